Context: an optimization exercise on an open-source flow, tuned for small area, a short achievable clock period and few clock cycles per item. The choices shown serve that exercise and are no tape-out recipe.
Where RTL was checked, it was by simulation tests only, not by an equivalence proof against the original.
Order is by start time. A run may have started before the one above it ended, and the first run may already hold edits.
Some runs may be left out. An edit can pass the tests and still lose a function that they never use.
Function not checked in runs 2 to 6, 12, 23, 24, 28 and 29: the RTL went through the layout flow alone.

File: flow/design.v
module qg_screen_lane (
    input  wire         clk,
    input  wire         rst,
    input  wire         in_valid,
    output wire         in_ready,
    input  wire [1:0]   in_fmt,         
    input  wire         in_grey3,       
    input  wire         in_two_rowsets,
    input  wire [7:0]   in_p0,          
    input  wire [7:0]   in_ph,          
    input  wire [7:0]   in_pv,          
    input  wire [7:0]   in_phv,         
    input  wire [15:0]  in_gain,        
    input  wire [111:0] in_theta,       
    input  wire [15:0]  in_mask,        
    input  wire [8:0]   in_share,       
    input  wire         in_zone,        
    input  wire [10:0]  in_k,           
    input  wire [10:0]  in_s,           
    input  wire [11:0]  in_dots2_map,   
    output reg          out_valid,
    output reg  [2:0]   out_logical,
    output reg  [2:0]   out_level,
    output reg          out_rowset,
    output reg          out_pick_b,
    output reg          out_clip
);
    localparam FMT_C600  = 2'd0;
    localparam FMT_C1200 = 2'd1;
    localparam FMT_DOTS2 = 2'd2;
    assign in_ready = 1'b1;
    function [2:0] level_of;
        input [15:0]  s;
        input [111:0] th;
        input         grey3;
        integer k;
        reg [2:0] n;
        begin
            n = 3'd0;
            for (k = 0; k < 7; k = k + 1)
                if ((grey3 || k < 3) && s > th[16*k +: 16])
                    n = n + 3'd1;
            level_of = n;
        end
    endfunction
    reg         s1_valid;
    reg [1:0]   s1_fmt;
    reg         s1_grey3, s1_two;
    reg [7:0]   s1_p0, s1_ph, s1_pv, s1_phv;
    reg [15:0]  s1_gain;
    reg [111:0] s1_theta;
    reg [15:0]  s1_mask;
    reg [8:0]   s1_share;
    reg         s1_zone;
    reg [10:0]  s1_k, s1_s;
    reg [11:0]  s1_map;
    always @(posedge clk) begin
        if (rst) begin
            s1_valid <= 1'b0;
        end else begin
            s1_valid <= in_valid;
        end
        if (in_valid) begin
            s1_fmt   <= in_fmt;
            s1_grey3 <= in_grey3;
            s1_two   <= in_two_rowsets;
            s1_p0    <= in_p0;
            s1_ph    <= in_ph;
            s1_pv    <= in_pv;
            s1_phv   <= in_phv;
            s1_gain  <= in_gain;
            s1_theta <= in_theta;
            s1_mask  <= in_mask;
            s1_share <= in_share;
            s1_zone  <= in_zone;
            s1_k     <= in_k;
            s1_s     <= in_s;
            s1_map   <= in_dots2_map;
        end
    end
    wire [11:0] up_sum = 12'd9 * s1_p0 + 12'd3 * s1_ph + 12'd3 * s1_pv + {4'd0, s1_phv};
    wire [9:0]  u      = (s1_fmt == FMT_C600) ? ((up_sum + 12'd2) >> 2) : {s1_p0, 2'b00};
    wire [17:0] t_num  = u * 18'd257;
    wire [15:0] t      = t_num[17:2];
    wire [31:0] prod   = t * s1_gain;
    wire [18:0] ramp_num = ({8'd0, s1_k} + 19'd1) << 8;
    wire [11:0] ramp_den = {1'b0, s1_s} + 12'd1;
    wire [18:0] ramp     = ramp_num / ramp_den;
    wire        rowset   = s1_two && ({1'b0, s1_mask[7:0]} < s1_share);
    wire [2:0]  dots_v   = (s1_fmt == FMT_DOTS2) ? {1'b0, s1_p0[1:0]} : s1_p0[2:0];
    wire [2:0]  dots_lv  = (s1_fmt == FMT_DOTS2 && s1_grey3) ? s1_map[3*s1_p0[1:0] +: 3]
                                                             : dots_v;
    reg         s2_valid;
    reg         s2_contone, s2_grey3;
    reg [15:0]  s2_t;
    reg [31:0]  s2_prod;
    reg [111:0] s2_theta;
    reg [2:0]   s2_dots;
    reg         s2_rowset, s2_pick_b;
    always @(posedge clk) begin
        if (rst) begin
            s2_valid <= 1'b0;
        end else begin
            s2_valid <= s1_valid;
        end
        s2_contone <= (s1_fmt == FMT_C600) || (s1_fmt == FMT_C1200);
        s2_grey3   <= s1_grey3;
        s2_t       <= t;
        s2_prod    <= prod;
        s2_theta   <= s1_theta;
        s2_dots    <= dots_lv;
        s2_rowset  <= rowset;
        s2_pick_b  <= s1_zone && ({11'd0, s1_mask[15:8]} < ramp);
    end
    wire [32:0] e_full = ({1'b0, s2_prod} + 33'h2000) >> 14;
    wire        clip   = e_full > 33'd65535;
    wire [15:0] e      = clip ? 16'hFFFF : e_full[15:0];
    always @(posedge clk) begin
        if (rst) begin
            out_valid <= 1'b0;
        end else begin
            out_valid <= s2_valid;
        end
        out_rowset <= s2_rowset;
        out_pick_b <= s2_pick_b;
        if (s2_contone) begin
            out_logical <= level_of(s2_t, s2_theta, s2_grey3);
            out_level   <= level_of(e, s2_theta, s2_grey3);
            out_clip    <= clip;
        end else begin
            out_logical <= s2_dots;
            out_level   <= s2_dots;
            out_clip    <= 1'b0;
        end
    end
endmodule
File: flow/run.sh
#!/bin/bash
# synth_recipe.tcl (not shown) runs the flow's synth.tcl, then flattens the netlist and writes it again
# the make line also repeats each setting of config.mk as NAME=value (left out here)
make -C /OpenROAD-flow-scripts/flow DESIGN_CONFIG=/design/flow/config.mk WORK_HOME=/design/flow/orfs CLKGATE_MAP_FILE= SYNTH_SCRIPT=/design/flow/synth_recipe.tcl finish
File: flow/config.mk
export PLATFORM = sky130hd
export DESIGN_NAME = qg_screen_lane
export DESIGN_NICKNAME = qg_screen_lane
export VERILOG_FILES = /design/flow/design.v
export SDC_FILE = /design/flow/constraint.sdc
export NUM_CORES = 4
export LEC_CHECK = 0
export CAP_MARGIN = 20
export CORE_MARGIN = 2
export CORE_UTILIZATION = 40
export PLACE_DENSITY = 0.6
export SLEW_MARGIN = 20
File: flow/constraint.sdc
create_clock -name core_clock -period 48.0 [get_ports {clk}]
set_input_delay 9.6000 -clock core_clock [delete_from_list [all_inputs] [get_ports {clk}]]
set_output_delay 9.6000 -clock core_clock [all_outputs]
set_load 0.01 [all_outputs]
==> results of run 1 <==
registers in the layout, summed over array words and instances, names as in the netlist, 8 cells and up:
register / flops
s1_k: 11
s1_pv: 8
s1_map: 12
s2_t: 16
s1_p0: 8
s2_prod: 19
s2_theta: 112
s1_s: 11
s1_mask: 16
s1_share: 9
s1_phv: 8
s1_theta: 112
s1_gain: 16
s1_ph: 8
cell usage in the layout, fill, tap and decap left out, types with 23 or more instances in the layout:
master	Yosys	layout
a21o_1	93	93
a21oi_1	228	218
and2_1	100	99
and3_1	25	23
buf_4	3	58
clkbuf_16	0	47
clkdlybuf4s50_1	0	235
dfxtp_1	166	166
edfxtp_1	224	224
fa_1	229	229
ha_1	554	552
inv_1	453	451
mux2_2	51	51
nand2_1	342	339
nand2b_1	66	65
nand3_1	69	69
nand4_1	72	72
nor2_1	173	169
nor2b_1	67	67
nor3_1	58	57
o21a_1	67	66
o21ai_0	147	138
o21bai_1	41	41
xnor2_1	119	113
xor2_1	54	52
logic make-up (layout without fill, tap and decap cells):
kind of cell | Yosys count | in the layout | share of synthesized area
flip-flops | 390 | 390 | 0.273
buffers and inverters | 546 | 840 | 0.0576
XOR/XNOR | 175 | 175 | 0.0421
AO/OA/AOI/OAI | 783 | 783 | 0.139
AND/OR/NAND/NOR | 1081 | 1081 | 0.150
adder cells (fa/ha/maj) | 783 | 783 | 0.313
multiplexers | 80 | 80 | 0.0252
other | 1 | 3 | 0.000102
critical path, delay by kind of cell, from the launching register on:
family	cells	cell delay, ns
fa+ha+maj	19	5.88
simple gates	51	7.87
compound gates	146	25.86
mux	5	1.62
buf+inv	12	1.83
xor+xnor	3	0.45
flops	1	0.49
layout make-up:
cell class                 count  area [µm²]  area share
clock buffer                  62        1290      0.0303
antenna                        2        5.00    0.000117
tap                         1186        1480      0.0348
inverter                     457        1720      0.0404
timing repair buffer         296        2840      0.0667
multi-input combinational   2903       24900       0.585
clock inverter                25         318     0.00745
sequential                   390       10000       0.236
metal layers:
metal  vias to the layer above  part of all wire  track usage
li1                      14000                 -            -
met1                     13900              0.46        0.296
met2                       781              0.45        0.353
met3                       169             0.064       0.0387
met4                        10             0.026       0.0627
met5                         -           0.00067            0
path summary, 6_finish.rpt:
path                      from           end  slack (ns)  cells after the start
setup / recovery       s1_s[1]     s2_pick_b        3.86                    236
hold / removal    s1_theta[64]  s2_theta[64]        0.33                      0
setup reg to reg       s1_s[1]     s2_pick_b        3.86                    236
hold reg to reg   s1_theta[64]  s2_theta[64]        0.33                      0
synth_stat cells (7+ instances only):
cell type,count
inv_1,453
and2_1,100
nor2b_1,67
o211a_1,7
a211o_1,11
and4_1,13
o22ai_1,13
dfxtp_1,166
nand4_1,72
nand3_1,69
nor2_1,173
fa_1,229
xor2_1,54
nand2b_1,66
nand2_1,342
a21boi_0,13
xnor2_1,119
o211ai_1,11
a21o_1,93
nor4_1,10
or3_1,19
o21bai_1,41
a211oi_1,12
o21a_1,67
a21oi_1,228
buf_2,12
ha_1,554
o21ai_1,7
a21oi_2,7
nor3b_1,7
o31ai_1,22
o21ai_0,147
mux2_2,51
a31oi_1,21
mux2i_1,19
nor3_1,58
clkbuf_1,63
edfxtp_1,224
and3_1,25
o41ai_1,8
or2_2,17
repair_timing:
action,in CTS,in global routing
hold buffers,0,0
setup buffers,0,22
endpoints found under the setup margin,0,1
gates resized for setup,0,79
through the flow:
step,utilization,hold WS [ns],worst slack [ns]
after floorplan,-,0.310,4.54
after global placement,0.444,0.324,1.22
after detailed placement,0.444,0.328,0.165
after CTS,0.462,0.331,0.0579
after global routing,0.467,0.333,0.00350
final,0.467,0.334,3.86
==> qor.txt, run 1 <==
====================================================================================================
Crit path capture type                                                                          flop
Final count of pins violating max slew                                                             0
Worst Max-Slew Pin Slew                                                                     0.962 ns
Half-perimeter wire length of the detailed placement result                                79,400 µm
Final routed DRC violation total                                                                   0
Number of global-route vias before repair                                                     29,100
Main area contributors after synthesis                                                  ha_1, edfxtp_1, fa_1, dfxtp_1, inv_1
Outcome                                                                                 finished clean
Setup crit start kind                                                                           flop
Num ports                                                                                        238
Post-Synthesis Mean Instance Area                                                           9.58 µm²
Number of max-cap violations                                                                       0
Clock-pin slew reported for the worst setup and hold paths after clock tree synthesis        0.07 ns
Setup_tns                                                                                       0 ns
Drt via density                                                                                 5.41
First-pass detailed-route iteration total                                                          7
Delay contributed by the slowest stage of the critical path                                  0.58 ns
# nets final                                                                                   5,105
Relative slew margins                                                                          0.359
Period Utilization, post-route                                                                 0.920
Classification of the worst setup path                                                       reg2reg
Total of buffers placed on input and output ports                                                236
Number of cells in the finished layout apart from fillers                                      5,321
Crit path time final                                                                        44.14 ns
Clock Skew                                                                                 0.0405 ns
Root cell of the clock tree                                                                clkbuf_16
Fraction of final layout cells sized beyond drive strength 1                                  0.0767
Bufs on Longest Clock Path                                                                         3
Sequential share of the synthesized area                                                       0.273
Cell area after synthesis                                                                 0.0368 mm²
Total number of vias                                                                          28,800
Number of enable flip-flop cells after synthesis                                                 224
Cell taking the most area after synthesis                                                       ha_1
Mapped Cells                                                                                   3,839
Initial core utilization                                                                       0.403
Number of placed instances with taps included                                                  5,210
Area growth, synth to finish                                                                   15.9%
Total CTS buffers                                                                                 47
Number of antenna violations at the first check in global routing                                  9
Async set-reset flop share out of synthesis                                                        0
Worst EP required                                                                           48.50 ns
Maximum level of the CTS H-tree                                                                    2
Final setup fails                                                                                  0
Worst EP arrival                                                                            44.64 ns
Highest-delay cell along the critical path                                                    or4b_4
Count of antenna-violating nets left after detailed routing                                        0
Distinct cells, synth                                                                            109
Flip-flop and latch count after synthesis                                                        390
Count of filler cells inserted in the layout                                                   8,607
Clock tree from TritonCTS                                                                      built
First-pass GRT wire length                                                                161,000 µm
Aggregate global-route resource usage                                                          0.217
Critical Path Most Common Cell                                                               a21oi_1
Largest net degree at the start of global routing                                                127
Final Wtd Congestion                                                                           0.944
Routed wire length                                                                        103,000 µm
Count of final hold-check violations                                                               0
Die area                                                                                  0.0944 mm²
Synthesized net count                                                                          4,849
Count of standard-cell rows                                                                      111
Aggregate global routing overflow                                                                  0
Achievable clock frequency                                                                  22.7 MHz
CP max FO                                                                                         18
Die span in x                                                                                 307 µm
Final design area excluding fillers                                                       0.0426 mm²
Post-DR wirelength/cell                                                                      19.3 µm
Total of warnings raised by yosys                                                                  1
Worst hold-check path type                                                                   reg2reg
Top flip-flop cell by instance count after synthesis                                        edfxtp_1
Share of Yosys cell area claimed by the top area cell type                                     0.188
Insertion delay to the later sink of the worst-skew pair                                     0.64 ns
Number of DRC markers after the initial detailed-route iteration                               1,706
Die outline height                                                                            307 µm
Unrepaired setup endpoints after global routing                                                   no
Placeable Area                                                                            0.0914 mm²
TritonCTS Sinks                                                                                  390
Placed inst area                                                                          0.0406 mm²
====================================================================================================
Testbench counts, summed over its fixed seeds: cycles 40,016, items 40,000.
Power of run 1 is not shown: default switching activity piles up to over one toggle a cycle in this logic, so the estimate is an artifact.
==> run 2: changes to the inputs <==
==> flow/design.v (replaced) <==
module qg_screen_lane (
    input  wire         clk,
    input  wire         rst,
    input  wire         in_valid,
    output wire         in_ready,
    input  wire [1:0]   in_fmt,         
    input  wire         in_grey3,       
    input  wire         in_two_rowsets,
    input  wire [7:0]   in_p0,          
    input  wire [7:0]   in_ph,          
    input  wire [7:0]   in_pv,          
    input  wire [7:0]   in_phv,         
    input  wire [15:0]  in_gain,        
    input  wire [111:0] in_theta,       
    input  wire [15:0]  in_mask,        
    input  wire [8:0]   in_share,       
    input  wire         in_zone,        
    input  wire [10:0]  in_k,           
    input  wire [10:0]  in_s,           
    input  wire [11:0]  in_dots2_map,   
    output reg          out_valid,
    output reg  [2:0]   out_logical,
    output reg  [2:0]   out_level,
    output reg          out_rowset,
    output reg          out_pick_b,
    output reg          out_clip
);
    assign in_ready = 1'b1;
    function gt16;
        input [15:0] a;
        input [15:0] b;
        integer i, w;
        reg [15:0] g, l;
        begin
            g = a & ~b;
            l = ~a & b;
            for (w = 1; w < 16; w = w * 2)
                for (i = 0; i < 16; i = i + 2 * w) begin
                    g[i] = g[i + w] | (~l[i + w] & g[i]);
                    l[i] = l[i + w] | (~g[i + w] & l[i]);
                end
            gt16 = g[0];
        end
    endfunction
    function [2:0] count7;
        input [6:0] f;
        reg s1, c1, s2, c2, s3, c3;
        begin
            s1 = f[0] ^ f[1] ^ f[2];
            c1 = (f[0] & f[1]) | (f[2] & (f[0] | f[1]));
            s2 = f[3] ^ f[4] ^ f[5];
            c2 = (f[3] & f[4]) | (f[5] & (f[3] | f[4]));
            s3 = s1 ^ s2 ^ f[6];
            c3 = (s1 & s2) | (f[6] & (s1 | s2));
            count7 = {(c1 & c2) | (c3 & (c1 | c2)), c1 ^ c2 ^ c3, s3};
        end
    endfunction
    wire        in_rank_lt_share = in_share[8] | gt16({8'd0, in_share[7:0]}, {8'd0, in_mask[7:0]});
    wire        in_rowset = in_two_rowsets && in_rank_lt_share;
    wire [2:0]  in_dots   = in_fmt[0]  ? in_p0[2:0] :
                            in_grey3   ? in_dots2_map[3*in_p0[1:0] +: 3] :
                                         {1'b0, in_p0[1:0]};
    reg         s1_valid;
    reg [1:0]   s1_fmt;
    reg         s1_grey3;
    reg [7:0]   s1_p0, s1_ph, s1_pv, s1_phv;
    reg [15:0]  s1_gain;
    reg [111:0] s1_theta;
    reg [2:0]   s1_dots;
    reg         s1_rowset;
    reg         s1_zone;
    reg [7:0]   s1_rank;
    reg [10:0]  s1_k, s1_s;
    always @(posedge clk) begin
        if (rst) s1_valid <= 1'b0;
        else     s1_valid <= in_valid;
        s1_fmt    <= in_fmt;
        s1_grey3  <= in_grey3;
        s1_p0     <= in_p0;
        s1_ph     <= in_ph;
        s1_pv     <= in_pv;
        s1_phv    <= in_phv;
        s1_gain   <= in_gain;
        s1_theta  <= in_theta;
        s1_dots   <= in_dots;
        s1_rowset <= in_rowset;
        s1_zone   <= in_zone;
        s1_rank   <= in_mask[15:8];
        s1_k      <= in_k;
        s1_s      <= in_s;
    end
    wire [11:0] up_sum = 12'd9 * s1_p0 + 12'd3 * s1_ph + 12'd3 * s1_pv + {4'd0, s1_phv} + 12'd2;
    wire [9:0]  u      = s1_fmt[0] ? {s1_p0, 2'b00} : up_sum[11:2];
    wire [9:0]  t_hi   = u + {8'd0, u[9:8]};
    wire [15:0] t      = {t_hi, u[7:2]};
    wire [18:0] gx = {2'b00, s1_gain, 1'b0};
    wire [31:0] rows [0:8];
    wire [8:0]  negs;
    genvar j;
    generate
        for (j = 0; j < 9; j = j + 1) begin : booth
            wire b0 = gx[2*j], b1 = gx[2*j+1], b2 = gx[2*j+2];
            wire one = b0 ^ b1;
            wire two = (b2 & ~b1 & ~b0) | (~b2 & b1 & b0);
            wire neg = b2 & ~(b1 & b0);
            wire [16:0] mag = ({17{one}} & {1'b0, t}) | ({17{two}} & {t, 1'b0});
            wire [16:0] q = mag ^ {17{neg}};
            wire [49:0] r = {32'd0, ~neg, q} << (2 * j);
            assign rows[j] = r[31:0];
            assign negs[j] = neg;
        end
    endgenerate
    wire [31:0] neg_bits = {14'd0, 1'b0, negs[8], 1'b0, negs[7], 1'b0, negs[6], 1'b0, negs[5],
                            1'b0, negs[4], 1'b0, negs[3], 1'b0, negs[2], 1'b0, negs[1], 1'b0, negs[0]};
    wire [31:0] prod = rows[0] + rows[1] + rows[2] + rows[3] + rows[4] + rows[5] + rows[6]
                     + rows[7] + rows[8] + neg_bits + 32'h55562000;
    wire        clip   = prod[31] | prod[30];
    wire [15:0] e_full = prod[29:14];
    wire [6:0]  use_k  = {{4{s1_grey3}}, 3'b111};
    wire [6:0]  gt_t, gt_e;
    genvar k;
    generate
        for (k = 0; k < 7; k = k + 1) begin : cmp
            wire [15:0] th = s1_theta[16*k +: 16];
            assign gt_t[k] = use_k[k] & gt16(t, th);
            assign gt_e[k] = use_k[k] & (clip ? ~&th : gt16(e_full, th));
        end
    endgenerate
    wire [18:0] pick_lhs = s1_rank * s1_s + {11'd0, s1_rank} + {8'd0, s1_s};
    wire        pick     = s1_zone && (pick_lhs[18:8] <= s1_k);
    always @(posedge clk) begin
        if (rst) out_valid <= 1'b0;
        else     out_valid <= s1_valid;
        out_rowset <= s1_rowset;
        out_pick_b <= pick;
        if (s1_fmt[1]) begin
            out_logical <= s1_dots;
            out_level   <= s1_dots;
            out_clip    <= 1'b0;
        end else begin
            out_logical <= count7(gt_t);
            out_level   <= count7(gt_e);
            out_clip    <= clip;
        end
    end
endmodule
==> run 2 against run 1 <==
Effect of this change: sequential cell count down 181; first-iteration DRC count decreased by 23%; count of clock-buffer cells in the layout shrank 36; routed wire length shrank 35%; sequential share of layout area down 7.1 points; still clean; register-to-register slack improved by 29 ns; worst hold slack worse by 0.0064 ns; critical endpoint is now out_level[1]; non-clock buffer count shrank 16.
==> qor.txt, run 2 <==
====================================================================================================
Die area                                                                                  0.0553 mm²   -41%
Bufs on Longest Clock Path                                                                         3   unchanged
Amount of wire on met2 after detailed routing                                              30,600 µm   -34%
Die outline height                                                                            235 µm   -23%
Largest register by flop count                                                              s1_theta
Initial core utilization                                                                       0.406   +0.00339
Final core area utilization                                                                    0.482   +0.0158
Number of enable flip-flop cells after synthesis                                                   0   -100%
Main area contributors after synthesis                                                  fa_1, dfxtp_1, ha_1, inv_1, xnor2_1
Smallest setup slack after layout                                                           32.83 ns   +28.97 ns
Routed length on met1                                                                      29,400 µm   -37%
Count of antenna-violating nets left after detailed routing                                        0   unchanged
Maximum level of the CTS H-tree                                                                    1   -1
Worst setup path start                                                                      s1_ph[2]
Total of buffers placed on input and output ports                                                236   unchanged
Cell area after synthesis                                                                 0.0214 mm²   -42%
# nets final                                                                                   3,205   -37%
Biggest regs                                                                            s1_theta: 112 flops, s1_gain: 16 flops
Num ports                                                                                        238   unchanged
First-pass GRT wire length                                                                106,000 µm   -34%
Most frequent standard cell in the layout excluding fill and tap cells                         inv_1
Count of standard-cell rows                                                                       84   -24%
Setup slack, reg-to-reg                                                                     32.83 ns   +28.97 ns
Number of DRC markers after the initial detailed-route iteration                               1,310   -23%
Final setup fails                                                                                  0   unchanged
Total number of vias                                                                          18,300   -36%
Flip-flop and latch count after synthesis                                                        209   -46%
Most frequent cells after synthesis                                                     inv_1, fa_1, dfxtp_1
Mapped Cells                                                                                   2,376   -38%
Drt via density                                                                                 5.61   +3.8%
Final Wtd Congestion                                                                           0.910   -3.7%
Met3 layer wire length in the routed design                                                  4420 µm   -32%
Number of global-route vias before repair                                                     19,000   -35%
Period Utilization, post-route                                                                 0.316   -0.604
Number of resized instances in the post-cts repair step                                            0   unchanged
Top Metal Used                                                                                  met4
Aggregate global-route resource usage                                                          0.242   +0.0244
Setup_tns                                                                                       0 ns   unchanged
Final hold slack                                                                            0.327 ns   -0.00642 ns
Total of warnings raised by yosys                                                                  1   unchanged
Worst EP required                                                                           48.45 ns   -0.05 ns
Worst Max-Slew Pin Slew                                                                      1.12 ns   +0.162 ns
Number of max-cap violations                                                                       0   unchanged
Min-Delay Startpoint                                                                       s1_rowset
Worst hold-check path type                                                                   reg2reg
Most used standard cell by instance count after synthesis                                      inv_1
TritonCTS Sinks                                                                                  209   -46%
Async set-reset flop share out of synthesis                                                        0   unchanged
Area growth, synth to finish                                                                   18.9%
Relative slew margins                                                                          0.250   -0.109
Highest-delay cell along the critical path                                                   xnor2_2
Setup crit start kind                                                                           flop
Clock-pin slew reported for the worst setup and hold paths after clock tree synthesis        0.06 ns   about the same
Number of antenna violations at the first check in global routing                                  0   -9
Clock tree from TritonCTS                                                                      built
Largest net degree at the start of global routing                                                 39   -69%
Crit path time final                                                                        15.17 ns   -28.97 ns
Placeable Area                                                                            0.0527 mm²   -42%
Antenna Cells                                                                                      0   -2
Half-perimeter wire length of the detailed placement result                                53,000 µm   -33%
Aggregate global routing overflow                                                                  0   unchanged
Worst slack, placed                                                                         32.98 ns   +32.81 ns
Flip-flop count of the largest register, all copies and words added                              112
Count of final hold-check violations                                                               0   unchanged
Post-Synthesis Mean Instance Area                                                           9.00 µm²   -6.1%
Outcome                                                                                 finished clean
Unrepaired setup endpoints after global routing                                                   no
Fraction of final layout cells sized beyond drive strength 1                                  0.0512   -0.0255
Count of filler cells inserted in the layout                                                   4,971   -42%
Classification of the worst setup path                                                       reg2reg
CP max FO                                                                                         17   -1
Number of buffers added to fix hold violations after cts                                           0   unchanged
Worst EP arrival                                                                            15.61 ns   -29.03 ns
Total CTS buffers                                                                                 24   -49%
Routed wire length                                                                         67,200 µm   -35%
Share of Yosys cell area claimed by the top area cell type                                     0.201   +0.0129
Delay contributed by the slowest stage of the critical path                                  0.59 ns   about the same
Top flip-flop cell by instance count after synthesis                                         dfxtp_1
Post-CTS setup-driven buffer insertion count                                                       0   unchanged
Insertion delay to the later sink of the worst-skew pair                                     0.56 ns   -0.08 ns
Startpoint of the most critical register-to-register path                                   s1_ph[2]
Cell taking the most area after synthesis                                                       fa_1
Critical Path Most Common Cell                                                                  fa_1
First-pass detailed-route iteration total                                                          5   -2
Die span in x                                                                                 235 µm   -23%
Post-DR wirelength/cell                                                                      20.6 µm   +6.4%
Final routed DRC violation total                                                                   0   unchanged
Sequential share of the synthesized area                                                       0.196   -0.0774
Distinct cells, synth                                                                             91   -17%
Achievable clock frequency                                                                  65.9 MHz   +190%
Final count of pins violating max slew                                                             0   unchanged
Root cell of the clock tree                                                                clkbuf_16
Crit path capture type                                                                          flop
Clock Skew                                                                                 0.0221 ns   -0.0183 ns
Synthesized net count                                                                          3,019   -38%
Highest-count cells in the layout ignoring fill and taps                                inv_1, clkdlybuf4s50_1, fa_1, dfxtp_1, ha_1
====================================================================================================
## run 2: cell types whose count changed after synthesis, sizes merged, moves of 52 or more
cell and delta:
a22oi +109, nand2 -187, edfxtp -224, ha -353, o21a -52, a21o -70, a21oi -145, mux2 -53
maj3 +69, o21ai -65, inv -139, nor2 -59
## run 2: logic make-up (layout without fill, tap and decap cells)
group,after synthesis,in the layout,synth area share
AND/OR/NAND/NOR,507,507,0.116
XOR/XNOR,156,156,0.0646
multiplexers,13,13,0.00708
flip-flops,209,209,0.196
buffers and inverters,439,643,0.0782
AO/OA/AOI/OAI,566,566,0.187
other,1,1,0.000175
adder cells (fa/ha/maj),485,485,0.352
## run 2: layer usage
metal / global-route usage / vias up
li1: - / 8596
met1: 0.320 / 8892
met2: 0.396 / 699
met3: 0.0376 / 158
met4: 0.0934 / 0
met5: 0 / -
## run 2: worst paths after layout
kind | endpoint | depth (start not counted)
max | out_level[1] | 49
min | out_rowset | 0
max reg2reg | out_level[1] | 49
min reg2reg | out_rowset | 0
## run 2: metrics by stage
| stage | std cells | instance area (µm²) |
|---|---|---|
| floorplan | 2376 | 21400 |
| global placement | 3224 | 24500 |
| detailed placement | 3224 | 24500 |
| CTS | 3268 | 25400 |
| global route | 3268 | 25400 |
| finish | 3268 | 25400 |
## run 2: final cells by class
cell class                 count  area, µm²  share of cell area
clock inverter                18        264              0.0104
multi-input combinational   1728      15600               0.613
sequential                   209       4180               0.165
inverter                     319       1200              0.0471
tap                          688        861              0.0339
timing repair buffer         280       2690               0.106
clock buffer                  26        629              0.0248
## run 2: worst max-delay path: cells and delay by family, from the launching register on
family	cells	cell delay, ns
XOR/XNOR	2	0.85
adder cells (fa/ha/maj)	17	7.17
buffers and inverters	8	0.96
AO/OA/AOI/OAI	16	4.00
multiplexers	1	0.26
flip-flops	1	0.31
AND/OR/NAND/NOR	5	1.51
Power of run 2 is left out for the same reason.
==> run 3: changes to the inputs <==
--- a/flow/design.v
+++ b/flow/design.v
@@ -89,13 +89,88 @@
         s1_k      <= in_k;
         s1_s      <= in_s;
     end
-    wire [11:0] up_sum = 12'd9 * s1_p0 + 12'd3 * s1_ph + 12'd3 * s1_pv + {4'd0, s1_phv} + 12'd2;
+    wire us_s_1 = s1_p0[0] ^ s1_ph[0] ^ s1_pv[0];
+    wire us_c_2 = (s1_p0[0] & s1_ph[0]) | (s1_p0[0] & s1_pv[0]) | (s1_ph[0] & s1_pv[0]);
+    wire us_s_3 = 1'b1 ^ s1_ph[0] ^ s1_pv[0];
+    wire us_c_4 = (1'b1 & s1_ph[0]) | (1'b1 & s1_pv[0]) | (s1_ph[0] & s1_pv[0]);
+    wire us_s_5 = s1_p0[1] ^ s1_ph[1] ^ s1_pv[1];
+    wire us_c_6 = (s1_p0[1] & s1_ph[1]) | (s1_p0[1] & s1_pv[1]) | (s1_ph[1] & s1_pv[1]);
+    wire us_s_7 = s1_phv[1] ^ us_c_2 ^ us_s_3;
+    wire us_c_8 = (s1_phv[1] & us_c_2) | (s1_phv[1] & us_s_3) | (us_c_2 & us_s_3);
+    wire us_s_9 = s1_ph[1] ^ s1_pv[1] ^ s1_p0[2];
+    wire us_c_10 = (s1_ph[1] & s1_pv[1]) | (s1_ph[1] & s1_p0[2]) | (s1_pv[1] & s1_p0[2]);
+    wire us_s_11 = s1_ph[2] ^ s1_pv[2] ^ s1_phv[2];
+    wire us_c_12 = (s1_ph[2] & s1_pv[2]) | (s1_ph[2] & s1_phv[2]) | (s1_pv[2] & s1_phv[2]);
+    wire us_s_13 = us_c_4 ^ us_c_6 ^ us_s_9;
+    wire us_c_14 = (us_c_4 & us_c_6) | (us_c_4 & us_s_9) | (us_c_6 & us_s_9);
+    wire us_s_15 = us_s_11 ^ us_c_8 ^ us_s_13;
+    wire us_c_16 = (us_s_11 & us_c_8) | (us_s_11 & us_s_13) | (us_c_8 & us_s_13);
+    wire us_s_17 = s1_p0[0] ^ s1_ph[2] ^ s1_pv[2];
+    wire us_c_18 = (s1_p0[0] & s1_ph[2]) | (s1_p0[0] & s1_pv[2]) | (s1_ph[2] & s1_pv[2]);
+    wire us_s_19 = s1_p0[3] ^ s1_ph[3] ^ s1_pv[3];
+    wire us_c_20 = (s1_p0[3] & s1_ph[3]) | (s1_p0[3] & s1_pv[3]) | (s1_ph[3] & s1_pv[3]);
+    wire us_s_21 = s1_phv[3] ^ us_c_10 ^ us_c_12;
+    wire us_c_22 = (s1_phv[3] & us_c_10) | (s1_phv[3] & us_c_12) | (us_c_10 & us_c_12);
+    wire us_s_23 = us_s_17 ^ us_s_19 ^ us_c_14;
+    wire us_c_24 = (us_s_17 & us_s_19) | (us_s_17 & us_c_14) | (us_s_19 & us_c_14);
+    wire us_s_25 = us_s_21 ^ us_c_16 ^ us_s_23;
+    wire us_c_26 = (us_s_21 & us_c_16) | (us_s_21 & us_s_23) | (us_c_16 & us_s_23);
+    wire us_s_27 = s1_p0[1] ^ s1_ph[3] ^ s1_pv[3];
+    wire us_c_28 = (s1_p0[1] & s1_ph[3]) | (s1_p0[1] & s1_pv[3]) | (s1_ph[3] & s1_pv[3]);
+    wire us_s_29 = s1_p0[4] ^ s1_ph[4] ^ s1_pv[4];
+    wire us_c_30 = (s1_p0[4] & s1_ph[4]) | (s1_p0[4] & s1_pv[4]) | (s1_ph[4] & s1_pv[4]);
+    wire us_s_31 = s1_phv[4] ^ us_c_18 ^ us_c_20;
+    wire us_c_32 = (s1_phv[4] & us_c_18) | (s1_phv[4] & us_c_20) | (us_c_18 & us_c_20);
+    wire us_s_33 = us_s_27 ^ us_s_29 ^ us_c_22;
+    wire us_c_34 = (us_s_27 & us_s_29) | (us_s_27 & us_c_22) | (us_s_29 & us_c_22);
+    wire us_s_35 = us_s_31 ^ us_c_24 ^ us_s_33;
+    wire us_c_36 = (us_s_31 & us_c_24) | (us_s_31 & us_s_33) | (us_c_24 & us_s_33);
+    wire us_s_37 = s1_p0[2] ^ s1_ph[4] ^ s1_pv[4];
+    wire us_c_38 = (s1_p0[2] & s1_ph[4]) | (s1_p0[2] & s1_pv[4]) | (s1_ph[4] & s1_pv[4]);
+    wire us_s_39 = s1_p0[5] ^ s1_ph[5] ^ s1_pv[5];
+    wire us_c_40 = (s1_p0[5] & s1_ph[5]) | (s1_p0[5] & s1_pv[5]) | (s1_ph[5] & s1_pv[5]);
+    wire us_s_41 = s1_phv[5] ^ us_c_28 ^ us_c_30;
+    wire us_c_42 = (s1_phv[5] & us_c_28) | (s1_phv[5] & us_c_30) | (us_c_28 & us_c_30);
+    wire us_s_43 = us_s_37 ^ us_s_39 ^ us_c_32;
+    wire us_c_44 = (us_s_37 & us_s_39) | (us_s_37 & us_c_32) | (us_s_39 & us_c_32);
+    wire us_s_45 = us_s_41 ^ us_c_34 ^ us_s_43;
+    wire us_c_46 = (us_s_41 & us_c_34) | (us_s_41 & us_s_43) | (us_c_34 & us_s_43);
+    wire us_s_47 = s1_p0[3] ^ s1_ph[5] ^ s1_pv[5];
+    wire us_c_48 = (s1_p0[3] & s1_ph[5]) | (s1_p0[3] & s1_pv[5]) | (s1_ph[5] & s1_pv[5]);
+    wire us_s_49 = s1_p0[6] ^ s1_ph[6] ^ s1_pv[6];
+    wire us_c_50 = (s1_p0[6] & s1_ph[6]) | (s1_p0[6] & s1_pv[6]) | (s1_ph[6] & s1_pv[6]);
+    wire us_s_51 = s1_phv[6] ^ us_c_38 ^ us_c_40;
+    wire us_c_52 = (s1_phv[6] & us_c_38) | (s1_phv[6] & us_c_40) | (us_c_38 & us_c_40);
+    wire us_s_53 = us_s_47 ^ us_s_49 ^ us_c_42;
+    wire us_c_54 = (us_s_47 & us_s_49) | (us_s_47 & us_c_42) | (us_s_49 & us_c_42);
+    wire us_s_55 = us_s_51 ^ us_c_44 ^ us_s_53;
+    wire us_c_56 = (us_s_51 & us_c_44) | (us_s_51 & us_s_53) | (us_c_44 & us_s_53);
+    wire us_s_57 = s1_p0[4] ^ s1_ph[6] ^ s1_pv[6];
+    wire us_c_58 = (s1_p0[4] & s1_ph[6]) | (s1_p0[4] & s1_pv[6]) | (s1_ph[6] & s1_pv[6]);
+    wire us_s_59 = s1_p0[7] ^ s1_ph[7] ^ s1_pv[7];
+    wire us_c_60 = (s1_p0[7] & s1_ph[7]) | (s1_p0[7] & s1_pv[7]) | (s1_ph[7] & s1_pv[7]);
+    wire us_s_61 = s1_phv[7] ^ us_c_48 ^ us_c_50;
+    wire us_c_62 = (s1_phv[7] & us_c_48) | (s1_phv[7] & us_c_50) | (us_c_48 & us_c_50);
+    wire us_s_63 = us_s_57 ^ us_s_59 ^ us_c_52;
+    wire us_c_64 = (us_s_57 & us_s_59) | (us_s_57 & us_c_52) | (us_s_59 & us_c_52);
+    wire us_s_65 = us_s_61 ^ us_c_54 ^ us_s_63;
+    wire us_c_66 = (us_s_61 & us_c_54) | (us_s_61 & us_s_63) | (us_c_54 & us_s_63);
+    wire us_s_67 = s1_p0[5] ^ s1_ph[7] ^ s1_pv[7];
+    wire us_c_68 = (s1_p0[5] & s1_ph[7]) | (s1_p0[5] & s1_pv[7]) | (s1_ph[7] & s1_pv[7]);
+    wire us_s_69 = us_c_58 ^ us_c_60 ^ us_s_67;
+    wire us_c_70 = (us_c_58 & us_c_60) | (us_c_58 & us_s_67) | (us_c_60 & us_s_67);
+    wire us_s_71 = us_c_62 ^ us_s_69 ^ us_c_64;
+    wire us_c_72 = (us_c_62 & us_s_69) | (us_c_62 & us_c_64) | (us_s_69 & us_c_64);
+    wire us_s_73 = s1_p0[6] ^ us_c_68 ^ us_c_70;
+    wire us_c_74 = (s1_p0[6] & us_c_68) | (s1_p0[6] & us_c_70) | (us_c_68 & us_c_70);
+    wire [11:0] us_x = {1'b0, s1_p0[7], us_c_72, us_c_66, us_c_56, us_c_46, us_c_36, us_c_26, us_s_25, us_s_15, us_s_5, s1_phv[0]};
+    wire [11:0] us_y = {1'b0, us_c_74, us_s_73, us_s_71, us_s_65, us_s_55, us_s_45, us_s_35, 1'b0, 1'b0, us_s_7, us_s_1};
+    wire [11:0] up_sum = us_x + us_y;
     wire [9:0]  u      = s1_fmt[0] ? {s1_p0, 2'b00} : up_sum[11:2];
     wire [9:0]  t_hi   = u + {8'd0, u[9:8]};
     wire [15:0] t      = {t_hi, u[7:2]};
+    wire [15:0] tm     = {u, u[7:2]};
     wire [18:0] gx = {2'b00, s1_gain, 1'b0};
-    wire [31:0] rows [0:8];
-    wire [8:0]  negs;
     genvar j;
     generate
         for (j = 0; j < 9; j = j + 1) begin : booth
@@ -103,17 +178,333 @@
             wire one = b0 ^ b1;
             wire two = (b2 & ~b1 & ~b0) | (~b2 & b1 & b0);
             wire neg = b2 & ~(b1 & b0);
-            wire [16:0] mag = ({17{one}} & {1'b0, t}) | ({17{two}} & {t, 1'b0});
+            wire [16:0] mag = ({17{one}} & {1'b0, tm}) | ({17{two}} & {tm, 1'b0});
             wire [16:0] q = mag ^ {17{neg}};
-            wire [49:0] r = {32'd0, ~neg, q} << (2 * j);
-            assign rows[j] = r[31:0];
-            assign negs[j] = neg;
         end
     endgenerate
-    wire [31:0] neg_bits = {14'd0, 1'b0, negs[8], 1'b0, negs[7], 1'b0, negs[6], 1'b0, negs[5],
-                            1'b0, negs[4], 1'b0, negs[3], 1'b0, negs[2], 1'b0, negs[1], 1'b0, negs[0]};
-    wire [31:0] prod = rows[0] + rows[1] + rows[2] + rows[3] + rows[4] + rows[5] + rows[6]
-                     + rows[7] + rows[8] + neg_bits + 32'h55562000;
+    wire pt_s_75 = booth[1].neg ^ booth[0].q[2] ^ booth[1].q[0];
+    wire pt_c_76 = (booth[1].neg & booth[0].q[2]) | (booth[1].neg & booth[1].q[0]) | (booth[0].q[2] & booth[1].q[0]);
+    wire pt_h_77 = booth[0].q[3] ^ booth[1].q[1];
+    wire pt_hc_78 = booth[0].q[3] & booth[1].q[1];
+    wire pt_s_79 = booth[2].neg ^ booth[0].q[4] ^ booth[1].q[2];
+    wire pt_c_80 = (booth[2].neg & booth[0].q[4]) | (booth[2].neg & booth[1].q[2]) | (booth[0].q[4] & booth[1].q[2]);
+    wire pt_h_81 = booth[2].q[0] ^ pt_hc_78;
+    wire pt_hc_82 = booth[2].q[0] & pt_hc_78;
+    wire pt_s_83 = booth[0].q[5] ^ booth[1].q[3] ^ booth[2].q[1];
+    wire pt_c_84 = (booth[0].q[5] & booth[1].q[3]) | (booth[0].q[5] & booth[2].q[1]) | (booth[1].q[3] & booth[2].q[1]);
+    wire pt_s_85 = pt_c_80 ^ pt_s_83 ^ pt_hc_82;
+    wire pt_c_86 = (pt_c_80 & pt_s_83) | (pt_c_80 & pt_hc_82) | (pt_s_83 & pt_hc_82);
+    wire pt_s_87 = booth[3].neg ^ (u[8] & s1_gain[0]) ^ booth[0].q[6];
+    wire pt_c_88 = (booth[3].neg & (u[8] & s1_gain[0])) | (booth[3].neg & booth[0].q[6]) | ((u[8] & s1_gain[0]) & booth[0].q[6]);
+    wire pt_s_89 = booth[1].q[4] ^ booth[2].q[2] ^ booth[3].q[0];
+    wire pt_c_90 = (booth[1].q[4] & booth[2].q[2]) | (booth[1].q[4] & booth[3].q[0]) | (booth[2].q[2] & booth[3].q[0]);
+    wire pt_s_91 = pt_c_84 ^ pt_s_87 ^ pt_s_89;
+    wire pt_c_92 = (pt_c_84 & pt_s_87) | (pt_c_84 & pt_s_89) | (pt_s_87 & pt_s_89);
+    wire pt_s_93 = (u[9] & s1_gain[0]) ^ (u[8] & s1_gain[1]) ^ booth[0].q[7];
+    wire pt_c_94 = ((u[9] & s1_gain[0]) & (u[8] & s1_gain[1])) | ((u[9] & s1_gain[0]) & booth[0].q[7]) | ((u[8] & s1_gain[1]) & booth[0].q[7]);
+    wire pt_s_95 = booth[1].q[5] ^ booth[2].q[3] ^ booth[3].q[1];
+    wire pt_c_96 = (booth[1].q[5] & booth[2].q[3]) | (booth[1].q[5] & booth[3].q[1]) | (booth[2].q[3] & booth[3].q[1]);
+    wire pt_s_97 = pt_c_88 ^ pt_c_90 ^ pt_s_93;
+    wire pt_c_98 = (pt_c_88 & pt_c_90) | (pt_c_88 & pt_s_93) | (pt_c_90 & pt_s_93);
+    wire pt_s_99 = pt_s_95 ^ pt_c_92 ^ pt_s_97;
+    wire pt_c_100 = (pt_s_95 & pt_c_92) | (pt_s_95 & pt_s_97) | (pt_c_92 & pt_s_97);
+    wire pt_s_101 = booth[4].neg ^ (u[9] & s1_gain[1]) ^ (u[8] & s1_gain[2]);
+    wire pt_c_102 = (booth[4].neg & (u[9] & s1_gain[1])) | (booth[4].neg & (u[8] & s1_gain[2])) | ((u[9] & s1_gain[1]) & (u[8] & s1_gain[2]));
+    wire pt_s_103 = booth[0].q[8] ^ booth[1].q[6] ^ booth[2].q[4];
+    wire pt_c_104 = (booth[0].q[8] & booth[1].q[6]) | (booth[0].q[8] & booth[2].q[4]) | (booth[1].q[6] & booth[2].q[4]);
+    wire pt_s_105 = booth[3].q[2] ^ booth[4].q[0] ^ pt_s_101;
+    wire pt_c_106 = (booth[3].q[2] & booth[4].q[0]) | (booth[3].q[2] & pt_s_101) | (booth[4].q[0] & pt_s_101);
+    wire pt_s_107 = pt_c_94 ^ pt_c_96 ^ pt_s_103;
+    wire pt_c_108 = (pt_c_94 & pt_c_96) | (pt_c_94 & pt_s_103) | (pt_c_96 & pt_s_103);
+    wire pt_s_109 = pt_s_105 ^ pt_c_98 ^ pt_s_107;
+    wire pt_c_110 = (pt_s_105 & pt_c_98) | (pt_s_105 & pt_s_107) | (pt_c_98 & pt_s_107);
+    wire pt_s_111 = (u[9] & s1_gain[2]) ^ (u[8] & s1_gain[3]) ^ booth[0].q[9];
+    wire pt_c_112 = ((u[9] & s1_gain[2]) & (u[8] & s1_gain[3])) | ((u[9] & s1_gain[2]) & booth[0].q[9]) | ((u[8] & s1_gain[3]) & booth[0].q[9]);
+    wire pt_s_113 = booth[1].q[7] ^ booth[2].q[5] ^ booth[3].q[3];
+    wire pt_c_114 = (booth[1].q[7] & booth[2].q[5]) | (booth[1].q[7] & booth[3].q[3]) | (booth[2].q[5] & booth[3].q[3]);
+    wire pt_s_115 = booth[4].q[1] ^ pt_c_102 ^ pt_c_104;
+    wire pt_c_116 = (booth[4].q[1] & pt_c_102) | (booth[4].q[1] & pt_c_104) | (pt_c_102 & pt_c_104);
+    wire pt_s_117 = pt_s_111 ^ pt_s_113 ^ pt_c_106;
+    wire pt_c_118 = (pt_s_111 & pt_s_113) | (pt_s_111 & pt_c_106) | (pt_s_113 & pt_c_106);
+    wire pt_s_119 = pt_s_115 ^ pt_c_108 ^ pt_s_117;
+    wire pt_c_120 = (pt_s_115 & pt_c_108) | (pt_s_115 & pt_s_117) | (pt_c_108 & pt_s_117);
+    wire pt_s_121 = booth[5].neg ^ (u[9] & s1_gain[3]) ^ (u[8] & s1_gain[4]);
+    wire pt_c_122 = (booth[5].neg & (u[9] & s1_gain[3])) | (booth[5].neg & (u[8] & s1_gain[4])) | ((u[9] & s1_gain[3]) & (u[8] & s1_gain[4]));
+    wire pt_s_123 = booth[0].q[10] ^ booth[1].q[8] ^ booth[2].q[6];
+    wire pt_c_124 = (booth[0].q[10] & booth[1].q[8]) | (booth[0].q[10] & booth[2].q[6]) | (booth[1].q[8] & booth[2].q[6]);
+    wire pt_s_125 = booth[3].q[4] ^ booth[4].q[2] ^ booth[5].q[0];
+    wire pt_c_126 = (booth[3].q[4] & booth[4].q[2]) | (booth[3].q[4] & booth[5].q[0]) | (booth[4].q[2] & booth[5].q[0]);
+    wire pt_s_127 = pt_s_121 ^ pt_c_112 ^ pt_c_114;
+    wire pt_c_128 = (pt_s_121 & pt_c_112) | (pt_s_121 & pt_c_114) | (pt_c_112 & pt_c_114);
+    wire pt_s_129 = pt_s_123 ^ pt_s_125 ^ pt_c_116;
+    wire pt_c_130 = (pt_s_123 & pt_s_125) | (pt_s_123 & pt_c_116) | (pt_s_125 & pt_c_116);
+    wire pt_s_131 = pt_s_127 ^ pt_c_118 ^ pt_s_129;
+    wire pt_c_132 = (pt_s_127 & pt_c_118) | (pt_s_127 & pt_s_129) | (pt_c_118 & pt_s_129);
+    wire pt_s_133 = (u[9] & s1_gain[4]) ^ (u[8] & s1_gain[5]) ^ booth[0].q[11];
+    wire pt_c_134 = ((u[9] & s1_gain[4]) & (u[8] & s1_gain[5])) | ((u[9] & s1_gain[4]) & booth[0].q[11]) | ((u[8] & s1_gain[5]) & booth[0].q[11]);
+    wire pt_s_135 = booth[1].q[9] ^ booth[2].q[7] ^ booth[3].q[5];
+    wire pt_c_136 = (booth[1].q[9] & booth[2].q[7]) | (booth[1].q[9] & booth[3].q[5]) | (booth[2].q[7] & booth[3].q[5]);
+    wire pt_s_137 = booth[4].q[3] ^ booth[5].q[1] ^ pt_c_122;
+    wire pt_c_138 = (booth[4].q[3] & booth[5].q[1]) | (booth[4].q[3] & pt_c_122) | (booth[5].q[1] & pt_c_122);
+    wire pt_s_139 = pt_c_124 ^ pt_c_126 ^ pt_s_133;
+    wire pt_c_140 = (pt_c_124 & pt_c_126) | (pt_c_124 & pt_s_133) | (pt_c_126 & pt_s_133);
+    wire pt_s_141 = pt_s_135 ^ pt_s_137 ^ pt_c_128;
+    wire pt_c_142 = (pt_s_135 & pt_s_137) | (pt_s_135 & pt_c_128) | (pt_s_137 & pt_c_128);
+    wire pt_s_143 = pt_s_139 ^ pt_c_130 ^ pt_s_141;
+    wire pt_c_144 = (pt_s_139 & pt_c_130) | (pt_s_139 & pt_s_141) | (pt_c_130 & pt_s_141);
+    wire pt_s_145 = booth[6].neg ^ (u[9] & s1_gain[5]) ^ (u[8] & s1_gain[6]);
+    wire pt_c_146 = (booth[6].neg & (u[9] & s1_gain[5])) | (booth[6].neg & (u[8] & s1_gain[6])) | ((u[9] & s1_gain[5]) & (u[8] & s1_gain[6]));
+    wire pt_s_147 = booth[0].q[12] ^ booth[1].q[10] ^ booth[2].q[8];
+    wire pt_c_148 = (booth[0].q[12] & booth[1].q[10]) | (booth[0].q[12] & booth[2].q[8]) | (booth[1].q[10] & booth[2].q[8]);
+    wire pt_s_149 = booth[3].q[6] ^ booth[4].q[4] ^ booth[5].q[2];
+    wire pt_c_150 = (booth[3].q[6] & booth[4].q[4]) | (booth[3].q[6] & booth[5].q[2]) | (booth[4].q[4] & booth[5].q[2]);
+    wire pt_s_151 = booth[6].q[0] ^ pt_s_145 ^ pt_c_134;
+    wire pt_c_152 = (booth[6].q[0] & pt_s_145) | (booth[6].q[0] & pt_c_134) | (pt_s_145 & pt_c_134);
+    wire pt_s_153 = pt_c_136 ^ pt_s_147 ^ pt_s_149;
+    wire pt_c_154 = (pt_c_136 & pt_s_147) | (pt_c_136 & pt_s_149) | (pt_s_147 & pt_s_149);
+    wire pt_s_155 = pt_c_138 ^ pt_s_151 ^ pt_c_140;
+    wire pt_c_156 = (pt_c_138 & pt_s_151) | (pt_c_138 & pt_c_140) | (pt_s_151 & pt_c_140);
+    wire pt_s_157 = pt_s_153 ^ pt_c_142 ^ pt_s_155;
+    wire pt_c_158 = (pt_s_153 & pt_c_142) | (pt_s_153 & pt_s_155) | (pt_c_142 & pt_s_155);
+    wire pt_s_159 = 1'b1 ^ (u[9] & s1_gain[6]) ^ (u[8] & s1_gain[7]);
+    wire pt_c_160 = (1'b1 & (u[9] & s1_gain[6])) | (1'b1 & (u[8] & s1_gain[7])) | ((u[9] & s1_gain[6]) & (u[8] & s1_gain[7]));
+    wire pt_s_161 = booth[0].q[13] ^ booth[1].q[11] ^ booth[2].q[9];
+    wire pt_c_162 = (booth[0].q[13] & booth[1].q[11]) | (booth[0].q[13] & booth[2].q[9]) | (booth[1].q[11] & booth[2].q[9]);
+    wire pt_s_163 = booth[3].q[7] ^ booth[4].q[5] ^ booth[5].q[3];
+    wire pt_c_164 = (booth[3].q[7] & booth[4].q[5]) | (booth[3].q[7] & booth[5].q[3]) | (booth[4].q[5] & booth[5].q[3]);
+    wire pt_s_165 = booth[6].q[1] ^ pt_c_146 ^ pt_s_159;
+    wire pt_c_166 = (booth[6].q[1] & pt_c_146) | (booth[6].q[1] & pt_s_159) | (pt_c_146 & pt_s_159);
+    wire pt_s_167 = pt_c_148 ^ pt_c_150 ^ pt_s_161;
+    wire pt_c_168 = (pt_c_148 & pt_c_150) | (pt_c_148 & pt_s_161) | (pt_c_150 & pt_s_161);
+    wire pt_s_169 = pt_s_163 ^ pt_s_165 ^ pt_c_152;
+    wire pt_c_170 = (pt_s_163 & pt_s_165) | (pt_s_163 & pt_c_152) | (pt_s_165 & pt_c_152);
+    wire pt_s_171 = pt_c_154 ^ pt_s_167 ^ pt_s_169;
+    wire pt_c_172 = (pt_c_154 & pt_s_167) | (pt_c_154 & pt_s_169) | (pt_s_167 & pt_s_169);
+    wire pt_s_173 = pt_c_156 ^ pt_s_171 ^ pt_c_158;
+    wire pt_c_174 = (pt_c_156 & pt_s_171) | (pt_c_156 & pt_c_158) | (pt_s_171 & pt_c_158);
+    wire pt_s_175 = booth[7].neg ^ (u[9] & s1_gain[7]) ^ (u[8] & s1_gain[8]);
+    wire pt_c_176 = (booth[7].neg & (u[9] & s1_gain[7])) | (booth[7].neg & (u[8] & s1_gain[8])) | ((u[9] & s1_gain[7]) & (u[8] & s1_gain[8]));
+    wire pt_s_177 = booth[0].q[14] ^ booth[1].q[12] ^ booth[2].q[10];
+    wire pt_c_178 = (booth[0].q[14] & booth[1].q[12]) | (booth[0].q[14] & booth[2].q[10]) | (booth[1].q[12] & booth[2].q[10]);
+    wire pt_s_179 = booth[3].q[8] ^ booth[4].q[6] ^ booth[5].q[4];
+    wire pt_c_180 = (booth[3].q[8] & booth[4].q[6]) | (booth[3].q[8] & booth[5].q[4]) | (booth[4].q[6] & booth[5].q[4]);
+    wire pt_s_181 = booth[6].q[2] ^ booth[7].q[0] ^ pt_c_160;
+    wire pt_c_182 = (booth[6].q[2] & booth[7].q[0]) | (booth[6].q[2] & pt_c_160) | (booth[7].q[0] & pt_c_160);
+    wire pt_s_183 = pt_s_175 ^ pt_c_162 ^ pt_c_164;
+    wire pt_c_184 = (pt_s_175 & pt_c_162) | (pt_s_175 & pt_c_164) | (pt_c_162 & pt_c_164);
+    wire pt_s_185 = pt_s_177 ^ pt_s_179 ^ pt_c_166;
+    wire pt_c_186 = (pt_s_177 & pt_s_179) | (pt_s_177 & pt_c_166) | (pt_s_179 & pt_c_166);
+    wire pt_s_187 = pt_s_181 ^ pt_s_183 ^ pt_c_168;
+    wire pt_c_188 = (pt_s_181 & pt_s_183) | (pt_s_181 & pt_c_168) | (pt_s_183 & pt_c_168);
+    wire pt_s_189 = pt_s_185 ^ pt_c_170 ^ pt_s_187;
+    wire pt_c_190 = (pt_s_185 & pt_c_170) | (pt_s_185 & pt_s_187) | (pt_c_170 & pt_s_187);
+    wire pt_h_191 = pt_c_172 ^ pt_s_189;
+    wire pt_hc_192 = pt_c_172 & pt_s_189;
+    wire pt_s_193 = (u[9] & s1_gain[8]) ^ (u[8] & s1_gain[9]) ^ booth[0].q[15];
+    wire pt_c_194 = ((u[9] & s1_gain[8]) & (u[8] & s1_gain[9])) | ((u[9] & s1_gain[8]) & booth[0].q[15]) | ((u[8] & s1_gain[9]) & booth[0].q[15]);
+    wire pt_s_195 = booth[1].q[13] ^ booth[2].q[11] ^ booth[3].q[9];
+    wire pt_c_196 = (booth[1].q[13] & booth[2].q[11]) | (booth[1].q[13] & booth[3].q[9]) | (booth[2].q[11] & booth[3].q[9]);
+    wire pt_s_197 = booth[4].q[7] ^ booth[5].q[5] ^ booth[6].q[3];
+    wire pt_c_198 = (booth[4].q[7] & booth[5].q[5]) | (booth[4].q[7] & booth[6].q[3]) | (booth[5].q[5] & booth[6].q[3]);
+    wire pt_s_199 = booth[7].q[1] ^ pt_c_176 ^ pt_c_178;
+    wire pt_c_200 = (booth[7].q[1] & pt_c_176) | (booth[7].q[1] & pt_c_178) | (pt_c_176 & pt_c_178);
+    wire pt_s_201 = pt_c_180 ^ pt_s_193 ^ pt_s_195;
+    wire pt_c_202 = (pt_c_180 & pt_s_193) | (pt_c_180 & pt_s_195) | (pt_s_193 & pt_s_195);
+    wire pt_s_203 = pt_s_197 ^ pt_c_182 ^ pt_c_184;
+    wire pt_c_204 = (pt_s_197 & pt_c_182) | (pt_s_197 & pt_c_184) | (pt_c_182 & pt_c_184);
+    wire pt_s_205 = pt_s_199 ^ pt_s_201 ^ pt_c_186;
+    wire pt_c_206 = (pt_s_199 & pt_s_201) | (pt_s_199 & pt_c_186) | (pt_s_201 & pt_c_186);
+    wire pt_s_207 = pt_s_203 ^ pt_c_188 ^ pt_s_205;
+    wire pt_c_208 = (pt_s_203 & pt_c_188) | (pt_s_203 & pt_s_205) | (pt_c_188 & pt_s_205);
+    wire pt_s_209 = pt_c_190 ^ pt_s_207 ^ pt_hc_192;
+    wire pt_c_210 = (pt_c_190 & pt_s_207) | (pt_c_190 & pt_hc_192) | (pt_s_207 & pt_hc_192);
+    wire pt_s_211 = (u[9] & s1_gain[9]) ^ (u[8] & s1_gain[10]) ^ booth[0].q[16];
+    wire pt_c_212 = ((u[9] & s1_gain[9]) & (u[8] & s1_gain[10])) | ((u[9] & s1_gain[9]) & booth[0].q[16]) | ((u[8] & s1_gain[10]) & booth[0].q[16]);
+    wire pt_s_213 = booth[1].q[14] ^ booth[2].q[12] ^ booth[3].q[10];
+    wire pt_c_214 = (booth[1].q[14] & booth[2].q[12]) | (booth[1].q[14] & booth[3].q[10]) | (booth[2].q[12] & booth[3].q[10]);
+    wire pt_s_215 = booth[4].q[8] ^ booth[5].q[6] ^ booth[6].q[4];
+    wire pt_c_216 = (booth[4].q[8] & booth[5].q[6]) | (booth[4].q[8] & booth[6].q[4]) | (booth[5].q[6] & booth[6].q[4]);
+    wire pt_s_217 = booth[7].q[2] ^ booth[8].q[0] ^ pt_c_194;
+    wire pt_c_218 = (booth[7].q[2] & booth[8].q[0]) | (booth[7].q[2] & pt_c_194) | (booth[8].q[0] & pt_c_194);
+    wire pt_s_219 = pt_c_196 ^ pt_c_198 ^ pt_s_211;
+    wire pt_c_220 = (pt_c_196 & pt_c_198) | (pt_c_196 & pt_s_211) | (pt_c_198 & pt_s_211);
+    wire pt_s_221 = pt_s_213 ^ pt_s_215 ^ pt_c_200;
+    wire pt_c_222 = (pt_s_213 & pt_s_215) | (pt_s_213 & pt_c_200) | (pt_s_215 & pt_c_200);
+    wire pt_s_223 = pt_s_217 ^ pt_c_202 ^ pt_s_219;
+    wire pt_c_224 = (pt_s_217 & pt_c_202) | (pt_s_217 & pt_s_219) | (pt_c_202 & pt_s_219);
+    wire pt_s_225 = pt_c_204 ^ pt_s_221 ^ pt_s_223;
+    wire pt_c_226 = (pt_c_204 & pt_s_221) | (pt_c_204 & pt_s_223) | (pt_s_221 & pt_s_223);
+    wire pt_s_227 = pt_c_206 ^ pt_s_225 ^ pt_c_208;
+    wire pt_c_228 = (pt_c_206 & pt_s_225) | (pt_c_206 & pt_c_208) | (pt_s_225 & pt_c_208);
+    wire pt_s_229 = 1'b1 ^ ~booth[0].neg ^ (u[9] & s1_gain[10]);
+    wire pt_c_230 = (1'b1 & ~booth[0].neg) | (1'b1 & (u[9] & s1_gain[10])) | (~booth[0].neg & (u[9] & s1_gain[10]));
+    wire pt_s_231 = (u[8] & s1_gain[11]) ^ booth[1].q[15] ^ booth[2].q[13];
+    wire pt_c_232 = ((u[8] & s1_gain[11]) & booth[1].q[15]) | ((u[8] & s1_gain[11]) & booth[2].q[13]) | (booth[1].q[15] & booth[2].q[13]);
+    wire pt_s_233 = booth[3].q[11] ^ booth[4].q[9] ^ booth[5].q[7];
+    wire pt_c_234 = (booth[3].q[11] & booth[4].q[9]) | (booth[3].q[11] & booth[5].q[7]) | (booth[4].q[9] & booth[5].q[7]);
+    wire pt_s_235 = booth[6].q[5] ^ booth[7].q[3] ^ booth[8].q[1];
+    wire pt_c_236 = (booth[6].q[5] & booth[7].q[3]) | (booth[6].q[5] & booth[8].q[1]) | (booth[7].q[3] & booth[8].q[1]);
+    wire pt_s_237 = pt_s_229 ^ pt_c_212 ^ pt_c_214;
+    wire pt_c_238 = (pt_s_229 & pt_c_212) | (pt_s_229 & pt_c_214) | (pt_c_212 & pt_c_214);
+    wire pt_s_239 = pt_c_216 ^ pt_s_231 ^ pt_s_233;
+    wire pt_c_240 = (pt_c_216 & pt_s_231) | (pt_c_216 & pt_s_233) | (pt_s_231 & pt_s_233);
+    wire pt_s_241 = pt_s_235 ^ pt_c_218 ^ pt_s_237;
+    wire pt_c_242 = (pt_s_235 & pt_c_218) | (pt_s_235 & pt_s_237) | (pt_c_218 & pt_s_237);
+    wire pt_s_243 = pt_c_220 ^ pt_s_239 ^ pt_c_222;
+    wire pt_c_244 = (pt_c_220 & pt_s_239) | (pt_c_220 & pt_c_222) | (pt_s_239 & pt_c_222);
+    wire pt_s_245 = pt_c_224 ^ pt_s_241 ^ pt_s_243;
+    wire pt_c_246 = (pt_c_224 & pt_s_241) | (pt_c_224 & pt_s_243) | (pt_s_241 & pt_s_243);
+    wire pt_s_247 = pt_c_226 ^ pt_s_245 ^ pt_c_228;
+    wire pt_c_248 = (pt_c_226 & pt_s_245) | (pt_c_226 & pt_c_228) | (pt_s_245 & pt_c_228);
+    wire pt_s_249 = 1'b1 ^ (u[9] & s1_gain[11]) ^ (u[8] & s1_gain[12]);
+    wire pt_c_250 = (1'b1 & (u[9] & s1_gain[11])) | (1'b1 & (u[8] & s1_gain[12])) | ((u[9] & s1_gain[11]) & (u[8] & s1_gain[12]));
+    wire pt_s_251 = booth[1].q[16] ^ booth[2].q[14] ^ booth[3].q[12];
+    wire pt_c_252 = (booth[1].q[16] & booth[2].q[14]) | (booth[1].q[16] & booth[3].q[12]) | (booth[2].q[14] & booth[3].q[12]);
+    wire pt_s_253 = booth[4].q[10] ^ booth[5].q[8] ^ booth[6].q[6];
+    wire pt_c_254 = (booth[4].q[10] & booth[5].q[8]) | (booth[4].q[10] & booth[6].q[6]) | (booth[5].q[8] & booth[6].q[6]);
+    wire pt_s_255 = booth[7].q[4] ^ booth[8].q[2] ^ pt_c_230;
+    wire pt_c_256 = (booth[7].q[4] & booth[8].q[2]) | (booth[7].q[4] & pt_c_230) | (booth[8].q[2] & pt_c_230);
+    wire pt_s_257 = pt_s_249 ^ pt_c_232 ^ pt_c_234;
+    wire pt_c_258 = (pt_s_249 & pt_c_232) | (pt_s_249 & pt_c_234) | (pt_c_232 & pt_c_234);
+    wire pt_s_259 = pt_c_236 ^ pt_s_251 ^ pt_s_253;
+    wire pt_c_260 = (pt_c_236 & pt_s_251) | (pt_c_236 & pt_s_253) | (pt_s_251 & pt_s_253);
+    wire pt_s_261 = pt_s_255 ^ pt_c_238 ^ pt_s_257;
+    wire pt_c_262 = (pt_s_255 & pt_c_238) | (pt_s_255 & pt_s_257) | (pt_c_238 & pt_s_257);
+    wire pt_s_263 = pt_c_240 ^ pt_s_259 ^ pt_c_242;
+    wire pt_c_264 = (pt_c_240 & pt_s_259) | (pt_c_240 & pt_c_242) | (pt_s_259 & pt_c_242);
+    wire pt_s_265 = pt_s_261 ^ pt_c_244 ^ pt_s_263;
+    wire pt_c_266 = (pt_s_261 & pt_c_244) | (pt_s_261 & pt_s_263) | (pt_c_244 & pt_s_263);
+    wire pt_h_267 = pt_c_246 ^ pt_s_265;
+    wire pt_hc_268 = pt_c_246 & pt_s_265;
+    wire pt_s_269 = ~booth[1].neg ^ (u[9] & s1_gain[12]) ^ (u[8] & s1_gain[13]);
+    wire pt_c_270 = (~booth[1].neg & (u[9] & s1_gain[12])) | (~booth[1].neg & (u[8] & s1_gain[13])) | ((u[9] & s1_gain[12]) & (u[8] & s1_gain[13]));
+    wire pt_s_271 = booth[2].q[15] ^ booth[3].q[13] ^ booth[4].q[11];
+    wire pt_c_272 = (booth[2].q[15] & booth[3].q[13]) | (booth[2].q[15] & booth[4].q[11]) | (booth[3].q[13] & booth[4].q[11]);
+    wire pt_s_273 = booth[5].q[9] ^ booth[6].q[7] ^ booth[7].q[5];
+    wire pt_c_274 = (booth[5].q[9] & booth[6].q[7]) | (booth[5].q[9] & booth[7].q[5]) | (booth[6].q[7] & booth[7].q[5]);
+    wire pt_s_275 = booth[8].q[3] ^ pt_c_250 ^ pt_s_269;
+    wire pt_c_276 = (booth[8].q[3] & pt_c_250) | (booth[8].q[3] & pt_s_269) | (pt_c_250 & pt_s_269);
+    wire pt_s_277 = pt_c_252 ^ pt_c_254 ^ pt_s_271;
+    wire pt_c_278 = (pt_c_252 & pt_c_254) | (pt_c_252 & pt_s_271) | (pt_c_254 & pt_s_271);
+    wire pt_s_279 = pt_s_273 ^ pt_c_256 ^ pt_s_275;
+    wire pt_c_280 = (pt_s_273 & pt_c_256) | (pt_s_273 & pt_s_275) | (pt_c_256 & pt_s_275);
+    wire pt_s_281 = pt_c_258 ^ pt_c_260 ^ pt_s_277;
+    wire pt_c_282 = (pt_c_258 & pt_c_260) | (pt_c_258 & pt_s_277) | (pt_c_260 & pt_s_277);
+    wire pt_s_283 = pt_s_279 ^ pt_c_262 ^ pt_s_281;
+    wire pt_c_284 = (pt_s_279 & pt_c_262) | (pt_s_279 & pt_s_281) | (pt_c_262 & pt_s_281);
+    wire pt_s_285 = pt_c_264 ^ pt_s_283 ^ pt_c_266;
+    wire pt_c_286 = (pt_c_264 & pt_s_283) | (pt_c_264 & pt_c_266) | (pt_s_283 & pt_c_266);
+    wire pt_s_287 = 1'b1 ^ (u[9] & s1_gain[13]) ^ (u[8] & s1_gain[14]);
+    wire pt_c_288 = (1'b1 & (u[9] & s1_gain[13])) | (1'b1 & (u[8] & s1_gain[14])) | ((u[9] & s1_gain[13]) & (u[8] & s1_gain[14]));
+    wire pt_s_289 = booth[2].q[16] ^ booth[3].q[14] ^ booth[4].q[12];
+    wire pt_c_290 = (booth[2].q[16] & booth[3].q[14]) | (booth[2].q[16] & booth[4].q[12]) | (booth[3].q[14] & booth[4].q[12]);
+    wire pt_s_291 = booth[5].q[10] ^ booth[6].q[8] ^ booth[7].q[6];
+    wire pt_c_292 = (booth[5].q[10] & booth[6].q[8]) | (booth[5].q[10] & booth[7].q[6]) | (booth[6].q[8] & booth[7].q[6]);
+    wire pt_s_293 = booth[8].q[4] ^ pt_c_270 ^ pt_s_287;
+    wire pt_c_294 = (booth[8].q[4] & pt_c_270) | (booth[8].q[4] & pt_s_287) | (pt_c_270 & pt_s_287);
+    wire pt_s_295 = pt_c_272 ^ pt_c_274 ^ pt_s_289;
+    wire pt_c_296 = (pt_c_272 & pt_c_274) | (pt_c_272 & pt_s_289) | (pt_c_274 & pt_s_289);
+    wire pt_s_297 = pt_s_291 ^ pt_c_276 ^ pt_s_293;
+    wire pt_c_298 = (pt_s_291 & pt_c_276) | (pt_s_291 & pt_s_293) | (pt_c_276 & pt_s_293);
+    wire pt_s_299 = pt_c_278 ^ pt_s_295 ^ pt_c_280;
+    wire pt_c_300 = (pt_c_278 & pt_s_295) | (pt_c_278 & pt_c_280) | (pt_s_295 & pt_c_280);
+    wire pt_s_301 = pt_s_297 ^ pt_c_282 ^ pt_s_299;
+    wire pt_c_302 = (pt_s_297 & pt_c_282) | (pt_s_297 & pt_s_299) | (pt_c_282 & pt_s_299);
+    wire pt_h_303 = pt_c_284 ^ pt_s_301;
+    wire pt_hc_304 = pt_c_284 & pt_s_301;
+    wire pt_s_305 = ~booth[2].neg ^ (u[9] & s1_gain[14]) ^ (u[8] & s1_gain[15]);
+    wire pt_c_306 = (~booth[2].neg & (u[9] & s1_gain[14])) | (~booth[2].neg & (u[8] & s1_gain[15])) | ((u[9] & s1_gain[14]) & (u[8] & s1_gain[15]));
+    wire pt_s_307 = booth[3].q[15] ^ booth[4].q[13] ^ booth[5].q[11];
+    wire pt_c_308 = (booth[3].q[15] & booth[4].q[13]) | (booth[3].q[15] & booth[5].q[11]) | (booth[4].q[13] & booth[5].q[11]);
+    wire pt_s_309 = booth[6].q[9] ^ booth[7].q[7] ^ booth[8].q[5];
+    wire pt_c_310 = (booth[6].q[9] & booth[7].q[7]) | (booth[6].q[9] & booth[8].q[5]) | (booth[7].q[7] & booth[8].q[5]);
+    wire pt_s_311 = pt_c_288 ^ pt_s_305 ^ pt_c_290;
+    wire pt_c_312 = (pt_c_288 & pt_s_305) | (pt_c_288 & pt_c_290) | (pt_s_305 & pt_c_290);
+    wire pt_s_313 = pt_c_292 ^ pt_s_307 ^ pt_s_309;
+    wire pt_c_314 = (pt_c_292 & pt_s_307) | (pt_c_292 & pt_s_309) | (pt_s_307 & pt_s_309);
+    wire pt_s_315 = pt_c_294 ^ pt_s_311 ^ pt_c_296;
+    wire pt_c_316 = (pt_c_294 & pt_s_311) | (pt_c_294 & pt_c_296) | (pt_s_311 & pt_c_296);
+    wire pt_s_317 = pt_s_313 ^ pt_c_298 ^ pt_s_315;
+    wire pt_c_318 = (pt_s_313 & pt_c_298) | (pt_s_313 & pt_s_315) | (pt_c_298 & pt_s_315);
+    wire pt_s_319 = pt_c_300 ^ pt_s_317 ^ pt_c_302;
+    wire pt_c_320 = (pt_c_300 & pt_s_317) | (pt_c_300 & pt_c_302) | (pt_s_317 & pt_c_302);
+    wire pt_s_321 = 1'b1 ^ (u[9] & s1_gain[15]) ^ booth[3].q[16];
+    wire pt_c_322 = (1'b1 & (u[9] & s1_gain[15])) | (1'b1 & booth[3].q[16]) | ((u[9] & s1_gain[15]) & booth[3].q[16]);
+    wire pt_s_323 = booth[4].q[14] ^ booth[5].q[12] ^ booth[6].q[10];
+    wire pt_c_324 = (booth[4].q[14] & booth[5].q[12]) | (booth[4].q[14] & booth[6].q[10]) | (booth[5].q[12] & booth[6].q[10]);
+    wire pt_s_325 = booth[7].q[8] ^ booth[8].q[6] ^ pt_c_306;
+    wire pt_c_326 = (booth[7].q[8] & booth[8].q[6]) | (booth[7].q[8] & pt_c_306) | (booth[8].q[6] & pt_c_306);
+    wire pt_s_327 = pt_c_308 ^ pt_c_310 ^ pt_s_321;
+    wire pt_c_328 = (pt_c_308 & pt_c_310) | (pt_c_308 & pt_s_321) | (pt_c_310 & pt_s_321);
+    wire pt_s_329 = pt_s_323 ^ pt_s_325 ^ pt_c_312;
+    wire pt_c_330 = (pt_s_323 & pt_s_325) | (pt_s_323 & pt_c_312) | (pt_s_325 & pt_c_312);
+    wire pt_s_331 = pt_c_314 ^ pt_s_327 ^ pt_s_329;
+    wire pt_c_332 = (pt_c_314 & pt_s_327) | (pt_c_314 & pt_s_329) | (pt_s_327 & pt_s_329);
+    wire pt_s_333 = pt_c_316 ^ pt_s_331 ^ pt_c_318;
+    wire pt_c_334 = (pt_c_316 & pt_s_331) | (pt_c_316 & pt_c_318) | (pt_s_331 & pt_c_318);
+    wire pt_s_335 = ~booth[3].neg ^ booth[4].q[15] ^ booth[5].q[13];
+    wire pt_c_336 = (~booth[3].neg & booth[4].q[15]) | (~booth[3].neg & booth[5].q[13]) | (booth[4].q[15] & booth[5].q[13]);
+    wire pt_s_337 = booth[6].q[11] ^ booth[7].q[9] ^ booth[8].q[7];
+    wire pt_c_338 = (booth[6].q[11] & booth[7].q[9]) | (booth[6].q[11] & booth[8].q[7]) | (booth[7].q[9] & booth[8].q[7]);
+    wire pt_s_339 = pt_c_322 ^ pt_c_324 ^ pt_s_335;
+    wire pt_c_340 = (pt_c_322 & pt_c_324) | (pt_c_322 & pt_s_335) | (pt_c_324 & pt_s_335);
+    wire pt_s_341 = pt_s_337 ^ pt_c_326 ^ pt_c_328;
+    wire pt_c_342 = (pt_s_337 & pt_c_326) | (pt_s_337 & pt_c_328) | (pt_c_326 & pt_c_328);
+    wire pt_s_343 = pt_s_339 ^ pt_c_330 ^ pt_s_341;
+    wire pt_c_344 = (pt_s_339 & pt_c_330) | (pt_s_339 & pt_s_341) | (pt_c_330 & pt_s_341);
+    wire pt_h_345 = pt_c_332 ^ pt_s_343;
+    wire pt_hc_346 = pt_c_332 & pt_s_343;
+    wire pt_s_347 = 1'b1 ^ booth[4].q[16] ^ booth[5].q[14];
+    wire pt_c_348 = (1'b1 & booth[4].q[16]) | (1'b1 & booth[5].q[14]) | (booth[4].q[16] & booth[5].q[14]);
+    wire pt_s_349 = booth[6].q[12] ^ booth[7].q[10] ^ booth[8].q[8];
+    wire pt_c_350 = (booth[6].q[12] & booth[7].q[10]) | (booth[6].q[12] & booth[8].q[8]) | (booth[7].q[10] & booth[8].q[8]);
+    wire pt_s_351 = pt_c_336 ^ pt_c_338 ^ pt_s_347;
+    wire pt_c_352 = (pt_c_336 & pt_c_338) | (pt_c_336 & pt_s_347) | (pt_c_338 & pt_s_347);
+    wire pt_s_353 = pt_s_349 ^ pt_c_340 ^ pt_s_351;
+    wire pt_c_354 = (pt_s_349 & pt_c_340) | (pt_s_349 & pt_s_351) | (pt_c_340 & pt_s_351);
+    wire pt_s_355 = pt_c_342 ^ pt_s_353 ^ pt_c_344;
+    wire pt_c_356 = (pt_c_342 & pt_s_353) | (pt_c_342 & pt_c_344) | (pt_s_353 & pt_c_344);
+    wire pt_s_357 = ~booth[4].neg ^ booth[5].q[15] ^ booth[6].q[13];
+    wire pt_c_358 = (~booth[4].neg & booth[5].q[15]) | (~booth[4].neg & booth[6].q[13]) | (booth[5].q[15] & booth[6].q[13]);
+    wire pt_s_359 = booth[7].q[11] ^ booth[8].q[9] ^ pt_c_348;
+    wire pt_c_360 = (booth[7].q[11] & booth[8].q[9]) | (booth[7].q[11] & pt_c_348) | (booth[8].q[9] & pt_c_348);
+    wire pt_s_361 = pt_c_350 ^ pt_s_357 ^ pt_s_359;
+    wire pt_c_362 = (pt_c_350 & pt_s_357) | (pt_c_350 & pt_s_359) | (pt_s_357 & pt_s_359);
+    wire pt_s_363 = pt_c_352 ^ pt_c_354 ^ pt_s_361;
+    wire pt_c_364 = (pt_c_352 & pt_c_354) | (pt_c_352 & pt_s_361) | (pt_c_354 & pt_s_361);
+    wire pt_s_365 = 1'b1 ^ booth[5].q[16] ^ booth[6].q[14];
+    wire pt_c_366 = (1'b1 & booth[5].q[16]) | (1'b1 & booth[6].q[14]) | (booth[5].q[16] & booth[6].q[14]);
+    wire pt_s_367 = booth[7].q[12] ^ booth[8].q[10] ^ pt_c_358;
+    wire pt_c_368 = (booth[7].q[12] & booth[8].q[10]) | (booth[7].q[12] & pt_c_358) | (booth[8].q[10] & pt_c_358);
+    wire pt_s_369 = pt_s_365 ^ pt_c_360 ^ pt_s_367;
+    wire pt_c_370 = (pt_s_365 & pt_c_360) | (pt_s_365 & pt_s_367) | (pt_c_360 & pt_s_367);
+    wire pt_h_371 = pt_c_362 ^ pt_s_369;
+    wire pt_hc_372 = pt_c_362 & pt_s_369;
+    wire pt_s_373 = ~booth[5].neg ^ booth[6].q[15] ^ booth[7].q[13];
+    wire pt_c_374 = (~booth[5].neg & booth[6].q[15]) | (~booth[5].neg & booth[7].q[13]) | (booth[6].q[15] & booth[7].q[13]);
+    wire pt_s_375 = booth[8].q[11] ^ pt_c_366 ^ pt_s_373;
+    wire pt_c_376 = (booth[8].q[11] & pt_c_366) | (booth[8].q[11] & pt_s_373) | (pt_c_366 & pt_s_373);
+    wire pt_s_377 = pt_c_368 ^ pt_s_375 ^ pt_c_370;
+    wire pt_c_378 = (pt_c_368 & pt_s_375) | (pt_c_368 & pt_c_370) | (pt_s_375 & pt_c_370);
+    wire pt_s_379 = 1'b1 ^ booth[6].q[16] ^ booth[7].q[14];
+    wire pt_c_380 = (1'b1 & booth[6].q[16]) | (1'b1 & booth[7].q[14]) | (booth[6].q[16] & booth[7].q[14]);
+    wire pt_s_381 = booth[8].q[12] ^ pt_c_374 ^ pt_s_379;
+    wire pt_c_382 = (booth[8].q[12] & pt_c_374) | (booth[8].q[12] & pt_s_379) | (pt_c_374 & pt_s_379);
+    wire pt_h_383 = pt_c_376 ^ pt_s_381;
+    wire pt_hc_384 = pt_c_376 & pt_s_381;
+    wire pt_s_385 = ~booth[6].neg ^ booth[7].q[15] ^ booth[8].q[13];
+    wire pt_c_386 = (~booth[6].neg & booth[7].q[15]) | (~booth[6].neg & booth[8].q[13]) | (booth[7].q[15] & booth[8].q[13]);
+    wire pt_s_387 = pt_c_380 ^ pt_s_385 ^ pt_c_382;
+    wire pt_c_388 = (pt_c_380 & pt_s_385) | (pt_c_380 & pt_c_382) | (pt_s_385 & pt_c_382);
+    wire pt_s_389 = 1'b1 ^ booth[7].q[16] ^ booth[8].q[14];
+    wire pt_c_390 = (1'b1 & booth[7].q[16]) | (1'b1 & booth[8].q[14]) | (booth[7].q[16] & booth[8].q[14]);
+    wire pt_h_391 = pt_c_386 ^ pt_s_389;
+    wire pt_hc_392 = pt_c_386 & pt_s_389;
+    wire pt_s_393 = ~booth[7].neg ^ booth[8].q[15] ^ pt_c_390;
+    wire pt_c_394 = (~booth[7].neg & booth[8].q[15]) | (~booth[7].neg & pt_c_390) | (booth[8].q[15] & pt_c_390);
+    wire [31:0] pt_x = {pt_hc_392, pt_c_388, pt_hc_384, pt_c_378, pt_hc_372, pt_c_364, pt_c_356, pt_hc_346, pt_c_334, pt_c_320, pt_hc_304, pt_c_286, pt_hc_268, pt_c_248, pt_s_247, pt_c_210, pt_s_209, pt_c_174, pt_s_173, pt_c_144, pt_c_132, pt_c_120, pt_c_110, pt_c_100, pt_s_99, pt_c_86, pt_s_85, pt_s_79, pt_c_76, pt_s_75, booth[0].q[1], booth[0].q[0]};
+    wire [31:0] pt_y = {pt_s_393, pt_h_391, pt_s_387, pt_h_383, pt_s_377, pt_h_371, pt_s_363, pt_s_355, pt_h_345, pt_s_333, pt_s_319, pt_h_303, pt_s_285, pt_h_267, 1'b0, pt_s_227, 1'b0, pt_h_191, 1'b0, pt_s_157, pt_s_143, pt_s_131, pt_s_119, pt_s_109, 1'b0, pt_s_91, 1'b0, pt_h_81, pt_h_77, 1'b0, 1'b0, booth[0].neg};
+    wire [31:0] prod = pt_x + pt_y;
     wire        clip   = prod[31] | prod[30];
     wire [15:0] e_full = prod[29:14];
     wire [6:0]  use_k  = {{4{s1_grey3}}, 3'b111};
@@ -126,8 +517,193 @@
             assign gt_e[k] = use_k[k] & (clip ? ~&th : gt16(e_full, th));
         end
     endgenerate
-    wire [18:0] pick_lhs = s1_rank * s1_s + {11'd0, s1_rank} + {8'd0, s1_s};
-    wire        pick     = s1_zone && (pick_lhs[18:8] <= s1_k);
+    wire [10:0] pk_pp [0:7];
+    genvar i;
+    generate
+        for (i = 0; i < 8; i = i + 1) begin : pkrow
+            assign pk_pp[i] = {11{s1_rank[i]}} & s1_s;
+        end
+    endgenerate
+    wire pk_s_395 = pk_pp[0][0] ^ s1_rank[0] ^ s1_s[0];
+    wire pk_c_396 = (pk_pp[0][0] & s1_rank[0]) | (pk_pp[0][0] & s1_s[0]) | (s1_rank[0] & s1_s[0]);
+    wire pk_s_397 = pk_pp[0][1] ^ pk_pp[1][0] ^ s1_rank[1];
+    wire pk_c_398 = (pk_pp[0][1] & pk_pp[1][0]) | (pk_pp[0][1] & s1_rank[1]) | (pk_pp[1][0] & s1_rank[1]);
+    wire pk_s_399 = s1_s[1] ^ pk_c_396 ^ pk_s_397;
+    wire pk_c_400 = (s1_s[1] & pk_c_396) | (s1_s[1] & pk_s_397) | (pk_c_396 & pk_s_397);
+    wire pk_s_401 = pk_pp[0][2] ^ pk_pp[1][1] ^ pk_pp[2][0];
+    wire pk_c_402 = (pk_pp[0][2] & pk_pp[1][1]) | (pk_pp[0][2] & pk_pp[2][0]) | (pk_pp[1][1] & pk_pp[2][0]);
+    wire pk_s_403 = s1_rank[2] ^ s1_s[2] ^ pk_c_398;
+    wire pk_c_404 = (s1_rank[2] & s1_s[2]) | (s1_rank[2] & pk_c_398) | (s1_s[2] & pk_c_398);
+    wire pk_s_405 = pk_s_401 ^ pk_c_400 ^ pk_s_403;
+    wire pk_c_406 = (pk_s_401 & pk_c_400) | (pk_s_401 & pk_s_403) | (pk_c_400 & pk_s_403);
+    wire pk_s_407 = pk_pp[0][3] ^ pk_pp[1][2] ^ pk_pp[2][1];
+    wire pk_c_408 = (pk_pp[0][3] & pk_pp[1][2]) | (pk_pp[0][3] & pk_pp[2][1]) | (pk_pp[1][2] & pk_pp[2][1]);
+    wire pk_s_409 = pk_pp[3][0] ^ s1_rank[3] ^ s1_s[3];
+    wire pk_c_410 = (pk_pp[3][0] & s1_rank[3]) | (pk_pp[3][0] & s1_s[3]) | (s1_rank[3] & s1_s[3]);
+    wire pk_s_411 = pk_c_402 ^ pk_s_407 ^ pk_s_409;
+    wire pk_c_412 = (pk_c_402 & pk_s_407) | (pk_c_402 & pk_s_409) | (pk_s_407 & pk_s_409);
+    wire pk_h_413 = pk_c_404 ^ pk_s_411;
+    wire pk_hc_414 = pk_c_404 & pk_s_411;
+    wire pk_s_415 = pk_pp[0][4] ^ pk_pp[1][3] ^ pk_pp[2][2];
+    wire pk_c_416 = (pk_pp[0][4] & pk_pp[1][3]) | (pk_pp[0][4] & pk_pp[2][2]) | (pk_pp[1][3] & pk_pp[2][2]);
+    wire pk_s_417 = pk_pp[3][1] ^ pk_pp[4][0] ^ s1_rank[4];
+    wire pk_c_418 = (pk_pp[3][1] & pk_pp[4][0]) | (pk_pp[3][1] & s1_rank[4]) | (pk_pp[4][0] & s1_rank[4]);
+    wire pk_s_419 = s1_s[4] ^ pk_c_408 ^ pk_c_410;
+    wire pk_c_420 = (s1_s[4] & pk_c_408) | (s1_s[4] & pk_c_410) | (pk_c_408 & pk_c_410);
+    wire pk_s_421 = pk_s_415 ^ pk_s_417 ^ pk_c_412;
+    wire pk_c_422 = (pk_s_415 & pk_s_417) | (pk_s_415 & pk_c_412) | (pk_s_417 & pk_c_412);
+    wire pk_s_423 = pk_s_419 ^ pk_hc_414 ^ pk_s_421;
+    wire pk_c_424 = (pk_s_419 & pk_hc_414) | (pk_s_419 & pk_s_421) | (pk_hc_414 & pk_s_421);
+    wire pk_s_425 = pk_pp[0][5] ^ pk_pp[1][4] ^ pk_pp[2][3];
+    wire pk_c_426 = (pk_pp[0][5] & pk_pp[1][4]) | (pk_pp[0][5] & pk_pp[2][3]) | (pk_pp[1][4] & pk_pp[2][3]);
+    wire pk_s_427 = pk_pp[3][2] ^ pk_pp[4][1] ^ pk_pp[5][0];
+    wire pk_c_428 = (pk_pp[3][2] & pk_pp[4][1]) | (pk_pp[3][2] & pk_pp[5][0]) | (pk_pp[4][1] & pk_pp[5][0]);
+    wire pk_s_429 = s1_rank[5] ^ s1_s[5] ^ pk_c_416;
+    wire pk_c_430 = (s1_rank[5] & s1_s[5]) | (s1_rank[5] & pk_c_416) | (s1_s[5] & pk_c_416);
+    wire pk_s_431 = pk_c_418 ^ pk_s_425 ^ pk_s_427;
+    wire pk_c_432 = (pk_c_418 & pk_s_425) | (pk_c_418 & pk_s_427) | (pk_s_425 & pk_s_427);
+    wire pk_s_433 = pk_c_420 ^ pk_s_429 ^ pk_s_431;
+    wire pk_c_434 = (pk_c_420 & pk_s_429) | (pk_c_420 & pk_s_431) | (pk_s_429 & pk_s_431);
+    wire pk_h_435 = pk_c_422 ^ pk_s_433;
+    wire pk_hc_436 = pk_c_422 & pk_s_433;
+    wire pk_s_437 = pk_pp[0][6] ^ pk_pp[1][5] ^ pk_pp[2][4];
+    wire pk_c_438 = (pk_pp[0][6] & pk_pp[1][5]) | (pk_pp[0][6] & pk_pp[2][4]) | (pk_pp[1][5] & pk_pp[2][4]);
+    wire pk_s_439 = pk_pp[3][3] ^ pk_pp[4][2] ^ pk_pp[5][1];
+    wire pk_c_440 = (pk_pp[3][3] & pk_pp[4][2]) | (pk_pp[3][3] & pk_pp[5][1]) | (pk_pp[4][2] & pk_pp[5][1]);
+    wire pk_s_441 = pk_pp[6][0] ^ s1_rank[6] ^ s1_s[6];
+    wire pk_c_442 = (pk_pp[6][0] & s1_rank[6]) | (pk_pp[6][0] & s1_s[6]) | (s1_rank[6] & s1_s[6]);
+    wire pk_s_443 = pk_c_426 ^ pk_c_428 ^ pk_s_437;
+    wire pk_c_444 = (pk_c_426 & pk_c_428) | (pk_c_426 & pk_s_437) | (pk_c_428 & pk_s_437);
+    wire pk_s_445 = pk_s_439 ^ pk_s_441 ^ pk_c_430;
+    wire pk_c_446 = (pk_s_439 & pk_s_441) | (pk_s_439 & pk_c_430) | (pk_s_441 & pk_c_430);
+    wire pk_s_447 = pk_c_432 ^ pk_s_443 ^ pk_s_445;
+    wire pk_c_448 = (pk_c_432 & pk_s_443) | (pk_c_432 & pk_s_445) | (pk_s_443 & pk_s_445);
+    wire pk_s_449 = pk_c_434 ^ pk_hc_436 ^ pk_s_447;
+    wire pk_c_450 = (pk_c_434 & pk_hc_436) | (pk_c_434 & pk_s_447) | (pk_hc_436 & pk_s_447);
+    wire pk_s_451 = pk_pp[0][7] ^ pk_pp[1][6] ^ pk_pp[2][5];
+    wire pk_c_452 = (pk_pp[0][7] & pk_pp[1][6]) | (pk_pp[0][7] & pk_pp[2][5]) | (pk_pp[1][6] & pk_pp[2][5]);
+    wire pk_s_453 = pk_pp[3][4] ^ pk_pp[4][3] ^ pk_pp[5][2];
+    wire pk_c_454 = (pk_pp[3][4] & pk_pp[4][3]) | (pk_pp[3][4] & pk_pp[5][2]) | (pk_pp[4][3] & pk_pp[5][2]);
+    wire pk_s_455 = pk_pp[6][1] ^ pk_pp[7][0] ^ s1_rank[7];
+    wire pk_c_456 = (pk_pp[6][1] & pk_pp[7][0]) | (pk_pp[6][1] & s1_rank[7]) | (pk_pp[7][0] & s1_rank[7]);
+    wire pk_s_457 = s1_s[7] ^ pk_c_438 ^ pk_c_440;
+    wire pk_c_458 = (s1_s[7] & pk_c_438) | (s1_s[7] & pk_c_440) | (pk_c_438 & pk_c_440);
+    wire pk_s_459 = pk_c_442 ^ pk_s_451 ^ pk_s_453;
+    wire pk_c_460 = (pk_c_442 & pk_s_451) | (pk_c_442 & pk_s_453) | (pk_s_451 & pk_s_453);
+    wire pk_s_461 = pk_s_455 ^ pk_c_444 ^ pk_s_457;
+    wire pk_c_462 = (pk_s_455 & pk_c_444) | (pk_s_455 & pk_s_457) | (pk_c_444 & pk_s_457);
+    wire pk_s_463 = pk_s_459 ^ pk_c_446 ^ pk_s_461;
+    wire pk_c_464 = (pk_s_459 & pk_c_446) | (pk_s_459 & pk_s_461) | (pk_c_446 & pk_s_461);
+    wire pk_h_465 = pk_c_448 ^ pk_s_463;
+    wire pk_hc_466 = pk_c_448 & pk_s_463;
+    wire pk_s_467 = pk_pp[0][8] ^ pk_pp[1][7] ^ pk_pp[2][6];
+    wire pk_c_468 = (pk_pp[0][8] & pk_pp[1][7]) | (pk_pp[0][8] & pk_pp[2][6]) | (pk_pp[1][7] & pk_pp[2][6]);
+    wire pk_s_469 = pk_pp[3][5] ^ pk_pp[4][4] ^ pk_pp[5][3];
+    wire pk_c_470 = (pk_pp[3][5] & pk_pp[4][4]) | (pk_pp[3][5] & pk_pp[5][3]) | (pk_pp[4][4] & pk_pp[5][3]);
+    wire pk_s_471 = pk_pp[6][2] ^ pk_pp[7][1] ^ s1_s[8];
+    wire pk_c_472 = (pk_pp[6][2] & pk_pp[7][1]) | (pk_pp[6][2] & s1_s[8]) | (pk_pp[7][1] & s1_s[8]);
+    wire pk_s_473 = ~s1_k[0] ^ pk_c_452 ^ pk_c_454;
+    wire pk_c_474 = (~s1_k[0] & pk_c_452) | (~s1_k[0] & pk_c_454) | (pk_c_452 & pk_c_454);
+    wire pk_s_475 = pk_c_456 ^ pk_s_467 ^ pk_s_469;
+    wire pk_c_476 = (pk_c_456 & pk_s_467) | (pk_c_456 & pk_s_469) | (pk_s_467 & pk_s_469);
+    wire pk_s_477 = pk_s_471 ^ pk_c_458 ^ pk_c_460;
+    wire pk_c_478 = (pk_s_471 & pk_c_458) | (pk_s_471 & pk_c_460) | (pk_c_458 & pk_c_460);
+    wire pk_s_479 = pk_s_473 ^ pk_s_475 ^ pk_c_462;
+    wire pk_c_480 = (pk_s_473 & pk_s_475) | (pk_s_473 & pk_c_462) | (pk_s_475 & pk_c_462);
+    wire pk_s_481 = pk_s_477 ^ pk_s_479 ^ pk_c_464;
+    wire pk_c_482 = (pk_s_477 & pk_s_479) | (pk_s_477 & pk_c_464) | (pk_s_479 & pk_c_464);
+    wire pk_s_483 = pk_pp[0][9] ^ pk_pp[1][8] ^ pk_pp[2][7];
+    wire pk_c_484 = (pk_pp[0][9] & pk_pp[1][8]) | (pk_pp[0][9] & pk_pp[2][7]) | (pk_pp[1][8] & pk_pp[2][7]);
+    wire pk_s_485 = pk_pp[3][6] ^ pk_pp[4][5] ^ pk_pp[5][4];
+    wire pk_c_486 = (pk_pp[3][6] & pk_pp[4][5]) | (pk_pp[3][6] & pk_pp[5][4]) | (pk_pp[4][5] & pk_pp[5][4]);
+    wire pk_s_487 = pk_pp[6][3] ^ pk_pp[7][2] ^ s1_s[9];
+    wire pk_c_488 = (pk_pp[6][3] & pk_pp[7][2]) | (pk_pp[6][3] & s1_s[9]) | (pk_pp[7][2] & s1_s[9]);
+    wire pk_s_489 = ~s1_k[1] ^ pk_c_468 ^ pk_c_470;
+    wire pk_c_490 = (~s1_k[1] & pk_c_468) | (~s1_k[1] & pk_c_470) | (pk_c_468 & pk_c_470);
+    wire pk_s_491 = pk_c_472 ^ pk_s_483 ^ pk_s_485;
+    wire pk_c_492 = (pk_c_472 & pk_s_483) | (pk_c_472 & pk_s_485) | (pk_s_483 & pk_s_485);
+    wire pk_s_493 = pk_s_487 ^ pk_c_474 ^ pk_c_476;
+    wire pk_c_494 = (pk_s_487 & pk_c_474) | (pk_s_487 & pk_c_476) | (pk_c_474 & pk_c_476);
+    wire pk_s_495 = pk_s_489 ^ pk_s_491 ^ pk_c_478;
+    wire pk_c_496 = (pk_s_489 & pk_s_491) | (pk_s_489 & pk_c_478) | (pk_s_491 & pk_c_478);
+    wire pk_s_497 = pk_s_493 ^ pk_c_480 ^ pk_s_495;
+    wire pk_c_498 = (pk_s_493 & pk_c_480) | (pk_s_493 & pk_s_495) | (pk_c_480 & pk_s_495);
+    wire pk_s_499 = pk_pp[0][10] ^ pk_pp[1][9] ^ pk_pp[2][8];
+    wire pk_c_500 = (pk_pp[0][10] & pk_pp[1][9]) | (pk_pp[0][10] & pk_pp[2][8]) | (pk_pp[1][9] & pk_pp[2][8]);
+    wire pk_s_501 = pk_pp[3][7] ^ pk_pp[4][6] ^ pk_pp[5][5];
+    wire pk_c_502 = (pk_pp[3][7] & pk_pp[4][6]) | (pk_pp[3][7] & pk_pp[5][5]) | (pk_pp[4][6] & pk_pp[5][5]);
+    wire pk_s_503 = pk_pp[6][4] ^ pk_pp[7][3] ^ s1_s[10];
+    wire pk_c_504 = (pk_pp[6][4] & pk_pp[7][3]) | (pk_pp[6][4] & s1_s[10]) | (pk_pp[7][3] & s1_s[10]);
+    wire pk_s_505 = ~s1_k[2] ^ pk_c_484 ^ pk_c_486;
+    wire pk_c_506 = (~s1_k[2] & pk_c_484) | (~s1_k[2] & pk_c_486) | (pk_c_484 & pk_c_486);
+    wire pk_s_507 = pk_c_488 ^ pk_s_499 ^ pk_s_501;
+    wire pk_c_508 = (pk_c_488 & pk_s_499) | (pk_c_488 & pk_s_501) | (pk_s_499 & pk_s_501);
+    wire pk_s_509 = pk_s_503 ^ pk_c_490 ^ pk_c_492;
+    wire pk_c_510 = (pk_s_503 & pk_c_490) | (pk_s_503 & pk_c_492) | (pk_c_490 & pk_c_492);
+    wire pk_s_511 = pk_s_505 ^ pk_s_507 ^ pk_c_494;
+    wire pk_c_512 = (pk_s_505 & pk_s_507) | (pk_s_505 & pk_c_494) | (pk_s_507 & pk_c_494);
+    wire pk_s_513 = pk_s_509 ^ pk_c_496 ^ pk_s_511;
+    wire pk_c_514 = (pk_s_509 & pk_c_496) | (pk_s_509 & pk_s_511) | (pk_c_496 & pk_s_511);
+    wire pk_s_515 = pk_pp[1][10] ^ pk_pp[2][9] ^ pk_pp[3][8];
+    wire pk_c_516 = (pk_pp[1][10] & pk_pp[2][9]) | (pk_pp[1][10] & pk_pp[3][8]) | (pk_pp[2][9] & pk_pp[3][8]);
+    wire pk_s_517 = pk_pp[4][7] ^ pk_pp[5][6] ^ pk_pp[6][5];
+    wire pk_c_518 = (pk_pp[4][7] & pk_pp[5][6]) | (pk_pp[4][7] & pk_pp[6][5]) | (pk_pp[5][6] & pk_pp[6][5]);
+    wire pk_s_519 = pk_pp[7][4] ^ ~s1_k[3] ^ pk_c_500;
+    wire pk_c_520 = (pk_pp[7][4] & ~s1_k[3]) | (pk_pp[7][4] & pk_c_500) | (~s1_k[3] & pk_c_500);
+    wire pk_s_521 = pk_c_502 ^ pk_c_504 ^ pk_s_515;
+    wire pk_c_522 = (pk_c_502 & pk_c_504) | (pk_c_502 & pk_s_515) | (pk_c_504 & pk_s_515);
+    wire pk_s_523 = pk_s_517 ^ pk_c_506 ^ pk_c_508;
+    wire pk_c_524 = (pk_s_517 & pk_c_506) | (pk_s_517 & pk_c_508) | (pk_c_506 & pk_c_508);
+    wire pk_s_525 = pk_s_519 ^ pk_s_521 ^ pk_c_510;
+    wire pk_c_526 = (pk_s_519 & pk_s_521) | (pk_s_519 & pk_c_510) | (pk_s_521 & pk_c_510);
+    wire pk_s_527 = pk_s_523 ^ pk_c_512 ^ pk_s_525;
+    wire pk_c_528 = (pk_s_523 & pk_c_512) | (pk_s_523 & pk_s_525) | (pk_c_512 & pk_s_525);
+    wire pk_s_529 = pk_pp[2][10] ^ pk_pp[3][9] ^ pk_pp[4][8];
+    wire pk_c_530 = (pk_pp[2][10] & pk_pp[3][9]) | (pk_pp[2][10] & pk_pp[4][8]) | (pk_pp[3][9] & pk_pp[4][8]);
+    wire pk_s_531 = pk_pp[5][7] ^ pk_pp[6][6] ^ pk_pp[7][5];
+    wire pk_c_532 = (pk_pp[5][7] & pk_pp[6][6]) | (pk_pp[5][7] & pk_pp[7][5]) | (pk_pp[6][6] & pk_pp[7][5]);
+    wire pk_s_533 = ~s1_k[4] ^ pk_c_516 ^ pk_c_518;
+    wire pk_c_534 = (~s1_k[4] & pk_c_516) | (~s1_k[4] & pk_c_518) | (pk_c_516 & pk_c_518);
+    wire pk_s_535 = pk_s_529 ^ pk_s_531 ^ pk_c_520;
+    wire pk_c_536 = (pk_s_529 & pk_s_531) | (pk_s_529 & pk_c_520) | (pk_s_531 & pk_c_520);
+    wire pk_s_537 = pk_c_522 ^ pk_s_533 ^ pk_c_524;
+    wire pk_c_538 = (pk_c_522 & pk_s_533) | (pk_c_522 & pk_c_524) | (pk_s_533 & pk_c_524);
+    wire pk_s_539 = pk_s_535 ^ pk_c_526 ^ pk_s_537;
+    wire pk_c_540 = (pk_s_535 & pk_c_526) | (pk_s_535 & pk_s_537) | (pk_c_526 & pk_s_537);
+    wire pk_s_541 = pk_pp[3][10] ^ pk_pp[4][9] ^ pk_pp[5][8];
+    wire pk_c_542 = (pk_pp[3][10] & pk_pp[4][9]) | (pk_pp[3][10] & pk_pp[5][8]) | (pk_pp[4][9] & pk_pp[5][8]);
+    wire pk_s_543 = pk_pp[6][7] ^ pk_pp[7][6] ^ ~s1_k[5];
+    wire pk_c_544 = (pk_pp[6][7] & pk_pp[7][6]) | (pk_pp[6][7] & ~s1_k[5]) | (pk_pp[7][6] & ~s1_k[5]);
+    wire pk_s_545 = pk_c_530 ^ pk_c_532 ^ pk_s_541;
+    wire pk_c_546 = (pk_c_530 & pk_c_532) | (pk_c_530 & pk_s_541) | (pk_c_532 & pk_s_541);
+    wire pk_s_547 = pk_s_543 ^ pk_c_534 ^ pk_s_545;
+    wire pk_c_548 = (pk_s_543 & pk_c_534) | (pk_s_543 & pk_s_545) | (pk_c_534 & pk_s_545);
+    wire pk_s_549 = pk_c_536 ^ pk_s_547 ^ pk_c_538;
+    wire pk_c_550 = (pk_c_536 & pk_s_547) | (pk_c_536 & pk_c_538) | (pk_s_547 & pk_c_538);
+    wire pk_s_551 = pk_pp[4][10] ^ pk_pp[5][9] ^ pk_pp[6][8];
+    wire pk_c_552 = (pk_pp[4][10] & pk_pp[5][9]) | (pk_pp[4][10] & pk_pp[6][8]) | (pk_pp[5][9] & pk_pp[6][8]);
+    wire pk_s_553 = pk_pp[7][7] ^ ~s1_k[6] ^ pk_c_542;
+    wire pk_c_554 = (pk_pp[7][7] & ~s1_k[6]) | (pk_pp[7][7] & pk_c_542) | (~s1_k[6] & pk_c_542);
+    wire pk_s_555 = pk_c_544 ^ pk_s_551 ^ pk_c_546;
+    wire pk_c_556 = (pk_c_544 & pk_s_551) | (pk_c_544 & pk_c_546) | (pk_s_551 & pk_c_546);
+    wire pk_s_557 = pk_s_553 ^ pk_c_548 ^ pk_s_555;
+    wire pk_c_558 = (pk_s_553 & pk_c_548) | (pk_s_553 & pk_s_555) | (pk_c_548 & pk_s_555);
+    wire pk_s_559 = pk_pp[5][10] ^ pk_pp[6][9] ^ pk_pp[7][8];
+    wire pk_c_560 = (pk_pp[5][10] & pk_pp[6][9]) | (pk_pp[5][10] & pk_pp[7][8]) | (pk_pp[6][9] & pk_pp[7][8]);
+    wire pk_s_561 = ~s1_k[7] ^ pk_c_552 ^ pk_s_559;
+    wire pk_c_562 = (~s1_k[7] & pk_c_552) | (~s1_k[7] & pk_s_559) | (pk_c_552 & pk_s_559);
+    wire pk_s_563 = pk_c_554 ^ pk_s_561 ^ pk_c_556;
+    wire pk_c_564 = (pk_c_554 & pk_s_561) | (pk_c_554 & pk_c_556) | (pk_s_561 & pk_c_556);
+    wire pk_s_565 = pk_pp[6][10] ^ pk_pp[7][9] ^ ~s1_k[8];
+    wire pk_c_566 = (pk_pp[6][10] & pk_pp[7][9]) | (pk_pp[6][10] & ~s1_k[8]) | (pk_pp[7][9] & ~s1_k[8]);
+    wire pk_s_567 = pk_c_560 ^ pk_s_565 ^ pk_c_562;
+    wire pk_c_568 = (pk_c_560 & pk_s_565) | (pk_c_560 & pk_c_562) | (pk_s_565 & pk_c_562);
+    wire pk_s_569 = pk_pp[7][10] ^ ~s1_k[9] ^ pk_c_566;
+    wire pk_c_570 = (pk_pp[7][10] & ~s1_k[9]) | (pk_pp[7][10] & pk_c_566) | (~s1_k[9] & pk_c_566);
+    wire [19:0] pk_x = {1'b1, ~s1_k[10], pk_c_568, pk_c_564, pk_c_558, pk_c_550, pk_c_540, pk_c_528, pk_c_514, pk_c_498, pk_c_482, pk_hc_466, pk_c_450, pk_s_449, pk_c_424, pk_s_423, pk_c_406, pk_s_405, pk_s_399, pk_s_395};
+    wire [19:0] pk_y = {1'b0, pk_c_570, pk_s_569, pk_s_567, pk_s_563, pk_s_557, pk_s_549, pk_s_539, pk_s_527, pk_s_513, pk_s_497, pk_s_481, pk_h_465, 1'b0, pk_h_435, 1'b0, pk_h_413, 1'b0, 1'b0, 1'b0};
+    wire [19:0] pk_sum = pk_x + pk_y;
+    wire        pick   = s1_zone & pk_sum[19];
     always @(posedge clk) begin
         if (rst) out_valid <= 1'b0;
         else     out_valid <= s1_valid;
==> flow/flow/run.sh (new file) <==
#!/bin/bash
# Standard layout (standard.sh) with two changes: ABC maps with a delay
# target (flow/abc.script, through flow/synth.tcl), and ports get buf_2
# buffers instead of the default cell.
set -euo pipefail
W=$PWD
bash standard.sh finish SYNTH_SCRIPT=$W/flow/synth.tcl \
  "BUFFER_PORTS_ARGS=-buffer_cell sky130_fd_sc_hd__buf_2" > $W/standard.log 2>&1
==> flow/flow/abc.script (new file) <==
strash
dch
map -D 6000
buffer
upsize -D 6000
dnsize -D 6000
stime -p
==> flow/flow/synth.tcl (new file) <==
# synth_recipe.tcl with ABC's script swapped for flow/abc.script.
proc synth {args} { yosys synth -nofsm -noshare {*}$args }
set ::my_flow_dir [file dirname [file normalize [info script]]]
proc abc {args} {
  set i [lsearch -exact $args -script]
  if {$i >= 0} { set args [lreplace $args $i [expr {$i + 1}] -script $::my_flow_dir/abc.script] }
  set i [lsearch -exact $args -D]
  if {$i >= 0} { set args [lreplace $args $i [expr {$i + 1}]] }
  yosys abc {*}$args
}
source $::env(SCRIPTS_DIR)/synth.tcl
# left out here: clear keep_hierarchy, flatten, clean up, hide names made inside functions, write 1_2_yosys.v
==> flow/standard.sh (new file) <==
#!/bin/bash
# synth_recipe.tcl (not shown) runs the flow's synth.tcl, then flattens the netlist and writes it again
# the make line also repeats each setting of config.mk as NAME=value (left out here)
make -C /OpenROAD-flow-scripts/flow DESIGN_CONFIG=/design/flow/config.mk WORK_HOME=/design/flow/orfs CLKGATE_MAP_FILE= SYNTH_SCRIPT=/design/flow/synth_recipe.tcl "${@:-finish}"
removed: flow/run.sh
==> run 3 against run 2 <==
Effect of this change: global-route usage increased by 2.4 points; synthesized area down 8.5%; die area is 8.3% lower; first-iteration DRC count grew 21%; worst hold slack better by 0.014 ns; largest cell class unchanged.
==> qor.txt, run 3 <==
====================================================================================================
Outcome                                                                                 finished clean
Count of antenna-violating nets left after detailed routing                                        0   unchanged
Cell area after synthesis                                                                 0.0196 mm²   -8.5%
Unrepaired setup endpoints after global routing                                                   no
Crit path to                                                                            out_level[1]
Clock tree from TritonCTS                                                                      built
Number of enable flip-flop cells after synthesis                                                   0   unchanged
Worst hold-check path type                                                                   reg2reg
Bufs on Longest Clock Path                                                                         3   unchanged
Clock Skew                                                                                 0.0502 ns   +0.0280 ns
Flip-flop count of the largest register, all copies and words added                              112   unchanged
Largest net degree at the start of global routing                                                 31   -21%
TritonCTS Sinks                                                                                  209   unchanged
Crit path capture type                                                                          flop
Num ports                                                                                        238   unchanged
Share of Yosys cell area claimed by the top area cell type                                     0.266   +0.0647
Most frequent cells after synthesis                                                     inv_1, nor2_1, fa_1
Delay contributed by the slowest stage of the critical path                                  0.65 ns   +0.06 ns
Largest register by flop count                                                              s1_theta
CP max FO                                                                                         19   +2
Startpoint of the most critical register-to-register path                                   s1_p0[0]
Mapped Cells                                                                                   2,480   +4.4%
Placeable Area                                                                            0.0486 mm²   -7.6%
Half-perimeter wire length of the detailed placement result                                55,000 µm   +3.7%
Insertion delay to the later sink of the worst-skew pair                                     0.59 ns   +0.03 ns
Final Wtd Congestion                                                                           0.988   +8.7%
Aggregate global-route resource usage                                                          0.265   +0.0236
Highest-count cells in the layout ignoring fill and taps                                inv_1, nor2_1, fa_1, nand2_1, buf_2
Drt via density                                                                                 5.36   -4.6%
Post-DR wirelength/cell                                                                      19.8 µm   -3.9%
Cell taking the most area after synthesis                                                       fa_1
Endpoint of the most critical register-to-register path                                 out_level[1]
Number of antenna violations at the first check in global routing                                  0   unchanged
Total of warnings raised by yosys                                                                  1   unchanged
Aggregate global routing overflow                                                                  0   unchanged
Main area contributors after synthesis                                                  fa_1, dfxtp_1, inv_1, nor2_1, ha_1
Antenna Cells                                                                                      0   unchanged
Most used standard cell by instance count after synthesis                                      inv_1
Distinct cells, synth                                                                             49   -46%
Root cell of the clock tree                                                                clkbuf_16
Setup crit start kind                                                                           flop
Worst setup path start                                                                      s1_p0[0]
Area growth, synth to finish                                                                   14.2%
Number of resized instances in the post-cts repair step                                            0   unchanged
Achievable clock frequency                                                                  74.3 MHz   +13%
Post-CTS setup-driven buffer insertion count                                                       0   unchanged
Number of max-cap violations                                                                       0   unchanged
Biggest regs                                                                            s1_theta: 112 flops, s1_gain: 16 flops
Fraction of final layout cells sized beyond drive strength 1                                   0.115   +0.0640
Post-Synthesis Mean Instance Area                                                           7.89 µm²   -12%
Count of filler cells inserted in the layout                                                   4,852   -2.4%
Routed wire length                                                                         66,300 µm   -1.2%
Setup_tns                                                                                       0 ns   unchanged
Reg2reg path depth                                                                                51   +4.1%
Total CTS buffers                                                                                 25   +4.2%
Count of final hold-check violations                                                               0   unchanged
Die outline height                                                                            225 µm   -4.3%
Worst Max-Slew Pin Slew                                                                      1.11 ns   -0.0140 ns
Synthesized net count                                                                          3,047   +0.93%
Relative slew margins                                                                          0.257   +0.00769
Initial core utilization                                                                       0.402   -0.00374
Placed inst area                                                                          0.0215 mm²   -12%
Classification of the worst setup path                                                       reg2reg
Number of DRC markers after the initial detailed-route iteration                               1,580   +21%
Most frequent standard cell in the layout excluding fill and tap cells                         inv_1
Clock-pin slew reported for the worst setup and hold paths after clock tree synthesis        0.07 ns   about the same
Die area                                                                                  0.0507 mm²   -8.3%
Setup slack, reg-to-reg                                                                     34.54 ns   +1.70 ns
Worst EP required                                                                           48.46 ns   about the same
Period Utilization, post-route                                                                 0.280   -0.0355
Maximum level of the CTS H-tree                                                                    1   unchanged
Final count of pins violating max slew                                                             0   unchanged
First-pass detailed-route iteration total                                                          6   +1
Number of buffers added to fix hold violations after cts                                           0   unchanged
Smallest setup slack after layout                                                           34.54 ns   +1.70 ns
Async set-reset flop share out of synthesis                                                        0   unchanged
Top flip-flop cell by instance count after synthesis                                         dfxtp_1
Highest-delay cell along the critical path                                                    xor2_1
Worst EP arrival                                                                            13.93 ns   -1.68 ns
Flip-flop and latch count after synthesis                                                        209   unchanged
Final routed DRC violation total                                                                   0   unchanged
Total of buffers placed on input and output ports                                                236   unchanged
Die span in x                                                                                 225 µm   -4.3%
Sequential share of the synthesized area                                                       0.214   +0.0181
Number of global-route vias before repair                                                     18,500   -2.3%
Critical Path Most Common Cell                                                                  fa_1
Final design area excluding fillers                                                       0.0223 mm²   -12%
First-pass GRT wire length                                                                103,000 µm   -3.2%
Final setup fails                                                                                  0   unchanged
Crit path time final                                                                        13.46 ns   -1.70 ns
Worst slack, placed                                                                         34.58 ns   +1.61 ns
Total number of vias                                                                          18,000   -2.0%
# nets final                                                                                   3,284   +2.5%
Count of standard-cell rows                                                                       81   -3.6%
====================================================================================================
[run 3: final cells by class]
class | count | area, µm² | area share
clock inverter | 14 | 183 | 0.00818
clock buffer | 31 | 668 | 0.0299
multi-input combinational | 1635 | 13000 | 0.582
timing repair buffer | 251 | 1290 | 0.0579
sequential | 209 | 4180 | 0.187
tap | 622 | 778 | 0.0348
inverter | 595 | 2230 | 0.100
[run 3: critical path: cells and delay by family, from the launching register on]
kind                       cells  cell delay, ns
adders and majority gates     15            6.63
DFF                            1            0.37
and+or+nand+nor               13            1.58
buffers and inverters          9            1.80
AOI/OAI and AO/OA             12            2.06
xor gates and xnor gates       2            0.88
[run 3: metrics by stage]
| step | instances | hold slack, ns | utilization |
|---|---|---|---|
| after CTS | 3357 | 0.341 | 0.459 |
| final | 3357 | 0.341 | 0.459 |
| after global routing | 3357 | 0.348 | 0.459 |
| after floorplan | 2480 | 0.310 | - |
| after global placement | 3312 | 0.315 | 0.442 |
| after detailed placement | 3312 | 0.320 | 0.442 |
[run 3: how the worst min path moves through the flow]
stage               startpoint          to  slack, ns  depth (start not counted)
global route         s1_rowset  out_rowset       0.35                          0
finish               s1_rowset  out_rowset       0.34                          0
floorplan            s1_rowset  out_rowset       0.31                          0
global placement     s1_rowset  out_rowset       0.32                          0
detailed placement   s1_rowset  out_rowset       0.32                          0
CTS                  s1_rowset  out_rowset       0.34                          0
[run 3: cells by family after synthesis]
group | count (synthesis) | synth area share
and+or+nand+nor | 687 | 0.144
buffers and inverters | 636 | 0.122
AOI/OAI and AO/OA | 506 | 0.157
adders and majority gates | 342 | 0.318
DFF | 209 | 0.214
xor gates and xnor gates | 99 | 0.0443
other | 1 | 0.000192
[run 3: per-layer routing]
| metal | track usage | share of wire | vias to the layer above |
|---|---|---|---|
| met5 | 0 | 0 | - |
| met4 | 0.116 | 0.046 | 0 |
| met3 | 0.0416 | 0.070 | 162 |
| met2 | 0.450 | 0.48 | 775 |
| met1 | 0.335 | 0.41 | 8677 |
| li1 | - | - | 8366 |
Power of run 3 is left out for the same reason.
==> run 4: changes to the inputs <==
==> flow/run.sh (new file) <==
#!/bin/bash
# synth_recipe.tcl (not shown) runs the flow's synth.tcl, then flattens the netlist and writes it again
# the make line also repeats each setting of config.mk as NAME=value (left out here)
make -C /OpenROAD-flow-scripts/flow DESIGN_CONFIG=/design/flow/config.mk WORK_HOME=/design/flow/orfs CLKGATE_MAP_FILE= SYNTH_SCRIPT=/design/flow/synth_recipe.tcl finish
removed: flow/flow/run.sh
removed: flow/flow/abc.script
removed: flow/flow/synth.tcl
removed: flow/standard.sh
==> run 4 against run 3 <==
Effect of this change: critical path depth fell by 9; synthesized area is 3.5% higher; fmax down 1.5%; non-clock buffer count rose by 13; die area up 3.4%; count of clock-buffer cells in the layout is 4 lower; via count down 5.1%; cell area increased by 8.1%.
==> qor.txt, run 4 <==
====================================================================================================
Outcome                                                                                 finished clean
Async set-reset flop share out of synthesis                                                        0   unchanged
Endpoint of the most critical register-to-register path                                 out_level[1]
Total CTS buffers                                                                                 23   -8.0%
Worst hold path cell count                                                                         0   unchanged
Highest-count cells in the layout ignoring fill and taps                                inv_1, fa_1, clkdlybuf4s50_1, dfxtp_1, nand2_1
Clock Skew                                                                                0.00909 ns   -0.0411 ns
Largest register by flop count                                                              s1_theta
Largest net degree at the start of global routing                                                 37   +19%
Met1 usage                                                                                     0.305   -0.0302
Critical Path Most Common Cell                                                                  fa_1
Relative slew margins                                                                          0.273   +0.0157
Number of enable flip-flop cells after synthesis                                                   0   unchanged
Cell area after synthesis                                                                 0.0203 mm²   +3.5%
Die area                                                                                  0.0524 mm²   +3.4%
Worst Max-Slew Pin Slew                                                                      1.08 ns   -0.0276 ns
Setup_tns                                                                                       0 ns   unchanged
Crit path time final                                                                        13.66 ns   +0.199 ns
Most frequent cells after synthesis                                                     inv_1, fa_1, dfxtp_1
Min-Delay Startpoint                                                                       s1_rowset
Most congested layer reported by global routing                                                 met2
GRT met3 Usage                                                                                0.0378   -0.00374
Period Utilization, post-route                                                                 0.285   +0.00415
Flip-flop and latch count after synthesis                                                        209   unchanged
Biggest regs                                                                            s1_theta: 112 flops, s1_gain: 16 flops
Delay contributed by the slowest stage of the critical path                                  0.86 ns   +0.21 ns
Sequential share of the synthesized area                                                       0.207   -0.00723
Drt via density                                                                                 5.47   +2.1%
Worst EP required                                                                           48.43 ns   -0.03 ns
Half-perimeter wire length of the detailed placement result                                50,300 µm   -8.6%
Unrepaired setup endpoints after global routing                                                   no
Achievable clock frequency                                                                  73.2 MHz   -1.5%
Worst hold-check path type                                                                   reg2reg
Number of antenna violations at the first check in global routing                                  1   +1
Total of warnings raised by yosys                                                                  1   unchanged
Number of buffers added to fix hold violations after cts                                           0   unchanged
Number of resized instances in the post-cts repair step                                            0   unchanged
Area growth, synth to finish                                                                   19.3%
Clock-pin slew reported for the worst setup and hold paths after clock tree synthesis        0.06 ns   about the same
Most frequent standard cell in the layout excluding fill and tap cells                         inv_1
First-pass GRT wire length                                                                 99,700 µm   -3.2%
Mapped Cells                                                                                   2,240   -9.7%
Final count of pins violating max slew                                                             0   unchanged
Setup slack, reg-to-reg                                                                     34.34 ns   -0.20 ns
# nets final                                                                                   2,997   -8.7%
Total number of vias                                                                          17,100   -5.1%
Cell taking the most area after synthesis                                                       fa_1
Post-Synthesis Mean Instance Area                                                           9.04 µm²   +15%
Count of antenna-violating nets left after detailed routing                                        0   unchanged
Highest-delay cell along the critical path                                                   xnor2_1
Number of DRC markers after the initial detailed-route iteration                               1,331   -16%
Share of Yosys cell area claimed by the top area cell type                                     0.257   -0.00899
Flip-flop count of the largest register, all copies and words added                              112   unchanged
Final Wtd Congestion                                                                           0.926   -6.3%
Count of final hold-check violations                                                               0   unchanged
Startpoint of the most critical register-to-register path                                   s1_p0[2]
Count of standard-cell rows                                                                       82   +1.2%
Synthesized net count                                                                          2,807   -7.9%
Post-DR wirelength/cell                                                                      20.2 µm   +2.3%
Bufs on Longest Clock Path                                                                         3   unchanged
Distinct cells, synth                                                                             88   +80%
Root cell of the clock tree                                                                clkbuf_16
Routed wire length                                                                         63,000 µm   -5.0%
CP max FO                                                                                         32   +13
Placeable Area                                                                            0.0501 mm²   +2.9%
Post-CTS setup-driven buffer insertion count                                                       0   unchanged
Fraction of final layout cells sized beyond drive strength 1                                  0.0466   -0.0686
Die span in x                                                                                 229 µm   +1.7%
Aggregate global-route resource usage                                                          0.243   -0.0224
Total of buffers placed on input and output ports                                                236   unchanged
Crit path capture type                                                                          flop
First-pass detailed-route iteration total                                                          7   +1
Number of max-cap violations                                                                       0   unchanged
Num ports                                                                                        238   unchanged
Initial core utilization                                                                       0.404   +0.00225
Insertion delay to the later sink of the worst-skew pair                                     0.54 ns   -0.05 ns
Most used standard cell by instance count after synthesis                                      inv_1
Count of filler cells inserted in the layout                                                   4,917   +1.3%
Die outline height                                                                            229 µm   +1.7%
Worst Hold Path EP                                                                        out_rowset
Maximum level of the CTS H-tree                                                                    1   unchanged
TritonCTS Sinks                                                                                  209   unchanged
Met2 global-route usage                                                                        0.415   -0.0346
Worst EP arrival                                                                            14.09 ns   +0.16 ns
Final setup fails                                                                                  0   unchanged
Classification of the worst setup path                                                       reg2reg
Main area contributors after synthesis                                                  fa_1, dfxtp_1, inv_1, ha_1, xnor2_1
Setup crit start kind                                                                           flop
Number of global-route vias before repair                                                     17,900   -3.2%
Aggregate global routing overflow                                                                  0   unchanged
Top flip-flop cell by instance count after synthesis                                         dfxtp_1
Reg2reg path depth                                                                                42   -18%
Final routed DRC violation total                                                                   0   unchanged
Clock tree from TritonCTS                                                                      built
====================================================================================================
==> run 4: changes by cell type in the layout (fill, tap and decap cells not counted), moves of 69 or more <==
| cell | previous run | this run |
|---|---|---|
| clkdlybuf4s50_1 | 0 | 236 |
| nand2_1 | 243 | 150 |
| and2_1 | 4 | 106 |
| nor2_1 | 322 | 81 |
| maj3_1 | 2 | 76 |
| xor2_1 | 89 | 20 |
| buf_2 | 236 | 0 |
| xnor2_1 | 10 | 92 |
| inv_1 | 572 | 372 |
==> run 4: kinds of logic (layout without fill, tap and decap cells) <==
| logic type | count (synthesis) | in the layout | synth area share |
|---|---|---|---|
| muxes | 16 | 16 | 0.00902 |
| DFF | 209 | 209 | 0.207 |
| other | 1 | 2 | 0.000185 |
| buffers and inverters | 477 | 684 | 0.0893 |
| xor gates and xnor gates | 116 | 116 | 0.0508 |
| and+or+nand+nor | 522 | 522 | 0.132 |
| AOI/OAI and AO/OA | 478 | 478 | 0.165 |
| adders and majority gates | 421 | 421 | 0.347 |
==> run 4: critical path, delay by kind of cell, from the launching register on <==
family / cells / cell delay [ns]
simple gates: 5 / 0.56
xor+xnor: 1 / 0.86
flops: 1 / 0.35
compound gates: 14 / 3.48
buf+inv: 4 / 0.55
fa+ha+maj: 18 / 7.68
==> run 4: final cells by class <==
type                            count  area, µm²  share of cell area
Clock inverter                     15        219             0.00907
Clock buffer                       27        611              0.0253
Timing Repair Buffer              264       2570               0.107
Inverter                          378       1420              0.0587
Sequential cell                   209       4180               0.173
Multi-Input combinational cell   1554      14300               0.592
Antenna cell                        1       2.50            0.000104
Tap cell                          672        841              0.0348
==> run 4: how the worst max path moves through the flow <==
stage / start / to / slack, ns / cells past startpoint
finish: s1_p0[2] / out_level[1] / 34.34 / 42
global route: s1_p0[2] / out_level[1] / 33.45 / 42
CTS: s1_p0[2] / out_level[1] / 34.30 / 42
detailed placement: s1_p0[2] / out_level[1] / 34.34 / 42
global placement: s1_ph[2] / out_level[1] / 34.66 / 44
floorplan: s1_p0[2] / out_level[1] / 35.43 / 43
==> run 4: metal layers <==
layer,vias up,part of all wire
li1,7884,-
met1,8371,0.41
met2,658,0.49
met3,152,0.065
met4,0,0.043
met5,-,0
==> run 4: through the flow <==
stage / util / cell area, µm² / hold slack, ns / setup WS, ns / std cells
2_1_floorplan: - / 20300 / 0.310 / 35.43 / 2240
3_3_place_gp: 0.465 / 23300 / 0.314 / 34.66 / 3077
3_5_place_dp: 0.465 / 23300 / 0.318 / 34.34 / 3077
4_1_cts: 0.482 / 24100 / 0.333 / 34.30 / 3119
5_1_grt: 0.482 / 24200 / 0.337 / 33.45 / 3120
6_report: 0.482 / 24200 / 0.330 / 34.34 / 3120
Power of run 4 is left out for the same reason.
==> run 5: changes to the inputs <==
--- a/flow/design.v
+++ b/flow/design.v
@@ -55,15 +55,51 @@
             count7 = {(c1 & c2) | (c3 & (c1 | c2)), c1 ^ c2 ^ c3, s3};
         end
     endfunction
-    wire        in_rank_lt_share = in_share[8] | gt16({8'd0, in_share[7:0]}, {8'd0, in_mask[7:0]});
-    wire        in_rowset = in_two_rowsets && in_rank_lt_share;
+    wire        in_rowset = in_two_rowsets &
+                            (in_share[8] | gt16({8'd0, in_share[7:0]}, {8'd0, in_mask[7:0]}));
     wire [2:0]  in_dots   = in_fmt[0]  ? in_p0[2:0] :
                             in_grey3   ? in_dots2_map[3*in_p0[1:0] +: 3] :
                                          {1'b0, in_p0[1:0]};
+    wire [7:0]  in_uh  = in_fmt[0] ? in_p0 : in_ph;
+    wire [7:0]  in_uv  = in_fmt[0] ? in_p0 : in_pv;
+    wire [7:0]  in_uhv = in_fmt[0] ? in_p0 : in_phv;
+    wire is_s_1 = in_p0[0] ^ in_uh[0] ^ in_uv[0];
+    wire is_c_2 = (in_p0[0] & in_uh[0]) | (in_p0[0] & in_uv[0]) | (in_uh[0] & in_uv[0]);
+    wire is_s_3 = in_uh[0] ^ in_uv[0] ^ in_p0[1];
+    wire is_c_4 = (in_uh[0] & in_uv[0]) | (in_uh[0] & in_p0[1]) | (in_uv[0] & in_p0[1]);
+    wire is_s_5 = in_uh[1] ^ in_uv[1] ^ in_uhv[1];
+    wire is_c_6 = (in_uh[1] & in_uv[1]) | (in_uh[1] & in_uhv[1]) | (in_uv[1] & in_uhv[1]);
+    wire is_s_7 = in_uh[1] ^ in_uv[1] ^ in_p0[2];
+    wire is_c_8 = (in_uh[1] & in_uv[1]) | (in_uh[1] & in_p0[2]) | (in_uv[1] & in_p0[2]);
+    wire is_s_9 = in_uh[2] ^ in_uv[2] ^ in_uhv[2];
+    wire is_c_10 = (in_uh[2] & in_uv[2]) | (in_uh[2] & in_uhv[2]) | (in_uv[2] & in_uhv[2]);
+    wire is_s_11 = in_p0[0] ^ in_uh[2] ^ in_uv[2];
+    wire is_c_12 = (in_p0[0] & in_uh[2]) | (in_p0[0] & in_uv[2]) | (in_uh[2] & in_uv[2]);
+    wire is_s_13 = in_p0[3] ^ in_uh[3] ^ in_uv[3];
+    wire is_c_14 = (in_p0[3] & in_uh[3]) | (in_p0[3] & in_uv[3]) | (in_uh[3] & in_uv[3]);
+    wire is_s_15 = in_p0[1] ^ in_uh[3] ^ in_uv[3];
+    wire is_c_16 = (in_p0[1] & in_uh[3]) | (in_p0[1] & in_uv[3]) | (in_uh[3] & in_uv[3]);
+    wire is_s_17 = in_p0[4] ^ in_uh[4] ^ in_uv[4];
+    wire is_c_18 = (in_p0[4] & in_uh[4]) | (in_p0[4] & in_uv[4]) | (in_uh[4] & in_uv[4]);
+    wire is_s_19 = in_p0[2] ^ in_uh[4] ^ in_uv[4];
+    wire is_c_20 = (in_p0[2] & in_uh[4]) | (in_p0[2] & in_uv[4]) | (in_uh[4] & in_uv[4]);
+    wire is_s_21 = in_p0[5] ^ in_uh[5] ^ in_uv[5];
+    wire is_c_22 = (in_p0[5] & in_uh[5]) | (in_p0[5] & in_uv[5]) | (in_uh[5] & in_uv[5]);
+    wire is_s_23 = in_p0[3] ^ in_uh[5] ^ in_uv[5];
+    wire is_c_24 = (in_p0[3] & in_uh[5]) | (in_p0[3] & in_uv[5]) | (in_uh[5] & in_uv[5]);
+    wire is_s_25 = in_p0[6] ^ in_uh[6] ^ in_uv[6];
+    wire is_c_26 = (in_p0[6] & in_uh[6]) | (in_p0[6] & in_uv[6]) | (in_uh[6] & in_uv[6]);
+    wire is_s_27 = in_p0[4] ^ in_uh[6] ^ in_uv[6];
+    wire is_c_28 = (in_p0[4] & in_uh[6]) | (in_p0[4] & in_uv[6]) | (in_uh[6] & in_uv[6]);
+    wire is_s_29 = in_p0[7] ^ in_uh[7] ^ in_uv[7];
+    wire is_c_30 = (in_p0[7] & in_uh[7]) | (in_p0[7] & in_uv[7]) | (in_uh[7] & in_uv[7]);
+    wire is_s_31 = in_p0[5] ^ in_uh[7] ^ in_uv[7];
+    wire is_c_32 = (in_p0[5] & in_uh[7]) | (in_p0[5] & in_uv[7]) | (in_uh[7] & in_uv[7]);
+    wire [39:0] in_us = {in_p0[7], in_p0[6], is_c_32, is_s_31, is_c_30, is_c_28, in_uhv[7], is_s_29, is_s_27, is_c_26, is_c_24, in_uhv[6], is_s_25, is_s_23, is_c_22, is_c_20, in_uhv[5], is_s_21, is_s_19, is_c_18, is_c_16, in_uhv[4], is_s_17, is_s_15, is_c_14, is_c_12, in_uhv[3], is_s_13, is_s_11, is_c_10, is_c_8, is_s_9, is_s_7, is_c_6, is_c_4, is_s_5, is_s_3, is_c_2, in_uhv[0], is_s_1};
     reg         s1_valid;
-    reg [1:0]   s1_fmt;
+    reg         s1_dotsfmt;
     reg         s1_grey3;
-    reg [7:0]   s1_p0, s1_ph, s1_pv, s1_phv;
+    reg [39:0] s1_us;
     reg [15:0]  s1_gain;
     reg [111:0] s1_theta;
     reg [2:0]   s1_dots;
@@ -74,99 +110,64 @@
     always @(posedge clk) begin
         if (rst) s1_valid <= 1'b0;
         else     s1_valid <= in_valid;
-        s1_fmt    <= in_fmt;
-        s1_grey3  <= in_grey3;
-        s1_p0     <= in_p0;
-        s1_ph     <= in_ph;
-        s1_pv     <= in_pv;
-        s1_phv    <= in_phv;
-        s1_gain   <= in_gain;
-        s1_theta  <= in_theta;
-        s1_dots   <= in_dots;
-        s1_rowset <= in_rowset;
-        s1_zone   <= in_zone;
-        s1_rank   <= in_mask[15:8];
-        s1_k      <= in_k;
-        s1_s      <= in_s;
+        s1_dotsfmt <= in_fmt[1];
+        s1_grey3   <= in_grey3;
+        s1_us      <= in_us;
+        s1_gain    <= in_gain;
+        s1_theta   <= in_theta;
+        s1_dots    <= in_dots;
+        s1_rowset  <= in_rowset;
+        s1_zone    <= in_zone;
+        s1_rank    <= in_mask[15:8];
+        s1_k       <= in_k;
+        s1_s       <= in_s;
     end
-    wire us_s_1 = s1_p0[0] ^ s1_ph[0] ^ s1_pv[0];
-    wire us_c_2 = (s1_p0[0] & s1_ph[0]) | (s1_p0[0] & s1_pv[0]) | (s1_ph[0] & s1_pv[0]);
-    wire us_s_3 = 1'b1 ^ s1_ph[0] ^ s1_pv[0];
-    wire us_c_4 = (1'b1 & s1_ph[0]) | (1'b1 & s1_pv[0]) | (s1_ph[0] & s1_pv[0]);
-    wire us_s_5 = s1_p0[1] ^ s1_ph[1] ^ s1_pv[1];
-    wire us_c_6 = (s1_p0[1] & s1_ph[1]) | (s1_p0[1] & s1_pv[1]) | (s1_ph[1] & s1_pv[1]);
-    wire us_s_7 = s1_phv[1] ^ us_c_2 ^ us_s_3;
-    wire us_c_8 = (s1_phv[1] & us_c_2) | (s1_phv[1] & us_s_3) | (us_c_2 & us_s_3);
-    wire us_s_9 = s1_ph[1] ^ s1_pv[1] ^ s1_p0[2];
-    wire us_c_10 = (s1_ph[1] & s1_pv[1]) | (s1_ph[1] & s1_p0[2]) | (s1_pv[1] & s1_p0[2]);
-    wire us_s_11 = s1_ph[2] ^ s1_pv[2] ^ s1_phv[2];
-    wire us_c_12 = (s1_ph[2] & s1_pv[2]) | (s1_ph[2] & s1_phv[2]) | (s1_pv[2] & s1_phv[2]);
-    wire us_s_13 = us_c_4 ^ us_c_6 ^ us_s_9;
-    wire us_c_14 = (us_c_4 & us_c_6) | (us_c_4 & us_s_9) | (us_c_6 & us_s_9);
-    wire us_s_15 = us_s_11 ^ us_c_8 ^ us_s_13;
-    wire us_c_16 = (us_s_11 & us_c_8) | (us_s_11 & us_s_13) | (us_c_8 & us_s_13);
-    wire us_s_17 = s1_p0[0] ^ s1_ph[2] ^ s1_pv[2];
-    wire us_c_18 = (s1_p0[0] & s1_ph[2]) | (s1_p0[0] & s1_pv[2]) | (s1_ph[2] & s1_pv[2]);
-    wire us_s_19 = s1_p0[3] ^ s1_ph[3] ^ s1_pv[3];
-    wire us_c_20 = (s1_p0[3] & s1_ph[3]) | (s1_p0[3] & s1_pv[3]) | (s1_ph[3] & s1_pv[3]);
-    wire us_s_21 = s1_phv[3] ^ us_c_10 ^ us_c_12;
-    wire us_c_22 = (s1_phv[3] & us_c_10) | (s1_phv[3] & us_c_12) | (us_c_10 & us_c_12);
-    wire us_s_23 = us_s_17 ^ us_s_19 ^ us_c_14;
-    wire us_c_24 = (us_s_17 & us_s_19) | (us_s_17 & us_c_14) | (us_s_19 & us_c_14);
-    wire us_s_25 = us_s_21 ^ us_c_16 ^ us_s_23;
-    wire us_c_26 = (us_s_21 & us_c_16) | (us_s_21 & us_s_23) | (us_c_16 & us_s_23);
-    wire us_s_27 = s1_p0[1] ^ s1_ph[3] ^ s1_pv[3];
-    wire us_c_28 = (s1_p0[1] & s1_ph[3]) | (s1_p0[1] & s1_pv[3]) | (s1_ph[3] & s1_pv[3]);
-    wire us_s_29 = s1_p0[4] ^ s1_ph[4] ^ s1_pv[4];
-    wire us_c_30 = (s1_p0[4] & s1_ph[4]) | (s1_p0[4] & s1_pv[4]) | (s1_ph[4] & s1_pv[4]);
-    wire us_s_31 = s1_phv[4] ^ us_c_18 ^ us_c_20;
-    wire us_c_32 = (s1_phv[4] & us_c_18) | (s1_phv[4] & us_c_20) | (us_c_18 & us_c_20);
-    wire us_s_33 = us_s_27 ^ us_s_29 ^ us_c_22;
-    wire us_c_34 = (us_s_27 & us_s_29) | (us_s_27 & us_c_22) | (us_s_29 & us_c_22);
-    wire us_s_35 = us_s_31 ^ us_c_24 ^ us_s_33;
-    wire us_c_36 = (us_s_31 & us_c_24) | (us_s_31 & us_s_33) | (us_c_24 & us_s_33);
-    wire us_s_37 = s1_p0[2] ^ s1_ph[4] ^ s1_pv[4];
-    wire us_c_38 = (s1_p0[2] & s1_ph[4]) | (s1_p0[2] & s1_pv[4]) | (s1_ph[4] & s1_pv[4]);
-    wire us_s_39 = s1_p0[5] ^ s1_ph[5] ^ s1_pv[5];
-    wire us_c_40 = (s1_p0[5] & s1_ph[5]) | (s1_p0[5] & s1_pv[5]) | (s1_ph[5] & s1_pv[5]);
-    wire us_s_41 = s1_phv[5] ^ us_c_28 ^ us_c_30;
-    wire us_c_42 = (s1_phv[5] & us_c_28) | (s1_phv[5] & us_c_30) | (us_c_28 & us_c_30);
-    wire us_s_43 = us_s_37 ^ us_s_39 ^ us_c_32;
-    wire us_c_44 = (us_s_37 & us_s_39) | (us_s_37 & us_c_32) | (us_s_39 & us_c_32);
-    wire us_s_45 = us_s_41 ^ us_c_34 ^ us_s_43;
-    wire us_c_46 = (us_s_41 & us_c_34) | (us_s_41 & us_s_43) | (us_c_34 & us_s_43);
-    wire us_s_47 = s1_p0[3] ^ s1_ph[5] ^ s1_pv[5];
-    wire us_c_48 = (s1_p0[3] & s1_ph[5]) | (s1_p0[3] & s1_pv[5]) | (s1_ph[5] & s1_pv[5]);
-    wire us_s_49 = s1_p0[6] ^ s1_ph[6] ^ s1_pv[6];
-    wire us_c_50 = (s1_p0[6] & s1_ph[6]) | (s1_p0[6] & s1_pv[6]) | (s1_ph[6] & s1_pv[6]);
-    wire us_s_51 = s1_phv[6] ^ us_c_38 ^ us_c_40;
-    wire us_c_52 = (s1_phv[6] & us_c_38) | (s1_phv[6] & us_c_40) | (us_c_38 & us_c_40);
-    wire us_s_53 = us_s_47 ^ us_s_49 ^ us_c_42;
-    wire us_c_54 = (us_s_47 & us_s_49) | (us_s_47 & us_c_42) | (us_s_49 & us_c_42);
-    wire us_s_55 = us_s_51 ^ us_c_44 ^ us_s_53;
-    wire us_c_56 = (us_s_51 & us_c_44) | (us_s_51 & us_s_53) | (us_c_44 & us_s_53);
-    wire us_s_57 = s1_p0[4] ^ s1_ph[6] ^ s1_pv[6];
-    wire us_c_58 = (s1_p0[4] & s1_ph[6]) | (s1_p0[4] & s1_pv[6]) | (s1_ph[6] & s1_pv[6]);
-    wire us_s_59 = s1_p0[7] ^ s1_ph[7] ^ s1_pv[7];
-    wire us_c_60 = (s1_p0[7] & s1_ph[7]) | (s1_p0[7] & s1_pv[7]) | (s1_ph[7] & s1_pv[7]);
-    wire us_s_61 = s1_phv[7] ^ us_c_48 ^ us_c_50;
-    wire us_c_62 = (s1_phv[7] & us_c_48) | (s1_phv[7] & us_c_50) | (us_c_48 & us_c_50);
-    wire us_s_63 = us_s_57 ^ us_s_59 ^ us_c_52;
-    wire us_c_64 = (us_s_57 & us_s_59) | (us_s_57 & us_c_52) | (us_s_59 & us_c_52);
-    wire us_s_65 = us_s_61 ^ us_c_54 ^ us_s_63;
-    wire us_c_66 = (us_s_61 & us_c_54) | (us_s_61 & us_s_63) | (us_c_54 & us_s_63);
-    wire us_s_67 = s1_p0[5] ^ s1_ph[7] ^ s1_pv[7];
-    wire us_c_68 = (s1_p0[5] & s1_ph[7]) | (s1_p0[5] & s1_pv[7]) | (s1_ph[7] & s1_pv[7]);
-    wire us_s_69 = us_c_58 ^ us_c_60 ^ us_s_67;
-    wire us_c_70 = (us_c_58 & us_c_60) | (us_c_58 & us_s_67) | (us_c_60 & us_s_67);
-    wire us_s_71 = us_c_62 ^ us_s_69 ^ us_c_64;
-    wire us_c_72 = (us_c_62 & us_s_69) | (us_c_62 & us_c_64) | (us_s_69 & us_c_64);
-    wire us_s_73 = s1_p0[6] ^ us_c_68 ^ us_c_70;
-    wire us_c_74 = (s1_p0[6] & us_c_68) | (s1_p0[6] & us_c_70) | (us_c_68 & us_c_70);
-    wire [11:0] us_x = {1'b0, s1_p0[7], us_c_72, us_c_66, us_c_56, us_c_46, us_c_36, us_c_26, us_s_25, us_s_15, us_s_5, s1_phv[0]};
-    wire [11:0] us_y = {1'b0, us_c_74, us_s_73, us_s_71, us_s_65, us_s_55, us_s_45, us_s_35, 1'b0, 1'b0, us_s_7, us_s_1};
+    wire us_s_33 = 1'b1 ^ s1_us[2] ^ s1_us[3];
+    wire us_c_34 = (1'b1 & s1_us[2]) | (1'b1 & s1_us[3]) | (s1_us[2] & s1_us[3]);
+    wire us_s_35 = s1_us[5] ^ s1_us[6] ^ s1_us[7];
+    wire us_c_36 = (s1_us[5] & s1_us[6]) | (s1_us[5] & s1_us[7]) | (s1_us[6] & s1_us[7]);
+    wire us_s_37 = s1_us[8] ^ us_c_34 ^ us_s_35;
+    wire us_c_38 = (s1_us[8] & us_c_34) | (s1_us[8] & us_s_35) | (us_c_34 & us_s_35);
+    wire us_s_39 = s1_us[9] ^ s1_us[10] ^ s1_us[11];
+    wire us_c_40 = (s1_us[9] & s1_us[10]) | (s1_us[9] & s1_us[11]) | (s1_us[10] & s1_us[11]);
+    wire us_s_41 = s1_us[12] ^ s1_us[13] ^ us_c_36;
+    wire us_c_42 = (s1_us[12] & s1_us[13]) | (s1_us[12] & us_c_36) | (s1_us[13] & us_c_36);
+    wire us_s_43 = us_s_39 ^ us_c_38 ^ us_s_41;
+    wire us_c_44 = (us_s_39 & us_c_38) | (us_s_39 & us_s_41) | (us_c_38 & us_s_41);
+    wire us_s_45 = s1_us[14] ^ s1_us[15] ^ s1_us[16];
+    wire us_c_46 = (s1_us[14] & s1_us[15]) | (s1_us[14] & s1_us[16]) | (s1_us[15] & s1_us[16]);
+    wire us_s_47 = s1_us[17] ^ s1_us[18] ^ us_c_40;
+    wire us_c_48 = (s1_us[17] & s1_us[18]) | (s1_us[17] & us_c_40) | (s1_us[18] & us_c_40);
+    wire us_s_49 = us_s_45 ^ us_c_42 ^ us_s_47;
+    wire us_c_50 = (us_s_45 & us_c_42) | (us_s_45 & us_s_47) | (us_c_42 & us_s_47);
+    wire us_s_51 = s1_us[19] ^ s1_us[20] ^ s1_us[21];
+    wire us_c_52 = (s1_us[19] & s1_us[20]) | (s1_us[19] & s1_us[21]) | (s1_us[20] & s1_us[21]);
+    wire us_s_53 = s1_us[22] ^ s1_us[23] ^ us_c_46;
+    wire us_c_54 = (s1_us[22] & s1_us[23]) | (s1_us[22] & us_c_46) | (s1_us[23] & us_c_46);
+    wire us_s_55 = us_s_51 ^ us_c_48 ^ us_s_53;
+    wire us_c_56 = (us_s_51 & us_c_48) | (us_s_51 & us_s_53) | (us_c_48 & us_s_53);
+    wire us_s_57 = s1_us[24] ^ s1_us[25] ^ s1_us[26];
+    wire us_c_58 = (s1_us[24] & s1_us[25]) | (s1_us[24] & s1_us[26]) | (s1_us[25] & s1_us[26]);
+    wire us_s_59 = s1_us[27] ^ s1_us[28] ^ us_c_52;
+    wire us_c_60 = (s1_us[27] & s1_us[28]) | (s1_us[27] & us_c_52) | (s1_us[28] & us_c_52);
+    wire us_s_61 = us_s_57 ^ us_c_54 ^ us_s_59;
+    wire us_c_62 = (us_s_57 & us_c_54) | (us_s_57 & us_s_59) | (us_c_54 & us_s_59);
+    wire us_s_63 = s1_us[29] ^ s1_us[30] ^ s1_us[31];
+    wire us_c_64 = (s1_us[29] & s1_us[30]) | (s1_us[29] & s1_us[31]) | (s1_us[30] & s1_us[31]);
+    wire us_s_65 = s1_us[32] ^ s1_us[33] ^ us_c_58;
+    wire us_c_66 = (s1_us[32] & s1_us[33]) | (s1_us[32] & us_c_58) | (s1_us[33] & us_c_58);
+    wire us_s_67 = us_s_63 ^ us_c_60 ^ us_s_65;
+    wire us_c_68 = (us_s_63 & us_c_60) | (us_s_63 & us_s_65) | (us_c_60 & us_s_65);
+    wire us_s_69 = s1_us[34] ^ s1_us[35] ^ s1_us[36];
+    wire us_c_70 = (s1_us[34] & s1_us[35]) | (s1_us[34] & s1_us[36]) | (s1_us[35] & s1_us[36]);
+    wire us_s_71 = us_c_64 ^ us_s_69 ^ us_c_66;
+    wire us_c_72 = (us_c_64 & us_s_69) | (us_c_64 & us_c_66) | (us_s_69 & us_c_66);
+    wire us_s_73 = s1_us[37] ^ s1_us[38] ^ us_c_70;
+    wire us_c_74 = (s1_us[37] & s1_us[38]) | (s1_us[37] & us_c_70) | (s1_us[38] & us_c_70);
+    wire [11:0] us_x = {1'b0, s1_us[39], us_c_72, us_c_68, us_c_62, us_c_56, us_c_50, us_c_44, us_s_43, us_s_37, s1_us[4], s1_us[0]};
+    wire [11:0] us_y = {1'b0, us_c_74, us_s_73, us_s_71, us_s_67, us_s_61, us_s_55, us_s_49, 1'b0, 1'b0, us_s_33, s1_us[1]};
     wire [11:0] up_sum = us_x + us_y;
-    wire [9:0]  u      = s1_fmt[0] ? {s1_p0, 2'b00} : up_sum[11:2];
+    wire [9:0]  u      = up_sum[11:2];
     wire [9:0]  t_hi   = u + {8'd0, u[9:8]};
     wire [15:0] t      = {t_hi, u[7:2]};
     wire [15:0] tm     = {u, u[7:2]};
@@ -709,7 +710,7 @@
         else     out_valid <= s1_valid;
         out_rowset <= s1_rowset;
         out_pick_b <= pick;
-        if (s1_fmt[1]) begin
+        if (s1_dotsfmt) begin
             out_logical <= s1_dots;
             out_level   <= s1_dots;
             out_clip    <= 1'b0;
==> flow/flow/run.sh (new file) <==
#!/bin/bash
# Standard layout (standard.sh) with two changes: ABC maps with a delay
# target (flow/abc.script, through flow/synth.tcl), and ports get buf_2
# buffers instead of the default cell.
set -euo pipefail
W=$PWD
bash standard.sh finish SYNTH_SCRIPT=$W/flow/synth.tcl \
  "BUFFER_PORTS_ARGS=-buffer_cell sky130_fd_sc_hd__buf_2" SETUP_SLACK_MARGIN=36 > $W/standard.log 2>&1
==> flow/flow/abc.script (new file) <==
strash
dch
map -D 6000
buffer
upsize -D 6000
dnsize -D 6000
stime -p
==> flow/flow/synth.tcl (new file) <==
# synth_recipe.tcl with ABC's script swapped for flow/abc.script.
proc synth {args} { yosys synth -nofsm -noshare {*}$args }
set ::my_flow_dir [file dirname [file normalize [info script]]]
proc abc {args} {
  set i [lsearch -exact $args -script]
  if {$i >= 0} { set args [lreplace $args $i [expr {$i + 1}] -script $::my_flow_dir/abc.script] }
  set i [lsearch -exact $args -D]
  if {$i >= 0} { set args [lreplace $args $i [expr {$i + 1}]] }
  yosys abc {*}$args
}
source $::env(SCRIPTS_DIR)/synth.tcl
# left out here: clear keep_hierarchy, flatten, clean up, hide names made inside functions, write 1_2_yosys.v
==> flow/standard.sh (new file) <==
#!/bin/bash
# synth_recipe.tcl (not shown) runs the flow's synth.tcl, then flattens the netlist and writes it again
# the make line also repeats each setting of config.mk as NAME=value (left out here)
make -C /OpenROAD-flow-scripts/flow DESIGN_CONFIG=/design/flow/config.mk WORK_HOME=/design/flow/orfs CLKGATE_MAP_FILE= SYNTH_SCRIPT=/design/flow/synth_recipe.tcl "${@:-finish}"
removed: flow/run.sh
==> run 5 against run 4 <==
Effect of this change: still clean; clock skew up 0.015 ns; sequential cell count up 7; global-route usage increased by 2.3 points; non-clock buffer count grew 14; fmax is 19% higher; worst setup slack better by 2.2 ns; critical endpoint unchanged; largest cell class unchanged; highest routed layer is now met5.
==> qor.txt, run 5 <==
====================================================================================================
Outcome                                                                                 finished clean
Number of antenna violations at the first check in global routing                                  3   +2
Cell area after synthesis                                                                 0.0200 mm²   -1.4%
Clock tree from TritonCTS                                                                      built
Count of antenna-violating nets left after detailed routing                                        0   unchanged
Flip-flop count of the largest register, all copies and words added                              112   unchanged
Biggest regs                                                                            s1_theta: 112 flops, s1_us: 40 flops, s1_gain: 16 flops
Fraction of final layout cells sized beyond drive strength 1                                   0.141   +0.0940
Delay contributed by the slowest stage of the critical path                                  0.54 ns   -0.32 ns
Mapped Cells                                                                                   2,565   +15%
Crit path capture type                                                                          flop
Die span in x                                                                                 227 µm   -0.71%
Area growth, synth to finish                                                                   17.1%
Most frequent standard cell in the layout excluding fill and tap cells                         inv_1
Die area                                                                                  0.0517 mm²   -1.4%
# nets final                                                                                   3,395   +13%
Synthesized net count                                                                          3,132   +12%
Worst Max-Slew Pin Slew                                                                      1.05 ns   -0.0364 ns
Count of final hold-check violations                                                               0   unchanged
Num ports                                                                                        238   unchanged
Total of warnings raised by yosys                                                                  1   unchanged
Maximum level of the CTS H-tree                                                                    1   unchanged
Highest-delay cell along the critical path                                                      fa_1
Top flip-flop cell by instance count after synthesis                                         dfxtp_1
Largest net degree at the start of global routing                                                 31   -16%
Cell taking the most area after synthesis                                                       fa_1
Share of Yosys cell area claimed by the top area cell type                                     0.261   +0.00374
Crit path time final                                                                        11.47 ns   -2.19 ns
Clock-pin slew reported for the worst setup and hold paths after clock tree synthesis        0.06 ns   about the same
Worst EP required                                                                           48.43 ns   about the same
Async set-reset flop share out of synthesis                                                        0   unchanged
Worst hold-check path type                                                                   reg2reg
Number of DRC markers after the initial detailed-route iteration                               1,416   +6.4%
First-pass detailed-route iteration total                                                          5   -2
Aggregate global-route resource usage                                                          0.266   +0.0233
Setup crit start kind                                                                           flop
TritonCTS Sinks                                                                                  216   +3.3%
Most used standard cell by instance count after synthesis                                      inv_1
Number of global-route vias before repair                                                     18,800   +4.8%
Distinct cells, synth                                                                             46   -48%
Worst EP arrival                                                                            11.90 ns   -2.19 ns
Antenna Cells                                                                                      0   -1
Root cell of the clock tree                                                                clkbuf_16
Setup_tns                                                                                       0 ns   unchanged
Post-DR wirelength/cell                                                                      19.4 µm   -3.8%
CP max FO                                                                                         11   -66%
Final count of pins violating max slew                                                             0   unchanged
Period Utilization, post-route                                                                 0.239   -0.0457
Initial core utilization                                                                       0.407   +0.00246
Aggregate global routing overflow                                                                  0   unchanged
Classification of the worst setup path                                                       reg2reg
Post-Synthesis Mean Instance Area                                                           7.78 µm²   -14%
Bufs on Longest Clock Path                                                                         3   unchanged
Drt via density                                                                                 5.30   -3.1%
Main area contributors after synthesis                                                  fa_1, dfxtp_1, inv_1, nor2_1, nand2_1
Unrepaired setup endpoints after global routing                                                   no
Final Wtd Congestion                                                                           0.981   +6.0%
Placeable Area                                                                            0.0491 mm²   -2.0%
Final routed DRC violation total                                                                   0   unchanged
Category of cells accounting for the largest share of critical-path delay                adder cells
Die outline height                                                                            227 µm   -0.71%
Total buffers and inverters traversed by the critical path                                        13   +9
Largest register by flop count                                                              s1_theta
Achievable clock frequency                                                                  87.2 MHz   +19%
Half-perimeter wire length of the detailed placement result                                56,400 µm   +12%
Sequential share of the synthesized area                                                       0.217   +0.0100
First-pass GRT wire length                                                                105,000 µm   +5.4%
Total of buffers placed on input and output ports                                                236   unchanged
Total CTS buffers                                                                                 24   +4.3%
Clock Skew                                                                                 0.0239 ns   +0.0148 ns
Flip-flop and latch count after synthesis                                                        216   +3.3%
Number of buffers added to fix hold violations after cts                                           0   unchanged
Total number of vias                                                                          18,600   +9.0%
Insertion delay to the later sink of the worst-skew pair                                     0.55 ns   about the same
Final setup fails                                                                                  0   unchanged
Most frequent cells after synthesis                                                     inv_1, nor2_1, nand2_1
Highest-count cells in the layout ignoring fill and taps                                inv_1, nor2_1, nand2_1, fa_1, buf_2
Count of standard-cell rows                                                                       81   -1.2%
Number of enable flip-flop cells after synthesis                                                   0   unchanged
Number of max-cap violations                                                                       0   unchanged
Relative slew margins                                                                          0.300   +0.0271
Routed wire length                                                                         68,200 µm   +8.2%
====================================================================================================
[run 5: cells by family after synthesis]
family | synth area share
AOI/OAI and AO/OA | 0.148
xor gates and xnor gates | 0.0426
adders and majority gates | 0.313
buffers and inverters | 0.125
DFF | 0.217
other | 0.000188
and+or+nand+nor | 0.155
[run 5: worst register-to-register path: cells and delay by family (launching register included)]
kind / cells / cell delay [ns]
AOI/OAI and AO/OA: 8 / 1.40
adders and majority gates: 13 / 5.95
buffers and inverters: 13 / 1.32
DFF: 1 / 0.32
and+or+nand+nor: 19 / 2.40
[run 5: worst paths after layout]
check	from	end	slack (ns)	cells past startpoint
max	s1_us[9]	out_level[1]	36.53	53
min	s1_rowset	out_rowset	0.33	0
max reg2reg	s1_us[9]	out_level[1]	36.53	53
min reg2reg	s1_rowset	out_rowset	0.33	0
[run 5: metrics by stage]
step / instance area (µm²) / setup WS [ns] / utilization / hold slack, ns / instances
5_1_grt: 23400 / 35.98 / 0.477 / 0.331 / 3509
3_3_place_gp: 21900 / 35.19 / 0.446 / 0.314 / 3435
4_1_cts: 22900 / 36.00 / 0.468 / 0.330 / 3491
2_1_floorplan: 20000 / 36.80 / - / 0.310 / 2565
3_5_place_dp: 21900 / 34.93 / 0.446 / 0.316 / 3435
6_report: 23400 / 36.53 / 0.477 / 0.328 / 3509
[run 5: area by class of cell]
class | instances | area, µm²
Timing Repair Buffer | 278 | 1540
Fill cell | 4947 | 25700
Clock inverter | 11 | 193
Inverter | 621 | 2360
Sequential cell | 216 | 4320
Clock buffer | 32 | 662
Tap cell | 664 | 831
Multi-Input combinational cell | 1687 | 13500
[run 5: routing by layer]
layer / GRT usage / vias up / routed length (µm)
li1: - / 8646 / -
met1: 0.352 / 9049 / 28800
met2: 0.455 / 787 / 32800
met3: 0.0323 / 121 / 4480
met4: 0.0820 / 4 / 2070
met5: 0 / - / 27
[run 5: timing repair]
item                                    CTS  global route
gates cloned                              0             1
setup buffers                            13            17
endpoints found under the setup margin    3             3
resized for setup                        41            73
pin swaps                                 2             7
Power of run 5 is left out for the same reason.
==> run 6: changes to the inputs <==
--- a/flow/flow/run.sh
+++ b/flow/flow/run.sh
@@ -5,4 +5,4 @@
 set -euo pipefail
 W=$PWD
 bash standard.sh finish SYNTH_SCRIPT=$W/flow/synth.tcl \
-  "BUFFER_PORTS_ARGS=-buffer_cell sky130_fd_sc_hd__buf_2" SETUP_SLACK_MARGIN=36 > $W/standard.log 2>&1
+  "BUFFER_PORTS_ARGS=-buffer_cell sky130_fd_sc_hd__buf_2" SETUP_SLACK_MARGIN=37.3 > $W/standard.log 2>&1
==> run 6 against run 5 <==
Effect of this change: largest cell class unchanged; critical path depth shrank 6; global-route usage rose by 0.29 points; routed wire length is 1.5% higher; non-clock buffer count increased by 24; worst setup slack better by 0.75 ns; register-to-register slack improved by 0.75 ns; via count about the same; synthesized cell count unchanged; critical path type unchanged; die area stayed put; count of clock-buffer cells in the layout shrank 3.
==> qor.txt, run 6 <==
====================================================================================================
Final count of pins violating max slew                                                             0   unchanged
Number of global-route vias before repair                                                     18,900   +0.52%
Relative slew margins                                                                          0.292   -0.00835
Count of antenna-violating nets left after detailed routing                                        0   unchanged
Multi-input combinational cell area                                                       0.0142 mm²   +5.5%
Die span in x                                                                                 227 µm   unchanged
Die area                                                                                  0.0517 mm²   unchanged
TritonCTS Sinks                                                                                  216   unchanged
Unrepaired setup endpoints after global routing                                                  yes
Period Utilization, post-route                                                                 0.223   -0.0157
Total of warnings raised by yosys                                                                  1   unchanged
Antenna Cells                                                                                      0   unchanged
Achievable clock frequency                                                                  93.3 MHz   +7.0%
# nets final                                                                                   3,425   +0.88%
Clock-pin slew reported for the worst setup and hold paths after clock tree synthesis        0.06 ns   about the same
Clock Skew                                                                                 0.0222 ns   -0.00172 ns
Num ports                                                                                        238   unchanged
Drt via density                                                                                 5.25   -0.96%
Distinct cells, synth                                                                             46   unchanged
CP max FO                                                                                          5   -6
Number of enable flip-flop cells after synthesis                                                   0   unchanged
Worst Max-Slew Pin Slew                                                                      1.05 ns   +0.00277 ns
Area growth, synth to finish                                                                   22.3%
Cell taking the most area after synthesis                                                       fa_1
Count of final hold-check violations                                                               0   unchanged
Top flip-flop cell by instance count after synthesis                                         dfxtp_1
Worst EP arrival                                                                            11.13 ns   -0.77 ns
Die outline height                                                                            227 µm   unchanged
Setup crit start kind                                                                           flop
Synthesized net count                                                                          3,132   unchanged
Crit path capture type                                                                          flop
Category of cells accounting for the largest share of critical-path delay                adder cells
Biggest regs                                                                            s1_theta: 112 flops, s1_us: 40 flops, s1_gain: 16 flops
First-pass GRT wire length                                                                105,000 µm   +0.32%
Number of antenna violations at the first check in global routing                                  2   -1
Highest-delay cell along the critical path                                                      fa_2
Largest register by flop count                                                              s1_theta
Maximum level of the CTS H-tree                                                                    1   unchanged
Count of standard-cell rows                                                                       81   unchanged
Worst EP required                                                                           48.41 ns   -0.02 ns
Outcome                                                                                 finished clean
Crit path time final                                                                        10.72 ns   -0.753 ns
Root cell of the clock tree                                                                clkbuf_16
Post-DR wirelength/cell                                                                      19.6 µm   +0.63%
Flip-flop and latch count after synthesis                                                        216   unchanged
Delay contributed by the slowest stage of the critical path                                  0.55 ns   about the same
Clock tree from TritonCTS                                                                      built
Highest-count cells in the layout ignoring fill and taps                                inv_1, nor2_1, nand2_1, buf_2, fa_1
Most frequent cells after synthesis                                                     inv_1, nor2_1, nand2_1
Routed wire length                                                                         69,300 µm   +1.5%
Post-Synthesis Mean Instance Area                                                           7.78 µm²   unchanged
Sequential share of the synthesized area                                                       0.217   unchanged
Number of DRC markers after the initial detailed-route iteration                               1,512   +6.8%
Total number of vias                                                                          18,600   -0.054%
Placeable Area                                                                            0.0491 mm²   unchanged
Largest net degree at the start of global routing                                                 31   unchanged
Total of buffers placed on input and output ports                                                236   unchanged
Flip-flop count of the largest register, all copies and words added                              112   unchanged
Critical Path Most Common Cell                                                                  fa_1
Worst hold-check path type                                                                   reg2reg
Most frequent standard cell in the layout excluding fill and tap cells                         inv_1
Main area contributors after synthesis                                                  fa_1, dfxtp_1, inv_1, nor2_1, nand2_1
Bufs on Longest Clock Path                                                                         3   unchanged
Final setup fails                                                                                  0   unchanged
Aggregate global routing overflow                                                                  0   unchanged
Count of filler cells inserted in the layout                                                   4,816   -2.6%
Most used standard cell by instance count after synthesis                                      inv_1
Share of Yosys cell area claimed by the top area cell type                                     0.261   unchanged
First-pass detailed-route iteration total                                                          6   +1
Setup_tns                                                                                       0 ns   unchanged
Cell area after synthesis                                                                 0.0200 mm²   unchanged
Classification of the worst setup path                                                       reg2reg
Async set-reset flop share out of synthesis                                                        0   unchanged
Area of all sequential standard cells                                                    0.00433 mm²   about the same
Initial core utilization                                                                       0.407   unchanged
Mapped Cells                                                                                   2,565   unchanged
Insertion delay to the later sink of the worst-skew pair                                     0.56 ns   about the same
Final routed DRC violation total                                                                   0   unchanged
Total buffers and inverters traversed by the critical path                                        13   unchanged
Total CTS buffers                                                                                 25   +4.2%
Fraction of final layout cells sized beyond drive strength 1                                   0.206   +0.0655
Aggregate global-route resource usage                                                          0.269   +0.00288
Final Wtd Congestion                                                                           0.978   -0.30%
Half-perimeter wire length of the detailed placement result                                55,600 µm   -1.4%
Number of max-cap violations                                                                       0   unchanged
====================================================================================================
[run 6: cell counts after synthesis]
Identical to the previous run, type by type.
[run 6: layout make-up]
class,count,share of cell area
Multi-Input combinational cell,1689,0.582
Sequential cell,216,0.177
Inverter,621,0.0981
Timing Repair Buffer,302,0.0706
Tap cell,664,0.0340
Clock buffer,29,0.0271
Clock inverter,17,0.0101
Timing Repair inverter,3,0.000718
[run 6: metrics by stage]
stage / util / hold slack, ns / instances / worst slack, ns / cell area [µm²]
after floorplan: - / 0.310 / 2565 / 37.30 / 20000
final: 0.498 / 0.328 / 3541 / 37.28 / 24400
after CTS: 0.484 / 0.329 / 3521 / 37.22 / 23700
after detailed placement: 0.446 / 0.318 / 3432 / 35.15 / 21900
after global placement: 0.446 / 0.323 / 3432 / 35.43 / 21900
after global routing: 0.498 / 0.342 / 3541 / 36.86 / 24400
[run 6: cell families (layout without fill, tap and decap cells)]
family                   count (synthesis)  after routing  synth area share
adder cells (fa/ha/maj)                344            344             0.313
buffers and inverters                  662            972             0.125
flip-flops                             216            216             0.217
XOR/XNOR                                97             97            0.0426
AO/OA/AOI/OAI                          485            485             0.148
AND/OR/NAND/NOR                        760            762             0.155
other                                    1              1          0.000188
[run 6: worst paths after layout]
check	startpoint	end	slack [ns]	cells past startpoint
max reg2reg	s1_us[9]	out_level[1]	37.28	47
min reg2reg	s1_rowset	out_rowset	0.33	0
max	s1_us[9]	out_level[1]	37.28	47
min	s1_rowset	out_rowset	0.33	0
[run 6: timing repair]
action / CTS / global route
setup buffers: 39 / 18
cloned: 4 / 2
hold buffers: 0 / 0
gates resized for setup: 168 / 150
setup endpoints to repair: 10 / 21
pin swaps: 57 / 75
[run 6: per-layer routing]
layer	vias to the layer above	part of all wire	GRT usage
met5	-	0.00035	0
met4	4	0.042	0.106
met3	150	0.067	0.0345
met2	779	0.48	0.461
met1	8932	0.41	0.345
li1	8732	-	-
Power of run 6 is left out for the same reason.
==> run 7: changes to the inputs <==
==> flow/design.v (replaced) <==
module qg_screen_lane (
    input  wire         clk,
    input  wire         rst,
    input  wire         in_valid,
    output wire         in_ready,
    input  wire [1:0]   in_fmt,         
    input  wire         in_grey3,       
    input  wire         in_two_rowsets,
    input  wire [7:0]   in_p0,          
    input  wire [7:0]   in_ph,          
    input  wire [7:0]   in_pv,          
    input  wire [7:0]   in_phv,         
    input  wire [15:0]  in_gain,        
    input  wire [111:0] in_theta,       
    input  wire [15:0]  in_mask,        
    input  wire [8:0]   in_share,       
    input  wire         in_zone,        
    input  wire [10:0]  in_k,           
    input  wire [10:0]  in_s,           
    input  wire [11:0]  in_dots2_map,   
    output reg          out_valid,
    output reg  [2:0]   out_logical,
    output reg  [2:0]   out_level,
    output reg          out_rowset,
    output reg          out_pick_b,
    output reg          out_clip
);
    assign in_ready = 1'b1;
    function gt16;
        input [15:0] a;
        input [15:0] b;
        integer i, w;
        reg [15:0] g, l;
        begin
            g = a & ~b;
            l = ~a & b;
            for (w = 1; w < 16; w = w * 2)
                for (i = 0; i < 16; i = i + 2 * w) begin
                    g[i] = g[i + w] | (~l[i + w] & g[i]);
                    l[i] = l[i + w] | (~g[i + w] & l[i]);
                end
            gt16 = g[0];
        end
    endfunction
    function [2:0] count7;
        input [6:0] f;
        reg s1, c1, s2, c2, s3, c3;
        begin
            s1 = f[0] ^ f[1] ^ f[2];
            c1 = (f[0] & f[1]) | (f[2] & (f[0] | f[1]));
            s2 = f[3] ^ f[4] ^ f[5];
            c2 = (f[3] & f[4]) | (f[5] & (f[3] | f[4]));
            s3 = s1 ^ s2 ^ f[6];
            c3 = (s1 & s2) | (f[6] & (s1 | s2));
            count7 = {(c1 & c2) | (c3 & (c1 | c2)), c1 ^ c2 ^ c3, s3};
        end
    endfunction
    wire        in_rowset = in_two_rowsets &
                            (in_share[8] | gt16({8'd0, in_share[7:0]}, {8'd0, in_mask[7:0]}));
    wire [2:0]  in_dots   = in_fmt[0]  ? in_p0[2:0] :
                            in_grey3   ? in_dots2_map[3*in_p0[1:0] +: 3] :
                                         {1'b0, in_p0[1:0]};
    wire [7:0]  in_uh  = in_fmt[0] ? in_p0 : in_ph;
    wire [7:0]  in_uv  = in_fmt[0] ? in_p0 : in_pv;
    wire [7:0]  in_uhv = in_fmt[0] ? in_p0 : in_phv;
    wire is_c_2, is_s_1;
    assign {is_c_2, is_s_1} = {1'b0, in_p0[0]} + {1'b0, in_uh[0]} + {1'b0, in_uv[0]};
    wire is_c_4, is_s_3;
    assign {is_c_4, is_s_3} = {1'b0, in_uh[0]} + {1'b0, in_uv[0]} + {1'b0, in_p0[1]};
    wire is_c_6, is_s_5;
    assign {is_c_6, is_s_5} = {1'b0, in_uh[1]} + {1'b0, in_uv[1]} + {1'b0, in_uhv[1]};
    wire is_c_8, is_s_7;
    assign {is_c_8, is_s_7} = {1'b0, in_uh[1]} + {1'b0, in_uv[1]} + {1'b0, in_p0[2]};
    wire is_c_10, is_s_9;
    assign {is_c_10, is_s_9} = {1'b0, in_uh[2]} + {1'b0, in_uv[2]} + {1'b0, in_uhv[2]};
    wire is_c_12, is_s_11;
    assign {is_c_12, is_s_11} = {1'b0, in_p0[0]} + {1'b0, in_uh[2]} + {1'b0, in_uv[2]};
    wire is_c_14, is_s_13;
    assign {is_c_14, is_s_13} = {1'b0, in_p0[3]} + {1'b0, in_uh[3]} + {1'b0, in_uv[3]};
    wire is_c_16, is_s_15;
    assign {is_c_16, is_s_15} = {1'b0, in_p0[1]} + {1'b0, in_uh[3]} + {1'b0, in_uv[3]};
    wire is_c_18, is_s_17;
    assign {is_c_18, is_s_17} = {1'b0, in_p0[4]} + {1'b0, in_uh[4]} + {1'b0, in_uv[4]};
    wire is_c_20, is_s_19;
    assign {is_c_20, is_s_19} = {1'b0, in_p0[2]} + {1'b0, in_uh[4]} + {1'b0, in_uv[4]};
    wire is_c_22, is_s_21;
    assign {is_c_22, is_s_21} = {1'b0, in_p0[5]} + {1'b0, in_uh[5]} + {1'b0, in_uv[5]};
    wire is_c_24, is_s_23;
    assign {is_c_24, is_s_23} = {1'b0, in_p0[3]} + {1'b0, in_uh[5]} + {1'b0, in_uv[5]};
    wire is_c_26, is_s_25;
    assign {is_c_26, is_s_25} = {1'b0, in_p0[6]} + {1'b0, in_uh[6]} + {1'b0, in_uv[6]};
    wire is_c_28, is_s_27;
    assign {is_c_28, is_s_27} = {1'b0, in_p0[4]} + {1'b0, in_uh[6]} + {1'b0, in_uv[6]};
    wire is_c_30, is_s_29;
    assign {is_c_30, is_s_29} = {1'b0, in_p0[7]} + {1'b0, in_uh[7]} + {1'b0, in_uv[7]};
    wire is_c_32, is_s_31;
    assign {is_c_32, is_s_31} = {1'b0, in_p0[5]} + {1'b0, in_uh[7]} + {1'b0, in_uv[7]};
    wire [39:0] in_us = {in_p0[7], in_p0[6], is_c_32, is_s_31, is_c_30, is_c_28, in_uhv[7], is_s_29, is_s_27, is_c_26, is_c_24, in_uhv[6], is_s_25, is_s_23, is_c_22, is_c_20, in_uhv[5], is_s_21, is_s_19, is_c_18, is_c_16, in_uhv[4], is_s_17, is_s_15, is_c_14, is_c_12, in_uhv[3], is_s_13, is_s_11, is_c_10, is_c_8, is_s_9, is_s_7, is_c_6, is_c_4, is_s_5, is_s_3, is_c_2, in_uhv[0], is_s_1};
    reg         s1_valid;
    reg         s1_dotsfmt;
    reg         s1_grey3;
    reg [39:0] s1_us;
    reg [15:0]  s1_gain;
    reg [111:0] s1_theta;
    reg [2:0]   s1_dots;
    reg         s1_rowset;
    reg         s1_zone;
    reg [7:0]   s1_rank;
    reg [10:0]  s1_k, s1_s;
    always @(posedge clk) begin
        if (rst) s1_valid <= 1'b0;
        else     s1_valid <= in_valid;
        s1_dotsfmt <= in_fmt[1];
        s1_grey3   <= in_grey3;
        s1_us      <= in_us;
        s1_gain    <= in_gain;
        s1_theta   <= in_theta;
        s1_dots    <= in_dots;
        s1_rowset  <= in_rowset;
        s1_zone    <= in_zone;
        s1_rank    <= in_mask[15:8];
        s1_k       <= in_k;
        s1_s       <= in_s;
    end
    wire us_c_34, us_s_33;
    assign {us_c_34, us_s_33} = {1'b0, 1'b1} + {1'b0, s1_us[2]} + {1'b0, s1_us[3]};
    wire us_c_36, us_s_35;
    assign {us_c_36, us_s_35} = {1'b0, s1_us[5]} + {1'b0, s1_us[6]} + {1'b0, s1_us[7]};
    wire us_c_38, us_s_37;
    assign {us_c_38, us_s_37} = {1'b0, s1_us[8]} + {1'b0, us_c_34} + {1'b0, us_s_35};
    wire us_c_40, us_s_39;
    assign {us_c_40, us_s_39} = {1'b0, s1_us[9]} + {1'b0, s1_us[10]} + {1'b0, s1_us[11]};
    wire us_c_42, us_s_41;
    assign {us_c_42, us_s_41} = {1'b0, s1_us[12]} + {1'b0, s1_us[13]} + {1'b0, us_c_36};
    wire us_c_44, us_s_43;
    assign {us_c_44, us_s_43} = {1'b0, us_s_39} + {1'b0, us_c_38} + {1'b0, us_s_41};
    wire us_c_46, us_s_45;
    assign {us_c_46, us_s_45} = {1'b0, s1_us[14]} + {1'b0, s1_us[15]} + {1'b0, s1_us[16]};
    wire us_c_48, us_s_47;
    assign {us_c_48, us_s_47} = {1'b0, s1_us[17]} + {1'b0, s1_us[18]} + {1'b0, us_c_40};
    wire us_c_50, us_s_49;
    assign {us_c_50, us_s_49} = {1'b0, us_s_45} + {1'b0, us_c_42} + {1'b0, us_s_47};
    wire us_c_52, us_s_51;
    assign {us_c_52, us_s_51} = {1'b0, s1_us[19]} + {1'b0, s1_us[20]} + {1'b0, s1_us[21]};
    wire us_c_54, us_s_53;
    assign {us_c_54, us_s_53} = {1'b0, s1_us[22]} + {1'b0, s1_us[23]} + {1'b0, us_c_46};
    wire us_c_56, us_s_55;
    assign {us_c_56, us_s_55} = {1'b0, us_s_51} + {1'b0, us_c_48} + {1'b0, us_s_53};
    wire us_c_58, us_s_57;
    assign {us_c_58, us_s_57} = {1'b0, s1_us[24]} + {1'b0, s1_us[25]} + {1'b0, s1_us[26]};
    wire us_c_60, us_s_59;
    assign {us_c_60, us_s_59} = {1'b0, s1_us[27]} + {1'b0, s1_us[28]} + {1'b0, us_c_52};
    wire us_c_62, us_s_61;
    assign {us_c_62, us_s_61} = {1'b0, us_s_57} + {1'b0, us_c_54} + {1'b0, us_s_59};
    wire us_c_64, us_s_63;
    assign {us_c_64, us_s_63} = {1'b0, s1_us[29]} + {1'b0, s1_us[30]} + {1'b0, s1_us[31]};
    wire us_c_66, us_s_65;
    assign {us_c_66, us_s_65} = {1'b0, s1_us[32]} + {1'b0, s1_us[33]} + {1'b0, us_c_58};
    wire us_c_68, us_s_67;
    assign {us_c_68, us_s_67} = {1'b0, us_s_63} + {1'b0, us_c_60} + {1'b0, us_s_65};
    wire us_c_70, us_s_69;
    assign {us_c_70, us_s_69} = {1'b0, s1_us[34]} + {1'b0, s1_us[35]} + {1'b0, s1_us[36]};
    wire us_c_72, us_s_71;
    assign {us_c_72, us_s_71} = {1'b0, us_c_64} + {1'b0, us_s_69} + {1'b0, us_c_66};
    wire us_c_74, us_s_73;
    assign {us_c_74, us_s_73} = {1'b0, s1_us[37]} + {1'b0, s1_us[38]} + {1'b0, us_c_70};
    wire [11:0] us_x = {1'b0, s1_us[39], us_c_72, us_c_68, us_c_62, us_c_56, us_c_50, us_c_44, us_s_43, us_s_37, s1_us[4], s1_us[0]};
    wire [11:0] us_y = {1'b0, us_c_74, us_s_73, us_s_71, us_s_67, us_s_61, us_s_55, us_s_49, 1'b0, 1'b0, us_s_33, s1_us[1]};
    wire [11:0] up_sum = us_x + us_y;
    wire [9:0]  u      = up_sum[11:2];
    wire [9:0]  t_hi   = u + {8'd0, u[9:8]};
    wire [15:0] t      = {t_hi, u[7:2]};
    wire [15:0] tm     = {u, u[7:2]};
    wire [18:0] gx = {2'b00, s1_gain, 1'b0};
    genvar j;
    generate
        for (j = 0; j < 9; j = j + 1) begin : booth
            wire b0 = gx[2*j], b1 = gx[2*j+1], b2 = gx[2*j+2];
            wire one = b0 ^ b1;
            wire two = (b2 & ~b1 & ~b0) | (~b2 & b1 & b0);
            wire neg = b2 & ~(b1 & b0);
            wire [16:0] mag = ({17{one}} & {1'b0, tm}) | ({17{two}} & {tm, 1'b0});
            wire [16:0] q = mag ^ {17{neg}};
        end
    endgenerate
    wire pt_c_76, pt_s_75;
    assign {pt_c_76, pt_s_75} = {1'b0, booth[1].neg} + {1'b0, booth[0].q[2]} + {1'b0, booth[1].q[0]};
    wire pt_hc_78, pt_h_77;
    assign {pt_hc_78, pt_h_77} = {1'b0, booth[0].q[3]} + {1'b0, booth[1].q[1]};
    wire pt_c_80, pt_s_79;
    assign {pt_c_80, pt_s_79} = {1'b0, booth[2].neg} + {1'b0, booth[0].q[4]} + {1'b0, booth[1].q[2]};
    wire pt_hc_82, pt_h_81;
    assign {pt_hc_82, pt_h_81} = {1'b0, booth[2].q[0]} + {1'b0, pt_hc_78};
    wire pt_c_84, pt_s_83;
    assign {pt_c_84, pt_s_83} = {1'b0, booth[0].q[5]} + {1'b0, booth[1].q[3]} + {1'b0, booth[2].q[1]};
    wire pt_c_86, pt_s_85;
    assign {pt_c_86, pt_s_85} = {1'b0, pt_c_80} + {1'b0, pt_s_83} + {1'b0, pt_hc_82};
    wire pt_c_88, pt_s_87;
    assign {pt_c_88, pt_s_87} = {1'b0, booth[3].neg} + {1'b0, (u[8] & s1_gain[0])} + {1'b0, booth[0].q[6]};
    wire pt_c_90, pt_s_89;
    assign {pt_c_90, pt_s_89} = {1'b0, booth[1].q[4]} + {1'b0, booth[2].q[2]} + {1'b0, booth[3].q[0]};
    wire pt_c_92, pt_s_91;
    assign {pt_c_92, pt_s_91} = {1'b0, pt_c_84} + {1'b0, pt_s_87} + {1'b0, pt_s_89};
    wire pt_c_94, pt_s_93;
    assign {pt_c_94, pt_s_93} = {1'b0, (u[9] & s1_gain[0])} + {1'b0, (u[8] & s1_gain[1])} + {1'b0, booth[0].q[7]};
    wire pt_c_96, pt_s_95;
    assign {pt_c_96, pt_s_95} = {1'b0, booth[1].q[5]} + {1'b0, booth[2].q[3]} + {1'b0, booth[3].q[1]};
    wire pt_c_98, pt_s_97;
    assign {pt_c_98, pt_s_97} = {1'b0, pt_c_88} + {1'b0, pt_c_90} + {1'b0, pt_s_93};
    wire pt_c_100, pt_s_99;
    assign {pt_c_100, pt_s_99} = {1'b0, pt_s_95} + {1'b0, pt_c_92} + {1'b0, pt_s_97};
    wire pt_c_102, pt_s_101;
    assign {pt_c_102, pt_s_101} = {1'b0, booth[4].neg} + {1'b0, (u[9] & s1_gain[1])} + {1'b0, (u[8] & s1_gain[2])};
    wire pt_c_104, pt_s_103;
    assign {pt_c_104, pt_s_103} = {1'b0, booth[0].q[8]} + {1'b0, booth[1].q[6]} + {1'b0, booth[2].q[4]};
    wire pt_c_106, pt_s_105;
    assign {pt_c_106, pt_s_105} = {1'b0, booth[3].q[2]} + {1'b0, booth[4].q[0]} + {1'b0, pt_s_101};
    wire pt_c_108, pt_s_107;
    assign {pt_c_108, pt_s_107} = {1'b0, pt_c_94} + {1'b0, pt_c_96} + {1'b0, pt_s_103};
    wire pt_c_110, pt_s_109;
    assign {pt_c_110, pt_s_109} = {1'b0, pt_s_105} + {1'b0, pt_c_98} + {1'b0, pt_s_107};
    wire pt_c_112, pt_s_111;
    assign {pt_c_112, pt_s_111} = {1'b0, (u[9] & s1_gain[2])} + {1'b0, (u[8] & s1_gain[3])} + {1'b0, booth[0].q[9]};
    wire pt_c_114, pt_s_113;
    assign {pt_c_114, pt_s_113} = {1'b0, booth[1].q[7]} + {1'b0, booth[2].q[5]} + {1'b0, booth[3].q[3]};
    wire pt_c_116, pt_s_115;
    assign {pt_c_116, pt_s_115} = {1'b0, booth[4].q[1]} + {1'b0, pt_c_102} + {1'b0, pt_c_104};
    wire pt_c_118, pt_s_117;
    assign {pt_c_118, pt_s_117} = {1'b0, pt_s_111} + {1'b0, pt_s_113} + {1'b0, pt_c_106};
    wire pt_c_120, pt_s_119;
    assign {pt_c_120, pt_s_119} = {1'b0, pt_s_115} + {1'b0, pt_c_108} + {1'b0, pt_s_117};
    wire pt_c_122, pt_s_121;
    assign {pt_c_122, pt_s_121} = {1'b0, booth[5].neg} + {1'b0, (u[9] & s1_gain[3])} + {1'b0, (u[8] & s1_gain[4])};
    wire pt_c_124, pt_s_123;
    assign {pt_c_124, pt_s_123} = {1'b0, booth[0].q[10]} + {1'b0, booth[1].q[8]} + {1'b0, booth[2].q[6]};
    wire pt_c_126, pt_s_125;
    assign {pt_c_126, pt_s_125} = {1'b0, booth[3].q[4]} + {1'b0, booth[4].q[2]} + {1'b0, booth[5].q[0]};
    wire pt_c_128, pt_s_127;
    assign {pt_c_128, pt_s_127} = {1'b0, pt_s_121} + {1'b0, pt_c_112} + {1'b0, pt_c_114};
    wire pt_c_130, pt_s_129;
    assign {pt_c_130, pt_s_129} = {1'b0, pt_s_123} + {1'b0, pt_s_125} + {1'b0, pt_c_116};
    wire pt_c_132, pt_s_131;
    assign {pt_c_132, pt_s_131} = {1'b0, pt_s_127} + {1'b0, pt_c_118} + {1'b0, pt_s_129};
    wire pt_c_134, pt_s_133;
    assign {pt_c_134, pt_s_133} = {1'b0, (u[9] & s1_gain[4])} + {1'b0, (u[8] & s1_gain[5])} + {1'b0, booth[0].q[11]};
    wire pt_c_136, pt_s_135;
    assign {pt_c_136, pt_s_135} = {1'b0, booth[1].q[9]} + {1'b0, booth[2].q[7]} + {1'b0, booth[3].q[5]};
    wire pt_c_138, pt_s_137;
    assign {pt_c_138, pt_s_137} = {1'b0, booth[4].q[3]} + {1'b0, booth[5].q[1]} + {1'b0, pt_c_122};
    wire pt_c_140, pt_s_139;
    assign {pt_c_140, pt_s_139} = {1'b0, pt_c_124} + {1'b0, pt_c_126} + {1'b0, pt_s_133};
    wire pt_c_142, pt_s_141;
    assign {pt_c_142, pt_s_141} = {1'b0, pt_s_135} + {1'b0, pt_s_137} + {1'b0, pt_c_128};
    wire pt_c_144, pt_s_143;
    assign {pt_c_144, pt_s_143} = {1'b0, pt_s_139} + {1'b0, pt_c_130} + {1'b0, pt_s_141};
    wire pt_c_146, pt_s_145;
    assign {pt_c_146, pt_s_145} = {1'b0, booth[6].neg} + {1'b0, (u[9] & s1_gain[5])} + {1'b0, (u[8] & s1_gain[6])};
    wire pt_c_148, pt_s_147;
    assign {pt_c_148, pt_s_147} = {1'b0, booth[0].q[12]} + {1'b0, booth[1].q[10]} + {1'b0, booth[2].q[8]};
    wire pt_c_150, pt_s_149;
    assign {pt_c_150, pt_s_149} = {1'b0, booth[3].q[6]} + {1'b0, booth[4].q[4]} + {1'b0, booth[5].q[2]};
    wire pt_c_152, pt_s_151;
    assign {pt_c_152, pt_s_151} = {1'b0, booth[6].q[0]} + {1'b0, pt_s_145} + {1'b0, pt_c_134};
    wire pt_c_154, pt_s_153;
    assign {pt_c_154, pt_s_153} = {1'b0, pt_c_136} + {1'b0, pt_s_147} + {1'b0, pt_s_149};
    wire pt_c_156, pt_s_155;
    assign {pt_c_156, pt_s_155} = {1'b0, pt_c_138} + {1'b0, pt_s_151} + {1'b0, pt_c_140};
    wire pt_c_158, pt_s_157;
    assign {pt_c_158, pt_s_157} = {1'b0, pt_s_153} + {1'b0, pt_c_142} + {1'b0, pt_s_155};
    wire pt_c_160, pt_s_159;
    assign {pt_c_160, pt_s_159} = {1'b0, 1'b1} + {1'b0, (u[9] & s1_gain[6])} + {1'b0, (u[8] & s1_gain[7])};
    wire pt_c_162, pt_s_161;
    assign {pt_c_162, pt_s_161} = {1'b0, booth[0].q[13]} + {1'b0, booth[1].q[11]} + {1'b0, booth[2].q[9]};
    wire pt_c_164, pt_s_163;
    assign {pt_c_164, pt_s_163} = {1'b0, booth[3].q[7]} + {1'b0, booth[4].q[5]} + {1'b0, booth[5].q[3]};
    wire pt_c_166, pt_s_165;
    assign {pt_c_166, pt_s_165} = {1'b0, booth[6].q[1]} + {1'b0, pt_c_146} + {1'b0, pt_s_159};
    wire pt_c_168, pt_s_167;
    assign {pt_c_168, pt_s_167} = {1'b0, pt_c_148} + {1'b0, pt_c_150} + {1'b0, pt_s_161};
    wire pt_c_170, pt_s_169;
    assign {pt_c_170, pt_s_169} = {1'b0, pt_s_163} + {1'b0, pt_s_165} + {1'b0, pt_c_152};
    wire pt_c_172, pt_s_171;
    assign {pt_c_172, pt_s_171} = {1'b0, pt_c_154} + {1'b0, pt_s_167} + {1'b0, pt_s_169};
    wire pt_c_174, pt_s_173;
    assign {pt_c_174, pt_s_173} = {1'b0, pt_c_156} + {1'b0, pt_s_171} + {1'b0, pt_c_158};
    wire pt_c_176, pt_s_175;
    assign {pt_c_176, pt_s_175} = {1'b0, booth[7].neg} + {1'b0, (u[9] & s1_gain[7])} + {1'b0, (u[8] & s1_gain[8])};
    wire pt_c_178, pt_s_177;
    assign {pt_c_178, pt_s_177} = {1'b0, booth[0].q[14]} + {1'b0, booth[1].q[12]} + {1'b0, booth[2].q[10]};
    wire pt_c_180, pt_s_179;
    assign {pt_c_180, pt_s_179} = {1'b0, booth[3].q[8]} + {1'b0, booth[4].q[6]} + {1'b0, booth[5].q[4]};
    wire pt_c_182, pt_s_181;
    assign {pt_c_182, pt_s_181} = {1'b0, booth[6].q[2]} + {1'b0, booth[7].q[0]} + {1'b0, pt_c_160};
    wire pt_c_184, pt_s_183;
    assign {pt_c_184, pt_s_183} = {1'b0, pt_s_175} + {1'b0, pt_c_162} + {1'b0, pt_c_164};
    wire pt_c_186, pt_s_185;
    assign {pt_c_186, pt_s_185} = {1'b0, pt_s_177} + {1'b0, pt_s_179} + {1'b0, pt_c_166};
    wire pt_c_188, pt_s_187;
    assign {pt_c_188, pt_s_187} = {1'b0, pt_s_181} + {1'b0, pt_s_183} + {1'b0, pt_c_168};
    wire pt_c_190, pt_s_189;
    assign {pt_c_190, pt_s_189} = {1'b0, pt_s_185} + {1'b0, pt_c_170} + {1'b0, pt_s_187};
    wire pt_hc_192, pt_h_191;
    assign {pt_hc_192, pt_h_191} = {1'b0, pt_c_172} + {1'b0, pt_s_189};
    wire pt_c_194, pt_s_193;
    assign {pt_c_194, pt_s_193} = {1'b0, (u[9] & s1_gain[8])} + {1'b0, (u[8] & s1_gain[9])} + {1'b0, booth[0].q[15]};
    wire pt_c_196, pt_s_195;
    assign {pt_c_196, pt_s_195} = {1'b0, booth[1].q[13]} + {1'b0, booth[2].q[11]} + {1'b0, booth[3].q[9]};
    wire pt_c_198, pt_s_197;
    assign {pt_c_198, pt_s_197} = {1'b0, booth[4].q[7]} + {1'b0, booth[5].q[5]} + {1'b0, booth[6].q[3]};
    wire pt_c_200, pt_s_199;
    assign {pt_c_200, pt_s_199} = {1'b0, booth[7].q[1]} + {1'b0, pt_c_176} + {1'b0, pt_c_178};
    wire pt_c_202, pt_s_201;
    assign {pt_c_202, pt_s_201} = {1'b0, pt_c_180} + {1'b0, pt_s_193} + {1'b0, pt_s_195};
    wire pt_c_204, pt_s_203;
    assign {pt_c_204, pt_s_203} = {1'b0, pt_s_197} + {1'b0, pt_c_182} + {1'b0, pt_c_184};
    wire pt_c_206, pt_s_205;
    assign {pt_c_206, pt_s_205} = {1'b0, pt_s_199} + {1'b0, pt_s_201} + {1'b0, pt_c_186};
    wire pt_c_208, pt_s_207;
    assign {pt_c_208, pt_s_207} = {1'b0, pt_s_203} + {1'b0, pt_c_188} + {1'b0, pt_s_205};
    wire pt_c_210, pt_s_209;
    assign {pt_c_210, pt_s_209} = {1'b0, pt_c_190} + {1'b0, pt_s_207} + {1'b0, pt_hc_192};
    wire pt_c_212, pt_s_211;
    assign {pt_c_212, pt_s_211} = {1'b0, (u[9] & s1_gain[9])} + {1'b0, (u[8] & s1_gain[10])} + {1'b0, booth[0].q[16]};
    wire pt_c_214, pt_s_213;
    assign {pt_c_214, pt_s_213} = {1'b0, booth[1].q[14]} + {1'b0, booth[2].q[12]} + {1'b0, booth[3].q[10]};
    wire pt_c_216, pt_s_215;
    assign {pt_c_216, pt_s_215} = {1'b0, booth[4].q[8]} + {1'b0, booth[5].q[6]} + {1'b0, booth[6].q[4]};
    wire pt_c_218, pt_s_217;
    assign {pt_c_218, pt_s_217} = {1'b0, booth[7].q[2]} + {1'b0, booth[8].q[0]} + {1'b0, pt_c_194};
    wire pt_c_220, pt_s_219;
    assign {pt_c_220, pt_s_219} = {1'b0, pt_c_196} + {1'b0, pt_c_198} + {1'b0, pt_s_211};
    wire pt_c_222, pt_s_221;
    assign {pt_c_222, pt_s_221} = {1'b0, pt_s_213} + {1'b0, pt_s_215} + {1'b0, pt_c_200};
    wire pt_c_224, pt_s_223;
    assign {pt_c_224, pt_s_223} = {1'b0, pt_s_217} + {1'b0, pt_c_202} + {1'b0, pt_s_219};
    wire pt_c_226, pt_s_225;
    assign {pt_c_226, pt_s_225} = {1'b0, pt_c_204} + {1'b0, pt_s_221} + {1'b0, pt_s_223};
    wire pt_c_228, pt_s_227;
    assign {pt_c_228, pt_s_227} = {1'b0, pt_c_206} + {1'b0, pt_s_225} + {1'b0, pt_c_208};
    wire pt_c_230, pt_s_229;
    assign {pt_c_230, pt_s_229} = {1'b0, 1'b1} + {1'b0, ~booth[0].neg} + {1'b0, (u[9] & s1_gain[10])};
    wire pt_c_232, pt_s_231;
    assign {pt_c_232, pt_s_231} = {1'b0, (u[8] & s1_gain[11])} + {1'b0, booth[1].q[15]} + {1'b0, booth[2].q[13]};
    wire pt_c_234, pt_s_233;
    assign {pt_c_234, pt_s_233} = {1'b0, booth[3].q[11]} + {1'b0, booth[4].q[9]} + {1'b0, booth[5].q[7]};
    wire pt_c_236, pt_s_235;
    assign {pt_c_236, pt_s_235} = {1'b0, booth[6].q[5]} + {1'b0, booth[7].q[3]} + {1'b0, booth[8].q[1]};
    wire pt_c_238, pt_s_237;
    assign {pt_c_238, pt_s_237} = {1'b0, pt_s_229} + {1'b0, pt_c_212} + {1'b0, pt_c_214};
    wire pt_c_240, pt_s_239;
    assign {pt_c_240, pt_s_239} = {1'b0, pt_c_216} + {1'b0, pt_s_231} + {1'b0, pt_s_233};
    wire pt_c_242, pt_s_241;
    assign {pt_c_242, pt_s_241} = {1'b0, pt_s_235} + {1'b0, pt_c_218} + {1'b0, pt_s_237};
    wire pt_c_244, pt_s_243;
    assign {pt_c_244, pt_s_243} = {1'b0, pt_c_220} + {1'b0, pt_s_239} + {1'b0, pt_c_222};
    wire pt_c_246, pt_s_245;
    assign {pt_c_246, pt_s_245} = {1'b0, pt_c_224} + {1'b0, pt_s_241} + {1'b0, pt_s_243};
    wire pt_c_248, pt_s_247;
    assign {pt_c_248, pt_s_247} = {1'b0, pt_c_226} + {1'b0, pt_s_245} + {1'b0, pt_c_228};
    wire pt_c_250, pt_s_249;
    assign {pt_c_250, pt_s_249} = {1'b0, 1'b1} + {1'b0, (u[9] & s1_gain[11])} + {1'b0, (u[8] & s1_gain[12])};
    wire pt_c_252, pt_s_251;
    assign {pt_c_252, pt_s_251} = {1'b0, booth[1].q[16]} + {1'b0, booth[2].q[14]} + {1'b0, booth[3].q[12]};
    wire pt_c_254, pt_s_253;
    assign {pt_c_254, pt_s_253} = {1'b0, booth[4].q[10]} + {1'b0, booth[5].q[8]} + {1'b0, booth[6].q[6]};
    wire pt_c_256, pt_s_255;
    assign {pt_c_256, pt_s_255} = {1'b0, booth[7].q[4]} + {1'b0, booth[8].q[2]} + {1'b0, pt_c_230};
    wire pt_c_258, pt_s_257;
    assign {pt_c_258, pt_s_257} = {1'b0, pt_s_249} + {1'b0, pt_c_232} + {1'b0, pt_c_234};
    wire pt_c_260, pt_s_259;
    assign {pt_c_260, pt_s_259} = {1'b0, pt_c_236} + {1'b0, pt_s_251} + {1'b0, pt_s_253};
    wire pt_c_262, pt_s_261;
    assign {pt_c_262, pt_s_261} = {1'b0, pt_s_255} + {1'b0, pt_c_238} + {1'b0, pt_s_257};
    wire pt_c_264, pt_s_263;
    assign {pt_c_264, pt_s_263} = {1'b0, pt_c_240} + {1'b0, pt_s_259} + {1'b0, pt_c_242};
    wire pt_c_266, pt_s_265;
    assign {pt_c_266, pt_s_265} = {1'b0, pt_s_261} + {1'b0, pt_c_244} + {1'b0, pt_s_263};
    wire pt_hc_268, pt_h_267;
    assign {pt_hc_268, pt_h_267} = {1'b0, pt_c_246} + {1'b0, pt_s_265};
    wire pt_c_270, pt_s_269;
    assign {pt_c_270, pt_s_269} = {1'b0, ~booth[1].neg} + {1'b0, (u[9] & s1_gain[12])} + {1'b0, (u[8] & s1_gain[13])};
    wire pt_c_272, pt_s_271;
    assign {pt_c_272, pt_s_271} = {1'b0, booth[2].q[15]} + {1'b0, booth[3].q[13]} + {1'b0, booth[4].q[11]};
    wire pt_c_274, pt_s_273;
    assign {pt_c_274, pt_s_273} = {1'b0, booth[5].q[9]} + {1'b0, booth[6].q[7]} + {1'b0, booth[7].q[5]};
    wire pt_c_276, pt_s_275;
    assign {pt_c_276, pt_s_275} = {1'b0, booth[8].q[3]} + {1'b0, pt_c_250} + {1'b0, pt_s_269};
    wire pt_c_278, pt_s_277;
    assign {pt_c_278, pt_s_277} = {1'b0, pt_c_252} + {1'b0, pt_c_254} + {1'b0, pt_s_271};
    wire pt_c_280, pt_s_279;
    assign {pt_c_280, pt_s_279} = {1'b0, pt_s_273} + {1'b0, pt_c_256} + {1'b0, pt_s_275};
    wire pt_c_282, pt_s_281;
    assign {pt_c_282, pt_s_281} = {1'b0, pt_c_258} + {1'b0, pt_c_260} + {1'b0, pt_s_277};
    wire pt_c_284, pt_s_283;
    assign {pt_c_284, pt_s_283} = {1'b0, pt_s_279} + {1'b0, pt_c_262} + {1'b0, pt_s_281};
    wire pt_c_286, pt_s_285;
    assign {pt_c_286, pt_s_285} = {1'b0, pt_c_264} + {1'b0, pt_s_283} + {1'b0, pt_c_266};
    wire pt_c_288, pt_s_287;
    assign {pt_c_288, pt_s_287} = {1'b0, 1'b1} + {1'b0, (u[9] & s1_gain[13])} + {1'b0, (u[8] & s1_gain[14])};
    wire pt_c_290, pt_s_289;
    assign {pt_c_290, pt_s_289} = {1'b0, booth[2].q[16]} + {1'b0, booth[3].q[14]} + {1'b0, booth[4].q[12]};
    wire pt_c_292, pt_s_291;
    assign {pt_c_292, pt_s_291} = {1'b0, booth[5].q[10]} + {1'b0, booth[6].q[8]} + {1'b0, booth[7].q[6]};
    wire pt_c_294, pt_s_293;
    assign {pt_c_294, pt_s_293} = {1'b0, booth[8].q[4]} + {1'b0, pt_c_270} + {1'b0, pt_s_287};
    wire pt_c_296, pt_s_295;
    assign {pt_c_296, pt_s_295} = {1'b0, pt_c_272} + {1'b0, pt_c_274} + {1'b0, pt_s_289};
    wire pt_c_298, pt_s_297;
    assign {pt_c_298, pt_s_297} = {1'b0, pt_s_291} + {1'b0, pt_c_276} + {1'b0, pt_s_293};
    wire pt_c_300, pt_s_299;
    assign {pt_c_300, pt_s_299} = {1'b0, pt_c_278} + {1'b0, pt_s_295} + {1'b0, pt_c_280};
    wire pt_c_302, pt_s_301;
    assign {pt_c_302, pt_s_301} = {1'b0, pt_s_297} + {1'b0, pt_c_282} + {1'b0, pt_s_299};
    wire pt_hc_304, pt_h_303;
    assign {pt_hc_304, pt_h_303} = {1'b0, pt_c_284} + {1'b0, pt_s_301};
    wire pt_c_306, pt_s_305;
    assign {pt_c_306, pt_s_305} = {1'b0, ~booth[2].neg} + {1'b0, (u[9] & s1_gain[14])} + {1'b0, (u[8] & s1_gain[15])};
    wire pt_c_308, pt_s_307;
    assign {pt_c_308, pt_s_307} = {1'b0, booth[3].q[15]} + {1'b0, booth[4].q[13]} + {1'b0, booth[5].q[11]};
    wire pt_c_310, pt_s_309;
    assign {pt_c_310, pt_s_309} = {1'b0, booth[6].q[9]} + {1'b0, booth[7].q[7]} + {1'b0, booth[8].q[5]};
    wire pt_c_312, pt_s_311;
    assign {pt_c_312, pt_s_311} = {1'b0, pt_c_288} + {1'b0, pt_s_305} + {1'b0, pt_c_290};
    wire pt_c_314, pt_s_313;
    assign {pt_c_314, pt_s_313} = {1'b0, pt_c_292} + {1'b0, pt_s_307} + {1'b0, pt_s_309};
    wire pt_c_316, pt_s_315;
    assign {pt_c_316, pt_s_315} = {1'b0, pt_c_294} + {1'b0, pt_s_311} + {1'b0, pt_c_296};
    wire pt_c_318, pt_s_317;
    assign {pt_c_318, pt_s_317} = {1'b0, pt_s_313} + {1'b0, pt_c_298} + {1'b0, pt_s_315};
    wire pt_c_320, pt_s_319;
    assign {pt_c_320, pt_s_319} = {1'b0, pt_c_300} + {1'b0, pt_s_317} + {1'b0, pt_c_302};
    wire pt_c_322, pt_s_321;
    assign {pt_c_322, pt_s_321} = {1'b0, 1'b1} + {1'b0, (u[9] & s1_gain[15])} + {1'b0, booth[3].q[16]};
    wire pt_c_324, pt_s_323;
    assign {pt_c_324, pt_s_323} = {1'b0, booth[4].q[14]} + {1'b0, booth[5].q[12]} + {1'b0, booth[6].q[10]};
    wire pt_c_326, pt_s_325;
    assign {pt_c_326, pt_s_325} = {1'b0, booth[7].q[8]} + {1'b0, booth[8].q[6]} + {1'b0, pt_c_306};
    wire pt_c_328, pt_s_327;
    assign {pt_c_328, pt_s_327} = {1'b0, pt_c_308} + {1'b0, pt_c_310} + {1'b0, pt_s_321};
    wire pt_c_330, pt_s_329;
    assign {pt_c_330, pt_s_329} = {1'b0, pt_s_323} + {1'b0, pt_s_325} + {1'b0, pt_c_312};
    wire pt_c_332, pt_s_331;
    assign {pt_c_332, pt_s_331} = {1'b0, pt_c_314} + {1'b0, pt_s_327} + {1'b0, pt_s_329};
    wire pt_c_334, pt_s_333;
    assign {pt_c_334, pt_s_333} = {1'b0, pt_c_316} + {1'b0, pt_s_331} + {1'b0, pt_c_318};
    wire pt_c_336, pt_s_335;
    assign {pt_c_336, pt_s_335} = {1'b0, ~booth[3].neg} + {1'b0, booth[4].q[15]} + {1'b0, booth[5].q[13]};
    wire pt_c_338, pt_s_337;
    assign {pt_c_338, pt_s_337} = {1'b0, booth[6].q[11]} + {1'b0, booth[7].q[9]} + {1'b0, booth[8].q[7]};
    wire pt_c_340, pt_s_339;
    assign {pt_c_340, pt_s_339} = {1'b0, pt_c_322} + {1'b0, pt_c_324} + {1'b0, pt_s_335};
    wire pt_c_342, pt_s_341;
    assign {pt_c_342, pt_s_341} = {1'b0, pt_s_337} + {1'b0, pt_c_326} + {1'b0, pt_c_328};
    wire pt_c_344, pt_s_343;
    assign {pt_c_344, pt_s_343} = {1'b0, pt_s_339} + {1'b0, pt_c_330} + {1'b0, pt_s_341};
    wire pt_hc_346, pt_h_345;
    assign {pt_hc_346, pt_h_345} = {1'b0, pt_c_332} + {1'b0, pt_s_343};
    wire pt_c_348, pt_s_347;
    assign {pt_c_348, pt_s_347} = {1'b0, 1'b1} + {1'b0, booth[4].q[16]} + {1'b0, booth[5].q[14]};
    wire pt_c_350, pt_s_349;
    assign {pt_c_350, pt_s_349} = {1'b0, booth[6].q[12]} + {1'b0, booth[7].q[10]} + {1'b0, booth[8].q[8]};
    wire pt_c_352, pt_s_351;
    assign {pt_c_352, pt_s_351} = {1'b0, pt_c_336} + {1'b0, pt_c_338} + {1'b0, pt_s_347};
    wire pt_c_354, pt_s_353;
    assign {pt_c_354, pt_s_353} = {1'b0, pt_s_349} + {1'b0, pt_c_340} + {1'b0, pt_s_351};
    wire pt_c_356, pt_s_355;
    assign {pt_c_356, pt_s_355} = {1'b0, pt_c_342} + {1'b0, pt_s_353} + {1'b0, pt_c_344};
    wire pt_c_358, pt_s_357;
    assign {pt_c_358, pt_s_357} = {1'b0, ~booth[4].neg} + {1'b0, booth[5].q[15]} + {1'b0, booth[6].q[13]};
    wire pt_c_360, pt_s_359;
    assign {pt_c_360, pt_s_359} = {1'b0, booth[7].q[11]} + {1'b0, booth[8].q[9]} + {1'b0, pt_c_348};
    wire pt_c_362, pt_s_361;
    assign {pt_c_362, pt_s_361} = {1'b0, pt_c_350} + {1'b0, pt_s_357} + {1'b0, pt_s_359};
    wire pt_c_364, pt_s_363;
    assign {pt_c_364, pt_s_363} = {1'b0, pt_c_352} + {1'b0, pt_c_354} + {1'b0, pt_s_361};
    wire pt_c_366, pt_s_365;
    assign {pt_c_366, pt_s_365} = {1'b0, 1'b1} + {1'b0, booth[5].q[16]} + {1'b0, booth[6].q[14]};
    wire pt_c_368, pt_s_367;
    assign {pt_c_368, pt_s_367} = {1'b0, booth[7].q[12]} + {1'b0, booth[8].q[10]} + {1'b0, pt_c_358};
    wire pt_c_370, pt_s_369;
    assign {pt_c_370, pt_s_369} = {1'b0, pt_s_365} + {1'b0, pt_c_360} + {1'b0, pt_s_367};
    wire pt_hc_372, pt_h_371;
    assign {pt_hc_372, pt_h_371} = {1'b0, pt_c_362} + {1'b0, pt_s_369};
    wire pt_c_374, pt_s_373;
    assign {pt_c_374, pt_s_373} = {1'b0, ~booth[5].neg} + {1'b0, booth[6].q[15]} + {1'b0, booth[7].q[13]};
    wire pt_c_376, pt_s_375;
    assign {pt_c_376, pt_s_375} = {1'b0, booth[8].q[11]} + {1'b0, pt_c_366} + {1'b0, pt_s_373};
    wire pt_c_378, pt_s_377;
    assign {pt_c_378, pt_s_377} = {1'b0, pt_c_368} + {1'b0, pt_s_375} + {1'b0, pt_c_370};
    wire pt_c_380, pt_s_379;
    assign {pt_c_380, pt_s_379} = {1'b0, 1'b1} + {1'b0, booth[6].q[16]} + {1'b0, booth[7].q[14]};
    wire pt_c_382, pt_s_381;
    assign {pt_c_382, pt_s_381} = {1'b0, booth[8].q[12]} + {1'b0, pt_c_374} + {1'b0, pt_s_379};
    wire pt_hc_384, pt_h_383;
    assign {pt_hc_384, pt_h_383} = {1'b0, pt_c_376} + {1'b0, pt_s_381};
    wire pt_c_386, pt_s_385;
    assign {pt_c_386, pt_s_385} = {1'b0, ~booth[6].neg} + {1'b0, booth[7].q[15]} + {1'b0, booth[8].q[13]};
    wire pt_c_388, pt_s_387;
    assign {pt_c_388, pt_s_387} = {1'b0, pt_c_380} + {1'b0, pt_s_385} + {1'b0, pt_c_382};
    wire pt_c_390, pt_s_389;
    assign {pt_c_390, pt_s_389} = {1'b0, 1'b1} + {1'b0, booth[7].q[16]} + {1'b0, booth[8].q[14]};
    wire pt_hc_392, pt_h_391;
    assign {pt_hc_392, pt_h_391} = {1'b0, pt_c_386} + {1'b0, pt_s_389};
    wire pt_c_394, pt_s_393;
    assign {pt_c_394, pt_s_393} = {1'b0, ~booth[7].neg} + {1'b0, booth[8].q[15]} + {1'b0, pt_c_390};
    wire [31:0] pt_x = {pt_hc_392, pt_c_388, pt_hc_384, pt_c_378, pt_hc_372, pt_c_364, pt_c_356, pt_hc_346, pt_c_334, pt_c_320, pt_hc_304, pt_c_286, pt_hc_268, pt_c_248, pt_s_247, pt_c_210, pt_s_209, pt_c_174, pt_s_173, pt_c_144, pt_c_132, pt_c_120, pt_c_110, pt_c_100, pt_s_99, pt_c_86, pt_s_85, pt_s_79, pt_c_76, pt_s_75, booth[0].q[1], booth[0].q[0]};
    wire [31:0] pt_y = {pt_s_393, pt_h_391, pt_s_387, pt_h_383, pt_s_377, pt_h_371, pt_s_363, pt_s_355, pt_h_345, pt_s_333, pt_s_319, pt_h_303, pt_s_285, pt_h_267, 1'b0, pt_s_227, 1'b0, pt_h_191, 1'b0, pt_s_157, pt_s_143, pt_s_131, pt_s_119, pt_s_109, 1'b0, pt_s_91, 1'b0, pt_h_81, pt_h_77, 1'b0, 1'b0, booth[0].neg};
    wire [31:0] prod = pt_x + pt_y;
    wire        clip   = prod[31] | prod[30];
    wire [15:0] e_full = prod[29:14];
    wire [6:0]  use_k  = {{4{s1_grey3}}, 3'b111};
    wire [6:0]  gt_t, gt_e;
    genvar k;
    generate
        for (k = 0; k < 7; k = k + 1) begin : cmp
            wire [15:0] th = s1_theta[16*k +: 16];
            assign gt_t[k] = use_k[k] & gt16(t, th);
            assign gt_e[k] = use_k[k] & (clip ? ~&th : gt16(e_full, th));
        end
    endgenerate
    wire [10:0] pk_pp [0:7];
    genvar i;
    generate
        for (i = 0; i < 8; i = i + 1) begin : pkrow
            assign pk_pp[i] = {11{s1_rank[i]}} & s1_s;
        end
    endgenerate
    wire pk_c_396, pk_s_395;
    assign {pk_c_396, pk_s_395} = {1'b0, pk_pp[0][0]} + {1'b0, s1_rank[0]} + {1'b0, s1_s[0]};
    wire pk_c_398, pk_s_397;
    assign {pk_c_398, pk_s_397} = {1'b0, pk_pp[0][1]} + {1'b0, pk_pp[1][0]} + {1'b0, s1_rank[1]};
    wire pk_c_400, pk_s_399;
    assign {pk_c_400, pk_s_399} = {1'b0, s1_s[1]} + {1'b0, pk_c_396} + {1'b0, pk_s_397};
    wire pk_c_402, pk_s_401;
    assign {pk_c_402, pk_s_401} = {1'b0, pk_pp[0][2]} + {1'b0, pk_pp[1][1]} + {1'b0, pk_pp[2][0]};
    wire pk_c_404, pk_s_403;
    assign {pk_c_404, pk_s_403} = {1'b0, s1_rank[2]} + {1'b0, s1_s[2]} + {1'b0, pk_c_398};
    wire pk_c_406, pk_s_405;
    assign {pk_c_406, pk_s_405} = {1'b0, pk_s_401} + {1'b0, pk_c_400} + {1'b0, pk_s_403};
    wire pk_c_408, pk_s_407;
    assign {pk_c_408, pk_s_407} = {1'b0, pk_pp[0][3]} + {1'b0, pk_pp[1][2]} + {1'b0, pk_pp[2][1]};
    wire pk_c_410, pk_s_409;
    assign {pk_c_410, pk_s_409} = {1'b0, pk_pp[3][0]} + {1'b0, s1_rank[3]} + {1'b0, s1_s[3]};
    wire pk_c_412, pk_s_411;
    assign {pk_c_412, pk_s_411} = {1'b0, pk_c_402} + {1'b0, pk_s_407} + {1'b0, pk_s_409};
    wire pk_hc_414, pk_h_413;
    assign {pk_hc_414, pk_h_413} = {1'b0, pk_c_404} + {1'b0, pk_s_411};
    wire pk_c_416, pk_s_415;
    assign {pk_c_416, pk_s_415} = {1'b0, pk_pp[0][4]} + {1'b0, pk_pp[1][3]} + {1'b0, pk_pp[2][2]};
    wire pk_c_418, pk_s_417;
    assign {pk_c_418, pk_s_417} = {1'b0, pk_pp[3][1]} + {1'b0, pk_pp[4][0]} + {1'b0, s1_rank[4]};
    wire pk_c_420, pk_s_419;
    assign {pk_c_420, pk_s_419} = {1'b0, s1_s[4]} + {1'b0, pk_c_408} + {1'b0, pk_c_410};
    wire pk_c_422, pk_s_421;
    assign {pk_c_422, pk_s_421} = {1'b0, pk_s_415} + {1'b0, pk_s_417} + {1'b0, pk_c_412};
    wire pk_c_424, pk_s_423;
    assign {pk_c_424, pk_s_423} = {1'b0, pk_s_419} + {1'b0, pk_hc_414} + {1'b0, pk_s_421};
    wire pk_c_426, pk_s_425;
    assign {pk_c_426, pk_s_425} = {1'b0, pk_pp[0][5]} + {1'b0, pk_pp[1][4]} + {1'b0, pk_pp[2][3]};
    wire pk_c_428, pk_s_427;
    assign {pk_c_428, pk_s_427} = {1'b0, pk_pp[3][2]} + {1'b0, pk_pp[4][1]} + {1'b0, pk_pp[5][0]};
    wire pk_c_430, pk_s_429;
    assign {pk_c_430, pk_s_429} = {1'b0, s1_rank[5]} + {1'b0, s1_s[5]} + {1'b0, pk_c_416};
    wire pk_c_432, pk_s_431;
    assign {pk_c_432, pk_s_431} = {1'b0, pk_c_418} + {1'b0, pk_s_425} + {1'b0, pk_s_427};
    wire pk_c_434, pk_s_433;
    assign {pk_c_434, pk_s_433} = {1'b0, pk_c_420} + {1'b0, pk_s_429} + {1'b0, pk_s_431};
    wire pk_hc_436, pk_h_435;
    assign {pk_hc_436, pk_h_435} = {1'b0, pk_c_422} + {1'b0, pk_s_433};
    wire pk_c_438, pk_s_437;
    assign {pk_c_438, pk_s_437} = {1'b0, pk_pp[0][6]} + {1'b0, pk_pp[1][5]} + {1'b0, pk_pp[2][4]};
    wire pk_c_440, pk_s_439;
    assign {pk_c_440, pk_s_439} = {1'b0, pk_pp[3][3]} + {1'b0, pk_pp[4][2]} + {1'b0, pk_pp[5][1]};
    wire pk_c_442, pk_s_441;
    assign {pk_c_442, pk_s_441} = {1'b0, pk_pp[6][0]} + {1'b0, s1_rank[6]} + {1'b0, s1_s[6]};
    wire pk_c_444, pk_s_443;
    assign {pk_c_444, pk_s_443} = {1'b0, pk_c_426} + {1'b0, pk_c_428} + {1'b0, pk_s_437};
    wire pk_c_446, pk_s_445;
    assign {pk_c_446, pk_s_445} = {1'b0, pk_s_439} + {1'b0, pk_s_441} + {1'b0, pk_c_430};
    wire pk_c_448, pk_s_447;
    assign {pk_c_448, pk_s_447} = {1'b0, pk_c_432} + {1'b0, pk_s_443} + {1'b0, pk_s_445};
    wire pk_c_450, pk_s_449;
    assign {pk_c_450, pk_s_449} = {1'b0, pk_c_434} + {1'b0, pk_hc_436} + {1'b0, pk_s_447};
    wire pk_c_452, pk_s_451;
    assign {pk_c_452, pk_s_451} = {1'b0, pk_pp[0][7]} + {1'b0, pk_pp[1][6]} + {1'b0, pk_pp[2][5]};
    wire pk_c_454, pk_s_453;
    assign {pk_c_454, pk_s_453} = {1'b0, pk_pp[3][4]} + {1'b0, pk_pp[4][3]} + {1'b0, pk_pp[5][2]};
    wire pk_c_456, pk_s_455;
    assign {pk_c_456, pk_s_455} = {1'b0, pk_pp[6][1]} + {1'b0, pk_pp[7][0]} + {1'b0, s1_rank[7]};
    wire pk_c_458, pk_s_457;
    assign {pk_c_458, pk_s_457} = {1'b0, s1_s[7]} + {1'b0, pk_c_438} + {1'b0, pk_c_440};
    wire pk_c_460, pk_s_459;
    assign {pk_c_460, pk_s_459} = {1'b0, pk_c_442} + {1'b0, pk_s_451} + {1'b0, pk_s_453};
    wire pk_c_462, pk_s_461;
    assign {pk_c_462, pk_s_461} = {1'b0, pk_s_455} + {1'b0, pk_c_444} + {1'b0, pk_s_457};
    wire pk_c_464, pk_s_463;
    assign {pk_c_464, pk_s_463} = {1'b0, pk_s_459} + {1'b0, pk_c_446} + {1'b0, pk_s_461};
    wire pk_hc_466, pk_h_465;
    assign {pk_hc_466, pk_h_465} = {1'b0, pk_c_448} + {1'b0, pk_s_463};
    wire pk_c_468, pk_s_467;
    assign {pk_c_468, pk_s_467} = {1'b0, pk_pp[0][8]} + {1'b0, pk_pp[1][7]} + {1'b0, pk_pp[2][6]};
    wire pk_c_470, pk_s_469;
    assign {pk_c_470, pk_s_469} = {1'b0, pk_pp[3][5]} + {1'b0, pk_pp[4][4]} + {1'b0, pk_pp[5][3]};
    wire pk_c_472, pk_s_471;
    assign {pk_c_472, pk_s_471} = {1'b0, pk_pp[6][2]} + {1'b0, pk_pp[7][1]} + {1'b0, s1_s[8]};
    wire pk_c_474, pk_s_473;
    assign {pk_c_474, pk_s_473} = {1'b0, ~s1_k[0]} + {1'b0, pk_c_452} + {1'b0, pk_c_454};
    wire pk_c_476, pk_s_475;
    assign {pk_c_476, pk_s_475} = {1'b0, pk_c_456} + {1'b0, pk_s_467} + {1'b0, pk_s_469};
    wire pk_c_478, pk_s_477;
    assign {pk_c_478, pk_s_477} = {1'b0, pk_s_471} + {1'b0, pk_c_458} + {1'b0, pk_c_460};
    wire pk_c_480, pk_s_479;
    assign {pk_c_480, pk_s_479} = {1'b0, pk_s_473} + {1'b0, pk_s_475} + {1'b0, pk_c_462};
    wire pk_c_482, pk_s_481;
    assign {pk_c_482, pk_s_481} = {1'b0, pk_s_477} + {1'b0, pk_s_479} + {1'b0, pk_c_464};
    wire pk_c_484, pk_s_483;
    assign {pk_c_484, pk_s_483} = {1'b0, pk_pp[0][9]} + {1'b0, pk_pp[1][8]} + {1'b0, pk_pp[2][7]};
    wire pk_c_486, pk_s_485;
    assign {pk_c_486, pk_s_485} = {1'b0, pk_pp[3][6]} + {1'b0, pk_pp[4][5]} + {1'b0, pk_pp[5][4]};
    wire pk_c_488, pk_s_487;
    assign {pk_c_488, pk_s_487} = {1'b0, pk_pp[6][3]} + {1'b0, pk_pp[7][2]} + {1'b0, s1_s[9]};
    wire pk_c_490, pk_s_489;
    assign {pk_c_490, pk_s_489} = {1'b0, ~s1_k[1]} + {1'b0, pk_c_468} + {1'b0, pk_c_470};
    wire pk_c_492, pk_s_491;
    assign {pk_c_492, pk_s_491} = {1'b0, pk_c_472} + {1'b0, pk_s_483} + {1'b0, pk_s_485};
    wire pk_c_494, pk_s_493;
    assign {pk_c_494, pk_s_493} = {1'b0, pk_s_487} + {1'b0, pk_c_474} + {1'b0, pk_c_476};
    wire pk_c_496, pk_s_495;
    assign {pk_c_496, pk_s_495} = {1'b0, pk_s_489} + {1'b0, pk_s_491} + {1'b0, pk_c_478};
    wire pk_c_498, pk_s_497;
    assign {pk_c_498, pk_s_497} = {1'b0, pk_s_493} + {1'b0, pk_c_480} + {1'b0, pk_s_495};
    wire pk_c_500, pk_s_499;
    assign {pk_c_500, pk_s_499} = {1'b0, pk_pp[0][10]} + {1'b0, pk_pp[1][9]} + {1'b0, pk_pp[2][8]};
    wire pk_c_502, pk_s_501;
    assign {pk_c_502, pk_s_501} = {1'b0, pk_pp[3][7]} + {1'b0, pk_pp[4][6]} + {1'b0, pk_pp[5][5]};
    wire pk_c_504, pk_s_503;
    assign {pk_c_504, pk_s_503} = {1'b0, pk_pp[6][4]} + {1'b0, pk_pp[7][3]} + {1'b0, s1_s[10]};
    wire pk_c_506, pk_s_505;
    assign {pk_c_506, pk_s_505} = {1'b0, ~s1_k[2]} + {1'b0, pk_c_484} + {1'b0, pk_c_486};
    wire pk_c_508, pk_s_507;
    assign {pk_c_508, pk_s_507} = {1'b0, pk_c_488} + {1'b0, pk_s_499} + {1'b0, pk_s_501};
    wire pk_c_510, pk_s_509;
    assign {pk_c_510, pk_s_509} = {1'b0, pk_s_503} + {1'b0, pk_c_490} + {1'b0, pk_c_492};
    wire pk_c_512, pk_s_511;
    assign {pk_c_512, pk_s_511} = {1'b0, pk_s_505} + {1'b0, pk_s_507} + {1'b0, pk_c_494};
    wire pk_c_514, pk_s_513;
    assign {pk_c_514, pk_s_513} = {1'b0, pk_s_509} + {1'b0, pk_c_496} + {1'b0, pk_s_511};
    wire pk_c_516, pk_s_515;
    assign {pk_c_516, pk_s_515} = {1'b0, pk_pp[1][10]} + {1'b0, pk_pp[2][9]} + {1'b0, pk_pp[3][8]};
    wire pk_c_518, pk_s_517;
    assign {pk_c_518, pk_s_517} = {1'b0, pk_pp[4][7]} + {1'b0, pk_pp[5][6]} + {1'b0, pk_pp[6][5]};
    wire pk_c_520, pk_s_519;
    assign {pk_c_520, pk_s_519} = {1'b0, pk_pp[7][4]} + {1'b0, ~s1_k[3]} + {1'b0, pk_c_500};
    wire pk_c_522, pk_s_521;
    assign {pk_c_522, pk_s_521} = {1'b0, pk_c_502} + {1'b0, pk_c_504} + {1'b0, pk_s_515};
    wire pk_c_524, pk_s_523;
    assign {pk_c_524, pk_s_523} = {1'b0, pk_s_517} + {1'b0, pk_c_506} + {1'b0, pk_c_508};
    wire pk_c_526, pk_s_525;
    assign {pk_c_526, pk_s_525} = {1'b0, pk_s_519} + {1'b0, pk_s_521} + {1'b0, pk_c_510};
    wire pk_c_528, pk_s_527;
    assign {pk_c_528, pk_s_527} = {1'b0, pk_s_523} + {1'b0, pk_c_512} + {1'b0, pk_s_525};
    wire pk_c_530, pk_s_529;
    assign {pk_c_530, pk_s_529} = {1'b0, pk_pp[2][10]} + {1'b0, pk_pp[3][9]} + {1'b0, pk_pp[4][8]};
    wire pk_c_532, pk_s_531;
    assign {pk_c_532, pk_s_531} = {1'b0, pk_pp[5][7]} + {1'b0, pk_pp[6][6]} + {1'b0, pk_pp[7][5]};
    wire pk_c_534, pk_s_533;
    assign {pk_c_534, pk_s_533} = {1'b0, ~s1_k[4]} + {1'b0, pk_c_516} + {1'b0, pk_c_518};
    wire pk_c_536, pk_s_535;
    assign {pk_c_536, pk_s_535} = {1'b0, pk_s_529} + {1'b0, pk_s_531} + {1'b0, pk_c_520};
    wire pk_c_538, pk_s_537;
    assign {pk_c_538, pk_s_537} = {1'b0, pk_c_522} + {1'b0, pk_s_533} + {1'b0, pk_c_524};
    wire pk_c_540, pk_s_539;
    assign {pk_c_540, pk_s_539} = {1'b0, pk_s_535} + {1'b0, pk_c_526} + {1'b0, pk_s_537};
    wire pk_c_542, pk_s_541;
    assign {pk_c_542, pk_s_541} = {1'b0, pk_pp[3][10]} + {1'b0, pk_pp[4][9]} + {1'b0, pk_pp[5][8]};
    wire pk_c_544, pk_s_543;
    assign {pk_c_544, pk_s_543} = {1'b0, pk_pp[6][7]} + {1'b0, pk_pp[7][6]} + {1'b0, ~s1_k[5]};
    wire pk_c_546, pk_s_545;
    assign {pk_c_546, pk_s_545} = {1'b0, pk_c_530} + {1'b0, pk_c_532} + {1'b0, pk_s_541};
    wire pk_c_548, pk_s_547;
    assign {pk_c_548, pk_s_547} = {1'b0, pk_s_543} + {1'b0, pk_c_534} + {1'b0, pk_s_545};
    wire pk_c_550, pk_s_549;
    assign {pk_c_550, pk_s_549} = {1'b0, pk_c_536} + {1'b0, pk_s_547} + {1'b0, pk_c_538};
    wire pk_c_552, pk_s_551;
    assign {pk_c_552, pk_s_551} = {1'b0, pk_pp[4][10]} + {1'b0, pk_pp[5][9]} + {1'b0, pk_pp[6][8]};
    wire pk_c_554, pk_s_553;
    assign {pk_c_554, pk_s_553} = {1'b0, pk_pp[7][7]} + {1'b0, ~s1_k[6]} + {1'b0, pk_c_542};
    wire pk_c_556, pk_s_555;
    assign {pk_c_556, pk_s_555} = {1'b0, pk_c_544} + {1'b0, pk_s_551} + {1'b0, pk_c_546};
    wire pk_c_558, pk_s_557;
    assign {pk_c_558, pk_s_557} = {1'b0, pk_s_553} + {1'b0, pk_c_548} + {1'b0, pk_s_555};
    wire pk_c_560, pk_s_559;
    assign {pk_c_560, pk_s_559} = {1'b0, pk_pp[5][10]} + {1'b0, pk_pp[6][9]} + {1'b0, pk_pp[7][8]};
    wire pk_c_562, pk_s_561;
    assign {pk_c_562, pk_s_561} = {1'b0, ~s1_k[7]} + {1'b0, pk_c_552} + {1'b0, pk_s_559};
    wire pk_c_564, pk_s_563;
    assign {pk_c_564, pk_s_563} = {1'b0, pk_c_554} + {1'b0, pk_s_561} + {1'b0, pk_c_556};
    wire pk_c_566, pk_s_565;
    assign {pk_c_566, pk_s_565} = {1'b0, pk_pp[6][10]} + {1'b0, pk_pp[7][9]} + {1'b0, ~s1_k[8]};
    wire pk_c_568, pk_s_567;
    assign {pk_c_568, pk_s_567} = {1'b0, pk_c_560} + {1'b0, pk_s_565} + {1'b0, pk_c_562};
    wire pk_c_570, pk_s_569;
    assign {pk_c_570, pk_s_569} = {1'b0, pk_pp[7][10]} + {1'b0, ~s1_k[9]} + {1'b0, pk_c_566};
    wire [19:0] pk_x = {1'b1, ~s1_k[10], pk_c_568, pk_c_564, pk_c_558, pk_c_550, pk_c_540, pk_c_528, pk_c_514, pk_c_498, pk_c_482, pk_hc_466, pk_c_450, pk_s_449, pk_c_424, pk_s_423, pk_c_406, pk_s_405, pk_s_399, pk_s_395};
    wire [19:0] pk_y = {1'b0, pk_c_570, pk_s_569, pk_s_567, pk_s_563, pk_s_557, pk_s_549, pk_s_539, pk_s_527, pk_s_513, pk_s_497, pk_s_481, pk_h_465, 1'b0, pk_h_435, 1'b0, pk_h_413, 1'b0, 1'b0, 1'b0};
    wire [19:0] pk_sum = pk_x + pk_y;
    wire        pick   = s1_zone & pk_sum[19];
    always @(posedge clk) begin
        if (rst) out_valid <= 1'b0;
        else     out_valid <= s1_valid;
        out_rowset <= s1_rowset;
        out_pick_b <= pick;
        if (s1_dotsfmt) begin
            out_logical <= s1_dots;
            out_level   <= s1_dots;
            out_clip    <= 1'b0;
        end else begin
            out_logical <= count7(gt_t);
            out_level   <= count7(gt_e);
            out_clip    <= clip;
        end
    end
endmodule
--- a/flow/flow/run.sh
+++ b/flow/flow/run.sh
@@ -5,4 +5,4 @@
 set -euo pipefail
 W=$PWD
 bash standard.sh finish SYNTH_SCRIPT=$W/flow/synth.tcl \
-  "BUFFER_PORTS_ARGS=-buffer_cell sky130_fd_sc_hd__buf_2" SETUP_SLACK_MARGIN=37.3 > $W/standard.log 2>&1
+  "BUFFER_PORTS_ARGS=-buffer_cell sky130_fd_sc_hd__buf_2" SYNTH_ARGS=-noabc SETUP_SLACK_MARGIN=36.5 > $W/standard.log 2>&1
==> run 7 against run 6 <==
Effect of this change: count of clock-buffer cells in the layout is 2 lower; cell area decreased by 9.8%; clock skew shrank 0.014 ns; non-clock buffer count fell by 38; sequential cell count is the same; worst hold slack gained 0.0058 ns; via count decreased by 7.3%; critical path depth is the same; synthesized area shrank 4.9%; fmax down 1.9%; synthesized cell count fell by 11%; routed wire length shrank 12%; critical endpoint unchanged; largest cell class unchanged.
==> qor.txt, run 7 <==
====================================================================================================
Worst Hold Path EP                                                                        out_rowset
Antenna Cells                                                                                      0   unchanged
Crit path time final                                                                        10.93 ns   +0.208 ns
Setup slack, reg-to-reg                                                                     37.07 ns   -0.21 ns
Worst EP required                                                                           48.45 ns   +0.04 ns
Largest register by flop count                                                              s1_theta
Xor and xnor area share after synthesis                                                       0.0434   +0.000810
Aggregate global routing overflow                                                                  0   unchanged
Classification of the worst setup path                                                       reg2reg
Area growth, synth to finish                                                                   15.9%
Number of placed instances with taps included                                                  3,080   -10%
Total of buffers placed on input and output ports                                                236   unchanged
Synthesized net count                                                                          2,845   -9.2%
Unrepaired setup endpoints after global routing                                                   no
Final Wtd Congestion                                                                           0.979   +0.10%
Cell area after synthesis                                                                 0.0190 mm²   -4.9%
Distinct cells, synth                                                                             48   +4.3%
Post-DR wirelength/cell                                                                      19.5 µm   -0.43%
Highest-count cells in the layout ignoring fill and taps                                inv_1, nor2_1, fa_1, nand2_1, buf_2
Routed wire length                                                                         61,000 µm   -12%
Highest-delay cell along the critical path                                                      fa_1
Worst hold path cell count                                                                         0   unchanged
Async set-reset flop share out of synthesis                                                        0   unchanged
Insertion delay to the later sink of the worst-skew pair                                     0.53 ns   -0.03 ns
Root cell of the clock tree                                                                clkbuf_16
First-pass GRT wire length                                                                 96,100 µm   -8.8%
Share of Yosys cell area claimed by the top area cell type                                     0.281   +0.0198
Aggregate global-route resource usage                                                          0.249   -0.0200
Drt via density                                                                                 5.51   +4.8%
Clock Skew                                                                                0.00833 ns   -0.0139 ns
First-pass detailed-route iteration total                                                          7   +1
Post-Synthesis Mean Instance Area                                                           8.35 µm²   +7.4%
# nets final                                                                                   3,081   -10%
Min-Delay Startpoint                                                                       s1_rowset
Total CTS buffers                                                                                 23   -8.0%
Reg2reg path depth                                                                                47   unchanged
Fraction of final layout cells sized beyond drive strength 1                                   0.149   -0.0575
Relative slew margins                                                                          0.467   +0.175
Biggest regs                                                                            s1_theta: 112 flops, s1_us: 40 flops, s1_gain: 16 flops
Startpoint of the most critical register-to-register path                                   s1_us[5]
Endpoint of the most critical register-to-register path                                 out_level[1]
Category of cells accounting for the largest share of critical-path delay                adder cells
Flip-flop and latch count after synthesis                                                        216   unchanged
Worst Max-Slew Pin Slew                                                                     0.798 ns   -0.251 ns
Flip-flop count of the largest register, all copies and words added                              112   unchanged
Top flip-flop cell by instance count after synthesis                                         dfxtp_1
Clock tree from TritonCTS                                                                      built
CP max FO                                                                                         26   +21
Number of max-cap violations                                                                       0   unchanged
Outcome                                                                                 finished clean
Compound-Gate Fraction of Synth Area                                                           0.159   +0.0108
Number of enable flip-flop cells after synthesis                                                   0   unchanged
Period Utilization, post-route                                                                 0.228   +0.00433
Final count of pins violating max slew                                                             0   unchanged
Count of antenna-violating nets left after detailed routing                                        0   unchanged
Count of final hold-check violations                                                               0   unchanged
Total number of vias                                                                          17,200   -7.3%
Die area                                                                                  0.0492 mm²   -4.8%
Worst hold-check path type                                                                   reg2reg
Sequential share of the synthesized area                                                       0.228   +0.0112
Number of DRC markers after the initial detailed-route iteration                               1,404   -7.1%
Count of standard-cell rows                                                                       79   -2.5%
Total of warnings raised by yosys                                                                  1   unchanged
Number of cells in the finished layout apart from fillers                                      3,131   -12%
Most used standard cell by instance count after synthesis                                      inv_1
Final setup fails                                                                                  0   unchanged
Synthesized-area fraction occupied by adder cells                                              0.334   +0.0214
Most frequent standard cell in the layout excluding fill and tap cells                         inv_1
Final core area utilization                                                                    0.472   -0.0259
Half-perimeter wire length of the detailed placement result                                50,600 µm   -9.1%
Die span in x                                                                                 222 µm   -2.4%
Crit path capture type                                                                          flop
Setup crit start kind                                                                           flop
Main combinational cell family by area after synthesis                                   adder cells
Clock-pin slew reported for the worst setup and hold paths after clock tree synthesis        0.06 ns   about the same
Maximum level of the CTS H-tree                                                                    1   unchanged
Most frequent cells after synthesis                                                     inv_1, nor2_1, fa_1
Worst EP arrival                                                                            11.38 ns   +0.25 ns
Delay contributed by the slowest stage of the critical path                                  0.56 ns   about the same
Multiplexer share of the synthesized area                                                          0   unchanged
Cell taking the most area after synthesis                                                       fa_1
Largest net degree at the start of global routing                                                 34   +9.7%
Mapped Cells                                                                                   2,272   -11%
Num ports                                                                                        238   unchanged
Initial core utilization                                                                       0.407   about the same
Bufs on Longest Clock Path                                                                         3   unchanged
TritonCTS Sinks                                                                                  216   unchanged
Critical Path Most Common Cell                                                                  fa_1
Number of antenna violations at the first check in global routing                                  0   -2
Setup_tns                                                                                       0 ns   unchanged
Placeable Area                                                                            0.0467 mm²   -4.9%
Final routed DRC violation total                                                                   0   unchanged
Number of global-route vias before repair                                                     17,400   -7.7%
Achievable clock frequency                                                                  91.5 MHz   -1.9%
Total buffers and inverters traversed by the critical path                                         6   -7
Area fraction in and, or, nand and nor cells after synthesis                                   0.156   +0.000815
Main area contributors after synthesis                                                  fa_1, dfxtp_1, inv_1, nor2_1, ha_1
Die outline height                                                                            222 µm   -2.4%
====================================================================================================
## run 7: logic make-up (layout without fill, tap and decap cells)
family | count (synthesis) | in the layout
adder cells (fa/ha/maj) | 348 | 348
flip-flops | 216 | 216
buffers and inverters | 402 | 654
other | 1 | 1
AND/OR/NAND/NOR | 719 | 719
XOR/XNOR | 94 | 94
AO/OA/AOI/OAI | 492 | 492
## run 7: metrics by stage
stage                     hold WS [ns]  area (µm²)  worst slack, ns
after floorplan                  0.310       19000            37.27
after global placement           0.312       20900            36.35
after detailed placement         0.322       20900            36.03
after CTS                        0.337       21700            36.50
after global routing             0.356       22000            36.46
final                            0.334       22000            37.07
## run 7: area by class of cell
type                       count  area, µm²
clock buffer                  27        601
clock inverter                14        176
inverter                     349       1350
fill                        4593      24600
timing repair buffer         264       1440
multi-input combinational   1654      13400
tap                          607        759
sequential                   216       4320
## run 7: what timing repair did
item                                    4_1_cts  5_1_grt
hold endpoints to repair                      0        0
setup buffers                                 4        6
endpoints found under the setup margin        3        3
hold buffers                                  0        0
resized for setup                            14       74
pin swaps                                     0        4
## run 7: worst max-delay path by stage
stage / start / end / depth (start not counted)
2_1_floorplan: s1_us[9] / out_level[1] / 48
3_3_place_gp: s1_us[9] / out_level[1] / 47
3_5_place_dp: s1_us[5] / out_level[1] / 47
4_1_cts: s1_us[5] / out_level[1] / 47
5_1_grt: s1_us[5] / out_level[1] / 45
6_report: s1_us[5] / out_level[1] / 47
## run 7: layer usage
| metal | share of wire | GRT usage | vias to the layer above | wire, µm |
|---|---|---|---|---|
| met5 | 0 | 0 | - | 0 |
| met2 | 0.46 | 0.411 | 751 | 28200 |
| met4 | 0.044 | 0.0979 | 0 | 2670 |
| met3 | 0.073 | 0.0353 | 162 | 4420 |
| met1 | 0.42 | 0.332 | 8336 | 25700 |
| li1 | - | - | 7988 | - |
Testbench counts for the RTL of run 7, summed over its fixed seeds: cycles 40,008, items 40,000.
Power of run 7 is left out for the same reason.
==> run 8: changes to the inputs <==
--- a/flow/flow/run.sh
+++ b/flow/flow/run.sh
@@ -5,4 +5,4 @@
 set -euo pipefail
 W=$PWD
 bash standard.sh finish SYNTH_SCRIPT=$W/flow/synth.tcl \
-  "BUFFER_PORTS_ARGS=-buffer_cell sky130_fd_sc_hd__buf_2" SYNTH_ARGS=-noabc SETUP_SLACK_MARGIN=36.5 > $W/standard.log 2>&1
+  "BUFFER_PORTS_ARGS=-buffer_cell sky130_fd_sc_hd__buf_2" SYNTH_ARGS=-noabc SETUP_SLACK_MARGIN=37.3 > $W/standard.log 2>&1
==> run 8 against run 7 <==
Effect of this change: global-route usage grew 0.18 points; still clean on timing, DRC and antenna; die area unchanged; clock skew grew 0.0020 ns; non-clock buffer count up 35; sequential share of layout area is 0.86 points lower; synthesized cell count is the same; worst hold slack got worse by 0.0058 ns; routed wire length up 3.3%; utilization is 2.2 points higher.
==> qor.txt, run 8 <==
====================================================================================================
First-pass GRT wire length                                                                 96,900 µm   +0.89%
Final count of pins violating max slew                                                             0   unchanged
Aggregate global routing overflow                                                                  0   unchanged
Biggest regs                                                                            s1_theta: 112 flops, s1_us: 40 flops, s1_gain: 16 flops
Top flip-flop cell by instance count after synthesis                                         dfxtp_1
Worst hold-check path type                                                                   reg2reg
Setup crit start kind                                                                           flop
Number of placed instances with taps included                                                  3,078   -0.065%
Count of final hold-check violations                                                               0   unchanged
Placed inst area                                                                          0.0208 mm²   about the same
Half-perimeter wire length of the detailed placement result                                50,700 µm   +0.28%
Fraction of final layout cells sized beyond drive strength 1                                   0.209   +0.0608
Endpoint of the most critical register-to-register path                                 out_level[1]
Main area contributors after synthesis                                                  fa_1, dfxtp_1, inv_1, nor2_1, ha_1
Clock Skew                                                                                 0.0104 ns   +0.00204 ns
Drt via density                                                                                 5.47   -0.58%
Worst EP required                                                                           38.40 ns   -10.05 ns
Final setup fails                                                                                  0   unchanged
Category of cells accounting for the largest share of critical-path delay                 flip-flops
Final hold slack                                                                            0.328 ns   -0.00582 ns
Crit path depth                                                                                    1   -98%
Number of global-route vias before repair                                                     17,500   +0.44%
Highest-delay cell along the critical path                                                   dfxtp_1
Final Wtd Congestion                                                                           0.952   -2.8%
Synthesized net count                                                                          2,845   unchanged
Clock-pin slew reported for the worst setup and hold paths after clock tree synthesis        0.06 ns   about the same
Outcome                                                                                 finished clean
Aggregate global-route resource usage                                                          0.251   +0.00178
Area growth, synth to finish                                                                   21.2%
Most frequent standard cell in the layout excluding fill and tap cells                         inv_1
Relative slew margins                                                                          0.432   -0.0346
Insertion delay to the later sink of the worst-skew pair                                     0.53 ns   about the same
Unrepaired setup endpoints after global routing                                                   no
Total of buffers placed on input and output ports                                                236   unchanged
Classification of the worst setup path                                                       reg2out
List of cells traversed by the critical path                                                   buf_2
Maximum level of the CTS H-tree                                                                    1   unchanged
Initial core utilization                                                                       0.407   unchanged
Worst EP arrival                                                                             1.03 ns   -10.35 ns
Mapped Cells                                                                                   2,272   unchanged
Total CTS buffers                                                                                 23   unchanged
Reg2reg path depth                                                                                47   unchanged
Post-DR wirelength/cell                                                                      19.9 µm   +2.1%
# nets final                                                                                   3,117   +1.2%
Routed wire length                                                                         63,000 µm   +3.3%
Root cell of the clock tree                                                                clkbuf_16
Largest net degree at the start of global routing                                                 34   unchanged
First-pass detailed-route iteration total                                                          6   -1
Number of max-cap violations                                                                       0   unchanged
Worst Max-Slew Pin Slew                                                                     0.850 ns   +0.0517 ns
Die outline height                                                                            222 µm   unchanged
TritonCTS Sinks                                                                                  216   unchanged
Clock tree from TritonCTS                                                                      built
Num ports                                                                                        238   unchanged
Bufs on Longest Clock Path                                                                         3   unchanged
Die area                                                                                  0.0492 mm²   unchanged
CP max FO                                                                                          1   -96%
Die span in x                                                                                 222 µm   unchanged
Placeable Area                                                                            0.0467 mm²   unchanged
Async set-reset flop share out of synthesis                                                        0   unchanged
Final design area excluding fillers                                                       0.0230 mm²   +4.6%
Count of standard-cell rows                                                                       79   unchanged
Count of antenna-violating nets left after detailed routing                                        0   unchanged
Antenna Cells                                                                                      0   unchanged
Final routed DRC violation total                                                                   0   unchanged
Total buffers and inverters traversed by the critical path                                         1   -5
Distinct cells, synth                                                                             48   unchanged
Achievable clock frequency                                                                  94.1 MHz   +2.8%
Crit path capture type                                                                    output pin
Number of enable flip-flop cells after synthesis                                                   0   unchanged
Most used standard cell by instance count after synthesis                                      inv_1
Period Utilization, post-route                                                                 0.221   -0.00616
Highest-count cells in the layout ignoring fill and taps                                inv_1, nor2_1, buf_2, nand2_1, fa_1
Setup slack, reg-to-reg                                                                     37.66 ns   +0.59 ns
Sequential share of the synthesized area                                                       0.228   unchanged
Cell area after synthesis                                                                 0.0190 mm²   unchanged
Number of antenna violations at the first check in global routing                                  1   +1
Largest register by flop count                                                              s1_theta
Number of DRC markers after the initial detailed-route iteration                               1,485   +5.8%
Cell taking the most area after synthesis                                                       fa_1
Total of warnings raised by yosys                                                                  1   unchanged
Most frequent cells after synthesis                                                     inv_1, nor2_1, fa_1
Delay contributed by the slowest stage of the critical path                                  0.35 ns   -0.21 ns
Total number of vias                                                                          17,300   +0.56%
Setup_tns                                                                                       0 ns   unchanged
Worst setup path start                                                                  out_logical[1]
Flip-flop and latch count after synthesis                                                        216   unchanged
Crit path time final                                                                        10.63 ns   -0.295 ns
Number of cells in the finished layout apart from fillers                                      3,167   +1.1%
Post-Synthesis Mean Instance Area                                                           8.35 µm²   unchanged
Crit path to                                                                            out_logical[1]
Share of Yosys cell area claimed by the top area cell type                                     0.281   unchanged
Flip-flop count of the largest register, all copies and words added                              112   unchanged
Startpoint of the most critical register-to-register path                                   s1_us[9]
====================================================================================================
run 8: logic make-up (layout without fill, tap and decap cells):
| group | count (synthesis) | in the layout | share of synthesized area |
|---|---|---|---|
| adders and majority gates | 348 | 348 | 0.334 |
| xor gates and xnor gates | 94 | 94 | 0.0434 |
| other | 1 | 1 | 0.000198 |
| AOI/OAI and AO/OA | 492 | 492 | 0.159 |
| DFF | 216 | 216 | 0.228 |
| buffers and inverters | 402 | 690 | 0.0797 |
| and+or+nand+nor | 719 | 719 | 0.156 |
run 8: per-layer routing:
| layer | vias to the layer above | GRT usage | wire length, µm |
|---|---|---|---|
| met5 | - | 0 | 0 |
| met4 | 0 | 0.0878 | 2380 |
| met3 | 158 | 0.0374 | 4600 |
| met2 | 771 | 0.421 | 29900 |
| met1 | 8346 | 0.331 | 26200 |
| li1 | 8059 | - | - |
run 8: worst min path at each step:
stage | cells after the start | slack, ns | to | from
floorplan | 0 | 0.31 | out_rowset | s1_rowset
global placement | 0 | 0.31 | out_rowset | s1_rowset
detailed placement | 0 | 0.32 | out_rowset | s1_rowset
CTS | 0 | 0.33 | out_rowset | s1_rowset
global route | 0 | 0.34 | out_rowset | s1_rowset
finish | 0 | 0.33 | out_rowset | s1_rowset
run 8: per-stage QoR:
stage                     utilization  setup slack (ns)
after floorplan                     -             37.28
after global placement          0.447             36.33
after detailed placement        0.447             36.08
after CTS                       0.470             37.30
after global routing            0.493             37.21
final                           0.493             37.37
run 8: timing repair:
| item | in CTS | in global routing |
|---|---|---|
| resized for setup | 74 | 173 |
| gates cloned | 1 | 3 |
| hold buffers | 0 | 0 |
| setup buffers | 8 | 36 |
| pin swaps | 3 | 65 |
| endpoints found under the hold margin | 0 | 0 |
| setup endpoints to repair | 3 | 3 |
run 8: final cells by class:
cell class	count	area (µm²)
Fill cell	4476	23600
Multi-Input combinational cell	1654	14000
Sequential cell	216	4320
Timing Repair Buffer	299	1780
Inverter	349	1380
Tap cell	607	759
Clock buffer	27	611
Clock inverter	14	148
Timing Repair inverter	1	5.00
Power of run 8 is left out for the same reason.
==> run 9: changes to the inputs <==
--- a/flow/flow/run.sh
+++ b/flow/flow/run.sh
@@ -5,4 +5,4 @@
 set -euo pipefail
 W=$PWD
 bash standard.sh finish SYNTH_SCRIPT=$W/flow/synth.tcl \
-  "BUFFER_PORTS_ARGS=-buffer_cell sky130_fd_sc_hd__buf_2" SYNTH_ARGS=-noabc SETUP_SLACK_MARGIN=37.3 > $W/standard.log 2>&1
+  "BUFFER_PORTS_ARGS=-buffer_cell sky130_fd_sc_hd__buf_1" SYNTH_ARGS=-noabc SETUP_SLACK_MARGIN=37.3 > $W/standard.log 2>&1
--- a/flow/config.mk
+++ b/flow/config.mk
@@ -7,6 +7,7 @@
 export LEC_CHECK = 0
 export CAP_MARGIN = 20
 export CORE_MARGIN = 2
-export CORE_UTILIZATION = 40
-export PLACE_DENSITY = 0.6
+export CORE_UTILIZATION = 60
+export CTS_BUF_LIST = sky130_fd_sc_hd__clkbuf_8
+export PLACE_DENSITY = 0.75
 export SLEW_MARGIN = 20
==> run 9 against run 8 <==
Effect of this change: still clean on timing, DRC and antenna; cell count down 6.0%; die area down 33%; sequential share of layout area up 0.62 points; utilization up 22 points; global-route usage up 12 points; register-to-register slack worse by 0.26 ns; non-clock buffer count down 2; synthesized area unchanged; sequential cell count unchanged; first-iteration DRC count up 41%; cell area down 3.1%; worst hold slack better by 0.00066 ns.
==> qor.txt, run 9 <==
====================================================================================================
Outcome                                                                                 finished clean
Die area                                                                                  0.0331 mm²   -33%
CP max FO                                                                                          1   unchanged
Die span in x                                                                                 182 µm   -18%
Worst Max-Slew Pin Slew                                                                     0.949 ns   +0.0992 ns
Flip-flop and latch count after synthesis                                                        216   unchanged
Final setup fails                                                                                  0   unchanged
Final routed DRC violation total                                                                   0   unchanged
Number of global-route vias before repair                                                     17,800   +1.8%
Area growth, synth to finish                                                                   17.4%
Async set-reset flop share out of synthesis                                                        0   unchanged
Aggregate global routing overflow                                                                  0   unchanged
Total number of vias                                                                          18,100   +4.2%
Flip-flop count of the largest register, all copies and words added                              112   unchanged
Highest-count cells in the layout ignoring fill and taps                                inv_1, nor2_1, fa_1, buf_1, nand2_1
Final design area excluding fillers                                                       0.0223 mm²   -3.1%
List of cells traversed by the critical path                                                clkbuf_2
Unrepaired setup endpoints after global routing                                                  yes
Share of Yosys cell area claimed by the top area cell type                                     0.281   unchanged
Worst EP required                                                                           38.40 ns   about the same
Largest register by flop count                                                              s1_theta
Achievable clock frequency                                                                  93.9 MHz   -0.23%
Post-Synthesis Mean Instance Area                                                           8.35 µm²   unchanged
Worst EP arrival                                                                             1.05 ns   +0.02 ns
Drt via density                                                                                 6.06   +11%
Most used standard cell by instance count after synthesis                                      inv_1
Number of max-cap violations                                                                       0   unchanged
First-pass GRT wire length                                                                 93,800 µm   -3.2%
Maximum level of the CTS H-tree                                                                    2   +1
Distinct cells, synth                                                                             48   unchanged
Count of final hold-check violations                                                               0   unchanged
Number of antenna violations at the first check in global routing                                  0   -1
Largest net degree at the start of global routing                                                 34   unchanged
Count of standard-cell rows                                                                       65   -18%
Number of DRC markers after the initial detailed-route iteration                               2,099   +41%
Clock tree from TritonCTS                                                                      built
TritonCTS Sinks                                                                                  216   unchanged
Root cell of the clock tree                                                                 clkbuf_8
Num ports                                                                                        238   unchanged
Category of cells accounting for the largest share of critical-path delay                 flip-flops
Sequential share of the synthesized area                                                       0.228   unchanged
Bufs on Longest Clock Path                                                                         3   unchanged
Most frequent cells after synthesis                                                     inv_1, nor2_1, fa_1
Total buffers and inverters traversed by the critical path                                         1   unchanged
Delay contributed by the slowest stage of the critical path                                  0.34 ns   about the same
Mapped Cells                                                                                   2,272   unchanged
Relative slew margins                                                                          0.365   -0.0669
Main area contributors after synthesis                                                  fa_1, dfxtp_1, inv_1, nor2_1, ha_1
Cell area after synthesis                                                                 0.0190 mm²   unchanged
Clock-pin slew reported for the worst setup and hold paths after clock tree synthesis        0.06 ns   about the same
Fraction of final layout cells sized beyond drive strength 1                                   0.110   -0.0999
Routed wire length                                                                         61,800 µm   -1.8%
Final count of pins violating max slew                                                             0   unchanged
Crit path capture type                                                                    output pin
Placed inst area                                                                          0.0203 mm²   -2.7%
Die outline height                                                                            182 µm   -18%
Total of buffers placed on input and output ports                                                236   unchanged
# nets final                                                                                   3,127   +0.32%
Insertion delay to the later sink of the worst-skew pair                                     0.60 ns   +0.07 ns
Initial core utilization                                                                       0.605   +0.198
First-pass detailed-route iteration total                                                          7   +1
Placeable Area                                                                            0.0314 mm²   -33%
Most frequent standard cell in the layout excluding fill and tap cells                         inv_1
Count of antenna-violating nets left after detailed routing                                        0   unchanged
Aggregate global-route resource usage                                                          0.369   +0.118
Half-perimeter wire length of the detailed placement result                                47,400 µm   -6.6%
Period Utilization, post-route                                                                 0.222   +0.000510
Antenna Cells                                                                                      0   unchanged
Biggest regs                                                                            s1_theta: 112 flops, s1_us: 40 flops, s1_gain: 16 flops
Top flip-flop cell by instance count after synthesis                                         dfxtp_1
Post-DR wirelength/cell                                                                      20.8 µm   +4.4%
Setup crit start kind                                                                           flop
Crit path time final                                                                        10.65 ns   +0.0245 ns
Worst hold-check path type                                                                   reg2reg
Setup_tns                                                                                       0 ns   unchanged
Highest-delay cell along the critical path                                                   dfxtp_1
Total of warnings raised by yosys                                                                  1   unchanged
Cell taking the most area after synthesis                                                       fa_1
Total CTS buffers                                                                                 35   +52%
Number of buffers added to fix hold violations after cts                                           0   unchanged
Clock Skew                                                                                 0.0259 ns   +0.0155 ns
Synthesized net count                                                                          2,845   unchanged
Number of enable flip-flop cells after synthesis                                                   0   unchanged
Classification of the worst setup path                                                       reg2out
Final Wtd Congestion                                                                           0.970   +1.9%
Count of filler cells inserted in the layout                                                   2,499   -44%
====================================================================================================
==> run 9: cells by family (layout without fill, tap and decap cells) <==
family	count (synthesis)	after routing	share of synthesized area
AND/OR/NAND/NOR	719	719	0.156
adder cells (fa/ha/maj)	348	348	0.334
XOR/XNOR	94	94	0.0434
flip-flops	216	216	0.228
buffers and inverters	402	705	0.0797
other	1	1	0.000198
AO/OA/AOI/OAI	492	492	0.159
==> run 9: area by class of cell <==
| class | count | area [µm²] | area share |
|---|---|---|---|
| tap | 402 | 503 | 0.0226 |
| timing repair inverter | 1 | 5.00 | 0.000225 |
| sequential | 216 | 4330 | 0.194 |
| timing repair buffer | 297 | 1510 | 0.0677 |
| clock buffer | 41 | 564 | 0.0253 |
| multi-input combinational | 1654 | 13800 | 0.621 |
| clock inverter | 17 | 149 | 0.00668 |
| inverter | 349 | 1390 | 0.0622 |
==> run 9: per-layer routing <==
metal	routed length, µm	part of all wire	global-route usage	up-vias
li1	-	-	-	8074
met5	0	0	0	-
met1	23100	0.37	0.465	8525
met4	3870	0.063	0.203	0
met3	6400	0.10	0.0714	259
met2	28500	0.46	0.604	1196
==> run 9: what timing repair did <==
action / 4_1_cts / 5_1_grt
cloned: 3 / 2
setup endpoints to repair: 35 / 5
pin swaps: 5 / 56
setup buffers: 18 / 27
gates resized for setup: 87 / 146
==> run 9: per-stage QoR <==
step / cells / utilization / setup WS, ns / hold slack, ns
2_1_floorplan: 2272 / - / 37.28 / 0.310
3_3_place_gp: 2868 / 0.645 / 35.99 / 0.313
3_5_place_dp: 2869 / 0.646 / 35.74 / 0.318
4_1_cts: 2948 / 0.684 / 37.20 / 0.332
5_1_grt: 2977 / 0.710 / 37.05 / 0.346
6_report: 2977 / 0.710 / 37.35 / 0.329
==> run 9: worst paths after layout <==
kind,startpoint,endpoint,slack (ns),depth (start not counted)
setup / recovery,out_logical[2],out_logical[2],37.35,1
hold / removal,s1_rowset,out_rowset,0.33,0
setup reg to reg,s1_us[5],out_level[1],37.40,37
hold reg to reg,s1_rowset,out_rowset,0.33,0
Power of run 9 is left out for the same reason.
==> run 10: changes to the inputs <==
--- a/flow/flow/run.sh
+++ b/flow/flow/run.sh
@@ -5,4 +5,4 @@
 set -euo pipefail
 W=$PWD
 bash standard.sh finish SYNTH_SCRIPT=$W/flow/synth.tcl \
-  "BUFFER_PORTS_ARGS=-buffer_cell sky130_fd_sc_hd__buf_1" SYNTH_ARGS=-noabc SETUP_SLACK_MARGIN=37.3 > $W/standard.log 2>&1
+  "BUFFER_PORTS_ARGS=-buffer_cell sky130_fd_sc_hd__buf_1" SYNTH_ARGS=-noabc SETUP_SLACK_MARGIN=37.6 > $W/standard.log 2>&1
==> run 10 against run 9 <==
Effect of this change: still clean on timing, DRC and antenna; worst hold slack lost 0.0026 ns; synthesized area is the same; cell count grew 0.60%; first-iteration DRC count grew 3.3%; synthesized cell count is the same; register-to-register slack gained 0.21 ns; critical path depth is the same; sequential share of layout area shrank 0.50 points; clock skew grew 0.047 ns; die area is the same; sequential cell count is the same; utilization grew 2.0 points; largest cell class unchanged; highest routed layer unchanged.
==> qor.txt, run 10 <==
====================================================================================================
Cell taking the most area after synthesis                                                       fa_1
# nets final                                                                                   3,144   +0.54%
Drt via density                                                                                 6.06   -0.11%
Number of buffers added to fix hold violations after cts                                           0   unchanged
Worst hold-check path type                                                                   reg2reg
Crit path time final                                                                        10.64 ns   -0.0161 ns
Post-Synthesis Mean Instance Area                                                           8.35 µm²   unchanged
Sequential share of the synthesized area                                                       0.228   unchanged
Total of warnings raised by yosys                                                                  1   unchanged
Area of all sequential standard cells                                                    0.00433 mm²   +0.20%
Most frequent cells after synthesis                                                     inv_1, nor2_1, fa_1
Bufs on Longest Clock Path                                                                         3   unchanged
Worst EP arrival                                                                             1.04 ns   about the same
Period Utilization, post-route                                                                 0.222   -0.000335
Highest-count cells in the layout ignoring fill and taps                                inv_1, nor2_1, buf_1, nand2_1, fa_1
Count of standard-cell rows                                                                       65   unchanged
Final setup fails                                                                                  0   unchanged
Async set-reset flop share out of synthesis                                                        0   unchanged
Final routed DRC violation total                                                                   0   unchanged
Distinct cells, synth                                                                             48   unchanged
Placeable Area                                                                            0.0314 mm²   unchanged
Crit path capture type                                                                    output pin
Die span in x                                                                                 182 µm   unchanged
TritonCTS Sinks                                                                                  216   unchanged
Flip-flop count of the largest register, all copies and words added                              112   unchanged
Multi-input combinational cell area                                                       0.0143 mm²   +3.1%
Main area contributors after synthesis                                                  fa_1, dfxtp_1, inv_1, nor2_1, ha_1
Worst Max-Slew Pin Slew                                                                     0.876 ns   -0.0730 ns
Top flip-flop cell by instance count after synthesis                                         dfxtp_1
Number of enable flip-flop cells after synthesis                                                   0   unchanged
Flip-flop and latch count after synthesis                                                        216   unchanged
Met2 global-route usage                                                                        0.608   +0.00414
Die area                                                                                  0.0331 mm²   unchanged
Initial core utilization                                                                       0.605   unchanged
Clock tree from TritonCTS                                                                      built
Most congested layer reported by global routing                                                 met2
Num ports                                                                                        238   unchanged
Synthesized net count                                                                          2,845   unchanged
Fraction of final layout cells sized beyond drive strength 1                                   0.150   +0.0409
Total buffers and inverters traversed by the critical path                                         1   unchanged
Setup slack, reg-to-reg                                                                     37.61 ns   +0.21 ns
Half-perimeter wire length of the detailed placement result                                48,100 µm   +1.4%
Most frequent standard cell in the layout excluding fill and tap cells                         inv_1
First-pass GRT wire length                                                                 96,300 µm   +2.6%
Achievable clock frequency                                                                  94.0 MHz   +0.15%
Mapped Cells                                                                                   2,272   unchanged
Cell area after synthesis                                                                 0.0190 mm²   unchanged
Setup_tns                                                                                       0 ns   unchanged
Share of Yosys cell area claimed by the top area cell type                                     0.281   unchanged
Number of global-route vias before repair                                                     18,100   +1.4%
Worst hold path cell count                                                                         0   unchanged
Number of DRC markers after the initial detailed-route iteration                               2,168   +3.3%
Routed wire length                                                                         62,900 µm   +1.7%
Endpoint of the most critical register-to-register path                                 out_level[1]
Post-DR wirelength/cell                                                                      21.0 µm   +1.0%
Largest register by flop count                                                              s1_theta
Largest net degree at the start of global routing                                                 34   unchanged
Category of cells accounting for the largest share of critical-path delay                 flip-flops
Worst EP required                                                                           38.40 ns   about the same
Reg2reg path depth                                                                                45   +22%
Outcome                                                                                 finished clean
Final Wtd Congestion                                                                           0.976   +0.63%
Root cell of the clock tree                                                                 clkbuf_8
GRT met3 Usage                                                                                0.0822   +0.0108
Clock-pin slew reported for the worst setup and hold paths after clock tree synthesis        0.06 ns   about the same
Count of final hold-check violations                                                               0   unchanged
Startpoint of the most critical register-to-register path                                  s1_us[11]
Most used standard cell by instance count after synthesis                                      inv_1
Die outline height                                                                            182 µm   unchanged
Count of filler cells inserted in the layout                                                   2,423   -3.0%
Aggregate global-route resource usage                                                          0.379   +0.00982
Clock Skew                                                                                 0.0728 ns   +0.0470 ns
Area growth, synth to finish                                                                   20.7%
CP max FO                                                                                          1   unchanged
Relative slew margins                                                                          0.415   +0.0500
Number of max-cap violations                                                                       0   unchanged
Number of antenna violations at the first check in global routing                                  0   unchanged
Insertion delay to the later sink of the worst-skew pair                                     0.61 ns   about the same
Final count of pins violating max slew                                                             0   unchanged
Total number of vias                                                                          18,100   +0.49%
Classification of the worst setup path                                                       reg2out
Total CTS buffers                                                                                 37   +5.7%
Maximum level of the CTS H-tree                                                                    2   unchanged
Met1 usage                                                                                     0.489   +0.0236
Delay contributed by the slowest stage of the critical path                                  0.36 ns   +0.02 ns
Highest-delay cell along the critical path                                                   dfxtp_2
First-pass detailed-route iteration total                                                         12   +5
List of cells traversed by the critical path                                                   buf_6
Biggest regs                                                                            s1_theta: 112 flops, s1_us: 40 flops, s1_gain: 16 flops
Count of antenna-violating nets left after detailed routing                                        0   unchanged
Aggregate global routing overflow                                                                  0   unchanged
Total of buffers placed on input and output ports                                                236   unchanged
Worst Hold Path EP                                                                        out_rowset
Antenna Cells                                                                                      0   unchanged
Setup crit start kind                                                                           flop
Min-Delay Startpoint                                                                       s1_rowset
Unrepaired setup endpoints after global routing                                                  yes
====================================================================================================
run 10: how the worst max path moves through the flow:
stage	start	slack [ns]	endpoint	depth (start not counted)
after CTS	out_level[1]	37.33	out_level[1]	1
final	out_level[2]	37.36	out_level[2]	1
after global placement	s1_us[9]	36.30	out_level[1]	47
after floorplan	in_mask[1]	37.37	s1_rowset	10
after detailed placement	s1_us[9]	35.79	out_level[1]	47
after global routing	s1_us[11]	37.26	out_level[1]	45
run 10: layout make-up:
type                       instances  area share
clock buffer                      46      0.0276
clock inverter                    15     0.00480
inverter                         349      0.0612
multi-input combinational       1655       0.623
sequential                       216       0.189
tap                              402      0.0219
timing repair buffer             310      0.0721
timing repair inverter             2    0.000655
run 10: cell families after synthesis:
group | share of synthesized area
other cells | 0.000198
fa+ha+maj | 0.334
xor+xnor | 0.0434
compound gates | 0.159
flops | 0.228
simple gates | 0.156
buf+inv | 0.0797
run 10: what timing repair did:
item                       in CTS  in global routing
gates cloned                    5                  1
gates resized for setup       138                150
setup buffers                  21                 34
setup endpoints to repair      33                 16
pin swaps                      16                 66
run 10: routing by layer:
layer | share of wire | vias to the layer above
li1 | - | 8111
met2 | 0.45 | 1190
met5 | 0 | -
met3 | 0.11 | 254
met4 | 0.057 | 0
met1 | 0.38 | 8588
run 10: per-stage QoR:
step / hold WS [ns] / instance area, µm² / utilization / cells / worst slack [ns]
floorplan: 0.310 / 19300 / - / 2272 / 37.37
global placement: 0.316 / 20600 / 0.656 / 2873 / 36.30
detailed placement: 0.315 / 20600 / 0.656 / 2873 / 35.79
CTS: 0.327 / 22100 / 0.704 / 2960 / 37.33
global route: 0.332 / 22900 / 0.730 / 2995 / 37.26
finish: 0.326 / 22900 / 0.730 / 2995 / 37.36
Power of run 10 is left out for the same reason.
==> run 11: changes to the inputs <==
--- a/flow/flow/run.sh
+++ b/flow/flow/run.sh
@@ -5,4 +5,4 @@
 set -euo pipefail
 W=$PWD
 bash standard.sh finish SYNTH_SCRIPT=$W/flow/synth.tcl \
-  "BUFFER_PORTS_ARGS=-buffer_cell sky130_fd_sc_hd__buf_1" SYNTH_ARGS=-noabc SETUP_SLACK_MARGIN=37.6 > $W/standard.log 2>&1
+  "BUFFER_PORTS_ARGS=-buffer_cell sky130_fd_sc_hd__buf_1" SYNTH_ARGS=-noabc SETUP_SLACK_MARGIN=37.3 > $W/standard.log 2>&1
--- a/flow/config.mk
+++ b/flow/config.mk
@@ -7,7 +7,7 @@
 export LEC_CHECK = 0
 export CAP_MARGIN = 20
 export CORE_MARGIN = 2
-export CORE_UTILIZATION = 60
+export CORE_UTILIZATION = 70
 export CTS_BUF_LIST = sky130_fd_sc_hd__clkbuf_8
-export PLACE_DENSITY = 0.75
+export PLACE_DENSITY = 0.85
 export SLEW_MARGIN = 20
==> run 11 against run 10 <==
Effect of this change: still clean on timing, DRC and antenna; cell area decreased by 1.3%; critical path depth is 48 higher; utilization increased by 11 points; critical endpoint is now out_level[1]; largest cell class unchanged; highest routed layer is now met5.
==> qor.txt, run 11 <==
====================================================================================================
Outcome                                                                                 finished clean
Largest net degree at the start of global routing                                                 34   unchanged
Total of buffers placed on input and output ports                                                236   unchanged
Final Wtd Congestion                                                                            1.10   +13%
Largest register by flop count                                                              s1_theta
Delay contributed by the slowest stage of the critical path                                  0.74 ns   +0.38 ns
Die outline height                                                                            169 µm   -7.3%
Number of buffers added to fix hold violations after cts                                           0   unchanged
Aggregate global-route resource usage                                                          0.483   +0.104
Flip-flop and latch count after synthesis                                                        216   unchanged
Final count of pins violating max slew                                                             0   unchanged
Die area                                                                                  0.0284 mm²   -14%
Startpoint of the most critical register-to-register path                                   s1_us[9]
Reg2reg path depth                                                                                49   +8.9%
Crit path time final                                                                        10.86 ns   +0.223 ns
First-pass detailed-route iteration total                                                         12   unchanged
Num ports                                                                                        238   unchanged
Biggest regs                                                                            s1_theta: 112 flops, s1_us: 40 flops, s1_gain: 16 flops
Worst hold path cell count                                                                         0   unchanged
Count of antenna-violating nets left after detailed routing                                        0   unchanged
Worst EP required                                                                           48.42 ns   +10.02 ns
Total CTS buffers                                                                                 35   -5.4%
Most frequent standard cell in the layout excluding fill and tap cells                         inv_1
Maximum level of the CTS H-tree                                                                    2   unchanged
Drt via density                                                                                 6.78   +12%
Half-perimeter wire length of the detailed placement result                                49,800 µm   +3.6%
CP max FO                                                                                         14   +13
Async set-reset flop share out of synthesis                                                        0   unchanged
Critical Path Most Common Cell                                                                  fa_1
Count of final hold-check violations                                                               0   unchanged
Count of standard-cell rows                                                                       60   -7.7%
Number of DRC markers after the initial detailed-route iteration                               3,306   +52%
Relative slew margins                                                                          0.361   -0.0539
Multi-input combinational cell area                                                       0.0141 mm²   -0.89%
Crit path to                                                                            out_level[1]
Achievable clock frequency                                                                  92.1 MHz   -2.1%
Setup crit start kind                                                                           flop
Setup slack, reg-to-reg                                                                     37.14 ns   -0.47 ns
Clock Skew                                                                                  0.109 ns   +0.0364 ns
Area of all sequential standard cells                                                    0.00433 mm²   -0.20%
Unrepaired setup endpoints after global routing                                                  yes
Mapped Cells                                                                                   2,272   unchanged
Most frequent cells after synthesis                                                     inv_1, nor2_1, fa_1
# nets final                                                                                   3,144   unchanged
Number of max-cap violations                                                                       0   unchanged
Post-Synthesis Mean Instance Area                                                           8.35 µm²   unchanged
Number of antenna violations at the first check in global routing                                  1   +1
Aggregate global routing overflow                                                                  0   unchanged
Sequential share of the synthesized area                                                       0.228   unchanged
Crit path depth                                                                                   49   +48
Routed wire length                                                                         73,200 µm   +16%
TritonCTS Sinks                                                                                  216   unchanged
Total of warnings raised by yosys                                                                  1   unchanged
Worst EP arrival                                                                            11.28 ns   +10.24 ns
Worst Max-Slew Pin Slew                                                                     0.956 ns   +0.0808 ns
Synthesized net count                                                                          2,845   unchanged
Final setup fails                                                                                  0   unchanged
Total number of vias                                                                          19,900   +9.8%
Flip-flop count of the largest register, all copies and words added                              112   unchanged
Highest-delay cell along the critical path                                                      fa_1
Number of global-route vias before repair                                                     19,400   +7.4%
Count of filler cells inserted in the layout                                                   1,476   -39%
Share of Yosys cell area claimed by the top area cell type                                     0.281   unchanged
Endpoint of the most critical register-to-register path                                 out_level[1]
Placeable Area                                                                            0.0268 mm²   -15%
Crit path capture type                                                                          flop
Period Utilization, post-route                                                                 0.226   +0.00465
Cell area after synthesis                                                                 0.0190 mm²   unchanged
Fraction of final layout cells sized beyond drive strength 1                                   0.134   -0.0164
Distinct cells, synth                                                                             48   unchanged
Cell taking the most area after synthesis                                                       fa_1
Bufs on Longest Clock Path                                                                         3   unchanged
Highest-count cells in the layout ignoring fill and taps                                inv_1, nor2_1, buf_1, fa_1, nand2_1
Category of cells accounting for the largest share of critical-path delay                adder cells
Top flip-flop cell by instance count after synthesis                                         dfxtp_1
Worst hold-check path type                                                                   reg2reg
Main area contributors after synthesis                                                  fa_1, dfxtp_1, inv_1, nor2_1, ha_1
Total buffers and inverters traversed by the critical path                                        10   +9
Classification of the worst setup path                                                       reg2reg
Setup_tns                                                                                       0 ns   unchanged
Insertion delay to the later sink of the worst-skew pair                                     0.65 ns   +0.04 ns
First-pass GRT wire length                                                                104,000 µm   +8.0%
Worst setup path start                                                                      s1_us[9]
Root cell of the clock tree                                                                 clkbuf_8
Final routed DRC violation total                                                                   0   unchanged
Most used standard cell by instance count after synthesis                                      inv_1
Number of enable flip-flop cells after synthesis                                                   0   unchanged
Clock-pin slew reported for the worst setup and hold paths after clock tree synthesis        0.06 ns   about the same
Initial core utilization                                                                       0.708   +0.104
Area growth, synth to finish                                                                   19.2%
Clock tree from TritonCTS                                                                      built
Post-DR wirelength/cell                                                                      24.9 µm   +19%
Die span in x                                                                                 169 µm   -7.3%
====================================================================================================
## run 11: cell counts after synthesis
Identical to the previous run, type by type.
## run 11: routing by layer
layer	share of wire	vias up	global-route usage
li1	-	8127	-
met1	0.31	9169	0.561
met2	0.43	1931	0.753
met3	0.15	685	0.160
met4	0.10	8	0.348
met5	0.0024	-	0.00696
## run 11: worst min path at each step
stage	startpoint	to	slack [ns]
4_1_cts	s1_rowset	out_rowset	0.35
6_report	s1_rowset	out_rowset	0.35
3_3_place_gp	s1_rowset	out_rowset	0.31
3_5_place_dp	s1_rowset	out_rowset	0.34
5_1_grt	s1_rowset	out_rowset	0.36
2_1_floorplan	s1_rowset	out_rowset	0.31
## run 11: layout make-up
type,instances,share of cell area
timing repair buffer,312,0.0707
clock inverter,22,0.00675
timing repair inverter,3,0.000885
antenna,2,0.000221
sequential,216,0.191
multi-input combinational,1654,0.625
clock buffer,41,0.0249
tap,341,0.0189
inverter,349,0.0611
## run 11: what timing repair did
action	CTS	global route
gates cloned	5	0
setup buffers	26	36
pin swaps	12	71
setup endpoints to repair	36	19
resized for setup	106	195
## run 11: cell families after synthesis
group           share of synthesized area
flops                               0.228
fa+ha+maj                           0.334
compound gates                      0.159
xor+xnor                           0.0434
simple gates                        0.156
other cells                      0.000198
buf+inv                            0.0797
## run 11: metrics by stage
stage / util / setup slack [ns] / cells / hold slack (ns) / area [µm²]
floorplan: - / 37.28 / 2272 / 0.310 / 19000
global placement: 0.753 / 36.00 / 2808 / 0.310 / 20200
detailed placement: 0.753 / 35.58 / 2808 / 0.337 / 20200
CTS: 0.806 / 37.19 / 2902 / 0.351 / 21600
global route: 0.844 / 36.86 / 2938 / 0.358 / 22600
finish: 0.844 / 37.14 / 2940 / 0.346 / 22600
Power of run 11 is left out for the same reason.
==> run 12: changes to the inputs <==
--- a/flow/design.v
+++ b/flow/design.v
@@ -44,15 +44,138 @@
     endfunction
     function [2:0] count7;
         input [6:0] f;
-        reg s1, c1, s2, c2, s3, c3;
         begin
-            s1 = f[0] ^ f[1] ^ f[2];
-            c1 = (f[0] & f[1]) | (f[2] & (f[0] | f[1]));
-            s2 = f[3] ^ f[4] ^ f[5];
-            c2 = (f[3] & f[4]) | (f[5] & (f[3] | f[4]));
-            s3 = s1 ^ s2 ^ f[6];
-            c3 = (s1 & s2) | (f[6] & (s1 | s2));
-            count7 = {(c1 & c2) | (c3 & (c1 | c2)), c1 ^ c2 ^ c3, s3};
+            case (f)
+                7'd0: count7 = 3'd0;
+                7'd1: count7 = 3'd1;
+                7'd2: count7 = 3'd1;
+                7'd3: count7 = 3'd2;
+                7'd4: count7 = 3'd1;
+                7'd5: count7 = 3'd2;
+                7'd6: count7 = 3'd2;
+                7'd7: count7 = 3'd3;
+                7'd8: count7 = 3'd1;
+                7'd9: count7 = 3'd2;
+                7'd10: count7 = 3'd2;
+                7'd11: count7 = 3'd3;
+                7'd12: count7 = 3'd2;
+                7'd13: count7 = 3'd3;
+                7'd14: count7 = 3'd3;
+                7'd15: count7 = 3'd4;
+                7'd16: count7 = 3'd1;
+                7'd17: count7 = 3'd2;
+                7'd18: count7 = 3'd2;
+                7'd19: count7 = 3'd3;
+                7'd20: count7 = 3'd2;
+                7'd21: count7 = 3'd3;
+                7'd22: count7 = 3'd3;
+                7'd23: count7 = 3'd4;
+                7'd24: count7 = 3'd2;
+                7'd25: count7 = 3'd3;
+                7'd26: count7 = 3'd3;
+                7'd27: count7 = 3'd4;
+                7'd28: count7 = 3'd3;
+                7'd29: count7 = 3'd4;
+                7'd30: count7 = 3'd4;
+                7'd31: count7 = 3'd5;
+                7'd32: count7 = 3'd1;
+                7'd33: count7 = 3'd2;
+                7'd34: count7 = 3'd2;
+                7'd35: count7 = 3'd3;
+                7'd36: count7 = 3'd2;
+                7'd37: count7 = 3'd3;
+                7'd38: count7 = 3'd3;
+                7'd39: count7 = 3'd4;
+                7'd40: count7 = 3'd2;
+                7'd41: count7 = 3'd3;
+                7'd42: count7 = 3'd3;
+                7'd43: count7 = 3'd4;
+                7'd44: count7 = 3'd3;
+                7'd45: count7 = 3'd4;
+                7'd46: count7 = 3'd4;
+                7'd47: count7 = 3'd5;
+                7'd48: count7 = 3'd2;
+                7'd49: count7 = 3'd3;
+                7'd50: count7 = 3'd3;
+                7'd51: count7 = 3'd4;
+                7'd52: count7 = 3'd3;
+                7'd53: count7 = 3'd4;
+                7'd54: count7 = 3'd4;
+                7'd55: count7 = 3'd5;
+                7'd56: count7 = 3'd3;
+                7'd57: count7 = 3'd4;
+                7'd58: count7 = 3'd4;
+                7'd59: count7 = 3'd5;
+                7'd60: count7 = 3'd4;
+                7'd61: count7 = 3'd5;
+                7'd62: count7 = 3'd5;
+                7'd63: count7 = 3'd6;
+                7'd64: count7 = 3'd1;
+                7'd65: count7 = 3'd2;
+                7'd66: count7 = 3'd2;
+                7'd67: count7 = 3'd3;
+                7'd68: count7 = 3'd2;
+                7'd69: count7 = 3'd3;
+                7'd70: count7 = 3'd3;
+                7'd71: count7 = 3'd4;
+                7'd72: count7 = 3'd2;
+                7'd73: count7 = 3'd3;
+                7'd74: count7 = 3'd3;
+                7'd75: count7 = 3'd4;
+                7'd76: count7 = 3'd3;
+                7'd77: count7 = 3'd4;
+                7'd78: count7 = 3'd4;
+                7'd79: count7 = 3'd5;
+                7'd80: count7 = 3'd2;
+                7'd81: count7 = 3'd3;
+                7'd82: count7 = 3'd3;
+                7'd83: count7 = 3'd4;
+                7'd84: count7 = 3'd3;
+                7'd85: count7 = 3'd4;
+                7'd86: count7 = 3'd4;
+                7'd87: count7 = 3'd5;
+                7'd88: count7 = 3'd3;
+                7'd89: count7 = 3'd4;
+                7'd90: count7 = 3'd4;
+                7'd91: count7 = 3'd5;
+                7'd92: count7 = 3'd4;
+                7'd93: count7 = 3'd5;
+                7'd94: count7 = 3'd5;
+                7'd95: count7 = 3'd6;
+                7'd96: count7 = 3'd2;
+                7'd97: count7 = 3'd3;
+                7'd98: count7 = 3'd3;
+                7'd99: count7 = 3'd4;
+                7'd100: count7 = 3'd3;
+                7'd101: count7 = 3'd4;
+                7'd102: count7 = 3'd4;
+                7'd103: count7 = 3'd5;
+                7'd104: count7 = 3'd3;
+                7'd105: count7 = 3'd4;
+                7'd106: count7 = 3'd4;
+                7'd107: count7 = 3'd5;
+                7'd108: count7 = 3'd4;
+                7'd109: count7 = 3'd5;
+                7'd110: count7 = 3'd5;
+                7'd111: count7 = 3'd6;
+                7'd112: count7 = 3'd3;
+                7'd113: count7 = 3'd4;
+                7'd114: count7 = 3'd4;
+                7'd115: count7 = 3'd5;
+                7'd116: count7 = 3'd4;
+                7'd117: count7 = 3'd5;
+                7'd118: count7 = 3'd5;
+                7'd119: count7 = 3'd6;
+                7'd120: count7 = 3'd4;
+                7'd121: count7 = 3'd5;
+                7'd122: count7 = 3'd5;
+                7'd123: count7 = 3'd6;
+                7'd124: count7 = 3'd5;
+                7'd125: count7 = 3'd6;
+                7'd126: count7 = 3'd6;
+                7'd127: count7 = 3'd7;
+                default: count7 = 3'd0;
+            endcase
         end
     endfunction
     wire        in_rowset = in_two_rowsets &
@@ -106,7 +229,8 @@
     reg         s1_rowset;
     reg         s1_zone;
     reg [7:0]   s1_rank;
-    reg [10:0]  s1_k, s1_s;
+    reg [9:0]   s1_k;     
+    reg [10:0]  s1_s;
     always @(posedge clk) begin
         if (rst) s1_valid <= 1'b0;
         else     s1_valid <= in_valid;
@@ -119,7 +243,7 @@
         s1_rowset  <= in_rowset;
         s1_zone    <= in_zone;
         s1_rank    <= in_mask[15:8];
-        s1_k       <= in_k;
+        s1_k       <= in_k[9:0];
         s1_s       <= in_s;
     end
     wire us_c_34, us_s_33;
@@ -508,6 +632,7 @@
     wire [31:0] prod = pt_x + pt_y;
     wire        clip   = prod[31] | prod[30];
     wire [15:0] e_full = prod[29:14];
+    wire [15:0] e_sat  = e_full | {16{clip}};      
     wire [6:0]  use_k  = {{4{s1_grey3}}, 3'b111};
     wire [6:0]  gt_t, gt_e;
     genvar k;
@@ -515,7 +640,7 @@
         for (k = 0; k < 7; k = k + 1) begin : cmp
             wire [15:0] th = s1_theta[16*k +: 16];
             assign gt_t[k] = use_k[k] & gt16(t, th);
-            assign gt_e[k] = use_k[k] & (clip ? ~&th : gt16(e_full, th));
+            assign gt_e[k] = use_k[k] & gt16(e_sat, th);
         end
     endgenerate
     wire [10:0] pk_pp [0:7];
@@ -701,8 +826,8 @@
     assign {pk_c_568, pk_s_567} = {1'b0, pk_c_560} + {1'b0, pk_s_565} + {1'b0, pk_c_562};
     wire pk_c_570, pk_s_569;
     assign {pk_c_570, pk_s_569} = {1'b0, pk_pp[7][10]} + {1'b0, ~s1_k[9]} + {1'b0, pk_c_566};
-    wire [19:0] pk_x = {1'b1, ~s1_k[10], pk_c_568, pk_c_564, pk_c_558, pk_c_550, pk_c_540, pk_c_528, pk_c_514, pk_c_498, pk_c_482, pk_hc_466, pk_c_450, pk_s_449, pk_c_424, pk_s_423, pk_c_406, pk_s_405, pk_s_399, pk_s_395};
-    wire [19:0] pk_y = {1'b0, pk_c_570, pk_s_569, pk_s_567, pk_s_563, pk_s_557, pk_s_549, pk_s_539, pk_s_527, pk_s_513, pk_s_497, pk_s_481, pk_h_465, 1'b0, pk_h_435, 1'b0, pk_h_413, 1'b0, 1'b0, 1'b0};
+    wire [19:0] pk_x = {1'b1, pk_c_570, pk_c_568, pk_c_564, pk_c_558, pk_c_550, pk_c_540, pk_c_528, pk_c_514, pk_c_498, pk_c_482, pk_hc_466, pk_c_450, pk_s_449, pk_c_424, pk_s_423, pk_c_406, pk_s_405, pk_s_399, pk_s_395};
+    wire [19:0] pk_y = {1'b0, 1'b1, pk_s_569, pk_s_567, pk_s_563, pk_s_557, pk_s_549, pk_s_539, pk_s_527, pk_s_513, pk_s_497, pk_s_481, pk_h_465, 1'b0, pk_h_435, 1'b0, pk_h_413, 1'b0, 1'b0, 1'b0};
     wire [19:0] pk_sum = pk_x + pk_y;
     wire        pick   = s1_zone & pk_sum[19];
     always @(posedge clk) begin
==> flow/flow/run.sh (replaced) <==
#!/bin/bash
# The standard layout (standard.sh), with these changes:
#  - synthesis (flow/synth.tcl): the standard script, but Yosys's generic
#    ABC pass inside synth is skipped (-noabc), so that the full adders
#    written in the RTL are extracted without inverters around them, and the
#    final ABC mapping uses flow/abc.script;
#  - ports get buf_1 buffers;
#  - repair_timing aims at a slack of SETUP_SLACK_MARGIN below the 48 ns
#    clock, i.e. at the period the design can reach.
# make's output goes to standard.log; ORFS keeps each step's log in orfs/logs.
set -euo pipefail
W=$PWD
bash standard.sh finish SYNTH_SCRIPT=$W/flow/synth.tcl SYNTH_ARGS=-noabc \
  "BUFFER_PORTS_ARGS=-buffer_cell sky130_fd_sc_hd__buf_1" \
  SETUP_SLACK_MARGIN=37.3 > $W/standard.log 2>&1
--- a/flow/config.mk
+++ b/flow/config.mk
@@ -7,7 +7,7 @@
 export LEC_CHECK = 0
 export CAP_MARGIN = 20
 export CORE_MARGIN = 2
-export CORE_UTILIZATION = 70
+export CORE_UTILIZATION = 60
 export CTS_BUF_LIST = sky130_fd_sc_hd__clkbuf_8
-export PLACE_DENSITY = 0.85
+export PLACE_DENSITY = 0.75
 export SLEW_MARGIN = 20
==> run 12 against run 11 <==
Effect of this change: register-to-register slack gained 0.11 ns; worst setup slack gained 0.11 ns; largest cell class unchanged; critical path depth is the same; global-route usage shrank 13 points; count of clock-buffer cells in the layout grew 5; sequential cell count shrank 1; routed wire length shrank 19%; first-iteration DRC count shrank 39%; die area grew 17%; synthesized area grew 0.41%; worst hold slack lost 0.015 ns; synthesized cell count grew 2.6%.
==> qor.txt, run 12 <==
====================================================================================================
Outcome                                                                                 finished clean
Worst slack, placed                                                                         35.71 ns   +0.121 ns
Min-Delay Startpoint                                                                       s1_rowset
TritonCTS Sinks                                                                                  215   -0.46%
Number of antenna violations at the first check in global routing                                  1   unchanged
Smallest setup slack after layout                                                           37.25 ns   +0.113 ns
Share of Yosys cell area claimed by the top area cell type                                     0.271   -0.00954
Flip-flop and latch count after synthesis                                                        215   -0.46%
Most used standard cell by instance count after synthesis                                      inv_1
Clock Skew                                                                                 0.0336 ns   -0.0757 ns
Achievable clock frequency                                                                  93.0 MHz   +1.1%
Placeable Area                                                                            0.0314 mm²   +17%
Final count of pins violating max slew                                                             0   unchanged
Largest net degree at the start of global routing                                                 34   unchanged
Initial core utilization                                                                       0.607   -0.101
Fraction of final layout cells sized beyond drive strength 1                                  0.0997   -0.0343
Maximum level of the CTS H-tree                                                                    2   unchanged
Area growth, synth to finish                                                                   17.2%
Aggregate global routing overflow                                                                  0   unchanged
Main area contributors after synthesis                                                  fa_1, dfxtp_1, inv_1, nor2_1, nand2_1
Total CTS buffers                                                                                 37   +5.7%
Root cell of the clock tree                                                                 clkbuf_8
Crit path capture type                                                                          flop
# nets final                                                                                   3,187   +1.4%
Delay contributed by the slowest stage of the critical path                                  0.61 ns   -0.13 ns
Aggregate global-route resource usage                                                          0.358   -0.125
Crit path time final                                                                        10.75 ns   -0.113 ns
Highest-delay cell along the critical path                                                      fa_1
Setup crit start kind                                                                           flop
Async set-reset flop share out of synthesis                                                        0   unchanged
Largest register by flop count                                                              s1_theta
First-pass GRT wire length                                                                 91,800 µm   -12%
Num ports                                                                                        238   unchanged
Startpoint of the most critical register-to-register path                                  s1_us[11]
Bufs on Longest Clock Path                                                                         3   unchanged
Clock-pin slew reported for the worst setup and hold paths after clock tree synthesis        0.06 ns   about the same
Clock tree from TritonCTS                                                                      built
Die area                                                                                  0.0332 mm²   +17%
Period Utilization, post-route                                                                 0.224   -0.00235
Final setup fails                                                                                  0   unchanged
Insertion delay to the later sink of the worst-skew pair                                     0.60 ns   -0.05 ns
Worst hold path cell count                                                                         0   unchanged
Number of enable flip-flop cells after synthesis                                                   0   unchanged
Cell area after synthesis                                                                 0.0191 mm²   +0.41%
Post-Synthesis Mean Instance Area                                                           8.18 µm²   -2.1%
Unrepaired setup endpoints after global routing                                                  yes
Worst EP required                                                                           48.48 ns   +0.06 ns
Most frequent standard cell in the layout excluding fill and tap cells                         inv_1
Count of antenna-violating nets left after detailed routing                                        0   unchanged
Number of global-route vias before repair                                                     18,100   -6.7%
Worst hold-check path type                                                                   reg2reg
First-pass detailed-route iteration total                                                          7   -5
Flip-flop count of the largest register, all copies and words added                              112   unchanged
Final routed DRC violation total                                                                   0   unchanged
Total of buffers placed on input and output ports                                                235   -0.42%
Cell taking the most area after synthesis                                                       fa_1
Top flip-flop cell by instance count after synthesis                                         dfxtp_1
Half-perimeter wire length of the detailed placement result                                45,700 µm   -8.2%
Count of filler cells inserted in the layout                                                   2,510   +70%
Setup_tns                                                                                       0 ns   unchanged
Final Wtd Congestion                                                                           0.964   -12%
Relative slew margins                                                                          0.434   +0.0727
Worst EP arrival                                                                            11.23 ns   -0.05 ns
Reg2reg path depth                                                                                49   unchanged
Total number of vias                                                                          18,000   -9.8%
Drt via density                                                                                 5.89   -13%
Highest-count cells in the layout ignoring fill and taps                                inv_1, nor2_1, fa_1, nand2_1, buf_1
Most frequent cells after synthesis                                                     inv_1, nor2_1, nand2_1
Post-DR wirelength/cell                                                                      19.4 µm   -22%
Classification of the worst setup path                                                       reg2reg
Distinct cells, synth                                                                             55   +15%
CP max FO                                                                                          8   -6
Worst setup path start                                                                     s1_us[11]
Biggest regs                                                                            s1_theta: 112 flops, s1_us: 40 flops, s1_gain: 16 flops
Total of warnings raised by yosys                                                                  1   unchanged
Number of max-cap violations                                                                       0   unchanged
Critical Path Most Common Cell                                                               nand2_2
Count of final hold-check violations                                                               0   unchanged
Count of standard-cell rows                                                                       65   +8.3%
Setup slack, reg-to-reg                                                                     37.25 ns   +0.11 ns
Routed wire length                                                                         59,200 µm   -19%
Synthesized net count                                                                          2,894   +1.7%
Die outline height                                                                            182 µm   +8.0%
Mapped Cells                                                                                   2,330   +2.6%
Die span in x                                                                                 182 µm   +8.0%
Number of DRC markers after the initial detailed-route iteration                               2,022   -39%
Sequential share of the synthesized area                                                       0.226   -0.00198
Worst Max-Slew Pin Slew                                                                     0.847 ns   -0.110 ns
====================================================================================================
## run 12: cell types whose count changed after synthesis, moves of 11 or more
cell / before / now
o211ai_1: 17 / 5
nor3_1: 25 / 41
o31ai_1: 14 / 29
inv_1: 340 / 360
o21ai_0: 131 / 165
nand3_1: 54 / 42
nand2_1: 253 / 264
xor2_1: 73 / 97
nor2_1: 324 / 355
nand4_1: 34 / 6
## run 12: cell families after synthesis
family	share of synthesized area
adders and majority gates	0.323
AOI/OAI and AO/OA	0.164
DFF	0.226
other	0.000197
and+or+nand+nor	0.150
xor gates and xnor gates	0.0538
buffers and inverters	0.0821
## run 12: stage by stage
step           utilization  hold slack [ns]  area (µm²)  cells
2_1_floorplan            -            0.310       19100   2330
3_3_place_gp         0.649            0.317       20400   2934
3_5_place_dp         0.649            0.320       20400   2934
4_1_cts              0.696            0.334       21800   3032
5_1_grt              0.712            0.344       22300   3051
6_report             0.712            0.331       22300   3052
## run 12: path summary, 6_finish.rpt
check | endpoint
hold reg to reg | out_rowset
setup / recovery | out_level[0]
setup reg to reg | out_level[0]
hold / removal | out_rowset
## run 12: area by class of cell
type,count,area [µm²],area share
Tap cell,402,503,0.0225
Timing Repair Buffer,298,1490,0.0667
Antenna cell,2,5.00,0.000224
Inverter,369,1440,0.0645
Multi-Input combinational cell,1699,13800,0.618
Clock inverter,18,144,0.00644
Timing Repair inverter,3,17.5,0.000784
Clock buffer,46,633,0.0283
Sequential cell,215,4310,0.193
## run 12: worst max-delay path: cells and delay by family, from the launching register on
| family | cells | cell delay [ns] |
|---|---|---|
| simple gates | 16 | 1.60 |
| xor+xnor | 5 | 1.00 |
| buf+inv | 6 | 0.81 |
| fa+ha+maj | 10 | 4.65 |
| compound gates | 12 | 2.25 |
| flops | 1 | 0.32 |
## run 12: what timing repair did
item | CTS | global route
setup buffers | 29 | 18
pin swaps | 16 | 48
gates resized for setup | 131 | 84
setup endpoints to repair | 37 | 4
hold buffers | 0 | 0
gates cloned | 5 | 0
## run 12: metal layers
metal  vias up  track usage  wire length (µm)
li1       8207            -                 -
met1      8516        0.441             22700
met2      1049        0.607             28500
met3       198       0.0710              5290
met4         0        0.165              2710
met5         -            0                 0
Power of run 12 is left out for the same reason.
==> run 13: changes to the inputs <==
--- a/flow/design.v
+++ b/flow/design.v
@@ -42,6 +42,18 @@
             gt16 = g[0];
         end
     endfunction
+    function gt16r;
+        input [15:0] a;
+        input [15:0] b;
+        integer i;
+        reg c;
+        begin
+            c = 1'b0;
+            for (i = 0; i < 16; i = i + 1)
+                c = (a[i] & ~b[i]) | (a[i] & c) | (~b[i] & c);
+            gt16r = c;
+        end
+    endfunction
     function [2:0] count7;
         input [6:0] f;
         begin
@@ -292,7 +304,17 @@
     wire [11:0] us_y = {1'b0, us_c_74, us_s_73, us_s_71, us_s_67, us_s_61, us_s_55, us_s_49, 1'b0, 1'b0, us_s_33, s1_us[1]};
     wire [11:0] up_sum = us_x + us_y;
     wire [9:0]  u      = up_sum[11:2];
-    wire [9:0]  t_hi   = u + {8'd0, u[9:8]};
+    wire [10:0] th_c;
+    wire [9:0]  t_hi;
+    assign th_c[0] = 1'b0;
+    genvar m;
+    generate
+        for (m = 0; m < 10; m = m + 1) begin : thr
+            wire addend = (m == 0) ? u[8] : (m == 1) ? u[9] : 1'b0;
+            assign t_hi[m]    = u[m] ^ addend ^ th_c[m];
+            assign th_c[m+1]  = (u[m] & addend) | (u[m] & th_c[m]) | (addend & th_c[m]);
+        end
+    endgenerate
     wire [15:0] t      = {t_hi, u[7:2]};
     wire [15:0] tm     = {u, u[7:2]};
     wire [18:0] gx = {2'b00, s1_gain, 1'b0};
@@ -639,7 +661,7 @@
     generate
         for (k = 0; k < 7; k = k + 1) begin : cmp
             wire [15:0] th = s1_theta[16*k +: 16];
-            assign gt_t[k] = use_k[k] & gt16(t, th);
+            assign gt_t[k] = use_k[k] & gt16r(t, th);
             assign gt_e[k] = use_k[k] & gt16(e_sat, th);
         end
     endgenerate
@@ -828,8 +850,14 @@
     assign {pk_c_570, pk_s_569} = {1'b0, pk_pp[7][10]} + {1'b0, ~s1_k[9]} + {1'b0, pk_c_566};
     wire [19:0] pk_x = {1'b1, pk_c_570, pk_c_568, pk_c_564, pk_c_558, pk_c_550, pk_c_540, pk_c_528, pk_c_514, pk_c_498, pk_c_482, pk_hc_466, pk_c_450, pk_s_449, pk_c_424, pk_s_423, pk_c_406, pk_s_405, pk_s_399, pk_s_395};
     wire [19:0] pk_y = {1'b0, 1'b1, pk_s_569, pk_s_567, pk_s_563, pk_s_557, pk_s_549, pk_s_539, pk_s_527, pk_s_513, pk_s_497, pk_s_481, pk_h_465, 1'b0, pk_h_435, 1'b0, pk_h_413, 1'b0, 1'b0, 1'b0};
-    wire [19:0] pk_sum = pk_x + pk_y;
-    wire        pick   = s1_zone & pk_sum[19];
+    wire [19:0] pk_c;
+    assign pk_c[0] = 1'b0;
+    generate
+        for (m = 0; m < 19; m = m + 1) begin : pkc
+            assign pk_c[m+1] = (pk_x[m] & pk_y[m]) | (pk_x[m] & pk_c[m]) | (pk_y[m] & pk_c[m]);
+        end
+    endgenerate
+    wire        pick   = s1_zone & (pk_x[19] ^ pk_y[19] ^ pk_c[19]);
     always @(posedge clk) begin
         if (rst) out_valid <= 1'b0;
         else     out_valid <= s1_valid;
==> run 13 against run 12 <==
Effect of this change: sequential cell count unchanged; via count shrank 8.7%; routed wire length down 8.9%; worst setup slack worse by 0.15 ns; still clean; highest routed layer is now met5; die area shrank 4.8%.
==> qor.txt, run 13 <==
====================================================================================================
Clock tree from TritonCTS                                                                      built
# nets final                                                                                   2,955   -7.3%
Post-DR wirelength/cell                                                                      19.2 µm   -0.98%
Biggest regs                                                                            s1_theta: 112 flops, s1_us: 40 flops, s1_gain: 16 flops
Classification of the worst setup path                                                       reg2reg
Area growth, synth to finish                                                                   18.7%
First-pass GRT wire length                                                                 82,800 µm   -9.8%
Achievable clock frequency                                                                  91.7 MHz   -1.4%
Relative slew margins                                                                          0.394   -0.0405
Worst EP required                                                                           48.44 ns   -0.04 ns
Count of final hold-check violations                                                               0   unchanged
Period Utilization, post-route                                                                 0.227   +0.00314
Worst EP arrival                                                                            11.34 ns   +0.11 ns
Clock-pin slew reported for the worst setup and hold paths after clock tree synthesis        0.06 ns   about the same
Synthesized net count                                                                          2,654   -8.3%
Multi-input combinational cell area                                                       0.0132 mm²   -4.1%
Top flip-flop cell by instance count after synthesis                                         dfxtp_1
Worst hold-check path type                                                                   reg2reg
TritonCTS Sinks                                                                                  215   unchanged
Highest-delay cell along the critical path                                                      fa_1
Total CTS buffers                                                                                 36   -2.7%
Final routed DRC violation total                                                                   0   unchanged
Number of antenna violations at the first check in global routing                                  3   +2
Unrepaired setup endpoints after global routing                                                  yes
Half-perimeter wire length of the detailed placement result                                40,400 µm   -12%
Flip-flop and latch count after synthesis                                                        215   unchanged
Number of DRC markers after the initial detailed-route iteration                               1,501   -26%
First-pass detailed-route iteration total                                                          5   -2
Sequential share of the synthesized area                                                       0.237   +0.0116
Worst Max-Slew Pin Slew                                                                     0.907 ns   +0.0606 ns
Die area                                                                                  0.0316 mm²   -4.8%
Main combinational cell family by area after synthesis                                   adder cells
Die outline height                                                                            178 µm   -2.4%
Main area contributors after synthesis                                                  fa_1, dfxtp_1, inv_1, nor2_1, nand2_1
Aggregate global routing overflow                                                                  0   unchanged
Total of warnings raised by yosys                                                                  1   unchanged
Crit path time final                                                                        10.90 ns   +0.151 ns
Area fraction in and, or, nand and nor cells after synthesis                                   0.121   -0.0293
Die span in x                                                                                 178 µm   -2.4%
Root cell of the clock tree                                                                 clkbuf_8
Crit path capture type                                                                          flop
Cell taking the most area after synthesis                                                       fa_1
Critical Path Most Common Cell                                                               nand2_4
Largest net degree at the start of global routing                                                 26   -24%
Most used standard cell by instance count after synthesis                                      inv_1
Async set-reset flop share out of synthesis                                                        0   unchanged
Total of buffers placed on input and output ports                                                235   unchanged
Routed wire length                                                                         53,900 µm   -8.9%
Fraction of final layout cells sized beyond drive strength 1                                   0.128   +0.0283
Share of Yosys cell area claimed by the top area cell type                                     0.285   +0.0139
Insertion delay to the later sink of the worst-skew pair                                     0.61 ns   about the same
Final Wtd Congestion                                                                           0.954   -1.1%
Number of max-cap violations                                                                       0   unchanged
CP max FO                                                                                         10   +2
Largest register by flop count                                                              s1_theta
Initial core utilization                                                                       0.610   +0.00286
Post-Synthesis Mean Instance Area                                                           8.65 µm²   +5.7%
Cell area after synthesis                                                                 0.0181 mm²   -4.9%
Count of filler cells inserted in the layout                                                   2,291   -8.7%
Number of enable flip-flop cells after synthesis                                                   0   unchanged
Num ports                                                                                        238   unchanged
Compound-Gate Fraction of Synth Area                                                           0.166   +0.00114
Drt via density                                                                                 5.84   -0.73%
Outcome                                                                                 finished clean
Setup_tns                                                                                       0 ns   unchanged
Count of standard-cell rows                                                                       63   -3.1%
Clock Skew                                                                                 0.0522 ns   +0.0187 ns
Flip-flop count of the largest register, all copies and words added                              112   unchanged
Aggregate global-route resource usage                                                          0.340   -0.0177
Mapped Cells                                                                                   2,096   -10%
Multiplexer share of the synthesized area                                                          0   unchanged
Distinct cells, synth                                                                             43   -22%
Xor and xnor area share after synthesis                                                       0.0546   +0.000832
Area of all sequential standard cells                                                    0.00431 mm²   about the same
Placeable Area                                                                            0.0297 mm²   -5.3%
Most frequent standard cell in the layout excluding fill and tap cells                         inv_1
Setup crit start kind                                                                           flop
Bufs on Longest Clock Path                                                                         3   unchanged
Final count of pins violating max slew                                                             0   unchanged
Final setup fails                                                                                  0   unchanged
Maximum level of the CTS H-tree                                                                    2   unchanged
Delay contributed by the slowest stage of the critical path                                  0.54 ns   -0.07 ns
Count of antenna-violating nets left after detailed routing                                        0   unchanged
Highest-count cells in the layout ignoring fill and taps                                inv_1, nor2_1, buf_1, fa_1, nand2_1
Most frequent cells after synthesis                                                     inv_1, nor2_1, fa_1
Total number of vias                                                                          16,400   -8.7%
Synthesized-area fraction occupied by adder cells                                              0.346   +0.0224
Number of global-route vias before repair                                                     16,600   -8.4%
====================================================================================================
[run 13: cell types whose count changed after synthesis, sizes merged, moves of 13 or more]
cell / change
clkbuf: +14
inv: -61
maj3: +18
nand2: -13
nand3: -18
nor2: -87
nor3: -31
o21ai: -34
o22ai: +17
o31ai: -17
[run 13: area by class of cell]
type                    count  area share
repair buffers            317      0.0733
clock buffers              46      0.0294
inverters                 305      0.0554
diodes                      2    0.000233
flip-flops and latches    215       0.200
well taps                 390      0.0227
multi-input cells        1518       0.615
repair inverters            4     0.00140
clock inverters            10     0.00227
[run 13: critical path, delay by kind of cell (launching register included)]
family          cells  cell delay [ns]
simple gates       22             2.40
fa+ha+maj          11             4.71
flops               1             0.32
compound gates     15             2.40
buf+inv             7             0.89
[run 13: cells by family (layout without fill, tap and decap cells)]
group,after synthesis,after routing
adder cells (fa/ha/maj),350,350
AND/OR/NAND/NOR,565,565
AO/OA/AOI/OAI,489,489
flip-flops,215,215
other,1,3
XOR/XNOR,113,113
buffers and inverters,363,682
[run 13: per-layer routing]
metal | GRT usage | vias to the layer above | wire, µm
li1 | - | 7494 | -
met2 | 0.582 | 858 | 26000
met5 | 0 | - | 27
met4 | 0.135 | 4 | 2180
met3 | 0.0838 | 171 | 5010
met1 | 0.411 | 7879 | 20600
[run 13: repair_timing]
action	4_1_cts	5_1_grt
setup buffers	46	25
hold buffers	0	0
pin swaps	57	81
endpoints found under the hold margin	0	0
resized for setup	116	110
setup endpoints to repair	3	3
gates cloned	4	1
[run 13: final timing paths]
kind	from	endpoint	slack, ns	depth (start not counted)
worst max register to register	s1_us[11]	out_level[2]	37.10	55
worst min-delay path	s1_rowset	out_rowset	0.36	0
worst max-delay path	s1_us[11]	out_level[2]	37.10	55
worst min register to register	s1_rowset	out_rowset	0.36	0
[run 13: metrics by stage]
stage	setup WS (ns)	area [µm²]	std cells	utilization	hold slack, ns
final	37.10	21500	2807	0.724	0.360
after global routing	36.70	21500	2805	0.724	0.360
after CTS	37.15	20900	2779	0.704	0.362
after detailed placement	34.57	19400	2673	0.652	0.343
after global placement	34.83	19400	2673	0.652	0.311
after floorplan	37.31	18200	2096	-	0.310
Testbench counts for the RTL of run 13, summed over its fixed seeds: cycles 40,008, items 40,000.
Power of run 13 is left out for the same reason.
==> run 14: changes to the inputs <==
==> flow/flow/abc.script (replaced) <==
strash
dch
map -D 4000
buffer
upsize -D 4000
dnsize -D 4000
stime -p
==> run 14 against run 13 <==
Effect of this change: register-to-register slack improved by 0.38 ns; synthesized area up 1.8%; sequential share of layout area down 0.44 points; global-route usage grew 0.90 points; cell count rose by 2.4%; synthesized cell count is 2.6% higher; fmax grew 2.4%; routed wire length rose by 5.3%; sequential cell count is the same.
==> qor.txt, run 14 <==
====================================================================================================
Die area                                                                                  0.0322 mm²   +1.8%
Total of buffers placed on input and output ports                                                235   unchanged
Largest net degree at the start of global routing                                                 28   +7.7%
Clock tree from TritonCTS                                                                      built
Most congested layer reported by global routing                                                 met2
# nets final                                                                                   3,014   +2.0%
Drt via density                                                                                 5.92   +1.3%
Crit path capture type                                                                    output pin
Sequential share of the synthesized area                                                       0.233   -0.00419
Number of antenna violations at the first check in global routing                                  0   -3
Top flip-flop cell by instance count after synthesis                                         dfxtp_1
Met2 global-route usage                                                                        0.577   -0.00493
Post-DR wirelength/cell                                                                      19.7 µm   +2.8%
Count of final hold-check violations                                                               0   unchanged
Die outline height                                                                            179 µm   +0.87%
Total number of vias                                                                          17,000   +3.8%
Distinct cells, synth                                                                             62   +44%
Flip-flop and latch count after synthesis                                                        215   unchanged
Cell taking the most area after synthesis                                                       fa_1
Final design area excluding fillers                                                       0.0220 mm²   +2.2%
Worst EP required                                                                           38.40 ns   -10.04 ns
Setup crit start kind                                                                           flop
Worst hold path cell count                                                                         0   unchanged
Half-perimeter wire length of the detailed placement result                                42,900 µm   +6.2%
List of cells traversed by the critical path                                                   buf_1
Highest-count cells in the layout ignoring fill and taps                                inv_1, nand2_1, buf_1, nor2_1, fa_1
Crit path time final                                                                        10.64 ns   -0.257 ns
Num ports                                                                                        238   unchanged
Maximum level of the CTS H-tree                                                                    2   unchanged
Cell area after synthesis                                                                 0.0185 mm²   +1.8%
Clock-pin slew reported for the worst setup and hold paths after clock tree synthesis        0.06 ns   about the same
Final setup fails                                                                                  0   unchanged
Root cell of the clock tree                                                                 clkbuf_8
Delay contributed by the slowest stage of the critical path                                  0.33 ns   -0.21 ns
Number of DRC markers after the initial detailed-route iteration                               1,498   -0.20%
Met1 usage                                                                                     0.428   +0.0173
Relative slew margins                                                                          0.363   -0.0302
First-pass detailed-route iteration total                                                          5   unchanged
Worst Max-Slew Pin Slew                                                                     0.953 ns   +0.0452 ns
Count of antenna-violating nets left after detailed routing                                        0   unchanged
Period Utilization, post-route                                                                 0.222   -0.00535
Total CTS buffers                                                                                 36   unchanged
Number of max-cap violations                                                                       0   unchanged
Highest-delay cell along the critical path                                                   dfxtp_1
Reg2reg path depth                                                                                43   -22%
Clock Skew                                                                                 0.0327 ns   -0.0196 ns
Most used standard cell by instance count after synthesis                                      inv_1
Min-Delay Startpoint                                                                       s1_rowset
Die span in x                                                                                 179 µm   +0.87%
Aggregate global routing overflow                                                                  0   unchanged
Worst EP arrival                                                                             1.04 ns   -10.30 ns
Achievable clock frequency                                                                  94.0 MHz   +2.4%
Largest register by flop count                                                              s1_theta
TritonCTS Sinks                                                                                  215   unchanged
Final Wtd Congestion                                                                           0.942   -1.3%
Number of buffers added to fix hold violations after cts                                           0   unchanged
Number of global-route vias before repair                                                     17,000   +2.7%
Main area contributors after synthesis                                                  fa_1, dfxtp_1, inv_1, nand2_1, ha_1
Startpoint of the most critical register-to-register path                                  s1_us[11]
Post-Synthesis Mean Instance Area                                                           8.58 µm²   -0.76%
Count of standard-cell rows                                                                       64   +1.6%
Most frequent cells after synthesis                                                     inv_1, nand2_1, fa_1
Antenna Cells                                                                                      0   -2
Synthesized net count                                                                          2,708   +2.0%
Async set-reset flop share out of synthesis                                                        0   unchanged
Fraction of final layout cells sized beyond drive strength 1                                   0.137   +0.00880
Total buffers and inverters traversed by the critical path                                         1   -6
Aggregate global-route resource usage                                                          0.349   +0.00898
Outcome                                                                                 finished clean
GRT met3 Usage                                                                                0.0791   -0.00465
Final count of pins violating max slew                                                             0   unchanged
Category of cells accounting for the largest share of critical-path delay                 flip-flops
Mapped Cells                                                                                   2,150   +2.6%
Bufs on Longest Clock Path                                                                         3   unchanged
Most frequent standard cell in the layout excluding fill and tap cells                         inv_1
Number of enable flip-flop cells after synthesis                                                   0   unchanged
Placeable Area                                                                            0.0304 mm²   +2.4%
Biggest regs                                                                            s1_theta: 112 flops, s1_us: 40 flops, s1_gain: 16 flops
Initial core utilization                                                                       0.606   -0.00358
Worst Hold Path EP                                                                        out_rowset
Endpoint of the most critical register-to-register path                                 out_level[2]
Share of Yosys cell area claimed by the top area cell type                                     0.280   -0.00502
Insertion delay to the later sink of the worst-skew pair                                     0.58 ns   -0.03 ns
Unrepaired setup endpoints after global routing                                                  yes
CP max FO                                                                                          1   -9
First-pass GRT wire length                                                                 86,100 µm   +4.0%
Setup_tns                                                                                       0 ns   unchanged
Placed inst area                                                                          0.0197 mm²   +1.8%
Routed wire length                                                                         56,700 µm   +5.3%
Total of warnings raised by yosys                                                                  1   unchanged
Setup slack, reg-to-reg                                                                     37.48 ns   +0.38 ns
Area growth, synth to finish                                                                   19.1%
Worst hold-check path type                                                                   reg2reg
Final routed DRC violation total                                                                   0   unchanged
Classification of the worst setup path                                                       reg2out
Flip-flop count of the largest register, all copies and words added                              112   unchanged
====================================================================================================
[run 14: changes by cell type after synthesis, sizes merged, moves of 11 or more]
cell,delta
a221oi,-11
clkbuf,-19
nand2,+58
nand3,+18
nor2,-25
[run 14: worst max-delay path by stage]
stage	slack, ns	from	depth (start not counted)	to
final	37.36	out_level[1]	1	out_level[1]
after global routing	36.96	s1_us[11]	52	out_level[2]
after CTS	37.31	s1_us[9]	58	out_level[2]
after detailed placement	35.35	s1_us[9]	54	out_level[2]
after global placement	35.58	s1_us[9]	54	out_level[2]
after floorplan	37.31	in_fmt[0]	6	s1_us[4]
[run 14: per-stage QoR]
| stage | hold slack [ns] | setup WS [ns] | util | instances |
|---|---|---|---|---|
| 2_1_floorplan | 0.310 | 37.31 | - | 2150 |
| 3_3_place_gp | 0.314 | 35.58 | 0.648 | 2745 |
| 3_5_place_dp | 0.314 | 35.35 | 0.648 | 2745 |
| 4_1_cts | 0.336 | 37.31 | 0.688 | 2837 |
| 5_1_grt | 0.346 | 36.96 | 0.722 | 2875 |
| 6_report | 0.340 | 37.36 | 0.722 | 2875 |
[run 14: per-layer routing]
| layer | part of all wire | routed length (µm) |
|---|---|---|
| met4 | 0.055 | 3140 |
| met3 | 0.094 | 5350 |
| met1 | 0.37 | 21100 |
| met2 | 0.48 | 27200 |
| met5 | 0 | 0 |
[run 14: kinds of logic after synthesis]
| group | Yosys count | synth area share |
|---|---|---|
| DFF | 215 | 0.233 |
| adders and majority gates | 344 | 0.336 |
| AOI/OAI and AO/OA | 485 | 0.165 |
| and+or+nand+nor | 634 | 0.138 |
| xor gates and xnor gates | 111 | 0.0527 |
| other | 1 | 0.000203 |
| buffers and inverters | 360 | 0.0747 |
[run 14: repair_timing]
| item | CTS | global route |
|---|---|---|
| setup buffers | 28 | 38 |
| pin swaps | 12 | 72 |
| setup endpoints to repair | 3 | 3 |
| gates resized for setup | 62 | 177 |
| gates cloned | 3 | 0 |
[run 14: cell type report]
| class | count | area, µm² |
|---|---|---|
| multi-input cells | 1575 | 13700 |
| fillers | 2370 | 8440 |
| flip-flops and latches | 215 | 4310 |
| repair buffers | 311 | 1550 |
| inverters | 314 | 1220 |
| clock buffers | 44 | 606 |
| well taps | 396 | 495 |
| clock inverters | 17 | 116 |
| repair inverters | 3 | 22.5 |
Power of run 14 is left out for the same reason.
==> run 15: changes to the inputs <==
==> flow/flow/abc.script (replaced) <==
strash
dc2
dch -f
map -D 4000
buffer
upsize -D 4000
dnsize -D 4000
stime -p
==> run 15 against run 14 <==
Effect of this change: highest routed layer unchanged; critical path type unchanged; largest cell class unchanged; global-route usage is 0.74 points lower; utilization is 0.082 points lower; still clean; non-clock buffer count is 4 higher; count of clock-buffer cells in the layout stayed put.
==> qor.txt, run 15 <==
====================================================================================================
Outcome                                                                                 finished clean
Top flip-flop cell by instance count after synthesis                                         dfxtp_1
Highest-count cells in the layout ignoring fill and taps                                inv_1, fa_1, buf_1, nor2_1, nand2_1
Classification of the worst setup path                                                       reg2out
Initial core utilization                                                                       0.612   +0.00549
Maximum level of the CTS H-tree                                                                    2   unchanged
Sequential share of the synthesized area                                                       0.236   +0.00282
Total buffers and inverters traversed by the critical path                                         1   unchanged
Drt via density                                                                                 6.09   +2.9%
Die span in x                                                                                 178 µm   -0.59%
Die area                                                                                  0.0318 mm²   -1.2%
Delay contributed by the slowest stage of the critical path                                  0.33 ns   about the same
Final setup fails                                                                                  0   unchanged
Half-perimeter wire length of the detailed placement result                                41,500 µm   -3.2%
# nets final                                                                                   2,917   -3.2%
Count of standard-cell rows                                                                       63   -1.6%
Number of enable flip-flop cells after synthesis                                                   0   unchanged
Placeable Area                                                                            0.0298 mm²   -2.1%
Crit path capture type                                                                    output pin
Relative slew margins                                                                          0.288   -0.0758
Routed wire length                                                                         55,500 µm   -2.2%
Setup crit start kind                                                                           flop
Mapped Cells                                                                                   2,057   -4.3%
Worst EP arrival                                                                             1.01 ns   -0.03 ns
Fraction of final layout cells sized beyond drive strength 1                                   0.133   -0.00372
Placed inst area                                                                          0.0195 mm²   -1.3%
Number of DRC markers after the initial detailed-route iteration                               1,388   -7.3%
Crit path time final                                                                        10.61 ns   -0.0282 ns
Count of antenna-violating nets left after detailed routing                                        0   unchanged
Number of antenna violations at the first check in global routing                                  0   unchanged
Worst hold-check path type                                                                   reg2reg
Clock-pin slew reported for the worst setup and hold paths after clock tree synthesis        0.07 ns   about the same
Number of global-route vias before repair                                                     16,800   -1.3%
Main area contributors after synthesis                                                  fa_1, dfxtp_1, inv_1, ha_1, nand2_1
Antenna Cells                                                                                      0   unchanged
Distinct cells, synth                                                                             75   +21%
Xor and xnor area share after synthesis                                                       0.0495   -0.00321
Final design area excluding fillers                                                       0.0215 mm²   -2.2%
List of cells traversed by the critical path                                                   buf_1
Category of cells accounting for the largest share of critical-path delay                 flip-flops
Setup_tns                                                                                       0 ns   unchanged
Achievable clock frequency                                                                  94.2 MHz   +0.27%
Root cell of the clock tree                                                                 clkbuf_8
Number of placed instances with taps included                                                  2,642   -3.8%
First-pass detailed-route iteration total                                                          7   +2
Highest-delay cell along the critical path                                                   dfxtp_1
Total of warnings raised by yosys                                                                  1   unchanged
Number of buffers added to fix hold violations after cts                                           0   unchanged
Worst EP required                                                                           38.40 ns   about the same
Most frequent cells after synthesis                                                     inv_1, fa_1, nand2_1
Number of cells in the finished layout apart from fillers                                      2,773   -3.5%
Most used standard cell by instance count after synthesis                                      inv_1
Total CTS buffers                                                                                 36   unchanged
Final routed DRC violation total                                                                   0   unchanged
Area growth, synth to finish                                                                   17.9%
Async set-reset flop share out of synthesis                                                        0   unchanged
Total number of vias                                                                          16,900   -0.77%
Aggregate global routing overflow                                                                  0   unchanged
CP max FO                                                                                          1   unchanged
Cell area after synthesis                                                                 0.0182 mm²   -1.2%
Insertion delay to the later sink of the worst-skew pair                                     0.55 ns   -0.03 ns
Flip-flop and latch count after synthesis                                                        215   unchanged
Multiplexer share of the synthesized area                                                   0.000549   +0.000549
Share of Yosys cell area claimed by the top area cell type                                     0.283   +0.00338
Count of final hold-check violations                                                               0   unchanged
Flip-flop count of the largest register, all copies and words added                              112   unchanged
Largest net degree at the start of global routing                                                 28   unchanged
Post-Synthesis Mean Instance Area                                                           8.86 µm²   +3.3%
Bufs on Longest Clock Path                                                                         3   unchanged
TritonCTS Sinks                                                                                  215   unchanged
Largest register by flop count                                                              s1_theta
Area fraction in and, or, nand and nor cells after synthesis                                   0.128   -0.0103
Biggest regs                                                                            s1_theta: 112 flops, s1_us: 40 flops, s1_gain: 16 flops
Synthesized net count                                                                          2,615   -3.4%
Final count of pins violating max slew                                                             0   unchanged
Clock Skew                                                                                 0.0345 ns   +0.00177 ns
Total of buffers placed on input and output ports                                                235   unchanged
Clock tree from TritonCTS                                                                      built
Final Wtd Congestion                                                                           0.949   +0.83%
Aggregate global-route resource usage                                                          0.341   -0.00740
Post-DR wirelength/cell                                                                      20.0 µm   +1.4%
Synthesized-area fraction occupied by adder cells                                              0.333   -0.00307
Compound-Gate Fraction of Synth Area                                                           0.180   +0.0154
Number of max-cap violations                                                                       0   unchanged
Period Utilization, post-route                                                                 0.221   -0.000587
Unrepaired setup endpoints after global routing                                                  yes
Die outline height                                                                            178 µm   -0.59%
First-pass GRT wire length                                                                 83,900 µm   -2.6%
Worst Max-Slew Pin Slew                                                                      1.07 ns   +0.116 ns
Main combinational cell family by area after synthesis                                   adder cells
Num ports                                                                                        238   unchanged
Most frequent standard cell in the layout excluding fill and tap cells                         inv_1
Cell taking the most area after synthesis                                                       fa_1
====================================================================================================
==> run 15: cell types whose count changed after synthesis, moves of 13 or more <==
cell	change
o21a_1	-13
o31ai_1	-14
xor2_1	-13
nor2_1	-14
o221ai_1	+24
maj3_1	-13
inv_1	-33
nand2_1	-62
==> run 15: through the flow <==
stage / setup slack [ns] / util / hold slack [ns]
after global placement: 36.42 / 0.653 / 0.311
after CTS: 37.27 / 0.688 / 0.331
after global routing: 37.03 / 0.722 / 0.343
final: 37.39 / 0.722 / 0.328
after detailed placement: 36.18 / 0.653 / 0.316
after floorplan: 37.31 / - / 0.310
==> run 15: timing repair <==
item / CTS / global route
endpoints found under the setup margin: 3 / 4
setup buffers: 22 / 42
gates cloned: 2 / 3
gates resized for setup: 33 / 145
pin swaps: 7 / 76
==> run 15: metal layers <==
| metal | vias up | GRT usage | share of wire |
|---|---|---|---|
| met5 | - | 0 | 0 |
| met1 | 8031 | 0.419 | 0.37 |
| met3 | 285 | 0.0712 | 0.10 |
| li1 | 7522 | - | - |
| met2 | 1057 | 0.569 | 0.47 |
| met4 | 0 | 0.175 | 0.058 |
==> run 15: worst paths after layout <==
path	startpoint	to	slack, ns	depth (start not counted)
worst min register to register	s1_rowset	out_rowset	0.33	0
worst min-delay path	s1_rowset	out_rowset	0.33	0
worst max register to register	s1_us[11]	out_level[2]	37.41	49
worst max-delay path	out_level[1]	out_level[1]	37.39	1
==> run 15: cell type report <==
type | count | area, µm²
multi-input cells | 1504 | 13300
fillers | 2347 | 8290
flip-flops and latches | 215 | 4310
repair buffers | 315 | 1580
inverters | 285 | 1090
clock buffers | 44 | 606
well taps | 390 | 488
clock inverters | 18 | 145
repair inverters | 2 | 12.5
==> run 15: cells by family (layout without fill, tap and decap cells) <==
| family | count (synthesis) | after routing |
|---|---|---|
| adders and majority gates | 331 | 331 |
| buffers and inverters | 338 | 664 |
| xor gates and xnor gates | 103 | 103 |
| AOI/OAI and AO/OA | 505 | 505 |
| other | 1 | 1 |
| and+or+nand+nor | 563 | 563 |
| DFF | 215 | 215 |
| muxes | 1 | 1 |
Power of run 15 is left out for the same reason.
==> run 16: changes to the inputs <==
==> flow/config.mk (replaced) <==
export PLATFORM = sky130hd
export DESIGN_NAME = qg_screen_lane
export DESIGN_NICKNAME = qg_screen_lane
export VERILOG_FILES = /design/flow/design.v
export SDC_FILE = /design/flow/constraint.sdc
export NUM_CORES = 4
export LEC_CHECK = 0
export CAP_MARGIN = 5
export CORE_MARGIN = 2
export CORE_UTILIZATION = 60
export CTS_BUF_LIST = sky130_fd_sc_hd__clkbuf_16
export CTS_CLUSTER_DIAMETER = 120
export CTS_CLUSTER_SIZE = 30
export PLACE_DENSITY = 0.75
export SLEW_MARGIN = 5
==> run 16 against run 15 <==
Effect of this change: die area unchanged; sequential cell count unchanged; fmax about the same; worst hold slack improved by 0.013 ns; utilization decreased by 1.1 points; via count decreased by 1.7%; synthesized area unchanged; cell count decreased by 1.9%; non-clock buffer count decreased by 7; critical path type unchanged; largest cell class unchanged.
==> qor.txt, run 16 <==
====================================================================================================
Outcome                                                                                 finished clean
Flip-flop count of the largest register, all copies and words added                              112   unchanged
Number of enable flip-flop cells after synthesis                                                   0   unchanged
Compound-Gate Fraction of Synth Area                                                           0.180   unchanged
Count of standard-cell rows                                                                       63   unchanged
First-pass detailed-route iteration total                                                          8   +1
Die outline height                                                                            178 µm   unchanged
Total of warnings raised by yosys                                                                  1   unchanged
Biggest regs                                                                            s1_theta: 112 flops, s1_us: 40 flops, s1_gain: 16 flops
Flip-flop and latch count after synthesis                                                        215   unchanged
Distinct cells, synth                                                                             75   unchanged
Synthesized-area fraction occupied by adder cells                                              0.333   unchanged
Final Wtd Congestion                                                                           0.949   unchanged
Number of placed instances with taps included                                                  2,642   unchanged
Total of buffers placed on input and output ports                                                235   unchanged
Maximum level of the CTS H-tree                                                                    1   -1
Worst EP arrival                                                                             1.02 ns   about the same
Main area contributors after synthesis                                                  fa_1, dfxtp_1, inv_1, ha_1, nand2_1
Area fraction in and, or, nand and nor cells after synthesis                                   0.128   unchanged
Most frequent standard cell in the layout excluding fill and tap cells                         inv_1
Number of cells in the finished layout apart from fillers                                      2,721   -1.9%
Clock Skew                                                                                 0.0540 ns   +0.0195 ns
Cell taking the most area after synthesis                                                       fa_1
Number of antenna violations at the first check in global routing                                  1   +1
# nets final                                                                                   2,886   -1.1%
Most frequent cells after synthesis                                                     inv_1, fa_1, nand2_1
Highest-count cells in the layout ignoring fill and taps                                inv_1, fa_1, buf_1, nand2_1, nor2_1
Setup crit start kind                                                                           flop
Worst Max-Slew Pin Slew                                                                      1.05 ns   -0.0193 ns
Area growth, synth to finish                                                                   16.1%
Synthesized net count                                                                          2,615   unchanged
Main combinational cell family by area after synthesis                                   adder cells
Initial core utilization                                                                       0.612   unchanged
Share of Yosys cell area claimed by the top area cell type                                     0.283   unchanged
Relative slew margins                                                                          0.299   +0.0112
Die span in x                                                                                 178 µm   unchanged
Half-perimeter wire length of the detailed placement result                                41,500 µm   unchanged
Post-DR wirelength/cell                                                                      20.2 µm   +1.1%
Number of global-route vias before repair                                                     16,400   -2.0%
Clock tree from TritonCTS                                                                      built
Routed wire length                                                                         55,100 µm   -0.80%
Total buffers and inverters traversed by the critical path                                         1   unchanged
Final setup fails                                                                                  0   unchanged
Final count of pins violating max slew                                                             0   unchanged
Count of antenna-violating nets left after detailed routing                                        0   unchanged
Number of max-cap violations                                                                       0   unchanged
Post-Synthesis Mean Instance Area                                                           8.86 µm²   unchanged
Die area                                                                                  0.0318 mm²   unchanged
Sequential share of the synthesized area                                                       0.236   unchanged
Cell area after synthesis                                                                 0.0182 mm²   unchanged
Aggregate global-route resource usage                                                          0.338   -0.00398
Count of filler cells inserted in the layout                                                   2,373   +1.1%
First-pass GRT wire length                                                                 82,900 µm   -1.2%
Async set-reset flop share out of synthesis                                                        0   unchanged
Period Utilization, post-route                                                                 0.221   about the same
TritonCTS Sinks                                                                                  215   unchanged
Root cell of the clock tree                                                                clkbuf_16
Multiplexer share of the synthesized area                                                   0.000549   unchanged
Achievable clock frequency                                                                  94.1 MHz   about the same
Bufs on Longest Clock Path                                                                         3   unchanged
Number of DRC markers after the initial detailed-route iteration                               1,550   +12%
Largest net degree at the start of global routing                                                 31   +11%
Worst hold-check path type                                                                   reg2reg
Total number of vias                                                                          16,600   -1.7%
Drt via density                                                                                 6.10   +0.20%
List of cells traversed by the critical path                                                   buf_1
Total CTS buffers                                                                                 12   -67%
Worst EP required                                                                           38.40 ns   about the same
Highest-delay cell along the critical path                                                   dfxtp_1
Final routed DRC violation total                                                                   0   unchanged
Category of cells accounting for the largest share of critical-path delay                 flip-flops
Mapped Cells                                                                                   2,057   unchanged
Unrepaired setup endpoints after global routing                                                  yes
Setup_tns                                                                                       0 ns   unchanged
Fraction of final layout cells sized beyond drive strength 1                                   0.121   -0.0124
Clock-pin slew reported for the worst setup and hold paths after clock tree synthesis        0.11 ns   +0.04 ns
Classification of the worst setup path                                                       reg2out
Xor and xnor area share after synthesis                                                       0.0495   unchanged
Num ports                                                                                        238   unchanged
Largest register by flop count                                                              s1_theta
Count of final hold-check violations                                                               0   unchanged
Aggregate global routing overflow                                                                  0   unchanged
Insertion delay to the later sink of the worst-skew pair                                     0.52 ns   -0.03 ns
Delay contributed by the slowest stage of the critical path                                  0.35 ns   +0.02 ns
Crit path capture type                                                                    output pin
Crit path time final                                                                        10.62 ns   +0.00830 ns
Most used standard cell by instance count after synthesis                                      inv_1
CP max FO                                                                                          1   unchanged
Placeable Area                                                                            0.0298 mm²   unchanged
Top flip-flop cell by instance count after synthesis                                         dfxtp_1
====================================================================================================
[run 16: logic make-up after synthesis]
group / Yosys count
simple gates: 563
fa+ha+maj: 331
compound gates: 505
xor+xnor: 103
buf+inv: 338
mux: 1
flops: 215
other cells: 1
[run 16: path summary, 6_finish.rpt]
| kind | start | end | slack, ns | depth (start not counted) |
|---|---|---|---|---|
| setup / recovery | out_level[1] | out_level[1] | 37.38 | 1 |
| hold / removal | s1_rowset | out_rowset | 0.34 | 0 |
| setup reg to reg | s1_us[9] | out_level[1] | 37.50 | 50 |
| hold reg to reg | s1_rowset | out_rowset | 0.34 | 0 |
[run 16: worst reg2reg max path: cells and delay by family (launching register included)]
family / cells / cell delay [ns]
buffers and inverters: 9 / 1.23
xor gates and xnor gates: 1 / 0.15
adders and majority gates: 10 / 4.41
DFF: 1 / 0.34
AOI/OAI and AO/OA: 16 / 2.68
and+or+nand+nor: 14 / 1.58
[run 16: cell type report]
class	count	area [µm²]	share of cell area
Inverter	285	1100	0.0519
Clock buffer	12	300	0.0142
Clock inverter	4	73.8	0.00349
Sequential cell	215	4310	0.203
Multi-Input combinational cell	1504	13300	0.630
Antenna cell	1	2.50	0.000118
Tap cell	390	488	0.0230
Timing Repair Buffer	308	1550	0.0732
Timing Repair inverter	2	12.5	0.000591
[run 16: through the flow]
step,area (µm²),hold slack [ns],setup slack [ns],util
after CTS,20200,0.342,37.30,0.676
after floorplan,18300,0.310,37.31,-
after detailed placement,19500,0.316,36.18,0.653
after global routing,21200,0.353,37.11,0.711
final,21200,0.342,37.38,0.711
after global placement,19500,0.311,36.42,0.653
[run 16: per-layer routing]
layer	up-vias	track usage	routed length (µm)
met5	-	0	0
met4	0	0.160	3140
met3	238	0.0695	5490
met2	999	0.566	26100
met1	7946	0.417	20300
li1	7428	-	-
[run 16: repair_timing]
action / in CTS / in global routing
hold buffers: 0 / 0
setup buffers: 23 / 34
cloned: 2 / 3
pin swaps: 6 / 62
endpoints found under the setup margin: 3 / 5
endpoints found under the hold margin: 0 / 0
resized for setup: 36 / 155
Power of run 16 is left out for the same reason.
==> run 17: changes to the inputs <==
--- a/flow/config.mk
+++ b/flow/config.mk
@@ -5,11 +5,11 @@
 export SDC_FILE = /design/flow/constraint.sdc
 export NUM_CORES = 4
 export LEC_CHECK = 0
-export CAP_MARGIN = 5
+export CAP_MARGIN = 20
 export CORE_MARGIN = 2
 export CORE_UTILIZATION = 60
 export CTS_BUF_LIST = sky130_fd_sc_hd__clkbuf_16
 export CTS_CLUSTER_DIAMETER = 120
 export CTS_CLUSTER_SIZE = 30
 export PLACE_DENSITY = 0.75
-export SLEW_MARGIN = 5
+export SLEW_MARGIN = 20
==> run 17 against run 16 <==
Effect of this change: still clean on timing, DRC and antenna; clock skew unchanged; cell area unchanged; sequential cell count stayed put; sequential share of layout area unchanged; via count is the same; count of clock-buffer cells in the layout did not move; cell count is the same; first-iteration DRC count is the same; worst setup slack did not move; critical path depth did not move; synthesized area unchanged.
==> qor.txt, run 17 <==
====================================================================================================
Cell taking the most area after synthesis                                                       fa_1
Top Metal Used                                                                                  met4
Clock-pin slew reported for the worst setup and hold paths after clock tree synthesis        0.11 ns   about the same
Top flip-flop cell by instance count after synthesis                                         dfxtp_1
Category of cells accounting for the largest share of critical-path delay                 flip-flops
Crit path time final                                                                        10.62 ns   unchanged
Crit path capture type                                                                    output pin
Root cell of the clock tree                                                                clkbuf_16
Endpoint of the most critical register-to-register path                                 out_level[1]
Number of antenna violations at the first check in global routing                                  1   unchanged
Period Utilization, post-route                                                                 0.221   unchanged
Flip-flop count of the largest register, all copies and words added                              112   unchanged
Final Wtd Congestion                                                                           0.949   unchanged
TritonCTS Sinks                                                                                  215   unchanged
Final core area utilization                                                                    0.711   unchanged
Clock tree from TritonCTS                                                                      built
Worst Hold Path EP                                                                        out_rowset
Half-perimeter wire length of the detailed placement result                                41,500 µm   unchanged
Startpoint of the most critical register-to-register path                                   s1_us[9]
Post-DR wirelength/cell                                                                      20.2 µm   unchanged
Final count of pins violating max slew                                                             0   unchanged
Total of buffers placed on input and output ports                                                235   unchanged
Setup_tns                                                                                       0 ns   unchanged
Most frequent standard cell in the layout excluding fill and tap cells                         inv_1
Delay contributed by the slowest stage of the critical path                                  0.35 ns   about the same
CP max FO                                                                                          1   unchanged
Cell area after synthesis                                                                 0.0182 mm²   unchanged
Aggregate global-route resource usage                                                          0.338   unchanged
Final routed DRC violation total                                                                   0   unchanged
Maximum level of the CTS H-tree                                                                    1   unchanged
Setup crit start kind                                                                           flop
Distinct cells, synth                                                                             75   unchanged
Compound-Gate Fraction of Synth Area                                                           0.180   unchanged
Sequential share of the synthesized area                                                       0.236   unchanged
Routed wire length                                                                         55,100 µm   unchanged
Post-Synthesis Mean Instance Area                                                           8.86 µm²   unchanged
Initial core utilization                                                                       0.612   unchanged
Synthesized-area fraction occupied by adder cells                                              0.333   unchanged
Min-Delay Startpoint                                                                       s1_rowset
Die span in x                                                                                 178 µm   unchanged
Worst Max-Slew Pin Slew                                                                      1.05 ns   unchanged
Setup slack, reg-to-reg                                                                     37.50 ns   about the same
Area growth, synth to finish                                                                   16.1%   unchanged
Total of warnings raised by yosys                                                                  1   unchanged
First-pass detailed-route iteration total                                                          8   unchanged
Count of antenna-violating nets left after detailed routing                                        0   unchanged
Num ports                                                                                        238   unchanged
Met3 layer wire length in the routed design                                                  5490 µm   unchanged
Reg2reg path depth                                                                                50   unchanged
Bufs on Longest Clock Path                                                                         3   unchanged
Placeable Area                                                                            0.0298 mm²   unchanged
Number of global-route vias before repair                                                     16,400   unchanged
Area of all sequential standard cells                                                    0.00431 mm²   unchanged
Multiplexer share of the synthesized area                                                   0.000549   unchanged
Number of DRC markers after the initial detailed-route iteration                               1,550   unchanged
Routed length on met1                                                                      20,300 µm   unchanged
Area fraction in and, or, nand and nor cells after synthesis                                   0.128   unchanged
Amount of wire on met2 after detailed routing                                              26,100 µm   unchanged
Largest register by flop count                                                              s1_theta
Unrepaired setup endpoints after global routing                                                  yes
Number of max-cap violations                                                                       0   unchanged
Highest-count cells in the layout ignoring fill and taps                                inv_1, fa_1, buf_1, nand2_1, nor2_1
Number of enable flip-flop cells after synthesis                                                   0   unchanged
Flip-flop and latch count after synthesis                                                        215   unchanged
Most frequent cells after synthesis                                                     inv_1, fa_1, nand2_1
Count of standard-cell rows                                                                       63   unchanged
Biggest regs                                                                            s1_theta: 112 flops, s1_us: 40 flops, s1_gain: 16 flops
First-pass GRT wire length                                                                 82,900 µm   unchanged
Highest-delay cell along the critical path                                                   dfxtp_1
# nets final                                                                                   2,886   unchanged
Worst hold path cell count                                                                         0   unchanged
Share of Yosys cell area claimed by the top area cell type                                     0.283   unchanged
Classification of the worst setup path                                                       reg2out
Outcome                                                                                 finished clean
Aggregate global routing overflow                                                                  0   unchanged
Worst hold-check path type                                                                   reg2reg
Count of filler cells inserted in the layout                                                   2,373   unchanged
Achievable clock frequency                                                                  94.1 MHz   unchanged
Die area                                                                                  0.0318 mm²   unchanged
Xor and xnor area share after synthesis                                                       0.0495   unchanged
Final setup fails                                                                                  0   unchanged
Main combinational cell family by area after synthesis                                   adder cells
Mapped Cells                                                                                   2,057   unchanged
Insertion delay to the later sink of the worst-skew pair                                     0.52 ns   about the same
Die outline height                                                                            178 µm   unchanged
Async set-reset flop share out of synthesis                                                        0   unchanged
Most used standard cell by instance count after synthesis                                      inv_1
Synthesized net count                                                                          2,615   unchanged
Count of final hold-check violations                                                               0   unchanged
Clock Skew                                                                                 0.0540 ns   unchanged
Main area contributors after synthesis                                                  fa_1, dfxtp_1, inv_1, ha_1, nand2_1
Multi-input combinational cell area                                                       0.0133 mm²   unchanged
Worst EP required                                                                           38.40 ns   about the same
List of cells traversed by the critical path                                                   buf_1
Total buffers and inverters traversed by the critical path                                         1   unchanged
Total number of vias                                                                          16,600   unchanged
Largest net degree at the start of global routing                                                 31   unchanged
Fraction of final layout cells sized beyond drive strength 1                                   0.121   unchanged
Drt via density                                                                                 6.10   unchanged
Worst EP arrival                                                                             1.02 ns   about the same
Relative slew margins                                                                          0.299   unchanged
Total CTS buffers                                                                                 12   unchanged
====================================================================================================
-- run 17: worst max-delay path by stage --
stage / to / slack [ns] / startpoint / cells past startpoint
after CTS: out_level[0] / 37.30 / s1_us[9] / 51
after detailed placement: out_level[1] / 36.18 / s1_us[9] / 46
after global placement: out_level[1] / 36.42 / s1_us[9] / 46
final: out_level[1] / 37.38 / out_level[1] / 1
after global routing: out_level[1] / 37.11 / s1_us[9] / 52
after floorplan: s1_us[4] / 37.31 / in_fmt[0] / 6
-- run 17: cells by family (layout without fill, tap and decap cells) --
group / after synthesis / count (layout)
simple gates: 563 / 563
compound gates: 505 / 505
buf+inv: 338 / 611
fa+ha+maj: 331 / 331
flops: 215 / 215
xor+xnor: 103 / 103
other cells: 1 / 2
mux: 1 / 1
-- run 17: repair_timing --
item                                    in CTS  in global routing
setup buffers                               23                 34
gates cloned                                 2                  3
endpoints found under the setup margin       3                  5
pin swaps                                    6                 62
hold buffers                                 0                  0
gates resized for setup                     36                155
-- run 17: layer usage --
layer,global-route usage,vias up
met5,0,-
met4,0.160,0
met3,0.0695,238
met2,0.566,999
met1,0.417,7946
li1,-,7428
-- run 17: area by class of cell --
class | count | share of cell area
clock inverters | 4 | 0.00349
diodes | 1 | 0.000118
inverters | 285 | 0.0519
multi-input cells | 1504 | 0.630
repair inverters | 2 | 0.000591
well taps | 390 | 0.0230
flip-flops and latches | 215 | 0.203
repair buffers | 308 | 0.0732
clock buffers | 12 | 0.0142
-- run 17: stage by stage --
stage | std cells | setup slack (ns) | cell area (µm²) | hold WS [ns]
after floorplan | 2057 | 37.31 | 18300 | 0.310
after global placement | 2642 | 36.42 | 19500 | 0.311
after detailed placement | 2642 | 36.18 | 19500 | 0.316
after CTS | 2683 | 37.30 | 20200 | 0.342
after global routing | 2720 | 37.11 | 21200 | 0.353
final | 2721 | 37.38 | 21200 | 0.342
Power of run 17 is left out for the same reason.
==> run 18: changes to the inputs <==
--- a/flow/config.mk
+++ b/flow/config.mk
@@ -7,9 +7,9 @@
 export LEC_CHECK = 0
 export CAP_MARGIN = 20
 export CORE_MARGIN = 2
-export CORE_UTILIZATION = 60
+export CORE_UTILIZATION = 45
 export CTS_BUF_LIST = sky130_fd_sc_hd__clkbuf_16
 export CTS_CLUSTER_DIAMETER = 120
 export CTS_CLUSTER_SIZE = 30
-export PLACE_DENSITY = 0.75
+export PLACE_DENSITY = 0.65
 export SLEW_MARGIN = 20
==> run 18 against run 17 <==
Effect of this change: still clean; via count decreased by 3.0%; count of clock-buffer cells in the layout unchanged; synthesized area unchanged; first-iteration DRC count decreased by 22%; synthesized cell count unchanged; sequential share of layout area increased by 0.081 points; worst hold slack improved by 0.0013 ns; critical path type unchanged; critical endpoint is now out_level[0].
==> qor.txt, run 18 <==
====================================================================================================
Post-Synthesis Mean Instance Area                                                           8.86 µm²   unchanged
Half-perimeter wire length of the detailed placement result                                43,600 µm   +5.0%
Most used standard cell by instance count after synthesis                                      inv_1
# nets final                                                                                   2,892   +0.21%
Clock Skew                                                                                 0.0448 ns   -0.00913 ns
Distinct cells, synth                                                                             75   unchanged
Area growth, synth to finish                                                                   15.7%
Main area contributors after synthesis                                                  fa_1, dfxtp_1, inv_1, ha_1, nand2_1
Achievable clock frequency                                                                  94.3 MHz   +0.20%
Initial core utilization                                                                       0.458   -0.154
Number of buffers added to fix hold violations after cts                                           0   unchanged
CP max FO                                                                                          1   unchanged
Bufs on Longest Clock Path                                                                         3   unchanged
Final Wtd Congestion                                                                           0.927   -2.3%
Number of DRC markers after the initial detailed-route iteration                               1,216   -22%
Final routed DRC violation total                                                                   0   unchanged
Period Utilization, post-route                                                                 0.221   -0.000442
First-pass GRT wire length                                                                 87,000 µm   +4.9%
Crit path time final                                                                        10.60 ns   -0.0212 ns
Total of warnings raised by yosys                                                                  1   unchanged
Root cell of the clock tree                                                                clkbuf_16
Worst hold-check path type                                                                   reg2reg
Largest net degree at the start of global routing                                                 31   unchanged
Most frequent standard cell in the layout excluding fill and tap cells                         inv_1
Num ports                                                                                        238   unchanged
Insertion delay to the later sink of the worst-skew pair                                     0.54 ns   +0.02 ns
Routed wire length                                                                         56,600 µm   +2.8%
Reg2reg path depth                                                                                52   +4.0%
Share of Yosys cell area claimed by the top area cell type                                     0.283   unchanged
Top flip-flop cell by instance count after synthesis                                         dfxtp_1
Classification of the worst setup path                                                       reg2out
Count of final hold-check violations                                                               0   unchanged
Crit path capture type                                                                    output pin
Number of enable flip-flop cells after synthesis                                                   0   unchanged
Flip-flop and latch count after synthesis                                                        215   unchanged
Die span in x                                                                                 205 µm   +15%
Total of buffers placed on input and output ports                                                235   unchanged
Worst Hold Path EP                                                                        out_rowset
Synthesized net count                                                                          2,615   unchanged
Aggregate global-route resource usage                                                          0.267   -0.0707
Number of max-cap violations                                                                       0   unchanged
Startpoint of the most critical register-to-register path                                  s1_us[11]
Async set-reset flop share out of synthesis                                                        0   unchanged
Biggest regs                                                                            s1_theta: 112 flops, s1_us: 40 flops, s1_gain: 16 flops
Outcome                                                                                 finished clean
Unrepaired setup endpoints after global routing                                                  yes
Sequential share of the synthesized area                                                       0.236   unchanged
Area of all sequential standard cells                                                    0.00431 mm²   about the same
Die area                                                                                  0.0421 mm²   +33%
Worst hold path cell count                                                                         0   unchanged
Clock-pin slew reported for the worst setup and hold paths after clock tree synthesis        0.11 ns   about the same
Setup slack, reg-to-reg                                                                     37.44 ns   -0.06 ns
Multi-input combinational cell area                                                       0.0131 mm²   -2.0%
Drt via density                                                                                 5.63   -7.8%
Cell area after synthesis                                                                 0.0182 mm²   unchanged
Total CTS buffers                                                                                 12   unchanged
Largest register by flop count                                                              s1_theta
Fraction of final layout cells sized beyond drive strength 1                                   0.110   -0.0111
Worst EP arrival                                                                             1.00 ns   -0.02 ns
Number of antenna violations at the first check in global routing                                  1   unchanged
Post-DR wirelength/cell                                                                      19.8 µm   -2.3%
Maximum level of the CTS H-tree                                                                    1   unchanged
Die outline height                                                                            205 µm   +15%
First-pass detailed-route iteration total                                                          6   -2
Clock tree from TritonCTS                                                                      built
Aggregate global routing overflow                                                                  0   unchanged
Setup crit start kind                                                                           flop
Highest-delay cell along the critical path                                                   dfxtp_1
Worst Max-Slew Pin Slew                                                                     0.977 ns   -0.0726 ns
Setup_tns                                                                                       0 ns   unchanged
List of cells traversed by the critical path                                                   buf_1
Mapped Cells                                                                                   2,057   unchanged
Total buffers and inverters traversed by the critical path                                         1   unchanged
Cell taking the most area after synthesis                                                       fa_1
Total number of vias                                                                          16,100   -3.0%
Min-Delay Startpoint                                                                       s1_rowset
Delay contributed by the slowest stage of the critical path                                  0.35 ns   about the same
Flip-flop count of the largest register, all copies and words added                              112   unchanged
Highest-count cells in the layout ignoring fill and taps                                inv_1, fa_1, buf_1, nor2_1, nand2_1
Endpoint of the most critical register-to-register path                                 out_level[2]
Final count of pins violating max slew                                                             0   unchanged
Placeable Area                                                                            0.0398 mm²   +34%
Count of antenna-violating nets left after detailed routing                                        0   unchanged
Count of standard-cell rows                                                                       73   +16%
TritonCTS Sinks                                                                                  215   unchanged
Final setup fails                                                                                  0   unchanged
Relative slew margins                                                                          0.347   +0.0485
Count of filler cells inserted in the layout                                                   3,811   +61%
Category of cells accounting for the largest share of critical-path delay                 flip-flops
Worst EP required                                                                           38.40 ns   about the same
Most frequent cells after synthesis                                                     inv_1, fa_1, nand2_1
Number of global-route vias before repair                                                     16,300   -0.88%
====================================================================================================
==> run 18: worst max path at each step <==
stage | from | to | slack (ns) | cells after the start
after floorplan | in_fmt[0] | s1_us[4] | 37.31 | 6
after global placement | s1_us[9] | out_level[1] | 36.12 | 48
after detailed placement | s1_us[9] | out_level[1] | 35.79 | 48
after CTS | s1_us[9] | out_level[1] | 37.30 | 54
after global routing | s1_us[11] | out_level[2] | 37.04 | 51
final | out_level[0] | out_level[0] | 37.40 | 1
==> run 18: layout make-up <==
cell class                      count  share of cell area
Antenna cell                        1            0.000119
Clock buffer                       12              0.0142
Clock inverter                      5             0.00409
Inverter                          285              0.0520
Multi-Input combinational cell   1505               0.620
Sequential cell                   215               0.204
Tap cell                          525              0.0311
Timing Repair Buffer              313              0.0739
Timing Repair inverter              2            0.000593
==> run 18: layer usage <==
metal / up-vias / global-route usage / part of all wire
met2: 707 / 0.449 / 0.48
met1: 7800 / 0.344 / 0.40
met5: - / 0 / 0
met3: 136 / 0.0462 / 0.080
li1: 7463 / - / -
met4: 0 / 0.101 / 0.037
==> run 18: cells by family (layout without fill, tap and decap cells) <==
group	Yosys count	count (layout)	synth area share
and+or+nand+nor	563	564	0.128
AOI/OAI and AO/OA	505	505	0.180
buffers and inverters	338	617	0.0724
adders and majority gates	331	331	0.333
DFF	215	215	0.236
xor gates and xnor gates	103	103	0.0495
other	1	2	0.000206
muxes	1	1	0.000549
==> run 18: metrics by stage <==
stage / cell area, µm² / setup WS (ns) / hold WS, ns / utilization / cells
after floorplan: 18300 / 37.31 / 0.310 / - / 2057
after global placement: 19600 / 36.12 / 0.317 / 0.493 / 2778
after detailed placement: 19600 / 35.79 / 0.316 / 0.493 / 2778
after CTS: 20400 / 37.30 / 0.345 / 0.513 / 2826
after global routing: 21100 / 37.04 / 0.362 / 0.530 / 2862
final: 21100 / 37.40 / 0.343 / 0.530 / 2863
==> run 18: worst reg2reg max path, delay by kind of cell (launching register included) <==
kind            cells  cell delay (ns)
fa+ha+maj          10             4.60
compound gates     15             2.44
simple gates       19             1.82
buf+inv             8             1.20
flops               1             0.34
==> run 18: timing repair <==
| item | 4_1_cts | 5_1_grt |
|---|---|---|
| resized for setup | 40 | 97 |
| endpoints found under the setup margin | 3 | 3 |
| setup buffers | 28 | 34 |
| gates cloned | 3 | 2 |
| pin swaps | 6 | 53 |
Power of run 18 is left out for the same reason.
==> run 19: changes to the inputs <==
--- a/flow/config.mk
+++ b/flow/config.mk
@@ -7,9 +7,10 @@
 export LEC_CHECK = 0
 export CAP_MARGIN = 20
 export CORE_MARGIN = 2
-export CORE_UTILIZATION = 45
+export CORE_UTILIZATION = 50
 export CTS_BUF_LIST = sky130_fd_sc_hd__clkbuf_16
 export CTS_CLUSTER_DIAMETER = 120
 export CTS_CLUSTER_SIZE = 30
-export PLACE_DENSITY = 0.65
+export PLACE_DENSITY = 0.7
 export SLEW_MARGIN = 20
+export TNS_END_PERCENT = 10
==> run 19 against run 18 <==
Effect of this change: synthesized area unchanged; count of clock-buffer cells in the layout up 1; die area shrank 9.8%; global-route usage is 2.0 points higher; sequential share of layout area rose by 0.15 points; largest cell class unchanged; cell area decreased by 0.77%; non-clock buffer count shrank 4; worst hold slack got worse by 0.0058 ns; fmax down 0.29%; via count is 0.98% higher; worst setup slack got worse by 0.031 ns; routed wire length decreased by 2.8%.
==> qor.txt, run 19 <==
====================================================================================================
Number of max-cap violations                                                                       0   unchanged
First-pass GRT wire length                                                                 86,000 µm   -1.1%
Worst hold-check path type                                                                   reg2reg
Biggest regs                                                                            s1_theta: 112 flops, s1_us: 40 flops, s1_gain: 16 flops
Half-perimeter wire length of the detailed placement result                                42,400 µm   -2.7%
Most frequent standard cell in the layout excluding fill and tap cells                         inv_1
Crit path capture type                                                                    output pin
Achievable clock frequency                                                                  94.1 MHz   -0.29%
Total number of vias                                                                          16,300   +0.98%
Cell taking the most area after synthesis                                                       fa_1
Synthesized net count                                                                          2,615   unchanged
Cell area after synthesis                                                                 0.0182 mm²   unchanged
Insertion delay to the later sink of the worst-skew pair                                     0.51 ns   -0.03 ns
Root cell of the clock tree                                                                clkbuf_16
List of cells traversed by the critical path                                                   buf_1
Post-DR wirelength/cell                                                                      19.7 µm   -0.35%
Classification of the worst setup path                                                       reg2out
Clock-pin slew reported for the worst setup and hold paths after clock tree synthesis        0.11 ns   about the same
Drt via density                                                                                 5.82   +3.5%
Total buffers and inverters traversed by the critical path                                         1   unchanged
Routed wire length                                                                         55,000 µm   -2.8%
Clock Skew                                                                                 0.0152 ns   -0.0297 ns
Total of warnings raised by yosys                                                                  1   unchanged
Maximum level of the CTS H-tree                                                                    1   unchanged
Die area                                                                                  0.0380 mm²   -9.8%
Worst EP required                                                                           38.40 ns   about the same
Flip-flop and latch count after synthesis                                                        215   unchanged
Setup slack, reg-to-reg                                                                     37.61 ns   +0.17 ns
Area growth, synth to finish                                                                   14.8%
Setup_tns                                                                                       0 ns   unchanged
Number of enable flip-flop cells after synthesis                                                   0   unchanged
Clock tree from TritonCTS                                                                      built
Setup crit start kind                                                                           flop
Post-Synthesis Mean Instance Area                                                           8.86 µm²   unchanged
Outcome                                                                                 finished clean
Most used standard cell by instance count after synthesis                                      inv_1
Main area contributors after synthesis                                                  fa_1, dfxtp_1, inv_1, ha_1, nand2_1
Relative slew margins                                                                          0.376   +0.0286
Unrepaired setup endpoints after global routing                                                  yes
Highest-count cells in the layout ignoring fill and taps                                inv_1, fa_1, buf_1, nand2_1, nor2_1
Worst Max-Slew Pin Slew                                                                     0.933 ns   -0.0439 ns
First-pass detailed-route iteration total                                                          7   +1
Distinct cells, synth                                                                             75   unchanged
Number of antenna violations at the first check in global routing                                  1   unchanged
Top flip-flop cell by instance count after synthesis                                         dfxtp_1
Share of Yosys cell area claimed by the top area cell type                                     0.283   unchanged
Sequential share of the synthesized area                                                       0.236   unchanged
Crit path time final                                                                        10.63 ns   +0.0308 ns
Count of antenna-violating nets left after detailed routing                                        0   unchanged
Category of cells accounting for the largest share of critical-path delay                 flip-flops
Fraction of final layout cells sized beyond drive strength 1                                  0.0973   -0.0122
Die outline height                                                                            195 µm   -5.0%
Final Wtd Congestion                                                                           0.956   +3.1%
Worst EP arrival                                                                             1.03 ns   +0.03 ns
Async set-reset flop share out of synthesis                                                        0   unchanged
Total CTS buffers                                                                                 12   unchanged
Number of DRC markers after the initial detailed-route iteration                               1,289   +6.0%
Most frequent cells after synthesis                                                     inv_1, fa_1, nand2_1
Number of buffers added to fix hold violations after cts                                           0   unchanged
CP max FO                                                                                          1   unchanged
Final setup fails                                                                                  0   unchanged
Count of final hold-check violations                                                               0   unchanged
Num ports                                                                                        238   unchanged
Antenna Cells                                                                                      0   -1
Period Utilization, post-route                                                                 0.222   +0.000642
Final routed DRC violation total                                                                   0   unchanged
Largest net degree at the start of global routing                                                 31   unchanged
Placeable Area                                                                            0.0357 mm²   -10%
# nets final                                                                                   2,887   -0.17%
Largest register by flop count                                                              s1_theta
Number of global-route vias before repair                                                     16,600   +1.6%
Mapped Cells                                                                                   2,057   unchanged
Die span in x                                                                                 195 µm   -5.0%
TritonCTS Sinks                                                                                  215   unchanged
Initial core utilization                                                                       0.510   +0.0523
Total of buffers placed on input and output ports                                                235   unchanged
Flip-flop count of the largest register, all copies and words added                              112   unchanged
Highest-delay cell along the critical path                                                   dfxtp_1
Final count of pins violating max slew                                                             0   unchanged
Delay contributed by the slowest stage of the critical path                                  0.35 ns   about the same
Count of standard-cell rows                                                                       69   -5.5%
Aggregate global-route resource usage                                                          0.287   +0.0204
Bufs on Longest Clock Path                                                                         3   unchanged
Aggregate global routing overflow                                                                  0   unchanged
====================================================================================================
run 19: worst paths after layout:
| kind | start | end | cells past startpoint |
|---|---|---|---|
| setup reg to reg | s1_us[9] | out_level[2] | 41 |
| hold / removal | s1_rowset | out_rowset | 0 |
| hold reg to reg | s1_rowset | out_rowset | 0 |
| setup / recovery | out_level[0] | out_level[0] | 1 |
run 19: stage by stage:
| step | cells | area (µm²) | hold slack [ns] | util | worst slack, ns |
|---|---|---|---|---|---|
| after global routing | 2793 | 20900 | 0.344 | 0.586 | 37.22 |
| after detailed placement | 2715 | 19600 | 0.319 | 0.547 | 35.94 |
| final | 2793 | 20900 | 0.337 | 0.586 | 37.37 |
| after floorplan | 2057 | 18300 | 0.310 | - | 37.30 |
| after CTS | 2763 | 20300 | 0.337 | 0.568 | 37.29 |
| after global placement | 2715 | 19600 | 0.317 | 0.547 | 36.15 |
run 19: logic make-up after synthesis:
group | count (synthesis) | share of synthesized area
adder cells (fa/ha/maj) | 331 | 0.333
multiplexers | 1 | 0.000549
AO/OA/AOI/OAI | 505 | 0.180
other | 1 | 0.000206
AND/OR/NAND/NOR | 563 | 0.128
flip-flops | 215 | 0.236
XOR/XNOR | 103 | 0.0495
buffers and inverters | 338 | 0.0724
run 19: layer usage:
| metal | share of wire | track usage | wire length [µm] | vias up |
|---|---|---|---|---|
| met1 | 0.39 | 0.369 | 21600 | 7835 |
| met2 | 0.48 | 0.487 | 26200 | 823 |
| li1 | - | - | - | 7434 |
| met4 | 0.040 | 0.108 | 2210 | 2 |
| met3 | 0.091 | 0.0491 | 5010 | 170 |
| met5 | 0.00024 | 0 | 13 | - |
run 19: cell type report:
class                           count  area (µm²)
Sequential cell                   215        4300
Multi-Input combinational cell   1505       13000
Timing Repair inverter              1        5.00
Inverter                          285        1090
Tap cell                          461         577
Fill cell                        3175       14800
Clock inverter                      4        65.1
Clock buffer                       13         325
Timing Repair Buffer              309        1540
run 19: repair_timing:
action / in CTS / in global routing
setup endpoints to repair: 3 / 12
pin swaps: 9 / 37
cloned: 2 / 2
setup buffers: 29 / 28
resized for setup: 31 / 84
Power of run 19 is left out for the same reason.
==> run 20: changes to the inputs <==
--- a/flow/config.mk
+++ b/flow/config.mk
@@ -13,4 +13,3 @@
 export CTS_CLUSTER_SIZE = 30
 export PLACE_DENSITY = 0.7
 export SLEW_MARGIN = 20
-export TNS_END_PERCENT = 10
==> run 20 against run 19 <==
Effect of this change: critical path depth unchanged; via count up 0.49%; synthesized cell count is the same; cell area about the same; worst setup slack improved by 0.015 ns; clock skew up 0.0076 ns; worst hold slack better by 0.013 ns; routed wire length rose by 1.9%; highest routed layer unchanged.
==> qor.txt, run 20 <==
====================================================================================================
Outcome                                                                                 finished clean
Cell area after synthesis                                                                 0.0182 mm²   unchanged
Worst slack, placed                                                                         35.97 ns   +0.0267 ns
Largest register by flop count                                                              s1_theta
Fraction of final layout cells sized beyond drive strength 1                                  0.0985   +0.00120
Routed wire length                                                                         56,100 µm   +1.9%
Die span in x                                                                                 195 µm   unchanged
Highest-delay cell along the critical path                                                   dfxtp_1
Crit path capture type                                                                    output pin
Most frequent standard cell in the layout excluding fill and tap cells                         inv_1
Aggregate global routing overflow                                                                  0   unchanged
Crit path time final                                                                        10.62 ns   -0.0150 ns
List of cells traversed by the critical path                                                   buf_1
Worst hold path cell count                                                                         0   unchanged
Top Metal Used                                                                                  met5
Total of warnings raised by yosys                                                                  1   unchanged
Area of all sequential standard cells                                                    0.00430 mm²   unchanged
Count of standard-cell rows                                                                       69   unchanged
Worst setup path start                                                                      out_clip
First-pass detailed-route iteration total                                                          5   -2
Total buffers and inverters traversed by the critical path                                         1   unchanged
Biggest regs                                                                            s1_theta: 112 flops, s1_us: 40 flops, s1_gain: 16 flops
Total of buffers placed on input and output ports                                                235   unchanged
Worst EP arrival                                                                             1.02 ns   about the same
Top flip-flop cell by instance count after synthesis                                         dfxtp_1
Drt via density                                                                                 5.87   +0.74%
Amount of wire on met2 after detailed routing                                              27,100 µm   +3.2%
Final count of pins violating max slew                                                             0   unchanged
Highest-count cells in the layout ignoring fill and taps                                inv_1, fa_1, buf_1, nand2_1, nor2_1
Async set-reset flop share out of synthesis                                                        0   unchanged
Insertion delay to the later sink of the worst-skew pair                                     0.51 ns   about the same
Num ports                                                                                        238   unchanged
Worst EP required                                                                           38.40 ns   about the same
Clock-pin slew reported for the worst setup and hold paths after clock tree synthesis        0.10 ns   about the same
Met3 layer wire length in the routed design                                                  5130 µm   +2.3%
Area fraction in and, or, nand and nor cells after synthesis                                   0.128   unchanged
Achievable clock frequency                                                                  94.2 MHz   +0.14%
Die outline height                                                                            195 µm   unchanged
Mapped Cells                                                                                   2,057   unchanged
Die area                                                                                  0.0380 mm²   unchanged
Flip-flop count of the largest register, all copies and words added                              112   unchanged
Multi-input combinational cell area                                                       0.0131 mm²   +0.50%
Routed length on met1                                                                      21,900 µm   +1.5%
Clock Skew                                                                                 0.0227 ns   +0.00755 ns
Sequential share of the synthesized area                                                       0.236   unchanged
Share of Yosys cell area claimed by the top area cell type                                     0.283   unchanged
Half-perimeter wire length of the detailed placement result                                42,700 µm   +0.57%
Worst Max-Slew Pin Slew                                                                     0.982 ns   +0.0497 ns
Synthesized-area fraction occupied by adder cells                                              0.333   unchanged
Category of cells accounting for the largest share of critical-path delay                 flip-flops
Bufs on Longest Clock Path                                                                         3   unchanged
Number of DRC markers after the initial detailed-route iteration                               1,481   +15%
Aggregate global-route resource usage                                                          0.287   -0.000556
Number of buffers added to fix hold violations after cts                                           0   unchanged
Delay contributed by the slowest stage of the critical path                                  0.35 ns   about the same
Compound-Gate Fraction of Synth Area                                                           0.180   unchanged
Final setup fails                                                                                  0   unchanged
Post-Synthesis Mean Instance Area                                                           8.86 µm²   unchanged
Most frequent cells after synthesis                                                     inv_1, fa_1, nand2_1
Final routed DRC violation total                                                                   0   unchanged
Number of antenna violations at the first check in global routing                                  1   unchanged
Area growth, synth to finish                                                                   14.9%   about the same
Worst hold-check path type                                                                   reg2reg
Smallest setup slack after layout                                                           37.38 ns   +0.0150 ns
Cell taking the most area after synthesis                                                       fa_1
Count of final hold-check violations                                                               0   unchanged
Final Wtd Congestion                                                                           0.964   +0.74%
Xor and xnor area share after synthesis                                                       0.0495   unchanged
Period Utilization, post-route                                                                 0.221   -0.000313
Main area contributors after synthesis                                                  fa_1, dfxtp_1, inv_1, ha_1, nand2_1
Unrepaired setup endpoints after global routing                                                  yes
Maximum level of the CTS H-tree                                                                    1   unchanged
TritonCTS Sinks                                                                                  215   unchanged
Count of filler cells inserted in the layout                                                   3,206   +0.98%
# nets final                                                                                   2,879   -0.28%
Setup slack, reg-to-reg                                                                     37.69 ns   +0.08 ns
Worst Hold Path EP                                                                        out_rowset
Multiplexer share of the synthesized area                                                   0.000549   unchanged
Most used standard cell by instance count after synthesis                                      inv_1
Root cell of the clock tree                                                                clkbuf_16
Placeable Area                                                                            0.0357 mm²   unchanged
First-pass GRT wire length                                                                 85,400 µm   -0.67%
Min-Delay Startpoint                                                                       s1_rowset
Post-DR wirelength/cell                                                                      20.1 µm   +2.2%
Synthesized net count                                                                          2,615   unchanged
Number of global-route vias before repair                                                     16,400   -1.1%
Distinct cells, synth                                                                             75   unchanged
Classification of the worst setup path                                                       reg2out
Initial core utilization                                                                       0.510   unchanged
Main combinational cell family by area after synthesis                                   adder cells
Largest net degree at the start of global routing                                                 31   unchanged
Flip-flop and latch count after synthesis                                                        215   unchanged
Total number of vias                                                                          16,300   +0.49%
Number of max-cap violations                                                                       0   unchanged
Number of enable flip-flop cells after synthesis                                                   0   unchanged
Total CTS buffers                                                                                 12   unchanged
Setup crit start kind                                                                           flop
Setup_tns                                                                                       0 ns   unchanged
Count of antenna-violating nets left after detailed routing                                        0   unchanged
CP max FO                                                                                          1   unchanged
Endpoint of the most critical register-to-register path                                 out_level[1]
Relative slew margins                                                                          0.345   -0.0309
Startpoint of the most critical register-to-register path                                   s1_us[9]
Reg2reg path depth                                                                                51   +24%
Clock tree from TritonCTS                                                                      built
====================================================================================================
==> run 20: cell counts after synthesis <==
Identical to the previous run, type by type.
==> run 20: area by class of cell <==
cell class	instances	area share
sequential	215	0.205
clock buffer	13	0.0155
tap	461	0.0275
multi-input combinational	1506	0.625
inverter	285	0.0521
timing repair inverter	3	0.000956
clock inverter	4	0.00460
antenna	1	0.000119
timing repair buffer	298	0.0688
==> run 20: what timing repair did <==
item,4_1_cts,5_1_grt
setup buffers,18,29
gates resized for setup,25,97
pin swaps,4,29
gates cloned,3,4
endpoints found under the setup margin,3,3
==> run 20: metal layers <==
metal  vias up  global-route usage
li1       7430                   -
met1      7955               0.362
met2       813               0.484
met3       144              0.0585
met4         2               0.110
met5         -                   0
==> run 20: kinds of logic after synthesis <==
group | Yosys count
XOR/XNOR | 103
AO/OA/AOI/OAI | 505
multiplexers | 1
flip-flops | 215
AND/OR/NAND/NOR | 563
adder cells (fa/ha/maj) | 331
buffers and inverters | 338
other | 1
==> run 20: worst max path at each step <==
stage	end	slack (ns)	cells after the start
floorplan	s1_us[4]	37.31	6
detailed placement	out_level[1]	35.97	46
finish	out_clip	37.38	1
global route	out_level[1]	37.12	53
CTS	out_level[1]	37.27	50
global placement	out_level[1]	36.12	46
==> run 20: metrics by stage <==
stage	instance area [µm²]	util	instances	hold slack [ns]
detailed placement	19600	0.547	2714	0.321
finish	20900	0.586	2786	0.350
global placement	19600	0.547	2714	0.320
global route	20900	0.586	2785	0.355
CTS	20200	0.566	2752	0.345
floorplan	18300	-	2057	0.310
Power of run 20 is left out for the same reason.
==> run 21: changes to the inputs <==
--- a/flow/flow/run.sh
+++ b/flow/flow/run.sh
@@ -12,4 +12,4 @@
 W=$PWD
 bash standard.sh finish SYNTH_SCRIPT=$W/flow/synth.tcl SYNTH_ARGS=-noabc \
   "BUFFER_PORTS_ARGS=-buffer_cell sky130_fd_sc_hd__buf_1" \
-  SETUP_SLACK_MARGIN=37.3 > $W/standard.log 2>&1
+  SETUP_SLACK_MARGIN=37.4 > $W/standard.log 2>&1
==> run 21 against run 20 <==
Effect of this change: fmax grew 0.49%; first-iteration DRC count shrank 2.0%; sequential cell count is the same; synthesized cell count is the same; non-clock buffer count grew 7; via count shrank 0.87%; sequential share of layout area shrank 0.22 points; critical endpoint is now out_logical[1].
==> qor.txt, run 21 <==
====================================================================================================
Clock-pin slew reported for the worst setup and hold paths after clock tree synthesis        0.10 ns   about the same
Cell taking the most area after synthesis                                                       fa_1
Initial core utilization                                                                       0.510   unchanged
Main area contributors after synthesis                                                  fa_1, dfxtp_1, inv_1, ha_1, nand2_1
Number of max-cap violations                                                                       0   unchanged
Delay contributed by the slowest stage of the critical path                                  0.33 ns   -0.02 ns
Unrepaired setup endpoints after global routing                                                   no
Biggest regs                                                                            s1_theta: 112 flops, s1_us: 40 flops, s1_gain: 16 flops
Cell area after synthesis                                                                 0.0182 mm²   unchanged
Relative slew margins                                                                          0.352   +0.00712
Die outline height                                                                            195 µm   unchanged
TritonCTS Sinks                                                                                  215   unchanged
Async set-reset flop share out of synthesis                                                        0   unchanged
Outcome                                                                                 finished clean
Total buffers and inverters traversed by the critical path                                         1   unchanged
Total of warnings raised by yosys                                                                  1   unchanged
Worst slack, placed                                                                         35.86 ns   -0.111 ns
Total number of vias                                                                          16,200   -0.87%
Area growth, synth to finish                                                                   16.3%
Top flip-flop cell by instance count after synthesis                                         dfxtp_1
Distinct cells, synth                                                                             75   unchanged
Most used standard cell by instance count after synthesis                                      inv_1
Largest register by flop count                                                              s1_theta
Die span in x                                                                                 195 µm   unchanged
Final setup fails                                                                                  0   unchanged
Number of antenna violations at the first check in global routing                                  3   +2
First-pass GRT wire length                                                                 85,000 µm   -0.46%
Worst Max-Slew Pin Slew                                                                     0.972 ns   -0.0107 ns
Fraction of final layout cells sized beyond drive strength 1                                   0.119   +0.0204
Clock tree from TritonCTS                                                                      built
Highest-count cells in the layout ignoring fill and taps                                inv_1, fa_1, buf_1, nor2_1, nand2_1
Drt via density                                                                                 5.81   -1.0%
Worst EP arrival                                                                             0.97 ns   -0.05 ns
Category of cells accounting for the largest share of critical-path delay                 flip-flops
Count of standard-cell rows                                                                       69   unchanged
Aggregate global-route resource usage                                                          0.286   about the same
Number of global-route vias before repair                                                     16,300   -0.53%
Worst EP required                                                                           38.40 ns   about the same
# nets final                                                                                   2,883   +0.14%
Final design area excluding fillers                                                       0.0212 mm²   +1.2%
Classification of the worst setup path                                                       reg2out
Period Utilization, post-route                                                                 0.220   -0.00107
Final routed DRC violation total                                                                   0   unchanged
Smallest setup slack after layout                                                           37.43 ns   +0.0514 ns
Count of antenna-violating nets left after detailed routing                                        0   unchanged
CP max FO                                                                                          1   unchanged
Most frequent standard cell in the layout excluding fill and tap cells                         inv_1
Number of DRC markers after the initial detailed-route iteration                               1,451   -2.0%
Worst hold-check path type                                                                   reg2reg
Num ports                                                                                        238   unchanged
Post-Synthesis Mean Instance Area                                                           8.86 µm²   unchanged
Aggregate global routing overflow                                                                  0   unchanged
Die area                                                                                  0.0380 mm²   unchanged
Total of buffers placed on input and output ports                                                235   unchanged
Half-perimeter wire length of the detailed placement result                                42,900 µm   +0.45%
Flip-flop count of the largest register, all copies and words added                              112   unchanged
Setup crit start kind                                                                           flop
Bufs on Longest Clock Path                                                                         3   unchanged
Post-DR wirelength/cell                                                                      19.9 µm   -1.0%
Number of enable flip-flop cells after synthesis                                                   0   unchanged
Final hold slack                                                                            0.344 ns   -0.00600 ns
Final Wtd Congestion                                                                           0.940   -2.5%
Flip-flop and latch count after synthesis                                                        215   unchanged
Clock Skew                                                                                 0.0183 ns   -0.00442 ns
Setup_tns                                                                                       0 ns   unchanged
Routed wire length                                                                         55,600 µm   -0.85%
Placeable Area                                                                            0.0357 mm²   unchanged
Total CTS buffers                                                                                 12   unchanged
List of cells traversed by the critical path                                                   buf_2
Synthesized net count                                                                          2,615   unchanged
Root cell of the clock tree                                                                clkbuf_16
Mapped Cells                                                                                   2,057   unchanged
Achievable clock frequency                                                                  94.6 MHz   +0.49%
Placed inst area                                                                          0.0196 mm²   +0.15%
Share of Yosys cell area claimed by the top area cell type                                     0.283   unchanged
Crit path capture type                                                                    output pin
Most frequent cells after synthesis                                                     inv_1, fa_1, nand2_1
First-pass detailed-route iteration total                                                          6   +1
Count of final hold-check violations                                                               0   unchanged
Insertion delay to the later sink of the worst-skew pair                                     0.51 ns   about the same
Final count of pins violating max slew                                                             0   unchanged
Crit path time final                                                                        10.57 ns   -0.0514 ns
Sequential share of the synthesized area                                                       0.236   unchanged
Largest net degree at the start of global routing                                                 31   unchanged
Highest-delay cell along the critical path                                                   dfxtp_2
Maximum level of the CTS H-tree                                                                    1   unchanged
====================================================================================================
[run 21: cell count changes in the layout (fill, tap and decap cells not counted), sizes merged]
cell / previous run / this run
clkinv: 8 / 9
nor2: 232 / 231
diode: 1 / 2
bufinv: 1 / 0
buf: 295 / 302
clkinvlp: 9 / 7
[run 21: cells by family (layout without fill, tap and decap cells)]
group,count (synthesis),after routing,synth area share
compound gates,505,505,0.180
xor+xnor,103,103,0.0495
fa+ha+maj,331,331,0.333
buf+inv,338,608,0.0724
flops,215,215,0.236
mux,1,1,0.000549
other cells,1,3,0.000206
simple gates,563,564,0.128
[run 21: final timing paths]
| path | startpoint | endpoint | slack, ns | cells past startpoint |
|---|---|---|---|---|
| worst max-delay path | out_logical[1] | out_logical[1] | 37.43 | 1 |
| worst min-delay path | s1_rowset | out_rowset | 0.34 | 0 |
| worst max register to register | s1_us[9] | out_level[2] | 37.68 | 48 |
| worst min register to register | s1_rowset | out_rowset | 0.34 | 0 |
[run 21: per-layer routing]
metal | vias up | global-route usage | wire length (µm)
li1 | 7432 | - | -
met1 | 7794 | 0.369 | 21800
met2 | 819 | 0.484 | 26400
met3 | 155 | 0.0510 | 5060
met4 | 2 | 0.106 | 2330
met5 | - | 0 | 13
[run 21: what timing repair did]
action                                  CTS  global route
gates cloned                              2             3
pin swaps                                10            56
hold buffers                              0             0
endpoints found under the setup margin   13             8
setup buffers                            31            20
gates resized for setup                  54           131
[run 21: worst reg2reg max path, delay by kind of cell (launching register included)]
| kind | cells | cell delay [ns] |
|---|---|---|
| adders and majority gates | 10 | 4.42 |
| AOI/OAI and AO/OA | 18 | 3.36 |
| and+or+nand+nor | 14 | 1.44 |
| buffers and inverters | 6 | 0.71 |
| DFF | 1 | 0.34 |
[run 21: layout make-up]
cell class / count / area [µm²]
timing repair inverter: 1 / 7.51
sequential: 215 / 4310
clock buffer: 13 / 325
tap: 461 / 577
antenna: 2 / 5.00
inverter: 285 / 1100
fill: 3165 / 14500
multi-input combinational: 1505 / 13200
timing repair buffer: 305 / 1570
clock inverter: 4 / 75.1
[run 21: metrics by stage]
stage	cells	utilization
after global routing	2789	0.593
final	2791	0.593
after global placement	2716	0.548
after detailed placement	2716	0.548
after floorplan	2057	-
after CTS	2766	0.570
Power of run 21 is left out for the same reason.
==> run 22: changes to the inputs <==
--- a/flow/flow/run.sh
+++ b/flow/flow/run.sh
@@ -12,4 +12,4 @@
 W=$PWD
 bash standard.sh finish SYNTH_SCRIPT=$W/flow/synth.tcl SYNTH_ARGS=-noabc \
   "BUFFER_PORTS_ARGS=-buffer_cell sky130_fd_sc_hd__buf_1" \
-  SETUP_SLACK_MARGIN=37.4 > $W/standard.log 2>&1
+  SETUP_SLACK_MARGIN=37.1 > $W/standard.log 2>&1
==> run 22 against run 21 <==
Effect of this change: synthesized cell count unchanged; register-to-register slack worse by 0.25 ns; fmax down 1.6%; routed wire length down 2.1%; largest cell class unchanged; highest routed layer is now met4.
==> qor.txt, run 22 <==
====================================================================================================
# nets final                                                                                   2,863   -0.69%
Total of buffers placed on input and output ports                                                235   unchanged
Routed wire length                                                                         54,500 µm   -2.1%
Startpoint of the most critical register-to-register path                                   s1_us[9]
Worst hold path cell count                                                                         0   unchanged
Total number of vias                                                                          16,200   +0.093%
Count of final hold-check violations                                                               0   unchanged
Antenna Cells                                                                                      0   -2
Count of antenna-violating nets left after detailed routing                                        0   unchanged
Async set-reset flop share out of synthesis                                                        0   unchanged
Reg2reg path depth                                                                                50   +4.2%
First-pass detailed-route iteration total                                                          8   +2
Clock-pin slew reported for the worst setup and hold paths after clock tree synthesis        0.10 ns   about the same
Initial core utilization                                                                       0.510   unchanged
Crit path time final                                                                        10.74 ns   +0.171 ns
Largest net degree at the start of global routing                                                 31   unchanged
Cell area after synthesis                                                                 0.0182 mm²   unchanged
Final Wtd Congestion                                                                            1.01   +7.1%
Aggregate global routing overflow                                                                  0   unchanged
Maximum level of the CTS H-tree                                                                    1   unchanged
Flip-flop count of the largest register, all copies and words added                              112   unchanged
Worst Max-Slew Pin Slew                                                                     0.906 ns   -0.0657 ns
Share of Yosys cell area claimed by the top area cell type                                     0.283   unchanged
Setup slack, reg-to-reg                                                                     37.43 ns   -0.25 ns
Period Utilization, post-route                                                                 0.224   +0.00356
Number of enable flip-flop cells after synthesis                                                   0   unchanged
Flip-flop and latch count after synthesis                                                        215   unchanged
Cell taking the most area after synthesis                                                       fa_1
Post-Synthesis Mean Instance Area                                                           8.86 µm²   unchanged
Distinct cells, synth                                                                             75   unchanged
Post-DR wirelength/cell                                                                      19.7 µm   -1.3%
Half-perimeter wire length of the detailed placement result                                42,200 µm   -1.6%
Clock tree from TritonCTS                                                                      built
GRT met3 Usage                                                                                0.0460   -0.00503
Number of max-cap violations                                                                       0   unchanged
Fraction of final layout cells sized beyond drive strength 1                                  0.0806   -0.0384
Drt via density                                                                                 5.86   +0.89%
Final setup fails                                                                                  0   unchanged
Worst hold-check path type                                                                   reg2reg
Met1 usage                                                                                     0.366   -0.00308
Main area contributors after synthesis                                                  fa_1, dfxtp_1, inv_1, ha_1, nand2_1
Top flip-flop cell by instance count after synthesis                                         dfxtp_1
Largest register by flop count                                                              s1_theta
Crit path capture type                                                                          flop
Final count of pins violating max slew                                                             0   unchanged
Met2 global-route usage                                                                        0.463   -0.0208
Smallest setup slack after layout                                                           37.26 ns   -0.171 ns
Most frequent cells after synthesis                                                     inv_1, fa_1, nand2_1
Most congested layer reported by global routing                                                 met2
First-pass GRT wire length                                                                 84,200 µm   -0.95%
Number of global-route vias before repair                                                     16,300   +0.30%
Endpoint of the most critical register-to-register path                                 out_level[1]
Sequential share of the synthesized area                                                       0.236   unchanged
Count of standard-cell rows                                                                       69   unchanged
Clock Skew                                                                                 0.0258 ns   +0.00745 ns
Die span in x                                                                                 195 µm   unchanged
Most frequent standard cell in the layout excluding fill and tap cells                         inv_1
Unrepaired setup endpoints after global routing                                                   no
Die outline height                                                                            195 µm   unchanged
Classification of the worst setup path                                                        in2reg
Insertion delay to the later sink of the worst-skew pair                                     0.50 ns   about the same
Final hold slack                                                                            0.338 ns   -0.00568 ns
Root cell of the clock tree                                                                clkbuf_16
Final routed DRC violation total                                                                   0   unchanged
Num ports                                                                                        238   unchanged
Mapped Cells                                                                                   2,057   unchanged
Total of warnings raised by yosys                                                                  1   unchanged
Relative slew margins                                                                          0.395   +0.0424
Setup_tns                                                                                       0 ns   unchanged
CP max FO                                                                                         25   +24
Bufs on Longest Clock Path                                                                         3   unchanged
Outcome                                                                                 finished clean
Worst EP required                                                                           48.38 ns   +9.98 ns
Number of buffers added to fix hold violations after cts                                           0   unchanged
Most used standard cell by instance count after synthesis                                      inv_1
Area growth, synth to finish                                                                   13.1%
Placeable Area                                                                            0.0357 mm²   unchanged
Synthesized net count                                                                          2,615   unchanged
Biggest regs                                                                            s1_theta: 112 flops, s1_us: 40 flops, s1_gain: 16 flops
Setup crit start kind                                                                     input port
Die area                                                                                  0.0380 mm²   unchanged
TritonCTS Sinks                                                                                  215   unchanged
Min-Delay Startpoint                                                                       s1_rowset
Achievable clock frequency                                                                  93.1 MHz   -1.6%
Worst Hold Path EP                                                                        out_rowset
Total CTS buffers                                                                                 12   unchanged
Worst slack, placed                                                                         36.01 ns   +0.150 ns
Aggregate global-route resource usage                                                          0.280   -0.00602
Number of antenna violations at the first check in global routing                                  0   -3
Highest-count cells in the layout ignoring fill and taps                                inv_1, fa_1, buf_1, nand2_1, nor2_1
Worst EP arrival                                                                            11.11 ns   +10.14 ns
Number of DRC markers after the initial detailed-route iteration                               1,696   +17%
====================================================================================================
==> run 22: timing repair <==
action | CTS | global route
endpoints found under the setup margin | 3 | 3
setup buffers | 18 | 16
cloned | 1 | 4
pin swaps | 1 | 24
gates resized for setup | 17 | 78
==> run 22: worst max-delay path by stage <==
stage / cells after the start / end / slack, ns / from
3_5_place_dp: 49 / out_level[1] / 36.01 / s1_us[9]
4_1_cts: 50 / out_level[1] / 37.14 / s1_us[9]
6_report: 5 / s1_us[8] / 37.26 / in_fmt[0]
5_1_grt: 52 / out_level[1] / 36.99 / s1_us[9]
3_3_place_gp: 48 / out_level[1] / 36.23 / s1_us[9]
2_1_floorplan: 6 / s1_us[11] / 37.10 / in_fmt[0]
==> run 22: logic make-up (layout without fill, tap and decap cells) <==
group	count (synthesis)	after routing	share of synthesized area
simple gates	563	565	0.128
compound gates	505	505	0.180
buf+inv	338	587	0.0724
fa+ha+maj	331	331	0.333
flops	215	215	0.236
xor+xnor	103	103	0.0495
other cells	1	1	0.000206
mux	1	1	0.000549
==> run 22: worst max-delay path, stage by stage <==
cell and delay, ns:
buf_1 0.32, inv_1 0.42, nand2_1 0.15, nand2_1 0.12
fa_1 0.50
==> run 22: per-stage QoR <==
step	area [µm²]	instances	util
2_1_floorplan	18200	2057	-
3_3_place_gp	19500	2713	0.547
3_5_place_dp	19500	2713	0.547
4_1_cts	20100	2749	0.563
5_1_grt	20600	2769	0.577
6_report	20600	2769	0.577
==> run 22: layout make-up <==
cell class	instances	area [µm²]
Fill cell	3213	15100
Multi-Input combinational cell	1506	13000
Sequential cell	215	4300
Timing Repair Buffer	284	1310
Inverter	285	1090
Tap cell	461	577
Clock buffer	13	325
Clock inverter	4	60.1
Timing Repair inverter	1	5.00
==> run 22: per-layer routing <==
| metal | vias to the layer above | routed length, µm |
|---|---|---|
| li1 | 7390 | - |
| met1 | 7755 | 21500 |
| met2 | 897 | 25800 |
| met3 | 175 | 4640 |
| met4 | 0 | 2540 |
| met5 | - | 0 |
Power of run 22 is left out for the same reason.
## Run 23: large edit since run 22, in outline
flow/design.v: 876 -> 881 lines; modules unchanged: 0
  qg_screen_lane: edited, 876 -> 881 lines, shown in part
==> module qg_screen_lane, changes in run 23, first 39 of 599 lines <==
@@ -241,7 +241,7 @@
     reg         s1_rowset;
     reg         s1_zone;
     reg [7:0]   s1_rank;
-    reg [9:0]   s1_k;     
+    reg [9:0]   s1_kn;    
     reg [10:0]  s1_s;
     always @(posedge clk) begin
         if (rst) s1_valid <= 1'b0;
@@ -255,7 +255,7 @@
         s1_rowset  <= in_rowset;
         s1_zone    <= in_zone;
         s1_rank    <= in_mask[15:8];
-        s1_k       <= in_k[9:0];
+        s1_kn      <= ~in_k[9:0];
         s1_s       <= in_s;
     end
     wire us_c_34, us_s_33;
@@ -325,6 +325,7 @@
             wire one = b0 ^ b1;
             wire two = (b2 & ~b1 & ~b0) | (~b2 & b1 & b0);
             wire neg = b2 & ~(b1 & b0);
+            wire pos = ~b2 | (b1 & b0);                  
             wire [16:0] mag = ({17{one}} & {1'b0, tm}) | ({17{two}} & {tm, 1'b0});
             wire [16:0] q = mag ^ {17{neg}};
         end
@@ -484,173 +485,169 @@
     wire pt_c_228, pt_s_227;
     assign {pt_c_228, pt_s_227} = {1'b0, pt_c_206} + {1'b0, pt_s_225} + {1'b0, pt_c_208};
     wire pt_c_230, pt_s_229;
-    assign {pt_c_230, pt_s_229} = {1'b0, 1'b1} + {1'b0, ~booth[0].neg} + {1'b0, (u[9] & s1_gain[10])};
+    assign {pt_c_230, pt_s_229} = {1'b0, booth[0].neg} + {1'b0, (u[9] & s1_gain[10])} + {1'b0, (u[8] & s1_gain[11])};
     wire pt_c_232, pt_s_231;
-    assign {pt_c_232, pt_s_231} = {1'b0, (u[8] & s1_gain[11])} + {1'b0, booth[1].q[15]} + {1'b0, booth[2].q[13]};
+    assign {pt_c_232, pt_s_231} = {1'b0, booth[1].q[15]} + {1'b0, booth[2].q[13]} + {1'b0, booth[3].q[11]};
     wire pt_c_234, pt_s_233;
-    assign {pt_c_234, pt_s_233} = {1'b0, booth[3].q[11]} + {1'b0, booth[4].q[9]} + {1'b0, booth[5].q[7]};
+    assign {pt_c_234, pt_s_233} = {1'b0, booth[4].q[9]} + {1'b0, booth[5].q[7]} + {1'b0, booth[6].q[5]};
     wire pt_c_236, pt_s_235;
--- a/flow/flow/run.sh
+++ b/flow/flow/run.sh
@@ -12,4 +12,4 @@
 W=$PWD
 bash standard.sh finish SYNTH_SCRIPT=$W/flow/synth.tcl SYNTH_ARGS=-noabc \
   "BUFFER_PORTS_ARGS=-buffer_cell sky130_fd_sc_hd__buf_1" \
-  SETUP_SLACK_MARGIN=37.1 > $W/standard.log 2>&1
+  SETUP_SLACK_MARGIN=37.3 > $W/standard.log 2>&1
==> run 23 against run 22 <==
Effect of this change: sequential share of layout area is 0.31 points lower; non-clock buffer count is 25 higher; routed wire length is 0.76% higher; critical path type is now reg2out.
==> qor.txt, run 23 <==
====================================================================================================
Outcome                                                                                 finished clean
CP max FO                                                                                          1   -96%
Fraction of final layout cells sized beyond drive strength 1                                   0.114   +0.0331
Clock Skew                                                                                 0.0470 ns   +0.0213 ns
Worst Max-Slew Pin Slew                                                                     0.926 ns   +0.0199 ns
Setup_tns                                                                                       0 ns   unchanged
Final routed DRC violation total                                                                   0   unchanged
Number of placed instances with taps included                                                  2,681   -1.2%
Number of max-cap violations                                                                       0   unchanged
Total of buffers placed on input and output ports                                                235   unchanged
Total of warnings raised by yosys                                                                  1   unchanged
Synthesized net count                                                                          2,588   -1.0%
First-pass GRT wire length                                                                 84,200 µm   about the same
Mapped Cells                                                                                   2,031   -1.3%
Placeable Area                                                                            0.0357 mm²   unchanged
Number of enable flip-flop cells after synthesis                                                   0   unchanged
Drt via density                                                                                 5.82   -0.64%
Final Wtd Congestion                                                                           0.989   -1.7%
Flip-flop count of the largest register, all copies and words added                              112   unchanged
Most used standard cell by instance count after synthesis                                      inv_1
Cell area after synthesis                                                                 0.0182 mm²   about the same
Highest-delay cell along the critical path                                                   dfxtp_1
Aggregate global-route resource usage                                                          0.282   +0.00181
Bufs on Longest Clock Path                                                                         3   unchanged
Worst hold-check path type                                                                   reg2reg
Crit path capture type                                                                    output pin
Final core area utilization                                                                    0.586   +0.00914
Flip-flop and latch count after synthesis                                                        215   unchanged
Die span in x                                                                                 195 µm   about the same
Num ports                                                                                        238   unchanged
Half-perimeter wire length of the detailed placement result                                42,900 µm   +1.7%
Crit path time final                                                                        10.64 ns   -0.100 ns
List of cells traversed by the critical path                                                   buf_1
Setup crit start kind                                                                           flop
Number of global-route vias before repair                                                     16,100   -1.5%
Main area contributors after synthesis                                                  fa_1, dfxtp_1, inv_1, ha_1, xor2_1
Area growth, synth to finish                                                                   14.8%
Async set-reset flop share out of synthesis                                                        0   unchanged
Die area                                                                                  0.0380 mm²   about the same
Achievable clock frequency                                                                  94.0 MHz   +0.94%
Most frequent cells after synthesis                                                     inv_1, fa_1, dfxtp_1
Insertion delay to the later sink of the worst-skew pair                                     0.52 ns   +0.02 ns
Highest-count cells in the layout ignoring fill and taps                                inv_1, fa_1, buf_1, dfxtp_1, nor2_1
Post-Synthesis Mean Instance Area                                                           8.98 µm²   +1.3%
Total number of vias                                                                          16,100   -0.75%
Sequential share of the synthesized area                                                       0.236   about the same
First-pass detailed-route iteration total                                                          5   -3
Clock tree from TritonCTS                                                                      built
Number of DRC markers after the initial detailed-route iteration                               1,225   -28%
Number of antenna violations at the first check in global routing                                  0   unchanged
Biggest regs                                                                            s1_theta: 112 flops, s1_us: 40 flops, s1_gain: 16 flops
Final count of pins violating max slew                                                             0   unchanged
Largest net degree at the start of global routing                                                 34   +9.7%
Antenna Cells                                                                                      0   unchanged
Post-DR wirelength/cell                                                                      19.8 µm   +0.87%
Top flip-flop cell by instance count after synthesis                                         dfxtp_1
Multi-input combinational cell area                                                       0.0130 mm²   +0.62%
Clock-pin slew reported for the worst setup and hold paths after clock tree synthesis        0.11 ns   about the same
Number of buffers added to fix hold violations after cts                                           0   unchanged
Unrepaired setup endpoints after global routing                                                   no
Worst EP required                                                                           38.40 ns   -9.98 ns
Worst EP arrival                                                                             1.04 ns   -10.07 ns
Share of Yosys cell area claimed by the top area cell type                                     0.278   -0.00566
Count of standard-cell rows                                                                       69   unchanged
Distinct cells, synth                                                                             71   -5.3%
Initial core utilization                                                                       0.510   about the same
Count of final hold-check violations                                                               0   unchanged
TritonCTS Sinks                                                                                  215   unchanged
Relative slew margins                                                                          0.381   -0.0133
Aggregate global routing overflow                                                                  0   unchanged
Delay contributed by the slowest stage of the critical path                                  0.34 ns   -0.16 ns
Category of cells accounting for the largest share of critical-path delay                 flip-flops
Classification of the worst setup path                                                       reg2out
Total CTS buffers                                                                                 12   unchanged
Most frequent standard cell in the layout excluding fill and tap cells                         inv_1
Largest register by flop count                                                              s1_theta
Count of antenna-violating nets left after detailed routing                                        0   unchanged
Root cell of the clock tree                                                                clkbuf_16
Maximum level of the CTS H-tree                                                                    1   unchanged
Area of all sequential standard cells                                                    0.00431 mm²   about the same
Count of filler cells inserted in the layout                                                   3,156   -1.8%
Die outline height                                                                            195 µm   about the same
Total buffers and inverters traversed by the critical path                                         1   -1
Final setup fails                                                                                  0   unchanged
Cell taking the most area after synthesis                                                       fa_1
Period Utilization, post-route                                                                 0.222   -0.00208
Number of cells in the finished layout apart from fillers                                      2,766   -0.11%
# nets final                                                                                   2,860   -0.10%
Routed wire length                                                                         54,900 µm   +0.76%
====================================================================================================
==> run 23: path summary, 6_finish.rpt <==
kind | from | slack, ns | to | cells past startpoint
worst max-delay path | out_level[0] | 37.36 | out_level[0] | 1
worst min-delay path | s1_rowset | 0.35 | out_rowset | 0
worst min register to register | s1_rowset | 0.35 | out_rowset | 0
worst max register to register | s1_us[11] | 37.58 | out_level[2] | 52
==> run 23: cell type report <==
type / count / area share
flip-flops and latches: 215 / 0.206
repair buffers: 309 / 0.0714
inverters: 302 / 0.0557
clock buffers: 12 / 0.0143
well taps: 461 / 0.0275
multi-input cells: 1460 / 0.622
clock inverters: 4 / 0.00233
repair inverters: 3 / 0.00108
==> run 23: metal layers <==
metal | vias up | part of all wire | wire, µm | GRT usage
li1 | 7386 | - | - | -
met1 | 7796 | 0.39 | 21400 | 0.354
met2 | 767 | 0.48 | 26500 | 0.485
met3 | 146 | 0.081 | 4470 | 0.0513
met4 | 0 | 0.045 | 2460 | 0.110
met5 | - | 0 | 0 | 0
==> run 23: kinds of logic (layout without fill, tap and decap cells) <==
logic type / Yosys count / after routing / share of synthesized area
AOI/OAI and AO/OA: 536 / 536 / 0.193
xor gates and xnor gates: 101 / 101 / 0.0485
adders and majority gates: 330 / 330 / 0.330
buffers and inverters: 358 / 630 / 0.0771
DFF: 215 / 215 / 0.236
other: 1 / 1 / 0.000206
and+or+nand+nor: 490 / 492 / 0.115
==> run 23: per-stage QoR <==
step                      hold WS (ns)  setup slack [ns]  cell area (µm²)
after floorplan                  0.310             37.29            18200
after global placement           0.313             35.66            19500
after detailed placement         0.323             35.45            19500
after CTS                        0.348             37.24            20200
after global routing             0.361             37.20            20900
final                            0.349             37.36            20900
==> run 23: what timing repair did <==
item | 4_1_cts | 5_1_grt
setup buffers | 22 | 41
endpoints found under the setup margin | 35 | 5
cloned | 3 | 3
pin swaps | 9 | 53
gates resized for setup | 30 | 135
Power of run 23 is left out for the same reason.
==> run 24: changes to the inputs <==
--- a/flow/flow/run.sh
+++ b/flow/flow/run.sh
@@ -12,4 +12,4 @@
 W=$PWD
 bash standard.sh finish SYNTH_SCRIPT=$W/flow/synth.tcl SYNTH_ARGS=-noabc \
   "BUFFER_PORTS_ARGS=-buffer_cell sky130_fd_sc_hd__buf_1" \
-  SETUP_SLACK_MARGIN=37.3 > $W/standard.log 2>&1
+  SETUP_SLACK_MARGIN=37.3 SKIP_INCREMENTAL_REPAIR=1 > $W/standard.log 2>&1
==> run 24 against run 23 <==
Effect of this change: still clean on timing, DRC and antenna; fmax is 2.4% lower; non-clock buffer count is 41 lower; clock skew hardly changed; register-to-register slack worse by 0.48 ns; synthesized area stayed put; sequential cell count stayed put; critical path depth is 50 higher; count of clock-buffer cells in the layout stayed put; synthesized cell count stayed put; utilization is 2.2 points lower; largest cell class unchanged; cell count is 1.6% lower.
==> qor.txt, run 24 <==
====================================================================================================
Cell area after synthesis                                                                 0.0182 mm²   unchanged
Top flip-flop cell by instance count after synthesis                                         dfxtp_1
Crit path time final                                                                        10.90 ns   +0.263 ns
Total number of vias                                                                          15,800   -1.6%
Number of DRC markers after the initial detailed-route iteration                               1,284   +4.8%
Die outline height                                                                            195 µm   unchanged
Number of max-cap violations                                                                       0   unchanged
Final count of pins violating max slew                                                             0   unchanged
Number of antenna violations at the first check in global routing                                  0   unchanged
Achievable clock frequency                                                                  91.7 MHz   -2.4%
Total CTS buffers                                                                                 12   unchanged
Distinct cells, synth                                                                             71   unchanged
Post-DR wirelength/cell                                                                      19.7 µm   -0.88%
Count of antenna-violating nets left after detailed routing                                        0   unchanged
First-pass detailed-route iteration total                                                          7   +2
Period Utilization, post-route                                                                 0.227   +0.00548
Flip-flop and latch count after synthesis                                                        215   unchanged
Placeable Area                                                                            0.0357 mm²   unchanged
Number of enable flip-flop cells after synthesis                                                   0   unchanged
Final core area utilization                                                                    0.564   -0.0219
# nets final                                                                                   2,816   -1.5%
Largest register by flop count                                                              s1_theta
Worst EP arrival                                                                            11.31 ns   +10.27 ns
Initial core utilization                                                                       0.510   unchanged
Setup crit start kind                                                                           flop
Async set-reset flop share out of synthesis                                                        0   unchanged
Delay contributed by the slowest stage of the critical path                                  0.58 ns   +0.24 ns
Worst Max-Slew Pin Slew                                                                      1.21 ns   +0.280 ns
Biggest regs                                                                            s1_theta: 112 flops, s1_us: 40 flops, s1_gain: 16 flops
Synthesized net count                                                                          2,588   unchanged
Drt via density                                                                                 5.82   about the same
Clock Skew                                                                                 0.0469 ns   -0.000129 ns
Final setup fails                                                                                  0   unchanged
Number of resized instances in the post-cts repair step                                           30   unchanged
Area of all sequential standard cells                                                    0.00430 mm²   about the same
Multi-input combinational cell area                                                       0.0126 mm²   -3.3%
Die span in x                                                                                 195 µm   unchanged
Final hold slack                                                                            0.349 ns   +0.0000840 ns
Worst setup path start                                                                      s1_us[9]
Relative slew margins                                                                          0.193   -0.188
Most used standard cell by instance count after synthesis                                      inv_1
Number of global-route vias before repair                                                     16,100   unchanged
Sequential share of the synthesized area                                                       0.236   unchanged
Outcome                                                                                 finished clean
Highest-count cells in the layout ignoring fill and taps                                inv_1, fa_1, buf_1, dfxtp_1, nor2_1
Count of final hold-check violations                                                               0   unchanged
Most frequent cells after synthesis                                                     inv_1, fa_1, dfxtp_1
Flip-flop count of the largest register, all copies and words added                              112   unchanged
Fraction of final layout cells sized beyond drive strength 1                                  0.0553   -0.0584
Number of buffers added to fix hold violations after cts                                           0   unchanged
Num ports                                                                                        238   unchanged
Root cell of the clock tree                                                                clkbuf_16
Most frequent standard cell in the layout excluding fill and tap cells                         inv_1
Post-Synthesis Mean Instance Area                                                           8.98 µm²   unchanged
Largest net degree at the start of global routing                                                 34   unchanged
Highest-delay cell along the critical path                                                      fa_1
Cell taking the most area after synthesis                                                       fa_1
Total of warnings raised by yosys                                                                  1   unchanged
Worst EP required                                                                           48.41 ns   +10.01 ns
Final Wtd Congestion                                                                           0.989   unchanged
Setup_tns                                                                                       0 ns   unchanged
TritonCTS Sinks                                                                                  215   unchanged
Clock tree from TritonCTS                                                                      built
First-pass GRT wire length                                                                 84,200 µm   unchanged
Insertion delay to the later sink of the worst-skew pair                                     0.52 ns   about the same
Bufs on Longest Clock Path                                                                         3   unchanged
Die area                                                                                  0.0380 mm²   unchanged
Total of buffers placed on input and output ports                                                235   unchanged
Aggregate global routing overflow                                                                  0   unchanged
Worst hold-check path type                                                                   reg2reg
Clock-pin slew reported for the worst setup and hold paths after clock tree synthesis        0.11 ns   about the same
Maximum level of the CTS H-tree                                                                    1   unchanged
Classification of the worst setup path                                                       reg2reg
Aggregate global-route resource usage                                                          0.282   unchanged
Crit path capture type                                                                          flop
Main area contributors after synthesis                                                  fa_1, dfxtp_1, inv_1, ha_1, xor2_1
CP max FO                                                                                          9   +8
Antenna Cells                                                                                      0   unchanged
Area growth, synth to finish                                                                   10.5%
Min-Delay Startpoint                                                                       s1_rowset
Count of filler cells inserted in the layout                                                   3,230   +2.3%
Startpoint of the most critical register-to-register path                                   s1_us[9]
Mapped Cells                                                                                   2,031   unchanged
Half-perimeter wire length of the detailed placement result                                42,900 µm   unchanged
Count of standard-cell rows                                                                       69   unchanged
Final routed DRC violation total                                                                   0   unchanged
Post-CTS setup-driven buffer insertion count                                                      22   unchanged
Routed wire length                                                                         53,500 µm   -2.5%
Share of Yosys cell area claimed by the top area cell type                                     0.278   unchanged
====================================================================================================
run 24: path summary, 6_finish.rpt:
| path | depth (start not counted) | slack, ns | end |
|---|---|---|---|
| setup / recovery | 51 | 37.10 | out_level[2] |
| hold / removal | 0 | 0.35 | out_rowset |
| setup reg to reg | 51 | 37.10 | out_level[2] |
| hold reg to reg | 0 | 0.35 | out_rowset |
run 24: area by class of cell:
class                      count  area share
multi-input combinational   1458       0.625
sequential                   215       0.213
inverter                     302      0.0574
timing repair buffer         268      0.0573
tap                          461      0.0286
clock buffer                  12      0.0149
clock inverter                 4     0.00242
timing repair inverter         2    0.000745
run 24: kinds of logic (layout without fill, tap and decap cells):
family,count (synthesis),after routing,synth area share
flops,215,215,0.236
fa+ha+maj,330,330,0.330
simple gates,490,490,0.115
buf+inv,358,588,0.0771
compound gates,536,536,0.193
other cells,1,1,0.000206
xor+xnor,101,101,0.0485
run 24: layer usage:
| layer | track usage | part of all wire | up-vias |
|---|---|---|---|
| met1 | 0.354 | 0.39 | 7656 |
| met2 | 0.485 | 0.49 | 752 |
| met4 | 0.110 | 0.041 | 0 |
| li1 | - | - | 7301 |
| met5 | 0 | 0 | - |
| met3 | 0.0513 | 0.079 | 128 |
run 24: worst max-delay path: cells and delay by family, from the launching register on:
kind                     cells  cell delay, ns
AND/OR/NAND/NOR             18            1.78
adder cells (fa/ha/maj)     11            4.81
AO/OA/AOI/OAI               14            2.57
buffers and inverters        8            1.22
flip-flops                   1            0.34
run 24: metrics by stage:
step	cells	worst slack, ns	instance area [µm²]
4_1_cts	2722	37.24	20200
3_5_place_dp	2681	35.45	19500
2_1_floorplan	2031	37.29	18200
5_1_grt	2722	36.48	20200
6_report	2722	37.10	20200
3_3_place_gp	2681	35.66	19500
Power of run 24 is left out for the same reason.
==> run 25: too many edits to list; what changed since run 24 <==
flow/design.v: 881 -> 882 lines; modules unchanged: 0
  qg_screen_lane: edited, 881 -> 882 lines, shown in part
==> module qg_screen_lane, changes in run 25, first 39 of 597 lines <==
@@ -241,7 +241,7 @@
     reg         s1_rowset;
     reg         s1_zone;
     reg [7:0]   s1_rank;
-    reg [9:0]   s1_kn;    
+    reg [9:0]   s1_k;     
     reg [10:0]  s1_s;
     always @(posedge clk) begin
         if (rst) s1_valid <= 1'b0;
@@ -255,7 +255,7 @@
         s1_rowset  <= in_rowset;
         s1_zone    <= in_zone;
         s1_rank    <= in_mask[15:8];
-        s1_kn      <= ~in_k[9:0];
+        s1_k       <= in_k[9:0];
         s1_s       <= in_s;
     end
     wire us_c_34, us_s_33;
@@ -325,7 +325,6 @@
             wire one = b0 ^ b1;
             wire two = (b2 & ~b1 & ~b0) | (~b2 & b1 & b0);
             wire neg = b2 & ~(b1 & b0);
-            wire pos = ~b2 | (b1 & b0);                  
             wire [16:0] mag = ({17{one}} & {1'b0, tm}) | ({17{two}} & {tm, 1'b0});
             wire [16:0] q = mag ^ {17{neg}};
         end
@@ -485,169 +484,173 @@
     wire pt_c_228, pt_s_227;
     assign {pt_c_228, pt_s_227} = {1'b0, pt_c_206} + {1'b0, pt_s_225} + {1'b0, pt_c_208};
     wire pt_c_230, pt_s_229;
-    assign {pt_c_230, pt_s_229} = {1'b0, booth[0].neg} + {1'b0, (u[9] & s1_gain[10])} + {1'b0, (u[8] & s1_gain[11])};
+    assign {pt_c_230, pt_s_229} = {1'b0, 1'b1} + {1'b0, ~booth[0].neg} + {1'b0, (u[9] & s1_gain[10])};
     wire pt_c_232, pt_s_231;
-    assign {pt_c_232, pt_s_231} = {1'b0, booth[1].q[15]} + {1'b0, booth[2].q[13]} + {1'b0, booth[3].q[11]};
+    assign {pt_c_232, pt_s_231} = {1'b0, (u[8] & s1_gain[11])} + {1'b0, booth[1].q[15]} + {1'b0, booth[2].q[13]};
     wire pt_c_234, pt_s_233;
-    assign {pt_c_234, pt_s_233} = {1'b0, booth[4].q[9]} + {1'b0, booth[5].q[7]} + {1'b0, booth[6].q[5]};
+    assign {pt_c_234, pt_s_233} = {1'b0, booth[3].q[11]} + {1'b0, booth[4].q[9]} + {1'b0, booth[5].q[7]};
     wire pt_c_236, pt_s_235;
--- a/flow/flow/run.sh
+++ b/flow/flow/run.sh
@@ -12,4 +12,4 @@
 W=$PWD
 bash standard.sh finish SYNTH_SCRIPT=$W/flow/synth.tcl SYNTH_ARGS=-noabc \
   "BUFFER_PORTS_ARGS=-buffer_cell sky130_fd_sc_hd__buf_1" \
-  SETUP_SLACK_MARGIN=37.3 SKIP_INCREMENTAL_REPAIR=1 > $W/standard.log 2>&1
+  SETUP_SLACK_MARGIN=37.3 > $W/standard.log 2>&1
==> run 25 against run 24 <==
Effect of this change: utilization is 2.0 points higher; clock skew shrank 0.020 ns; largest cell class unchanged; critical path depth is 50 lower.
==> qor.txt, run 25 <==
====================================================================================================
Outcome                                                                                 finished clean
Final setup fails                                                                                  0   unchanged
Biggest regs                                                                            s1_theta: 112 flops, s1_us: 40 flops, s1_gain: 16 flops
Drt via density                                                                                 5.82   about the same
Crit path time final                                                                        10.59 ns   -0.305 ns
Count of standard-cell rows                                                                       69   unchanged
First-pass detailed-route iteration total                                                          6   -1
Period Utilization, post-route                                                                 0.221   -0.00636
Number of max-cap violations                                                                       0   unchanged
Unrepaired setup endpoints after global routing                                                  yes
Flip-flop count of the largest register, all copies and words added                              112   unchanged
Endpoint of the most critical register-to-register path                                 out_level[2]
Mapped Cells                                                                                   2,040   +0.44%
Maximum level of the CTS H-tree                                                                    1   unchanged
Delay contributed by the slowest stage of the critical path                                  0.33 ns   -0.25 ns
Total of warnings raised by yosys                                                                  1   unchanged
Fraction of final layout cells sized beyond drive strength 1                                   0.102   +0.0467
Total buffers and inverters traversed by the critical path                                         1   -7
Antenna Cells                                                                                      0   unchanged
Sequential share of the synthesized area                                                       0.237   +0.00135
Total CTS buffers                                                                                 11   -1
Placeable Area                                                                            0.0357 mm²   -0.24%
Number of buffers added to fix hold violations after cts                                           0   unchanged
Largest net degree at the start of global routing                                                 34   unchanged
Startpoint of the most critical register-to-register path                                   s1_us[9]
Setup crit start kind                                                                           flop
Count of final hold-check violations                                                               0   unchanged
Insertion delay to the later sink of the worst-skew pair                                     0.50 ns   -0.02 ns
Die outline height                                                                            194 µm   -0.28%
Smallest setup slack after layout                                                           37.41 ns   +0.305 ns
Crit path to                                                                                out_clip
Number of global-route vias before repair                                                     16,500   +2.8%
Number of enable flip-flop cells after synthesis                                                   0   unchanged
Worst setup path start                                                                      out_clip
Total number of vias                                                                          16,100   +2.0%
Highest-count cells in the layout ignoring fill and taps                                inv_1, buf_1, fa_1, dfxtp_1, nand2_1
Worst hold-check path type                                                                   reg2reg
Worst Max-Slew Pin Slew                                                                     0.986 ns   -0.219 ns
Post-DR wirelength/cell                                                                      20.0 µm   +1.7%
Main area contributors after synthesis                                                  fa_1, dfxtp_1, inv_1, ha_1, nand2_1
Number of DRC markers after the initial detailed-route iteration                               1,419   +11%
List of cells traversed by the critical path                                                   buf_1
Bufs on Longest Clock Path                                                                         3   unchanged
Number of antenna violations at the first check in global routing                                  0   unchanged
Post-Synthesis Mean Instance Area                                                           8.89 µm²   -1.0%
Most frequent cells after synthesis                                                     inv_1, fa_1, dfxtp_1
Reg2reg path depth                                                                                41   -20%
Final Wtd Congestion                                                                           0.943   -4.7%
Share of Yosys cell area claimed by the top area cell type                                     0.277   -0.000618
Root cell of the clock tree                                                                clkbuf_16
CP max FO                                                                                          1   -8
Worst slack, placed                                                                         36.37 ns   +0.925 ns
Worst EP required                                                                           38.40 ns   -10.01 ns
Clock-pin slew reported for the worst setup and hold paths after clock tree synthesis        0.11 ns   about the same
Synthesized net count                                                                          2,598   +0.39%
Distinct cells, synth                                                                             72   +1.4%
Async set-reset flop share out of synthesis                                                        0   unchanged
Clock Skew                                                                                 0.0268 ns   -0.0201 ns
Achievable clock frequency                                                                  94.4 MHz   +2.9%
Num ports                                                                                        238   unchanged
Multi-input combinational cell area                                                       0.0128 mm²   +1.9%
Die area                                                                                  0.0378 mm²   -0.56%
# nets final                                                                                   2,872   +2.0%
Final count of pins violating max slew                                                             0   unchanged
First-pass GRT wire length                                                                 86,400 µm   +2.7%
TritonCTS Sinks                                                                                  215   unchanged
Crit path capture type                                                                    output pin
Classification of the worst setup path                                                       reg2out
Setup slack, reg-to-reg                                                                     37.65 ns   +0.55 ns
Half-perimeter wire length of the detailed placement result                                43,400 µm   +1.2%
Cell area after synthesis                                                                 0.0181 mm²   -0.57%
Most used standard cell by instance count after synthesis                                      inv_1
Count of filler cells inserted in the layout                                                   3,245   +0.46%
Die span in x                                                                                 194 µm   -0.28%
Top flip-flop cell by instance count after synthesis                                         dfxtp_1
Area of all sequential standard cells                                                    0.00430 mm²   unchanged
Final routed DRC violation total                                                                   0   unchanged
Aggregate global-route resource usage                                                          0.289   +0.00697
Relative slew margins                                                                          0.340   +0.147
Aggregate global routing overflow                                                                  0   unchanged
Clock tree from TritonCTS                                                                      built
Flip-flop and latch count after synthesis                                                        215   unchanged
Category of cells accounting for the largest share of critical-path delay                 flip-flops
Most frequent standard cell in the layout excluding fill and tap cells                         inv_1
Initial core utilization                                                                       0.509   -0.00168
Setup_tns                                                                                       0 ns   unchanged
Crit path depth                                                                                    1   -98%
Routed wire length                                                                         55,500 µm   +3.7%
Worst EP arrival                                                                             0.99 ns   -10.32 ns
Area growth, synth to finish                                                                   14.9%
Count of antenna-violating nets left after detailed routing                                        0   unchanged
Highest-delay cell along the critical path                                                   dfxtp_1
Cell taking the most area after synthesis                                                       fa_1
Total of buffers placed on input and output ports                                                235   unchanged
Largest register by flop count                                                              s1_theta
====================================================================================================
==> run 25: cell types whose count changed after synthesis, sizes merged, moves of 6 or more <==
cell	before	now
xnor2	7	26
a21oi	81	99
o22ai	95	113
xor2	94	76
a22oi	49	33
a221oi	34	21
nand2	203	215
nor2	207	196
or2	9	17
o2111ai	2	9
o211ai	26	19
buf	19	13
nand3	43	37
==> run 25: final cells by class <==
class	count	area share
well taps	461	0.0277
multi-input cells	1464	0.616
flip-flops and latches	215	0.207
clock buffers	11	0.0132
inverters	308	0.0573
clock inverters	1	0.00144
repair buffers	314	0.0774
==> run 25: stage by stage <==
| stage | std cells | hold WS, ns | cell area [µm²] | util |
|---|---|---|---|---|
| detailed placement | 2699 | 0.315 | 19500 | 0.546 |
| CTS | 2739 | 0.340 | 20100 | 0.564 |
| global route | 2774 | 0.344 | 20800 | 0.584 |
| floorplan | 2040 | 0.310 | 18100 | - |
| finish | 2774 | 0.338 | 20800 | 0.584 |
| global placement | 2699 | 0.314 | 19500 | 0.546 |
==> run 25: worst register-to-register path: cells and delay by family (launching register included) <==
family	cells	cell delay, ns
buffers and inverters	6	1.12
XOR/XNOR	2	0.69
flip-flops	1	0.33
AO/OA/AOI/OAI	11	1.92
adder cells (fa/ha/maj)	11	4.46
AND/OR/NAND/NOR	11	1.73
==> run 25: how the worst min path moves through the flow <==
stage / startpoint / end / slack (ns) / cells past startpoint
3_3_place_gp: s1_rowset / out_rowset / 0.31 / 0
3_5_place_dp: s1_rowset / out_rowset / 0.31 / 0
6_report: s1_rowset / out_rowset / 0.34 / 0
4_1_cts: s1_rowset / out_rowset / 0.34 / 0
2_1_floorplan: s1_rowset / out_rowset / 0.31 / 0
5_1_grt: s1_rowset / out_rowset / 0.34 / 0
==> run 25: cells by family (layout without fill, tap and decap cells) <==
| family | after synthesis | after routing | synth area share |
|---|---|---|---|
| AOI/OAI and AO/OA | 539 | 539 | 0.191 |
| and+or+nand+nor | 490 | 490 | 0.112 |
| buffers and inverters | 361 | 634 | 0.0768 |
| adders and majority gates | 332 | 332 | 0.333 |
| DFF | 215 | 215 | 0.237 |
| xor gates and xnor gates | 102 | 102 | 0.0497 |
| other | 1 | 1 | 0.000207 |
==> run 25: per-layer routing <==
layer | track usage | vias to the layer above | share of wire
li1 | - | 7393 | -
met1 | 0.361 | 7856 | 0.39
met2 | 0.508 | 764 | 0.49
met3 | 0.0515 | 133 | 0.077
met4 | 0.0920 | 0 | 0.037
met5 | 0 | - | 0
==> run 25: repair_timing <==
item,in CTS,in global routing
setup buffers,27,34
resized for setup,22,122
hold endpoints to repair,0,0
setup endpoints to repair,35,18
pin swaps,10,35
gates cloned,1,1
Testbench counts for the RTL of run 25, summed over its fixed seeds: cycles 40,008, items 40,000.
Power of run 25 is left out for the same reason.
==> run 26: changes to the inputs <==
--- a/flow/config.mk
+++ b/flow/config.mk
@@ -11,5 +11,6 @@
 export CTS_BUF_LIST = sky130_fd_sc_hd__clkbuf_16
 export CTS_CLUSTER_DIAMETER = 120
 export CTS_CLUSTER_SIZE = 30
+export GPL_TIMING_DRIVEN = 0
 export PLACE_DENSITY = 0.7
 export SLEW_MARGIN = 20
==> run 26 against run 25 <==
Effect of this change: still clean; utilization increased by 1.3 points; worst hold slack barely moved; non-clock buffer count increased by 26; clock skew is 0.0015 ns lower; critical endpoint is now s1_us[26]; largest cell class unchanged.
==> qor.txt, run 26 <==
====================================================================================================
Outcome                                                                                 finished clean
Reg2reg path depth                                                                                51   +24%
Count of antenna-violating nets left after detailed routing                                        0   unchanged
Number of enable flip-flop cells after synthesis                                                   0   unchanged
Initial core utilization                                                                       0.509   unchanged
Setup slack, reg-to-reg                                                                     37.58 ns   -0.07 ns
Worst hold path cell count                                                                         0   unchanged
Number of antenna violations at the first check in global routing                                  0   unchanged
Worst hold-check path type                                                                   reg2reg
Relative slew margins                                                                          0.245   -0.0948
Setup_tns                                                                                       0 ns   unchanged
Period Utilization, post-route                                                                 0.221   +0.000238
Biggest regs                                                                            s1_theta: 112 flops, s1_us: 40 flops, s1_gain: 16 flops
Worst EP required                                                                           48.37 ns   +9.97 ns
Sequential share of the synthesized area                                                       0.237   unchanged
Multi-input combinational cell area                                                       0.0132 mm²   +2.9%
Clock-pin slew reported for the worst setup and hold paths after clock tree synthesis        0.11 ns   about the same
Endpoint of the most critical register-to-register path                                 out_level[1]
Smallest setup slack after layout                                                           37.39 ns   -0.0114 ns
Fraction of final layout cells sized beyond drive strength 1                                   0.123   +0.0213
Unrepaired setup endpoints after global routing                                                   no
Startpoint of the most critical register-to-register path                                  s1_us[11]
Most frequent standard cell in the layout excluding fill and tap cells                         inv_1
Mapped Cells                                                                                   2,040   unchanged
Worst Max-Slew Pin Slew                                                                      1.13 ns   +0.146 ns
Async set-reset flop share out of synthesis                                                        0   unchanged
Highest-count cells in the layout ignoring fill and taps                                inv_1, buf_1, fa_1, dfxtp_1, nand2_1
# nets final                                                                                   2,899   +0.94%
Number of DRC markers after the initial detailed-route iteration                               1,372   -3.3%
Bufs on Longest Clock Path                                                                         3   unchanged
TritonCTS Sinks                                                                                  215   unchanged
Final setup fails                                                                                  0   unchanged
Antenna Cells                                                                                      0   unchanged
Aggregate global routing overflow                                                                  0   unchanged
Worst setup path start                                                                     in_fmt[0]
Area of all sequential standard cells                                                    0.00431 mm²   about the same
Num ports                                                                                        238   unchanged
Share of Yosys cell area claimed by the top area cell type                                     0.277   unchanged
Most frequent cells after synthesis                                                     inv_1, fa_1, dfxtp_1
Die area                                                                                  0.0378 mm²   unchanged
Die span in x                                                                                 194 µm   unchanged
First-pass GRT wire length                                                                 86,800 µm   +0.49%
Number of max-cap violations                                                                       0   unchanged
Final count of pins violating max slew                                                             0   unchanged
Aggregate global-route resource usage                                                          0.293   +0.00361
Top flip-flop cell by instance count after synthesis                                         dfxtp_1
Largest register by flop count                                                              s1_theta
Total of warnings raised by yosys                                                                  1   unchanged
Achievable clock frequency                                                                  94.3 MHz   -0.11%
Cell area after synthesis                                                                 0.0181 mm²   unchanged
Count of filler cells inserted in the layout                                                   3,239   -0.18%
Half-perimeter wire length of the detailed placement result                                45,900 µm   +5.7%
Maximum level of the CTS H-tree                                                                    1   unchanged
Number of cells in the finished layout apart from fillers                                      2,804   +1.1%
First-pass detailed-route iteration total                                                          6   unchanged
Classification of the worst setup path                                                        in2reg
CP max FO                                                                                         10   +9
Distinct cells, synth                                                                             72   unchanged
Synthesized net count                                                                          2,598   unchanged
Flip-flop and latch count after synthesis                                                        215   unchanged
Final Wtd Congestion                                                                           0.986   +4.6%
Routed wire length                                                                         56,300 µm   +1.4%
Drt via density                                                                                 5.80   -0.29%
Total of buffers placed on input and output ports                                                235   unchanged
Crit path time final                                                                        10.61 ns   +0.0114 ns
Most used standard cell by instance count after synthesis                                      inv_1
Main area contributors after synthesis                                                  fa_1, dfxtp_1, inv_1, ha_1, nand2_1
Min-Delay Startpoint                                                                       s1_rowset
Clock tree from TritonCTS                                                                      built
Number of global-route vias before repair                                                     16,400   -0.91%
Post-DR wirelength/cell                                                                      20.1 µm   +0.32%
Total number of vias                                                                          16,300   +0.79%
Clock Skew                                                                                 0.0253 ns   -0.00146 ns
Worst EP arrival                                                                            10.97 ns   +9.98 ns
Largest net degree at the start of global routing                                                 31   -8.8%
Crit path capture type                                                                          flop
Worst Hold Path EP                                                                        out_rowset
Root cell of the clock tree                                                                clkbuf_16
Final routed DRC violation total                                                                   0   unchanged
Flip-flop count of the largest register, all copies and words added                              112   unchanged
Total CTS buffers                                                                                 12   +1
Die outline height                                                                            194 µm   unchanged
Count of standard-cell rows                                                                       69   unchanged
Post-Synthesis Mean Instance Area                                                           8.89 µm²   unchanged
Worst slack, placed                                                                         35.88 ns   -0.492 ns
Setup crit start kind                                                                     input port
Area growth, synth to finish                                                                   17.5%
Cell taking the most area after synthesis                                                       fa_1
Insertion delay to the later sink of the worst-skew pair                                     0.50 ns   about the same
Count of final hold-check violations                                                               0   unchanged
Placeable Area                                                                            0.0357 mm²   unchanged
Number of placed instances with taps included                                                  2,736   +1.4%
====================================================================================================
==> run 26: cell counts after synthesis <==
Identical to the previous run, type by type.
==> run 26: kinds of logic after synthesis <==
| logic type | count (synthesis) | share of synthesized area |
|---|---|---|
| AOI/OAI and AO/OA | 539 | 0.191 |
| xor gates and xnor gates | 102 | 0.0497 |
| adders and majority gates | 332 | 0.333 |
| buffers and inverters | 361 | 0.0768 |
| DFF | 215 | 0.237 |
| other | 1 | 0.000207 |
| and+or+nand+nor | 490 | 0.112 |
==> run 26: how the worst max path moves through the flow <==
stage | slack (ns) | to | cells after the start
after floorplan | 37.29 | s1_us[0] | 3
after global routing | 37.23 | out_level[1] | 53
after detailed placement | 35.88 | out_level[2] | 50
after global placement | 35.64 | out_level[2] | 50
after CTS | 37.30 | out_level[2] | 52
final | 37.39 | s1_us[26] | 5
==> run 26: layer usage <==
layer / up-vias / GRT usage / wire, µm
met2: 761 / 0.517 / 27800
met3: 145 / 0.0410 / 4080
li1: 7452 / - / -
met5: - / 0 / 0
met4: 0 / 0.106 / 2290
met1: 7915 / 0.366 / 22100
==> run 26: timing repair <==
item,CTS,global route
gates cloned,0,1
gates resized for setup,95,157
hold buffers,0,0
pin swaps,24,73
setup buffers,18,33
endpoints found under the setup margin,15,6
==> run 26: through the flow <==
stage | cell area (µm²) | util | hold slack [ns]
floorplan | 18100 | - | 0.310
global placement | 19600 | 0.550 | 0.313
detailed placement | 19600 | 0.550 | 0.314
CTS | 20500 | 0.574 | 0.340
global route | 21300 | 0.598 | 0.343
finish | 21300 | 0.598 | 0.339
==> run 26: final cells by class <==
type,count,share of cell area
Buffer,53,0.0172
Clock buffer,13,0.0153
Clock inverter,3,0.00323
Inverter,308,0.0549
Multi-Input combinational cell,1464,0.620
Sequential cell,215,0.202
Tap cell,461,0.0271
Timing Repair Buffer,287,0.0604
==> run 26: critical path: stages <==
cell and delay, ns:
buf_1 0.28, clkbuf_4 0.29, nand2_1 0.09, o21ai_0 0.21, fa_1 0.50
Power of run 26 is left out for the same reason.
==> run 27: changes to the inputs <==
==> flow/flow/abc.script (replaced) <==
strash
dc2
dch -f
map -D 3500
buffer
upsize -D 3500
dnsize -D 3500
stime -p
--- a/flow/config.mk
+++ b/flow/config.mk
@@ -11,6 +11,5 @@
 export CTS_BUF_LIST = sky130_fd_sc_hd__clkbuf_16
 export CTS_CLUSTER_DIAMETER = 120
 export CTS_CLUSTER_SIZE = 30
-export GPL_TIMING_DRIVEN = 0
 export PLACE_DENSITY = 0.7
 export SLEW_MARGIN = 20
==> run 27 against run 26 <==
Effect of this change: worst setup slack better by 0.0021 ns; critical path depth is 4 lower; sequential cell count stayed put; count of clock-buffer cells in the layout is 2 lower; register-to-register slack worse by 0.11 ns; non-clock buffer count is 36 lower; fmax hardly changed; utilization is 1.8 points lower; sequential share of layout area is 0.24 points higher; largest cell class unchanged.
==> qor.txt, run 27 <==
====================================================================================================
Area growth, synth to finish                                                                   14.9%
Crit path capture type                                                                    output pin
Crit path time final                                                                        10.60 ns   -0.00210 ns
Clock Skew                                                                                 0.0219 ns   -0.00349 ns
Num ports                                                                                        238   unchanged
Mapped Cells                                                                                   2,096   +2.7%
Synthesized-area fraction occupied by adder cells                                              0.329   -0.00370
# nets final                                                                                   2,922   +0.79%
Most frequent cells after synthesis                                                     inv_1, fa_1, nand2_1
Sequential share of the synthesized area                                                       0.235   -0.00264
Achievable clock frequency                                                                  94.3 MHz   about the same
Multiplexer share of the synthesized area                                                          0   unchanged
Count of standard-cell rows                                                                       70   +1.4%
Total of warnings raised by yosys                                                                  1   unchanged
Post-Synthesis Mean Instance Area                                                           8.75 µm²   -1.6%
Post-DR wirelength/cell                                                                      19.8 µm   -1.4%
Flip-flop and latch count after synthesis                                                        215   unchanged
Flip-flop count of the largest register, all copies and words added                              112   unchanged
Relative slew margins                                                                          0.392   +0.146
Category of cells accounting for the largest share of critical-path delay                 flip-flops
Total of buffers placed on input and output ports                                                235   unchanged
Count of antenna-violating nets left after detailed routing                                        0   unchanged
Cell area after synthesis                                                                 0.0183 mm²   +1.1%
Bufs on Longest Clock Path                                                                         3   unchanged
Fraction of final layout cells sized beyond drive strength 1                                  0.0977   -0.0257
Async set-reset flop share out of synthesis                                                        0   unchanged
Worst Max-Slew Pin Slew                                                                     0.913 ns   -0.219 ns
First-pass detailed-route iteration total                                                          5   -1
First-pass GRT wire length                                                                 85,400 µm   -1.6%
Final core area utilization                                                                    0.580   -0.0182
Initial core utilization                                                                       0.505   -0.00407
Compound-Gate Fraction of Synth Area                                                           0.184   -0.00710
Number of DRC markers after the initial detailed-route iteration                               1,501   +9.4%
Half-perimeter wire length of the detailed placement result                                43,300 µm   -5.5%
Main combinational cell family by area after synthesis                                   adder cells
Aggregate global-route resource usage                                                          0.285   -0.00822
Worst EP arrival                                                                             1.00 ns   -9.97 ns
Drt via density                                                                                 5.87   +1.2%
Final routed DRC violation total                                                                   0   unchanged
Biggest regs                                                                            s1_theta: 112 flops, s1_us: 40 flops, s1_gain: 16 flops
Main area contributors after synthesis                                                  fa_1, dfxtp_1, inv_1, ha_1, nand2_1
Total CTS buffers                                                                                 11   -1
Final Wtd Congestion                                                                           0.973   -1.3%
Worst hold-check path type                                                                   reg2reg
Insertion delay to the later sink of the worst-skew pair                                     0.50 ns   about the same
Highest-delay cell along the critical path                                                   dfxtp_1
Aggregate global routing overflow                                                                  0   unchanged
Clock-pin slew reported for the worst setup and hold paths after clock tree synthesis        0.10 ns   about the same
Number of buffers added to fix hold violations after cts                                           0   unchanged
TritonCTS Sinks                                                                                  215   unchanged
Period Utilization, post-route                                                                 0.221   about the same
Routed wire length                                                                         56,100 µm   -0.38%
Unrepaired setup endpoints after global routing                                                  yes
Final setup fails                                                                                  0   unchanged
Number of max-cap violations                                                                       0   unchanged
Synthesized net count                                                                          2,654   +2.2%
Largest register by flop count                                                              s1_theta
Number of antenna violations at the first check in global routing                                  1   +1
Most frequent standard cell in the layout excluding fill and tap cells                         inv_1
Number of enable flip-flop cells after synthesis                                                   0   unchanged
Distinct cells, synth                                                                             72   unchanged
Outcome                                                                                 finished clean
Total number of vias                                                                          16,600   +2.3%
Count of final hold-check violations                                                               0   unchanged
Count of filler cells inserted in the layout                                                   3,250   +0.34%
Xor and xnor area share after synthesis                                                       0.0468   -0.00287
Top flip-flop cell by instance count after synthesis                                         dfxtp_1
Worst EP required                                                                           38.40 ns   -9.97 ns
Most used standard cell by instance count after synthesis                                      inv_1
Final count of pins violating max slew                                                             0   unchanged
Die outline height                                                                            196 µm   +0.55%
Placeable Area                                                                            0.0363 mm²   +1.9%
Die span in x                                                                                 196 µm   +0.55%
Clock tree from TritonCTS                                                                      built
Die area                                                                                  0.0382 mm²   +1.1%
Highest-count cells in the layout ignoring fill and taps                                inv_1, buf_1, fa_1, nand2_1, dfxtp_1
Share of Yosys cell area claimed by the top area cell type                                     0.274   -0.00308
Total buffers and inverters traversed by the critical path                                         1   -1
Largest net degree at the start of global routing                                                 34   +9.7%
Maximum level of the CTS H-tree                                                                    1   unchanged
Setup_tns                                                                                       0 ns   unchanged
Setup crit start kind                                                                           flop
CP max FO                                                                                          1   -9
Classification of the worst setup path                                                       reg2out
Area fraction in and, or, nand and nor cells after synthesis                                   0.126   +0.0134
Delay contributed by the slowest stage of the critical path                                  0.34 ns   -0.16 ns
Root cell of the clock tree                                                                clkbuf_16
List of cells traversed by the critical path                                                   buf_1
Cell taking the most area after synthesis                                                       fa_1
Number of global-route vias before repair                                                     16,400   -0.061%
====================================================================================================
run 27: final timing paths:
kind                              startpoint            to  slack (ns)  depth (start not counted)
worst max-delay path            out_level[0]  out_level[0]       37.40                          1
worst min-delay path               s1_rowset    out_rowset        0.35                          0
worst max register to register     s1_us[11]  out_level[1]       37.47                         48
worst min register to register     s1_rowset    out_rowset        0.35                          0
run 27: kinds of logic (layout without fill, tap and decap cells):
logic type / Yosys count / count (layout)
adders and majority gates: 332 / 332
other: 1 / 2
buffers and inverters: 373 / 633
AOI/OAI and AO/OA: 526 / 527
and+or+nand+nor: 551 / 559
DFF: 215 / 215
xor gates and xnor gates: 98 / 98
run 27: cell type report:
cell class | instances | area, µm² | area share
multi-input combinational | 1517 | 13200 | 0.627
sequential | 215 | 4310 | 0.204
antenna | 1 | 2.50 | 0.000119
clock inverter | 3 | 28.8 | 0.00137
clock buffer | 11 | 275 | 0.0131
inverter | 315 | 1220 | 0.0581
timing repair buffer | 304 | 1440 | 0.0683
tap | 468 | 586 | 0.0278
run 27: through the flow:
step	cell area (µm²)	cells	hold slack, ns	setup WS [ns]
CTS	20300	2789	0.346	37.28
detailed placement	19600	2754	0.322	35.15
global route	21100	2833	0.351	37.06
floorplan	18300	2096	0.310	37.29
finish	21100	2834	0.345	37.40
global placement	19600	2754	0.312	35.30
run 27: per-layer routing:
metal | GRT usage | routed length (µm) | vias to the layer above
met1 | 0.361 | 21900 | 8043
met4 | 0.109 | 2370 | 0
met5 | 0 | 0 | -
li1 | - | - | 7573
met3 | 0.0454 | 5120 | 169
met2 | 0.490 | 26600 | 856
run 27: timing repair:
action                                  in CTS  in global routing
gates cloned                                 3                  6
endpoints found under the setup margin       3                  3
gates resized for setup                     48                104
setup buffers                               18                 38
pin swaps                                   14                 54
Power of run 27 is left out for the same reason.
==> run 28: changes to the inputs <==
--- a/flow/design.v
+++ b/flow/design.v
@@ -501,8 +501,8 @@
     assign {pt_c_244, pt_s_243} = {1'b0, pt_c_220} + {1'b0, pt_s_239} + {1'b0, pt_c_222};
     wire pt_c_246, pt_s_245;
     assign {pt_c_246, pt_s_245} = {1'b0, pt_c_224} + {1'b0, pt_s_241} + {1'b0, pt_s_243};
-    wire pt_c_248, pt_s_247;
-    assign {pt_c_248, pt_s_247} = {1'b0, pt_c_226} + {1'b0, pt_s_245} + {1'b0, pt_c_228};
+    wire pt_hc_248, pt_h_247;
+    assign {pt_hc_248, pt_h_247} = {1'b0, pt_c_226} + {1'b0, pt_s_245};
     wire pt_c_250, pt_s_249;
     assign {pt_c_250, pt_s_249} = {1'b0, 1'b1} + {1'b0, (u[9] & s1_gain[11])} + {1'b0, (u[8] & s1_gain[12])};
     wire pt_c_252, pt_s_251;
@@ -649,8 +649,8 @@
     assign {pt_hc_392, pt_h_391} = {1'b0, pt_c_386} + {1'b0, pt_s_389};
     wire pt_c_394, pt_s_393;
     assign {pt_c_394, pt_s_393} = {1'b0, ~booth[7].neg} + {1'b0, booth[8].q[15]} + {1'b0, pt_c_390};
-    wire [31:0] pt_x = {pt_hc_392, pt_c_388, pt_hc_384, pt_c_378, pt_hc_372, pt_c_364, pt_c_356, pt_hc_346, pt_c_334, pt_c_320, pt_hc_304, pt_c_286, pt_hc_268, pt_c_248, pt_s_247, pt_c_210, pt_s_209, pt_c_174, pt_s_173, pt_c_144, pt_c_132, pt_c_120, pt_c_110, pt_c_100, pt_s_99, pt_c_86, pt_s_85, pt_s_79, pt_c_76, pt_s_75, booth[0].q[1], booth[0].q[0]};
-    wire [31:0] pt_y = {pt_s_393, pt_h_391, pt_s_387, pt_h_383, pt_s_377, pt_h_371, pt_s_363, pt_s_355, pt_h_345, pt_s_333, pt_s_319, pt_h_303, pt_s_285, pt_h_267, 1'b0, pt_s_227, 1'b0, pt_h_191, 1'b0, pt_s_157, pt_s_143, pt_s_131, pt_s_119, pt_s_109, 1'b0, pt_s_91, 1'b0, pt_h_81, pt_h_77, 1'b0, 1'b0, booth[0].neg};
+    wire [31:0] pt_x = {pt_hc_392, pt_c_388, pt_hc_384, pt_c_378, pt_hc_372, pt_c_364, pt_c_356, pt_hc_346, pt_c_334, pt_c_320, pt_hc_304, pt_c_286, pt_hc_268, pt_hc_248, pt_c_228, pt_c_210, pt_s_209, pt_c_174, pt_s_173, pt_c_144, pt_c_132, pt_c_120, pt_c_110, pt_c_100, pt_s_99, pt_c_86, pt_s_85, pt_s_79, pt_c_76, pt_s_75, booth[0].q[1], booth[0].q[0]};
+    wire [31:0] pt_y = {pt_s_393, pt_h_391, pt_s_387, pt_h_383, pt_s_377, pt_h_371, pt_s_363, pt_s_355, pt_h_345, pt_s_333, pt_s_319, pt_h_303, pt_s_285, pt_h_267, pt_h_247, pt_s_227, 1'b0, pt_h_191, 1'b0, pt_s_157, pt_s_143, pt_s_131, pt_s_119, pt_s_109, 1'b0, pt_s_91, 1'b0, pt_h_81, pt_h_77, 1'b0, 1'b0, booth[0].neg};
     wire [31:0] prod = pt_x + pt_y;
     wire        clip   = prod[31] | prod[30];
     wire [15:0] e_full = prod[29:14];
@@ -706,8 +706,8 @@
     assign {pk_c_420, pk_s_419} = {1'b0, s1_s[4]} + {1'b0, pk_c_408} + {1'b0, pk_c_410};
     wire pk_c_422, pk_s_421;
     assign {pk_c_422, pk_s_421} = {1'b0, pk_s_415} + {1'b0, pk_s_417} + {1'b0, pk_c_412};
-    wire pk_c_424, pk_s_423;
-    assign {pk_c_424, pk_s_423} = {1'b0, pk_s_419} + {1'b0, pk_hc_414} + {1'b0, pk_s_421};
+    wire pk_hc_424, pk_h_423;
+    assign {pk_hc_424, pk_h_423} = {1'b0, pk_s_419} + {1'b0, pk_hc_414};
     wire pk_c_426, pk_s_425;
     assign {pk_c_426, pk_s_425} = {1'b0, pk_pp[0][5]} + {1'b0, pk_pp[1][4]} + {1'b0, pk_pp[2][3]};
     wire pk_c_428, pk_s_427;
@@ -718,8 +718,8 @@
     assign {pk_c_432, pk_s_431} = {1'b0, pk_c_418} + {1'b0, pk_s_425} + {1'b0, pk_s_427};
     wire pk_c_434, pk_s_433;
     assign {pk_c_434, pk_s_433} = {1'b0, pk_c_420} + {1'b0, pk_s_429} + {1'b0, pk_s_431};
-    wire pk_hc_436, pk_h_435;
-    assign {pk_hc_436, pk_h_435} = {1'b0, pk_c_422} + {1'b0, pk_s_433};
+    wire pk_c_436, pk_s_435;
+    assign {pk_c_436, pk_s_435} = {1'b0, pk_c_422} + {1'b0, pk_s_433} + {1'b0, pk_hc_424};
     wire pk_c_438, pk_s_437;
     assign {pk_c_438, pk_s_437} = {1'b0, pk_pp[0][6]} + {1'b0, pk_pp[1][5]} + {1'b0, pk_pp[2][4]};
     wire pk_c_440, pk_s_439;
@@ -733,7 +733,7 @@
     wire pk_c_448, pk_s_447;
     assign {pk_c_448, pk_s_447} = {1'b0, pk_c_432} + {1'b0, pk_s_443} + {1'b0, pk_s_445};
     wire pk_c_450, pk_s_449;
-    assign {pk_c_450, pk_s_449} = {1'b0, pk_c_434} + {1'b0, pk_hc_436} + {1'b0, pk_s_447};
+    assign {pk_c_450, pk_s_449} = {1'b0, pk_c_434} + {1'b0, pk_s_447} + {1'b0, pk_c_436};
     wire pk_c_452, pk_s_451;
     assign {pk_c_452, pk_s_451} = {1'b0, pk_pp[0][7]} + {1'b0, pk_pp[1][6]} + {1'b0, pk_pp[2][5]};
     wire pk_c_454, pk_s_453;
@@ -854,8 +854,8 @@
     assign {pk_hc_568, pk_h_567} = {1'b0, pk_s_565} + {1'b0, pk_c_562};
     wire pk_c_570, pk_s_569;
     assign {pk_c_570, pk_s_569} = {1'b0, pk_pp[7][10]} + {1'b0, ~s1_k[9]} + {1'b0, pk_c_566};
-    wire [19:0] pk_x = {1'b1, pk_c_570, pk_hc_568, pk_hc_564, pk_hc_558, pk_hc_550, pk_hc_540, pk_hc_528, pk_hc_514, pk_c_498, pk_c_482, pk_hc_466, pk_c_450, pk_s_449, pk_c_424, pk_s_423, pk_c_406, pk_s_405, pk_s_399, pk_s_395};
-    wire [19:0] pk_y = {1'b0, 1'b1, pk_s_569, pk_h_567, pk_h_563, pk_h_557, pk_h_549, pk_h_539, pk_h_527, pk_h_513, pk_s_497, pk_s_481, pk_h_465, 1'b0, pk_h_435, 1'b0, pk_h_413, 1'b0, 1'b0, 1'b0};
+    wire [19:0] pk_x = {1'b1, pk_c_570, pk_hc_568, pk_hc_564, pk_hc_558, pk_hc_550, pk_hc_540, pk_hc_528, pk_hc_514, pk_c_498, pk_c_482, pk_hc_466, pk_c_450, pk_s_449, pk_s_435, pk_s_421, pk_c_406, pk_s_405, pk_s_399, pk_s_395};
+    wire [19:0] pk_y = {1'b0, 1'b1, pk_s_569, pk_h_567, pk_h_563, pk_h_557, pk_h_549, pk_h_539, pk_h_527, pk_h_513, pk_s_497, pk_s_481, pk_h_465, 1'b0, 1'b0, pk_h_423, pk_h_413, 1'b0, 1'b0, 1'b0};
     wire [19:0] pk_c;
     assign pk_c[0] = 1'b0;
     generate
==> flow/flow/abc.script (replaced) <==
strash
dc2
dch -f
map -D 4000
buffer
upsize -D 4000
dnsize -D 4000
stime -p
==> run 28 against run 27 <==
Effect of this change: still clean on timing, DRC and antenna; global-route usage decreased by 0.20 points; via count fell by 0.32%; worst hold slack lost 0.0066 ns; register-to-register slack better by 0.24 ns; cell count fell by 0.28%; die area down 0.24%; sequential share of layout area decreased by 0.23 points; critical path type unchanged; critical endpoint is now out_logical[0].
==> qor.txt, run 28 <==
====================================================================================================
Synthesized net count                                                                          2,644   -0.38%
# nets final                                                                                   2,915   -0.24%
Aggregate global-route resource usage                                                          0.283   -0.00198
Flip-flop and latch count after synthesis                                                        215   unchanged
Worst Max-Slew Pin Slew                                                                      1.00 ns   +0.0902 ns
Total number of vias                                                                          16,600   -0.32%
Async set-reset flop share out of synthesis                                                        0   unchanged
First-pass GRT wire length                                                                 84,600 µm   -0.93%
Biggest regs                                                                            s1_theta: 112 flops, s1_us: 40 flops, s1_gain: 16 flops
Share of Yosys cell area claimed by the top area cell type                                     0.273   -0.000438
Outcome                                                                                 finished clean
Number of enable flip-flop cells after synthesis                                                   0   unchanged
Die outline height                                                                            195 µm   -0.12%
Clock-pin slew reported for the worst setup and hold paths after clock tree synthesis        0.10 ns   about the same
Unrepaired setup endpoints after global routing                                                   no
Final routed DRC violation total                                                                   0   unchanged
Area growth, synth to finish                                                                   16.4%
Top flip-flop cell by instance count after synthesis                                         dfxtp_1
Most frequent cells after synthesis                                                     inv_1, fa_1, dfxtp_1
Worst EP required                                                                           38.40 ns   about the same
Final design area excluding fillers                                                       0.0213 mm²   +1.1%
Aggregate global routing overflow                                                                  0   unchanged
Total CTS buffers                                                                                 11   unchanged
Die area                                                                                  0.0381 mm²   -0.24%
Highest-delay cell along the critical path                                                   dfxtp_1
Largest register by flop count                                                              s1_theta
Min-Delay Startpoint                                                                       s1_rowset
Achievable clock frequency                                                                  94.4 MHz   +0.10%
Initial core utilization                                                                       0.503   -0.00120
Main area contributors after synthesis                                                  fa_1, dfxtp_1, inv_1, ha_1, nand2_1
Worst hold path cell count                                                                         0   unchanged
Maximum level of the CTS H-tree                                                                    1   unchanged
Number of global-route vias before repair                                                     16,600   +1.4%
Period Utilization, post-route                                                                 0.221   -0.000223
Count of antenna-violating nets left after detailed routing                                        0   unchanged
Category of cells accounting for the largest share of critical-path delay                 flip-flops
Routed wire length                                                                         55,500 µm   -0.92%
Total of warnings raised by yosys                                                                  1   unchanged
Final setup fails                                                                                  0   unchanged
Cell taking the most area after synthesis                                                       fa_1
Final Wtd Congestion                                                                           0.964   -1.0%
Bufs on Longest Clock Path                                                                         3   unchanged
Setup slack, reg-to-reg                                                                     37.71 ns   +0.24 ns
TritonCTS Sinks                                                                                  215   unchanged
Fraction of final layout cells sized beyond drive strength 1                                   0.114   +0.0165
Final count of pins violating max slew                                                             0   unchanged
Delay contributed by the slowest stage of the critical path                                  0.34 ns   about the same
Total buffers and inverters traversed by the critical path                                         1   unchanged
Relative slew margins                                                                          0.327   -0.0649
Number of DRC markers after the initial detailed-route iteration                               1,454   -3.1%
Drt via density                                                                                 5.87   about the same
Half-perimeter wire length of the detailed placement result                                43,700 µm   +0.79%
Highest-count cells in the layout ignoring fill and taps                                inv_1, fa_1, buf_1, dfxtp_1, nor2_1
Startpoint of the most critical register-to-register path                                   s1_us[9]
Worst hold-check path type                                                                   reg2reg
Flip-flop count of the largest register, all copies and words added                              112   unchanged
Clock Skew                                                                                 0.0194 ns   -0.00248 ns
Worst EP arrival                                                                             0.99 ns   about the same
Placeable Area                                                                            0.0363 mm²   unchanged
Clock tree from TritonCTS                                                                      built
CP max FO                                                                                          1   unchanged
Largest net degree at the start of global routing                                                 34   unchanged
Insertion delay to the later sink of the worst-skew pair                                     0.49 ns   about the same
Number of max-cap violations                                                                       0   unchanged
Worst Hold Path EP                                                                        out_rowset
Crit path time final                                                                        10.59 ns   -0.0107 ns
Crit path capture type                                                                    output pin
Count of standard-cell rows                                                                       70   unchanged
Root cell of the clock tree                                                                clkbuf_16
Distinct cells, synth                                                                             67   -6.9%
Setup crit start kind                                                                           flop
Num ports                                                                                        238   unchanged
Sequential share of the synthesized area                                                       0.235   +0.000561
Setup_tns                                                                                       0 ns   unchanged
Count of final hold-check violations                                                               0   unchanged
Classification of the worst setup path                                                       reg2out
Cell area after synthesis                                                                 0.0183 mm²   -0.24%
First-pass detailed-route iteration total                                                          7   +2
Number of antenna violations at the first check in global routing                                  2   +1
Most used standard cell by instance count after synthesis                                      inv_1
Mapped Cells                                                                                   2,084   -0.57%
List of cells traversed by the critical path                                                   buf_1
Post-Synthesis Mean Instance Area                                                           8.78 µm²   +0.34%
Die span in x                                                                                 195 µm   -0.12%
Post-DR wirelength/cell                                                                      19.7 µm   -0.64%
Reg2reg path depth                                                                                52   +8.3%
Placed inst area                                                                          0.0196 mm²   about the same
Total of buffers placed on input and output ports                                                235   unchanged
Most frequent standard cell in the layout excluding fill and tap cells                         inv_1
Number of buffers added to fix hold violations after cts                                           0   unchanged
Endpoint of the most critical register-to-register path                                 out_level[0]
====================================================================================================
-- run 28: cell count changes in the layout (fill, tap and decap cells not counted), sizes merged, moves of 8 or more --
cell	change
nand2	-30
nand4	-9
o22ai	-8
xnor2	+8
nand3	+8
o21ai	+13
-- run 28: final cells by class --
| type | instances | area (µm²) |
|---|---|---|
| Fill cell | 3215 | 15000 |
| Multi-Input combinational cell | 1499 | 13300 |
| Sequential cell | 215 | 4310 |
| Timing Repair Buffer | 311 | 1520 |
| Inverter | 316 | 1210 |
| Tap cell | 468 | 586 |
| Clock buffer | 11 | 275 |
| Clock inverter | 3 | 53.8 |
| Timing Repair inverter | 1 | 5.00 |
| Antenna cell | 2 | 5.00 |
-- run 28: metal layers --
layer  GRT usage  part of all wire
met2       0.486              0.48
met4       0.117             0.048
met3      0.0466             0.081
met1       0.354              0.39
met5           0                 0
-- run 28: worst max path at each step --
stage | from | end | depth (start not counted)
floorplan | in_fmt[0] | s1_us[17] | 3
finish | out_logical[0] | out_logical[0] | 1
detailed placement | in_fmt[0] | s1_us[11] | 4
CTS | s1_us[5] | out_level[0] | 52
global placement | in_fmt[0] | s1_us[8] | 4
global route | s1_us[9] | out_level[1] | 54
-- run 28: kinds of logic (layout without fill, tap and decap cells) --
family | after synthesis | count (layout) | share of synthesized area
XOR/XNOR | 104 | 104 | 0.0502
AND/OR/NAND/NOR | 530 | 532 | 0.122
AO/OA/AOI/OAI | 528 | 528 | 0.183
buffers and inverters | 372 | 642 | 0.0790
other | 1 | 3 | 0.000205
adder cells (fa/ha/maj) | 334 | 334 | 0.331
flip-flops | 215 | 215 | 0.235
-- run 28: metrics by stage --
stage	utilization	hold WS [ns]	instances	worst slack (ns)
6_report	0.586	0.339	2826	37.41
3_5_place_dp	0.540	0.316	2746	36.45
2_1_floorplan	-	0.310	2084	37.29
5_1_grt	0.586	0.346	2824	37.22
3_3_place_gp	0.540	0.324	2746	36.50
4_1_cts	0.556	0.341	2777	37.28
-- run 28: timing repair --
action	in CTS	in global routing
setup buffers	15	45
setup endpoints to repair	35	9
gates cloned	2	2
pin swaps	4	60
resized for setup	28	172
Power of run 28 is left out for the same reason.
==> run 29: changes to the inputs <==
--- a/flow/design.v
+++ b/flow/design.v
@@ -331,16 +331,16 @@
     endgenerate
     wire pt_c_76, pt_s_75;
     assign {pt_c_76, pt_s_75} = {1'b0, booth[1].neg} + {1'b0, booth[0].q[2]} + {1'b0, booth[1].q[0]};
-    wire pt_hc_78, pt_h_77;
-    assign {pt_hc_78, pt_h_77} = {1'b0, booth[0].q[3]} + {1'b0, booth[1].q[1]};
+    wire pt_c_78, pt_s_77;
+    assign {pt_c_78, pt_s_77} = {1'b0, booth[0].q[3]} + {1'b0, booth[1].q[1]} + {1'b0, pt_c_76};
     wire pt_c_80, pt_s_79;
     assign {pt_c_80, pt_s_79} = {1'b0, booth[2].neg} + {1'b0, booth[0].q[4]} + {1'b0, booth[1].q[2]};
-    wire pt_hc_82, pt_h_81;
-    assign {pt_hc_82, pt_h_81} = {1'b0, booth[2].q[0]} + {1'b0, pt_hc_78};
+    wire pt_c_82, pt_s_81;
+    assign {pt_c_82, pt_s_81} = {1'b0, booth[2].q[0]} + {1'b0, pt_s_79} + {1'b0, pt_c_78};
     wire pt_c_84, pt_s_83;
     assign {pt_c_84, pt_s_83} = {1'b0, booth[0].q[5]} + {1'b0, booth[1].q[3]} + {1'b0, booth[2].q[1]};
     wire pt_c_86, pt_s_85;
-    assign {pt_c_86, pt_s_85} = {1'b0, pt_c_80} + {1'b0, pt_s_83} + {1'b0, pt_hc_82};
+    assign {pt_c_86, pt_s_85} = {1'b0, pt_c_80} + {1'b0, pt_s_83} + {1'b0, pt_c_82};
     wire pt_c_88, pt_s_87;
     assign {pt_c_88, pt_s_87} = {1'b0, booth[3].neg} + {1'b0, (u[8] & s1_gain[0])} + {1'b0, booth[0].q[6]};
     wire pt_c_90, pt_s_89;
@@ -445,8 +445,8 @@
     assign {pt_c_188, pt_s_187} = {1'b0, pt_s_181} + {1'b0, pt_s_183} + {1'b0, pt_c_168};
     wire pt_c_190, pt_s_189;
     assign {pt_c_190, pt_s_189} = {1'b0, pt_s_185} + {1'b0, pt_c_170} + {1'b0, pt_s_187};
-    wire pt_hc_192, pt_h_191;
-    assign {pt_hc_192, pt_h_191} = {1'b0, pt_c_172} + {1'b0, pt_s_189};
+    wire pt_c_192, pt_s_191;
+    assign {pt_c_192, pt_s_191} = {1'b0, pt_c_172} + {1'b0, pt_s_189} + {1'b0, pt_c_174};
     wire pt_c_194, pt_s_193;
     assign {pt_c_194, pt_s_193} = {1'b0, (u[9] & s1_gain[8])} + {1'b0, (u[8] & s1_gain[9])} + {1'b0, booth[0].q[15]};
     wire pt_c_196, pt_s_195;
@@ -464,7 +464,7 @@
     wire pt_c_208, pt_s_207;
     assign {pt_c_208, pt_s_207} = {1'b0, pt_s_203} + {1'b0, pt_c_188} + {1'b0, pt_s_205};
     wire pt_c_210, pt_s_209;
-    assign {pt_c_210, pt_s_209} = {1'b0, pt_c_190} + {1'b0, pt_s_207} + {1'b0, pt_hc_192};
+    assign {pt_c_210, pt_s_209} = {1'b0, pt_c_190} + {1'b0, pt_s_207} + {1'b0, pt_c_192};
     wire pt_c_212, pt_s_211;
     assign {pt_c_212, pt_s_211} = {1'b0, (u[9] & s1_gain[9])} + {1'b0, (u[8] & s1_gain[10])} + {1'b0, booth[0].q[16]};
     wire pt_c_214, pt_s_213;
@@ -501,8 +501,8 @@
     assign {pt_c_244, pt_s_243} = {1'b0, pt_c_220} + {1'b0, pt_s_239} + {1'b0, pt_c_222};
     wire pt_c_246, pt_s_245;
     assign {pt_c_246, pt_s_245} = {1'b0, pt_c_224} + {1'b0, pt_s_241} + {1'b0, pt_s_243};
-    wire pt_hc_248, pt_h_247;
-    assign {pt_hc_248, pt_h_247} = {1'b0, pt_c_226} + {1'b0, pt_s_245};
+    wire pt_c_248, pt_s_247;
+    assign {pt_c_248, pt_s_247} = {1'b0, pt_c_226} + {1'b0, pt_s_245} + {1'b0, pt_c_228};
     wire pt_c_250, pt_s_249;
     assign {pt_c_250, pt_s_249} = {1'b0, 1'b1} + {1'b0, (u[9] & s1_gain[11])} + {1'b0, (u[8] & s1_gain[12])};
     wire pt_c_252, pt_s_251;
@@ -521,8 +521,8 @@
     assign {pt_c_264, pt_s_263} = {1'b0, pt_c_240} + {1'b0, pt_s_259} + {1'b0, pt_c_242};
     wire pt_c_266, pt_s_265;
     assign {pt_c_266, pt_s_265} = {1'b0, pt_s_261} + {1'b0, pt_c_244} + {1'b0, pt_s_263};
-    wire pt_hc_268, pt_h_267;
-    assign {pt_hc_268, pt_h_267} = {1'b0, pt_c_246} + {1'b0, pt_s_265};
+    wire pt_c_268, pt_s_267;
+    assign {pt_c_268, pt_s_267} = {1'b0, pt_c_246} + {1'b0, pt_s_265} + {1'b0, pt_c_248};
     wire pt_c_270, pt_s_269;
     assign {pt_c_270, pt_s_269} = {1'b0, ~booth[1].neg} + {1'b0, (u[9] & s1_gain[12])} + {1'b0, (u[8] & s1_gain[13])};
     wire pt_c_272, pt_s_271;
@@ -557,8 +557,8 @@
     assign {pt_c_300, pt_s_299} = {1'b0, pt_c_278} + {1'b0, pt_s_295} + {1'b0, pt_c_280};
     wire pt_c_302, pt_s_301;
     assign {pt_c_302, pt_s_301} = {1'b0, pt_s_297} + {1'b0, pt_c_282} + {1'b0, pt_s_299};
-    wire pt_hc_304, pt_h_303;
-    assign {pt_hc_304, pt_h_303} = {1'b0, pt_c_284} + {1'b0, pt_s_301};
+    wire pt_c_304, pt_s_303;
+    assign {pt_c_304, pt_s_303} = {1'b0, pt_c_284} + {1'b0, pt_s_301} + {1'b0, pt_c_286};
     wire pt_c_306, pt_s_305;
     assign {pt_c_306, pt_s_305} = {1'b0, ~booth[2].neg} + {1'b0, (u[9] & s1_gain[14])} + {1'b0, (u[8] & s1_gain[15])};
     wire pt_c_308, pt_s_307;
@@ -599,8 +599,8 @@
     assign {pt_c_342, pt_s_341} = {1'b0, pt_s_337} + {1'b0, pt_c_326} + {1'b0, pt_c_328};
     wire pt_c_344, pt_s_343;
     assign {pt_c_344, pt_s_343} = {1'b0, pt_s_339} + {1'b0, pt_c_330} + {1'b0, pt_s_341};
-    wire pt_hc_346, pt_h_345;
-    assign {pt_hc_346, pt_h_345} = {1'b0, pt_c_332} + {1'b0, pt_s_343};
+    wire pt_c_346, pt_s_345;
+    assign {pt_c_346, pt_s_345} = {1'b0, pt_c_332} + {1'b0, pt_s_343} + {1'b0, pt_c_334};
     wire pt_c_348, pt_s_347;
     assign {pt_c_348, pt_s_347} = {1'b0, 1'b1} + {1'b0, booth[4].q[16]} + {1'b0, booth[5].q[14]};
     wire pt_c_350, pt_s_349;
@@ -625,8 +625,8 @@
     assign {pt_c_368, pt_s_367} = {1'b0, booth[7].q[12]} + {1'b0, booth[8].q[10]} + {1'b0, pt_c_358};
     wire pt_c_370, pt_s_369;
     assign {pt_c_370, pt_s_369} = {1'b0, pt_s_365} + {1'b0, pt_c_360} + {1'b0, pt_s_367};
-    wire pt_hc_372, pt_h_371;
-    assign {pt_hc_372, pt_h_371} = {1'b0, pt_c_362} + {1'b0, pt_s_369};
+    wire pt_c_372, pt_s_371;
+    assign {pt_c_372, pt_s_371} = {1'b0, pt_c_362} + {1'b0, pt_s_369} + {1'b0, pt_c_364};
     wire pt_c_374, pt_s_373;
     assign {pt_c_374, pt_s_373} = {1'b0, ~booth[5].neg} + {1'b0, booth[6].q[15]} + {1'b0, booth[7].q[13]};
     wire pt_c_376, pt_s_375;
@@ -637,20 +637,20 @@
     assign {pt_c_380, pt_s_379} = {1'b0, 1'b1} + {1'b0, booth[6].q[16]} + {1'b0, booth[7].q[14]};
     wire pt_c_382, pt_s_381;
     assign {pt_c_382, pt_s_381} = {1'b0, booth[8].q[12]} + {1'b0, pt_c_374} + {1'b0, pt_s_379};
-    wire pt_hc_384, pt_h_383;
-    assign {pt_hc_384, pt_h_383} = {1'b0, pt_c_376} + {1'b0, pt_s_381};
+    wire pt_c_384, pt_s_383;
+    assign {pt_c_384, pt_s_383} = {1'b0, pt_c_376} + {1'b0, pt_s_381} + {1'b0, pt_c_378};
     wire pt_c_386, pt_s_385;
     assign {pt_c_386, pt_s_385} = {1'b0, ~booth[6].neg} + {1'b0, booth[7].q[15]} + {1'b0, booth[8].q[13]};
     wire pt_c_388, pt_s_387;
     assign {pt_c_388, pt_s_387} = {1'b0, pt_c_380} + {1'b0, pt_s_385} + {1'b0, pt_c_382};
     wire pt_c_390, pt_s_389;
     assign {pt_c_390, pt_s_389} = {1'b0, 1'b1} + {1'b0, booth[7].q[16]} + {1'b0, booth[8].q[14]};
-    wire pt_hc_392, pt_h_391;
-    assign {pt_hc_392, pt_h_391} = {1'b0, pt_c_386} + {1'b0, pt_s_389};
+    wire pt_c_392, pt_s_391;
+    assign {pt_c_392, pt_s_391} = {1'b0, pt_c_386} + {1'b0, pt_s_389} + {1'b0, pt_c_388};
     wire pt_c_394, pt_s_393;
     assign {pt_c_394, pt_s_393} = {1'b0, ~booth[7].neg} + {1'b0, booth[8].q[15]} + {1'b0, pt_c_390};
-    wire [31:0] pt_x = {pt_hc_392, pt_c_388, pt_hc_384, pt_c_378, pt_hc_372, pt_c_364, pt_c_356, pt_hc_346, pt_c_334, pt_c_320, pt_hc_304, pt_c_286, pt_hc_268, pt_hc_248, pt_c_228, pt_c_210, pt_s_209, pt_c_174, pt_s_173, pt_c_144, pt_c_132, pt_c_120, pt_c_110, pt_c_100, pt_s_99, pt_c_86, pt_s_85, pt_s_79, pt_c_76, pt_s_75, booth[0].q[1], booth[0].q[0]};
-    wire [31:0] pt_y = {pt_s_393, pt_h_391, pt_s_387, pt_h_383, pt_s_377, pt_h_371, pt_s_363, pt_s_355, pt_h_345, pt_s_333, pt_s_319, pt_h_303, pt_s_285, pt_h_267, pt_h_247, pt_s_227, 1'b0, pt_h_191, 1'b0, pt_s_157, pt_s_143, pt_s_131, pt_s_119, pt_s_109, 1'b0, pt_s_91, 1'b0, pt_h_81, pt_h_77, 1'b0, 1'b0, booth[0].neg};
+    wire [31:0] pt_x = {pt_c_392, pt_s_391, pt_c_384, pt_s_383, pt_c_372, pt_s_371, pt_c_356, pt_c_346, pt_s_345, pt_c_320, pt_c_304, pt_s_303, pt_c_268, pt_s_267, pt_s_247, pt_c_210, pt_s_209, pt_s_191, pt_s_173, pt_c_144, pt_c_132, pt_c_120, pt_c_110, pt_c_100, pt_s_99, pt_c_86, pt_s_85, pt_s_81, pt_s_77, pt_s_75, booth[0].q[1], booth[0].q[0]};
+    wire [31:0] pt_y = {pt_s_393, 1'b0, pt_s_387, 1'b0, pt_s_377, 1'b0, pt_s_363, pt_s_355, 1'b0, pt_s_333, pt_s_319, 1'b0, pt_s_285, 1'b0, 1'b0, pt_s_227, 1'b0, 1'b0, 1'b0, pt_s_157, pt_s_143, pt_s_131, pt_s_119, pt_s_109, 1'b0, pt_s_91, 1'b0, 1'b0, 1'b0, 1'b0, 1'b0, booth[0].neg};
     wire [31:0] prod = pt_x + pt_y;
     wire        clip   = prod[31] | prod[30];
     wire [15:0] e_full = prod[29:14];
@@ -696,8 +696,8 @@
     assign {pk_c_410, pk_s_409} = {1'b0, pk_pp[3][0]} + {1'b0, s1_rank[3]} + {1'b0, s1_s[3]};
     wire pk_c_412, pk_s_411;
     assign {pk_c_412, pk_s_411} = {1'b0, pk_c_402} + {1'b0, pk_s_407} + {1'b0, pk_s_409};
-    wire pk_hc_414, pk_h_413;
-    assign {pk_hc_414, pk_h_413} = {1'b0, pk_c_404} + {1'b0, pk_s_411};
+    wire pk_c_414, pk_s_413;
+    assign {pk_c_414, pk_s_413} = {1'b0, pk_c_404} + {1'b0, pk_s_411} + {1'b0, pk_c_406};
     wire pk_c_416, pk_s_415;
     assign {pk_c_416, pk_s_415} = {1'b0, pk_pp[0][4]} + {1'b0, pk_pp[1][3]} + {1'b0, pk_pp[2][2]};
     wire pk_c_418, pk_s_417;
@@ -706,8 +706,8 @@
     assign {pk_c_420, pk_s_419} = {1'b0, s1_s[4]} + {1'b0, pk_c_408} + {1'b0, pk_c_410};
     wire pk_c_422, pk_s_421;
     assign {pk_c_422, pk_s_421} = {1'b0, pk_s_415} + {1'b0, pk_s_417} + {1'b0, pk_c_412};
-    wire pk_hc_424, pk_h_423;
-    assign {pk_hc_424, pk_h_423} = {1'b0, pk_s_419} + {1'b0, pk_hc_414};
+    wire pk_c_424, pk_s_423;
+    assign {pk_c_424, pk_s_423} = {1'b0, pk_s_419} + {1'b0, pk_s_421} + {1'b0, pk_c_414};
     wire pk_c_426, pk_s_425;
     assign {pk_c_426, pk_s_425} = {1'b0, pk_pp[0][5]} + {1'b0, pk_pp[1][4]} + {1'b0, pk_pp[2][3]};
     wire pk_c_428, pk_s_427;
@@ -719,7 +719,7 @@
     wire pk_c_434, pk_s_433;
     assign {pk_c_434, pk_s_433} = {1'b0, pk_c_420} + {1'b0, pk_s_429} + {1'b0, pk_s_431};
     wire pk_c_436, pk_s_435;
-    assign {pk_c_436, pk_s_435} = {1'b0, pk_c_422} + {1'b0, pk_s_433} + {1'b0, pk_hc_424};
+    assign {pk_c_436, pk_s_435} = {1'b0, pk_c_422} + {1'b0, pk_s_433} + {1'b0, pk_c_424};
     wire pk_c_438, pk_s_437;
     assign {pk_c_438, pk_s_437} = {1'b0, pk_pp[0][6]} + {1'b0, pk_pp[1][5]} + {1'b0, pk_pp[2][4]};
     wire pk_c_440, pk_s_439;
@@ -796,8 +796,8 @@
     assign {pk_c_510, pk_s_509} = {1'b0, pk_c_490} + {1'b0, pk_c_492} + {1'b0, pk_s_505};
     wire pk_c_512, pk_s_511;
     assign {pk_c_512, pk_s_511} = {1'b0, pk_s_507} + {1'b0, pk_c_494} + {1'b0, pk_s_509};
-    wire pk_hc_514, pk_h_513;
-    assign {pk_hc_514, pk_h_513} = {1'b0, pk_c_496} + {1'b0, pk_s_511};
+    wire pk_c_514, pk_s_513;
+    assign {pk_c_514, pk_s_513} = {1'b0, pk_c_496} + {1'b0, pk_s_511} + {1'b0, pk_c_498};
     wire pk_c_516, pk_s_515;
     assign {pk_c_516, pk_s_515} = {1'b0, pk_m9[2]} + {1'b0, pk_pp[3][8]} + {1'b0, pk_pp[4][7]};
     wire pk_c_518, pk_s_517;
@@ -810,8 +810,8 @@
     assign {pk_c_524, pk_s_523} = {1'b0, pk_c_506} + {1'b0, pk_c_508} + {1'b0, pk_s_519};
     wire pk_c_526, pk_s_525;
     assign {pk_c_526, pk_s_525} = {1'b0, pk_s_521} + {1'b0, pk_c_510} + {1'b0, pk_s_523};
-    wire pk_hc_528, pk_h_527;
-    assign {pk_hc_528, pk_h_527} = {1'b0, pk_c_512} + {1'b0, pk_s_525};
+    wire pk_c_528, pk_s_527;
+    assign {pk_c_528, pk_s_527} = {1'b0, pk_c_512} + {1'b0, pk_s_525} + {1'b0, pk_c_514};
     wire pk_c_530, pk_s_529;
     assign {pk_c_530, pk_s_529} = {1'b0, pk_m9[3]} + {1'b0, pk_pp[4][8]} + {1'b0, pk_pp[5][7]};
     wire pk_c_532, pk_s_531;
@@ -832,16 +832,16 @@
     assign {pk_c_546, pk_s_545} = {1'b0, pk_c_532} + {1'b0, pk_s_541} + {1'b0, pk_c_534};
     wire pk_c_548, pk_s_547;
     assign {pk_c_548, pk_s_547} = {1'b0, pk_s_543} + {1'b0, pk_c_536} + {1'b0, pk_s_545};
-    wire pk_hc_550, pk_h_549;
-    assign {pk_hc_550, pk_h_549} = {1'b0, pk_c_538} + {1'b0, pk_s_547};
+    wire pk_c_550, pk_s_549;
+    assign {pk_c_550, pk_s_549} = {1'b0, pk_c_538} + {1'b0, pk_s_547} + {1'b0, pk_hc_540};
     wire pk_c_552, pk_s_551;
     assign {pk_c_552, pk_s_551} = {1'b0, pk_m9[5]} + {1'b0, pk_pp[6][8]} + {1'b0, pk_pp[7][7]};
     wire pk_c_554, pk_s_553;
     assign {pk_c_554, pk_s_553} = {1'b0, ~s1_k[6]} + {1'b0, pk_c_542} + {1'b0, pk_s_551};
     wire pk_c_556, pk_s_555;
     assign {pk_c_556, pk_s_555} = {1'b0, pk_c_544} + {1'b0, pk_s_553} + {1'b0, pk_c_546};
-    wire pk_hc_558, pk_h_557;
-    assign {pk_hc_558, pk_h_557} = {1'b0, pk_s_555} + {1'b0, pk_c_548};
+    wire pk_c_558, pk_s_557;
+    assign {pk_c_558, pk_s_557} = {1'b0, pk_s_555} + {1'b0, pk_c_548} + {1'b0, pk_c_550};
     wire pk_c_560, pk_s_559;
     assign {pk_c_560, pk_s_559} = {1'b0, pk_m9[6]} + {1'b0, pk_pp[7][8]} + {1'b0, ~s1_k[7]};
     wire pk_c_562, pk_s_561;
@@ -850,12 +850,12 @@
     assign {pk_hc_564, pk_h_563} = {1'b0, pk_s_561} + {1'b0, pk_c_556};
     wire pk_c_566, pk_s_565;
     assign {pk_c_566, pk_s_565} = {1'b0, pk_m9[7]} + {1'b0, ~s1_k[8]} + {1'b0, pk_c_560};
-    wire pk_hc_568, pk_h_567;
-    assign {pk_hc_568, pk_h_567} = {1'b0, pk_s_565} + {1'b0, pk_c_562};
+    wire pk_c_568, pk_s_567;
+    assign {pk_c_568, pk_s_567} = {1'b0, pk_s_565} + {1'b0, pk_c_562} + {1'b0, pk_hc_564};
     wire pk_c_570, pk_s_569;
     assign {pk_c_570, pk_s_569} = {1'b0, pk_pp[7][10]} + {1'b0, ~s1_k[9]} + {1'b0, pk_c_566};
-    wire [19:0] pk_x = {1'b1, pk_c_570, pk_hc_568, pk_hc_564, pk_hc_558, pk_hc_550, pk_hc_540, pk_hc_528, pk_hc_514, pk_c_498, pk_c_482, pk_hc_466, pk_c_450, pk_s_449, pk_s_435, pk_s_421, pk_c_406, pk_s_405, pk_s_399, pk_s_395};
-    wire [19:0] pk_y = {1'b0, 1'b1, pk_s_569, pk_h_567, pk_h_563, pk_h_557, pk_h_549, pk_h_539, pk_h_527, pk_h_513, pk_s_497, pk_s_481, pk_h_465, 1'b0, 1'b0, pk_h_423, pk_h_413, 1'b0, 1'b0, 1'b0};
+    wire [19:0] pk_x = {1'b1, pk_c_570, pk_c_568, pk_s_567, pk_c_558, pk_s_557, pk_s_549, pk_c_528, pk_s_527, pk_s_513, pk_c_482, pk_hc_466, pk_c_450, pk_s_449, pk_s_435, pk_s_423, pk_s_413, pk_s_405, pk_s_399, pk_s_395};
+    wire [19:0] pk_y = {1'b0, 1'b1, pk_s_569, 1'b0, pk_h_563, 1'b0, 1'b0, pk_h_539, 1'b0, 1'b0, pk_s_497, pk_s_481, pk_h_465, 1'b0, 1'b0, 1'b0, 1'b0, 1'b0, 1'b0, 1'b0};
     wire [19:0] pk_c;
     assign pk_c[0] = 1'b0;
     generate
==> run 29 against run 28 <==
Effect of this change: cell area shrank 1.2%; clock skew grew 0.041 ns; still clean on timing, DRC and antenna; sequential cell count is the same; non-clock buffer count shrank 10; critical endpoint is now out_logical[2]; via count shrank 4.4%; critical path type unchanged; global-route usage is essentially flat; sequential share of layout area grew 0.25 points.
==> qor.txt, run 29 <==
====================================================================================================
Synthesized net count                                                                          2,544   -3.8%
Total of buffers placed on input and output ports                                                235   unchanged
Final count of pins violating max slew                                                             0   unchanged
# nets final                                                                                   2,812   -3.5%
Number of enable flip-flop cells after synthesis                                                   0   unchanged
Sequential share of the synthesized area                                                       0.240   +0.00449
Category of cells accounting for the largest share of critical-path delay                 flip-flops
Most frequent cells after synthesis                                                     inv_1, fa_1, dfxtp_1
Delay contributed by the slowest stage of the critical path                                  0.34 ns   about the same
Number of antenna violations at the first check in global routing                                  1   -1
Worst EP arrival                                                                             1.02 ns   +0.03 ns
Post-Synthesis Mean Instance Area                                                           9.01 µm²   +2.6%
Number of buffers added to fix hold violations after cts                                           0   unchanged
Crit path time final                                                                        10.62 ns   +0.0260 ns
Bufs on Longest Clock Path                                                                         3   unchanged
Cell taking the most area after synthesis                                                       fa_1
Total CTS buffers                                                                                 12   +1
First-pass detailed-route iteration total                                                          5   -2
CP max FO                                                                                          1   unchanged
Total of warnings raised by yosys                                                                  1   unchanged
Achievable clock frequency                                                                  94.2 MHz   -0.25%
Unrepaired setup endpoints after global routing                                                  yes
Area growth, synth to finish                                                                   17.2%
First-pass GRT wire length                                                                 84,200 µm   -0.53%
Placeable Area                                                                            0.0355 mm²   -2.4%
Die span in x                                                                                 194 µm   -0.92%
Clock tree from TritonCTS                                                                      built
Post-DR wirelength/cell                                                                      19.9 µm   +1.3%
Root cell of the clock tree                                                                clkbuf_16
Largest register by flop count                                                              s1_theta
Flip-flop and latch count after synthesis                                                        215   unchanged
Fraction of final layout cells sized beyond drive strength 1                                   0.131   +0.0166
Cell area after synthesis                                                                 0.0180 mm²   -1.9%
Highest-count cells in the layout ignoring fill and taps                                inv_1, buf_1, fa_1, dfxtp_1, nor2_1
Total buffers and inverters traversed by the critical path                                         1   unchanged
Highest-delay cell along the critical path                                                   dfxtp_1
Total number of vias                                                                          15,900   -4.4%
Insertion delay to the later sink of the worst-skew pair                                     0.53 ns   +0.04 ns
Most used standard cell by instance count after synthesis                                      inv_1
Top flip-flop cell by instance count after synthesis                                         dfxtp_1
Worst hold-check path type                                                                   reg2reg
Largest net degree at the start of global routing                                                 34   unchanged
Distinct cells, synth                                                                             71   +6.0%
Main area contributors after synthesis                                                  fa_1, dfxtp_1, inv_1, ha_1, nor2_1
Number of max-cap violations                                                                       0   unchanged
Final Wtd Congestion                                                                           0.981   +1.8%
Worst EP required                                                                           38.40 ns   about the same
Setup crit start kind                                                                           flop
Period Utilization, post-route                                                                 0.221   +0.000542
Classification of the worst setup path                                                       reg2out
Final routed DRC violation total                                                                   0   unchanged
Count of antenna-violating nets left after detailed routing                                        0   unchanged
Async set-reset flop share out of synthesis                                                        0   unchanged
Clock-pin slew reported for the worst setup and hold paths after clock tree synthesis        0.10 ns   about the same
Relative slew margins                                                                          0.333   +0.00609
Number of DRC markers after the initial detailed-route iteration                               1,308   -10%
Outcome                                                                                 finished clean
Routed wire length                                                                         54,300 µm   -2.2%
Count of final hold-check violations                                                               0   unchanged
Maximum level of the CTS H-tree                                                                    1   unchanged
Half-perimeter wire length of the detailed placement result                                41,900 µm   -4.1%
Setup_tns                                                                                       0 ns   unchanged
Flip-flop count of the largest register, all copies and words added                              112   unchanged
Biggest regs                                                                            s1_theta: 112 flops, s1_us: 40 flops, s1_gain: 16 flops
Number of global-route vias before repair                                                     16,100   -3.1%
Share of Yosys cell area claimed by the top area cell type                                     0.293   +0.0197
List of cells traversed by the critical path                                                   buf_1
Drt via density                                                                                 5.81   -0.94%
Aggregate global routing overflow                                                                  0   unchanged
Num ports                                                                                        238   unchanged
Most frequent standard cell in the layout excluding fill and tap cells                         inv_1
Aggregate global-route resource usage                                                          0.283   about the same
Final setup fails                                                                                  0   unchanged
Worst Max-Slew Pin Slew                                                                      1.00 ns   -0.00192 ns
Count of standard-cell rows                                                                       69   -1.4%
Clock Skew                                                                                 0.0602 ns   +0.0408 ns
Die area                                                                                  0.0374 mm²   -1.8%
Initial core utilization                                                                       0.506   +0.00261
Mapped Cells                                                                                   1,994   -4.3%
TritonCTS Sinks                                                                                  215   unchanged
Crit path capture type                                                                    output pin
Die outline height                                                                            194 µm   -0.92%
====================================================================================================
==> run 29: cell count changes after synthesis, sizes merged, moves of 7 or more <==
| cell | delta |
|---|---|
| o21ai | -34 |
| nor2 | -7 |
| ha | -23 |
| inv | -23 |
| o22ai | +14 |
| a21oi | +8 |
| nand2 | -15 |
| a22oi | +15 |
| o221ai | -10 |
| or2 | +7 |
| o211ai | +7 |
| fa | +13 |
==> run 29: through the flow <==
stage | instance area [µm²] | hold WS [ns] | utilization | std cells | worst slack, ns
after floorplan | 18000 | 0.310 | - | 1994 | 37.29
after global placement | 19300 | 0.310 | 0.544 | 2655 | 35.82
after detailed placement | 19300 | 0.318 | 0.544 | 2655 | 35.73
after CTS | 20400 | 0.344 | 0.575 | 2708 | 37.33
after global routing | 21000 | 0.355 | 0.593 | 2725 | 36.93
final | 21100 | 0.342 | 0.593 | 2727 | 37.38
==> run 29: repair_timing <==
| action | 4_1_cts | 5_1_grt |
|---|---|---|
| cloned | 2 | 1 |
| gates resized for setup | 115 | 110 |
| setup buffers | 35 | 16 |
| setup endpoints to repair | 35 | 5 |
| pin swaps | 28 | 70 |
==> run 29: kinds of logic (layout without fill, tap and decap cells) <==
group | Yosys count | in the layout | synth area share
adders and majority gates | 323 | 323 | 0.335
DFF | 215 | 215 | 0.240
AOI/OAI and AO/OA | 505 | 505 | 0.179
xor gates and xnor gates | 103 | 103 | 0.0513
buffers and inverters | 342 | 611 | 0.0741
and+or+nand+nor | 505 | 506 | 0.120
other | 1 | 3 | 0.000209
==> run 29: metal layers <==
| metal | up-vias | global-route usage | wire (µm) |
|---|---|---|---|
| li1 | 7202 | - | - |
| met5 | - | 0 | 0 |
| met4 | 0 | 0.137 | 2820 |
| met1 | 7658 | 0.358 | 20600 |
| met3 | 176 | 0.0554 | 4840 |
| met2 | 821 | 0.465 | 26100 |
==> run 29: layout make-up <==
| class | instances | area [µm²] |
|---|---|---|
| multi-input combinational | 1438 | 13100 |
| fill | 3036 | 14400 |
| clock inverter | 4 | 41.3 |
| inverter | 294 | 1140 |
| antenna | 2 | 5.00 |
| tap | 461 | 577 |
| clock buffer | 12 | 300 |
| timing repair buffer | 301 | 1550 |
| sequential | 215 | 4310 |
==> run 29: final timing paths <==
path | to | cells after the start | slack (ns) | startpoint
min | out_rowset | 0 | 0.34 | s1_rowset
max reg2reg | out_level[2] | 55 | 37.38 | s1_us[11]
max | out_logical[2] | 1 | 37.38 | out_logical[2]
min reg2reg | out_rowset | 0 | 0.34 | s1_rowset
Power of run 29 is left out for the same reason.
==> run 30: changes to the inputs <==
==> flow/design.v: back to that of run 25 <==
--- a/flow/config.mk
+++ b/flow/config.mk
@@ -8,8 +8,8 @@
 export CAP_MARGIN = 20
 export CORE_MARGIN = 2
 export CORE_UTILIZATION = 50
-export CTS_BUF_LIST = sky130_fd_sc_hd__clkbuf_16
-export CTS_CLUSTER_DIAMETER = 120
-export CTS_CLUSTER_SIZE = 30
+export CTS_BUF_LIST = sky130_fd_sc_hd__clkbuf_8
+export CTS_CLUSTER_DIAMETER = 80
+export CTS_CLUSTER_SIZE = 20
 export PLACE_DENSITY = 0.7
 export SLEW_MARGIN = 20
==> run 30 against run 29 <==
Effect of this change: still clean; synthesized area is 1.0% higher; global-route usage is 0.54 points higher; routed wire length is 2.4% higher; critical path depth stayed put; synthesized cell count is 2.3% higher; fmax hardly changed; utilization is 1.0 points lower; die area is 0.99% higher; count of clock-buffer cells in the layout is 3 higher; worst hold slack worse by 0.0036 ns; critical endpoint unchanged.
==> qor.txt, run 30 <==
====================================================================================================
Number of antenna violations at the first check in global routing                                  0   -1
Bufs on Longest Clock Path                                                                         3   unchanged
Cell area after synthesis                                                                 0.0181 mm²   +1.0%
Flip-flop and latch count after synthesis                                                        215   unchanged
Initial core utilization                                                                       0.509   +0.00267
Final hold slack                                                                            0.338 ns   -0.00364 ns
Count of final hold-check violations                                                               0   unchanged
Count of filler cells inserted in the layout                                                   3,232   +6.5%
Delay contributed by the slowest stage of the critical path                                  0.32 ns   -0.02 ns
Fraction of final layout cells sized beyond drive strength 1                                   0.109   -0.0218
Num ports                                                                                        238   unchanged
Largest net degree at the start of global routing                                                 34   unchanged
Synthesized net count                                                                          2,598   +2.1%
Number of buffers added to fix hold violations after cts                                           0   unchanged
Count of standard-cell rows                                                                       69   unchanged
Category of cells accounting for the largest share of critical-path delay                 flip-flops
Async set-reset flop share out of synthesis                                                        0   unchanged
Worst Max-Slew Pin Slew                                                                      1.01 ns   +0.00831 ns
Total of buffers placed on input and output ports                                                235   unchanged
Aggregate global routing overflow                                                                  0   unchanged
First-pass detailed-route iteration total                                                          6   +1
Outcome                                                                                 finished clean
Cell taking the most area after synthesis                                                       fa_1
Post-Synthesis Mean Instance Area                                                           8.89 µm²   -1.3%
Antenna Cells                                                                                      0   -2
Worst hold-check path type                                                                   reg2reg
Final count of pins violating max slew                                                             0   unchanged
Biggest regs                                                                            s1_theta: 112 flops, s1_us: 40 flops, s1_gain: 16 flops
Number of max-cap violations                                                                       0   unchanged
Top flip-flop cell by instance count after synthesis                                         dfxtp_1
List of cells traversed by the critical path                                                   buf_1
Area growth, synth to finish                                                                   14.6%
Die area                                                                                  0.0378 mm²   +0.99%
Half-perimeter wire length of the detailed placement result                                43,400 µm   +3.6%
Main area contributors after synthesis                                                  fa_1, dfxtp_1, inv_1, ha_1, nand2_1
Crit path time final                                                                        10.62 ns   -0.000400 ns
Total buffers and inverters traversed by the critical path                                         1   unchanged
Classification of the worst setup path                                                       reg2out
Aggregate global-route resource usage                                                          0.288   +0.00544
Unrepaired setup endpoints after global routing                                                  yes
Sequential share of the synthesized area                                                       0.237   -0.00241
Setup crit start kind                                                                           flop
Final setup fails                                                                                  0   unchanged
Met1 usage                                                                                     0.358   -0.000632
Distinct cells, synth                                                                             72   +1.4%
Die span in x                                                                                 194 µm   +0.50%
Crit path capture type                                                                    output pin
Total CTS buffers                                                                                 15   +3
Number of global-route vias before repair                                                     16,500   +2.8%
Count of antenna-violating nets left after detailed routing                                        0   unchanged
Clock-pin slew reported for the worst setup and hold paths after clock tree synthesis        0.11 ns   about the same
Smallest setup slack after layout                                                           37.38 ns   +0.000400 ns
Total of warnings raised by yosys                                                                  1   unchanged
Worst EP arrival                                                                             1.02 ns   about the same
Most congested layer reported by global routing                                                 met2
Clock tree from TritonCTS                                                                      built
Final Wtd Congestion                                                                           0.943   -3.9%
Share of Yosys cell area claimed by the top area cell type                                     0.277   -0.0162
Period Utilization, post-route                                                                 0.221   about the same
Relative slew margins                                                                          0.325   -0.00803
Placed inst area                                                                          0.0195 mm²   +0.99%
TritonCTS Sinks                                                                                  215   unchanged
Highest-delay cell along the critical path                                                   dfxtp_1
Met2 global-route usage                                                                        0.503   +0.0380
Mapped Cells                                                                                   2,040   +2.3%
Most frequent standard cell in the layout excluding fill and tap cells                         inv_1
Most frequent cells after synthesis                                                     inv_1, fa_1, dfxtp_1
First-pass GRT wire length                                                                 86,000 µm   +2.2%
Maximum level of the CTS H-tree                                                                    1   unchanged
Final design area excluding fillers                                                       0.0208 mm²   -1.3%
Achievable clock frequency                                                                  94.2 MHz   about the same
Worst EP required                                                                           38.40 ns   about the same
Flip-flop count of the largest register, all copies and words added                              112   unchanged
Most used standard cell by instance count after synthesis                                      inv_1
Post-DR wirelength/cell                                                                      20.0 µm   +0.64%
Drt via density                                                                                 5.86   +0.80%
Insertion delay to the later sink of the worst-skew pair                                     0.55 ns   +0.02 ns
Die outline height                                                                            194 µm   +0.50%
Total number of vias                                                                          16,300   +2.6%
# nets final                                                                                   2,870   +2.1%
Clock Skew                                                                                 0.0297 ns   -0.0304 ns
Routed wire length                                                                         55,600 µm   +2.4%
Number of DRC markers after the initial detailed-route iteration                               1,439   +10%
Highest-count cells in the layout ignoring fill and taps                                inv_1, fa_1, buf_1, dfxtp_1, nand2_1
Setup_tns                                                                                       0 ns   unchanged
Placeable Area                                                                            0.0357 mm²   +0.49%
Worst slack, placed                                                                         36.37 ns   +0.640 ns
CP max FO                                                                                          1   unchanged
Number of enable flip-flop cells after synthesis                                                   0   unchanged
Final routed DRC violation total                                                                   0   unchanged
GRT met3 Usage                                                                                0.0574   +0.00200
Largest register by flop count                                                              s1_theta
Root cell of the clock tree                                                                 clkbuf_8
====================================================================================================
run 30: changes by cell type in the layout (fill, tap and decap cells not counted), moves of 9 or more:
cell	before	now
o221ai_1	19	34
inv_1	261	280
ha_1	57	77
nand2_2	24	12
buf_1	234	225
clkbuf_8	0	15
clkbuf_16	13	3
o21ai_0	89	117
nand2_1	170	199
fa_2	36	21
run 30: worst paths after layout:
kind	startpoint	endpoint	slack, ns	cells past startpoint
setup / recovery	out_logical[2]	out_logical[2]	37.38	1
hold reg to reg	s1_rowset	out_rowset	0.34	0
hold / removal	s1_rowset	out_rowset	0.34	0
setup reg to reg	s1_us[9]	out_level[2]	37.64	50
run 30: kinds of logic (layout without fill, tap and decap cells):
logic type | count (synthesis) | after routing | synth area share
other | 1 | 1 | 0.000207
AO/OA/AOI/OAI | 539 | 539 | 0.191
AND/OR/NAND/NOR | 490 | 490 | 0.112
flip-flops | 215 | 215 | 0.237
XOR/XNOR | 102 | 102 | 0.0497
adder cells (fa/ha/maj) | 332 | 332 | 0.333
buffers and inverters | 361 | 635 | 0.0768
run 30: layer usage:
metal | wire [µm] | vias to the layer above
met2 | 27200 | 864
met3 | 4670 | 156
li1 | - | 7394
met4 | 2120 | 0
met5 | 0 | -
met1 | 21600 | 7851
run 30: worst register-to-register path, delay by kind of cell (launching register included):
family	cells	cell delay, ns
AOI/OAI and AO/OA	14	2.19
xor gates and xnor gates	2	0.54
adders and majority gates	10	4.48
buffers and inverters	9	1.06
DFF	1	0.33
and+or+nand+nor	15	1.66
run 30: per-stage QoR:
stage,cells,utilization
2_1_floorplan,2040,-
3_3_place_gp,2699,0.546
3_5_place_dp,2699,0.546
4_1_cts,2736,0.559
5_1_grt,2775,0.583
6_report,2775,0.583
run 30: area by class of cell:
type,count,area (µm²),share of cell area
timing repair buffer,307,1580,0.0760
tap,461,577,0.0277
inverter,308,1200,0.0576
clock buffer,15,206,0.00993
multi-input combinational,1464,12900,0.620
timing repair inverter,1,5.00,0.000241
clock inverter,4,33.8,0.00163
sequential,215,4310,0.207
run 30: timing repair:
item	4_1_cts	5_1_grt
endpoints found under the setup margin	39	13
setup buffers	17	35
endpoints found under the hold margin	0	0
pin swaps	7	41
cloned	1	4
resized for setup	19	138
Testbench counts for the RTL of run 30, summed over its fixed seeds: cycles 40,008, items 40,000.
Power of run 30 is left out for the same reason.
==> run 31: changes to the inputs <==
--- a/flow/config.mk
+++ b/flow/config.mk
@@ -8,8 +8,8 @@
 export CAP_MARGIN = 20
 export CORE_MARGIN = 2
 export CORE_UTILIZATION = 50
-export CTS_BUF_LIST = sky130_fd_sc_hd__clkbuf_8
-export CTS_CLUSTER_DIAMETER = 80
-export CTS_CLUSTER_SIZE = 20
+export CTS_BUF_LIST = sky130_fd_sc_hd__clkbuf_16
+export CTS_CLUSTER_DIAMETER = 120
+export CTS_CLUSTER_SIZE = 35
 export PLACE_DENSITY = 0.7
 export SLEW_MARGIN = 20
==> run 31 against run 30 <==
Effect of this change: sequential cell count stayed put; critical path depth stayed put; routed wire length is 0.18% higher; critical endpoint is now out_clip; fmax hardly changed; die area stayed put; synthesized cell count stayed put; register-to-register slack better by 0.06 ns; non-clock buffer count is 1 lower; worst setup slack worse by 0.0089 ns.
==> qor.txt, run 31 <==
====================================================================================================
Largest register by flop count                                                              s1_theta
Period Utilization, post-route                                                                 0.221   about the same
Crit path depth                                                                                    1   unchanged
Relative slew margins                                                                          0.344   +0.0192
Final routed DRC violation total                                                                   0   unchanged
Num ports                                                                                        238   unchanged
Flip-flop count of the largest register, all copies and words added                              112   unchanged
Number of global-route vias before repair                                                     16,500   unchanged
Reg2reg path depth                                                                                50   unchanged
Highest-delay cell along the critical path                                                   dfxtp_1
Post-DR wirelength/cell                                                                      20.1 µm   +0.43%
# nets final                                                                                   2,864   -0.21%
Total of buffers placed on input and output ports                                                235   unchanged
Main area contributors after synthesis                                                  fa_1, dfxtp_1, inv_1, ha_1, nand2_1
Number of max-cap violations                                                                       0   unchanged
Classification of the worst setup path                                                       reg2out
Share of Yosys cell area claimed by the top area cell type                                     0.277   unchanged
Fraction of final layout cells sized beyond drive strength 1                                   0.101   -0.00747
Async set-reset flop share out of synthesis                                                        0   unchanged
Worst Hold Path EP                                                                        out_rowset
Antenna Cells                                                                                      0   unchanged
Total of warnings raised by yosys                                                                  1   unchanged
Total number of vias                                                                          16,200   -0.36%
Number of enable flip-flop cells after synthesis                                                   0   unchanged
Outcome                                                                                 finished clean
Worst EP required                                                                           38.40 ns   about the same
Worst hold path cell count                                                                         0   unchanged
Worst Max-Slew Pin Slew                                                                     0.981 ns   -0.0287 ns
Achievable clock frequency                                                                  94.1 MHz   about the same
Total buffers and inverters traversed by the critical path                                         1   unchanged
Unrepaired setup endpoints after global routing                                                  yes
Delay contributed by the slowest stage of the critical path                                  0.34 ns   +0.02 ns
Highest-count cells in the layout ignoring fill and taps                                inv_1, buf_1, fa_1, dfxtp_1, nand2_1
Worst hold-check path type                                                                   reg2reg
Biggest regs                                                                            s1_theta: 112 flops, s1_us: 40 flops, s1_gain: 16 flops
Endpoint of the most critical register-to-register path                                 out_level[2]
Aggregate global routing overflow                                                                  0   unchanged
Synthesized net count                                                                          2,598   unchanged
Count of antenna-violating nets left after detailed routing                                        0   unchanged
Die outline height                                                                            194 µm   unchanged
Maximum level of the CTS H-tree                                                                    1   unchanged
Clock tree from TritonCTS                                                                      built
Flip-flop and latch count after synthesis                                                        215   unchanged
Min-Delay Startpoint                                                                       s1_rowset
Clock-pin slew reported for the worst setup and hold paths after clock tree synthesis        0.12 ns   about the same
Setup crit start kind                                                                           flop
Initial core utilization                                                                       0.509   unchanged
Count of standard-cell rows                                                                       69   unchanged
Total CTS buffers                                                                                 10   -5
First-pass detailed-route iteration total                                                          5   -1
Setup slack, reg-to-reg                                                                     37.70 ns   +0.06 ns
Placeable Area                                                                            0.0357 mm²   unchanged
Die span in x                                                                                 194 µm   unchanged
Most frequent standard cell in the layout excluding fill and tap cells                         inv_1
List of cells traversed by the critical path                                                   buf_1
Bufs on Longest Clock Path                                                                         3   unchanged
Die area                                                                                  0.0378 mm²   unchanged
Count of final hold-check violations                                                               0   unchanged
Worst EP arrival                                                                             1.03 ns   about the same
CP max FO                                                                                          1   unchanged
Clock Skew                                                                                 0.0729 ns   +0.0432 ns
Most frequent cells after synthesis                                                     inv_1, fa_1, dfxtp_1
Most used standard cell by instance count after synthesis                                      inv_1
Top flip-flop cell by instance count after synthesis                                         dfxtp_1
Number of buffers added to fix hold violations after cts                                           0   unchanged
Final count of pins violating max slew                                                             0   unchanged
Number of antenna violations at the first check in global routing                                  0   unchanged
Area growth, synth to finish                                                                   14.8%
Largest net degree at the start of global routing                                                 36   +5.9%
Insertion delay to the later sink of the worst-skew pair                                     0.53 ns   -0.02 ns
Crit path time final                                                                        10.63 ns   +0.00890 ns
Post-Synthesis Mean Instance Area                                                           8.89 µm²   unchanged
Final setup fails                                                                                  0   unchanged
Final Wtd Congestion                                                                           0.943   unchanged
Sequential share of the synthesized area                                                       0.237   unchanged
Category of cells accounting for the largest share of critical-path delay                 flip-flops
Half-perimeter wire length of the detailed placement result                                43,400 µm   unchanged
Crit path capture type                                                                    output pin
Aggregate global-route resource usage                                                          0.289   +0.00101
Setup_tns                                                                                       0 ns   unchanged
Count of filler cells inserted in the layout                                                   3,227   -0.15%
TritonCTS Sinks                                                                                  215   unchanged
Number of DRC markers after the initial detailed-route iteration                               1,465   +1.8%
Mapped Cells                                                                                   2,040   unchanged
Startpoint of the most critical register-to-register path                                   s1_us[9]
Cell taking the most area after synthesis                                                       fa_1
Drt via density                                                                                 5.86   -0.10%
Routed wire length                                                                         55,700 µm   +0.18%
Distinct cells, synth                                                                             72   unchanged
First-pass GRT wire length                                                                 86,300 µm   +0.37%
Cell area after synthesis                                                                 0.0181 mm²   unchanged
Root cell of the clock tree                                                                clkbuf_16
====================================================================================================
-- run 31: how the worst max path moves through the flow --
stage,from,endpoint,slack (ns)
5_1_grt,s1_us[9],out_level[2],37.15
6_report,out_clip,out_clip,37.37
4_1_cts,s1_us[5],out_level[2],37.20
2_1_floorplan,in_fmt[0],s1_us[0],37.29
3_5_place_dp,in_fmt[0],s1_us[8],36.37
3_3_place_gp,s1_us[9],out_level[2],36.43
-- run 31: repair_timing --
action,4_1_cts,5_1_grt
cloned,1,3
hold endpoints to repair,0,0
setup buffers,24,28
setup endpoints to repair,35,9
gates resized for setup,22,123
pin swaps,8,37
-- run 31: cell type report --
class / count / area [µm²] / share of cell area
repair inverters: 1 / 5.00 / 0.000240
flip-flops and latches: 215 / 4300 / 0.207
clock buffers: 10 / 250 / 0.0120
multi-input cells: 1464 / 12900 / 0.618
well taps: 461 / 577 / 0.0277
clock inverters: 3 / 51.3 / 0.00246
inverters: 308 / 1190 / 0.0573
repair buffers: 306 / 1580 / 0.0758
-- run 31: stage by stage --
step / utilization / setup slack, ns / instances / instance area, µm² / hold slack [ns]
2_1_floorplan: - / 37.29 / 2040 / 18100 / 0.310
3_3_place_gp: 0.546 / 36.43 / 2699 / 19500 / 0.314
3_5_place_dp: 0.546 / 36.37 / 2699 / 19500 / 0.315
4_1_cts: 0.563 / 37.20 / 2737 / 20100 / 0.344
5_1_grt: 0.584 / 37.15 / 2768 / 20800 / 0.345
6_report: 0.584 / 37.37 / 2768 / 20800 / 0.343
-- run 31: cells by family after synthesis --
kind of cell,share of synthesized area
compound gates,0.191
xor+xnor,0.0497
fa+ha+maj,0.333
buf+inv,0.0768
flops,0.237
other cells,0.000207
simple gates,0.112
-- run 31: metal layers --
metal	global-route usage	part of all wire	vias up
met3	0.0495	0.074	139
met5	0	0	-
li1	-	-	7382
met2	0.509	0.49	764
met1	0.361	0.40	7922
met4	0.0926	0.035	0
Power of run 31 is left out for the same reason.

-- separate check: timing with driven ports --
How much do the figures lean on ideal ports? The routed layouts below were timed once more, with nothing changed but the port constraints.
Step 1: set_driving_cell puts a clkbuf_16 on clk and a buf_2 on each other input, an assumption about the parent block.
Step 2, shift: input delay + t, output delay - t, t = (earliest + latest rising clock arrival at the registers) / 2. This alone moves slack from input paths to output paths.
Three values: no drivers, after step 1, after step 2; two values: the first two.
| run | t, ns | setup slack, ns | worst register clock-pin slew, ns |
|---|---|---|---|
| run 1 | 0.689 | 3.863 / 3.863 / 3.863 | 0.07 / 0.07 |
| run 2 | 0.611 | 32.834 / 32.834 / 32.834 | 0.06 / 0.06 |
| run 3 | 0.617 | 34.537 / 34.537 / 34.537 | 0.07 / 0.07 |
| run 4 | 0.593 | 34.337 / 34.337 / 34.337 | 0.07 / 0.07 |
| run 5 | 0.598 | 36.530 / 36.530 / 36.530 | 0.06 / 0.06 |
| run 6 | 0.598 | 37.283 / 37.283 / 36.865 | 0.07 / 0.07 |
| run 7 | 0.582 | 37.075 / 37.075 / 36.974 | 0.06 / 0.06 |
| run 8 | 0.587 | 37.370 / 37.311 / 36.996 | 0.06 / 0.06 |
| run 9 | 0.635 | 37.346 / 37.294 / 36.840 | 0.07 / 0.07 |
| run 10 | 0.624 | 37.362 / 37.309 / 37.067 | 0.07 / 0.07 |
| run 11 | 0.641 | 37.139 / 37.139 / 36.840 | 0.08 / 0.08 |
| run 12 | 0.637 | 37.252 / 37.252 / 36.790 | 0.07 / 0.07 |
| run 13 | 0.625 | 37.101 / 37.101 / 36.910 | 0.07 / 0.07 |
| run 14 | 0.613 | 37.357 / 37.307 / 36.837 | 0.08 / 0.08 |
| run 15 | 0.587 | 37.386 / 37.335 / 36.943 | 0.07 / 0.07 |
| run 16 | 0.554 | 37.377 / 37.321 / 37.030 | 0.11 / 0.11 |
| run 17 | 0.554 | 37.377 / 37.321 / 37.030 | 0.11 / 0.11 |
| run 18 | 0.572 | 37.399 / 37.341 / 36.918 | 0.11 / 0.11 |
| run 19 | 0.559 | 37.368 / 37.314 / 37.026 | 0.11 / 0.11 |
| run 20 | 0.553 | 37.383 / 37.328 / 36.924 | 0.11 / 0.11 |
| run 21 | 0.556 | 37.434 / 37.382 / 37.058 | 0.11 / 0.11 |
| run 22 | 0.553 | 37.263 / 37.299 / 36.746 | 0.11 / 0.11 |
| run 23 | 0.553 | 37.363 / 37.311 / 36.890 | 0.11 / 0.11 |
| run 24 | 0.553 | 37.100 / 37.100 / 36.816 | 0.11 / 0.11 |
| run 25 | 0.541 | 37.405 / 37.349 / 36.925 | 0.11 / 0.11 |
| run 26 | 0.546 | 37.394 / 37.345 / 36.881 | 0.11 / 0.11 |
| run 27 | 0.546 | 37.396 / 37.339 / 36.974 | 0.11 / 0.11 |
| run 28 | 0.538 | 37.407 / 37.350 / 36.971 | 0.11 / 0.11 |
| run 29 | 0.558 | 37.381 / 37.325 / 36.911 | 0.11 / 0.11 |
| run 30 | 0.589 | 37.381 / 37.329 / 36.916 | 0.12 / 0.12 |
| run 31 | 0.550 | 37.372 / 37.313 / 36.941 | 0.12 / 0.12 |
After both steps setup and hold are still met in every run listed. The setup slack of run 14, which loses most, moves by -0.050 ns with the drivers and by -0.520 ns with both steps.
